Context: an optimization exercise on an open-source flow, tuned for small area and a short achievable clock period. The choices shown serve that exercise and are no tape-out recipe. At most, simulation tests tie the RTL to the original design; equivalence was not proved. The runs stand in the order in which they began. Some may have run side by side, so a run need not build on the results above it, and the first need not be the original design. Some runs may be left out. An edit can pass the tests and still lose a function that they never use. Function not checked in runs 5, 6, 10, 24 and 25: the RTL went through the layout flow alone.

[flow/run.sh]
#!/bin/bash
# synth_recipe.tcl (not shown) runs the flow's synth.tcl, then flattens the netlist and writes it again
# the make line also repeats each setting of config.mk as NAME=value (left out here)
make -C /OpenROAD-flow-scripts/flow DESIGN_CONFIG=/design/flow/config.mk WORK_HOME=/design/flow/orfs CLKGATE_MAP_FILE= SYNTH_SCRIPT=/design/flow/synth_recipe.tcl finish
[flow/config.mk]
export PLATFORM = sky130hd
export DESIGN_NAME = memi_bch79
export DESIGN_NICKNAME = memi_bch79
export VERILOG_FILES = /design/flow/design.v
export SDC_FILE = /design/flow/constraint.sdc
export NUM_CORES = 4
export LEC_CHECK = 0
export CAP_MARGIN = 20
export CORE_MARGIN = 2
export CORE_UTILIZATION = 40
export SLEW_MARGIN = 20
[flow/constraint.sdc]
create_clock -name core_clock -period 20.0 [get_ports {clk}]
set_input_delay 4.0000 -clock core_clock [delete_from_list [all_inputs] [get_ports {clk}]]
set_output_delay 4.0000 -clock core_clock [all_outputs]
set_load 0.01 [all_outputs]
[flow/design.v]
module memi_bch79 (
    input  wire        clk,
    input  wire        rst_n,
    input  wire        enc_valid,
    input  wire [63:0] enc_data,
    output reg         enc_out_valid,
    output reg  [78:0] enc_code,
    input  wire        dec_valid,
    input  wire [78:0] dec_code,
    output reg         dec_out_valid,
    output reg  [63:0] dec_data,
    output reg  [1:0]  dec_status      
);
    localparam [13:0] GEN = 14'h0377;     
    function [6:0] gf_mul_alpha;
        input [6:0] a;
        begin
            gf_mul_alpha = {a[5:0], 1'b0} ^ (a[6] ? 7'h09 : 7'h00);
        end
    endfunction
    function [6:0] gf_mul;
        input [6:0] a;
        input [6:0] b;
        integer k;
        reg [6:0] acc;
        reg [6:0] sh;
        begin
            acc = 7'd0;
            sh  = a;
            for (k = 0; k < 7; k = k + 1) begin
                if (b[k]) acc = acc ^ sh;
                sh = gf_mul_alpha(sh);
            end
            gf_mul = acc;
        end
    endfunction
    function [6:0] gf_sq;
        input [6:0] a;
        begin
            gf_sq = gf_mul(a, a);
        end
    endfunction
    function [6:0] gf_inv;
        input [6:0] a;
        integer k;
        reg [6:0] p;
        reg [6:0] acc;
        begin
            p   = a;
            acc = 7'd1;
            for (k = 0; k < 6; k = k + 1) begin
                p   = gf_sq(p);
                acc = gf_mul(acc, p);
            end
            gf_inv = acc;
        end
    endfunction
    reg        enc_v_q;
    reg [63:0] enc_d_q;
    reg [13:0] enc_rem;
    reg        enc_fb;
    reg [77:0] enc_word;
    integer    j;
    always @* begin
        enc_rem = 14'd0;
        for (j = 63; j >= 0; j = j - 1) begin
            enc_fb  = enc_d_q[j] ^ enc_rem[13];
            enc_rem = {enc_rem[12:0], 1'b0} ^ (enc_fb ? GEN : 14'd0);
        end
        enc_word = {enc_rem, enc_d_q};
    end
    always @(posedge clk) begin
        if (!rst_n) begin
            enc_v_q       <= 1'b0;
            enc_out_valid <= 1'b0;
        end else begin
            enc_v_q       <= enc_valid;
            enc_out_valid <= enc_v_q;
        end
        enc_d_q  <= enc_data;
        enc_code <= {^enc_word, enc_word};
    end
    reg        dec_v1;
    reg [78:0] dec_c1;
    function pos_bit;
        input [78:0] c;
        input integer p;
        begin
            if (p < 14) pos_bit = c[64 + p];
            else        pos_bit = c[p - 14];
        end
    endfunction
    reg [6:0] s1_c, s3_c;
    reg [6:0] pw1, pw3;
    integer   i;
    always @* begin
        s1_c = 7'd0;
        s3_c = 7'd0;
        pw1  = 7'd1;
        pw3  = 7'd1;
        for (i = 0; i < 78; i = i + 1) begin
            if (pos_bit(dec_c1, i)) begin
                s1_c = s1_c ^ pw1;
                s3_c = s3_c ^ pw3;
            end
            pw1 = gf_mul_alpha(pw1);
            pw3 = gf_mul_alpha(gf_mul_alpha(gf_mul_alpha(pw3)));
        end
    end
    reg        dec_v2;
    reg [63:0] dec_c2;
    reg [6:0]  s1_q, s3_q;
    reg        par_q;
    reg [6:0]  sigma2;
    reg [77:0] hit;
    reg [6:0]  a1, a2;
    reg [6:0]  nroots;
    reg        s_zero;
    reg        fix;
    reg [1:0]  status_c;
    reg [63:0] data_c;
    integer    p;
    always @* begin
        s_zero = (s1_q == 7'd0) && (s3_q == 7'd0);
        if (s1_q != 7'd0)
            sigma2 = gf_mul(s3_q, gf_inv(s1_q)) ^ gf_sq(s1_q);
        else
            sigma2 = 7'd0;
        a1     = 7'd1;       
        a2     = 7'd1;       
        nroots = 7'd0;
        for (p = 0; p < 78; p = p + 1) begin
            hit[p] = (s1_q != 7'd0) && ((a2 ^ gf_mul(s1_q, a1) ^ sigma2) == 7'd0);
            nroots = nroots + {6'd0, hit[p]};
            a1 = gf_mul_alpha(a1);
            a2 = gf_mul_alpha(gf_mul_alpha(a2));
        end
        fix = 1'b0;
        if (par_q) begin
            if (s_zero) begin
                status_c = 2'd1;
            end else if (s1_q != 7'd0 && sigma2 == 7'd0 && nroots == 7'd1) begin
                status_c = 2'd1;
                fix      = 1'b1;
            end else begin
                status_c = 2'd3;
            end
        end else begin
            if (s_zero) begin
                status_c = 2'd0;
            end else if (s1_q != 7'd0 && sigma2 == 7'd0 && nroots == 7'd1) begin
                status_c = 2'd2;
                fix      = 1'b1;
            end else if (s1_q != 7'd0 && sigma2 != 7'd0 && nroots == 7'd2) begin
                status_c = 2'd2;
                fix      = 1'b1;
            end else begin
                status_c = 2'd3;
            end
        end
        data_c = dec_c2;
        if (fix)
            data_c = data_c ^ hit[77:14];
    end
    always @(posedge clk) begin
        if (!rst_n) begin
            dec_v1        <= 1'b0;
            dec_v2        <= 1'b0;
            dec_out_valid <= 1'b0;
        end else begin
            dec_v1        <= dec_valid;
            dec_v2        <= dec_v1;
            dec_out_valid <= dec_v2;
        end
        dec_c1     <= dec_code;
        dec_c2     <= dec_c1[63:0];
        s1_q       <= s1_c;
        s3_q       <= s3_c;
        par_q      <= ^dec_c1;
        dec_data   <= data_c;
        dec_status <= status_c;
    end
endmodule
==> impl_metrics.env, run 1 <==
export IMPL_status="timing/DRC/antenna clean"
export IMPL_gp_congestion=1.02
export IMPL_ys_ff_latch=372
export IMPL_cts_made_buffers=37
export IMPL_grt_util_met2=0.429
export IMPL_crit_start="s1_q[0]$_DFF_P_"
export IMPL_worst_hold_path_num_cells=0
export IMPL_met3_usage=0.0608
export IMPL_clk_pin_slew_ns=0.06
export IMPL_drt_iter0_markers=2703
export IMPL_finClkSkew_ns=0.0324
export IMPL_insertion_delay_ns=0.57
export IMPL_cp_max_fo=51
export IMPL_slowest_delay_ns=0.61
export IMPL_die_area_mm2=0.0851
export IMPL_synth_simple_area_share=0.125
export IMPL_nets=4105
export IMPL_grt_max_degree=52
export IMPL_core_mm2=0.0820
export IMPL_fin_ws_ns=0.853
export IMPL_drv_cap=0
export IMPL_cts_buffer_depth=3
export IMPL_wl_mm=118
export IMPL_grt_pass1_vias=26300
export IMPL_worstMarginPinSlew_ns=1.20
export IMPL_ys_types=102
export IMPL_met1_usage=0.355
export IMPL_first_pass_iters=6
export IMPL_crit_path_frequent_cell="xnor2_1"
export IMPL_start_kind="flop"
export IMPL_synth_comb_area_leader="XOR/XNOR gates"
export IMPL_fin_cells=4956
export IMPL_r2r_start="s1_q[0]$_DFF_P_"
export IMPL_synth_area_per_cell_um2=9.25
export IMPL_hold_viol=0
export IMPL_core_rowCount=105
export IMPL_drc=0
export IMPL_start_util=0.404
export IMPL_dieWidth_um=292
export IMPL_ios=294
export IMPL_synth_adder_area_share=0.0526
export IMPL_hold_path_class="flop to flop"
export IMPL_cts_tree="done"
export IMPL_hp_start="enc_d_q[38]$_DFF_P_"
export IMPL_areaGrowthSynthToFinish_pct=18.6
export IMPL_dp_slack_ns=-0.107
export IMPL_grt_busiest_layer="met2"
export IMPL_cts_hold_buf=0
export IMPL_synthFlopType="dfxtp_1"
export IMPL_via_per_inst=5.48
export IMPL_setup_viol=0
export IMPL_synthesis_nets=3825
export IMPL_place_hpwl_mm=89.7
export IMPL_synth_edff_count=0
export IMPL_ys_seq_area_frac=0.225
export IMPL_antenna_found_initial=6
export IMPL_dp_cells=4872
export IMPL_grt_overflow=0
export IMPL_slew_limit_headroom=0.190
export IMPL_n_antenna_cell=0
export IMPL_synthCells=3579
export IMPL_antenna_left=0
export IMPL_synth_compound_area_frac=0.0767
export IMPL_drive_gt1_frac=0.0952
export IMPL_die_y_um=292
export IMPL_drv_slew=0
export IMPL_synth_xor_area_frac=0.469
export IMPL_worstPathRequired_ns=20.45
export IMPL_synthArstFlopShare=0
export IMPL_final_period_utilization=0.957
export IMPL_wire_per_inst_um=23.8
export IMPL_critical_path_class="flop to flop"
export IMPL_max_freq_mhz=52.2
export IMPL_synth_area_mm2=0.0331
export IMPL_cts_root_buf="clkbuf_16"
export IMPL_track_usage=0.269
export IMPL_crit_slowest_cell="xnor3_4"
export IMPL_cts_sinks=372
export IMPL_grt_pass1_wl_mm=174
export IMPL_portBuffers=293
export IMPL_h_tree_depth=2
export IMPL_endpoint_kind="flop"
export IMPL_arrival_ns=19.60
export IMPL_synth_mux_area_frac=0.0102
export IMPL_synth_warnings=1
export IMPL_finalCriticalPeriod_ns=19.15
export IMPL_rr_worst_depth=65
export IMPL_num_vias=27200
[logic make-up (layout without fill, tap and decap cells)]
group	Yosys count	in the layout
buffers and inverters	311	616
flip-flops	372	372
AO/OA/AOI/OAI	362	363
multiplexers	32	32
XOR/XNOR	1588	1589
AND/OR/NAND/NOR	815	815
adder cells (fa/ha/maj)	99	99
[through the flow]
stage	instance area, um2	hold slack [ns]	util	setup TNS (ns)
after CTS	38900	0.372	0.474	0
after global placement	37600	0.358	0.458	0
after detailed placement	37600	0.359	0.458	-1.20
after floorplan	33100	0.326	-	0
after global routing	39200	0.375	0.479	-0.0126
final	39200	0.368	0.479	0
[layer usage]
metal	part of all wire	routed length [um]	vias to the layer above
met4	0.045	5260	2
met3	0.10	12000	307
li1	-	-	12400
met2	0.45	53100	1463
met5	0.00010	12	-
met1	0.40	47700	13000
[worst max-delay path, delay by kind of cell (launching register included)]
kind | cells | cell delay, ns
AO/OA/AOI/OAI | 7 | 1.43
buffers and inverters | 13 | 2.49
AND/OR/NAND/NOR | 11 | 3.24
flip-flops | 1 | 0.41
adder cells (fa/ha/maj) | 15 | 5.98
XOR/XNOR | 19 | 5.46
[cells in the mapped netlist, types with 8 or more instances]
cell type	number	area (um2)
nor2b_1	9	56.3
nand4b_1	8	70.1
nand2_1	163	612
nor4_1	44	275
xnor3_1	78	1760
or2_2	11	68.8
fa_1	67	1340
o211ai_1	24	180
inv_1	98	368
nand3b_1	10	75.1
o21ai_0	69	345
nor3_1	82	410
xnor2_2	21	342
ha_1	32	400
xnor2_1	1191	10400
nand3_1	138	691
and3_1	21	131
clkbuf_1	88	330
nor2_1	175	657
inv_2	10	37.5
nand4_1	53	332
o2111ai_1	12	105
o21ai_1	9	45.0
a211oi_1	15	113
a31oi_1	19	119
buf_4	24	180
dfxtp_1	372	7450
a21oi_1	85	425
or3_1	29	181
a211o_1	9	78.8
buf_1	23	86.3
or4_1	11	82.6
and2_1	16	100
o22ai_1	17	106
xor2_1	272	2380
o21a_1	9	67.6
mux2i_1	26	260
buf_2	62	310
[final cells by class]
cell class	count	area [um2]
repair buffers	441	4080
flip-flops and latches	372	7450
clock buffers	50	1040
fillers	7795	42700
inverters	109	413
well taps	1070	1340
clock inverters	16	259
multi-input cells	2898	24700
[final timing paths]
check | endpoint | slack [ns]
worst min-delay path | enc_code[38]$_DFF_P_ | 0.37
worst max-delay path | dec_data[13]$_DFF_P_ | 0.85
worst min register to register | enc_code[38]$_DFF_P_ | 0.37
worst max register to register | dec_data[13]$_DFF_P_ | 0.85
[sequential cells by signal, indices dropped and copies added, names as in the netlist]
register / flops
dec_status: 2
dec_v1: 1
s1_q: 7
dec_data: 64
dec_v2: 1
dec_out_valid: 1
dec_c2: 64
enc_out_valid: 1
enc_d_q: 64
enc_code: 79
dec_c1: 79
par_q: 1
s3_q: 7
enc_v_q: 1
[what timing repair did]
action | in CTS | in global routing
gates resized for setup | 1 | 40
setup endpoints to repair | 31 | 66
gates cloned | 0 | 2
setup buffers | 0 | 16
pin swaps | 0 | 7
[placed cells by master, fill, tap and decap left out, types with 16 or more instances in the layout]
cell / synthesis / layout
o22ai_1: 17 / 16
xnor2_1: 1191 / 1169
mux2i_1: 26 / 26
ha_1: 32 / 32
buf_4: 24 / 142
nand4_1: 53 / 53
nand2_1: 163 / 162
a21oi_1: 85 / 85
xnor3_1: 78 / 70
nand3_1: 138 / 138
and3_1: 21 / 20
clkbuf_16: 0 / 38
nor4_1: 44 / 43
o211ai_1: 24 / 24
o21ai_0: 69 / 69
xnor2_2: 21 / 40
clkdlybuf4s50_1: 0 / 293
nor2_1: 175 / 174
inv_1: 98 / 97
xor2_1: 272 / 270
nor3_1: 82 / 82
a31oi_1: 19 / 19
fa_1: 67 / 67
dfxtp_1: 372 / 370
or3_1: 29 / 29
Power of run 1 is left out: the tool's default activity adds up to more than one toggle a clock period on the data nets, which glitch-free logic cannot reach.
==> run 2, diff against run 1 <==
==> flow/design.v (replaced) <==
module memi_bch79 (
    input  wire        clk,
    input  wire        rst_n,
    input  wire        enc_valid,
    input  wire [63:0] enc_data,
    output reg         enc_out_valid,
    output reg  [78:0] enc_code,
    input  wire        dec_valid,
    input  wire [78:0] dec_code,
    output reg         dec_out_valid,
    output reg  [63:0] dec_data,
    output reg  [1:0]  dec_status
);
    function [6:0] gf_mul;
        input [6:0] a;
        input [6:0] b;
        integer k;
        reg [6:0] acc;
        reg [6:0] sh;
        begin
            acc = 7'd0;
            sh  = a;
            for (k = 0; k < 7; k = k + 1) begin
                if (b[k]) acc = acc ^ sh;
                sh = {sh[5:0], 1'b0} ^ (sh[6] ? 7'h09 : 7'h00);
            end
            gf_mul = acc;
        end
    endfunction
    wire [13:0] enc_chk;
    assign enc_chk[0] = ^(enc_data & 64'h2a2d78a6784ee361);
    assign enc_chk[1] = ^(enc_data & 64'h7e7789ea88d325a3);
    assign enc_chk[2] = ^(enc_data & 64'hd6c26b7369e8a827);
    assign enc_chk[3] = ^(enc_data & 64'had84d6e6d3d1504e);
    assign enc_chk[4] = ^(enc_data & 64'h7124d56bdfec43fd);
    assign enc_chk[5] = ^(enc_data & 64'hc864d271c796649b);
    assign enc_chk[6] = ^(enc_data & 64'hbae4dc45f7622a57);
    assign enc_chk[7] = ^(enc_data & 64'h75c9b88beec454ae);
    assign enc_chk[8] = ^(enc_data & 64'hc1be09b1a5c64a3d);
    assign enc_chk[9] = ^(enc_data & 64'ha9516bc533c2771b);
    assign enc_chk[10] = ^(enc_data & 64'h52a2d78a6784ee36);
    assign enc_chk[11] = ^(enc_data & 64'ha545af14cf09dc6c);
    assign enc_chk[12] = ^(enc_data & 64'h4a8b5e299e13b8d8);
    assign enc_chk[13] = ^(enc_data & 64'h9516bc533c2771b0);
    wire enc_par = ^(enc_data & 64'he61b2862283a5edf);
    always @(posedge clk) begin
        enc_out_valid <= rst_n & enc_valid;
        enc_code      <= {enc_par, enc_chk, enc_data};
    end
    wire [6:0] s1_c, s3_c;
    assign s1_c[0] = ^(dec_code & 79'h881faa16f3959836ba3);
    assign s1_c[1] = ^(dec_code & 79'h1102f542de72b306d746);
    assign s1_c[2] = ^(dec_code & 79'h2204ea85bce5660dae8c);
    assign s1_c[3] = ^(dec_code & 79'hc882faa16f3959836ba);
    assign s1_c[4] = ^(dec_code & 79'h19105f542de72b306d74);
    assign s1_c[5] = ^(dec_code & 79'h3220bea85bce5660dae8);
    assign s1_c[6] = ^(dec_code & 79'h24407d50b79cacc1b5d1);
    assign s3_c[0] = ^(dec_code & 79'h6a16c73ae13055a4a79);
    assign s3_c[1] = ^(dec_code & 79'h2130ede8b2f8819b1ceb);
    assign s3_c[2] = ^(dec_code & 79'h2f88d253c8d43fbb7a2c);
    assign s3_c[3] = ^(dec_code & 79'hbe2b494f2350feede8b);
    assign s3_c[4] = ^(dec_code & 79'h23503639d70982ad253c);
    assign s3_c[5] = ^(dec_code & 79'h309876f4597c40cd8e75);
    assign s3_c[6] = ^(dec_code & 79'h17c46929e46a1fddbd16);
    reg        v1;
    reg [63:0] d1;
    reg [6:0]  u_q, s3_q;
    reg        p_q;
    always @(posedge clk) begin
        v1   <= rst_n & dec_valid;
        d1   <= dec_code[63:0];
        u_q  <= s1_c;
        s3_q <= s3_c;
        p_q  <= ^dec_code;
    end
    wire [127:0] u_oh = 128'd1 << u_q;
    wire [6:0] w_inv3;
    assign w_inv3[0] = |(u_oh & 128'h85171f397d3521e1ec0715d9c155d956);
    assign w_inv3[1] = |(u_oh & 128'h77bca8c40edde83cfa9b8fae20590f0);
    assign w_inv3[2] = |(u_oh & 128'hd3d8a3c4b729aac8883ed3b1ef77e000);
    assign w_inv3[3] = |(u_oh & 128'h9d7459fd639529fbdb72e2c062284688);
    assign w_inv3[4] = |(u_oh & 128'h76d02a17ab13d34bf22b331b534913bc);
    assign w_inv3[5] = |(u_oh & 128'h7a55ce6bcde0f5c45424a2b9e9a25f80);
    assign w_inv3[6] = |(u_oh & 128'h4ae285f65b8d65a17edf971ddc8880a0);
    function in_range;
        input [6:0] x;
        begin
            case (x)
                7'd1, 7'd2, 7'd4, 7'd8, 7'd16, 7'd32, 7'd64, 7'd9, 7'd18, 7'd36, 7'd72, 7'd25, 7'd50, 7'd100, 7'd65, 7'd11, 7'd22, 7'd44, 7'd88, 7'd57, 7'd114, 7'd109, 7'd83, 7'd47, 7'd94, 7'd53, 7'd106, 7'd93, 7'd51, 7'd102, 7'd69, 7'd3, 7'd6, 7'd12, 7'd24, 7'd48, 7'd96, 7'd73, 7'd27, 7'd54, 7'd108, 7'd81, 7'd43, 7'd86, 7'd37, 7'd74, 7'd29, 7'd58, 7'd116, 7'd97, 7'd75, 7'd31, 7'd62, 7'd124, 7'd113, 7'd107, 7'd95, 7'd55, 7'd110, 7'd85, 7'd35, 7'd70, 7'd5, 7'd10, 7'd20, 7'd40, 7'd80, 7'd41, 7'd82, 7'd45, 7'd90, 7'd61, 7'd122, 7'd125, 7'd115, 7'd111, 7'd87, 7'd39: in_range = 1'b1;
                default: in_range = 1'b0;
            endcase
        end
    endfunction
    wire [6:0] c_v = gf_mul(s3_q, w_inv3) ^ 7'd1;
    wire       trc = c_v[0];
    wire [6:0] y_v;
    assign y_v[0] = ^(c_v & 7'h0);
    assign y_v[1] = ^(c_v & 7'h5c);
    assign y_v[2] = ^(c_v & 7'h58);
    assign y_v[3] = ^(c_v & 7'h60);
    assign y_v[4] = ^(c_v & 7'h16);
    assign y_v[5] = ^(c_v & 7'h68);
    assign y_v[6] = ^(c_v & 7'h48);
    wire [6:0] x1 = gf_mul(u_q, y_v);
    wire [6:0] x2 = x1 ^ u_q;
    wire       u_nz  = |u_q;
    wire       s3_nz = |s3_q;
    wire       x1_z  = ~|x1;
    wire       in1   = in_range(x1);
    wire       in2   = in_range(x2);
    wire       ok    = u_nz & ~trc & in2 & ((in1 & ~p_q) | x1_z);
    reg [7:0]  lo1, lo2;
    reg [15:0] hi1, hi2;
    integer i;
    always @* begin
        for (i = 0; i < 8; i = i + 1) begin
            lo1[i] = ok & (x1[2:0] == i);
            lo2[i] = ok & (x2[2:0] == i);
        end
        for (i = 0; i < 16; i = i + 1) begin
            hi1[i] = (x1[6:3] == i);
            hi2[i] = (x2[6:3] == i);
        end
    end
    wire [63:0] fix;
    assign fix[0] = (lo1[1] & hi1[8]) | (lo2[1] & hi2[8]);
    assign fix[1] = (lo1[3] & hi1[1]) | (lo2[3] & hi2[1]);
    assign fix[2] = (lo1[6] & hi1[2]) | (lo2[6] & hi2[2]);
    assign fix[3] = (lo1[4] & hi1[5]) | (lo2[4] & hi2[5]);
    assign fix[4] = (lo1[0] & hi1[11]) | (lo2[0] & hi2[11]);
    assign fix[5] = (lo1[1] & hi1[7]) | (lo2[1] & hi2[7]);
    assign fix[6] = (lo1[2] & hi1[14]) | (lo2[2] & hi2[14]);
    assign fix[7] = (lo1[5] & hi1[13]) | (lo2[5] & hi2[13]);
    assign fix[8] = (lo1[3] & hi1[10]) | (lo2[3] & hi2[10]);
    assign fix[9] = (lo1[7] & hi1[5]) | (lo2[7] & hi2[5]);
    assign fix[10] = (lo1[6] & hi1[11]) | (lo2[6] & hi2[11]);
    assign fix[11] = (lo1[5] & hi1[6]) | (lo2[5] & hi2[6]);
    assign fix[12] = (lo1[2] & hi1[13]) | (lo2[2] & hi2[13]);
    assign fix[13] = (lo1[5] & hi1[11]) | (lo2[5] & hi2[11]);
    assign fix[14] = (lo1[3] & hi1[6]) | (lo2[3] & hi2[6]);
    assign fix[15] = (lo1[6] & hi1[12]) | (lo2[6] & hi2[12]);
    assign fix[16] = (lo1[5] & hi1[8]) | (lo2[5] & hi2[8]);
    assign fix[17] = (lo1[3] & hi1[0]) | (lo2[3] & hi2[0]);
    assign fix[18] = (lo1[6] & hi1[0]) | (lo2[6] & hi2[0]);
    assign fix[19] = (lo1[4] & hi1[1]) | (lo2[4] & hi2[1]);
    assign fix[20] = (lo1[0] & hi1[3]) | (lo2[0] & hi2[3]);
    assign fix[21] = (lo1[0] & hi1[6]) | (lo2[0] & hi2[6]);
    assign fix[22] = (lo1[0] & hi1[12]) | (lo2[0] & hi2[12]);
    assign fix[23] = (lo1[1] & hi1[9]) | (lo2[1] & hi2[9]);
    assign fix[24] = (lo1[3] & hi1[3]) | (lo2[3] & hi2[3]);
    assign fix[25] = (lo1[6] & hi1[6]) | (lo2[6] & hi2[6]);
    assign fix[26] = (lo1[4] & hi1[13]) | (lo2[4] & hi2[13]);
    assign fix[27] = (lo1[1] & hi1[10]) | (lo2[1] & hi2[10]);
    assign fix[28] = (lo1[3] & hi1[5]) | (lo2[3] & hi2[5]);
    assign fix[29] = (lo1[6] & hi1[10]) | (lo2[6] & hi2[10]);
    assign fix[30] = (lo1[5] & hi1[4]) | (lo2[5] & hi2[4]);
    assign fix[31] = (lo1[2] & hi1[9]) | (lo2[2] & hi2[9]);
    assign fix[32] = (lo1[5] & hi1[3]) | (lo2[5] & hi2[3]);
    assign fix[33] = (lo1[2] & hi1[7]) | (lo2[2] & hi2[7]);
    assign fix[34] = (lo1[4] & hi1[14]) | (lo2[4] & hi2[14]);
    assign fix[35] = (lo1[1] & hi1[12]) | (lo2[1] & hi2[12]);
    assign fix[36] = (lo1[3] & hi1[9]) | (lo2[3] & hi2[9]);
    assign fix[37] = (lo1[7] & hi1[3]) | (lo2[7] & hi2[3]);
    assign fix[38] = (lo1[6] & hi1[7]) | (lo2[6] & hi2[7]);
    assign fix[39] = (lo1[4] & hi1[15]) | (lo2[4] & hi2[15]);
    assign fix[40] = (lo1[1] & hi1[14]) | (lo2[1] & hi2[14]);
    assign fix[41] = (lo1[3] & hi1[13]) | (lo2[3] & hi2[13]);
    assign fix[42] = (lo1[7] & hi1[11]) | (lo2[7] & hi2[11]);
    assign fix[43] = (lo1[7] & hi1[6]) | (lo2[7] & hi2[6]);
    assign fix[44] = (lo1[6] & hi1[13]) | (lo2[6] & hi2[13]);
    assign fix[45] = (lo1[5] & hi1[10]) | (lo2[5] & hi2[10]);
    assign fix[46] = (lo1[3] & hi1[4]) | (lo2[3] & hi2[4]);
    assign fix[47] = (lo1[6] & hi1[8]) | (lo2[6] & hi2[8]);
    assign fix[48] = (lo1[5] & hi1[0]) | (lo2[5] & hi2[0]);
    assign fix[49] = (lo1[2] & hi1[1]) | (lo2[2] & hi2[1]);
    assign fix[50] = (lo1[4] & hi1[2]) | (lo2[4] & hi2[2]);
    assign fix[51] = (lo1[0] & hi1[5]) | (lo2[0] & hi2[5]);
    assign fix[52] = (lo1[0] & hi1[10]) | (lo2[0] & hi2[10]);
    assign fix[53] = (lo1[1] & hi1[5]) | (lo2[1] & hi2[5]);
    assign fix[54] = (lo1[2] & hi1[10]) | (lo2[2] & hi2[10]);
    assign fix[55] = (lo1[5] & hi1[5]) | (lo2[5] & hi2[5]);
    assign fix[56] = (lo1[2] & hi1[11]) | (lo2[2] & hi2[11]);
    assign fix[57] = (lo1[5] & hi1[7]) | (lo2[5] & hi2[7]);
    assign fix[58] = (lo1[2] & hi1[15]) | (lo2[2] & hi2[15]);
    assign fix[59] = (lo1[5] & hi1[15]) | (lo2[5] & hi2[15]);
    assign fix[60] = (lo1[3] & hi1[14]) | (lo2[3] & hi2[14]);
    assign fix[61] = (lo1[7] & hi1[13]) | (lo2[7] & hi2[13]);
    assign fix[62] = (lo1[7] & hi1[10]) | (lo2[7] & hi2[10]);
    assign fix[63] = (lo1[7] & hi1[4]) | (lo2[7] & hi2[4]);
    reg [1:0] st;
    always @* begin
        if (ok)
            st = (x1_z & p_q) ? 2'd1 : 2'd2;
        else if (!u_nz && !s3_nz)
            st = {1'b0, p_q};
        else
            st = 2'd3;
    end
    always @(posedge clk) begin
        dec_out_valid <= rst_n & v1;
        dec_data      <= d1 ^ fix;
        dec_status    <= st;
    end
endmodule
==> run 2 against run 1 <==
  * Cell count down 48%
  * Flip-flop and latch count down 145
  * Area after synthesis down 50%
  * Cell area down 48%
  * Core utilization up 2.7 points
  * Register-to-register slack better by 9.9 ns
  * Via count down 47%
  * Non-clock buffer count down 139
  * Die area down 50%
  * Global-route usage up 2.1 points
  * First-iteration DRC count down 37%
==> impl_metrics.env, run 2 <==
export IMPL_status="timing/DRC/antenna clean"
export IMPL_portBuffers=293
export IMPL_cts_buffer_depth=3
export IMPL_synthesis_nets=1952
export IMPL_reg2reg_to="dec_data[32]$_DFF_P_"
export IMPL_endpoint_kind="flop"
export IMPL_final_common_cell="xnor2_1"
export IMPL_synth_adder_area_share=0.00761
export IMPL_via_per_inst=5.60
export IMPL_ys_ff_latch=227
export IMPL_drv_slew=0
export IMPL_drc=0
export IMPL_core_mm2=0.0407
export IMPL_drv_cap=0
export IMPL_worst_hold_path_num_cells=1
export IMPL_grt_pass1_wl_mm=92.4
export IMPL_nets=2191
export IMPL_cp_max_fo=70
export IMPL_layout_common_cells="xnor2_1, clkdlybuf4s50_1, dfxtp_1, xor2_1, nand2_1"
export IMPL_arrival_ns=9.74
export IMPL_wl_mm=63.4
export IMPL_antenna_left=0
export IMPL_track_usage=0.290
export IMPL_grt_pass1_vias=14300
export IMPL_start_util=0.404
export IMPL_ys_types=99
export IMPL_worstPathRequired_ns=20.47
export IMPL_synth_area_mm2=0.0165
export IMPL_n_antenna_cell=0
export IMPL_rr_worst_depth=24
export IMPL_hold_end="dec_data[35]$_DFF_P_"
export IMPL_insertion_delay_ns=0.55
export IMPL_synth_warnings=1
export IMPL_clk_pin_slew_ns=0.07
export IMPL_hold_viol=0
export IMPL_synth_top_area_share=0.276
export IMPL_synthFlopType="dfxtp_1"
export IMPL_antenna_found_initial=1
export IMPL_postPlaceCellArea_mm2=0.0196
export IMPL_areaGrowthSynthToFinish_pct=25.2
export IMPL_cts_resized=0
export IMPL_synth_comb_area_leader="XOR/XNOR gates"
export IMPL_synth_simple_area_share=0.149
export IMPL_start_kind="flop"
export IMPL_hold_path_class="flop to flop"
export IMPL_h_tree_depth=1
export IMPL_synth_xor_area_frac=0.397
export IMPL_wire_per_inst_um=24.5
export IMPL_synth_compound_area_frac=0.124
export IMPL_dieWidth_um=207
export IMPL_place_hpwl_mm=49.8
export IMPL_design_area_mm2=0.0206
export IMPL_finalCriticalPeriod_ns=9.27
export IMPL_synthCells=1795
export IMPL_yosys_top_cells_count="xnor2_1, dfxtp_1, xor2_1"
export IMPL_grt_overflow=0
export IMPL_final_core_util=0.505
export IMPL_rsz0062_at_grt="false"
export IMPL_cts_setup_buffers=0
export IMPL_critical_path_class="flop to flop"
export IMPL_setup_viol=0
export IMPL_gp_congestion=0.991
export IMPL_cts_hold_buf=0
export IMPL_synth_area_per_cell_um2=9.16
export IMPL_largest_reg_flops=79
export IMPL_cts_root_buf="clkbuf_16"
export IMPL_drt_iter0_markers=1700
export IMPL_drive_gt1_frac=0.0609
export IMPL_synth_area_leader_cell="dfxtp_1"
export IMPL_hp_start="d1[35]$_DFF_P_"
export IMPL_die_area_mm2=0.0428
export IMPL_cts_made_buffers=26
export IMPL_synth_mux_area_frac=0.0119
export IMPL_cts_tree="done"
export IMPL_cts_sinks=227
export IMPL_final_period_utilization=0.463
export IMPL_ff2ff_setup_slack_ns=10.73
export IMPL_num_vias=14500
export IMPL_setup_tns_ns=0
export IMPL_first_pass_iters=7
export IMPL_synth_edff_count=0
export IMPL_finClkSkew_ns=0.0132
export IMPL_largest_register="enc_code"
export IMPL_r2r_start="u_q[3]$_DFF_P_"
export IMPL_die_y_um=207
export IMPL_ios=294
export IMPL_worstMarginPinSlew_ns=1.10
export IMPL_grt_max_degree=71
export IMPL_ys_seq_area_frac=0.276
export IMPL_reg_largest_list="enc_code: 79 flops, d1: 64 flops, dec_data: 64 flops"
export IMPL_synth_area_leaders="dfxtp_1, xnor2_1, xor2_1, nand2_1, xnor3_1"
export IMPL_synth_most_common_cell="xnor2_1"
export IMPL_core_rowCount=74
export IMPL_max_freq_mhz=108
export IMPL_slew_limit_headroom=0.266
export IMPL_synthArstFlopShare=0
-- run 2: final cells by class --
type                       instances  area, um2
fill                            3922      20200
multi-input combinational       1454      11300
sequential                       227       4550
timing repair buffer             302       3000
clock buffer                      31        699
tap                              532        666
clock inverter                    16        243
inverter                          23       86.3
-- run 2: how the worst max path moves through the flow --
stage                                 endpoint  cells past startpoint  slack, ns            from
after floorplan           dec_data[55]$_DFF_P_                     29      13.32  u_q[4]$_DFF_P_
after global placement    dec_data[59]$_DFF_P_                     25      11.01  u_q[3]$_DFF_P_
after detailed placement  dec_data[13]$_DFF_P_                     24      10.97  u_q[4]$_DFF_P_
after CTS                 dec_data[32]$_DFF_P_                     25      10.89  u_q[3]$_DFF_P_
after global routing      dec_data[32]$_DFF_P_                     23      10.08  u_q[3]$_DFF_P_
final                     dec_data[32]$_DFF_P_                     24      10.73  u_q[3]$_DFF_P_
-- run 2: logic make-up after synthesis --
kind of cell / after synthesis
buf+inv: 114
xor+xnor: 692
mux: 19
fa+ha+maj: 10
flops: 227
simple gates: 458
compound gates: 275
-- run 2: layer usage --
metal	share of wire	GRT usage	wire length, um
met5	0	0	0
met4	0.026	0.0800	1680
met3	0.098	0.0507	6240
met2	0.44	0.440	27600
met1	0.44	0.422	27900
-- run 2: worst max-delay path: stages, from the launching register on --
cell and delay (ns):
dfxtp_2 0.31, buf_4 0.53, nand2b_1 0.53, nand4_1 0.24, o31ai_1 0.10, a2111oi_0 0.65
or4b_1 0.79, nand2b_1 0.29, o21ai_0 0.12, a21oi_1 0.12, xnor3_1 0.52, xnor2_4 0.45
xor2_1 0.50, o221a_2 0.32, xnor3_1 0.39, inv_1 0.23, ha_1 0.29, or3_1 0.37
o2111ai_1 0.09, o2111ai_1 0.15, a211oi_2 0.87, nor4b_4 0.41, nand2_1 0.35, o22ai_1 0.32
xor2_1 0.18
-- run 2: per-stage QoR --
stage	std cells	hold WS [ns]	worst slack, ns
detailed placement	2538	0.416	10.97
global placement	2538	0.413	11.01
CTS	2585	0.426	10.89
finish	2585	0.422	10.73
global route	2585	0.428	10.08
floorplan	1795	0.406	13.32
Power of run 2 is left out for the same reason.
==> run 3, diff against run 2 <==
--- a/flow/design.v
+++ b/flow/design.v
@@ -28,40 +28,234 @@
         end
     endfunction
     wire [13:0] enc_chk;
-    assign enc_chk[0] = ^(enc_data & 64'h2a2d78a6784ee361);
-    assign enc_chk[1] = ^(enc_data & 64'h7e7789ea88d325a3);
-    assign enc_chk[2] = ^(enc_data & 64'hd6c26b7369e8a827);
-    assign enc_chk[3] = ^(enc_data & 64'had84d6e6d3d1504e);
-    assign enc_chk[4] = ^(enc_data & 64'h7124d56bdfec43fd);
-    assign enc_chk[5] = ^(enc_data & 64'hc864d271c796649b);
-    assign enc_chk[6] = ^(enc_data & 64'hbae4dc45f7622a57);
-    assign enc_chk[7] = ^(enc_data & 64'h75c9b88beec454ae);
-    assign enc_chk[8] = ^(enc_data & 64'hc1be09b1a5c64a3d);
-    assign enc_chk[9] = ^(enc_data & 64'ha9516bc533c2771b);
-    assign enc_chk[10] = ^(enc_data & 64'h52a2d78a6784ee36);
-    assign enc_chk[11] = ^(enc_data & 64'ha545af14cf09dc6c);
-    assign enc_chk[12] = ^(enc_data & 64'h4a8b5e299e13b8d8);
-    assign enc_chk[13] = ^(enc_data & 64'h9516bc533c2771b0);
-    wire enc_par = ^(enc_data & 64'he61b2862283a5edf);
+    wire enc_par;
+    wire ex0 = enc_data[17] ^ enc_data[43];
+    wire ex1 = enc_data[14] ^ enc_data[3];
+    wire ex2 = enc_data[0] ^ enc_data[22];
+    wire ex3 = enc_data[13] ^ enc_data[46];
+    wire ex4 = enc_data[27] ^ enc_data[33];
+    wire ex5 = enc_data[30] ^ enc_data[44];
+    wire ex6 = enc_data[1] ^ enc_data[23];
+    wire ex7 = enc_data[31] ^ enc_data[47];
+    wire ex8 = enc_data[37] ^ enc_data[62];
+    wire ex9 = enc_data[2] ^ enc_data[24];
+    wire ex10 = enc_data[38] ^ enc_data[63];
+    wire ex11 = enc_data[25] ^ enc_data[26];
+    wire ex12 = enc_data[32] ^ enc_data[4];
+    wire ex13 = enc_data[18] ^ enc_data[5];
+    wire ex14 = enc_data[29] ^ enc_data[45];
+    wire ex15 = enc_data[48] ^ enc_data[61];
+    wire ex16 = enc_data[50] ^ enc_data[53];
+    wire ex17 = enc_data[56] ^ ex1;
+    wire ex18 = enc_data[28] ^ enc_data[59];
+    wire ex19 = enc_data[10] ^ enc_data[54];
+    wire ex20 = enc_data[49] ^ enc_data[57];
+    wire ex21 = enc_data[11] ^ enc_data[55];
+    wire ex22 = enc_data[12] ^ enc_data[58];
+    wire ex23 = enc_data[42] ^ enc_data[6];
+    wire ex24 = enc_data[9] ^ ex0;
+    wire ex25 = ex14 ^ ex4;
+    wire ex26 = ex16 ^ ex2;
+    wire ex27 = enc_data[39] ^ ex6;
+    wire ex28 = enc_data[7] ^ ex8;
+    wire ex29 = enc_data[40] ^ ex9;
+    wire ex30 = enc_data[41] ^ ex3;
+    wire ex31 = ex5 ^ ex7;
+    wire ex32 = enc_data[35] ^ enc_data[60];
+    wire ex33 = enc_data[34] ^ ex18;
+    wire ex34 = ex15 ^ ex19;
+    wire ex35 = enc_data[21] ^ ex10;
+    wire ex36 = ex11 ^ ex12;
+    wire ex37 = enc_data[20] ^ ex28;
+    wire ex38 = enc_data[15] ^ enc_data[19];
+    wire ex39 = enc_data[52] ^ enc_data[8];
+    wire ex40 = enc_data[16] ^ enc_data[50];
+    wire ex41 = enc_data[14] ^ ex13;
+    wire ex42 = ex20 ^ ex21;
+    wire ex43 = enc_data[61] ^ ex23;
+    wire ex44 = ex22 ^ ex40;
+    wire ex45 = enc_data[51] ^ ex24;
+    wire ex46 = ex27 ^ ex32;
+    wire ex47 = enc_data[36] ^ ex29;
+    wire ex48 = enc_data[60] ^ ex35;
+    wire ex49 = ex30 ^ ex42;
+    wire ex50 = ex17 ^ ex31;
+    wire ex51 = enc_data[5] ^ enc_data[58];
+    wire ex52 = enc_data[30] ^ enc_data[43];
+    wire ex53 = enc_data[22] ^ enc_data[55];
+    wire ex54 = enc_data[26] ^ enc_data[49];
+    wire ex55 = enc_data[10] ^ enc_data[4];
+    wire ex56 = enc_data[42] ^ enc_data[47];
+    wire ex57 = enc_data[57] ^ ex3;
+    wire ex58 = enc_data[6] ^ ex15;
+    wire ex59 = enc_data[13] ^ ex0;
+    wire ex60 = enc_data[38] ^ ex4;
+    wire ex61 = enc_data[40] ^ ex39;
+    wire ex62 = ex38 ^ ex52;
+    wire ex63 = enc_data[25] ^ ex10;
+    wire ex64 = enc_data[23] ^ ex13;
+    wire ex65 = enc_data[0] ^ ex1;
+    wire ex66 = enc_data[29] ^ ex21;
+    wire ex67 = enc_data[2] ^ ex22;
+    wire ex68 = enc_data[62] ^ ex11;
+    wire ex69 = ex12 ^ ex54;
+    wire ex70 = enc_data[27] ^ ex23;
+    wire ex71 = enc_data[37] ^ ex33;
+    wire ex72 = enc_data[39] ^ ex26;
+    wire ex73 = ex25 ^ ex41;
+    wire ex74 = ex26 ^ ex60;
+    wire ex75 = ex34 ^ ex61;
+    wire ex76 = enc_data[32] ^ ex25;
+    wire ex77 = enc_data[41] ^ ex44;
+    wire ex78 = enc_data[46] ^ ex43;
+    wire ex79 = ex27 ^ ex63;
+    wire ex80 = enc_data[9] ^ ex29;
+    wire ex81 = enc_data[24] ^ ex30;
+    wire ex82 = ex31 ^ ex36;
+    wire ex83 = ex24 ^ ex33;
+    wire ex84 = enc_data[63] ^ ex17;
+    wire ex85 = ex45 ^ ex58;
+    wire ex86 = enc_data[16] ^ ex37;
+    wire ex87 = enc_data[54] ^ ex48;
+    wire ex88 = ex47 ^ ex62;
+    wire ex89 = ex50 ^ ex53;
+    wire ex90 = ex37 ^ ex65;
+    wire ex91 = ex46 ^ ex68;
+    wire ex92 = enc_data[15] ^ ex49;
+    assign enc_chk[0] = enc_data[8] ^ ex38 ^ ex5 ^ ex57 ^ ex71 ^ ex72 ^ ex73 ^ ex85;
+    assign enc_chk[1] = enc_data[59] ^ ex20 ^ ex46 ^ ex51 ^ ex59 ^ ex7 ^ ex74 ^ ex75 ^ ex86;
+    assign enc_chk[2] = ex2 ^ ex49 ^ ex51 ^ ex6 ^ ex76 ^ ex8 ^ ex87 ^ ex88;
+    assign enc_chk[3] = enc_data[20] ^ enc_data[33] ^ ex71 ^ ex77 ^ ex78 ^ ex79 ^ ex89 ^ ex9;
+    assign enc_chk[4] = enc_data[19] ^ enc_data[21] ^ enc_data[28] ^ enc_data[8] ^ ex28 ^ ex32 ^ ex36 ^ ex50 ^ ex64 ^ ex74 ^ ex78 ^ ex80;
+    assign enc_chk[5] = enc_data[17] ^ enc_data[18] ^ enc_data[36] ^ enc_data[59] ^ ex10 ^ ex16 ^ ex19 ^ ex6 ^ ex81 ^ ex82 ^ ex90;
+    assign enc_chk[6] = enc_data[1] ^ ex26 ^ ex43 ^ ex57 ^ ex66 ^ ex82 ^ ex83 ^ ex87 ^ ex9;
+    assign enc_chk[7] = enc_data[43] ^ enc_data[51] ^ enc_data[7] ^ ex13 ^ ex34 ^ ex67 ^ ex76 ^ ex89 ^ ex91;
+    assign enc_chk[8] = enc_data[31] ^ enc_data[52] ^ ex45 ^ ex47 ^ ex64 ^ ex66 ^ ex69 ^ ex72 ^ ex8 ^ ex84;
+    assign enc_chk[9] = enc_data[12] ^ ex12 ^ ex14 ^ ex17 ^ ex2 ^ ex75 ^ ex79 ^ ex81 ^ ex83;
+    assign enc_chk[10] = enc_data[29] ^ enc_data[33] ^ enc_data[53] ^ ex41 ^ ex5 ^ ex55 ^ ex56 ^ ex80 ^ ex91 ^ ex92;
+    assign enc_chk[11] = enc_data[11] ^ enc_data[34] ^ enc_data[45] ^ enc_data[5] ^ ex11 ^ ex34 ^ ex7 ^ ex70 ^ ex77 ^ ex84 ^ ex88;
+    assign enc_chk[12] = enc_data[12] ^ enc_data[3] ^ enc_data[31] ^ enc_data[35] ^ enc_data[44] ^ enc_data[48] ^ enc_data[51] ^ ex0 ^ ex18 ^ ex36 ^ ex70 ^ ex86 ^ ex92;
+    assign enc_chk[13] = enc_data[28] ^ enc_data[36] ^ enc_data[44] ^ enc_data[56] ^ enc_data[7] ^ ex39 ^ ex44 ^ ex48 ^ ex56 ^ ex59 ^ ex69 ^ ex73;
+    assign enc_par = enc_data[1] ^ enc_data[11] ^ enc_data[19] ^ enc_data[52] ^ ex20 ^ ex25 ^ ex35 ^ ex55 ^ ex67 ^ ex85 ^ ex90;
     always @(posedge clk) begin
         enc_out_valid <= rst_n & enc_valid;
         enc_code      <= {enc_par, enc_chk, enc_data};
     end
     wire [6:0] s1_c, s3_c;
-    assign s1_c[0] = ^(dec_code & 79'h881faa16f3959836ba3);
-    assign s1_c[1] = ^(dec_code & 79'h1102f542de72b306d746);
-    assign s1_c[2] = ^(dec_code & 79'h2204ea85bce5660dae8c);
-    assign s1_c[3] = ^(dec_code & 79'hc882faa16f3959836ba);
-    assign s1_c[4] = ^(dec_code & 79'h19105f542de72b306d74);
-    assign s1_c[5] = ^(dec_code & 79'h3220bea85bce5660dae8);
-    assign s1_c[6] = ^(dec_code & 79'h24407d50b79cacc1b5d1);
-    assign s3_c[0] = ^(dec_code & 79'h6a16c73ae13055a4a79);
-    assign s3_c[1] = ^(dec_code & 79'h2130ede8b2f8819b1ceb);
-    assign s3_c[2] = ^(dec_code & 79'h2f88d253c8d43fbb7a2c);
-    assign s3_c[3] = ^(dec_code & 79'hbe2b494f2350feede8b);
-    assign s3_c[4] = ^(dec_code & 79'h23503639d70982ad253c);
-    assign s3_c[5] = ^(dec_code & 79'h309876f4597c40cd8e75);
-    assign s3_c[6] = ^(dec_code & 79'h17c46929e46a1fddbd16);
+    wire p_c;
+    wire sx0 = dec_code[41] ^ dec_code[61];
+    wire sx1 = dec_code[11] ^ dec_code[62];
+    wire sx2 = dec_code[10] ^ dec_code[37];
+    wire sx3 = dec_code[44] ^ dec_code[58];
+    wire sx4 = dec_code[13] ^ dec_code[42];
+    wire sx5 = dec_code[16] ^ dec_code[23];
+    wire sx6 = dec_code[24] ^ dec_code[36];
+    wire sx7 = dec_code[43] ^ dec_code[9];
+    wire sx8 = dec_code[45] ^ dec_code[59];
+    wire sx9 = dec_code[46] ^ dec_code[60];
+    wire sx10 = dec_code[5] ^ dec_code[53];
+    wire sx11 = dec_code[19] ^ dec_code[3];
+    wire sx12 = dec_code[38] ^ sx2;
+    wire sx13 = sx0 ^ sx3;
+    wire sx14 = dec_code[55] ^ dec_code[7];
+    wire sx15 = dec_code[12] ^ dec_code[47];
+    wire sx16 = dec_code[2] ^ dec_code[25];
+    wire sx17 = dec_code[54] ^ dec_code[6];
+    wire sx18 = dec_code[26] ^ dec_code[73];
+    wire sx19 = dec_code[17] ^ sx6;
+    wire sx20 = dec_code[35] ^ sx5;
+    wire sx21 = sx1 ^ sx8;
+    wire sx22 = dec_code[14] ^ dec_code[63];
+    wire sx23 = dec_code[32] ^ dec_code[57];
+    wire sx24 = dec_code[15] ^ dec_code[18];
+    wire sx25 = dec_code[34] ^ dec_code[39];
+    wire sx26 = dec_code[4] ^ dec_code[52];
+    wire sx27 = dec_code[8] ^ sx4;
+    wire sx28 = sx22 ^ sx9;
+    wire sx29 = dec_code[72] ^ sx15;
+    wire sx30 = dec_code[31] ^ sx13;
+    wire sx31 = dec_code[56] ^ sx12;
+    wire sx32 = dec_code[0] ^ dec_code[71];
+    wire sx33 = dec_code[1] ^ dec_code[28];
+    wire sx34 = dec_code[27] ^ dec_code[75];
+    wire sx35 = dec_code[33] ^ dec_code[76];
+    wire sx36 = dec_code[20] ^ dec_code[74];
+    wire sx37 = dec_code[40] ^ dec_code[77];
+    wire sx38 = dec_code[30] ^ sx7;
+    wire sx39 = sx10 ^ sx14;
+    wire sx40 = dec_code[29] ^ sx16;
+    wire sx41 = dec_code[48] ^ sx11;
+    wire sx42 = sx17 ^ sx26;
+    wire sx43 = dec_code[22] ^ sx18;
+    wire sx44 = sx19 ^ sx28;
+    wire sx45 = sx20 ^ sx27;
+    wire sx46 = dec_code[50] ^ sx24;
+    wire sx47 = dec_code[49] ^ sx36;
+    wire sx48 = dec_code[21] ^ sx25;
+    wire sx49 = sx21 ^ sx23;
+    wire sx50 = dec_code[51] ^ sx39;
+    wire sx51 = dec_code[69] ^ sx43;
+    wire sx52 = sx34 ^ sx44;
+    wire sx53 = sx29 ^ sx31;
+    wire sx54 = dec_code[70] ^ sx45;
+    wire sx55 = dec_code[64] ^ sx32;
+    wire sx56 = sx33 ^ sx35;
+    wire sx57 = dec_code[68] ^ sx37;
+    wire sx58 = dec_code[47] ^ sx41;
+    wire sx59 = sx38 ^ sx46;
+    wire sx60 = dec_code[67] ^ sx47;
+    wire sx61 = sx40 ^ sx48;
+    wire sx62 = sx30 ^ sx50;
+    wire sx63 = sx53 ^ sx56;
+    wire sx64 = dec_code[61] ^ dec_code[66];
+    wire sx65 = dec_code[63] ^ dec_code[77];
+    wire sx66 = dec_code[12] ^ dec_code[59];
+    wire sx67 = dec_code[23] ^ dec_code[9];
+    wire sx68 = dec_code[4] ^ dec_code[71];
+    wire sx69 = dec_code[14] ^ dec_code[58];
+    wire sx70 = dec_code[20] ^ dec_code[68];
+    wire sx71 = dec_code[11] ^ dec_code[25];
+    wire sx72 = dec_code[28] ^ dec_code[38];
+    wire sx73 = dec_code[22] ^ dec_code[36];
+    wire sx74 = dec_code[42] ^ sx7;
+    wire sx75 = dec_code[39] ^ sx11;
+    wire sx76 = dec_code[15] ^ sx37;
+    wire sx77 = dec_code[57] ^ sx72;
+    wire sx78 = dec_code[34] ^ sx32;
+    wire sx79 = dec_code[51] ^ sx16;
+    wire sx80 = sx10 ^ sx9;
+    wire sx81 = sx0 ^ sx55;
+    wire sx82 = dec_code[60] ^ sx42;
+    wire sx83 = sx13 ^ sx71;
+    wire sx84 = sx19 ^ sx21;
+    wire sx85 = dec_code[52] ^ sx29;
+    wire sx86 = sx57 ^ sx80;
+    wire sx87 = dec_code[40] ^ sx49;
+    wire sx88 = dec_code[62] ^ sx30;
+    wire sx89 = sx12 ^ sx59;
+    wire sx90 = dec_code[5] ^ sx61;
+    wire sx91 = sx51 ^ sx83;
+    wire sx92 = sx42 ^ sx51;
+    wire sx93 = sx41 ^ sx60;
+    wire sx94 = sx62 ^ sx75;
+    wire sx95 = dec_code[10] ^ sx54;
+    wire sx96 = sx52 ^ sx85;
+    wire sx97 = dec_code[65] ^ sx63;
+    assign s1_c[0] = dec_code[37] ^ dec_code[48] ^ sx33 ^ sx38 ^ sx39 ^ sx45 ^ sx52 ^ sx81 ^ sx87;
+    assign s1_c[1] = dec_code[49] ^ dec_code[8] ^ sx17 ^ sx24 ^ sx40 ^ sx44 ^ sx74 ^ sx88 ^ sx97;
+    assign s1_c[2] = dec_code[16] ^ dec_code[44] ^ sx14 ^ sx18 ^ sx25 ^ sx4 ^ sx40 ^ sx49 ^ sx58 ^ sx64 ^ sx65 ^ sx89;
+    assign s1_c[3] = dec_code[26] ^ dec_code[33] ^ dec_code[75] ^ sx23 ^ sx31 ^ sx33 ^ sx4 ^ sx6 ^ sx60 ^ sx66 ^ sx67 ^ sx68 ^ sx94;
+    assign s1_c[4] = dec_code[24] ^ dec_code[43] ^ dec_code[50] ^ dec_code[72] ^ sx27 ^ sx31 ^ sx34 ^ sx35 ^ sx69 ^ sx70 ^ sx82 ^ sx87 ^ sx90;
+    assign s1_c[5] = dec_code[3] ^ dec_code[35] ^ dec_code[6] ^ sx28 ^ sx35 ^ sx38 ^ sx48 ^ sx50 ^ sx66 ^ sx76 ^ sx77 ^ sx91;
+    assign s1_c[6] = dec_code[0] ^ dec_code[26] ^ dec_code[27] ^ dec_code[29] ^ dec_code[56] ^ dec_code[7] ^ dec_code[74] ^ sx15 ^ sx25 ^ sx73 ^ sx76 ^ sx8 ^ sx82 ^ sx88 ^ sx95;
+    assign s3_c[0] = dec_code[32] ^ dec_code[33] ^ sx10 ^ sx47 ^ sx58 ^ sx69 ^ sx74 ^ sx81 ^ sx84 ^ sx92;
+    assign s3_c[1] = dec_code[0] ^ dec_code[1] ^ dec_code[69] ^ sx17 ^ sx20 ^ sx53 ^ sx65 ^ sx70 ^ sx84 ^ sx94;
+    assign s3_c[2] = dec_code[13] ^ dec_code[54] ^ dec_code[71] ^ dec_code[77] ^ sx1 ^ sx18 ^ sx5 ^ sx7 ^ sx77 ^ sx90 ^ sx93 ^ sx96;
+    assign s3_c[3] = dec_code[1] ^ dec_code[21] ^ dec_code[32] ^ dec_code[45] ^ dec_code[65] ^ dec_code[70] ^ sx11 ^ sx14 ^ sx2 ^ sx46 ^ sx67 ^ sx78 ^ sx91 ^ sx96;
+    assign s3_c[4] = dec_code[18] ^ dec_code[21] ^ dec_code[72] ^ dec_code[73] ^ sx23 ^ sx26 ^ sx30 ^ sx58 ^ sx79 ^ sx86 ^ sx95;
+    assign s3_c[5] = dec_code[19] ^ dec_code[2] ^ dec_code[55] ^ dec_code[57] ^ dec_code[61] ^ dec_code[67] ^ dec_code[76] ^ sx1 ^ sx20 ^ sx3 ^ sx42 ^ sx73 ^ sx78 ^ sx86 ^ sx89;
+    assign s3_c[6] = dec_code[19] ^ dec_code[24] ^ dec_code[27] ^ dec_code[46] ^ dec_code[48] ^ dec_code[53] ^ sx21 ^ sx24 ^ sx36 ^ sx43 ^ sx54 ^ sx63 ^ sx64 ^ sx68 ^ sx79;
+    assign p_c = dec_code[66] ^ dec_code[78] ^ sx49 ^ sx52 ^ sx54 ^ sx55 ^ sx57 ^ sx59 ^ sx61 ^ sx62 ^ sx92 ^ sx93 ^ sx97;
     reg        v1;
     reg [63:0] d1;
     reg [6:0]  u_q, s3_q;
@@ -71,7 +265,7 @@
         d1   <= dec_code[63:0];
         u_q  <= s1_c;
         s3_q <= s3_c;
-        p_q  <= ^dec_code;
+        p_q  <= p_c;
     end
     wire [127:0] u_oh = 128'd1 << u_q;
     wire [6:0] w_inv3;
@@ -91,18 +285,124 @@
             endcase
         end
     endfunction
-    wire [6:0] c_v = gf_mul(s3_q, w_inv3) ^ 7'd1;
-    wire       trc = c_v[0];
-    wire [6:0] y_v;
-    assign y_v[0] = ^(c_v & 7'h0);
-    assign y_v[1] = ^(c_v & 7'h5c);
-    assign y_v[2] = ^(c_v & 7'h58);
-    assign y_v[3] = ^(c_v & 7'h60);
-    assign y_v[4] = ^(c_v & 7'h16);
-    assign y_v[5] = ^(c_v & 7'h68);
-    assign y_v[6] = ^(c_v & 7'h48);
-    wire [6:0] x1 = gf_mul(u_q, y_v);
-    wire [6:0] x2 = x1 ^ u_q;
+    wire [6:0] ls [0:6];
+    wire [6:0] ub [0:6];
+    wire [6:0] ts;
+    assign ls[0][0] = ^(s3_q & 7'h0);
+    assign ls[0][1] = ^(s3_q & 7'h5c);
+    assign ls[0][2] = ^(s3_q & 7'h58);
+    assign ls[0][3] = ^(s3_q & 7'h60);
+    assign ls[0][4] = ^(s3_q & 7'h16);
+    assign ls[0][5] = ^(s3_q & 7'h68);
+    assign ls[0][6] = ^(s3_q & 7'h48);
+    assign ub[0][0] = ^(u_q & 7'h1);
+    assign ub[0][1] = ^(u_q & 7'h2);
+    assign ub[0][2] = ^(u_q & 7'h4);
+    assign ub[0][3] = ^(u_q & 7'h8);
+    assign ub[0][4] = ^(u_q & 7'h10);
+    assign ub[0][5] = ^(u_q & 7'h20);
+    assign ub[0][6] = ^(u_q & 7'h40);
+    assign ts[0] = ^(s3_q & 7'h1);
+    assign ls[1][0] = ^(s3_q & 7'h0);
+    assign ls[1][1] = ^(s3_q & 7'h6e);
+    assign ls[1][2] = ^(s3_q & 7'h6c);
+    assign ls[1][3] = ^(s3_q & 7'h30);
+    assign ls[1][4] = ^(s3_q & 7'hb);
+    assign ls[1][5] = ^(s3_q & 7'h74);
+    assign ls[1][6] = ^(s3_q & 7'h64);
+    assign ub[1][0] = ^(u_q & 7'h40);
+    assign ub[1][1] = ^(u_q & 7'h1);
+    assign ub[1][2] = ^(u_q & 7'h2);
+    assign ub[1][3] = ^(u_q & 7'h44);
+    assign ub[1][4] = ^(u_q & 7'h8);
+    assign ub[1][5] = ^(u_q & 7'h10);
+    assign ub[1][6] = ^(u_q & 7'h20);
+    assign ts[1] = ^(s3_q & 7'h40);
+    assign ls[2][0] = ^(s3_q & 7'h0);
+    assign ls[2][1] = ^(s3_q & 7'h77);
+    assign ls[2][2] = ^(s3_q & 7'h76);
+    assign ls[2][3] = ^(s3_q & 7'h18);
+    assign ls[2][4] = ^(s3_q & 7'h5);
+    assign ls[2][5] = ^(s3_q & 7'h3a);
+    assign ls[2][6] = ^(s3_q & 7'h32);
+    assign ub[2][0] = ^(u_q & 7'h20);
+    assign ub[2][1] = ^(u_q & 7'h40);
+    assign ub[2][2] = ^(u_q & 7'h1);
+    assign ub[2][3] = ^(u_q & 7'h22);
+    assign ub[2][4] = ^(u_q & 7'h44);
+    assign ub[2][5] = ^(u_q & 7'h8);
+    assign ub[2][6] = ^(u_q & 7'h10);
+    assign ts[2] = ^(s3_q & 7'h20);
+    assign ls[3][0] = ^(s3_q & 7'h0);
+    assign ls[3][1] = ^(s3_q & 7'h7b);
+    assign ls[3][2] = ^(s3_q & 7'h3b);
+    assign ls[3][3] = ^(s3_q & 7'h4c);
+    assign ls[3][4] = ^(s3_q & 7'h42);
+    assign ls[3][5] = ^(s3_q & 7'h5d);
+    assign ls[3][6] = ^(s3_q & 7'h19);
+    assign ub[3][0] = ^(u_q & 7'h10);
+    assign ub[3][1] = ^(u_q & 7'h20);
+    assign ub[3][2] = ^(u_q & 7'h40);
+    assign ub[3][3] = ^(u_q & 7'h11);
+    assign ub[3][4] = ^(u_q & 7'h22);
+    assign ub[3][5] = ^(u_q & 7'h44);
+    assign ub[3][6] = ^(u_q & 7'h8);
+    assign ts[3] = ^(s3_q & 7'h10);
+    assign ls[4][0] = ^(s3_q & 7'h0);
+    assign ls[4][1] = ^(s3_q & 7'h3d);
+    assign ls[4][2] = ^(s3_q & 7'h1d);
+    assign ls[4][3] = ^(s3_q & 7'h66);
+    assign ls[4][4] = ^(s3_q & 7'h21);
+    assign ls[4][5] = ^(s3_q & 7'h2e);
+    assign ls[4][6] = ^(s3_q & 7'hc);
+    assign ub[4][0] = ^(u_q & 7'h8);
+    assign ub[4][1] = ^(u_q & 7'h10);
+    assign ub[4][2] = ^(u_q & 7'h20);
+    assign ub[4][3] = ^(u_q & 7'h48);
+    assign ub[4][4] = ^(u_q & 7'h11);
+    assign ub[4][5] = ^(u_q & 7'h22);
+    assign ub[4][6] = ^(u_q & 7'h44);
+    assign ts[4] = ^(s3_q & 7'h8);
+    assign ls[5][0] = ^(s3_q & 7'h0);
+    assign ls[5][1] = ^(s3_q & 7'h1e);
+    assign ls[5][2] = ^(s3_q & 7'he);
+    assign ls[5][3] = ^(s3_q & 7'h33);
+    assign ls[5][4] = ^(s3_q & 7'h50);
+    assign ls[5][5] = ^(s3_q & 7'h57);
+    assign ls[5][6] = ^(s3_q & 7'h46);
+    assign ub[5][0] = ^(u_q & 7'h44);
+    assign ub[5][1] = ^(u_q & 7'h8);
+    assign ub[5][2] = ^(u_q & 7'h10);
+    assign ub[5][3] = ^(u_q & 7'h64);
+    assign ub[5][4] = ^(u_q & 7'h48);
+    assign ub[5][5] = ^(u_q & 7'h11);
+    assign ub[5][6] = ^(u_q & 7'h22);
+    assign ts[5] = ^(s3_q & 7'h44);
+    assign ls[6][0] = ^(s3_q & 7'h0);
+    assign ls[6][1] = ^(s3_q & 7'h4f);
+    assign ls[6][2] = ^(s3_q & 7'h47);
+    assign ls[6][3] = ^(s3_q & 7'h59);
+    assign ls[6][4] = ^(s3_q & 7'h28);
+    assign ls[6][5] = ^(s3_q & 7'h6b);
+    assign ls[6][6] = ^(s3_q & 7'h23);
+    assign ub[6][0] = ^(u_q & 7'h22);
+    assign ub[6][1] = ^(u_q & 7'h44);
+    assign ub[6][2] = ^(u_q & 7'h8);
+    assign ub[6][3] = ^(u_q & 7'h32);
+    assign ub[6][4] = ^(u_q & 7'h64);
+    assign ub[6][5] = ^(u_q & 7'h48);
+    assign ub[6][6] = ^(u_q & 7'h11);
+    assign ts[6] = ^(s3_q & 7'h22);
+    wire [6:0] y_v = ({7{w_inv3[0]}} & ls[0]) ^ ({7{w_inv3[1]}} & ls[1]) ^
+                     ({7{w_inv3[2]}} & ls[2]) ^ ({7{w_inv3[3]}} & ls[3]) ^
+                     ({7{w_inv3[4]}} & ls[4]) ^ ({7{w_inv3[5]}} & ls[5]) ^
+                     ({7{w_inv3[6]}} & ls[6]);
+    wire       trc = ~^(w_inv3 & ts);
+    wire [6:0] x1  = ({7{y_v[0]}} & ub[0]) ^ ({7{y_v[1]}} & ub[1]) ^
+                     ({7{y_v[2]}} & ub[2]) ^ ({7{y_v[3]}} & ub[3]) ^
+                     ({7{y_v[4]}} & ub[4]) ^ ({7{y_v[5]}} & ub[5]) ^
+                     ({7{y_v[6]}} & ub[6]);
+    wire [6:0] x2  = x1 ^ u_q;
     wire       u_nz  = |u_q;
     wire       s3_nz = |s3_q;
     wire       x1_z  = ~|x1;
==> run 3 against run 2 <==
  * Critical path depth fell by 4
  * Core utilization fell by 0.84 points
  * Worst setup slack improved by 0.70 ns
  * Count of clock-buffer cells in the layout is the same
  * Global-route usage is 0.54 points lower
  * Wire length rose by 1.9%
  * Via count grew 0.32%
  * Sequential share of layout area fell by 0.22 points
  * Synthesized cell count decreased by 0.11%
  * Flip-flop and latch count stayed put
  * Register-to-register slack improved by 0.70 ns
  * First-iteration DRC count fell by 12%
  * Critical path type unchanged
  * Critical endpoint is now dec_data[63]$_DFF_P_
==> impl_metrics.env, run 3 <==
export IMPL_largest_reg_flops=79
export IMPL_slew_limit_headroom=0.228
export IMPL_rr_worst_depth=20
export IMPL_final_period_utilization=0.428
export IMPL_synth_top_area_share=0.269
export IMPL_wire_per_inst_um=25.2
export IMPL_drt_iter0_markers=1500
export IMPL_insertion_delay_ns=0.54
export IMPL_clk_pin_slew_ns=0.07
export IMPL_hp_start="d1[5]$_DFF_P_"
export IMPL_multi_input_area_mm2=0.0117
export IMPL_via_per_inst=5.66
export IMPL_antenna_left=0
export IMPL_cts_root_buf="clkbuf_16"
export IMPL_die_y_um=210
export IMPL_reg_largest_list="enc_code: 79 flops, d1: 64 flops, dec_data: 64 flops"
export IMPL_largest_register="enc_code"
export IMPL_start_util=0.404
export IMPL_cts_hold_buf=0
export IMPL_synth_comb_area_leader="XOR/XNOR gates"
export IMPL_hold_viol=0
export IMPL_synth_edff_count=0
export IMPL_reg2reg_to="dec_data[63]$_DFF_P_"
export IMPL_grt_util_met2=0.466
export IMPL_critical_path_class="flop to flop"
export IMPL_grt_pass1_wl_mm=95.1
export IMPL_dp_cells=2525
export IMPL_h_tree_depth=1
export IMPL_met3_usage=0.0352
export IMPL_synthArstFlopShare=0
export IMPL_setup_tns_ns=0
export IMPL_cts_tree="done"
export IMPL_synthFlopType="dfxtp_1"
export IMPL_nets=2172
export IMPL_worstMarginPinSlew_ns=1.13
export IMPL_cts_resized=0
export IMPL_drv_slew=0
export IMPL_synthCells=1793
export IMPL_cts_made_buffers=23
export IMPL_synth_area_per_cell_um2=9.43
export IMPL_synth_area_leaders="dfxtp_1, xnor2_1, xor2_1, a211oi_2, a22oi_1"
export IMPL_gp_congestion=0.974
export IMPL_ios=294
export IMPL_status="timing/DRC/antenna clean"
export IMPL_portBuffers=293
export IMPL_n_antenna_cell=0
export IMPL_grt_busiest_layer="met2"
export IMPL_hold_path_class="flop to flop"
export IMPL_cts_buffer_depth=3
export IMPL_crit_family="XOR/XNOR gates"
export IMPL_grt_max_degree=77
export IMPL_regArea_mm2=0.00455
export IMPL_core_mm2=0.0419
export IMPL_arrival_ns=8.96
export IMPL_finalCriticalPeriod_ns=8.57
export IMPL_ys_seq_area_frac=0.269
export IMPL_drive_gt1_frac=0.0809
export IMPL_ys_types=107
export IMPL_dieWidth_um=210
export IMPL_finClkSkew_ns=0.0299
export IMPL_die_area_mm2=0.0439
export IMPL_crit_buf_inv=2
export IMPL_synth_most_common_cell="xnor2_1"
export IMPL_synth_adder_area_share=0.0104
export IMPL_cts_setup_buffers=0
export IMPL_synthesis_nets=1954
export IMPL_drv_cap=0
export IMPL_setup_viol=0
export IMPL_endpoint_kind="flop"
export IMPL_synth_warnings=1
export IMPL_crit_slowest_cell="a2111oi_0"
export IMPL_antenna_found_initial=0
export IMPL_worst_hold_path_num_cells=1
export IMPL_core_rowCount=75
export IMPL_place_hpwl_mm=49.9
export IMPL_r2r_start="u_q[3]$_DFF_P_"
export IMPL_synth_xor_area_frac=0.372
export IMPL_grt_pass1_vias=14500
export IMPL_synth_area_mm2=0.0169
export IMPL_fin_cells=2566
export IMPL_n_fill_cell=3956
export IMPL_wl_mm=64.7
export IMPL_synth_mux_area_frac=0.00895
export IMPL_hold_end="dec_data[5]$_DFF_P_"
export IMPL_rsz0062_at_grt="false"
export IMPL_synth_area_leader_cell="dfxtp_1"
export IMPL_track_usage=0.285
export IMPL_max_freq_mhz=117
export IMPL_ys_ff_latch=227
export IMPL_crit_chain="buf_4 > xnor2_1 > o31a_1 > nand3_1 > a2111oi_0 > and4_1 > nor2_1 > xor2_1 > xnor3_1 > and2_4 > a222oi_1 > xor2_1 > xnor2_1 > nand2b_1 > nor4_1 > a221oi_2 > o2111ai_4 > buf_4 > a211oi_1 > xor2_1"
export IMPL_drc=0
export IMPL_start_kind="flop"
export IMPL_grt_overflow=0
export IMPL_synth_compound_area_frac=0.166
export IMPL_worstPathRequired_ns=20.39
export IMPL_num_vias=14500
export IMPL_ff2ff_setup_slack_ns=11.43
export IMPL_slowest_delay_ns=1.01
export IMPL_cp_max_fo=62
export IMPL_yosys_top_cells_count="xnor2_1, dfxtp_1, xor2_1"
export IMPL_layout_common_cells="xnor2_1, clkdlybuf4s50_1, dfxtp_1, xor2_1, nor2_1"
export IMPL_synth_simple_area_share=0.132
export IMPL_cts_sinks=227
export IMPL_areaGrowthSynthToFinish_pct=23.0
export IMPL_first_pass_iters=6
export IMPL_final_common_cell="xnor2_1"
export IMPL_met1_usage=0.387
export IMPL_crit_path_frequent_cell="xor2_1"
[run 3: changes by cell type after synthesis, sizes merged, moves of 12 or more]
cell / previous run / this run
nand2: 145 / 79
o22ai: 70 / 10
a22oi: 8 / 65
a211oi: 14 / 66
xnor2: 517 / 466
xor2: 151 / 187
nor2: 66 / 96
a21oi: 34 / 17
nor2b: 18 / 30
o21ai: 38 / 26
[run 3: cells by family after synthesis]
logic type | Yosys count
XOR/XNOR | 673
buffers and inverters | 133
multiplexers | 15
AND/OR/NAND/NOR | 406
flip-flops | 227
AO/OA/AOI/OAI | 325
adder cells (fa/ha/maj) | 14
[run 3: final cells by class]
| cell class | count | share of cell area |
|---|---|---|
| multi-input combinational | 1433 | 0.563 |
| sequential | 227 | 0.219 |
| tap | 539 | 0.0324 |
| inverter | 24 | 0.00445 |
| timing repair buffer | 302 | 0.144 |
| clock buffer | 31 | 0.0306 |
| clock inverter | 10 | 0.00680 |
[run 3: metrics by stage]
| stage | setup WS [ns] | hold slack [ns] | cell area, um2 | util |
|---|---|---|---|---|
| floorplan | 14.09 | 0.409 | 16900 | - |
| finish | 11.43 | 0.418 | 20800 | 0.497 |
| global route | 11.07 | 0.423 | 20800 | 0.497 |
| CTS | 11.75 | 0.419 | 20800 | 0.497 |
| detailed placement | 11.80 | 0.413 | 20000 | 0.478 |
| global placement | 11.48 | 0.411 | 20000 | 0.478 |
[run 3: worst max-delay path by stage]
stage                                 endpoint  slack, ns  depth (start not counted)           start
after floorplan            dec_data[0]$_DFF_P_      14.09                         27  u_q[2]$_DFF_P_
after global placement    dec_data[33]$_DFF_P_      11.48                         21  u_q[3]$_DFF_P_
after detailed placement  dec_data[33]$_DFF_P_      11.80                         21  u_q[3]$_DFF_P_
after CTS                 dec_data[63]$_DFF_P_      11.75                         21  u_q[3]$_DFF_P_
after global routing      dec_data[33]$_DFF_P_      11.07                         20  u_q[3]$_DFF_P_
final                     dec_data[63]$_DFF_P_      11.43                         20  u_q[3]$_DFF_P_
[run 3: worst reg2reg max path, stage by stage (launching register included)]
cell and delay [ns]:
dfxtp_2 0.56, buf_4 0.60, xnor2_1 0.36, o31a_1 0.21, nand3_1 0.12, a2111oi_0 1.01, and4_1 0.57, nor2_1 0.11
xor2_1 0.22, xnor3_1 0.58, and2_4 0.23, a222oi_1 0.43, xor2_1 0.14, xnor2_1 0.83, nand2b_1 0.42, nor4_1 0.49
a221oi_2 0.11, o2111ai_4 0.14, buf_4 0.83, a211oi_1 0.28, xor2_1 0.20
[run 3: routing by layer]
layer | part of all wire | vias to the layer above | routed length, um
met3 | 0.062 | 119 | 3980
met5 | 0 | - | 0
met2 | 0.46 | 658 | 29800
met1 | 0.44 | 7092 | 28500
li1 | - | 6664 | -
met4 | 0.036 | 0 | 2360
Power of run 3 is left out for the same reason.
==> run 4, diff against run 3 <==
==> flow/flow/run.sh (new file) <==
#!/bin/bash
# Standard ORFS layout; timing repair is asked to leave a setup margin so that
# the paths are actually optimised, and ports get plain buffers.
set -euo pipefail
bash standard.sh SETUP_SLACK_MARGIN=14.5 "BUFFER_PORTS_ARGS=-buffer_cell sky130_fd_sc_hd__buf_2" finish > orfs_flow.log 2>&1
==> flow/standard.sh (new file) <==
#!/bin/bash
# synth_recipe.tcl (not shown) runs the flow's synth.tcl, then flattens the netlist and writes it again
# the make line also repeats each setting of config.mk as NAME=value (left out here)
make -C /OpenROAD-flow-scripts/flow DESIGN_CONFIG=/design/flow/config.mk WORK_HOME=/design/flow/orfs CLKGATE_MAP_FILE= SYNTH_SCRIPT=/design/flow/synth_recipe.tcl "${@:-finish}"
removed: flow/run.sh
==> run 4 against run 3 <==
  * Worst setup slack better by 1.7 ns
  * First-iteration DRC count up 27%
  * Cell area increased by 7.8%
  * Critical endpoint is now dec_data[34]$_DFF_P_
  * Clock skew down 0.015 ns
  * Worst hold slack worse by 0.0073 ns
  * Core utilization rose by 3.9 points
  * Still clean on timing, DRC and antenna
==> impl_metrics.env, run 4 <==
export IMPL_synthArstFlopShare=0
export IMPL_clk_pin_slew_ns=0.08
export IMPL_hold_path_class="flop to flop"
export IMPL_met1_usage=0.391
export IMPL_final_core_util=0.536
export IMPL_synth_area_per_cell_um2=9.43
export IMPL_ys_seq_area_frac=0.269
export IMPL_place_hpwl_mm=45.9
export IMPL_met3_usage=0.0476
export IMPL_antenna_found_initial=0
export IMPL_cp_max_fo=21
export IMPL_setup_viol=0
export IMPL_cts_sinks=227
export IMPL_worstMarginPinSlew_ns=0.974
export IMPL_n_fill_cell=3780
export IMPL_grt_busiest_layer="met2"
export IMPL_die_y_um=210
export IMPL_first_pass_iters=6
export IMPL_nets=2329
export IMPL_cp_depth=28
export IMPL_synthesis_nets=1954
export IMPL_grt_overflow=0
export IMPL_crit_slowest_cell="a2111oi_2"
export IMPL_via_per_inst=5.88
export IMPL_max_freq_mhz=145
export IMPL_reg_largest_list="enc_code: 79 flops, d1: 64 flops, dec_data: 64 flops"
export IMPL_track_usage=0.304
export IMPL_endpoint_kind="flop"
export IMPL_rsz0062_at_grt="true"
export IMPL_start_util=0.404
export IMPL_finClkSkew_ns=0.0147
export IMPL_grt_max_degree=40
export IMPL_drt_iter0_markers=1900
export IMPL_dieWidth_um=210
export IMPL_status="timing/DRC/antenna clean"
export IMPL_synthFlopType="dfxtp_1"
export IMPL_synth_edff_count=0
export IMPL_synth_warnings=1
export IMPL_finalCriticalPeriod_ns=6.89
export IMPL_cts_root_buf="clkbuf_16"
export IMPL_n_antenna_cell=0
export IMPL_core_mm2=0.0419
export IMPL_final_period_utilization=0.345
export IMPL_ys_types=107
export IMPL_drv_cap=0
export IMPL_layout_common_cells="xnor2_1, buf_2, dfxtp_1, xor2_1, buf_4"
export IMPL_drc=0
export IMPL_grt_util_met2=0.511
export IMPL_ys_ff_latch=227
export IMPL_worst_hold_path_num_cells=1
export IMPL_crit_buf_inv=7
export IMPL_synth_area_leader_cell="dfxtp_1"
export IMPL_antenna_left=0
export IMPL_rr_worst_depth=28
export IMPL_cts_tree="done"
export IMPL_yosys_top_cells_count="xnor2_1, dfxtp_1, xor2_1"
export IMPL_die_area_mm2=0.0439
export IMPL_drive_gt1_frac=0.353
export IMPL_wl_mm=70.0
export IMPL_setup_tns_ns=0
export IMPL_worstPathRequired_ns=20.45
export IMPL_cts_made_buffers=22
export IMPL_h_tree_depth=1
export IMPL_ios=294
export IMPL_slew_limit_headroom=0.349
export IMPL_synth_area_leaders="dfxtp_1, xnor2_1, xor2_1, a211oi_2, a22oi_1"
export IMPL_dp_cells=2525
export IMPL_hold_viol=0
export IMPL_start_kind="flop"
export IMPL_largest_register="enc_code"
export IMPL_final_common_cell="xnor2_1"
export IMPL_num_vias=16000
export IMPL_largest_reg_flops=79
export IMPL_synthCells=1793
export IMPL_slowest_delay_ns=0.61
export IMPL_core_rowCount=75
export IMPL_areaGrowthSynthToFinish_pct=32.5
export IMPL_synth_top_area_share=0.269
export IMPL_portBuffers=293
export IMPL_arrival_ns=7.34
export IMPL_critical_path_class="flop to flop"
export IMPL_grt_pass1_vias=15800
export IMPL_gp_congestion=1.04
export IMPL_wire_per_inst_um=25.7
export IMPL_insertion_delay_ns=0.52
export IMPL_cts_buffer_depth=3
export IMPL_synth_most_common_cell="xnor2_1"
export IMPL_crit_family="simple AND/OR/NAND/NOR gates"
export IMPL_synth_area_mm2=0.0169
export IMPL_grt_pass1_wl_mm=102
export IMPL_drv_slew=0
export IMPL_fin_cells=2722
export IMPL_ff2ff_setup_slack_ns=13.11
export IMPL_cts_hold_buf=0
export IMPL_postPlaceCellArea_mm2=0.0188
export IMPL_design_area_mm2=0.0224
[run 4: cell counts after synthesis]
Identical to the previous run, type by type.
[run 4: stage by stage]
stage	setup WS (ns)	hold slack, ns
2_1_floorplan	14.21	0.406
6_report	13.11	0.410
3_3_place_gp	11.60	0.411
4_1_cts	13.63	0.409
5_1_grt	12.97	0.422
3_5_place_dp	11.66	0.414
[run 4: cell families after synthesis]
family                   share of synthesized area
AND/OR/NAND/NOR                              0.132
multiplexers                               0.00895
adder cells (fa/ha/maj)                     0.0104
buffers and inverters                       0.0414
AO/OA/AOI/OAI                                0.166
flip-flops                                   0.269
XOR/XNOR                                     0.372
[run 4: final timing paths]
check,start,endpoint
setup / recovery,u_q[3]$_DFF_P_,dec_data[34]$_DFF_P_
hold / removal,d1[30]$_DFF_P_,dec_data[30]$_DFF_P_
setup reg to reg,u_q[3]$_DFF_P_,dec_data[34]$_DFF_P_
hold reg to reg,d1[30]$_DFF_P_,dec_data[30]$_DFF_P_
[run 4: repair_timing]
action	CTS	global route
resized for setup	166	95
endpoints found under the setup margin	67	75
setup buffers	86	42
gates cloned	26	4
pin swaps	104	72
[run 4: final cells by class]
cell class              instances  area [um2]  area share
flip-flops and latches        227        4570       0.204
clock buffers                  30         632      0.0282
repair buffers                452        3310       0.148
well taps                     539         674      0.0301
inverters                      24         113     0.00502
clock inverters                 9        56.3     0.00251
multi-input cells            1441       13100       0.583
[run 4: per-layer routing]
layer  up-vias  routed length, um
met2      1077              32200
met4         0               3880
met3       296               6130
met5         -                  0
met1      7658              27800
li1       6984                  -
[run 4: worst reg2reg max path, delay by kind of cell, from the launching register on]
family | cells | cell delay, ns
AOI/OAI and AO/OA | 6 | 1.69
xor gates and xnor gates | 5 | 1.37
buffers and inverters | 7 | 0.99
and+or+nand+nor | 9 | 2.08
adders and majority gates | 1 | 0.26
DFF | 1 | 0.42
Power of run 4 is left out for the same reason.
==> run 5, diff against run 4 <==
--- a/flow/design.v
+++ b/flow/design.v
@@ -122,21 +122,141 @@
     wire ex90 = ex37 ^ ex65;
     wire ex91 = ex46 ^ ex68;
     wire ex92 = enc_data[15] ^ ex49;
-    assign enc_chk[0] = enc_data[8] ^ ex38 ^ ex5 ^ ex57 ^ ex71 ^ ex72 ^ ex73 ^ ex85;
-    assign enc_chk[1] = enc_data[59] ^ ex20 ^ ex46 ^ ex51 ^ ex59 ^ ex7 ^ ex74 ^ ex75 ^ ex86;
-    assign enc_chk[2] = ex2 ^ ex49 ^ ex51 ^ ex6 ^ ex76 ^ ex8 ^ ex87 ^ ex88;
-    assign enc_chk[3] = enc_data[20] ^ enc_data[33] ^ ex71 ^ ex77 ^ ex78 ^ ex79 ^ ex89 ^ ex9;
-    assign enc_chk[4] = enc_data[19] ^ enc_data[21] ^ enc_data[28] ^ enc_data[8] ^ ex28 ^ ex32 ^ ex36 ^ ex50 ^ ex64 ^ ex74 ^ ex78 ^ ex80;
-    assign enc_chk[5] = enc_data[17] ^ enc_data[18] ^ enc_data[36] ^ enc_data[59] ^ ex10 ^ ex16 ^ ex19 ^ ex6 ^ ex81 ^ ex82 ^ ex90;
-    assign enc_chk[6] = enc_data[1] ^ ex26 ^ ex43 ^ ex57 ^ ex66 ^ ex82 ^ ex83 ^ ex87 ^ ex9;
-    assign enc_chk[7] = enc_data[43] ^ enc_data[51] ^ enc_data[7] ^ ex13 ^ ex34 ^ ex67 ^ ex76 ^ ex89 ^ ex91;
-    assign enc_chk[8] = enc_data[31] ^ enc_data[52] ^ ex45 ^ ex47 ^ ex64 ^ ex66 ^ ex69 ^ ex72 ^ ex8 ^ ex84;
-    assign enc_chk[9] = enc_data[12] ^ ex12 ^ ex14 ^ ex17 ^ ex2 ^ ex75 ^ ex79 ^ ex81 ^ ex83;
-    assign enc_chk[10] = enc_data[29] ^ enc_data[33] ^ enc_data[53] ^ ex41 ^ ex5 ^ ex55 ^ ex56 ^ ex80 ^ ex91 ^ ex92;
-    assign enc_chk[11] = enc_data[11] ^ enc_data[34] ^ enc_data[45] ^ enc_data[5] ^ ex11 ^ ex34 ^ ex7 ^ ex70 ^ ex77 ^ ex84 ^ ex88;
-    assign enc_chk[12] = enc_data[12] ^ enc_data[3] ^ enc_data[31] ^ enc_data[35] ^ enc_data[44] ^ enc_data[48] ^ enc_data[51] ^ ex0 ^ ex18 ^ ex36 ^ ex70 ^ ex86 ^ ex92;
-    assign enc_chk[13] = enc_data[28] ^ enc_data[36] ^ enc_data[44] ^ enc_data[56] ^ enc_data[7] ^ ex39 ^ ex44 ^ ex48 ^ ex56 ^ ex59 ^ ex69 ^ ex73;
-    assign enc_par = enc_data[1] ^ enc_data[11] ^ enc_data[19] ^ enc_data[52] ^ ex20 ^ ex25 ^ ex35 ^ ex55 ^ ex67 ^ ex85 ^ ex90;
+    wire ex_enc_chk_0_0 = enc_data[8] ^ ex38;
+    wire ex_enc_chk_0_1 = ex5 ^ ex57;
+    wire ex_enc_chk_0_2 = ex_enc_chk_0_0 ^ ex71;
+    wire ex_enc_chk_0_3 = ex72 ^ ex73;
+    wire ex_enc_chk_0_4 = ex_enc_chk_0_1 ^ ex85;
+    wire ex_enc_chk_0_5 = ex_enc_chk_0_2 ^ ex_enc_chk_0_3;
+    assign enc_chk[0] = ex_enc_chk_0_4 ^ ex_enc_chk_0_5;
+    wire ex_enc_chk_1_0 = enc_data[59] ^ ex20;
+    wire ex_enc_chk_1_1 = ex51 ^ ex7;
+    wire ex_enc_chk_1_2 = ex59 ^ ex_enc_chk_1_0;
+    wire ex_enc_chk_1_3 = ex_enc_chk_1_1 ^ ex46;
+    wire ex_enc_chk_1_4 = ex74 ^ ex75;
+    wire ex_enc_chk_1_5 = ex_enc_chk_1_2 ^ ex86;
+    wire ex_enc_chk_1_6 = ex_enc_chk_1_3 ^ ex_enc_chk_1_4;
+    assign enc_chk[1] = ex_enc_chk_1_5 ^ ex_enc_chk_1_6;
+    wire ex_enc_chk_2_0 = ex2 ^ ex51;
+    wire ex_enc_chk_2_1 = ex6 ^ ex8;
+    wire ex_enc_chk_2_2 = ex_enc_chk_2_0 ^ ex_enc_chk_2_1;
+    wire ex_enc_chk_2_3 = ex49 ^ ex76;
+    wire ex_enc_chk_2_4 = ex_enc_chk_2_2 ^ ex87;
+    wire ex_enc_chk_2_5 = ex88 ^ ex_enc_chk_2_3;
+    assign enc_chk[2] = ex_enc_chk_2_4 ^ ex_enc_chk_2_5;
+    wire ex_enc_chk_3_0 = enc_data[20] ^ enc_data[33];
+    wire ex_enc_chk_3_1 = ex9 ^ ex_enc_chk_3_0;
+    wire ex_enc_chk_3_2 = ex_enc_chk_3_1 ^ ex71;
+    wire ex_enc_chk_3_3 = ex77 ^ ex78;
+    wire ex_enc_chk_3_4 = ex79 ^ ex89;
+    wire ex_enc_chk_3_5 = ex_enc_chk_3_2 ^ ex_enc_chk_3_3;
+    assign enc_chk[3] = ex_enc_chk_3_4 ^ ex_enc_chk_3_5;
+    wire ex_enc_chk_4_0 = enc_data[19] ^ enc_data[21];
+    wire ex_enc_chk_4_1 = enc_data[28] ^ enc_data[8];
+    wire ex_enc_chk_4_2 = ex32 ^ ex_enc_chk_4_0;
+    wire ex_enc_chk_4_3 = ex_enc_chk_4_1 ^ ex28;
+    wire ex_enc_chk_4_4 = ex36 ^ ex64;
+    wire ex_enc_chk_4_5 = ex_enc_chk_4_2 ^ ex50;
+    wire ex_enc_chk_4_6 = ex74 ^ ex78;
+    wire ex_enc_chk_4_7 = ex80 ^ ex_enc_chk_4_3;
+    wire ex_enc_chk_4_8 = ex_enc_chk_4_4 ^ ex_enc_chk_4_5;
+    wire ex_enc_chk_4_9 = ex_enc_chk_4_6 ^ ex_enc_chk_4_7;
+    assign enc_chk[4] = ex_enc_chk_4_8 ^ ex_enc_chk_4_9;
+    wire ex_enc_chk_5_0 = enc_data[17] ^ enc_data[18];
+    wire ex_enc_chk_5_1 = enc_data[36] ^ enc_data[59];
+    wire ex_enc_chk_5_2 = ex10 ^ ex16;
+    wire ex_enc_chk_5_3 = ex19 ^ ex6;
+    wire ex_enc_chk_5_4 = ex_enc_chk_5_0 ^ ex_enc_chk_5_1;
+    wire ex_enc_chk_5_5 = ex_enc_chk_5_2 ^ ex_enc_chk_5_3;
+    wire ex_enc_chk_5_6 = ex_enc_chk_5_4 ^ ex81;
+    wire ex_enc_chk_5_7 = ex82 ^ ex_enc_chk_5_5;
+    wire ex_enc_chk_5_8 = ex90 ^ ex_enc_chk_5_6;
+    assign enc_chk[5] = ex_enc_chk_5_7 ^ ex_enc_chk_5_8;
+    wire ex_enc_chk_6_0 = enc_data[1] ^ ex9;
+    wire ex_enc_chk_6_1 = ex26 ^ ex43;
+    wire ex_enc_chk_6_2 = ex57 ^ ex66;
+    wire ex_enc_chk_6_3 = ex_enc_chk_6_0 ^ ex82;
+    wire ex_enc_chk_6_4 = ex83 ^ ex_enc_chk_6_1;
+    wire ex_enc_chk_6_5 = ex_enc_chk_6_2 ^ ex87;
+    wire ex_enc_chk_6_6 = ex_enc_chk_6_3 ^ ex_enc_chk_6_4;
+    assign enc_chk[6] = ex_enc_chk_6_5 ^ ex_enc_chk_6_6;
+    wire ex_enc_chk_7_0 = enc_data[43] ^ enc_data[51];
+    wire ex_enc_chk_7_1 = enc_data[7] ^ ex13;
+    wire ex_enc_chk_7_2 = ex_enc_chk_7_0 ^ ex34;
+    wire ex_enc_chk_7_3 = ex67 ^ ex_enc_chk_7_1;
+    wire ex_enc_chk_7_4 = ex76 ^ ex_enc_chk_7_2;
+    wire ex_enc_chk_7_5 = ex_enc_chk_7_3 ^ ex89;
+    wire ex_enc_chk_7_6 = ex91 ^ ex_enc_chk_7_4;
+    assign enc_chk[7] = ex_enc_chk_7_5 ^ ex_enc_chk_7_6;
+    wire ex_enc_chk_8_0 = enc_data[31] ^ enc_data[52];
+    wire ex_enc_chk_8_1 = ex8 ^ ex_enc_chk_8_0;
+    wire ex_enc_chk_8_2 = ex64 ^ ex66;
+    wire ex_enc_chk_8_3 = ex69 ^ ex_enc_chk_8_1;
+    wire ex_enc_chk_8_4 = ex45 ^ ex47;
+    wire ex_enc_chk_8_5 = ex72 ^ ex84;
+    wire ex_enc_chk_8_6 = ex_enc_chk_8_2 ^ ex_enc_chk_8_3;
+    wire ex_enc_chk_8_7 = ex_enc_chk_8_4 ^ ex_enc_chk_8_5;
+    assign enc_chk[8] = ex_enc_chk_8_6 ^ ex_enc_chk_8_7;
+    wire ex_enc_chk_9_0 = enc_data[12] ^ ex12;
+    wire ex_enc_chk_9_1 = ex14 ^ ex2;
+    wire ex_enc_chk_9_2 = ex17 ^ ex_enc_chk_9_0;
+    wire ex_enc_chk_9_3 = ex_enc_chk_9_1 ^ ex75;
+    wire ex_enc_chk_9_4 = ex79 ^ ex81;
+    wire ex_enc_chk_9_5 = ex83 ^ ex_enc_chk_9_2;
+    wire ex_enc_chk_9_6 = ex_enc_chk_9_3 ^ ex_enc_chk_9_4;
+    assign enc_chk[9] = ex_enc_chk_9_5 ^ ex_enc_chk_9_6;
+    wire ex_enc_chk_10_0 = enc_data[29] ^ enc_data[33];
+    wire ex_enc_chk_10_1 = enc_data[53] ^ ex5;
+    wire ex_enc_chk_10_2 = ex55 ^ ex56;
+    wire ex_enc_chk_10_3 = ex_enc_chk_10_0 ^ ex41;
+    wire ex_enc_chk_10_4 = ex_enc_chk_10_1 ^ ex_enc_chk_10_2;
+    wire ex_enc_chk_10_5 = ex80 ^ ex_enc_chk_10_3;
+    wire ex_enc_chk_10_6 = ex_enc_chk_10_4 ^ ex91;
+    wire ex_enc_chk_10_7 = ex92 ^ ex_enc_chk_10_5;
+    assign enc_chk[10] = ex_enc_chk_10_6 ^ ex_enc_chk_10_7;
+    wire ex_enc_chk_11_0 = enc_data[11] ^ enc_data[34];
+    wire ex_enc_chk_11_1 = enc_data[45] ^ enc_data[5];
+    wire ex_enc_chk_11_2 = ex11 ^ ex7;
+    wire ex_enc_chk_11_3 = ex_enc_chk_11_0 ^ ex_enc_chk_11_1;
+    wire ex_enc_chk_11_4 = ex34 ^ ex70;
+    wire ex_enc_chk_11_5 = ex_enc_chk_11_2 ^ ex_enc_chk_11_3;
+    wire ex_enc_chk_11_6 = ex77 ^ ex84;
+    wire ex_enc_chk_11_7 = ex_enc_chk_11_4 ^ ex_enc_chk_11_5;
+    wire ex_enc_chk_11_8 = ex88 ^ ex_enc_chk_11_6;
+    assign enc_chk[11] = ex_enc_chk_11_7 ^ ex_enc_chk_11_8;
+    wire ex_enc_chk_12_0 = enc_data[12] ^ enc_data[3];
+    wire ex_enc_chk_12_1 = enc_data[31] ^ enc_data[35];
+    wire ex_enc_chk_12_2 = enc_data[44] ^ enc_data[48];
+    wire ex_enc_chk_12_3 = enc_data[51] ^ ex0;
+    wire ex_enc_chk_12_4 = ex18 ^ ex_enc_chk_12_0;
+    wire ex_enc_chk_12_5 = ex_enc_chk_12_1 ^ ex_enc_chk_12_2;
+    wire ex_enc_chk_12_6 = ex36 ^ ex70;
+    wire ex_enc_chk_12_7 = ex_enc_chk_12_3 ^ ex_enc_chk_12_4;
+    wire ex_enc_chk_12_8 = ex_enc_chk_12_5 ^ ex_enc_chk_12_6;
+    wire ex_enc_chk_12_9 = ex_enc_chk_12_7 ^ ex86;
+    wire ex_enc_chk_12_10 = ex92 ^ ex_enc_chk_12_8;
+    assign enc_chk[12] = ex_enc_chk_12_9 ^ ex_enc_chk_12_10;
+    wire ex_enc_chk_13_0 = enc_data[28] ^ enc_data[36];
+    wire ex_enc_chk_13_1 = enc_data[44] ^ enc_data[56];
+    wire ex_enc_chk_13_2 = enc_data[7] ^ ex39;
+    wire ex_enc_chk_13_3 = ex56 ^ ex_enc_chk_13_0;
+    wire ex_enc_chk_13_4 = ex_enc_chk_13_1 ^ ex44;
+    wire ex_enc_chk_13_5 = ex59 ^ ex69;
+    wire ex_enc_chk_13_6 = ex_enc_chk_13_2 ^ ex_enc_chk_13_3;
+    wire ex_enc_chk_13_7 = ex48 ^ ex73;
+    wire ex_enc_chk_13_8 = ex_enc_chk_13_4 ^ ex_enc_chk_13_5;
+    wire ex_enc_chk_13_9 = ex_enc_chk_13_6 ^ ex_enc_chk_13_7;
+    assign enc_chk[13] = ex_enc_chk_13_8 ^ ex_enc_chk_13_9;
+    wire ex_enc_par_0 = enc_data[1] ^ enc_data[11];
+    wire ex_enc_par_1 = enc_data[19] ^ enc_data[52];
+    wire ex_enc_par_2 = ex20 ^ ex55;
+    wire ex_enc_par_3 = ex_enc_par_0 ^ ex_enc_par_1;
+    wire ex_enc_par_4 = ex25 ^ ex35;
+    wire ex_enc_par_5 = ex67 ^ ex_enc_par_2;
+    wire ex_enc_par_6 = ex_enc_par_3 ^ ex_enc_par_4;
+    wire ex_enc_par_7 = ex_enc_par_5 ^ ex85;
+    wire ex_enc_par_8 = ex90 ^ ex_enc_par_6;
+    assign enc_par = ex_enc_par_7 ^ ex_enc_par_8;
     always @(posedge clk) begin
         enc_out_valid <= rst_n & enc_valid;
         enc_code      <= {enc_par, enc_chk, enc_data};
@@ -206,56 +326,214 @@
     wire sx60 = dec_code[67] ^ sx47;
     wire sx61 = sx40 ^ sx48;
     wire sx62 = sx30 ^ sx50;
-    wire sx63 = sx53 ^ sx56;
-    wire sx64 = dec_code[61] ^ dec_code[66];
-    wire sx65 = dec_code[63] ^ dec_code[77];
-    wire sx66 = dec_code[12] ^ dec_code[59];
-    wire sx67 = dec_code[23] ^ dec_code[9];
-    wire sx68 = dec_code[4] ^ dec_code[71];
-    wire sx69 = dec_code[14] ^ dec_code[58];
-    wire sx70 = dec_code[20] ^ dec_code[68];
-    wire sx71 = dec_code[11] ^ dec_code[25];
-    wire sx72 = dec_code[28] ^ dec_code[38];
-    wire sx73 = dec_code[22] ^ dec_code[36];
-    wire sx74 = dec_code[42] ^ sx7;
-    wire sx75 = dec_code[39] ^ sx11;
-    wire sx76 = dec_code[15] ^ sx37;
-    wire sx77 = dec_code[57] ^ sx72;
-    wire sx78 = dec_code[34] ^ sx32;
-    wire sx79 = dec_code[51] ^ sx16;
-    wire sx80 = sx10 ^ sx9;
-    wire sx81 = sx0 ^ sx55;
+    wire sx63 = dec_code[61] ^ dec_code[66];
+    wire sx64 = dec_code[63] ^ dec_code[77];
+    wire sx65 = dec_code[12] ^ dec_code[59];
+    wire sx66 = dec_code[23] ^ dec_code[9];
+    wire sx67 = dec_code[4] ^ dec_code[71];
+    wire sx68 = dec_code[14] ^ dec_code[58];
+    wire sx69 = dec_code[20] ^ dec_code[68];
+    wire sx70 = dec_code[11] ^ dec_code[25];
+    wire sx71 = dec_code[28] ^ dec_code[38];
+    wire sx72 = dec_code[22] ^ dec_code[36];
+    wire sx73 = dec_code[42] ^ sx7;
+    wire sx74 = dec_code[39] ^ sx11;
+    wire sx75 = dec_code[15] ^ sx37;
+    wire sx76 = dec_code[57] ^ sx71;
+    wire sx77 = dec_code[34] ^ sx32;
+    wire sx78 = dec_code[51] ^ sx16;
+    wire sx79 = sx10 ^ sx9;
+    wire sx80 = sx0 ^ sx55;
+    wire sx81 = sx24 ^ sx56;
     wire sx82 = dec_code[60] ^ sx42;
-    wire sx83 = sx13 ^ sx71;
+    wire sx83 = sx13 ^ sx70;
     wire sx84 = sx19 ^ sx21;
     wire sx85 = dec_code[52] ^ sx29;
-    wire sx86 = sx57 ^ sx80;
+    wire sx86 = sx57 ^ sx79;
     wire sx87 = dec_code[40] ^ sx49;
     wire sx88 = dec_code[62] ^ sx30;
     wire sx89 = sx12 ^ sx59;
-    wire sx90 = dec_code[5] ^ sx61;
-    wire sx91 = sx51 ^ sx83;
-    wire sx92 = sx42 ^ sx51;
-    wire sx93 = sx41 ^ sx60;
-    wire sx94 = sx62 ^ sx75;
-    wire sx95 = dec_code[10] ^ sx54;
-    wire sx96 = sx52 ^ sx85;
-    wire sx97 = dec_code[65] ^ sx63;
-    assign s1_c[0] = dec_code[37] ^ dec_code[48] ^ sx33 ^ sx38 ^ sx39 ^ sx45 ^ sx52 ^ sx81 ^ sx87;
-    assign s1_c[1] = dec_code[49] ^ dec_code[8] ^ sx17 ^ sx24 ^ sx40 ^ sx44 ^ sx74 ^ sx88 ^ sx97;
-    assign s1_c[2] = dec_code[16] ^ dec_code[44] ^ sx14 ^ sx18 ^ sx25 ^ sx4 ^ sx40 ^ sx49 ^ sx58 ^ sx64 ^ sx65 ^ sx89;
-    assign s1_c[3] = dec_code[26] ^ dec_code[33] ^ dec_code[75] ^ sx23 ^ sx31 ^ sx33 ^ sx4 ^ sx6 ^ sx60 ^ sx66 ^ sx67 ^ sx68 ^ sx94;
-    assign s1_c[4] = dec_code[24] ^ dec_code[43] ^ dec_code[50] ^ dec_code[72] ^ sx27 ^ sx31 ^ sx34 ^ sx35 ^ sx69 ^ sx70 ^ sx82 ^ sx87 ^ sx90;
-    assign s1_c[5] = dec_code[3] ^ dec_code[35] ^ dec_code[6] ^ sx28 ^ sx35 ^ sx38 ^ sx48 ^ sx50 ^ sx66 ^ sx76 ^ sx77 ^ sx91;
-    assign s1_c[6] = dec_code[0] ^ dec_code[26] ^ dec_code[27] ^ dec_code[29] ^ dec_code[56] ^ dec_code[7] ^ dec_code[74] ^ sx15 ^ sx25 ^ sx73 ^ sx76 ^ sx8 ^ sx82 ^ sx88 ^ sx95;
-    assign s3_c[0] = dec_code[32] ^ dec_code[33] ^ sx10 ^ sx47 ^ sx58 ^ sx69 ^ sx74 ^ sx81 ^ sx84 ^ sx92;
-    assign s3_c[1] = dec_code[0] ^ dec_code[1] ^ dec_code[69] ^ sx17 ^ sx20 ^ sx53 ^ sx65 ^ sx70 ^ sx84 ^ sx94;
-    assign s3_c[2] = dec_code[13] ^ dec_code[54] ^ dec_code[71] ^ dec_code[77] ^ sx1 ^ sx18 ^ sx5 ^ sx7 ^ sx77 ^ sx90 ^ sx93 ^ sx96;
-    assign s3_c[3] = dec_code[1] ^ dec_code[21] ^ dec_code[32] ^ dec_code[45] ^ dec_code[65] ^ dec_code[70] ^ sx11 ^ sx14 ^ sx2 ^ sx46 ^ sx67 ^ sx78 ^ sx91 ^ sx96;
-    assign s3_c[4] = dec_code[18] ^ dec_code[21] ^ dec_code[72] ^ dec_code[73] ^ sx23 ^ sx26 ^ sx30 ^ sx58 ^ sx79 ^ sx86 ^ sx95;
-    assign s3_c[5] = dec_code[19] ^ dec_code[2] ^ dec_code[55] ^ dec_code[57] ^ dec_code[61] ^ dec_code[67] ^ dec_code[76] ^ sx1 ^ sx20 ^ sx3 ^ sx42 ^ sx73 ^ sx78 ^ sx86 ^ sx89;
-    assign s3_c[6] = dec_code[19] ^ dec_code[24] ^ dec_code[27] ^ dec_code[46] ^ dec_code[48] ^ dec_code[53] ^ sx21 ^ sx24 ^ sx36 ^ sx43 ^ sx54 ^ sx63 ^ sx64 ^ sx68 ^ sx79;
-    assign p_c = dec_code[66] ^ dec_code[78] ^ sx49 ^ sx52 ^ sx54 ^ sx55 ^ sx57 ^ sx59 ^ sx61 ^ sx62 ^ sx92 ^ sx93 ^ sx97;
+    wire sx90 = sx51 ^ sx83;
+    wire sx91 = sx60 ^ sx61;
+    wire sx92 = sx53 ^ sx62;
+    wire sx93 = sx52 ^ sx91;
+    wire sx_s1_c_0_0 = dec_code[37] ^ dec_code[48];
+    wire sx_s1_c_0_1 = sx33 ^ sx_s1_c_0_0;
+    wire sx_s1_c_0_2 = sx38 ^ sx39;
+    wire sx_s1_c_0_3 = sx_s1_c_0_1 ^ sx45;
+    wire sx_s1_c_0_4 = sx80 ^ sx_s1_c_0_2;
+    wire sx_s1_c_0_5 = sx52 ^ sx87;
+    wire sx_s1_c_0_6 = sx_s1_c_0_3 ^ sx_s1_c_0_4;
+    assign s1_c[0] = sx_s1_c_0_5 ^ sx_s1_c_0_6;
+    wire sx_s1_c_1_0 = dec_code[49] ^ dec_code[65];
+    wire sx_s1_c_1_1 = dec_code[8] ^ sx17;
+    wire sx_s1_c_1_2 = sx_s1_c_1_0 ^ sx40;
+    wire sx_s1_c_1_3 = sx73 ^ sx_s1_c_1_1;
+    wire sx_s1_c_1_4 = sx44 ^ sx81;
+    wire sx_s1_c_1_5 = sx_s1_c_1_2 ^ sx_s1_c_1_3;
+    wire sx_s1_c_1_6 = sx53 ^ sx88;
+    wire sx_s1_c_1_7 = sx_s1_c_1_4 ^ sx_s1_c_1_5;
+    assign s1_c[1] = sx_s1_c_1_6 ^ sx_s1_c_1_7;
+    wire sx_s1_c_2_0 = dec_code[16] ^ dec_code[44];
+    wire sx_s1_c_2_1 = sx14 ^ sx18;
+    wire sx_s1_c_2_2 = sx25 ^ sx4;
+    wire sx_s1_c_2_3 = sx63 ^ sx64;
+    wire sx_s1_c_2_4 = sx_s1_c_2_0 ^ sx40;
+    wire sx_s1_c_2_5 = sx_s1_c_2_1 ^ sx_s1_c_2_2;
+    wire sx_s1_c_2_6 = sx_s1_c_2_3 ^ sx49;
+    wire sx_s1_c_2_7 = sx58 ^ sx_s1_c_2_4;
+    wire sx_s1_c_2_8 = sx_s1_c_2_5 ^ sx89;
+    wire sx_s1_c_2_9 = sx_s1_c_2_6 ^ sx_s1_c_2_7;
+    assign s1_c[2] = sx_s1_c_2_8 ^ sx_s1_c_2_9;
+    wire sx_s1_c_3_0 = dec_code[26] ^ dec_code[33];
+    wire sx_s1_c_3_1 = dec_code[75] ^ sx23;
+    wire sx_s1_c_3_2 = sx33 ^ sx4;
+    wire sx_s1_c_3_3 = sx6 ^ sx65;
+    wire sx_s1_c_3_4 = sx66 ^ sx67;
+    wire sx_s1_c_3_5 = sx_s1_c_3_0 ^ sx74;
+    wire sx_s1_c_3_6 = sx_s1_c_3_1 ^ sx_s1_c_3_2;
+    wire sx_s1_c_3_7 = sx_s1_c_3_3 ^ sx_s1_c_3_4;
+    wire sx_s1_c_3_8 = sx31 ^ sx60;
+    wire sx_s1_c_3_9 = sx_s1_c_3_5 ^ sx_s1_c_3_6;
+    wire sx_s1_c_3_10 = sx_s1_c_3_7 ^ sx62;
+    wire sx_s1_c_3_11 = sx_s1_c_3_8 ^ sx_s1_c_3_9;
+    assign s1_c[3] = sx_s1_c_3_10 ^ sx_s1_c_3_11;
+    wire sx_s1_c_4_0 = dec_code[24] ^ dec_code[43];
+    wire sx_s1_c_4_1 = dec_code[5] ^ dec_code[50];
+    wire sx_s1_c_4_2 = dec_code[72] ^ sx34;
+    wire sx_s1_c_4_3 = sx35 ^ sx68;
+    wire sx_s1_c_4_4 = sx69 ^ sx_s1_c_4_0;
+    wire sx_s1_c_4_5 = sx_s1_c_4_1 ^ sx27;
+    wire sx_s1_c_4_6 = sx_s1_c_4_2 ^ sx_s1_c_4_3;
+    wire sx_s1_c_4_7 = sx_s1_c_4_4 ^ sx31;
+    wire sx_s1_c_4_8 = sx61 ^ sx82;
+    wire sx_s1_c_4_9 = sx_s1_c_4_5 ^ sx_s1_c_4_6;
+    wire sx_s1_c_4_10 = sx87 ^ sx_s1_c_4_7;
+    wire sx_s1_c_4_11 = sx_s1_c_4_8 ^ sx_s1_c_4_9;
+    assign s1_c[4] = sx_s1_c_4_10 ^ sx_s1_c_4_11;
+    wire sx_s1_c_5_0 = dec_code[3] ^ dec_code[35];
+    wire sx_s1_c_5_1 = dec_code[6] ^ sx35;
+    wire sx_s1_c_5_2 = sx65 ^ sx_s1_c_5_0;
+    wire sx_s1_c_5_3 = sx28 ^ sx38;
+    wire sx_s1_c_5_4 = sx48 ^ sx75;
+    wire sx_s1_c_5_5 = sx76 ^ sx_s1_c_5_1;
+    wire sx_s1_c_5_6 = sx_s1_c_5_2 ^ sx50;
+    wire sx_s1_c_5_7 = sx_s1_c_5_3 ^ sx_s1_c_5_4;
+    wire sx_s1_c_5_8 = sx_s1_c_5_5 ^ sx90;
+    wire sx_s1_c_5_9 = sx_s1_c_5_6 ^ sx_s1_c_5_7;
+    assign s1_c[5] = sx_s1_c_5_8 ^ sx_s1_c_5_9;
+    wire sx_s1_c_6_0 = dec_code[0] ^ dec_code[10];
+    wire sx_s1_c_6_1 = dec_code[26] ^ dec_code[27];
+    wire sx_s1_c_6_2 = dec_code[29] ^ dec_code[56];
+    wire sx_s1_c_6_3 = dec_code[7] ^ dec_code[74];
+    wire sx_s1_c_6_4 = sx15 ^ sx25;
+    wire sx_s1_c_6_5 = sx72 ^ sx8;
+    wire sx_s1_c_6_6 = sx_s1_c_6_0 ^ sx_s1_c_6_1;
+    wire sx_s1_c_6_7 = sx_s1_c_6_2 ^ sx_s1_c_6_3;
+    wire sx_s1_c_6_8 = sx75 ^ sx_s1_c_6_4;
+    wire sx_s1_c_6_9 = sx_s1_c_6_5 ^ sx_s1_c_6_6;
+    wire sx_s1_c_6_10 = sx_s1_c_6_7 ^ sx82;
+    wire sx_s1_c_6_11 = sx_s1_c_6_8 ^ sx_s1_c_6_9;
+    wire sx_s1_c_6_12 = sx54 ^ sx88;
+    wire sx_s1_c_6_13 = sx_s1_c_6_10 ^ sx_s1_c_6_11;
+    assign s1_c[6] = sx_s1_c_6_12 ^ sx_s1_c_6_13;
+    wire sx_s3_c_0_0 = dec_code[32] ^ dec_code[33];
+    wire sx_s3_c_0_1 = sx10 ^ sx68;
+    wire sx_s3_c_0_2 = sx_s3_c_0_0 ^ sx42;
+    wire sx_s3_c_0_3 = sx47 ^ sx73;
+    wire sx_s3_c_0_4 = sx_s3_c_0_1 ^ sx51;
+    wire sx_s3_c_0_5 = sx58 ^ sx80;
+    wire sx_s3_c_0_6 = sx84 ^ sx_s3_c_0_2;
+    wire sx_s3_c_0_7 = sx_s3_c_0_3 ^ sx_s3_c_0_4;
+    wire sx_s3_c_0_8 = sx_s3_c_0_5 ^ sx_s3_c_0_6;
+    assign s3_c[0] = sx_s3_c_0_7 ^ sx_s3_c_0_8;
+    wire sx_s3_c_1_0 = dec_code[0] ^ dec_code[1];
+    wire sx_s3_c_1_1 = dec_code[69] ^ sx17;
+    wire sx_s3_c_1_2 = sx64 ^ sx69;
+    wire sx_s3_c_1_3 = sx_s3_c_1_0 ^ sx20;
+    wire sx_s3_c_1_4 = sx74 ^ sx_s3_c_1_1;
+    wire sx_s3_c_1_5 = sx_s3_c_1_2 ^ sx84;
+    wire sx_s3_c_1_6 = sx_s3_c_1_3 ^ sx_s3_c_1_4;
+    wire sx_s3_c_1_7 = sx_s3_c_1_5 ^ sx_s3_c_1_6;
+    assign s3_c[1] = sx92 ^ sx_s3_c_1_7;
+    wire sx_s3_c_2_0 = dec_code[13] ^ dec_code[5];
+    wire sx_s3_c_2_1 = dec_code[54] ^ dec_code[71];
+    wire sx_s3_c_2_2 = dec_code[77] ^ sx1;
+    wire sx_s3_c_2_3 = sx18 ^ sx5;
+    wire sx_s3_c_2_4 = sx7 ^ sx_s3_c_2_0;
+    wire sx_s3_c_2_5 = sx_s3_c_2_1 ^ sx41;
+    wire sx_s3_c_2_6 = sx76 ^ sx_s3_c_2_2;
+    wire sx_s3_c_2_7 = sx_s3_c_2_3 ^ sx_s3_c_2_4;
+    wire sx_s3_c_2_8 = sx85 ^ sx_s3_c_2_5;
+    wire sx_s3_c_2_9 = sx_s3_c_2_6 ^ sx_s3_c_2_7;
+    wire sx_s3_c_2_10 = sx_s3_c_2_8 ^ sx_s3_c_2_9;
+    assign s3_c[2] = sx93 ^ sx_s3_c_2_10;
+    wire sx_s3_c_3_0 = dec_code[1] ^ dec_code[21];
+    wire sx_s3_c_3_1 = dec_code[32] ^ dec_code[45];
+    wire sx_s3_c_3_2 = dec_code[65] ^ dec_code[70];
+    wire sx_s3_c_3_3 = sx11 ^ sx14;
+    wire sx_s3_c_3_4 = sx2 ^ sx66;
+    wire sx_s3_c_3_5 = sx_s3_c_3_0 ^ sx_s3_c_3_1;
+    wire sx_s3_c_3_6 = sx_s3_c_3_2 ^ sx46;
+    wire sx_s3_c_3_7 = sx77 ^ sx_s3_c_3_3;
+    wire sx_s3_c_3_8 = sx_s3_c_3_4 ^ sx_s3_c_3_5;
+    wire sx_s3_c_3_9 = sx85 ^ sx_s3_c_3_6;
+    wire sx_s3_c_3_10 = sx_s3_c_3_7 ^ sx_s3_c_3_8;
+    wire sx_s3_c_3_11 = sx52 ^ sx90;
+    wire sx_s3_c_3_12 = sx_s3_c_3_9 ^ sx_s3_c_3_10;
+    assign s3_c[3] = sx_s3_c_3_11 ^ sx_s3_c_3_12;
+    wire sx_s3_c_4_0 = dec_code[10] ^ dec_code[18];
+    wire sx_s3_c_4_1 = dec_code[21] ^ dec_code[72];
+    wire sx_s3_c_4_2 = dec_code[73] ^ sx23;
+    wire sx_s3_c_4_3 = sx26 ^ sx_s3_c_4_0;
+    wire sx_s3_c_4_4 = sx_s3_c_4_1 ^ sx78;
+    wire sx_s3_c_4_5 = sx_s3_c_4_2 ^ sx_s3_c_4_3;
+    wire sx_s3_c_4_6 = sx30 ^ sx58;
+    wire sx_s3_c_4_7 = sx86 ^ sx_s3_c_4_4;
+    wire sx_s3_c_4_8 = sx_s3_c_4_5 ^ sx54;
+    wire sx_s3_c_4_9 = sx_s3_c_4_6 ^ sx_s3_c_4_7;
+    assign s3_c[4] = sx_s3_c_4_8 ^ sx_s3_c_4_9;
+    wire sx_s3_c_5_0 = dec_code[19] ^ dec_code[2];
+    wire sx_s3_c_5_1 = dec_code[55] ^ dec_code[57];
+    wire sx_s3_c_5_2 = dec_code[61] ^ dec_code[67];
+    wire sx_s3_c_5_3 = dec_code[76] ^ sx1;
+    wire sx_s3_c_5_4 = sx3 ^ sx72;
+    wire sx_s3_c_5_5 = sx_s3_c_5_0 ^ sx_s3_c_5_1;
+    wire sx_s3_c_5_6 = sx_s3_c_5_2 ^ sx20;
+    wire sx_s3_c_5_7 = sx42 ^ sx77;
+    wire sx_s3_c_5_8 = sx_s3_c_5_3 ^ sx_s3_c_5_4;
+    wire sx_s3_c_5_9 = sx_s3_c_5_5 ^ sx86;
+    wire sx_s3_c_5_10 = sx_s3_c_5_6 ^ sx_s3_c_5_7;
+    wire sx_s3_c_5_11 = sx_s3_c_5_8 ^ sx89;
+    wire sx_s3_c_5_12 = sx_s3_c_5_9 ^ sx_s3_c_5_10;
+    assign s3_c[5] = sx_s3_c_5_11 ^ sx_s3_c_5_12;
+    wire sx_s3_c_6_0 = dec_code[19] ^ dec_code[24];
+    wire sx_s3_c_6_1 = dec_code[27] ^ dec_code[46];
+    wire sx_s3_c_6_2 = dec_code[48] ^ dec_code[53];
+    wire sx_s3_c_6_3 = sx36 ^ sx63;
+    wire sx_s3_c_6_4 = sx67 ^ sx_s3_c_6_0;
+    wire sx_s3_c_6_5 = sx_s3_c_6_1 ^ sx_s3_c_6_2;
+    wire sx_s3_c_6_6 = sx21 ^ sx43;
+    wire sx_s3_c_6_7 = sx78 ^ sx_s3_c_6_3;
+    wire sx_s3_c_6_8 = sx_s3_c_6_4 ^ sx_s3_c_6_5;
+    wire sx_s3_c_6_9 = sx81 ^ sx_s3_c_6_6;
+    wire sx_s3_c_6_10 = sx_s3_c_6_7 ^ sx_s3_c_6_8;
+    wire sx_s3_c_6_11 = sx53 ^ sx54;
+    wire sx_s3_c_6_12 = sx_s3_c_6_9 ^ sx_s3_c_6_10;
+    assign s3_c[6] = sx_s3_c_6_11 ^ sx_s3_c_6_12;
+    wire sx_p_c_0 = dec_code[65] ^ dec_code[66];
+    wire sx_p_c_1 = dec_code[78] ^ sx_p_c_0;
+    wire sx_p_c_2 = sx41 ^ sx42;
+    wire sx_p_c_3 = sx55 ^ sx56;
+    wire sx_p_c_4 = sx57 ^ sx_p_c_1;
+    wire sx_p_c_5 = sx49 ^ sx51;
+    wire sx_p_c_6 = sx59 ^ sx_p_c_2;
+    wire sx_p_c_7 = sx_p_c_3 ^ sx_p_c_4;
+    wire sx_p_c_8 = sx54 ^ sx_p_c_5;
+    wire sx_p_c_9 = sx_p_c_6 ^ sx_p_c_7;
+    wire sx_p_c_10 = sx92 ^ sx93;
+    wire sx_p_c_11 = sx_p_c_8 ^ sx_p_c_9;
+    assign p_c = sx_p_c_10 ^ sx_p_c_11;
     reg        v1;
     reg [63:0] d1;
     reg [6:0]  u_q, s3_q;
@@ -286,7 +564,6 @@
         end
     endfunction
     wire [6:0] ls [0:6];
-    wire [6:0] ub [0:6];
     wire [6:0] ts;
     assign ls[0][0] = ^(s3_q & 7'h0);
     assign ls[0][1] = ^(s3_q & 7'h5c);
@@ -295,13 +572,6 @@
     assign ls[0][4] = ^(s3_q & 7'h16);
     assign ls[0][5] = ^(s3_q & 7'h68);
     assign ls[0][6] = ^(s3_q & 7'h48);
-    assign ub[0][0] = ^(u_q & 7'h1);
-    assign ub[0][1] = ^(u_q & 7'h2);
-    assign ub[0][2] = ^(u_q & 7'h4);
-    assign ub[0][3] = ^(u_q & 7'h8);
-    assign ub[0][4] = ^(u_q & 7'h10);
-    assign ub[0][5] = ^(u_q & 7'h20);
-    assign ub[0][6] = ^(u_q & 7'h40);
     assign ts[0] = ^(s3_q & 7'h1);
     assign ls[1][0] = ^(s3_q & 7'h0);
     assign ls[1][1] = ^(s3_q & 7'h6e);
@@ -310,13 +580,6 @@
     assign ls[1][4] = ^(s3_q & 7'hb);
     assign ls[1][5] = ^(s3_q & 7'h74);
     assign ls[1][6] = ^(s3_q & 7'h64);
-    assign ub[1][0] = ^(u_q & 7'h40);
-    assign ub[1][1] = ^(u_q & 7'h1);
-    assign ub[1][2] = ^(u_q & 7'h2);
-    assign ub[1][3] = ^(u_q & 7'h44);
-    assign ub[1][4] = ^(u_q & 7'h8);
-    assign ub[1][5] = ^(u_q & 7'h10);
-    assign ub[1][6] = ^(u_q & 7'h20);
     assign ts[1] = ^(s3_q & 7'h40);
     assign ls[2][0] = ^(s3_q & 7'h0);
     assign ls[2][1] = ^(s3_q & 7'h77);
@@ -325,13 +588,6 @@
     assign ls[2][4] = ^(s3_q & 7'h5);
     assign ls[2][5] = ^(s3_q & 7'h3a);
     assign ls[2][6] = ^(s3_q & 7'h32);
-    assign ub[2][0] = ^(u_q & 7'h20);
-    assign ub[2][1] = ^(u_q & 7'h40);
-    assign ub[2][2] = ^(u_q & 7'h1);
-    assign ub[2][3] = ^(u_q & 7'h22);
-    assign ub[2][4] = ^(u_q & 7'h44);
-    assign ub[2][5] = ^(u_q & 7'h8);
-    assign ub[2][6] = ^(u_q & 7'h10);
     assign ts[2] = ^(s3_q & 7'h20);
     assign ls[3][0] = ^(s3_q & 7'h0);
     assign ls[3][1] = ^(s3_q & 7'h7b);
@@ -340,13 +596,6 @@
     assign ls[3][4] = ^(s3_q & 7'h42);
     assign ls[3][5] = ^(s3_q & 7'h5d);
     assign ls[3][6] = ^(s3_q & 7'h19);
-    assign ub[3][0] = ^(u_q & 7'h10);
-    assign ub[3][1] = ^(u_q & 7'h20);
-    assign ub[3][2] = ^(u_q & 7'h40);
-    assign ub[3][3] = ^(u_q & 7'h11);
-    assign ub[3][4] = ^(u_q & 7'h22);
-    assign ub[3][5] = ^(u_q & 7'h44);
-    assign ub[3][6] = ^(u_q & 7'h8);
     assign ts[3] = ^(s3_q & 7'h10);
     assign ls[4][0] = ^(s3_q & 7'h0);
     assign ls[4][1] = ^(s3_q & 7'h3d);
@@ -355,13 +604,6 @@
     assign ls[4][4] = ^(s3_q & 7'h21);
     assign ls[4][5] = ^(s3_q & 7'h2e);
     assign ls[4][6] = ^(s3_q & 7'hc);
-    assign ub[4][0] = ^(u_q & 7'h8);
-    assign ub[4][1] = ^(u_q & 7'h10);
-    assign ub[4][2] = ^(u_q & 7'h20);
-    assign ub[4][3] = ^(u_q & 7'h48);
-    assign ub[4][4] = ^(u_q & 7'h11);
-    assign ub[4][5] = ^(u_q & 7'h22);
-    assign ub[4][6] = ^(u_q & 7'h44);
     assign ts[4] = ^(s3_q & 7'h8);
     assign ls[5][0] = ^(s3_q & 7'h0);
     assign ls[5][1] = ^(s3_q & 7'h1e);
@@ -370,13 +612,6 @@
     assign ls[5][4] = ^(s3_q & 7'h50);
     assign ls[5][5] = ^(s3_q & 7'h57);
     assign ls[5][6] = ^(s3_q & 7'h46);
-    assign ub[5][0] = ^(u_q & 7'h44);
-    assign ub[5][1] = ^(u_q & 7'h8);
-    assign ub[5][2] = ^(u_q & 7'h10);
-    assign ub[5][3] = ^(u_q & 7'h64);
-    assign ub[5][4] = ^(u_q & 7'h48);
-    assign ub[5][5] = ^(u_q & 7'h11);
-    assign ub[5][6] = ^(u_q & 7'h22);
     assign ts[5] = ^(s3_q & 7'h44);
     assign ls[6][0] = ^(s3_q & 7'h0);
     assign ls[6][1] = ^(s3_q & 7'h4f);
@@ -385,30 +620,87 @@
     assign ls[6][4] = ^(s3_q & 7'h28);
     assign ls[6][5] = ^(s3_q & 7'h6b);
     assign ls[6][6] = ^(s3_q & 7'h23);
-    assign ub[6][0] = ^(u_q & 7'h22);
-    assign ub[6][1] = ^(u_q & 7'h44);
-    assign ub[6][2] = ^(u_q & 7'h8);
-    assign ub[6][3] = ^(u_q & 7'h32);
-    assign ub[6][4] = ^(u_q & 7'h64);
-    assign ub[6][5] = ^(u_q & 7'h48);
-    assign ub[6][6] = ^(u_q & 7'h11);
     assign ts[6] = ^(s3_q & 7'h22);
     wire [6:0] y_v = ({7{w_inv3[0]}} & ls[0]) ^ ({7{w_inv3[1]}} & ls[1]) ^
                      ({7{w_inv3[2]}} & ls[2]) ^ ({7{w_inv3[3]}} & ls[3]) ^
                      ({7{w_inv3[4]}} & ls[4]) ^ ({7{w_inv3[5]}} & ls[5]) ^
                      ({7{w_inv3[6]}} & ls[6]);
     wire       trc = ~^(w_inv3 & ts);
-    wire [6:0] x1  = ({7{y_v[0]}} & ub[0]) ^ ({7{y_v[1]}} & ub[1]) ^
-                     ({7{y_v[2]}} & ub[2]) ^ ({7{y_v[3]}} & ub[3]) ^
-                     ({7{y_v[4]}} & ub[4]) ^ ({7{y_v[5]}} & ub[5]) ^
-                     ({7{y_v[6]}} & ub[6]);
-    wire [6:0] x2  = x1 ^ u_q;
-    wire       u_nz  = |u_q;
-    wire       s3_nz = |s3_q;
+    reg        v2;
+    reg [63:0] d2;
+    reg [6:0]  u2, y2;
+    reg        p2, trc2, u_nz2, s3_nz2;
+    always @(posedge clk) begin
+        v2     <= rst_n & v1;
+        d2     <= d1;
+        u2     <= u_q;
+        y2     <= y_v;
+        p2     <= p_q;
+        trc2   <= trc;
+        u_nz2  <= |u_q;
+        s3_nz2 <= |s3_q;
+    end
+    wire [6:0] ubx [0:6];
+    assign ubx[0][0] = ^(u2 & 7'h1);
+    assign ubx[0][1] = ^(u2 & 7'h2);
+    assign ubx[0][2] = ^(u2 & 7'h4);
+    assign ubx[0][3] = ^(u2 & 7'h8);
+    assign ubx[0][4] = ^(u2 & 7'h10);
+    assign ubx[0][5] = ^(u2 & 7'h20);
+    assign ubx[0][6] = ^(u2 & 7'h40);
+    assign ubx[1][0] = ^(u2 & 7'h40);
+    assign ubx[1][1] = ^(u2 & 7'h1);
+    assign ubx[1][2] = ^(u2 & 7'h2);
+    assign ubx[1][3] = ^(u2 & 7'h44);
+    assign ubx[1][4] = ^(u2 & 7'h8);
+    assign ubx[1][5] = ^(u2 & 7'h10);
+    assign ubx[1][6] = ^(u2 & 7'h20);
+    assign ubx[2][0] = ^(u2 & 7'h20);
+    assign ubx[2][1] = ^(u2 & 7'h40);
+    assign ubx[2][2] = ^(u2 & 7'h1);
+    assign ubx[2][3] = ^(u2 & 7'h22);
+    assign ubx[2][4] = ^(u2 & 7'h44);
+    assign ubx[2][5] = ^(u2 & 7'h8);
+    assign ubx[2][6] = ^(u2 & 7'h10);
+    assign ubx[3][0] = ^(u2 & 7'h10);
+    assign ubx[3][1] = ^(u2 & 7'h20);
+    assign ubx[3][2] = ^(u2 & 7'h40);
+    assign ubx[3][3] = ^(u2 & 7'h11);
+    assign ubx[3][4] = ^(u2 & 7'h22);
+    assign ubx[3][5] = ^(u2 & 7'h44);
+    assign ubx[3][6] = ^(u2 & 7'h8);
+    assign ubx[4][0] = ^(u2 & 7'h8);
+    assign ubx[4][1] = ^(u2 & 7'h10);
+    assign ubx[4][2] = ^(u2 & 7'h20);
+    assign ubx[4][3] = ^(u2 & 7'h48);
+    assign ubx[4][4] = ^(u2 & 7'h11);
+    assign ubx[4][5] = ^(u2 & 7'h22);
+    assign ubx[4][6] = ^(u2 & 7'h44);
+    assign ubx[5][0] = ^(u2 & 7'h44);
+    assign ubx[5][1] = ^(u2 & 7'h8);
+    assign ubx[5][2] = ^(u2 & 7'h10);
+    assign ubx[5][3] = ^(u2 & 7'h64);
+    assign ubx[5][4] = ^(u2 & 7'h48);
+    assign ubx[5][5] = ^(u2 & 7'h11);
+    assign ubx[5][6] = ^(u2 & 7'h22);
+    assign ubx[6][0] = ^(u2 & 7'h22);
+    assign ubx[6][1] = ^(u2 & 7'h44);
+    assign ubx[6][2] = ^(u2 & 7'h8);
+    assign ubx[6][3] = ^(u2 & 7'h32);
+    assign ubx[6][4] = ^(u2 & 7'h64);
+    assign ubx[6][5] = ^(u2 & 7'h48);
+    assign ubx[6][6] = ^(u2 & 7'h11);
+    wire [6:0] x1  = ({7{y2[0]}} & ubx[0]) ^ ({7{y2[1]}} & ubx[1]) ^
+                     ({7{y2[2]}} & ubx[2]) ^ ({7{y2[3]}} & ubx[3]) ^
+                     ({7{y2[4]}} & ubx[4]) ^ ({7{y2[5]}} & ubx[5]) ^
+                     ({7{y2[6]}} & ubx[6]);
+    wire [6:0] x2  = x1 ^ u2;
+    wire       u_nz  = u_nz2;
+    wire       s3_nz = s3_nz2;
     wire       x1_z  = ~|x1;
     wire       in1   = in_range(x1);
     wire       in2   = in_range(x2);
-    wire       ok    = u_nz & ~trc & in2 & ((in1 & ~p_q) | x1_z);
+    wire       ok    = u_nz & ~trc2 & in2 & ((in1 & ~p2) | x1_z);
     reg [7:0]  lo1, lo2;
     reg [15:0] hi1, hi2;
     integer i;
@@ -490,15 +782,15 @@
     reg [1:0] st;
     always @* begin
         if (ok)
-            st = (x1_z & p_q) ? 2'd1 : 2'd2;
+            st = (x1_z & p2) ? 2'd1 : 2'd2;
         else if (!u_nz && !s3_nz)
-            st = {1'b0, p_q};
+            st = {1'b0, p2};
         else
             st = 2'd3;
     end
     always @(posedge clk) begin
-        dec_out_valid <= rst_n & v1;
-        dec_data      <= d1 ^ fix;
+        dec_out_valid <= rst_n & v2;
+        dec_data      <= d2 ^ fix;
         dec_status    <= st;
     end
 endmodule
==> flow/flow/run.sh (replaced) <==
#!/bin/bash
# Standard ORFS layout; timing repair is asked to leave a setup margin so that
# the paths are actually optimised, and ports get plain buffers.
set -euo pipefail
bash standard.sh SETUP_SLACK_MARGIN=15 "BUFFER_PORTS_ARGS=-buffer_cell sky130_fd_sc_hd__buf_1" finish > orfs_flow.log 2>&1
--- a/flow/config.mk
+++ b/flow/config.mk
@@ -7,5 +7,5 @@
 export LEC_CHECK = 0
 export CAP_MARGIN = 20
 export CORE_MARGIN = 2
-export CORE_UTILIZATION = 40
+export CORE_UTILIZATION = 65
 export SLEW_MARGIN = 20
==> run 5 against run 4 <==
  * The run now fails in global routing
  * Synthesized cell count increased by 3.5%
  * Area after synthesis rose by 2.1%
==> impl_metrics.env, run 5 <==
export IMPL_synth_edff_count=0
export IMPL_cts_sinks=309
export IMPL_place_hpwl_mm=45.5
export IMPL_worst_endpoint="p_q$_DFF_P_/D"
export IMPL_synth_area_leaders="dfxtp_1, xnor2_1, xor2_1, nand3_1, nand2_1"
export IMPL_synthFlopType="dfxtp_1"
export IMPL_grt_max_degree=67
export IMPL_tool_error="[ERROR GRT-0232] Routing congestion too high. Check the congestion heatmap in the GUI."
export IMPL_grt_overflow=182
export IMPL_synth_top_area_share=0.358
export IMPL_ys_types=75
export IMPL_portBuffers=293
export IMPL_cts_made_buffers=30
export IMPL_synth_warnings=1
export IMPL_ys_seq_area_frac=0.358
export IMPL_die_y_um=167
export IMPL_ios=294
export IMPL_ys_ff_latch=309
export IMPL_yosys_top_cells_count="xnor2_1, dfxtp_1, xor2_1"
export IMPL_synthArstFlopShare=0
export IMPL_synthesis_nets=2015
export IMPL_track_usage=0.865
export IMPL_dp_slack_ns=13.98
export IMPL_synthCells=1855
export IMPL_failing_step="global routing"
export IMPL_start_util=0.663
export IMPL_synth_area_per_cell_um2=9.31
export IMPL_h_tree_depth=1
export IMPL_dp_cells=2397
export IMPL_cts_root_buf="clkbuf_16"
export IMPL_synth_area_mm2=0.0173
export IMPL_cts_buffer_depth=3
export IMPL_status="stopped before the end"
export IMPL_gp_congestion=1.00
export IMPL_synth_most_common_cell="xnor2_1"
export IMPL_synth_area_leader_cell="dfxtp_1"
export IMPL_worst_ep_kind="register data pin"
export IMPL_core_rowCount=59
export IMPL_dieWidth_um=167
## run 5: logic make-up after synthesis
| kind of cell | count (synthesis) | synth area share |
|---|---|---|
| AO/OA/AOI/OAI | 292 | 0.116 |
| XOR/XNOR | 675 | 0.354 |
| adder cells (fa/ha/maj) | 13 | 0.00942 |
| buffers and inverters | 125 | 0.0308 |
| flip-flops | 309 | 0.358 |
| multiplexers | 18 | 0.0107 |
| AND/OR/NAND/NOR | 423 | 0.121 |
## run 5: how the worst max path moves through the flow
stage	to	start	cells after the start	slack [ns]
4_1_cts	enc_code[15]	enc_code[15]$_DFF_P_	1	14.93
2_1_floorplan	p_q$_DFF_P_	dec_code[16]	8	14.51
3_5_place_dp	s3_q[3]$_DFF_P_	dec_code[24]	8	13.98
3_3_place_gp	s3_q[3]$_DFF_P_	dec_code[61]	8	14.05
## run 5: layer usage
metal / GRT overflow / GRT usage
met2: 76 / 0.974
met1: 6 / 0.878
met3: 16 / 0.747
met5: 1 / 0.421
met4: 83 / 0.890
## run 5: through the flow
step	area, um2	hold WS (ns)
floorplan	18400	0.310
global placement	19600	0.310
detailed placement	19600	0.312
CTS	22600	0.322
## run 5: timing repair
item | 4_1_cts
hold buffers | 0
cloned | 0
pin swaps | 64
resized for setup | 514
setup endpoints to repair | 242
setup buffers | 29
==> run 6, diff against run 5 <==
==> flow/flow/run.sh (replaced) <==
#!/bin/bash
# Standard ORFS layout; timing repair is asked to leave a setup margin so that
# the paths are actually optimised, and ports get plain buffers.
set -euo pipefail
bash standard.sh SETUP_SLACK_MARGIN=14.5 "BUFFER_PORTS_ARGS=-buffer_cell sky130_fd_sc_hd__buf_2" finish > orfs_flow.log 2>&1
--- a/flow/config.mk
+++ b/flow/config.mk
@@ -7,5 +7,5 @@
 export LEC_CHECK = 0
 export CAP_MARGIN = 20
 export CORE_MARGIN = 2
-export CORE_UTILIZATION = 65
+export CORE_UTILIZATION = 40
 export SLEW_MARGIN = 20
==> run 6 against run 5 <==
  * Now clean on timing, DRC and antenna
  * Synthesized cell count did not move
  * Area after synthesis did not move
==> impl_metrics.env, run 6 <==
export IMPL_cp_depth=8
export IMPL_hold_viol=0
export IMPL_slew_limit_headroom=0.389
export IMPL_grt_max_degree=65
export IMPL_place_hpwl_mm=46.2
export IMPL_track_usage=0.259
export IMPL_synthCells=1855
export IMPL_endpoint_kind="flop"
export IMPL_drv_cap=0
export IMPL_r2r_start="u2[6]$_DFF_P_"
export IMPL_wire_per_inst_um=22.3
export IMPL_nets=2256
export IMPL_worstMarginPinSlew_ns=0.911
export IMPL_finClkSkew_ns=0.0305
export IMPL_core_mm2=0.0428
export IMPL_wl_met3_mm=4.55
export IMPL_antenna_found_initial=4
export IMPL_status="timing/DRC/antenna clean"
export IMPL_rr_worst_depth=12
export IMPL_critical_path_class="primary input to flop"
export IMPL_crit_family="XOR/XNOR gates"
export IMPL_drive_gt1_frac=0.185
export IMPL_max_freq_mhz=185
export IMPL_crit_slowest_cell="xnor2_1"
export IMPL_synth_warnings=1
export IMPL_portBuffers=293
export IMPL_final_common_cell="xnor2_1"
export IMPL_synth_edff_count=0
export IMPL_worst_hold_path_num_cells=0
export IMPL_first_pass_iters=6
export IMPL_ys_types=75
export IMPL_crit_chain="buf_2 > xnor2_1 > xnor2_1 > xor2_1 > xnor2_1 > xnor2_1 > xnor2_1 > xor2_1"
export IMPL_synthesis_nets=2015
export IMPL_antenna_left=0
export IMPL_crit_buf_inv=1
export IMPL_crit_start="dec_code[6]"
export IMPL_synth_most_common_cell="xnor2_1"
export IMPL_layout_common_cells="xnor2_1, dfxtp_1, buf_2, xor2_1, nand2_1"
export IMPL_arrival_ns=5.93
export IMPL_drv_slew=0
export IMPL_synth_area_leader_cell="dfxtp_1"
export IMPL_largest_reg_flops=79
export IMPL_drt_iter0_markers=1485
export IMPL_cts_tree="done"
export IMPL_routed_top_layer="met5"
export IMPL_core_rowCount=76
export IMPL_start_kind="primary input"
export IMPL_cts_buffer_depth=3
export IMPL_cts_made_buffers=31
export IMPL_synth_area_mm2=0.0173
export IMPL_via_per_inst=5.44
export IMPL_ios=294
export IMPL_wl_mm=59.4
export IMPL_areaGrowthSynthToFinish_pct=17.1
export IMPL_met2_length_mm=27.1
export IMPL_cp_max_fo=3
export IMPL_synthFlopType="dfxtp_1"
export IMPL_grt_pass1_wl_mm=87.8
export IMPL_setup_tns_ns=0
export IMPL_cts_root_buf="clkbuf_16"
export IMPL_drc=0
export IMPL_clk_pin_slew_ns=0.07
export IMPL_synth_area_leaders="dfxtp_1, xnor2_1, xor2_1, nand3_1, nand2_1"
export IMPL_final_period_utilization=0.270
export IMPL_grt_pass1_vias=14200
export IMPL_finalCriticalPeriod_ns=5.40
export IMPL_hold_path_class="flop to flop"
export IMPL_h_tree_depth=1
export IMPL_synth_area_per_cell_um2=9.31
export IMPL_crit_path_frequent_cell="xnor2_1"
export IMPL_die_area_mm2=0.0448
export IMPL_yosys_top_cells_count="xnor2_1, dfxtp_1, xor2_1"
export IMPL_ff2ff_setup_slack_ns=14.76
export IMPL_synth_top_area_share=0.358
export IMPL_ys_seq_area_frac=0.358
export IMPL_num_vias=14500
export IMPL_largest_register="enc_code"
export IMPL_start_util=0.403
export IMPL_ys_ff_latch=309
export IMPL_synthArstFlopShare=0
export IMPL_cts_sinks=309
export IMPL_dieWidth_um=212
export IMPL_worstPathRequired_ns=20.53
export IMPL_grt_overflow=0
export IMPL_rsz0062_at_grt="false"
export IMPL_hp_start="d1[61]$_DFF_P_"
export IMPL_setup_viol=0
export IMPL_slowest_delay_ns=0.58
export IMPL_wl_met1_mm=26.1
export IMPL_die_y_um=212
export IMPL_gp_congestion=0.966
export IMPL_insertion_delay_ns=0.60
-- run 6: cell counts after synthesis --
Identical to the previous run, type by type.
-- run 6: what timing repair did --
action,CTS,global route
gates resized for setup,1,4
setup endpoints to repair,54,59
hold buffers,0,0
setup buffers,0,0
pin swaps,0,0
-- run 6: cell type report --
class                      instances  area [um2]
fill                            4157       22600
multi-input combinational       1421       10700
sequential                       309        6190
timing repair buffer             305        1560
clock buffer                      39         826
tap                              546         683
clock inverter                    16         174
inverter                          28         105
antenna                            1        2.50
-- run 6: through the flow --
stage / cell area (um2) / hold WS (ns) / util / worst slack, ns / instances
4_1_cts: 20200 / 0.326 / 0.472 / 14.50 / 2664
5_1_grt: 20200 / 0.331 / 0.472 / 14.52 / 2664
3_5_place_dp: 19200 / 0.312 / 0.448 / 13.99 / 2609
3_3_place_gp: 19200 / 0.310 / 0.448 / 13.98 / 2609
2_1_floorplan: 17300 / 0.310 / - / 14.50 / 1855
6_report: 20200 / 0.316 / 0.472 / 14.60 / 2665
-- run 6: final timing paths --
path	to
min reg2reg	d2[61]$_DFF_P_
max reg2reg	dec_data[22]$_DFF_P_
min	d2[61]$_DFF_P_
max	p_q$_DFF_P_
-- run 6: metal layers --
metal | up-vias | GRT usage
li1 | 6799 | -
met1 | 6915 | 0.362
met2 | 683 | 0.413
met3 | 97 | 0.0418
met4 | 2 | 0.0755
met5 | - | 0
-- run 6: cell families (layout without fill, tap and decap cells) --
logic type | after synthesis | after routing | synth area share
xor+xnor | 675 | 675 | 0.354
other cells | 0 | 1 | 0
buf+inv | 125 | 388 | 0.0308
compound gates | 292 | 292 | 0.116
fa+ha+maj | 13 | 13 | 0.00942
flops | 309 | 309 | 0.358
simple gates | 423 | 423 | 0.121
mux | 18 | 18 | 0.0107
Power of run 6 is left out for the same reason.
==> run 7, diff against run 6 <==
--- a/flow/design.v
+++ b/flow/design.v
@@ -262,288 +262,306 @@
         enc_code      <= {enc_par, enc_chk, enc_data};
     end
     wire [6:0] s1_c, s3_c;
-    wire p_c;
+    wire p_ca, p_cb;
     wire sx0 = dec_code[41] ^ dec_code[61];
-    wire sx1 = dec_code[11] ^ dec_code[62];
-    wire sx2 = dec_code[10] ^ dec_code[37];
-    wire sx3 = dec_code[44] ^ dec_code[58];
-    wire sx4 = dec_code[13] ^ dec_code[42];
-    wire sx5 = dec_code[16] ^ dec_code[23];
-    wire sx6 = dec_code[24] ^ dec_code[36];
-    wire sx7 = dec_code[43] ^ dec_code[9];
-    wire sx8 = dec_code[45] ^ dec_code[59];
-    wire sx9 = dec_code[46] ^ dec_code[60];
-    wire sx10 = dec_code[5] ^ dec_code[53];
-    wire sx11 = dec_code[19] ^ dec_code[3];
-    wire sx12 = dec_code[38] ^ sx2;
-    wire sx13 = sx0 ^ sx3;
-    wire sx14 = dec_code[55] ^ dec_code[7];
-    wire sx15 = dec_code[12] ^ dec_code[47];
-    wire sx16 = dec_code[2] ^ dec_code[25];
-    wire sx17 = dec_code[54] ^ dec_code[6];
-    wire sx18 = dec_code[26] ^ dec_code[73];
-    wire sx19 = dec_code[17] ^ sx6;
-    wire sx20 = dec_code[35] ^ sx5;
-    wire sx21 = sx1 ^ sx8;
-    wire sx22 = dec_code[14] ^ dec_code[63];
-    wire sx23 = dec_code[32] ^ dec_code[57];
-    wire sx24 = dec_code[15] ^ dec_code[18];
-    wire sx25 = dec_code[34] ^ dec_code[39];
-    wire sx26 = dec_code[4] ^ dec_code[52];
-    wire sx27 = dec_code[8] ^ sx4;
-    wire sx28 = sx22 ^ sx9;
-    wire sx29 = dec_code[72] ^ sx15;
-    wire sx30 = dec_code[31] ^ sx13;
-    wire sx31 = dec_code[56] ^ sx12;
-    wire sx32 = dec_code[0] ^ dec_code[71];
-    wire sx33 = dec_code[1] ^ dec_code[28];
-    wire sx34 = dec_code[27] ^ dec_code[75];
-    wire sx35 = dec_code[33] ^ dec_code[76];
-    wire sx36 = dec_code[20] ^ dec_code[74];
-    wire sx37 = dec_code[40] ^ dec_code[77];
-    wire sx38 = dec_code[30] ^ sx7;
-    wire sx39 = sx10 ^ sx14;
-    wire sx40 = dec_code[29] ^ sx16;
-    wire sx41 = dec_code[48] ^ sx11;
-    wire sx42 = sx17 ^ sx26;
-    wire sx43 = dec_code[22] ^ sx18;
-    wire sx44 = sx19 ^ sx28;
-    wire sx45 = sx20 ^ sx27;
-    wire sx46 = dec_code[50] ^ sx24;
-    wire sx47 = dec_code[49] ^ sx36;
-    wire sx48 = dec_code[21] ^ sx25;
-    wire sx49 = sx21 ^ sx23;
-    wire sx50 = dec_code[51] ^ sx39;
-    wire sx51 = dec_code[69] ^ sx43;
-    wire sx52 = sx34 ^ sx44;
-    wire sx53 = sx29 ^ sx31;
-    wire sx54 = dec_code[70] ^ sx45;
-    wire sx55 = dec_code[64] ^ sx32;
-    wire sx56 = sx33 ^ sx35;
-    wire sx57 = dec_code[68] ^ sx37;
-    wire sx58 = dec_code[47] ^ sx41;
-    wire sx59 = sx38 ^ sx46;
-    wire sx60 = dec_code[67] ^ sx47;
-    wire sx61 = sx40 ^ sx48;
-    wire sx62 = sx30 ^ sx50;
-    wire sx63 = dec_code[61] ^ dec_code[66];
-    wire sx64 = dec_code[63] ^ dec_code[77];
-    wire sx65 = dec_code[12] ^ dec_code[59];
-    wire sx66 = dec_code[23] ^ dec_code[9];
-    wire sx67 = dec_code[4] ^ dec_code[71];
-    wire sx68 = dec_code[14] ^ dec_code[58];
-    wire sx69 = dec_code[20] ^ dec_code[68];
-    wire sx70 = dec_code[11] ^ dec_code[25];
-    wire sx71 = dec_code[28] ^ dec_code[38];
-    wire sx72 = dec_code[22] ^ dec_code[36];
-    wire sx73 = dec_code[42] ^ sx7;
-    wire sx74 = dec_code[39] ^ sx11;
-    wire sx75 = dec_code[15] ^ sx37;
-    wire sx76 = dec_code[57] ^ sx71;
-    wire sx77 = dec_code[34] ^ sx32;
-    wire sx78 = dec_code[51] ^ sx16;
-    wire sx79 = sx10 ^ sx9;
-    wire sx80 = sx0 ^ sx55;
-    wire sx81 = sx24 ^ sx56;
-    wire sx82 = dec_code[60] ^ sx42;
-    wire sx83 = sx13 ^ sx70;
-    wire sx84 = sx19 ^ sx21;
-    wire sx85 = dec_code[52] ^ sx29;
-    wire sx86 = sx57 ^ sx79;
-    wire sx87 = dec_code[40] ^ sx49;
-    wire sx88 = dec_code[62] ^ sx30;
-    wire sx89 = sx12 ^ sx59;
-    wire sx90 = sx51 ^ sx83;
-    wire sx91 = sx60 ^ sx61;
-    wire sx92 = sx53 ^ sx62;
-    wire sx93 = sx52 ^ sx91;
-    wire sx_s1_c_0_0 = dec_code[37] ^ dec_code[48];
-    wire sx_s1_c_0_1 = sx33 ^ sx_s1_c_0_0;
-    wire sx_s1_c_0_2 = sx38 ^ sx39;
-    wire sx_s1_c_0_3 = sx_s1_c_0_1 ^ sx45;
-    wire sx_s1_c_0_4 = sx80 ^ sx_s1_c_0_2;
-    wire sx_s1_c_0_5 = sx52 ^ sx87;
-    wire sx_s1_c_0_6 = sx_s1_c_0_3 ^ sx_s1_c_0_4;
-    assign s1_c[0] = sx_s1_c_0_5 ^ sx_s1_c_0_6;
-    wire sx_s1_c_1_0 = dec_code[49] ^ dec_code[65];
-    wire sx_s1_c_1_1 = dec_code[8] ^ sx17;
-    wire sx_s1_c_1_2 = sx_s1_c_1_0 ^ sx40;
-    wire sx_s1_c_1_3 = sx73 ^ sx_s1_c_1_1;
-    wire sx_s1_c_1_4 = sx44 ^ sx81;
-    wire sx_s1_c_1_5 = sx_s1_c_1_2 ^ sx_s1_c_1_3;
-    wire sx_s1_c_1_6 = sx53 ^ sx88;
-    wire sx_s1_c_1_7 = sx_s1_c_1_4 ^ sx_s1_c_1_5;
-    assign s1_c[1] = sx_s1_c_1_6 ^ sx_s1_c_1_7;
+    wire sx1 = dec_code[10] ^ dec_code[37];
+    wire sx2 = dec_code[44] ^ dec_code[58];
+    wire sx3 = dec_code[11] ^ dec_code[24];
+    wire sx4 = dec_code[16] ^ dec_code[23];
+    wire sx5 = dec_code[36] ^ dec_code[9];
+    wire sx6 = dec_code[42] ^ dec_code[59];
+    wire sx7 = dec_code[43] ^ dec_code[62];
+    wire sx8 = dec_code[46] ^ dec_code[60];
+    wire sx9 = dec_code[19] ^ dec_code[3];
+    wire sx10 = dec_code[38] ^ sx1;
+    wire sx11 = sx0 ^ sx2;
+    wire sx12 = dec_code[5] ^ dec_code[53];
+    wire sx13 = dec_code[2] ^ dec_code[25];
+    wire sx14 = dec_code[47] ^ dec_code[72];
+    wire sx15 = dec_code[12] ^ dec_code[26];
+    wire sx16 = dec_code[35] ^ sx4;
+    wire sx17 = dec_code[45] ^ sx6;
+    wire sx18 = dec_code[13] ^ dec_code[27];
+    wire sx19 = dec_code[14] ^ dec_code[17];
+    wire sx20 = dec_code[40] ^ dec_code[57];
+    wire sx21 = dec_code[55] ^ dec_code[63];
+    wire sx22 = dec_code[15] ^ dec_code[18];
+    wire sx23 = dec_code[54] ^ dec_code[6];
+    wire sx24 = dec_code[34] ^ dec_code[39];
+    wire sx25 = dec_code[48] ^ dec_code[73];
+    wire sx26 = dec_code[71] ^ sx5;
+    wire sx27 = dec_code[32] ^ sx9;
+    wire sx28 = dec_code[20] ^ sx3;
+    wire sx29 = dec_code[0] ^ dec_code[7];
+    wire sx30 = dec_code[1] ^ dec_code[28];
+    wire sx31 = dec_code[33] ^ dec_code[4];
+    wire sx32 = dec_code[52] ^ dec_code[77];
+    wire sx33 = dec_code[8] ^ sx18;
+    wire sx34 = sx20 ^ sx8;
+    wire sx35 = dec_code[29] ^ sx13;
+    wire sx36 = dec_code[22] ^ sx15;
+    wire sx37 = sx17 ^ sx7;
+    wire sx38 = dec_code[31] ^ sx11;
+    wire sx39 = dec_code[56] ^ sx10;
+    wire sx40 = dec_code[49] ^ dec_code[74];
+    wire sx41 = dec_code[51] ^ sx12;
+    wire sx42 = dec_code[21] ^ sx24;
+    wire sx43 = dec_code[69] ^ sx21;
+    wire sx44 = sx14 ^ sx25;
+    wire sx45 = dec_code[75] ^ sx26;
+    wire sx46 = sx16 ^ sx29;
+    wire sx47 = sx28 ^ sx31;
+    wire sx48 = dec_code[11] ^ dec_code[30];
+    wire sx49 = dec_code[50] ^ dec_code[68];
+    wire sx50 = sx19 ^ sx30;
+    wire sx51 = dec_code[76] ^ sx22;
+    wire sx52 = dec_code[67] ^ sx40;
+    wire sx53 = dec_code[4] ^ sx32;
+    wire sx54 = dec_code[13] ^ sx27;
+    wire sx55 = dec_code[5] ^ sx35;
+    wire sx56 = sx11 ^ sx43;
+    wire sx57 = dec_code[70] ^ sx36;
+    wire sx58 = dec_code[64] ^ sx37;
+    wire sx59 = sx33 ^ sx46;
+    wire sx60 = sx23 ^ sx38;
+    wire sx61 = sx42 ^ sx55;
+    wire sx62 = dec_code[42] ^ dec_code[8];
+    wire sx63 = dec_code[26] ^ dec_code[47];
+    wire sx64 = dec_code[57] ^ dec_code[7];
+    wire sx65 = dec_code[61] ^ dec_code[66];
+    wire sx66 = dec_code[77] ^ dec_code[9];
+    wire sx67 = dec_code[14] ^ dec_code[76];
+    wire sx68 = dec_code[52] ^ dec_code[58];
+    wire sx69 = dec_code[25] ^ dec_code[73];
+    wire sx70 = dec_code[28] ^ dec_code[38];
+    wire sx71 = dec_code[36] ^ dec_code[62];
+    wire sx72 = dec_code[0] ^ dec_code[22];
+    wire sx73 = dec_code[1] ^ dec_code[45];
+    wire sx74 = dec_code[51] ^ dec_code[53];
+    wire sx75 = sx0 ^ sx12;
+    wire sx76 = dec_code[12] ^ sx14;
+    wire sx77 = dec_code[63] ^ sx7;
+    wire sx78 = dec_code[65] ^ sx8;
+    wire sx79 = dec_code[50] ^ sx22;
+    wire sx80 = sx25 ^ sx63;
+    wire sx81 = sx48 ^ sx66;
+    wire sx82 = dec_code[75] ^ sx49;
+    wire sx83 = sx23 ^ sx68;
+    wire sx84 = dec_code[54] ^ sx32;
+    wire sx85 = dec_code[71] ^ sx74;
+    wire sx86 = dec_code[39] ^ sx41;
+    wire sx87 = sx15 ^ sx52;
+    wire sx88 = sx34 ^ sx41;
+    wire sx89 = dec_code[10] ^ sx53;
+    wire sx90 = sx19 ^ sx27;
+    wire sx91 = sx26 ^ sx72;
+    wire sx92 = sx28 ^ sx9;
+    wire sx93 = sx44 ^ sx84;
+    wire sx94 = sx13 ^ sx16;
+    wire sx95 = dec_code[19] ^ sx51;
+    wire sx96 = sx38 ^ sx54;
+    wire sx97 = sx39 ^ sx86;
+    wire sx98 = sx45 ^ sx87;
+    wire sx99 = sx39 ^ sx47;
+    wire sx100 = sx56 ^ sx69;
+    wire sx_s1_c_0_0 = dec_code[30] ^ dec_code[32];
+    wire sx_s1_c_0_1 = dec_code[37] ^ dec_code[48];
+    wire sx_s1_c_0_2 = sx21 ^ sx3;
+    wire sx_s1_c_0_3 = sx_s1_c_0_0 ^ sx_s1_c_0_1;
+    wire sx_s1_c_0_4 = sx34 ^ sx50;
+    wire sx_s1_c_0_5 = sx75 ^ sx_s1_c_0_2;
+    wire sx_s1_c_0_6 = sx_s1_c_0_3 ^ sx45;
+    wire sx_s1_c_0_7 = sx_s1_c_0_4 ^ sx_s1_c_0_5;
+    wire sx_s1_c_0_8 = sx58 ^ sx59;
+    wire sx_s1_c_0_9 = sx_s1_c_0_6 ^ sx_s1_c_0_7;
+    assign s1_c[0] = sx_s1_c_0_8 ^ sx_s1_c_0_9;
+    wire sx_s1_c_1_0 = dec_code[24] ^ dec_code[33];
+    wire sx_s1_c_1_1 = dec_code[49] ^ sx5;
+    wire sx_s1_c_1_2 = sx62 ^ sx_s1_c_1_0;
+    wire sx_s1_c_1_3 = sx35 ^ sx50;
+    wire sx_s1_c_1_4 = sx51 ^ sx76;
+    wire sx_s1_c_1_5 = sx77 ^ sx78;
+    wire sx_s1_c_1_6 = sx_s1_c_1_1 ^ sx_s1_c_1_2;
+    wire sx_s1_c_1_7 = sx39 ^ sx_s1_c_1_3;
+    wire sx_s1_c_1_8 = sx_s1_c_1_4 ^ sx_s1_c_1_5;
+    wire sx_s1_c_1_9 = sx_s1_c_1_6 ^ sx60;
+    wire sx_s1_c_1_10 = sx_s1_c_1_7 ^ sx_s1_c_1_8;
+    assign s1_c[1] = sx_s1_c_1_9 ^ sx_s1_c_1_10;
     wire sx_s1_c_2_0 = dec_code[16] ^ dec_code[44];
-    wire sx_s1_c_2_1 = sx14 ^ sx18;
-    wire sx_s1_c_2_2 = sx25 ^ sx4;
-    wire sx_s1_c_2_3 = sx63 ^ sx64;
-    wire sx_s1_c_2_4 = sx_s1_c_2_0 ^ sx40;
-    wire sx_s1_c_2_5 = sx_s1_c_2_1 ^ sx_s1_c_2_2;
-    wire sx_s1_c_2_6 = sx_s1_c_2_3 ^ sx49;
-    wire sx_s1_c_2_7 = sx58 ^ sx_s1_c_2_4;
-    wire sx_s1_c_2_8 = sx_s1_c_2_5 ^ sx89;
-    wire sx_s1_c_2_9 = sx_s1_c_2_6 ^ sx_s1_c_2_7;
-    assign s1_c[2] = sx_s1_c_2_8 ^ sx_s1_c_2_9;
-    wire sx_s1_c_3_0 = dec_code[26] ^ dec_code[33];
-    wire sx_s1_c_3_1 = dec_code[75] ^ sx23;
-    wire sx_s1_c_3_2 = sx33 ^ sx4;
-    wire sx_s1_c_3_3 = sx6 ^ sx65;
-    wire sx_s1_c_3_4 = sx66 ^ sx67;
-    wire sx_s1_c_3_5 = sx_s1_c_3_0 ^ sx74;
-    wire sx_s1_c_3_6 = sx_s1_c_3_1 ^ sx_s1_c_3_2;
-    wire sx_s1_c_3_7 = sx_s1_c_3_3 ^ sx_s1_c_3_4;
-    wire sx_s1_c_3_8 = sx31 ^ sx60;
-    wire sx_s1_c_3_9 = sx_s1_c_3_5 ^ sx_s1_c_3_6;
-    wire sx_s1_c_3_10 = sx_s1_c_3_7 ^ sx62;
-    wire sx_s1_c_3_11 = sx_s1_c_3_8 ^ sx_s1_c_3_9;
-    assign s1_c[3] = sx_s1_c_3_10 ^ sx_s1_c_3_11;
-    wire sx_s1_c_4_0 = dec_code[24] ^ dec_code[43];
-    wire sx_s1_c_4_1 = dec_code[5] ^ dec_code[50];
-    wire sx_s1_c_4_2 = dec_code[72] ^ sx34;
-    wire sx_s1_c_4_3 = sx35 ^ sx68;
-    wire sx_s1_c_4_4 = sx69 ^ sx_s1_c_4_0;
-    wire sx_s1_c_4_5 = sx_s1_c_4_1 ^ sx27;
-    wire sx_s1_c_4_6 = sx_s1_c_4_2 ^ sx_s1_c_4_3;
-    wire sx_s1_c_4_7 = sx_s1_c_4_4 ^ sx31;
-    wire sx_s1_c_4_8 = sx61 ^ sx82;
-    wire sx_s1_c_4_9 = sx_s1_c_4_5 ^ sx_s1_c_4_6;
-    wire sx_s1_c_4_10 = sx87 ^ sx_s1_c_4_7;
-    wire sx_s1_c_4_11 = sx_s1_c_4_8 ^ sx_s1_c_4_9;
-    assign s1_c[4] = sx_s1_c_4_10 ^ sx_s1_c_4_11;
-    wire sx_s1_c_5_0 = dec_code[3] ^ dec_code[35];
-    wire sx_s1_c_5_1 = dec_code[6] ^ sx35;
-    wire sx_s1_c_5_2 = sx65 ^ sx_s1_c_5_0;
-    wire sx_s1_c_5_3 = sx28 ^ sx38;
-    wire sx_s1_c_5_4 = sx48 ^ sx75;
-    wire sx_s1_c_5_5 = sx76 ^ sx_s1_c_5_1;
-    wire sx_s1_c_5_6 = sx_s1_c_5_2 ^ sx50;
-    wire sx_s1_c_5_7 = sx_s1_c_5_3 ^ sx_s1_c_5_4;
-    wire sx_s1_c_5_8 = sx_s1_c_5_5 ^ sx90;
-    wire sx_s1_c_5_9 = sx_s1_c_5_6 ^ sx_s1_c_5_7;
-    assign s1_c[5] = sx_s1_c_5_8 ^ sx_s1_c_5_9;
-    wire sx_s1_c_6_0 = dec_code[0] ^ dec_code[10];
-    wire sx_s1_c_6_1 = dec_code[26] ^ dec_code[27];
-    wire sx_s1_c_6_2 = dec_code[29] ^ dec_code[56];
-    wire sx_s1_c_6_3 = dec_code[7] ^ dec_code[74];
-    wire sx_s1_c_6_4 = sx15 ^ sx25;
-    wire sx_s1_c_6_5 = sx72 ^ sx8;
-    wire sx_s1_c_6_6 = sx_s1_c_6_0 ^ sx_s1_c_6_1;
-    wire sx_s1_c_6_7 = sx_s1_c_6_2 ^ sx_s1_c_6_3;
-    wire sx_s1_c_6_8 = sx75 ^ sx_s1_c_6_4;
-    wire sx_s1_c_6_9 = sx_s1_c_6_5 ^ sx_s1_c_6_6;
-    wire sx_s1_c_6_10 = sx_s1_c_6_7 ^ sx82;
+    wire sx_s1_c_2_1 = sx21 ^ sx24;
+    wire sx_s1_c_2_2 = sx64 ^ sx65;
+    wire sx_s1_c_2_3 = sx_s1_c_2_0 ^ sx10;
+    wire sx_s1_c_2_4 = sx35 ^ sx79;
+    wire sx_s1_c_2_5 = sx80 ^ sx81;
+    wire sx_s1_c_2_6 = sx_s1_c_2_1 ^ sx_s1_c_2_2;
+    wire sx_s1_c_2_7 = sx37 ^ sx54;
+    wire sx_s1_c_2_8 = sx_s1_c_2_3 ^ sx_s1_c_2_4;
+    wire sx_s1_c_2_9 = sx_s1_c_2_5 ^ sx_s1_c_2_6;
+    wire sx_s1_c_2_10 = sx_s1_c_2_7 ^ sx_s1_c_2_8;
+    assign s1_c[2] = sx_s1_c_2_9 ^ sx_s1_c_2_10;
+    wire sx_s1_c_3_0 = dec_code[20] ^ dec_code[23];
+    wire sx_s1_c_3_1 = dec_code[24] ^ dec_code[55];
+    wire sx_s1_c_3_2 = sx30 ^ sx31;
+    wire sx_s1_c_3_3 = sx6 ^ sx64;
+    wire sx_s1_c_3_4 = sx_s1_c_3_0 ^ sx_s1_c_3_1;
+    wire sx_s1_c_3_5 = sx_s1_c_3_2 ^ sx_s1_c_3_3;
+    wire sx_s1_c_3_6 = sx_s1_c_3_4 ^ sx_s1_c_3_5;
+    wire sx_s1_c_3_7 = sx96 ^ sx97;
+    wire sx_s1_c_3_8 = sx98 ^ sx_s1_c_3_6;
+    assign s1_c[3] = sx_s1_c_3_7 ^ sx_s1_c_3_8;
+    wire sx_s1_c_4_0 = dec_code[32] ^ dec_code[60];
+    wire sx_s1_c_4_1 = dec_code[72] ^ sx20;
+    wire sx_s1_c_4_2 = sx67 ^ sx_s1_c_4_0;
+    wire sx_s1_c_4_3 = sx33 ^ sx82;
+    wire sx_s1_c_4_4 = sx83 ^ sx_s1_c_4_1;
+    wire sx_s1_c_4_5 = sx_s1_c_4_2 ^ sx37;
+    wire sx_s1_c_4_6 = sx_s1_c_4_3 ^ sx_s1_c_4_4;
+    wire sx_s1_c_4_7 = sx61 ^ sx99;
+    wire sx_s1_c_4_8 = sx_s1_c_4_5 ^ sx_s1_c_4_6;
+    assign s1_c[4] = sx_s1_c_4_7 ^ sx_s1_c_4_8;
+    wire sx_s1_c_5_0 = dec_code[15] ^ dec_code[3];
+    wire sx_s1_c_5_1 = dec_code[33] ^ dec_code[35];
+    wire sx_s1_c_5_2 = dec_code[43] ^ dec_code[59];
+    wire sx_s1_c_5_3 = dec_code[6] ^ dec_code[7];
+    wire sx_s1_c_5_4 = sx67 ^ sx70;
+    wire sx_s1_c_5_5 = sx_s1_c_5_0 ^ sx_s1_c_5_1;
+    wire sx_s1_c_5_6 = sx_s1_c_5_2 ^ sx_s1_c_5_3;
+    wire sx_s1_c_5_7 = sx36 ^ sx42;
+    wire sx_s1_c_5_8 = sx81 ^ sx_s1_c_5_4;
+    wire sx_s1_c_5_9 = sx_s1_c_5_5 ^ sx_s1_c_5_6;
+    wire sx_s1_c_5_10 = sx88 ^ sx_s1_c_5_7;
+    wire sx_s1_c_5_11 = sx_s1_c_5_8 ^ sx_s1_c_5_9;
+    wire sx_s1_c_5_12 = sx100 ^ sx_s1_c_5_10;
+    assign s1_c[5] = sx_s1_c_5_11 ^ sx_s1_c_5_12;
+    wire sx_s1_c_6_0 = dec_code[15] ^ dec_code[29];
+    wire sx_s1_c_6_1 = dec_code[40] ^ dec_code[47];
+    wire sx_s1_c_6_2 = dec_code[56] ^ dec_code[60];
+    wire sx_s1_c_6_3 = dec_code[74] ^ sx24;
+    wire sx_s1_c_6_4 = sx71 ^ sx_s1_c_6_0;
+    wire sx_s1_c_6_5 = sx_s1_c_6_1 ^ sx_s1_c_6_2;
+    wire sx_s1_c_6_6 = sx17 ^ sx_s1_c_6_3;
+    wire sx_s1_c_6_7 = sx_s1_c_6_4 ^ sx_s1_c_6_5;
+    wire sx_s1_c_6_8 = sx57 ^ sx89;
+    wire sx_s1_c_6_9 = sx_s1_c_6_6 ^ sx_s1_c_6_7;
+    wire sx_s1_c_6_10 = sx59 ^ sx60;
     wire sx_s1_c_6_11 = sx_s1_c_6_8 ^ sx_s1_c_6_9;
-    wire sx_s1_c_6_12 = sx54 ^ sx88;
-    wire sx_s1_c_6_13 = sx_s1_c_6_10 ^ sx_s1_c_6_11;
-    assign s1_c[6] = sx_s1_c_6_12 ^ sx_s1_c_6_13;
-    wire sx_s3_c_0_0 = dec_code[32] ^ dec_code[33];
-    wire sx_s3_c_0_1 = sx10 ^ sx68;
-    wire sx_s3_c_0_2 = sx_s3_c_0_0 ^ sx42;
-    wire sx_s3_c_0_3 = sx47 ^ sx73;
-    wire sx_s3_c_0_4 = sx_s3_c_0_1 ^ sx51;
-    wire sx_s3_c_0_5 = sx58 ^ sx80;
-    wire sx_s3_c_0_6 = sx84 ^ sx_s3_c_0_2;
-    wire sx_s3_c_0_7 = sx_s3_c_0_3 ^ sx_s3_c_0_4;
-    wire sx_s3_c_0_8 = sx_s3_c_0_5 ^ sx_s3_c_0_6;
-    assign s3_c[0] = sx_s3_c_0_7 ^ sx_s3_c_0_8;
-    wire sx_s3_c_1_0 = dec_code[0] ^ dec_code[1];
-    wire sx_s3_c_1_1 = dec_code[69] ^ sx17;
-    wire sx_s3_c_1_2 = sx64 ^ sx69;
-    wire sx_s3_c_1_3 = sx_s3_c_1_0 ^ sx20;
-    wire sx_s3_c_1_4 = sx74 ^ sx_s3_c_1_1;
-    wire sx_s3_c_1_5 = sx_s3_c_1_2 ^ sx84;
-    wire sx_s3_c_1_6 = sx_s3_c_1_3 ^ sx_s3_c_1_4;
-    wire sx_s3_c_1_7 = sx_s3_c_1_5 ^ sx_s3_c_1_6;
-    assign s3_c[1] = sx92 ^ sx_s3_c_1_7;
-    wire sx_s3_c_2_0 = dec_code[13] ^ dec_code[5];
-    wire sx_s3_c_2_1 = dec_code[54] ^ dec_code[71];
-    wire sx_s3_c_2_2 = dec_code[77] ^ sx1;
-    wire sx_s3_c_2_3 = sx18 ^ sx5;
-    wire sx_s3_c_2_4 = sx7 ^ sx_s3_c_2_0;
-    wire sx_s3_c_2_5 = sx_s3_c_2_1 ^ sx41;
-    wire sx_s3_c_2_6 = sx76 ^ sx_s3_c_2_2;
-    wire sx_s3_c_2_7 = sx_s3_c_2_3 ^ sx_s3_c_2_4;
-    wire sx_s3_c_2_8 = sx85 ^ sx_s3_c_2_5;
-    wire sx_s3_c_2_9 = sx_s3_c_2_6 ^ sx_s3_c_2_7;
-    wire sx_s3_c_2_10 = sx_s3_c_2_8 ^ sx_s3_c_2_9;
-    assign s3_c[2] = sx93 ^ sx_s3_c_2_10;
-    wire sx_s3_c_3_0 = dec_code[1] ^ dec_code[21];
-    wire sx_s3_c_3_1 = dec_code[32] ^ dec_code[45];
-    wire sx_s3_c_3_2 = dec_code[65] ^ dec_code[70];
-    wire sx_s3_c_3_3 = sx11 ^ sx14;
-    wire sx_s3_c_3_4 = sx2 ^ sx66;
+    assign s1_c[6] = sx_s1_c_6_10 ^ sx_s1_c_6_11;
+    wire sx_s3_c_0_0 = dec_code[69] ^ sx40;
+    wire sx_s3_c_0_1 = sx75 ^ sx80;
+    wire sx_s3_c_0_2 = sx83 ^ sx_s3_c_0_0;
+    wire sx_s3_c_0_3 = sx47 ^ sx90;
+    wire sx_s3_c_0_4 = sx91 ^ sx_s3_c_0_1;
+    wire sx_s3_c_0_5 = sx_s3_c_0_2 ^ sx58;
+    wire sx_s3_c_0_6 = sx_s3_c_0_3 ^ sx_s3_c_0_4;
+    assign s3_c[0] = sx_s3_c_0_5 ^ sx_s3_c_0_6;
+    wire sx_s3_c_1_0 = dec_code[17] ^ dec_code[59];
+    wire sx_s3_c_1_1 = dec_code[68] ^ dec_code[77];
+    wire sx_s3_c_1_2 = sx71 ^ sx73;
+    wire sx_s3_c_1_3 = sx_s3_c_1_0 ^ sx_s3_c_1_1;
+    wire sx_s3_c_1_4 = sx43 ^ sx76;
+    wire sx_s3_c_1_5 = sx_s3_c_1_2 ^ sx_s3_c_1_3;
+    wire sx_s3_c_1_6 = sx46 ^ sx92;
+    wire sx_s3_c_1_7 = sx_s3_c_1_4 ^ sx_s3_c_1_5;
+    wire sx_s3_c_1_8 = sx60 ^ sx97;
+    wire sx_s3_c_1_9 = sx_s3_c_1_6 ^ sx_s3_c_1_7;
+    assign s3_c[1] = sx_s3_c_1_8 ^ sx_s3_c_1_9;
+    wire sx_s3_c_2_0 = dec_code[57] ^ sx18;
+    wire sx_s3_c_2_1 = sx19 ^ sx4;
+    wire sx_s3_c_2_2 = sx70 ^ sx8;
+    wire sx_s3_c_2_3 = sx77 ^ sx_s3_c_2_0;
+    wire sx_s3_c_2_4 = sx_s3_c_2_1 ^ sx_s3_c_2_2;
+    wire sx_s3_c_2_5 = sx92 ^ sx93;
+    wire sx_s3_c_2_6 = sx_s3_c_2_3 ^ sx_s3_c_2_4;
+    wire sx_s3_c_2_7 = sx61 ^ sx98;
+    wire sx_s3_c_2_8 = sx_s3_c_2_5 ^ sx_s3_c_2_6;
+    assign s3_c[2] = sx_s3_c_2_7 ^ sx_s3_c_2_8;
+    wire sx_s3_c_3_0 = dec_code[21] ^ dec_code[23];
+    wire sx_s3_c_3_1 = dec_code[27] ^ dec_code[34];
+    wire sx_s3_c_3_2 = dec_code[52] ^ sx1;
+    wire sx_s3_c_3_3 = sx14 ^ sx29;
+    wire sx_s3_c_3_4 = sx3 ^ sx73;
     wire sx_s3_c_3_5 = sx_s3_c_3_0 ^ sx_s3_c_3_1;
-    wire sx_s3_c_3_6 = sx_s3_c_3_2 ^ sx46;
-    wire sx_s3_c_3_7 = sx77 ^ sx_s3_c_3_3;
+    wire sx_s3_c_3_6 = sx78 ^ sx79;
+    wire sx_s3_c_3_7 = sx_s3_c_3_2 ^ sx_s3_c_3_3;
     wire sx_s3_c_3_8 = sx_s3_c_3_4 ^ sx_s3_c_3_5;
-    wire sx_s3_c_3_9 = sx85 ^ sx_s3_c_3_6;
-    wire sx_s3_c_3_10 = sx_s3_c_3_7 ^ sx_s3_c_3_8;
-    wire sx_s3_c_3_11 = sx52 ^ sx90;
-    wire sx_s3_c_3_12 = sx_s3_c_3_9 ^ sx_s3_c_3_10;
-    assign s3_c[3] = sx_s3_c_3_11 ^ sx_s3_c_3_12;
-    wire sx_s3_c_4_0 = dec_code[10] ^ dec_code[18];
-    wire sx_s3_c_4_1 = dec_code[21] ^ dec_code[72];
-    wire sx_s3_c_4_2 = dec_code[73] ^ sx23;
-    wire sx_s3_c_4_3 = sx26 ^ sx_s3_c_4_0;
-    wire sx_s3_c_4_4 = sx_s3_c_4_1 ^ sx78;
-    wire sx_s3_c_4_5 = sx_s3_c_4_2 ^ sx_s3_c_4_3;
-    wire sx_s3_c_4_6 = sx30 ^ sx58;
-    wire sx_s3_c_4_7 = sx86 ^ sx_s3_c_4_4;
-    wire sx_s3_c_4_8 = sx_s3_c_4_5 ^ sx54;
-    wire sx_s3_c_4_9 = sx_s3_c_4_6 ^ sx_s3_c_4_7;
-    assign s3_c[4] = sx_s3_c_4_8 ^ sx_s3_c_4_9;
-    wire sx_s3_c_5_0 = dec_code[19] ^ dec_code[2];
-    wire sx_s3_c_5_1 = dec_code[55] ^ dec_code[57];
-    wire sx_s3_c_5_2 = dec_code[61] ^ dec_code[67];
-    wire sx_s3_c_5_3 = dec_code[76] ^ sx1;
-    wire sx_s3_c_5_4 = sx3 ^ sx72;
-    wire sx_s3_c_5_5 = sx_s3_c_5_0 ^ sx_s3_c_5_1;
-    wire sx_s3_c_5_6 = sx_s3_c_5_2 ^ sx20;
-    wire sx_s3_c_5_7 = sx42 ^ sx77;
-    wire sx_s3_c_5_8 = sx_s3_c_5_3 ^ sx_s3_c_5_4;
-    wire sx_s3_c_5_9 = sx_s3_c_5_5 ^ sx86;
-    wire sx_s3_c_5_10 = sx_s3_c_5_6 ^ sx_s3_c_5_7;
-    wire sx_s3_c_5_11 = sx_s3_c_5_8 ^ sx89;
-    wire sx_s3_c_5_12 = sx_s3_c_5_9 ^ sx_s3_c_5_10;
-    assign s3_c[5] = sx_s3_c_5_11 ^ sx_s3_c_5_12;
-    wire sx_s3_c_6_0 = dec_code[19] ^ dec_code[24];
-    wire sx_s3_c_6_1 = dec_code[27] ^ dec_code[46];
-    wire sx_s3_c_6_2 = dec_code[48] ^ dec_code[53];
-    wire sx_s3_c_6_3 = sx36 ^ sx63;
-    wire sx_s3_c_6_4 = sx67 ^ sx_s3_c_6_0;
+    wire sx_s3_c_3_9 = sx45 ^ sx57;
+    wire sx_s3_c_3_10 = sx90 ^ sx_s3_c_3_6;
+    wire sx_s3_c_3_11 = sx_s3_c_3_7 ^ sx_s3_c_3_8;
+    wire sx_s3_c_3_12 = sx100 ^ sx_s3_c_3_9;
+    wire sx_s3_c_3_13 = sx_s3_c_3_10 ^ sx_s3_c_3_11;
+    assign s3_c[3] = sx_s3_c_3_12 ^ sx_s3_c_3_13;
+    wire sx_s3_c_4_0 = dec_code[18] ^ dec_code[21];
+    wire sx_s3_c_4_1 = dec_code[68] ^ dec_code[70];
+    wire sx_s3_c_4_2 = sx62 ^ sx_s3_c_4_0;
+    wire sx_s3_c_4_3 = sx_s3_c_4_1 ^ sx44;
+    wire sx_s3_c_4_4 = sx_s3_c_4_2 ^ sx88;
+    wire sx_s3_c_4_5 = sx89 ^ sx94;
+    wire sx_s3_c_4_6 = sx_s3_c_4_3 ^ sx96;
+    wire sx_s3_c_4_7 = sx_s3_c_4_4 ^ sx_s3_c_4_5;
+    assign s3_c[4] = sx_s3_c_4_6 ^ sx_s3_c_4_7;
+    wire sx_s3_c_5_0 = dec_code[2] ^ dec_code[34];
+    wire sx_s3_c_5_1 = dec_code[55] ^ dec_code[61];
+    wire sx_s3_c_5_2 = dec_code[67] ^ sx12;
+    wire sx_s3_c_5_3 = sx2 ^ sx23;
+    wire sx_s3_c_5_4 = sx48 ^ sx49;
+    wire sx_s3_c_5_5 = sx7 ^ sx_s3_c_5_0;
+    wire sx_s3_c_5_6 = sx_s3_c_5_1 ^ sx10;
+    wire sx_s3_c_5_7 = sx16 ^ sx34;
+    wire sx_s3_c_5_8 = sx53 ^ sx_s3_c_5_2;
+    wire sx_s3_c_5_9 = sx_s3_c_5_3 ^ sx_s3_c_5_4;
+    wire sx_s3_c_5_10 = sx_s3_c_5_5 ^ sx91;
+    wire sx_s3_c_5_11 = sx95 ^ sx_s3_c_5_6;
+    wire sx_s3_c_5_12 = sx_s3_c_5_7 ^ sx_s3_c_5_8;
+    wire sx_s3_c_5_13 = sx_s3_c_5_9 ^ sx_s3_c_5_10;
+    wire sx_s3_c_5_14 = sx_s3_c_5_11 ^ sx_s3_c_5_12;
+    assign s3_c[5] = sx_s3_c_5_13 ^ sx_s3_c_5_14;
+    wire sx_s3_c_6_0 = dec_code[46] ^ dec_code[62];
+    wire sx_s3_c_6_1 = dec_code[74] ^ sx30;
+    wire sx_s3_c_6_2 = sx65 ^ sx_s3_c_6_0;
+    wire sx_s3_c_6_3 = sx17 ^ sx33;
+    wire sx_s3_c_6_4 = sx44 ^ sx85;
     wire sx_s3_c_6_5 = sx_s3_c_6_1 ^ sx_s3_c_6_2;
-    wire sx_s3_c_6_6 = sx21 ^ sx43;
-    wire sx_s3_c_6_7 = sx78 ^ sx_s3_c_6_3;
+    wire sx_s3_c_6_6 = sx57 ^ sx94;
+    wire sx_s3_c_6_7 = sx95 ^ sx_s3_c_6_3;
     wire sx_s3_c_6_8 = sx_s3_c_6_4 ^ sx_s3_c_6_5;
-    wire sx_s3_c_6_9 = sx81 ^ sx_s3_c_6_6;
+    wire sx_s3_c_6_9 = sx99 ^ sx_s3_c_6_6;
     wire sx_s3_c_6_10 = sx_s3_c_6_7 ^ sx_s3_c_6_8;
-    wire sx_s3_c_6_11 = sx53 ^ sx54;
-    wire sx_s3_c_6_12 = sx_s3_c_6_9 ^ sx_s3_c_6_10;
-    assign s3_c[6] = sx_s3_c_6_11 ^ sx_s3_c_6_12;
-    wire sx_p_c_0 = dec_code[65] ^ dec_code[66];
-    wire sx_p_c_1 = dec_code[78] ^ sx_p_c_0;
-    wire sx_p_c_2 = sx41 ^ sx42;
-    wire sx_p_c_3 = sx55 ^ sx56;
-    wire sx_p_c_4 = sx57 ^ sx_p_c_1;
-    wire sx_p_c_5 = sx49 ^ sx51;
-    wire sx_p_c_6 = sx59 ^ sx_p_c_2;
-    wire sx_p_c_7 = sx_p_c_3 ^ sx_p_c_4;
-    wire sx_p_c_8 = sx54 ^ sx_p_c_5;
-    wire sx_p_c_9 = sx_p_c_6 ^ sx_p_c_7;
-    wire sx_p_c_10 = sx92 ^ sx93;
-    wire sx_p_c_11 = sx_p_c_8 ^ sx_p_c_9;
-    assign p_c = sx_p_c_10 ^ sx_p_c_11;
+    assign s3_c[6] = sx_s3_c_6_9 ^ sx_s3_c_6_10;
+    wire sx_p_ca_0 = dec_code[30] ^ dec_code[31];
+    wire sx_p_ca_1 = dec_code[6] ^ sx22;
+    wire sx_p_ca_2 = sx5 ^ sx_p_ca_0;
+    wire sx_p_ca_3 = sx10 ^ sx27;
+    wire sx_p_ca_4 = sx36 ^ sx50;
+    wire sx_p_ca_5 = sx_p_ca_1 ^ sx_p_ca_2;
+    wire sx_p_ca_6 = sx47 ^ sx_p_ca_3;
+    wire sx_p_ca_7 = sx_p_ca_4 ^ sx_p_ca_5;
+    wire sx_p_ca_8 = sx59 ^ sx61;
+    wire sx_p_ca_9 = sx_p_ca_6 ^ sx_p_ca_7;
+    assign p_ca = sx_p_ca_8 ^ sx_p_ca_9;
+    wire sx_p_cb_0 = dec_code[56] ^ dec_code[65];
+    wire sx_p_cb_1 = dec_code[66] ^ dec_code[70];
+    wire sx_p_cb_2 = dec_code[76] ^ dec_code[78];
+    wire sx_p_cb_3 = sx_p_cb_0 ^ sx_p_cb_1;
+    wire sx_p_cb_4 = sx_p_cb_2 ^ sx34;
+    wire sx_p_cb_5 = sx52 ^ sx82;
+    wire sx_p_cb_6 = sx85 ^ sx_p_cb_3;
+    wire sx_p_cb_7 = sx56 ^ sx93;
+    wire sx_p_cb_8 = sx_p_cb_4 ^ sx_p_cb_5;
+    wire sx_p_cb_9 = sx_p_cb_6 ^ sx58;
+    wire sx_p_cb_10 = sx_p_cb_7 ^ sx_p_cb_8;
+    assign p_cb = sx_p_cb_9 ^ sx_p_cb_10;
     reg        v1;
     reg [63:0] d1;
     reg [6:0]  u_q, s3_q;
-    reg        p_q;
+    reg        p_qa, p_qb;     
+    wire       p_q = p_qa ^ p_qb;
     always @(posedge clk) begin
         v1   <= rst_n & dec_valid;
         d1   <= dec_code[63:0];
         u_q  <= s1_c;
         s3_q <= s3_c;
-        p_q  <= p_c;
+        p_qa <= p_ca;
+        p_qb <= p_cb;
     end
     wire [127:0] u_oh = 128'd1 << u_q;
     wire [6:0] w_inv3;
==> flow/flow/run.sh (replaced) <==
#!/bin/bash
# The standard ORFS layout (standard.sh), with two changes:
# timing repair keeps a setup margin, so that paths are optimised well below
# the 20 ns clock, and the ports get plain buffers.
set -euo pipefail
bash standard.sh SETUP_SLACK_MARGIN=15.0 "BUFFER_PORTS_ARGS=-buffer_cell sky130_fd_sc_hd__buf_2"  finish > orfs_flow.log 2>&1
--- a/flow/config.mk
+++ b/flow/config.mk
@@ -7,5 +7,5 @@
 export LEC_CHECK = 0
 export CAP_MARGIN = 20
 export CORE_MARGIN = 2
-export CORE_UTILIZATION = 40
+export CORE_UTILIZATION = 50
 export SLEW_MARGIN = 20
==> run 7 against run 6 <==
  * Still clean on timing, DRC and antenna
  * Critical path depth down 7
  * Worst hold slack better by 0.010 ns
  * Die area down 20%
  * Count of clock-buffer cells in the layout up 5
  * Critical endpoint is now dec_data[7]
==> impl_metrics.env, run 7 <==
export IMPL_worstMarginPinSlew_ns=0.969
export IMPL_drv_cap=0
export IMPL_rsz0062_at_grt="true"
export IMPL_drv_slew=0
export IMPL_max_freq_mhz=198
export IMPL_drt_iter0_markers=1420
export IMPL_gp_congestion=0.955
export IMPL_slowest_delay_ns=0.36
export IMPL_start_util=0.509
export IMPL_setup_tns_ns=0
export IMPL_cts_buffer_depth=3
export IMPL_hold_viol=0
export IMPL_dieWidth_um=189
export IMPL_cts_hold_buf=0
export IMPL_final_period_utilization=0.252
export IMPL_grt_max_degree=51
export IMPL_final_common_cell="xnor2_1"
export IMPL_synth_warnings=1
export IMPL_ios=294
export IMPL_cts_sinks=310
export IMPL_track_usage=0.303
export IMPL_clk_pin_slew_ns=0.06
export IMPL_num_vias=14200
export IMPL_synthArstFlopShare=0
export IMPL_r2r_start="y2[1]$_DFF_P_"
export IMPL_ys_types=79
export IMPL_largest_reg_flops=79
export IMPL_antenna_found_initial=0
export IMPL_nets=2228
export IMPL_hp_start="d1[48]$_DFF_P_"
export IMPL_crit_family="flip-flops"
export IMPL_die_area_mm2=0.0357
export IMPL_grt_overflow=0
export IMPL_critical_path_class="flop to output pin"
export IMPL_yosys_top_cells_count="xnor2_1, dfxtp_1, nand2_1"
export IMPL_portBuffers=293
export IMPL_worstPathRequired_ns=16.00
export IMPL_grt_pass1_wl_mm=83.4
export IMPL_drive_gt1_frac=0.310
export IMPL_finalCriticalPeriod_ns=5.05
export IMPL_ff2ff_setup_slack_ns=15.07
export IMPL_synthFlopType="dfxtp_1"
export IMPL_n_antenna_cell=0
export IMPL_synth_top_area_share=0.363
export IMPL_endpoint_kind="output pin"
export IMPL_arrival_ns=1.05
export IMPL_first_pass_iters=5
export IMPL_synthesis_nets=1950
export IMPL_cts_root_buf="clkbuf_16"
export IMPL_cts_made_buffers=31
export IMPL_grt_pass1_vias=13700
export IMPL_wl_mm=56.0
export IMPL_slew_limit_headroom=0.351
export IMPL_core_mm2=0.0336
export IMPL_synth_area_leader_cell="dfxtp_1"
export IMPL_synth_area_mm2=0.0171
export IMPL_synthCells=1790
export IMPL_synth_most_common_cell="xnor2_1"
export IMPL_insertion_delay_ns=0.59
export IMPL_crit_slowest_cell="dfxtp_2"
export IMPL_crit_buf_inv=1
export IMPL_largest_register="enc_code"
export IMPL_start_kind="flop"
export IMPL_synth_area_per_cell_um2=9.56
export IMPL_cp_max_fo=1
export IMPL_antenna_left=0
export IMPL_reg2reg_to="dec_data[15]$_DFF_P_"
export IMPL_cts_tree="done"
export IMPL_synth_area_leaders="dfxtp_1, xnor2_1, xor2_1, nand2_1, a32oi_1"
export IMPL_via_per_inst=5.61
export IMPL_layout_common_cells="xnor2_1, dfxtp_1, buf_2, nand2_1, xor2_1"
export IMPL_ys_ff_latch=310
export IMPL_synth_edff_count=0
export IMPL_h_tree_depth=1
export IMPL_hold_end="d2[48]$_DFF_P_"
export IMPL_status="timing/DRC/antenna clean"
export IMPL_die_y_um=189
export IMPL_hold_path_class="flop to flop"
export IMPL_ys_seq_area_frac=0.363
export IMPL_setup_viol=0
export IMPL_finClkSkew_ns=0.0197
export IMPL_rr_worst_depth=15
export IMPL_core_rowCount=67
export IMPL_drc=0
export IMPL_worst_hold_path_num_cells=0
export IMPL_wire_per_inst_um=22.0
export IMPL_crit_chain="buf_6"
export IMPL_areaGrowthSynthToFinish_pct=31.8
export IMPL_place_hpwl_mm=43.2
run 7: changes by cell type after synthesis, moves of 14 or more:
| cell | before | now |
|---|---|---|
| a22o_1 | 8 | 26 |
| nand3_1 | 105 | 21 |
| o21ai_0 | 51 | 30 |
| nand2_1 | 106 | 131 |
| buf_2 | 29 | 12 |
| a32oi_1 | 5 | 54 |
| clkbuf_1 | 47 | 64 |
| o32ai_1 | 21 | 7 |
| o22ai_1 | 62 | 15 |
run 7: kinds of logic (layout without fill, tap and decap cells):
family / count (synthesis) / after routing / synth area share
xor gates and xnor gates: 679 / 679 / 0.359
AOI/OAI and AO/OA: 280 / 280 / 0.123
DFF: 310 / 310 / 0.363
muxes: 17 / 17 / 0.0103
buffers and inverters: 122 / 423 / 0.0298
and+or+nand+nor: 369 / 370 / 0.106
adders and majority gates: 13 / 13 / 0.00951
run 7: metal layers:
layer  GRT usage  up-vias  wire [um]
met5           0        -          0
met4      0.0721        0       1220
met2       0.482      758      25700
met3      0.0534       98       4910
li1            -     6608          -
met1       0.429     6776      24100
run 7: how the worst max path moves through the flow:
stage                                    start              end  slack [ns]  depth (start not counted)
final                      dec_data[7]$_DFF_P_      dec_data[7]       14.95                          1
after global placement            dec_code[58]   u_q[6]$_DFF_P_       14.28                          7
after detailed placement          dec_code[58]  s3_q[1]$_DFF_P_       14.26                          7
after global routing      dec_data[56]$_DFF_P_     dec_data[56]       14.92                          1
after floorplan                   dec_code[42]     p_qb$_DFF_P_       14.65                          7
after CTS                 dec_data[56]$_DFF_P_     dec_data[56]       14.92                          1
run 7: area by class of cell:
class	instances	area [um2]
flip-flops and latches	310	6300
repair buffers	335	2320
clock buffers	44	925
fillers	2664	11100
multi-input cells	1359	12100
inverters	31	120
clock inverters	13	180
well taps	448	561
run 7: timing repair:
action	CTS	global route
gates cloned	1	0
resized for setup	122	129
endpoints found under the setup margin	219	217
setup buffers	5	27
pin swaps	10	57
run 7: stage by stage:
stage          setup slack (ns)  hold WS, ns  utilization  instance area (um2)  std cells
2_1_floorplan             14.65        0.310            -                18400       1790
3_3_place_gp              14.28        0.310        0.597                20100       2450
5_1_grt                   14.92        0.330        0.671                22500       2540
6_report                  14.95        0.326        0.671                22500       2540
3_5_place_dp              14.26        0.312        0.597                20100       2450
4_1_cts                   14.92        0.326        0.646                21700       2513
Power of run 7 is left out for the same reason.
==> run 8, diff against run 7 <==
==> flow/flow/run.sh (replaced) <==
#!/bin/bash
# The standard ORFS layout (standard.sh), with two changes:
# timing repair keeps a setup margin, so that paths are optimised well below
# the 20 ns clock, and the ports get plain buffers.
set -euo pipefail
bash standard.sh SETUP_SLACK_MARGIN=15.4 "BUFFER_PORTS_ARGS=-buffer_cell sky130_fd_sc_hd__buf_2"  finish > orfs_flow.log 2>&1
==> run 8 against run 7 <==
  * Fmax fell by 5.3%
  * Sequential share of layout area decreased by 3.9 points
  * Core utilization is 11 points higher
  * Still clean
  * Worst hold slack is essentially flat
  * Area after synthesis unchanged
  * Wire length rose by 33%
  * Via count rose by 13%
  * Cell count is 4.4% higher
  * Register-to-register slack improved by 0.48 ns
==> impl_metrics.env, run 8 <==
export IMPL_critPathCapture="s3_q[3]$_DFF_P_"
export IMPL_drc=0
export IMPL_synth_top_area_share=0.363
export IMPL_via_per_inst=6.07
export IMPL_start_util=0.509
export IMPL_h_tree_depth=1
export IMPL_crit_path_frequent_cell="xnor2_2"
export IMPL_wl_mm=74.5
export IMPL_insertion_delay_ns=0.60
export IMPL_core_mm2=0.0336
export IMPL_grt_overflow=0
export IMPL_status="timing/DRC/antenna clean"
export IMPL_cts_sinks=310
export IMPL_synth_area_leaders="dfxtp_1, xnor2_1, xor2_1, nand2_1, a32oi_1"
export IMPL_start_kind="primary input"
export IMPL_ios=294
export IMPL_die_area_mm2=0.0357
export IMPL_first_pass_iters=6
export IMPL_nets=2339
export IMPL_worstPathRequired_ns=20.49
export IMPL_wire_per_inst_um=28.1
export IMPL_hold_viol=0
export IMPL_num_vias=16100
export IMPL_crit_chain="buf_2 > xor2_2 > xnor2_2 > xnor2_2 > xnor2_2 > xnor2_1 > xor2_1"
export IMPL_rsz0062_at_grt="true"
export IMPL_yosys_top_cells_count="xnor2_1, dfxtp_1, nand2_1"
export IMPL_synthesis_nets=1950
export IMPL_drt_iter0_markers=1959
export IMPL_synth_area_per_cell_um2=9.56
export IMPL_drive_gt1_frac=0.423
export IMPL_synthCells=1790
export IMPL_drv_slew=0
export IMPL_areaGrowthSynthToFinish_pct=53.3
export IMPL_slowest_delay_ns=0.36
export IMPL_cts_made_buffers=31
export IMPL_synth_compound_area_frac=0.123
export IMPL_largest_register="enc_code"
export IMPL_grt_pass1_vias=14800
export IMPL_setup_viol=0
export IMPL_drv_cap=0
export IMPL_synth_warnings=1
export IMPL_final_period_utilization=0.267
export IMPL_critical_path_class="primary input to flop"
export IMPL_die_y_um=189
export IMPL_finalCriticalPeriod_ns=5.33
export IMPL_crit_start="dec_code[25]"
export IMPL_synth_edff_count=0
export IMPL_arrival_ns=5.82
export IMPL_gp_congestion=0.955
export IMPL_ys_types=79
export IMPL_cp_max_fo=3
export IMPL_synth_most_common_cell="xnor2_1"
export IMPL_r2r_start="y2[1]$_DFF_P_"
export IMPL_track_usage=0.329
export IMPL_antenna_found_initial=2
export IMPL_cts_tree="done"
export IMPL_cts_buffer_depth=3
export IMPL_synth_mux_area_frac=0.0103
export IMPL_antenna_left=0
export IMPL_worst_hold_path_num_cells=0
export IMPL_max_freq_mhz=188
export IMPL_clk_pin_slew_ns=0.07
export IMPL_ys_seq_area_frac=0.363
export IMPL_slew_limit_headroom=0.335
export IMPL_ff2ff_setup_slack_ns=15.55
export IMPL_reg2reg_to="dec_data[26]$_DFF_P_"
export IMPL_grt_pass1_wl_mm=90.4
export IMPL_crit_slowest_cell="xnor2_2"
export IMPL_setup_tns_ns=0
export IMPL_ys_ff_latch=310
export IMPL_dieWidth_um=189
export IMPL_grt_max_degree=51
export IMPL_layout_common_cells="xnor2_1, dfxtp_1, xnor2_2, buf_6, nand2_1"
export IMPL_synthArstFlopShare=0
export IMPL_synth_comb_area_leader="XOR/XNOR gates"
export IMPL_synthFlopType="dfxtp_1"
export IMPL_hold_path_class="flop to flop"
export IMPL_final_common_cell="xnor2_1"
export IMPL_worstMarginPinSlew_ns=0.994
export IMPL_endpoint_kind="flop"
export IMPL_place_hpwl_mm=43.2
export IMPL_synth_area_mm2=0.0171
export IMPL_largest_reg_flops=79
export IMPL_cts_root_buf="clkbuf_16"
export IMPL_finClkSkew_ns=0.0213
export IMPL_synth_adder_area_share=0.00951
export IMPL_synth_area_leader_cell="dfxtp_1"
export IMPL_portBuffers=293
export IMPL_core_rowCount=67
export IMPL_synth_xor_area_frac=0.359
export IMPL_rr_worst_depth=12
export IMPL_synth_simple_area_share=0.106
run 8: changes by cell type in the layout (fill, tap and decap cells not counted), sizes merged:
cell	delta
clkbuf	-4
buf	+115
diode	+1
run 8: layout make-up:
class	count	area [um2]
well taps	448	561
diodes	1	2.50
clock buffers	44	925
repair buffers	446	4070
multi-input cells	1359	14100
clock inverters	13	180
inverters	31	120
fillers	1836	7390
flip-flops and latches	310	6310
run 8: worst min path at each step:
| stage | from | to | slack (ns) |
|---|---|---|---|
| 6_report | d1[53]$_DFF_P_ | d2[53]$_DFF_P_ | 0.33 |
| 5_1_grt | d1[44]$_DFF_P_ | d2[44]$_DFF_P_ | 0.33 |
| 4_1_cts | d1[21]$_DFF_P_ | d2[21]$_DFF_P_ | 0.33 |
| 3_5_place_dp | d1[21]$_DFF_P_ | d2[21]$_DFF_P_ | 0.31 |
| 3_3_place_gp | d1[40]$_DFF_P_ | d2[40]$_DFF_P_ | 0.31 |
| 2_1_floorplan | d1[0]$_DFF_P_ | d2[0]$_DFF_P_ | 0.31 |
run 8: layer usage:
| metal | global-route usage | share of wire | up-vias |
|---|---|---|---|
| li1 | - | - | 6811 |
| met1 | 0.448 | 0.37 | 7836 |
| met2 | 0.541 | 0.48 | 1174 |
| met3 | 0.0576 | 0.096 | 284 |
| met4 | 0.0895 | 0.053 | 0 |
| met5 | 0 | 0 | - |
run 8: what timing repair did:
item | CTS | global route
endpoints found under the hold margin | 0 | 0
gates resized for setup | 469 | 252
setup buffers | 93 | 50
gates cloned | 1 | 0
setup endpoints to repair | 244 | 240
hold buffers | 0 | 0
pin swaps | 209 | 186
run 8: worst max-delay path: cells and delay by family:
family / cells / cell delay [ns]
xor gates and xnor gates: 6 / 1.62
buffers and inverters: 1 / 0.20
run 8: kinds of logic after synthesis:
family | count (synthesis)
multiplexers | 17
AO/OA/AOI/OAI | 280
XOR/XNOR | 679
adder cells (fa/ha/maj) | 13
AND/OR/NAND/NOR | 369
flip-flops | 310
buffers and inverters | 122
run 8: through the flow:
step | utilization | instances | area (um2) | hold WS [ns] | setup slack (ns)
2_1_floorplan | - | 1790 | 18400 | 0.310 | 14.65
3_3_place_gp | 0.597 | 2450 | 20100 | 0.310 | 14.28
3_5_place_dp | 0.597 | 2450 | 20100 | 0.312 | 14.26
4_1_cts | 0.725 | 2601 | 24400 | 0.326 | 14.92
5_1_grt | 0.780 | 2652 | 26200 | 0.331 | 14.74
6_report | 0.780 | 2652 | 26200 | 0.326 | 14.67
Power of run 8 is left out for the same reason.
==> run 9, diff against run 8 <==
==> flow/flow/run.sh (replaced) <==
#!/bin/bash
# The standard ORFS layout (standard.sh), with two changes:
# timing repair keeps a setup margin, so that paths are optimised well below
# the 20 ns clock, and the ports get plain buffers.
set -euo pipefail
bash standard.sh SETUP_SLACK_MARGIN=14.6 "BUFFER_PORTS_ARGS=-buffer_cell sky130_fd_sc_hd__buf_2"  finish > orfs_flow.log 2>&1
==> run 9 against run 8 <==
  * Critical path type unchanged
  * Highest routed layer is now met5
  * Still clean
  * Non-clock buffer count decreased by 143
  * Wire length decreased by 25%
  * Count of clock-buffer cells in the layout decreased by 1
  * Synthesized cell count unchanged
  * Worst hold slack got worse by 0.0034 ns
  * Critical path depth increased by 1
  * Die area unchanged
  * Core utilization decreased by 19 points
==> impl_metrics.env, run 9 <==
export IMPL_track_usage=0.308
export IMPL_rsz0062_at_grt="false"
export IMPL_synth_area_per_cell_um2=9.56
export IMPL_place_hpwl_mm=44.2
export IMPL_ios=294
export IMPL_synthFlopType="dfxtp_1"
export IMPL_finalCriticalPeriod_ns=5.32
export IMPL_clk_pin_slew_ns=0.06
export IMPL_setup_tns_ns=0
export IMPL_n_fill_cell=3016
export IMPL_gp_congestion=0.968
export IMPL_synth_area_mm2=0.0171
export IMPL_ff2ff_setup_slack_ns=14.87
export IMPL_r2r_start="u2[6]$_DFF_P_"
export IMPL_antenna_left=0
export IMPL_synth_most_common_cell="xnor2_1"
export IMPL_hp_start="d1[22]$_DFF_P_"
export IMPL_worstMarginPinSlew_ns=0.933
export IMPL_setup_viol=0
export IMPL_finClkSkew_ns=0.0159
export IMPL_die_y_um=189
export IMPL_rr_worst_depth=16
export IMPL_portBuffers=293
export IMPL_cts_made_buffers=31
export IMPL_status="timing/DRC/antenna clean"
export IMPL_synth_edff_count=0
export IMPL_grt_pass1_vias=13800
export IMPL_crit_start="dec_code[6]"
export IMPL_grt_max_degree=67
export IMPL_ys_ff_latch=310
export IMPL_synthCells=1790
export IMPL_layout_common_cells="xnor2_1, dfxtp_1, buf_2, nand2_1, xor2_1"
export IMPL_dieWidth_um=189
export IMPL_ys_seq_area_frac=0.363
export IMPL_cp_max_fo=4
export IMPL_grt_overflow=0
export IMPL_wl_mm=56.2
export IMPL_final_common_cell="xnor2_1"
export IMPL_synth_warnings=1
export IMPL_start_util=0.509
export IMPL_hold_end="d2[22]$_DFF_P_"
export IMPL_slew_limit_headroom=0.376
export IMPL_synthesis_nets=1950
export IMPL_endpoint_kind="flop"
export IMPL_reg2reg_to="dec_data[7]$_DFF_P_"
export IMPL_drv_cap=0
export IMPL_cts_buffer_depth=3
export IMPL_largest_register="enc_code"
export IMPL_synth_area_leader_cell="dfxtp_1"
export IMPL_cts_root_buf="clkbuf_16"
export IMPL_yosys_top_cells_count="xnor2_1, dfxtp_1, nand2_1"
export IMPL_antenna_found_initial=2
export IMPL_critical_path_class="primary input to flop"
export IMPL_grt_pass1_wl_mm=84.2
export IMPL_synth_top_area_share=0.363
export IMPL_final_period_utilization=0.266
export IMPL_core_mm2=0.0336
export IMPL_cts_tree="done"
export IMPL_worstPathRequired_ns=20.49
export IMPL_synthArstFlopShare=0
export IMPL_die_area_mm2=0.0357
export IMPL_start_kind="primary input"
export IMPL_n_antenna_cell=0
export IMPL_drive_gt1_frac=0.193
export IMPL_wire_per_inst_um=22.4
export IMPL_drv_slew=0
export IMPL_ys_types=79
export IMPL_worst_hold_path_num_cells=0
export IMPL_max_freq_mhz=188
export IMPL_cts_sinks=310
export IMPL_areaGrowthSynthToFinish_pct=16.9
export IMPL_core_rowCount=67
export IMPL_first_pass_iters=6
export IMPL_nets=2195
export IMPL_arrival_ns=5.81
export IMPL_synth_area_leaders="dfxtp_1, xnor2_1, xor2_1, nand2_1, a32oi_1"
export IMPL_drt_iter0_markers=1477
export IMPL_hold_viol=0
export IMPL_h_tree_depth=1
export IMPL_insertion_delay_ns=0.56
export IMPL_num_vias=14000
export IMPL_hold_path_class="flop to flop"
export IMPL_drc=0
export IMPL_via_per_inst=5.57
export IMPL_largest_reg_flops=79
## run 9: cell counts after synthesis
Identical to the previous run, type by type.
## run 9: worst max path at each step
stage	slack (ns)	cells past startpoint	to
finish	14.68	8	u_q[4]$_DFF_P_
global route	14.60	8	u_q[4]$_DFF_P_
CTS	14.63	8	p_qa$_DFF_P_
detailed placement	14.03	8	p_qa$_DFF_P_
global placement	14.02	7	u_q[1]$_DFF_P_
floorplan	14.60	7	p_qb$_DFF_P_
## run 9: cells by family after synthesis
logic type	Yosys count	share of synthesized area
fa+ha+maj	13	0.00951
simple gates	369	0.106
compound gates	280	0.123
buf+inv	122	0.0298
mux	17	0.0103
xor+xnor	679	0.359
flops	310	0.363
## run 9: timing repair
| action | CTS | global route |
|---|---|---|
| setup buffers | 0 | 0 |
| hold buffers | 0 | 0 |
| resized for setup | 0 | 12 |
| setup endpoints to repair | 0 | 53 |
## run 9: cell type report
| cell class | instances | area (um2) | share of cell area |
|---|---|---|---|
| timing repair buffer | 303 | 1550 | 0.0773 |
| clock buffer | 43 | 881 | 0.0441 |
| multi-input combinational | 1358 | 10500 | 0.525 |
| tap | 448 | 561 | 0.0280 |
| inverter | 31 | 116 | 0.00582 |
| clock inverter | 13 | 188 | 0.00939 |
| sequential | 310 | 6210 | 0.310 |
## run 9: routing by layer
metal  part of all wire  GRT usage  up-vias
met3              0.093     0.0706      100
met2               0.44      0.477      748
li1                   -          -     6545
met4              0.028     0.0886        2
met1               0.44      0.429     6562
met5            0.00020          0        -
## run 9: metrics by stage
stage	instance area (um2)	setup WS (ns)	hold WS, ns	util	std cells
2_1_floorplan	17100	14.60	0.310	-	1790
3_3_place_gp	18800	14.02	0.310	0.560	2450
3_5_place_dp	18800	14.03	0.312	0.560	2450
4_1_cts	19900	14.63	0.326	0.592	2506
5_1_grt	20000	14.60	0.330	0.595	2506
6_report	20000	14.68	0.323	0.595	2506
## run 9: critical path, stage by stage
cell     delay, ns
buf_2         0.21
xor2_1        0.39
xnor2_1       0.25
xor2_1        0.23
xnor2_1       0.20
xnor2_1       0.13
xnor2_1       0.24
xnor2_1       0.14
Power of run 9 is left out for the same reason.
==> run 10, diff against run 9 <==
--- a/flow/design.v
+++ b/flow/design.v
@@ -644,74 +644,78 @@
                      ({7{w_inv3[4]}} & ls[4]) ^ ({7{w_inv3[5]}} & ls[5]) ^
                      ({7{w_inv3[6]}} & ls[6]);
     wire       trc = ~^(w_inv3 & ts);
+    wire [6:0] ubx [0:6];
+    assign ubx[0][0] = ^(u_q & 7'h1);
+    assign ubx[0][1] = ^(u_q & 7'h2);
+    assign ubx[0][2] = ^(u_q & 7'h4);
+    assign ubx[0][3] = ^(u_q & 7'h8);
+    assign ubx[0][4] = ^(u_q & 7'h10);
+    assign ubx[0][5] = ^(u_q & 7'h20);
+    assign ubx[0][6] = ^(u_q & 7'h40);
+    assign ubx[1][0] = ^(u_q & 7'h40);
+    assign ubx[1][1] = ^(u_q & 7'h1);
+    assign ubx[1][2] = ^(u_q & 7'h2);
+    assign ubx[1][3] = ^(u_q & 7'h44);
+    assign ubx[1][4] = ^(u_q & 7'h8);
+    assign ubx[1][5] = ^(u_q & 7'h10);
+    assign ubx[1][6] = ^(u_q & 7'h20);
+    assign ubx[2][0] = ^(u_q & 7'h20);
+    assign ubx[2][1] = ^(u_q & 7'h40);
+    assign ubx[2][2] = ^(u_q & 7'h1);
+    assign ubx[2][3] = ^(u_q & 7'h22);
+    assign ubx[2][4] = ^(u_q & 7'h44);
+    assign ubx[2][5] = ^(u_q & 7'h8);
+    assign ubx[2][6] = ^(u_q & 7'h10);
+    assign ubx[3][0] = ^(u_q & 7'h10);
+    assign ubx[3][1] = ^(u_q & 7'h20);
+    assign ubx[3][2] = ^(u_q & 7'h40);
+    assign ubx[3][3] = ^(u_q & 7'h11);
+    assign ubx[3][4] = ^(u_q & 7'h22);
+    assign ubx[3][5] = ^(u_q & 7'h44);
+    assign ubx[3][6] = ^(u_q & 7'h8);
+    assign ubx[4][0] = ^(u_q & 7'h8);
+    assign ubx[4][1] = ^(u_q & 7'h10);
+    assign ubx[4][2] = ^(u_q & 7'h20);
+    assign ubx[4][3] = ^(u_q & 7'h48);
+    assign ubx[4][4] = ^(u_q & 7'h11);
+    assign ubx[4][5] = ^(u_q & 7'h22);
+    assign ubx[4][6] = ^(u_q & 7'h44);
+    assign ubx[5][0] = ^(u_q & 7'h44);
+    assign ubx[5][1] = ^(u_q & 7'h8);
+    assign ubx[5][2] = ^(u_q & 7'h10);
+    assign ubx[5][3] = ^(u_q & 7'h64);
+    assign ubx[5][4] = ^(u_q & 7'h48);
+    assign ubx[5][5] = ^(u_q & 7'h11);
+    assign ubx[5][6] = ^(u_q & 7'h22);
+    assign ubx[6][0] = ^(u_q & 7'h22);
+    assign ubx[6][1] = ^(u_q & 7'h44);
+    assign ubx[6][2] = ^(u_q & 7'h8);
+    assign ubx[6][3] = ^(u_q & 7'h32);
+    assign ubx[6][4] = ^(u_q & 7'h64);
+    assign ubx[6][5] = ^(u_q & 7'h48);
+    assign ubx[6][6] = ^(u_q & 7'h11);
+    wire [6:0] x1_v = ({7{y_v[0]}} & ubx[0]) ^
+                      ({7{y_v[1]}} & ubx[1]) ^
+                      ({7{y_v[2]}} & ubx[2]) ^
+                      ({7{y_v[3]}} & ubx[3]) ^
+                      ({7{y_v[4]}} & ubx[4]) ^
+                      ({7{y_v[5]}} & ubx[5]) ^
+                      ({7{y_v[6]}} & ubx[6]);
     reg        v2;
     reg [63:0] d2;
-    reg [6:0]  u2, y2;
+    reg [6:0]  u2, x1_q;
     reg        p2, trc2, u_nz2, s3_nz2;
     always @(posedge clk) begin
         v2     <= rst_n & v1;
         d2     <= d1;
         u2     <= u_q;
-        y2     <= y_v;
+        x1_q     <= x1_v;
         p2     <= p_q;
         trc2   <= trc;
         u_nz2  <= |u_q;
         s3_nz2 <= |s3_q;
     end
-    wire [6:0] ubx [0:6];
-    assign ubx[0][0] = ^(u2 & 7'h1);
-    assign ubx[0][1] = ^(u2 & 7'h2);
-    assign ubx[0][2] = ^(u2 & 7'h4);
-    assign ubx[0][3] = ^(u2 & 7'h8);
-    assign ubx[0][4] = ^(u2 & 7'h10);
-    assign ubx[0][5] = ^(u2 & 7'h20);
-    assign ubx[0][6] = ^(u2 & 7'h40);
-    assign ubx[1][0] = ^(u2 & 7'h40);
-    assign ubx[1][1] = ^(u2 & 7'h1);
-    assign ubx[1][2] = ^(u2 & 7'h2);
-    assign ubx[1][3] = ^(u2 & 7'h44);
-    assign ubx[1][4] = ^(u2 & 7'h8);
-    assign ubx[1][5] = ^(u2 & 7'h10);
-    assign ubx[1][6] = ^(u2 & 7'h20);
-    assign ubx[2][0] = ^(u2 & 7'h20);
-    assign ubx[2][1] = ^(u2 & 7'h40);
-    assign ubx[2][2] = ^(u2 & 7'h1);
-    assign ubx[2][3] = ^(u2 & 7'h22);
-    assign ubx[2][4] = ^(u2 & 7'h44);
-    assign ubx[2][5] = ^(u2 & 7'h8);
-    assign ubx[2][6] = ^(u2 & 7'h10);
-    assign ubx[3][0] = ^(u2 & 7'h10);
-    assign ubx[3][1] = ^(u2 & 7'h20);
-    assign ubx[3][2] = ^(u2 & 7'h40);
-    assign ubx[3][3] = ^(u2 & 7'h11);
-    assign ubx[3][4] = ^(u2 & 7'h22);
-    assign ubx[3][5] = ^(u2 & 7'h44);
-    assign ubx[3][6] = ^(u2 & 7'h8);
-    assign ubx[4][0] = ^(u2 & 7'h8);
-    assign ubx[4][1] = ^(u2 & 7'h10);
-    assign ubx[4][2] = ^(u2 & 7'h20);
-    assign ubx[4][3] = ^(u2 & 7'h48);
-    assign ubx[4][4] = ^(u2 & 7'h11);
-    assign ubx[4][5] = ^(u2 & 7'h22);
-    assign ubx[4][6] = ^(u2 & 7'h44);
-    assign ubx[5][0] = ^(u2 & 7'h44);
-    assign ubx[5][1] = ^(u2 & 7'h8);
-    assign ubx[5][2] = ^(u2 & 7'h10);
-    assign ubx[5][3] = ^(u2 & 7'h64);
-    assign ubx[5][4] = ^(u2 & 7'h48);
-    assign ubx[5][5] = ^(u2 & 7'h11);
-    assign ubx[5][6] = ^(u2 & 7'h22);
-    assign ubx[6][0] = ^(u2 & 7'h22);
-    assign ubx[6][1] = ^(u2 & 7'h44);
-    assign ubx[6][2] = ^(u2 & 7'h8);
-    assign ubx[6][3] = ^(u2 & 7'h32);
-    assign ubx[6][4] = ^(u2 & 7'h64);
-    assign ubx[6][5] = ^(u2 & 7'h48);
-    assign ubx[6][6] = ^(u2 & 7'h11);
-    wire [6:0] x1  = ({7{y2[0]}} & ubx[0]) ^ ({7{y2[1]}} & ubx[1]) ^
-                     ({7{y2[2]}} & ubx[2]) ^ ({7{y2[3]}} & ubx[3]) ^
-                     ({7{y2[4]}} & ubx[4]) ^ ({7{y2[5]}} & ubx[5]) ^
-                     ({7{y2[6]}} & ubx[6]);
+    wire [6:0] x1  = x1_q;
     wire [6:0] x2  = x1 ^ u2;
     wire       u_nz  = u_nz2;
     wire       s3_nz = s3_nz2;
==> run 10 against run 9 <==
  * Still clean on timing, DRC and antenna
  * Core utilization rose by 3.5 points
  * Sequential share of layout area is 2.8 points lower
  * Count of clock-buffer cells in the layout increased by 3
  * Worst setup slack got worse by 0.17 ns
  * Fmax decreased by 3.1%
  * Critical endpoint is now in1$_DFF_P_
  * Highest routed layer unchanged
==> impl_metrics.env, run 10 <==
export IMPL_rsz0062_at_grt="true"
export IMPL_cts_root_buf="clkbuf_16"
export IMPL_finClkSkew_ns=0.0302
export IMPL_max_freq_mhz=182
export IMPL_synthFlopType="dfxtp_1"
export IMPL_cp_max_fo=17
export IMPL_drv_cap=0
export IMPL_start_kind="flop"
export IMPL_crit_start="u_q[5]$_DFF_P_"
export IMPL_grt_max_degree=76
export IMPL_insertion_delay_ns=0.56
export IMPL_die_y_um=193
export IMPL_yosys_top_cells_count="xnor2_1, dfxtp_1, xor2_1"
export IMPL_design_area_mm2=0.0222
export IMPL_cts_sinks=312
export IMPL_hold_path_class="flop to flop"
export IMPL_num_vias=15900
export IMPL_critical_path_class="flop to flop"
export IMPL_core_rowCount=69
export IMPL_dieWidth_um=193
export IMPL_layout_common_cells="xnor2_1, dfxtp_1, buf_2, xor2_1, nand2_1"
export IMPL_postPlaceCellArea_mm2=0.0194
export IMPL_grt_overflow=0
export IMPL_wire_per_inst_um=25.0
export IMPL_portBuffers=293
export IMPL_synthesis_nets=2041
export IMPL_core_mm2=0.0353
export IMPL_cts_buffer_depth=3
export IMPL_worstMarginPinSlew_ns=1.06
export IMPL_arrival_ns=5.92
export IMPL_setup_viol=0
export IMPL_hold_viol=0
export IMPL_setup_tns_ns=0
export IMPL_finalCriticalPeriod_ns=5.49
export IMPL_ys_seq_area_frac=0.351
export IMPL_first_pass_iters=6
export IMPL_start_util=0.504
export IMPL_synthArstFlopShare=0
export IMPL_cts_made_buffers=34
export IMPL_endpoint_kind="flop"
export IMPL_rr_worst_depth=21
export IMPL_gp_congestion=0.970
export IMPL_nets=2365
export IMPL_largest_reg_flops=79
export IMPL_areaGrowthSynthToFinish_pct=25.0
export IMPL_final_period_utilization=0.274
export IMPL_status="timing/DRC/antenna clean"
export IMPL_drive_gt1_frac=0.266
export IMPL_synth_warnings=1
export IMPL_synth_most_common_cell="xnor2_1"
export IMPL_worstPathRequired_ns=20.43
export IMPL_via_per_inst=5.91
export IMPL_cts_tree="done"
export IMPL_antenna_left=0
export IMPL_drv_slew=0
export IMPL_n_antenna_cell=0
export IMPL_drt_iter0_markers=2035
export IMPL_grt_pass1_vias=14600
export IMPL_track_usage=0.326
export IMPL_ys_ff_latch=312
export IMPL_largest_register="enc_code"
export IMPL_wl_mm=67.2
export IMPL_n_fill_cell=2994
export IMPL_synth_area_per_cell_um2=9.47
export IMPL_synth_area_leaders="dfxtp_1, xnor2_1, xor2_1, nand2_1, a22oi_1"
export IMPL_drc=0
export IMPL_synthCells=1878
export IMPL_synth_area_mm2=0.0178
export IMPL_hp_start="d1[31]$_DFF_P_"
export IMPL_r2r_start="u_q[5]$_DFF_P_"
export IMPL_multi_input_area_mm2=0.0117
export IMPL_antenna_found_initial=2
export IMPL_synth_top_area_share=0.351
export IMPL_ys_types=101
export IMPL_slew_limit_headroom=0.292
export IMPL_synth_area_leader_cell="dfxtp_1"
export IMPL_h_tree_depth=2
export IMPL_worst_hold_path_num_cells=0
export IMPL_regArea_mm2=0.00627
export IMPL_final_common_cell="xnor2_1"
export IMPL_die_area_mm2=0.0371
export IMPL_ios=294
export IMPL_synth_edff_count=0
export IMPL_hold_worst_slack_ns=0.317
export IMPL_clk_pin_slew_ns=0.06
export IMPL_grt_pass1_wl_mm=89.7
export IMPL_place_hpwl_mm=47.1
[run 10: metal layers]
layer / GRT usage / wire length (um) / up-vias
met3: 0.0569 / 6200 / 246
met4: 0.137 / 3600 / 4
met1: 0.434 / 27100 / 7533
li1: - / - / 7063
met5: 0 / 52 / -
met2: 0.522 / 30300 / 1038
[run 10: critical path: stages (launching register included)]
cell,delay (ns)
dfxtp_4,0.45
buf_12,0.20
nor2b_1,0.13
a32o_1,0.28
o31ai_2,0.19
nand4b_1,0.25
buf_4,0.22
or4b_4,0.59
nor2_4,0.17
mux2i_2,0.27
a2bb2oi_2,0.25
xnor3_2,0.47
buf_4,0.19
a31oi_2,0.19
o311a_4,0.25
xor2_4,0.25
ha_1,0.29
a21o_1,0.17
o311a_1,0.13
a31o_2,0.22
o21ai_2,0.13
nor3_1,0.05
[run 10: final timing paths]
check	end	slack (ns)
hold reg to reg	d2[31]$_DFF_P_	0.32
hold / removal	d2[31]$_DFF_P_	0.32
setup / recovery	in1$_DFF_P_	14.51
setup reg to reg	in1$_DFF_P_	14.51
[run 10: cell families (layout without fill, tap and decap cells)]
group	after synthesis	in the layout	share of synthesized area
mux	9	9	0.00514
simple gates	446	447	0.135
buf+inv	125	468	0.0352
xor+xnor	669	672	0.339
flops	312	312	0.351
compound gates	301	301	0.123
fa+ha+maj	16	16	0.0113
[run 10: timing repair]
item / 4_1_cts / 5_1_grt
hold buffers: 0 / 0
gates cloned: 0 / 18
pin swaps: 10 / 33
setup buffers: 12 / 45
gates resized for setup: 56 / 115
setup endpoints to repair: 11 / 9
[run 10: cell type report]
cell class              count  share of cell area
repair buffers            377               0.110
well taps                 461              0.0259
multi-input cells        1445               0.527
clock inverters            13             0.00670
inverters                  32             0.00597
flip-flops and latches    312               0.282
clock buffers              46              0.0431
[run 10: metrics by stage]
stage | setup slack (ns) | utilization | instances
after floorplan | 14.61 | - | 1878
after global placement | 13.39 | 0.551 | 2552
after detailed placement | 13.20 | 0.551 | 2552
after CTS | 14.47 | 0.592 | 2623
after global routing | 14.38 | 0.630 | 2686
final | 14.51 | 0.630 | 2686
Power of run 10 is left out for the same reason.
==> run 11, diff against run 10 <==
==> flow/design.v: back to that of run 7 <==
--- a/flow/config.mk
+++ b/flow/config.mk
@@ -8,4 +8,5 @@
 export CAP_MARGIN = 20
 export CORE_MARGIN = 2
 export CORE_UTILIZATION = 50
+export CTS_BUF_LIST = sky130_fd_sc_hd__clkbuf_4 sky130_fd_sc_hd__clkbuf_8
 export SLEW_MARGIN = 20
==> run 11 against run 10 <==
  * Cell count is 5.4% lower
  * Fmax is 3.5% higher
  * Count of clock-buffer cells in the layout is 32 higher
  * Clock skew is 0.0032 ns higher
  * Global-route usage is 1.3 points lower
  * Critical endpoint is now p_qb$_DFF_P_
  * Via count is 12% lower
  * Cell area is 10% lower
  * Largest cell class unchanged
  * Die area is 3.7% lower
  * First-iteration DRC count is 35% lower
==> impl_metrics.env, run 11 <==
export IMPL_status="timing/DRC/antenna clean"
export IMPL_synth_edff_count=0
export IMPL_multi_input_area_mm2=0.0104
export IMPL_wl_mm=56.6
export IMPL_gp_congestion=0.968
export IMPL_insertion_delay_ns=0.66
export IMPL_grt_overflow=0
export IMPL_final_period_utilization=0.265
export IMPL_finClkSkew_ns=0.0334
export IMPL_cts_root_buf="clkbuf_8"
export IMPL_synth_top_area_share=0.363
export IMPL_areaGrowthSynthToFinish_pct=16.8
export IMPL_synth_most_common_cell="xnor2_1"
export IMPL_cts_hold_buf=0
export IMPL_final_common_cell="xnor2_1"
export IMPL_drv_slew=0
export IMPL_setup_tns_ns=0
export IMPL_synth_area_leaders="dfxtp_1, xnor2_1, xor2_1, nand2_1, a32oi_1"
export IMPL_cts_buffer_depth=3
export IMPL_antenna_found_initial=2
export IMPL_start_kind="primary input"
export IMPL_core_rowCount=67
export IMPL_drc=0
export IMPL_cts_made_buffers=50
export IMPL_met2_length_mm=24.7
export IMPL_die_y_um=189
export IMPL_setup_viol=0
export IMPL_critical_path_class="primary input to flop"
export IMPL_ios=294
export IMPL_start_util=0.509
export IMPL_clk_pin_slew_ns=0.07
export IMPL_arrival_ns=5.86
export IMPL_cts_sinks=310
export IMPL_synthFlopType="dfxtp_1"
export IMPL_h_tree_depth=2
export IMPL_via_per_inst=5.52
export IMPL_drv_cap=0
export IMPL_ys_seq_area_frac=0.363
export IMPL_first_pass_iters=6
export IMPL_grt_pass1_wl_mm=84.7
export IMPL_dieWidth_um=189
export IMPL_core_mm2=0.0336
export IMPL_largest_reg_flops=79
export IMPL_slew_limit_headroom=0.424
export IMPL_largest_register="enc_code"
export IMPL_grt_pass1_vias=14000
export IMPL_rsz0062_at_grt="true"
export IMPL_num_vias=14000
export IMPL_cts_tree="done"
export IMPL_cp_max_fo=4
export IMPL_synthArstFlopShare=0
export IMPL_worstMarginPinSlew_ns=0.858
export IMPL_synth_area_leader_cell="dfxtp_1"
export IMPL_layout_common_cells="xnor2_1, dfxtp_1, buf_2, nand2_1, xor2_1"
export IMPL_cts_resized=0
export IMPL_n_fill_cell=3035
export IMPL_synth_area_per_cell_um2=9.56
export IMPL_grt_max_degree=67
export IMPL_wl_met3_mm=5.48
export IMPL_routed_top_layer="met5"
export IMPL_ys_types=79
export IMPL_n_antenna_cell=0
export IMPL_ys_ff_latch=310
export IMPL_drt_iter0_markers=1317
export IMPL_die_area_mm2=0.0357
export IMPL_synthesis_nets=1950
export IMPL_synthCells=1790
export IMPL_wire_per_inst_um=22.3
export IMPL_endpoint_kind="flop"
export IMPL_synth_area_mm2=0.0171
export IMPL_nets=2214
export IMPL_finalCriticalPeriod_ns=5.30
export IMPL_cts_setup_buffers=0
export IMPL_drive_gt1_frac=0.206
export IMPL_track_usage=0.313
export IMPL_yosys_top_cells_count="xnor2_1, dfxtp_1, nand2_1"
export IMPL_hold_path_class="flop to flop"
export IMPL_worstPathRequired_ns=20.56
export IMPL_portBuffers=293
export IMPL_synth_warnings=1
export IMPL_regArea_mm2=0.00621
export IMPL_antenna_left=0
export IMPL_ff2ff_setup_slack_ns=14.89
export IMPL_max_freq_mhz=189
export IMPL_place_hpwl_mm=44.2
export IMPL_wl_met1_mm=24.7
export IMPL_hold_viol=0
## run 11: kinds of logic (layout without fill, tap and decap cells)
| logic type | Yosys count | count (layout) | share of synthesized area |
|---|---|---|---|
| XOR/XNOR | 679 | 679 | 0.359 |
| AND/OR/NAND/NOR | 369 | 369 | 0.106 |
| flip-flops | 310 | 310 | 0.363 |
| AO/OA/AOI/OAI | 280 | 280 | 0.123 |
| buffers and inverters | 122 | 426 | 0.0298 |
| multiplexers | 17 | 17 | 0.0103 |
| adder cells (fa/ha/maj) | 13 | 13 | 0.00951 |
## run 11: final cells by class
class | instances | share of cell area
inverter | 31 | 0.00582
timing repair buffer | 303 | 0.0773
sequential | 310 | 0.311
clock buffer | 78 | 0.0484
clock inverter | 14 | 0.00751
tap | 448 | 0.0281
multi-input combinational | 1358 | 0.522
## run 11: path summary, 6_finish.rpt
kind,startpoint,end,depth (start not counted)
worst max-delay path,dec_code[48],p_qb$_DFF_P_,8
worst min-delay path,d1[29]$_DFF_P_,d2[29]$_DFF_P_,0
worst max register to register,u2[3]$_DFF_P_,dec_data[7]$_DFF_P_,13
worst min register to register,d1[29]$_DFF_P_,d2[29]$_DFF_P_,0
## run 11: worst max-delay path, stage by stage
cell     delay [ns]
buf_2          0.16
xor2_1         0.54
xnor2_1        0.17
xnor2_1        0.35
xnor2_1        0.19
xnor2_1        0.16
xnor2_1        0.15
xnor2_1        0.13
## run 11: per-layer routing
metal  global-route usage  vias up
met2                0.478      726
met4                0.111        2
met1                0.425     6592
met5                    0        -
li1                     -     6600
met3               0.0838      123
## run 11: per-stage QoR
step	util	cell area (um2)	hold slack [ns]	worst slack, ns	instances
3_5_place_dp	0.560	18800	0.312	14.03	2450
5_1_grt	0.594	20000	0.311	14.61	2542
4_1_cts	0.593	19900	0.285	14.70	2542
3_3_place_gp	0.560	18800	0.310	14.02	2450
2_1_floorplan	-	17100	0.310	14.60	1790
6_report	0.594	20000	0.302	14.70	2542
Power of run 11 is left out for the same reason.
==> run 12, diff against run 11 <==
==> flow/flow/run.sh (replaced) <==
#!/bin/bash
# The standard ORFS layout (standard.sh), with two changes:
# timing repair keeps a setup margin, so that paths are optimised well below
# the 20 ns clock, and the ports get plain buffers.
set -euo pipefail
bash standard.sh SETUP_SLACK_MARGIN=14.6 "BUFFER_PORTS_ARGS=-buffer_cell sky130_fd_sc_hd__buf_1"  finish > orfs_flow.log 2>&1
--- a/flow/config.mk
+++ b/flow/config.mk
@@ -8,5 +8,4 @@
 export CAP_MARGIN = 20
 export CORE_MARGIN = 2
 export CORE_UTILIZATION = 50
-export CTS_BUF_LIST = sky130_fd_sc_hd__clkbuf_4 sky130_fd_sc_hd__clkbuf_8
 export SLEW_MARGIN = 20
==> run 12 against run 11 <==
  * Non-clock buffer count increased by 5
  * Critical path type unchanged
  * Wire length is 0.88% lower
  * Die area stayed put
  * First-iteration DRC count fell by 2.4%
  * Global-route usage down 0.53 points
  * Register-to-register slack barely moved
==> impl_metrics.env, run 12 <==
export IMPL_synth_xor_area_frac=0.359
export IMPL_crit_slowest_cell="xnor2_2"
export IMPL_setup_viol=0
export IMPL_hp_start="d1[33]$_DFF_P_"
export IMPL_drv_slew=0
export IMPL_worst_hold_path_num_cells=0
export IMPL_clk_pin_slew_ns=0.06
export IMPL_track_usage=0.308
export IMPL_h_tree_depth=2
export IMPL_synth_simple_area_share=0.106
export IMPL_critical_path_class="primary input to flop"
export IMPL_largest_reg_flops=79
export IMPL_synth_most_common_cell="xnor2_1"
export IMPL_synth_comb_area_leader="XOR/XNOR gates"
export IMPL_nets=2204
export IMPL_die_area_mm2=0.0357
export IMPL_slowest_delay_ns=0.48
export IMPL_grt_max_degree=51
export IMPL_cts_tree="done"
export IMPL_ys_types=79
export IMPL_wl_mm=56.1
export IMPL_ios=294
export IMPL_met3_usage=0.0740
export IMPL_synth_warnings=1
export IMPL_worstMarginPinSlew_ns=0.973
export IMPL_start_kind="primary input"
export IMPL_final_period_utilization=0.268
export IMPL_r2r_start="u2[3]$_DFF_P_"
export IMPL_met1_usage=0.428
export IMPL_endpoint_kind="flop"
export IMPL_synth_area_leader_cell="dfxtp_1"
export IMPL_final_common_cell="xnor2_1"
export IMPL_first_pass_iters=6
export IMPL_synthArstFlopShare=0
export IMPL_crit_family="XOR/XNOR gates"
export IMPL_grt_util_met2=0.476
export IMPL_gp_congestion=0.976
export IMPL_grt_overflow=0
export IMPL_crit_buf_inv=1
export IMPL_setup_tns_ns=0
export IMPL_drt_iter0_markers=1285
export IMPL_arrival_ns=5.84
export IMPL_cts_sinks=310
export IMPL_core_mm2=0.0336
export IMPL_synthCells=1790
export IMPL_num_vias=14000
export IMPL_rr_worst_depth=13
export IMPL_synth_area_mm2=0.0171
export IMPL_synth_adder_area_share=0.00951
export IMPL_crit_chain="buf_1 > xnor2_2 > xor2_1 > xnor2_1 > xnor2_1 > xnor2_1 > xnor2_1"
export IMPL_hold_path_class="flop to flop"
export IMPL_start_util=0.509
export IMPL_cts_hold_buf=0
export IMPL_largest_register="enc_code"
export IMPL_synth_area_per_cell_um2=9.56
export IMPL_layout_common_cells="xnor2_1, dfxtp_1, buf_1, nand2_1, xor2_1"
export IMPL_grt_pass1_wl_mm=83.2
export IMPL_ys_ff_latch=310
export IMPL_insertion_delay_ns=0.55
export IMPL_max_freq_mhz=187
export IMPL_synth_top_area_share=0.363
export IMPL_final_core_util=0.589
export IMPL_hold_viol=0
export IMPL_core_rowCount=67
export IMPL_dieWidth_um=189
export IMPL_drive_gt1_frac=0.0614
export IMPL_drv_cap=0
export IMPL_areaGrowthSynthToFinish_pct=15.8
export IMPL_ff2ff_setup_slack_ns=14.88
export IMPL_die_y_um=189
export IMPL_finClkSkew_ns=0.0147
export IMPL_antenna_found_initial=3
export IMPL_drc=0
export IMPL_synth_edff_count=0
export IMPL_synth_compound_area_frac=0.123
export IMPL_dp_slack_ns=13.65
export IMPL_grt_busiest_layer="met2"
export IMPL_crit_path_frequent_cell="xnor2_1"
export IMPL_cts_root_buf="clkbuf_16"
export IMPL_rsz0062_at_grt="true"
export IMPL_cts_made_buffers=34
export IMPL_finalCriticalPeriod_ns=5.36
export IMPL_status="timing/DRC/antenna clean"
export IMPL_reg2reg_to="dec_data[7]$_DFF_P_"
export IMPL_portBuffers=293
export IMPL_fin_ws_ns=14.64
export IMPL_wire_per_inst_um=22.3
export IMPL_synth_area_leaders="dfxtp_1, xnor2_1, xor2_1, nand2_1, a32oi_1"
export IMPL_place_hpwl_mm=43.9
export IMPL_via_per_inst=5.57
export IMPL_cp_max_fo=4
export IMPL_worstPathRequired_ns=20.48
export IMPL_antenna_left=0
export IMPL_grt_pass1_vias=13600
export IMPL_slew_limit_headroom=0.346
export IMPL_yosys_top_cells_count="xnor2_1, dfxtp_1, nand2_1"
export IMPL_synthesis_nets=1950
export IMPL_ys_seq_area_frac=0.363
export IMPL_synth_mux_area_frac=0.0103
export IMPL_cts_buffer_depth=3
export IMPL_synthFlopType="dfxtp_1"
export IMPL_hold_end="d2[33]$_DFF_P_"
-- run 12: cell counts after synthesis --
No cell type changed its count.
-- run 12: layer usage --
| layer | wire, um | part of all wire | vias to the layer above |
|---|---|---|---|
| met4 | 1430 | 0.025 | 2 |
| li1 | - | - | 6563 |
| met1 | 24900 | 0.44 | 6635 |
| met5 | 15 | 0.00027 | - |
| met3 | 5030 | 0.090 | 100 |
| met2 | 24700 | 0.44 | 719 |
-- run 12: how the worst max path moves through the flow --
stage	start	endpoint	slack, ns	cells after the start
6_report	dec_code[62]	u_q[1]$_DFF_P_	14.64	7
5_1_grt	u2[6]$_DFF_P_	dec_data[7]$_DFF_P_	14.57	13
4_1_cts	dec_code[34]	u_q[4]$_DFF_P_	14.47	8
3_5_place_dp	dec_code[34]	u_q[4]$_DFF_P_	13.65	8
3_3_place_gp	dec_code[34]	u_q[4]$_DFF_P_	13.67	8
2_1_floorplan	dec_code[42]	p_qb$_DFF_P_	14.60	7
-- run 12: through the flow --
stage | cells | cell area [um2] | hold slack, ns
2_1_floorplan | 1790 | 17100 | 0.310
3_3_place_gp | 2450 | 18500 | 0.310
3_5_place_dp | 2450 | 18500 | 0.312
4_1_cts | 2510 | 19600 | 0.319
5_1_grt | 2516 | 19800 | 0.329
6_report | 2516 | 19800 | 0.318
-- run 12: final cells by class --
type / count / area [um2]
fill: 3060 / 13800
multi-input combinational: 1359 / 10600
sequential: 310 / 6210
timing repair buffer: 308 / 1220
clock buffer: 48 / 945
tap: 448 / 561
clock inverter: 11 / 118
inverter: 31 / 116
antenna: 1 / 2.50
-- run 12: cells by family (layout without fill, tap and decap cells) --
group | after synthesis | in the layout
compound gates | 280 | 280
xor+xnor | 679 | 679
fa+ha+maj | 13 | 13
buf+inv | 122 | 398
flops | 310 | 310
mux | 17 | 17
other cells | 0 | 1
simple gates | 369 | 370
-- run 12: timing repair --
action / 4_1_cts / 5_1_grt
endpoints found under the setup margin: 42 / 65
pin swaps: 1 / 3
cloned: 1 / 0
setup buffers: 0 / 5
resized for setup: 5 / 27
Power of run 12 is left out for the same reason.
==> run 13, diff against run 12 <==
--- a/flow/config.mk
+++ b/flow/config.mk
@@ -7,5 +7,5 @@
 export LEC_CHECK = 0
 export CAP_MARGIN = 20
 export CORE_MARGIN = 2
-export CORE_UTILIZATION = 50
+export CORE_UTILIZATION = 57
 export SLEW_MARGIN = 20
==> run 13 against run 12 <==
  * Fmax fell by 1.6%
  * Worst hold slack improved by 0.0038 ns
  * Die area fell by 12%
  * Still clean on timing, DRC and antenna
  * Non-clock buffer count fell by 3
  * Worst setup slack got worse by 0.087 ns
  * Cell count fell by 2.4%
  * Cell area fell by 0.33%
  * Area after synthesis did not move
  * Clock skew rose by 0.0084 ns
  * Synthesized cell count did not move
  * Via count rose by 2.0%
==> impl_metrics.env, run 13 <==
export IMPL_yosys_top_cells_count="xnor2_1, dfxtp_1, nand2_1"
export IMPL_synth_area_per_cell_um2=9.56
export IMPL_synthArstFlopShare=0
export IMPL_cts_hold_buf=0
export IMPL_max_freq_mhz=184
export IMPL_status="timing/DRC/antenna clean"
export IMPL_hold_worst_slack_ns=0.322
export IMPL_finalCriticalPeriod_ns=5.45
export IMPL_worstMarginPinSlew_ns=1.24
export IMPL_grt_max_degree=58
export IMPL_slew_limit_headroom=0.165
export IMPL_core_mm2=0.0296
export IMPL_die_area_mm2=0.0314
export IMPL_grt_busiest_layer="met2"
export IMPL_drv_slew=0
export IMPL_drive_gt1_frac=0.0606
export IMPL_cts_tree="done"
export IMPL_synth_warnings=1
export IMPL_ys_ff_latch=310
export IMPL_dieWidth_um=177
export IMPL_cts_sinks=310
export IMPL_die_y_um=177
export IMPL_final_common_cell="xnor2_1"
export IMPL_num_vias=14300
export IMPL_largest_register="enc_code"
export IMPL_drc=0
export IMPL_final_core_util=0.668
export IMPL_grt_pass1_wl_mm=82.6
export IMPL_met1_usage=0.491
export IMPL_dp_slack_ns=13.95
export IMPL_antenna_left=0
export IMPL_start_kind="primary input"
export IMPL_rsz0062_at_grt="false"
export IMPL_setup_tns_ns=0
export IMPL_gp_congestion=0.953
export IMPL_n_fill_cell=2400
export IMPL_place_hpwl_mm=42.4
export IMPL_ys_seq_area_frac=0.363
export IMPL_drt_iter0_markers=1787
export IMPL_track_usage=0.346
export IMPL_fin_ws_ns=14.55
export IMPL_insertion_delay_ns=0.58
export IMPL_antenna_found_initial=5
export IMPL_grt_pass1_vias=13800
export IMPL_synth_top_area_share=0.363
export IMPL_cp_max_fo=3
export IMPL_synth_edff_count=0
export IMPL_hold_viol=0
export IMPL_wire_per_inst_um=22.7
export IMPL_layout_common_cells="xnor2_1, dfxtp_1, buf_1, nand2_1, xor2_1"
export IMPL_h_tree_depth=1
export IMPL_cts_buffer_depth=3
export IMPL_drv_cap=0
export IMPL_endpoint_kind="flop"
export IMPL_nets=2197
export IMPL_hold_path_class="flop to flop"
export IMPL_areaGrowthSynthToFinish_pct=15.4
export IMPL_synth_area_leaders="dfxtp_1, xnor2_1, xor2_1, nand2_1, a32oi_1"
export IMPL_grt_util_met2=0.544
export IMPL_cts_made_buffers=31
export IMPL_portBuffers=293
export IMPL_first_pass_iters=6
export IMPL_synth_most_common_cell="xnor2_1"
export IMPL_finClkSkew_ns=0.0232
export IMPL_grt_overflow=0
export IMPL_start_util=0.579
export IMPL_synthesis_nets=1950
export IMPL_arrival_ns=5.91
export IMPL_via_per_inst=5.82
export IMPL_met3_usage=0.0445
export IMPL_setup_viol=0
export IMPL_synthCells=1790
export IMPL_synthFlopType="dfxtp_1"
export IMPL_core_rowCount=63
export IMPL_ys_types=79
export IMPL_synth_area_leader_cell="dfxtp_1"
export IMPL_clk_pin_slew_ns=0.06
export IMPL_regArea_mm2=0.00621
export IMPL_worstPathRequired_ns=20.46
export IMPL_final_period_utilization=0.272
export IMPL_ios=294
export IMPL_synth_area_mm2=0.0171
export IMPL_multi_input_area_mm2=0.0106
export IMPL_wl_mm=55.8
export IMPL_critical_path_class="primary input to flop"
export IMPL_largest_reg_flops=79
export IMPL_cts_root_buf="clkbuf_16"
[run 13: cell counts after synthesis]
No cell type changed its count.
[run 13: worst max-delay path: stages]
cell and delay [ns]:
buf_1 0.24, xor2_2 0.18, xnor2_1 0.44, xnor2_1 0.21, xnor2_1 0.36, xnor2_1 0.19, xor2_1 0.28
[run 13: cells by family (layout without fill, tap and decap cells)]
| kind of cell | count (synthesis) | count (layout) | synth area share |
|---|---|---|---|
| AO/OA/AOI/OAI | 280 | 280 | 0.123 |
| multiplexers | 17 | 17 | 0.0103 |
| buffers and inverters | 122 | 394 | 0.0298 |
| other | 0 | 3 | 0 |
| XOR/XNOR | 679 | 679 | 0.359 |
| AND/OR/NAND/NOR | 369 | 369 | 0.106 |
| flip-flops | 310 | 310 | 0.363 |
| adder cells (fa/ha/maj) | 13 | 13 | 0.00951 |
[run 13: metal layers]
layer / wire, um / vias to the layer above / part of all wire
li1: - / 6555 / -
met1: 23900 / 6817 / 0.43
met2: 25300 / 805 / 0.45
met3: 4700 / 117 / 0.084
met4: 1890 / 0 / 0.034
met5: 0 / - / 0
[run 13: cell type report]
type	count	area share
multi-input combinational	1358	0.536
sequential	310	0.314
timing repair buffer	305	0.0606
clock buffer	34	0.0409
tap	390	0.0247
clock inverter	24	0.0172
inverter	31	0.00590
antenna	3	0.000380
[run 13: path summary, 6_finish.rpt]
| path | from | slack [ns] | to | cells past startpoint |
|---|---|---|---|---|
| hold reg to reg | d1[6]$_DFF_P_ | 0.32 | d2[6]$_DFF_P_ | 0 |
| setup / recovery | dec_code[55] | 14.55 | s3_q[3]$_DFF_P_ | 7 |
| hold / removal | d1[6]$_DFF_P_ | 0.32 | d2[6]$_DFF_P_ | 0 |
| setup reg to reg | u2[6]$_DFF_P_ | 14.71 | dec_data[60]$_DFF_P_ | 14 |
[run 13: repair_timing]
action,CTS,global route
setup buffers,1,2
resized for setup,3,22
pin swaps,0,1
endpoints found under the setup margin,3,68
[run 13: per-stage QoR]
stage               instance area, um2  instances
finish                           19700       2455
global route                     19700       2455
CTS                              19600       2450
detailed placement               18400       2391
global placement                 18400       2391
floorplan                        17100       1790
Power of run 13 is left out for the same reason.
==> run 14, diff against run 13 <==
==> flow/flow/run.sh (replaced) <==
#!/bin/bash
# The standard ORFS layout (standard.sh), with two changes:
# timing repair keeps a setup margin, so that paths are optimised well below
# the 20 ns clock, and the ports get plain buffers.
set -euo pipefail
bash standard.sh SETUP_SLACK_MARGIN=14.6 "BUFFER_PORTS_ARGS=-buffer_cell sky130_fd_sc_hd__buf_1"  "CTS_ARGS=-sink_clustering_enable -repair_clock_nets -dont_use_dummy_load" finish > orfs_flow.log 2>&1
--- a/flow/config.mk
+++ b/flow/config.mk
@@ -7,5 +7,5 @@
 export LEC_CHECK = 0
 export CAP_MARGIN = 20
 export CORE_MARGIN = 2
-export CORE_UTILIZATION = 57
+export CORE_UTILIZATION = 50
 export SLEW_MARGIN = 20
==> run 14 against run 13 <==
  * Sequential share of layout area grew 0.11 points
  * Worst setup slack better by 0.075 ns
  * Worst hold slack got worse by 0.038 ns
  * Highest routed layer is now met5
  * Register-to-register slack gained 0.25 ns
  * Via count fell by 2.4%
  * Non-clock buffer count up 3
  * First-iteration DRC count is 24% lower
  * Cell count grew 1.5%
  * Fmax up 1.4%
  * Critical path depth is 1 higher
  * Clock skew rose by 0.028 ns
  * Flip-flop and latch count stayed put
==> impl_metrics.env, run 14 <==
export IMPL_status="timing/DRC/antenna clean"
export IMPL_grt_overflow=0
export IMPL_finalCriticalPeriod_ns=5.37
export IMPL_antenna_left=0
export IMPL_rr_worst_depth=13
export IMPL_hp_start="d1[41]$_DFF_P_"
export IMPL_first_pass_iters=5
export IMPL_critical_path_class="primary input to flop"
export IMPL_hold_viol=0
export IMPL_crit_chain="buf_1 > xor2_1 > xnor2_2 > xnor2_1 > xnor2_1 > xnor2_1 > xnor2_1 > xnor2_1"
export IMPL_cts_hold_buf=0
export IMPL_largest_register="enc_code"
export IMPL_arrival_ns=5.77
export IMPL_nets=2204
export IMPL_die_y_um=189
export IMPL_synth_most_common_cell="xnor2_1"
export IMPL_synthCells=1790
export IMPL_setup_tns_ns=0
export IMPL_slowest_delay_ns=0.38
export IMPL_insertion_delay_ns=0.55
export IMPL_layout_common_cells="xnor2_1, dfxtp_1, buf_1, nand2_1, xor2_1"
export IMPL_grt_pass1_wl_mm=83.0
export IMPL_r2r_start="u2[3]$_DFF_P_"
export IMPL_cts_tree="done"
export IMPL_synth_area_per_cell_um2=9.56
export IMPL_crit_slowest_cell="xnor2_1"
export IMPL_cts_root_buf="clkbuf_16"
export IMPL_grt_max_degree=51
export IMPL_wire_per_inst_um=22.5
export IMPL_finClkSkew_ns=0.0516
export IMPL_multi_input_area_mm2=0.0107
export IMPL_synthFlopType="dfxtp_1"
export IMPL_synthArstFlopShare=0
export IMPL_cp_max_fo=3
export IMPL_track_usage=0.308
export IMPL_die_area_mm2=0.0357
export IMPL_antenna_found_initial=3
export IMPL_gp_congestion=0.976
export IMPL_regArea_mm2=0.00621
export IMPL_synth_top_area_share=0.363
export IMPL_wl_mm=56.0
export IMPL_yosys_top_cells_count="xnor2_1, dfxtp_1, nand2_1"
export IMPL_n_fill_cell=3076
export IMPL_max_freq_mhz=186
export IMPL_cts_buffer_depth=3
export IMPL_cts_made_buffers=34
export IMPL_dp_cells=2450
export IMPL_start_util=0.509
export IMPL_ys_ff_latch=310
export IMPL_dieWidth_um=189
export IMPL_synthesis_nets=1950
export IMPL_drc=0
export IMPL_drv_slew=0
export IMPL_cts_sinks=310
export IMPL_h_tree_depth=2
export IMPL_drv_cap=0
export IMPL_ys_types=79
export IMPL_areaGrowthSynthToFinish_pct=15.0
export IMPL_rsz0062_at_grt="false"
export IMPL_synth_area_mm2=0.0171
export IMPL_drive_gt1_frac=0.0602
export IMPL_endpoint_kind="flop"
export IMPL_worstMarginPinSlew_ns=0.966
export IMPL_fin_cells=2491
export IMPL_largest_reg_flops=79
export IMPL_core_mm2=0.0336
export IMPL_synth_warnings=1
export IMPL_reg2reg_to="dec_data[7]$_DFF_P_"
export IMPL_clk_pin_slew_ns=0.05
export IMPL_crit_family="XOR/XNOR gates"
export IMPL_synth_area_leader_cell="dfxtp_1"
export IMPL_worstPathRequired_ns=20.40
export IMPL_grt_pass1_vias=13600
export IMPL_crit_buf_inv=1
export IMPL_core_rowCount=67
export IMPL_portBuffers=293
export IMPL_slew_limit_headroom=0.351
export IMPL_crit_path_frequent_cell="xnor2_1"
export IMPL_place_hpwl_mm=43.9
export IMPL_via_per_inst=5.60
export IMPL_synth_area_leaders="dfxtp_1, xnor2_1, xor2_1, nand2_1, a32oi_1"
export IMPL_worst_hold_path_num_cells=0
export IMPL_ff2ff_setup_slack_ns=14.96
export IMPL_final_period_utilization=0.269
export IMPL_setup_viol=0
export IMPL_synth_edff_count=0
export IMPL_final_common_cell="xnor2_1"
export IMPL_num_vias=13900
export IMPL_start_kind="primary input"
export IMPL_drt_iter0_markers=1360
export IMPL_ios=294
export IMPL_hold_end="d2[41]$_DFF_P_"
export IMPL_ys_seq_area_frac=0.363
export IMPL_hold_path_class="flop to flop"
run 14: cell counts after synthesis:
No cell type changed its count.
run 14: area by class of cell:
class / instances / share of cell area
antenna: 1 / 0.000127
clock buffer: 34 / 0.0433
inverter: 31 / 0.00592
multi-input combinational: 1359 / 0.545
sequential: 310 / 0.316
tap: 448 / 0.0285
timing repair buffer: 308 / 0.0619
run 14: what timing repair did:
item / in CTS / in global routing
pin swaps: 1 / 3
cloned: 1 / 0
endpoints found under the setup margin: 46 / 63
setup buffers: 0 / 5
gates resized for setup: 9 / 33
run 14: through the flow:
step                setup WS, ns  hold slack [ns]   util  cell area [um2]
global route               14.59            0.302  0.585            19700
floorplan                  14.60            0.310      -            17100
detailed placement         13.65            0.312  0.549            18500
global placement           13.67            0.310  0.549            18500
finish                     14.63            0.284  0.585            19700
CTS                        14.49            0.284  0.577            19400
run 14: layer usage:
layer | routed length [um] | GRT usage
met5 | 13 | 0
met4 | 1500 | 0.0898
met3 | 4690 | 0.0736
met2 | 24700 | 0.474
met1 | 25100 | 0.428
run 14: cells by family after synthesis:
group	count (synthesis)	synth area share
buf+inv	122	0.0298
flops	310	0.363
simple gates	369	0.106
xor+xnor	679	0.359
mux	17	0.0103
fa+ha+maj	13	0.00951
compound gates	280	0.123
run 14: worst register-to-register path, stage by stage (launching register included):
cell and delay (ns):
dfxtp_1 0.67, mux2_2 0.40, a221oi_1 0.30, xor2_1 0.14, xnor2_1 0.68, xor2_1 0.28, nand2_1 0.29, nor4_1 0.09
nor4_1 0.39, nand3_2 0.35, nor3_4 0.36, buf_4 0.38, a32oi_1 0.35, xnor2_1 0.24
run 14: how the worst max path moves through the flow:
stage	startpoint	endpoint	slack, ns	cells after the start
finish	dec_code[16]	p_qa$_DFF_P_	14.63	8
global route	dec_code[10]	u_q[4]$_DFF_P_	14.59	8
CTS	dec_code[34]	u_q[4]$_DFF_P_	14.49	8
detailed placement	dec_code[34]	u_q[4]$_DFF_P_	13.65	8
global placement	dec_code[34]	u_q[4]$_DFF_P_	13.67	8
floorplan	dec_code[42]	p_qb$_DFF_P_	14.60	7
Power of run 14 is left out for the same reason.
==> run 15, diff against run 14 <==
==> flow/flow/run.sh (replaced) <==
#!/bin/bash
# The standard ORFS layout (standard.sh), with two changes:
# timing repair keeps a setup margin, so that paths are optimised well below
# the 20 ns clock, and the ports get plain buffers.
set -euo pipefail
bash standard.sh SETUP_SLACK_MARGIN=14.6 "BUFFER_PORTS_ARGS=-buffer_cell sky130_fd_sc_hd__buf_1"  finish > orfs_flow.log 2>&1
--- a/flow/config.mk
+++ b/flow/config.mk
@@ -8,4 +8,6 @@
 export CAP_MARGIN = 20
 export CORE_MARGIN = 2
 export CORE_UTILIZATION = 50
+export CTS_CLUSTER_DIAMETER = 60
+export CTS_CLUSTER_SIZE = 30
 export SLEW_MARGIN = 20
==> run 15 against run 14 <==
  * Worst hold slack gained 0.038 ns
  * Wire length down 1.0%
  * Flip-flop and latch count did not move
  * Still clean
  * Highest routed layer unchanged
  * Sequential share of layout area up 0.12 points
  * Worst setup slack worse by 0.049 ns
  * Synthesized cell count is the same
==> impl_metrics.env, run 15 <==
export IMPL_status="timing/DRC/antenna clean"
export IMPL_ys_types=79
export IMPL_synthArstFlopShare=0
export IMPL_setup_viol=0
export IMPL_rsz0062_at_grt="true"
export IMPL_drc=0
export IMPL_cts_tree="done"
export IMPL_die_area_mm2=0.0357
export IMPL_wire_per_inst_um=22.2
export IMPL_synth_xor_area_frac=0.359
export IMPL_synthFlopType="dfxtp_1"
export IMPL_postPlaceCellArea_mm2=0.0185
export IMPL_final_common_cell="xnor2_1"
export IMPL_synth_most_common_cell="xnor2_1"
export IMPL_ios=294
export IMPL_cts_sinks=310
export IMPL_max_freq_mhz=184
export IMPL_drive_gt1_frac=0.0575
export IMPL_synth_area_per_cell_um2=9.56
export IMPL_clk_pin_slew_ns=0.08
export IMPL_grt_overflow=0
export IMPL_n_fill_cell=3070
export IMPL_grt_pass1_vias=13500
export IMPL_finClkSkew_ns=0.0316
export IMPL_synth_comb_area_leader="XOR/XNOR gates"
export IMPL_via_per_inst=5.55
export IMPL_setup_tns_ns=0
export IMPL_synth_edff_count=0
export IMPL_place_hpwl_mm=43.9
export IMPL_gp_congestion=0.976
export IMPL_synth_top_area_share=0.363
export IMPL_cts_hold_buf=0
export IMPL_largest_register="enc_code"
export IMPL_cp_max_fo=4
export IMPL_critical_path_class="primary input to flop"
export IMPL_drt_iter0_markers=1215
export IMPL_ys_seq_area_frac=0.363
export IMPL_cts_buffer_depth=3
export IMPL_areaGrowthSynthToFinish_pct=14.5
export IMPL_antenna_found_initial=3
export IMPL_synth_compound_area_frac=0.123
export IMPL_synth_area_mm2=0.0171
export IMPL_hold_path_class="flop to flop"
export IMPL_core_mm2=0.0336
export IMPL_layout_common_cells="xnor2_1, dfxtp_1, buf_1, nand2_1, xor2_1"
export IMPL_first_pass_iters=6
export IMPL_hold_viol=0
export IMPL_synth_simple_area_share=0.106
export IMPL_design_area_mm2=0.0196
export IMPL_final_period_utilization=0.271
export IMPL_ys_ff_latch=310
export IMPL_cts_made_buffers=24
export IMPL_synth_area_leader_cell="dfxtp_1"
export IMPL_grt_pass1_wl_mm=82.3
export IMPL_synth_adder_area_share=0.00951
export IMPL_cts_root_buf="clkbuf_16"
export IMPL_synth_area_leaders="dfxtp_1, xnor2_1, xor2_1, nand2_1, a32oi_1"
export IMPL_start_util=0.509
export IMPL_yosys_top_cells_count="xnor2_1, dfxtp_1, nand2_1"
export IMPL_synthesis_nets=1950
export IMPL_slew_limit_headroom=0.331
export IMPL_portBuffers=293
export IMPL_worstMarginPinSlew_ns=0.996
export IMPL_arrival_ns=5.90
export IMPL_nets=2194
export IMPL_synth_warnings=1
export IMPL_worstPathRequired_ns=20.48
export IMPL_drv_slew=0
export IMPL_synth_mux_area_frac=0.0103
export IMPL_core_rowCount=67
export IMPL_insertion_delay_ns=0.57
export IMPL_drv_cap=0
export IMPL_start_kind="primary input"
export IMPL_hold_worst_slack_ns=0.322
export IMPL_endpoint_kind="flop"
export IMPL_die_y_um=189
export IMPL_num_vias=13900
export IMPL_track_usage=0.303
export IMPL_h_tree_depth=1
export IMPL_grt_max_degree=51
export IMPL_dieWidth_um=189
export IMPL_synthCells=1790
export IMPL_largest_reg_flops=79
export IMPL_finalCriticalPeriod_ns=5.42
export IMPL_wl_mm=55.5
export IMPL_antenna_left=0
[run 15: repair_timing]
action	CTS	global route
cloned	1	0
resized for setup	4	22
setup buffers	0	5
pin swaps	1	3
setup endpoints to repair	41	66
[run 15: layer usage]
layer	wire length, um	share of wire	GRT usage	up-vias
li1	-	-	-	6539
met1	24500	0.44	0.426	6541
met2	24400	0.44	0.472	704
met3	4970	0.090	0.0608	96
met4	1570	0.028	0.0811	2
met5	16	0.00029	0	-
[run 15: cells by family (layout without fill, tap and decap cells)]
| kind of cell | after synthesis | count (layout) |
|---|---|---|
| mux | 17 | 17 |
| xor+xnor | 679 | 679 |
| flops | 310 | 310 |
| other cells | 0 | 1 |
| fa+ha+maj | 13 | 13 |
| compound gates | 280 | 280 |
| simple gates | 369 | 370 |
| buf+inv | 122 | 383 |
[run 15: final timing paths]
kind | start | endpoint | slack [ns] | cells past startpoint
max | dec_code[62] | u_q[1]$_DFF_P_ | 14.58 | 7
min reg2reg | d1[13]$_DFF_P_ | d2[13]$_DFF_P_ | 0.32 | 0
max reg2reg | u2[6]$_DFF_P_ | dec_data[7]$_DFF_P_ | 14.95 | 16
min | d1[13]$_DFF_P_ | d2[13]$_DFF_P_ | 0.32 | 0
[run 15: worst max-delay path, stage by stage]
cell and delay [ns]:
buf_1 0.20, xnor2_2 0.50, xor2_1 0.16, xnor2_1 0.48
xnor2_1 0.17, xnor2_1 0.25, xnor2_1 0.15
[run 15: metrics by stage]
stage          cells  utilization  setup WS (ns)
2_1_floorplan   1790            -          14.60
3_3_place_gp    2450        0.549          13.67
3_5_place_dp    2450        0.549          13.65
4_1_cts         2495        0.577          14.49
5_1_grt         2501        0.583          14.58
6_report        2501        0.583          14.58
[run 15: area by class of cell]
type / count / area (um2) / area share
Sequential cell: 310 / 6210 / 0.317
Clock buffer: 27 / 653 / 0.0333
Antenna cell: 1 / 2.50 / 0.000128
Clock inverter: 17 / 249 / 0.0127
Multi-Input combinational cell: 1359 / 10600 / 0.540
Timing Repair Buffer: 308 / 1220 / 0.0621
Tap cell: 448 / 561 / 0.0286
Inverter: 31 / 116 / 0.00594
Power of run 15 is left out for the same reason.
==> run 16, diff against run 15 <==
==> flow/flow/run.sh (replaced) <==
#!/bin/bash
# The standard ORFS layout (standard.sh), with two changes:
# timing repair keeps a setup margin, so that paths are optimised well below
# the 20 ns clock, and the ports get plain buffers.
set -euo pipefail
bash standard.sh SETUP_SLACK_MARGIN=14.6 "BUFFER_PORTS_ARGS=-buffer_cell sky130_fd_sc_hd__buf_1"  "CTS_ARGS=-sink_clustering_enable -repair_clock_nets -dont_use_dummy_load -sink_clustering_size 30 -sink_clustering_max_diameter 60" finish > orfs_flow.log 2>&1
--- a/flow/config.mk
+++ b/flow/config.mk
@@ -8,6 +8,5 @@
 export CAP_MARGIN = 20
 export CORE_MARGIN = 2
 export CORE_UTILIZATION = 50
-export CTS_CLUSTER_DIAMETER = 60
-export CTS_CLUSTER_SIZE = 30
+export GPL_TIMING_DRIVEN = 1
 export SLEW_MARGIN = 20
==> run 16 against run 15 <==
  * Still clean on timing, DRC and antenna
  * Area after synthesis stayed put
  * Wire length down 0.21%
  * Synthesized cell count unchanged
  * Register-to-register slack got worse by 0.08 ns
  * First-iteration DRC count up 4.4%
  * Die area unchanged
  * Sequential share of layout area increased by 0.36 points
  * Global-route usage barely moved
  * Core utilization shrank 0.66 points
  * Worst hold slack got worse by 0.025 ns
  * Flip-flop and latch count stayed put
  * Clock skew grew 0.017 ns
==> impl_metrics.env, run 16 <==
export IMPL_setup_tns_ns=0
export IMPL_grt_pass1_wl_mm=82.2
export IMPL_layout_common_cells="xnor2_1, dfxtp_1, buf_1, nand2_1, xor2_1"
export IMPL_first_pass_iters=6
export IMPL_grt_util_met2=0.471
export IMPL_core_mm2=0.0336
export IMPL_rsz0062_at_grt="true"
export IMPL_synth_top_area_share=0.363
export IMPL_synth_area_mm2=0.0171
export IMPL_track_usage=0.302
export IMPL_cts_hold_buf=0
export IMPL_cts_sinks=310
export IMPL_synth_simple_area_share=0.106
export IMPL_drt_iter0_markers=1268
export IMPL_finClkSkew_ns=0.0486
export IMPL_nets=2194
export IMPL_synth_xor_area_frac=0.359
export IMPL_synthCells=1790
export IMPL_largest_reg_flops=79
export IMPL_max_freq_mhz=185
export IMPL_start_kind="primary input"
export IMPL_crit_slowest_cell="xnor2_2"
export IMPL_drv_slew=0
export IMPL_slowest_delay_ns=0.48
export IMPL_synth_compound_area_frac=0.123
export IMPL_hold_viol=0
export IMPL_gp_congestion=0.976
export IMPL_arrival_ns=5.88
export IMPL_synth_area_leaders="dfxtp_1, xnor2_1, xor2_1, nand2_1, a32oi_1"
export IMPL_setup_viol=0
export IMPL_ys_ff_latch=310
export IMPL_critical_path_class="primary input to flop"
export IMPL_clk_pin_slew_ns=0.07
export IMPL_synth_area_per_cell_um2=9.56
export IMPL_final_period_utilization=0.271
export IMPL_wire_per_inst_um=22.3
export IMPL_cts_buffer_depth=3
export IMPL_synth_edff_count=0
export IMPL_crit_path_frequent_cell="xnor2_1"
export IMPL_grt_busiest_layer="met2"
export IMPL_hold_path_class="flop to flop"
export IMPL_ys_seq_area_frac=0.363
export IMPL_via_per_inst=5.56
export IMPL_regArea_mm2=0.00621
export IMPL_synth_mux_area_frac=0.0103
export IMPL_grt_max_degree=51
export IMPL_met1_usage=0.427
export IMPL_cts_root_buf="clkbuf_16"
export IMPL_synthArstFlopShare=0
export IMPL_synth_warnings=1
export IMPL_met3_usage=0.0623
export IMPL_multi_input_area_mm2=0.0107
export IMPL_slew_limit_headroom=0.364
export IMPL_drc=0
export IMPL_cp_max_fo=4
export IMPL_insertion_delay_ns=0.55
export IMPL_synthFlopType="dfxtp_1"
export IMPL_synth_comb_area_leader="XOR/XNOR gates"
export IMPL_start_util=0.509
export IMPL_final_common_cell="xnor2_1"
export IMPL_ios=294
export IMPL_drive_gt1_frac=0.0531
export IMPL_synth_area_leader_cell="dfxtp_1"
export IMPL_largest_register="enc_code"
export IMPL_num_vias=13800
export IMPL_crit_chain="buf_1 > xnor2_2 > xor2_1 > xnor2_1 > xnor2_1 > xnor2_1 > xnor2_1"
export IMPL_finalCriticalPeriod_ns=5.42
export IMPL_h_tree_depth=1
export IMPL_areaGrowthSynthToFinish_pct=13.3
export IMPL_endpoint_kind="flop"
export IMPL_grt_overflow=0
export IMPL_rr_worst_depth=13
export IMPL_yosys_top_cells_count="xnor2_1, dfxtp_1, nand2_1"
export IMPL_synthesis_nets=1950
export IMPL_synth_most_common_cell="xnor2_1"
export IMPL_grt_pass1_vias=13500
export IMPL_cts_tree="done"
export IMPL_die_y_um=189
export IMPL_core_rowCount=67
export IMPL_die_area_mm2=0.0357
export IMPL_wl_mm=55.3
export IMPL_worstMarginPinSlew_ns=0.947
export IMPL_status="timing/DRC/antenna clean"
export IMPL_antenna_left=0
export IMPL_drv_cap=0
export IMPL_cts_made_buffers=24
export IMPL_antenna_found_initial=3
export IMPL_dieWidth_um=189
export IMPL_synth_adder_area_share=0.00951
export IMPL_hold_worst_slack_ns=0.297
export IMPL_worstPathRequired_ns=20.46
export IMPL_worst_hold_path_num_cells=0
export IMPL_place_hpwl_mm=43.9
export IMPL_ys_types=79
export IMPL_n_fill_cell=3101
export IMPL_portBuffers=293
run 16: repair_timing:
item	CTS	global route
resized for setup	9	27
gates cloned	1	0
setup buffers	0	5
endpoints found under the setup margin	46	60
pin swaps	1	3
run 16: worst max-delay path, delay by kind of cell:
kind / cells / cell delay (ns)
xor+xnor: 6 / 1.66
buf+inv: 1 / 0.20
run 16: path summary, 6_finish.rpt:
check	start	slack (ns)	to
worst max-delay path	dec_code[62]	14.58	u_q[1]$_DFF_P_
worst min-delay path	d1[13]$_DFF_P_	0.30	d2[13]$_DFF_P_
worst max register to register	u2[6]$_DFF_P_	14.87	dec_data[7]$_DFF_P_
worst min register to register	d1[13]$_DFF_P_	0.30	d2[13]$_DFF_P_
run 16: cells by family after synthesis:
kind of cell	count (synthesis)
AOI/OAI and AO/OA	280
xor gates and xnor gates	679
adders and majority gates	13
buffers and inverters	122
DFF	310
muxes	17
and+or+nand+nor	369
run 16: metal layers:
metal	part of all wire	wire, um
met5	0.00029	16
met2	0.44	24500
met3	0.081	4500
met4	0.025	1360
met1	0.45	25000
run 16: layout make-up:
cell class,count,area share
inverters,31,0.00601
flip-flops and latches,310,0.320
well taps,448,0.0289
clock buffers,24,0.0310
multi-input cells,1359,0.551
diodes,1,0.000129
repair buffers,308,0.0628
run 16: per-stage QoR:
stage / setup slack (ns) / area, um2 / std cells / util
floorplan: 14.60 / 17100 / 1790 / -
global placement: 13.67 / 18500 / 2450 / 0.549
detailed placement: 13.65 / 18500 / 2450 / 0.549
CTS: 14.46 / 19100 / 2475 / 0.569
global route: 14.57 / 19400 / 2481 / 0.576
finish: 14.58 / 19400 / 2481 / 0.576
Power of run 16 is left out for the same reason.
==> run 17, diff against run 16 <==
==> flow/flow/run.sh (replaced) <==
#!/bin/bash
# The standard ORFS layout (standard.sh), with two changes:
# timing repair keeps a setup margin, so that paths are optimised well below
# the 20 ns clock, and the ports get plain buffers.
set -euo pipefail
bash standard.sh SETUP_SLACK_MARGIN=14.75 "BUFFER_PORTS_ARGS=-buffer_cell sky130_fd_sc_hd__buf_1"  "CTS_ARGS=-sink_clustering_enable -repair_clock_nets -dont_use_dummy_load -sink_clustering_size 30 -sink_clustering_max_diameter 60" finish > orfs_flow.log 2>&1
--- a/flow/config.mk
+++ b/flow/config.mk
@@ -8,5 +8,4 @@
 export CAP_MARGIN = 20
 export CORE_MARGIN = 2
 export CORE_UTILIZATION = 50
-export GPL_TIMING_DRIVEN = 1
 export SLEW_MARGIN = 20
==> run 17 against run 16 <==
  * Worst hold slack better by 0.0026 ns
  * Flip-flop and latch count unchanged
  * Die area did not move
  * Register-to-register slack gained 0.15 ns
  * Sequential share of layout area is 0.55 points lower
  * Clock skew increased by 0.044 ns
  * Cell area up 1.7%
  * Fmax is 4.0% higher
  * Critical path depth did not move
  * Global-route usage is essentially flat
  * Count of clock-buffer cells in the layout fell by 1
  * Area after synthesis unchanged
==> impl_metrics.env, run 17 <==
export IMPL_status="timing/DRC/antenna clean"
export IMPL_drive_gt1_frac=0.0788
export IMPL_crit_chain="buf_1 > xnor2_1 > xnor2_1 > xnor2_1 > xnor2_1 > xnor2_1 > xnor2_1"
export IMPL_cts_tree="done"
export IMPL_layout_common_cells="xnor2_1, dfxtp_1, buf_1, nand2_1, xor2_1"
export IMPL_hold_path_class="flop to flop"
export IMPL_drc=0
export IMPL_grt_pass1_vias=13500
export IMPL_cp_max_fo=3
export IMPL_synthArstFlopShare=0
export IMPL_ys_ff_latch=310
export IMPL_synth_most_common_cell="xnor2_1"
export IMPL_ys_seq_area_frac=0.363
export IMPL_dp_slack_ns=13.99
export IMPL_gp_congestion=0.974
export IMPL_hold_viol=0
export IMPL_cts_buffer_depth=3
export IMPL_num_vias=13900
export IMPL_core_mm2=0.0336
export IMPL_drt_iter0_markers=1147
export IMPL_wl_mm=55.2
export IMPL_max_freq_mhz=192
export IMPL_synth_simple_area_share=0.106
export IMPL_synth_comb_area_leader="XOR/XNOR gates"
export IMPL_cts_root_buf="clkbuf_16"
export IMPL_track_usage=0.302
export IMPL_largest_reg_flops=79
export IMPL_finalCriticalPeriod_ns=5.21
export IMPL_synth_area_leader_cell="dfxtp_1"
export IMPL_setup_tns_ns=0
export IMPL_finClkSkew_ns=0.0927
export IMPL_cts_sinks=310
export IMPL_core_rowCount=67
export IMPL_rsz0062_at_grt="true"
export IMPL_wire_per_inst_um=22.3
export IMPL_via_per_inst=5.60
export IMPL_slew_limit_headroom=0.372
export IMPL_critical_path_class="primary input to flop"
export IMPL_first_pass_iters=7
export IMPL_h_tree_depth=1
export IMPL_n_fill_cell=3066
export IMPL_start_util=0.509
export IMPL_synth_top_area_share=0.363
export IMPL_start_kind="primary input"
export IMPL_yosys_top_cells_count="xnor2_1, dfxtp_1, nand2_1"
export IMPL_crit_path_frequent_cell="xnor2_1"
export IMPL_setup_viol=0
export IMPL_final_core_util=0.586
export IMPL_synth_area_mm2=0.0171
export IMPL_fin_ws_ns=14.79
export IMPL_synth_edff_count=0
export IMPL_synthCells=1790
export IMPL_drv_cap=0
export IMPL_grt_max_degree=67
export IMPL_synth_compound_area_frac=0.123
export IMPL_place_hpwl_mm=43.1
export IMPL_synthFlopType="dfxtp_1"
export IMPL_arrival_ns=5.60
export IMPL_synthesis_nets=1950
export IMPL_insertion_delay_ns=0.58
export IMPL_crit_slowest_cell="xnor2_1"
export IMPL_antenna_found_initial=2
export IMPL_endpoint_kind="flop"
export IMPL_areaGrowthSynthToFinish_pct=15.2
export IMPL_synth_adder_area_share=0.00951
export IMPL_synth_warnings=1
export IMPL_synth_mux_area_frac=0.0103
export IMPL_final_period_utilization=0.260
export IMPL_synth_xor_area_frac=0.359
export IMPL_nets=2193
export IMPL_synth_area_per_cell_um2=9.56
export IMPL_portBuffers=293
export IMPL_synth_area_leaders="dfxtp_1, xnor2_1, xor2_1, nand2_1, a32oi_1"
export IMPL_grt_overflow=0
export IMPL_worstMarginPinSlew_ns=0.934
export IMPL_drv_slew=0
export IMPL_cts_made_buffers=23
export IMPL_final_common_cell="xnor2_1"
export IMPL_ff2ff_setup_slack_ns=15.02
export IMPL_grt_pass1_wl_mm=83.0
export IMPL_die_area_mm2=0.0357
export IMPL_clk_pin_slew_ns=0.08
export IMPL_ys_types=79
export IMPL_crit_buf_inv=1
export IMPL_antenna_left=0
export IMPL_worstPathRequired_ns=20.39
export IMPL_dieWidth_um=189
export IMPL_die_y_um=189
export IMPL_ios=294
export IMPL_largest_register="enc_code"
export IMPL_crit_family="XOR/XNOR gates"
export IMPL_slowest_delay_ns=0.50
[run 17: cell counts after synthesis]
Identical to the previous run, type by type.
[run 17: final timing paths]
check,start,to,cells after the start
worst max-delay path,enc_data[57],enc_code[76]$_DFF_P_,7
worst min-delay path,d1[60]$_DFF_P_,d2[60]$_DFF_P_,0
worst max register to register,u2[3]$_DFF_P_,dec_data[61]$_DFF_P_,12
worst min register to register,d1[60]$_DFF_P_,d2[60]$_DFF_P_,0
[run 17: cells by family (layout without fill, tap and decap cells)]
logic type / Yosys count / in the layout
muxes: 17 / 17
other: 0 / 2
buffers and inverters: 122 / 363
adders and majority gates: 13 / 13
xor gates and xnor gates: 679 / 679
DFF: 310 / 310
and+or+nand+nor: 369 / 369
AOI/OAI and AO/OA: 280 / 280
[run 17: metrics by stage]
step | std cells | cell area (um2) | hold WS [ns]
after detailed placement | 2449 | 18700 | 0.312
after global placement | 2449 | 18700 | 0.310
final | 2481 | 19700 | 0.299
after floorplan | 1790 | 17400 | 0.310
after CTS | 2472 | 19400 | 0.305
after global routing | 2480 | 19700 | 0.307
[run 17: final cells by class]
type                       instances  area [um2]  area share
multi-input combinational       1358       11000       0.558
inverter                          31         116     0.00590
clock buffer                      23         576      0.0292
timing repair buffer             309        1250      0.0632
sequential                       310        6210       0.315
tap                              448         561      0.0284
antenna                            2        5.00    0.000254
[run 17: metal layers]
metal	vias to the layer above	wire length (um)	GRT usage
met5	-	0	0
met4	0	884	0.0574
met3	67	4210	0.0465
met2	664	24900	0.474
met1	6636	25200	0.442
li1	6517	-	-
[run 17: what timing repair did]
action,in CTS,in global routing
endpoints found under the setup margin,9,67
pin swaps,0,9
setup buffers,0,7
hold buffers,0,0
resized for setup,12,45
Power of run 17 is left out for the same reason.
==> run 18, diff against run 17 <==
==> flow/flow/run.sh (replaced) <==
#!/bin/bash
# The standard ORFS layout (standard.sh), with two changes:
# timing repair keeps a setup margin, so that paths are optimised well below
# the 20 ns clock, and the ports get plain buffers.
set -euo pipefail
bash standard.sh SETUP_SLACK_MARGIN=14.85 "BUFFER_PORTS_ARGS=-buffer_cell sky130_fd_sc_hd__buf_1"  "CTS_ARGS=-sink_clustering_enable -repair_clock_nets -dont_use_dummy_load -sink_clustering_size 30 -sink_clustering_max_diameter 60" finish > orfs_flow.log 2>&1
--- a/flow/config.mk
+++ b/flow/config.mk
@@ -8,4 +8,5 @@
 export CAP_MARGIN = 20
 export CORE_MARGIN = 2
 export CORE_UTILIZATION = 50
+export GPL_TIMING_DRIVEN = 1
 export SLEW_MARGIN = 20
==> run 18 against run 17 <==
  * Global-route usage rose by 0.31 points
  * Sequential share of layout area is 0.71 points lower
  * Cell area grew 2.4%
  * Highest routed layer is now met5
  * Via count is 0.71% higher
  * Synthesized cell count is the same
  * Area after synthesis stayed put
  * Critical path depth up 3
  * Worst setup slack gained 0.070 ns
==> impl_metrics.env, run 18 <==
export IMPL_place_hpwl_mm=43.6
export IMPL_max_freq_mhz=195
export IMPL_slew_limit_headroom=0.191
export IMPL_portBuffers=293
export IMPL_hold_viol=0
export IMPL_r2r_start="u2[6]$_DFF_P_"
export IMPL_ys_types=79
export IMPL_synth_area_leaders="dfxtp_1, xnor2_1, xor2_1, nand2_1, a32oi_1"
export IMPL_grt_pass1_vias=13400
export IMPL_largest_register="enc_code"
export IMPL_first_pass_iters=7
export IMPL_cts_buffer_depth=3
export IMPL_setup_tns_ns=0
export IMPL_setup_viol=0
export IMPL_via_per_inst=5.62
export IMPL_gp_congestion=0.927
export IMPL_synth_area_leader_cell="dfxtp_1"
export IMPL_wl_mm=55.9
export IMPL_cts_sinks=310
export IMPL_grt_max_degree=67
export IMPL_yosys_top_cells_count="xnor2_1, dfxtp_1, nand2_1"
export IMPL_grt_overflow=0
export IMPL_core_rowCount=67
export IMPL_synth_edff_count=0
export IMPL_endpoint_kind="flop"
export IMPL_worstMarginPinSlew_ns=1.20
export IMPL_ios=294
export IMPL_synthCells=1790
export IMPL_start_kind="primary input"
export IMPL_finalCriticalPeriod_ns=5.14
export IMPL_arrival_ns=5.64
export IMPL_dp_cells=2450
export IMPL_wl_met1_mm=25.5
export IMPL_fin_cells=2490
export IMPL_die_y_um=189
export IMPL_ff2ff_setup_slack_ns=15.04
export IMPL_synthFlopType="dfxtp_1"
export IMPL_die_area_mm2=0.0357
export IMPL_worstPathRequired_ns=20.50
export IMPL_routed_top_layer="met5"
export IMPL_nets=2201
export IMPL_antenna_left=0
export IMPL_wl_met3_mm=4.38
export IMPL_critical_path_class="primary input to flop"
export IMPL_hold_path_class="flop to flop"
export IMPL_rsz0062_at_grt="true"
export IMPL_core_mm2=0.0336
export IMPL_drive_gt1_frac=0.109
export IMPL_drc=0
export IMPL_cts_root_buf="clkbuf_16"
export IMPL_synth_warnings=1
export IMPL_insertion_delay_ns=0.58
export IMPL_rr_worst_depth=12
export IMPL_synth_area_per_cell_um2=9.56
export IMPL_layout_common_cells="xnor2_1, dfxtp_1, buf_1, nand2_1, xor2_1"
export IMPL_dieWidth_um=189
export IMPL_grt_pass1_wl_mm=83.2
export IMPL_antenna_found_initial=4
export IMPL_reg2reg_to="dec_data[42]$_DFF_P_"
export IMPL_ys_ff_latch=310
export IMPL_hold_end="d2[26]$_DFF_P_"
export IMPL_final_common_cell="xnor2_1"
export IMPL_status="timing/DRC/antenna clean"
export IMPL_areaGrowthSynthToFinish_pct=17.9
export IMPL_hp_start="d1[26]$_DFF_P_"
export IMPL_drt_iter0_markers=1328
export IMPL_synth_top_area_share=0.363
export IMPL_cts_made_buffers=25
export IMPL_h_tree_depth=1
export IMPL_n_fill_cell=2968
export IMPL_cts_tree="done"
export IMPL_track_usage=0.305
export IMPL_clk_pin_slew_ns=0.09
export IMPL_drv_cap=0
export IMPL_final_period_utilization=0.257
export IMPL_largest_reg_flops=79
export IMPL_synth_most_common_cell="xnor2_1"
export IMPL_cp_max_fo=3
export IMPL_ys_seq_area_frac=0.363
export IMPL_num_vias=14000
export IMPL_met2_length_mm=24.9
export IMPL_synthesis_nets=1950
export IMPL_synth_area_mm2=0.0171
export IMPL_synthArstFlopShare=0
export IMPL_drv_slew=0
export IMPL_finClkSkew_ns=0.0641
export IMPL_worst_hold_path_num_cells=0
export IMPL_wire_per_inst_um=22.4
export IMPL_start_util=0.509
run 18: cell types whose count changed in the layout (fill, tap and decap cells not counted), sizes merged:
cell,before,now
buf,297,287
diode,2,3
clkbuf,35,53
run 18: kinds of logic (layout without fill, tap and decap cells):
| logic type | Yosys count | after routing | synth area share |
|---|---|---|---|
| compound gates | 280 | 280 | 0.123 |
| xor+xnor | 679 | 679 | 0.359 |
| fa+ha+maj | 13 | 13 | 0.00951 |
| buf+inv | 122 | 371 | 0.0298 |
| flops | 310 | 310 | 0.363 |
| mux | 17 | 17 | 0.0103 |
| other cells | 0 | 3 | 0 |
| simple gates | 369 | 369 | 0.106 |
run 18: per-layer routing:
metal,GRT usage,vias up
li1,-,6516
met1,0.447,6700
met2,0.478,689
met3,0.0415,75
met4,0.0676,2
met5,0,-
run 18: what timing repair did:
action | 4_1_cts | 5_1_grt
pin swaps | 2 | 17
endpoints found under the hold margin | 0 | 0
hold buffers | 0 | 0
setup buffers | 4 | 8
setup endpoints to repair | 15 | 87
resized for setup | 24 | 56
run 18: cell type report:
type / instances / area (um2) / area share
Tap cell: 448 / 561 / 0.0278
Timing Repair Buffer: 315 / 1320 / 0.0656
Multi-Input combinational cell: 1358 / 11300 / 0.562
Sequential cell: 310 / 6210 / 0.308
Antenna cell: 3 / 7.51 / 0.000372
Clock buffer: 25 / 626 / 0.0310
Inverter: 31 / 116 / 0.00577
run 18: worst max path at each step:
| stage | cells past startpoint | start | end | slack [ns] |
|---|---|---|---|---|
| CTS | 8 | dec_code[15] | s3_q[6]$_DFF_P_ | 14.78 |
| global placement | 8 | dec_code[35] | p_qa$_DFF_P_ | 14.10 |
| detailed placement | 8 | dec_code[35] | p_qa$_DFF_P_ | 14.13 |
| floorplan | 7 | dec_code[10] | s3_q[6]$_DFF_P_ | 14.64 |
| finish | 10 | dec_code[11] | p_qa$_DFF_P_ | 14.86 |
| global route | 7 | enc_data[46] | enc_code[76]$_DFF_P_ | 14.79 |
run 18: per-stage QoR:
step | area [um2] | worst slack [ns] | utilization | hold WS, ns
floorplan | 17800 | 14.64 | - | 0.310
global placement | 19100 | 14.10 | 0.569 | 0.310
detailed placement | 19100 | 14.13 | 0.569 | 0.312
CTS | 19900 | 14.78 | 0.591 | 0.300
global route | 20200 | 14.79 | 0.600 | 0.312
finish | 20200 | 14.86 | 0.600 | 0.299
run 18: critical path, stage by stage:
cell,delay (ns)
buf_2,0.15
xor2_2,0.18
buf_4,0.16
xnor2_4,0.13
xnor2_2,0.15
buf_4,0.17
xnor2_1,0.19
xnor2_1,0.19
xnor2_1,0.17
xnor2_1,0.14
Power of run 18 is left out for the same reason.
==> run 19, diff against run 18 <==
==> flow/flow/run.sh (replaced) <==
#!/bin/bash
# The standard ORFS layout (standard.sh), with two changes:
# timing repair keeps a setup margin, so that paths are optimised well below
# the 20 ns clock, and the ports get plain buffers.
set -euo pipefail
bash standard.sh SETUP_SLACK_MARGIN=14.7 "BUFFER_PORTS_ARGS=-buffer_cell sky130_fd_sc_hd__buf_1"  "CTS_ARGS=-sink_clustering_enable -repair_clock_nets -dont_use_dummy_load -sink_clustering_size 30 -sink_clustering_max_diameter 60" finish > orfs_flow.log 2>&1
--- a/flow/config.mk
+++ b/flow/config.mk
@@ -8,5 +8,4 @@
 export CAP_MARGIN = 20
 export CORE_MARGIN = 2
 export CORE_UTILIZATION = 50
-export GPL_TIMING_DRIVEN = 1
 export SLEW_MARGIN = 20
==> run 19 against run 18 <==
  * Worst setup slack worse by 0.15 ns
  * Sequential share of layout area is 0.79 points higher
  * Worst hold slack worse by 0.0032 ns
  * Area after synthesis stayed put
  * Via count is 1.3% lower
  * Cell count is 0.24% lower
  * Core utilization is 1.5 points lower
  * First-iteration DRC count is 5.6% higher
  * Still clean on timing, DRC and antenna
==> impl_metrics.env, run 19 <==
export IMPL_crit_start="dec_code[42]"
export IMPL_crit_slowest_cell="xnor2_1"
export IMPL_drt_iter0_markers=1403
export IMPL_nets=2195
export IMPL_die_y_um=189
export IMPL_yosys_top_cells_count="xnor2_1, dfxtp_1, nand2_1"
export IMPL_synthArstFlopShare=0
export IMPL_status="timing/DRC/antenna clean"
export IMPL_synth_area_per_cell_um2=9.56
export IMPL_portBuffers=293
export IMPL_rsz0062_at_grt="true"
export IMPL_grt_pass1_vias=13300
export IMPL_wl_mm=55.8
export IMPL_cts_root_buf="clkbuf_16"
export IMPL_die_area_mm2=0.0357
export IMPL_drive_gt1_frac=0.0728
export IMPL_cts_buffer_depth=3
export IMPL_cts_tree="done"
export IMPL_ff2ff_setup_slack_ns=15.00
export IMPL_critical_path_class="primary input to flop"
export IMPL_first_pass_iters=6
export IMPL_grt_pass1_wl_mm=83.3
export IMPL_setup_tns_ns=0
export IMPL_endpoint_kind="flop"
export IMPL_track_usage=0.306
export IMPL_crit_chain="buf_2 > xor2_4 > xnor2_2 > xnor2_2 > buf_4 > xnor2_1 > xor2_1 > xnor2_1"
export IMPL_synth_area_mm2=0.0171
export IMPL_place_hpwl_mm=43.5
export IMPL_fin_ws_ns=14.71
export IMPL_synth_area_leaders="dfxtp_1, xnor2_1, xor2_1, nand2_1, a32oi_1"
export IMPL_final_common_cell="xnor2_1"
export IMPL_final_period_utilization=0.264
export IMPL_critPathCapture="s3_q[0]$_DFF_P_"
export IMPL_n_fill_cell=3095
export IMPL_grt_overflow=0
export IMPL_gp_congestion=0.944
export IMPL_drv_slew=0
export IMPL_cts_hold_buf=0
export IMPL_synth_area_leader_cell="dfxtp_1"
export IMPL_final_core_util=0.585
export IMPL_hold_path_class="flop to flop"
export IMPL_finalCriticalPeriod_ns=5.29
export IMPL_worstMarginPinSlew_ns=1.15
export IMPL_ys_seq_area_frac=0.363
export IMPL_num_vias=13800
export IMPL_synth_edff_count=0
export IMPL_core_mm2=0.0336
export IMPL_cp_max_fo=4
export IMPL_drc=0
export IMPL_insertion_delay_ns=0.57
export IMPL_core_rowCount=67
export IMPL_synth_top_area_share=0.363
export IMPL_grt_max_degree=67
export IMPL_antenna_found_initial=1
export IMPL_clk_pin_slew_ns=0.07
export IMPL_synth_most_common_cell="xnor2_1"
export IMPL_antenna_left=0
export IMPL_start_util=0.509
export IMPL_cts_sinks=310
export IMPL_setup_viol=0
export IMPL_wire_per_inst_um=22.5
export IMPL_h_tree_depth=1
export IMPL_rr_worst_depth=13
export IMPL_arrival_ns=5.73
export IMPL_ys_types=79
export IMPL_finClkSkew_ns=0.0784
export IMPL_slew_limit_headroom=0.231
export IMPL_synthesis_nets=1950
export IMPL_ios=294
export IMPL_areaGrowthSynthToFinish_pct=15.0
export IMPL_hold_viol=0
export IMPL_r2r_start="u2[3]$_DFF_P_"
export IMPL_ys_ff_latch=310
export IMPL_start_kind="primary input"
export IMPL_dieWidth_um=189
export IMPL_slowest_delay_ns=0.34
export IMPL_reg2reg_to="dec_data[6]$_DFF_P_"
export IMPL_layout_common_cells="xnor2_1, dfxtp_1, buf_1, nand2_1, xor2_1"
export IMPL_worstPathRequired_ns=20.45
export IMPL_drv_cap=0
export IMPL_via_per_inst=5.56
export IMPL_synth_warnings=1
export IMPL_dp_slack_ns=13.96
export IMPL_largest_reg_flops=79
export IMPL_largest_register="enc_code"
export IMPL_synthFlopType="dfxtp_1"
export IMPL_synthCells=1790
export IMPL_cts_made_buffers=24
export IMPL_max_freq_mhz=189
==> run 19: area by class of cell <==
type / instances / area [um2] / share of cell area
clock buffer: 24 / 601 / 0.0305
timing repair buffer: 310 / 1250 / 0.0634
inverter: 31 / 116 / 0.00592
multi-input combinational: 1358 / 10900 / 0.556
tap: 448 / 561 / 0.0285
antenna: 3 / 7.51 / 0.000382
sequential: 310 / 6210 / 0.316
==> run 19: what timing repair did <==
item | CTS | global route
pin swaps | 0 | 8
resized for setup | 13 | 39
setup endpoints to repair | 6 | 47
setup buffers | 1 | 7
==> run 19: per-layer routing <==
metal | global-route usage | up-vias | share of wire
met5 | 0 | - | 0
met2 | 0.473 | 619 | 0.45
met4 | 0.0652 | 0 | 0.019
met3 | 0.0423 | 71 | 0.073
li1 | - | 6529 | -
met1 | 0.452 | 6586 | 0.46
==> run 19: worst min-delay path by stage <==
stage	to	cells after the start	startpoint	slack, ns
floorplan	d2[0]$_DFF_P_	0	d1[0]$_DFF_P_	0.31
global placement	d2[18]$_DFF_P_	0	d1[18]$_DFF_P_	0.31
detailed placement	d2[35]$_DFF_P_	0	d1[35]$_DFF_P_	0.31
CTS	d2[56]$_DFF_P_	0	d1[56]$_DFF_P_	0.29
global route	d2[56]$_DFF_P_	0	d1[56]$_DFF_P_	0.29
finish	d2[58]$_DFF_P_	0	d1[58]$_DFF_P_	0.30
==> run 19: per-stage QoR <==
step | instance area, um2 | hold WS (ns) | instances
CTS | 19300 | 0.294 | 2474
finish | 19700 | 0.295 | 2484
floorplan | 17300 | 0.310 | 1790
global route | 19700 | 0.292 | 2482
global placement | 18700 | 0.310 | 2449
detailed placement | 18700 | 0.312 | 2449
==> run 19: kinds of logic (layout without fill, tap and decap cells) <==
kind of cell / after synthesis / in the layout / share of synthesized area
xor+xnor: 679 / 679 / 0.359
simple gates: 369 / 369 / 0.106
mux: 17 / 17 / 0.0103
other cells: 0 / 3 / 0
compound gates: 280 / 280 / 0.123
flops: 310 / 310 / 0.363
buf+inv: 122 / 365 / 0.0298
fa+ha+maj: 13 / 13 / 0.00951
==> run 19: worst max-delay path, delay by kind of cell <==
kind	cells	cell delay, ns
xor+xnor	6	1.37
buf+inv	2	0.36
Power of run 19 is left out for the same reason.
==> run 20, diff against run 19 <==
==> flow/flow/run.sh (replaced) <==
#!/bin/bash
# The standard ORFS layout (standard.sh), with two changes:
# timing repair keeps a setup margin, so that paths are optimised well below
# the 20 ns clock, and the ports get plain buffers.
set -euo pipefail
bash standard.sh SETUP_SLACK_MARGIN=14.75 "BUFFER_PORTS_ARGS=-buffer_cell sky130_fd_sc_hd__buf_1"  "CTS_ARGS=-sink_clustering_enable -repair_clock_nets -dont_use_dummy_load -sink_clustering_size 30 -sink_clustering_max_diameter 60" finish > orfs_flow.log 2>&1
--- a/flow/config.mk
+++ b/flow/config.mk
@@ -8,4 +8,5 @@
 export CAP_MARGIN = 20
 export CORE_MARGIN = 2
 export CORE_UTILIZATION = 50
+export PLACE_DENSITY = 0.75
 export SLEW_MARGIN = 20
==> run 20 against run 19 <==
  * Area after synthesis stayed put
  * Register-to-register slack improved by 0.11 ns
  * Non-clock buffer count down 3
  * Worst setup slack gained 0.028 ns
  * Count of clock-buffer cells in the layout fell by 2
  * Critical path depth grew 1
  * Highest routed layer unchanged
==> impl_metrics.env, run 20 <==
export IMPL_synth_most_common_cell="xnor2_1"
export IMPL_grt_max_degree=67
export IMPL_grt_pass1_vias=13500
export IMPL_crit_family="XOR/XNOR gates"
export IMPL_insertion_delay_ns=0.57
export IMPL_critical_path_class="primary input to flop"
export IMPL_grt_pass1_wl_mm=82.4
export IMPL_h_tree_depth=1
export IMPL_grt_busiest_layer="met2"
export IMPL_core_rowCount=67
export IMPL_crit_buf_inv=2
export IMPL_synth_edff_count=0
export IMPL_synth_xor_area_frac=0.359
export IMPL_synth_adder_area_share=0.00951
export IMPL_status="timing/DRC/antenna clean"
export IMPL_synth_simple_area_share=0.106
export IMPL_fin_cells=2477
export IMPL_arrival_ns=5.70
export IMPL_synthesis_nets=1950
export IMPL_antenna_left=0
export IMPL_synth_area_leaders="dfxtp_1, xnor2_1, xor2_1, nand2_1, a32oi_1"
export IMPL_synth_mux_area_frac=0.0103
export IMPL_n_fill_cell=2950
export IMPL_layout_common_cells="xnor2_1, dfxtp_1, buf_1, nand2_1, xor2_1"
export IMPL_final_common_cell="xnor2_1"
export IMPL_setup_tns_ns=0
export IMPL_ios=294
export IMPL_hold_viol=0
export IMPL_areaGrowthSynthToFinish_pct=14.8
export IMPL_place_hpwl_mm=43.0
export IMPL_nets=2190
export IMPL_synth_warnings=1
export IMPL_synth_area_mm2=0.0171
export IMPL_wl_mm=55.4
export IMPL_drc=0
export IMPL_grt_overflow=0
export IMPL_synthArstFlopShare=0
export IMPL_met3_usage=0.0547
export IMPL_cts_root_buf="clkbuf_16"
export IMPL_met1_usage=0.413
export IMPL_cts_buffer_depth=3
export IMPL_portBuffers=293
export IMPL_grt_util_met2=0.486
export IMPL_cts_made_buffers=22
export IMPL_clk_pin_slew_ns=0.10
export IMPL_slowest_delay_ns=0.28
export IMPL_cp_max_fo=3
export IMPL_wire_per_inst_um=22.4
export IMPL_ys_types=79
export IMPL_ys_ff_latch=310
export IMPL_rsz0062_at_grt="true"
export IMPL_largest_reg_flops=79
export IMPL_setup_viol=0
export IMPL_num_vias=14100
export IMPL_synth_comb_area_leader="XOR/XNOR gates"
export IMPL_synth_area_leader_cell="dfxtp_1"
export IMPL_ys_seq_area_frac=0.363
export IMPL_first_pass_iters=6
export IMPL_crit_slowest_cell="xnor2_2"
export IMPL_drv_slew=0
export IMPL_cts_sinks=310
export IMPL_gp_congestion=0.983
export IMPL_drt_iter0_markers=1465
export IMPL_die_y_um=189
export IMPL_yosys_top_cells_count="xnor2_1, dfxtp_1, nand2_1"
export IMPL_largest_register="enc_code"
export IMPL_start_kind="primary input"
export IMPL_final_period_utilization=0.263
export IMPL_endpoint_kind="flop"
export IMPL_via_per_inst=5.69
export IMPL_slew_limit_headroom=0.170
export IMPL_dp_cells=2450
export IMPL_worstPathRequired_ns=20.44
export IMPL_antenna_found_initial=2
export IMPL_synthCells=1790
export IMPL_synthFlopType="dfxtp_1"
export IMPL_drive_gt1_frac=0.0774
export IMPL_synth_top_area_share=0.363
export IMPL_finClkSkew_ns=0.108
export IMPL_synth_compound_area_frac=0.123
export IMPL_core_mm2=0.0336
export IMPL_cts_tree="done"
export IMPL_crit_chain="buf_1 > xor2_1 > xnor2_2 > buf_4 > xnor2_2 > xnor2_2 > xnor2_1 > xnor2_1 > xnor2_1"
export IMPL_finalCriticalPeriod_ns=5.26
export IMPL_track_usage=0.299
export IMPL_hold_path_class="flop to flop"
export IMPL_max_freq_mhz=190
export IMPL_synth_area_per_cell_um2=9.56
export IMPL_worstMarginPinSlew_ns=1.24
export IMPL_start_util=0.509
export IMPL_dieWidth_um=189
export IMPL_drv_cap=0
export IMPL_die_area_mm2=0.0357
[run 20: cell counts after synthesis]
No cell type changed its count.
[run 20: per-stage QoR]
stage / util / setup slack (ns) / hold slack, ns / instance area (um2)
3_5_place_dp: 0.558 / 14.02 / 0.312 / 18800
4_1_cts: 0.577 / 14.74 / 0.304 / 19400
2_1_floorplan: - / 14.64 / 0.310 / 17400
3_3_place_gp: 0.558 / 13.97 / 0.310 / 18800
5_1_grt: 0.584 / 14.70 / 0.303 / 19600
6_report: 0.584 / 14.74 / 0.304 / 19600
[run 20: final timing paths]
kind / start / endpoint / slack [ns] / depth (start not counted)
setup / recovery: dec_code[16] / s3_q[6]$_DFF_P_ / 14.74 / 9
setup reg to reg: u2[3]$_DFF_P_ / dec_data[56]$_DFF_P_ / 15.11 / 13
hold reg to reg: d1[60]$_DFF_P_ / d2[60]$_DFF_P_ / 0.30 / 0
hold / removal: d1[60]$_DFF_P_ / d2[60]$_DFF_P_ / 0.30 / 0
[run 20: routing by layer]
metal	vias up	wire length, um
met3	109	5400
li1	6492	-
met4	0	1410
met5	-	0
met2	819	25700
met1	6665	22900
[run 20: cells by family (layout without fill, tap and decap cells)]
family / Yosys count / count (layout)
DFF: 310 / 310
other: 0 / 1
adders and majority gates: 13 / 13
xor gates and xnor gates: 679 / 679
muxes: 17 / 17
AOI/OAI and AO/OA: 280 / 280
and+or+nand+nor: 369 / 369
buffers and inverters: 122 / 360
[run 20: layout make-up]
| type | count | area, um2 | area share |
|---|---|---|---|
| well taps | 448 | 561 | 0.0285 |
| inverters | 31 | 116 | 0.00593 |
| clock buffers | 22 | 551 | 0.0280 |
| repair buffers | 307 | 1230 | 0.0628 |
| flip-flops and latches | 310 | 6210 | 0.316 |
| diodes | 1 | 2.50 | 0.000127 |
| multi-input cells | 1358 | 11000 | 0.558 |
[run 20: timing repair]
| action | CTS | global route |
|---|---|---|
| setup buffers | 1 | 3 |
| endpoints found under the setup margin | 12 | 52 |
| pin swaps | 1 | 7 |
| gates resized for setup | 15 | 42 |
| hold buffers | 0 | 0 |
| cloned | 0 | 0 |
Power of run 20 is left out for the same reason.
==> run 21, diff against run 20 <==
==> flow/config.mk (replaced) <==
export PLATFORM = sky130hd
export DESIGN_NAME = memi_bch79
export DESIGN_NICKNAME = memi_bch79
export VERILOG_FILES = /design/flow/design.v
export SDC_FILE = /design/flow/constraint.sdc
export NUM_CORES = 4
export LEC_CHECK = 0
export CAP_MARGIN = 0
export CORE_MARGIN = 2
export CORE_UTILIZATION = 50
export SLEW_MARGIN = 0
==> run 21 against run 20 <==
  * First-iteration DRC count decreased by 19%
  * Count of clock-buffer cells in the layout increased by 1
  * Sequential share of layout area decreased by 0.11 points
  * Still clean on timing, DRC and antenna
  * Register-to-register slack got worse by 0.12 ns
==> impl_metrics.env, run 21 <==
export IMPL_status="timing/DRC/antenna clean"
export IMPL_num_vias=13800
export IMPL_worst_hold_path_num_cells=0
export IMPL_ys_ff_latch=310
export IMPL_setup_tns_ns=0
export IMPL_final_core_util=0.586
export IMPL_slew_limit_headroom=0.194
export IMPL_drive_gt1_frac=0.0783
export IMPL_first_pass_iters=6
export IMPL_ff2ff_setup_slack_ns=14.99
export IMPL_h_tree_depth=1
export IMPL_core_mm2=0.0336
export IMPL_synth_top_area_share=0.363
export IMPL_setup_viol=0
export IMPL_arrival_ns=5.65
export IMPL_synthArstFlopShare=0
export IMPL_hold_viol=0
export IMPL_cts_buffer_depth=3
export IMPL_clk_pin_slew_ns=0.08
export IMPL_max_freq_mhz=192
export IMPL_nets=2193
export IMPL_portBuffers=293
export IMPL_final_period_utilization=0.260
export IMPL_die_area_mm2=0.0357
export IMPL_layout_common_cells="xnor2_1, dfxtp_1, buf_1, nand2_1, xor2_1"
export IMPL_drv_cap=0
export IMPL_worstPathRequired_ns=20.44
export IMPL_cp_max_fo=3
export IMPL_yosys_top_cells_count="xnor2_1, dfxtp_1, nand2_1"
export IMPL_rr_worst_depth=12
export IMPL_worstMarginPinSlew_ns=1.20
export IMPL_synth_most_common_cell="xnor2_1"
export IMPL_dp_cells=2449
export IMPL_largest_reg_flops=79
export IMPL_synth_area_per_cell_um2=9.56
export IMPL_drc=0
export IMPL_synth_area_leaders="dfxtp_1, xnor2_1, xor2_1, nand2_1, a32oi_1"
export IMPL_cp_depth=7
export IMPL_critical_path_class="primary input to flop"
export IMPL_ios=294
export IMPL_core_rowCount=67
export IMPL_crit_chain="buf_1 > xnor2_1 > xnor2_1 > xnor2_1 > xnor2_1 > xnor2_1 > xnor2_1"
export IMPL_via_per_inst=5.58
export IMPL_synthCells=1790
export IMPL_endpoint_kind="flop"
export IMPL_finClkSkew_ns=0.0952
export IMPL_synth_area_leader_cell="dfxtp_1"
export IMPL_largest_register="enc_code"
export IMPL_wl_mm=55.1
export IMPL_crit_slowest_cell="xnor2_1"
export IMPL_cts_root_buf="clkbuf_16"
export IMPL_track_usage=0.302
export IMPL_die_y_um=189
export IMPL_slowest_delay_ns=0.50
export IMPL_synth_warnings=1
export IMPL_start_util=0.509
export IMPL_ys_types=79
export IMPL_finalCriticalPeriod_ns=5.21
export IMPL_synthFlopType="dfxtp_1"
export IMPL_ys_seq_area_frac=0.363
export IMPL_insertion_delay_ns=0.58
export IMPL_start_kind="primary input"
export IMPL_cts_sinks=310
export IMPL_synth_edff_count=0
export IMPL_areaGrowthSynthToFinish_pct=15.2
export IMPL_place_hpwl_mm=43.1
export IMPL_gp_congestion=0.974
export IMPL_wire_per_inst_um=22.2
export IMPL_crit_family="XOR/XNOR gates"
export IMPL_fin_cells=2481
export IMPL_crit_path_frequent_cell="xnor2_1"
export IMPL_grt_pass1_vias=13500
export IMPL_antenna_left=0
export IMPL_cts_tree="done"
export IMPL_synthesis_nets=1950
export IMPL_antenna_found_initial=2
export IMPL_dieWidth_um=189
export IMPL_rsz0062_at_grt="true"
export IMPL_synth_area_mm2=0.0171
export IMPL_grt_max_degree=67
export IMPL_drt_iter0_markers=1187
export IMPL_grt_pass1_wl_mm=83.0
export IMPL_crit_buf_inv=1
export IMPL_drv_slew=0
export IMPL_final_common_cell="xnor2_1"
export IMPL_cts_made_buffers=23
export IMPL_hold_path_class="flop to flop"
export IMPL_grt_overflow=0
## run 21: cell counts after synthesis
Identical to the previous run, type by type.
## run 21: cell type report
type / instances / area (um2)
multi-input combinational: 1358 / 11000
clock buffer: 23 / 576
sequential: 310 / 6210
inverter: 31 / 116
timing repair buffer: 309 / 1250
antenna: 2 / 5.00
fill: 3065 / 13900
tap: 448 / 561
## run 21: through the flow
step / worst slack, ns / hold WS (ns) / area, um2
after floorplan: 14.64 / 0.310 / 17400
after global placement: 13.90 / 0.310 / 18700
after detailed placement: 13.99 / 0.312 / 18700
after CTS: 14.70 / 0.305 / 19400
after global routing: 14.69 / 0.307 / 19700
final: 14.79 / 0.299 / 19700
## run 21: cells by family after synthesis
kind of cell	Yosys count	synth area share
buffers and inverters	122	0.0298
and+or+nand+nor	369	0.106
adders and majority gates	13	0.00951
DFF	310	0.363
AOI/OAI and AO/OA	280	0.123
xor gates and xnor gates	679	0.359
muxes	17	0.0103
## run 21: worst paths after layout
| path | start | end |
|---|---|---|
| worst max register to register | u2[3]$_DFF_P_ | dec_data[61]$_DFF_P_ |
| worst max-delay path | enc_data[57] | enc_code[76]$_DFF_P_ |
| worst min register to register | d1[60]$_DFF_P_ | d2[60]$_DFF_P_ |
| worst min-delay path | d1[60]$_DFF_P_ | d2[60]$_DFF_P_ |
## run 21: layer usage
layer / track usage / part of all wire
met5: 0 / 0
met4: 0.0574 / 0.015
met3: 0.0465 / 0.079
met2: 0.474 / 0.45
met1: 0.442 / 0.45
## run 21: what timing repair did
action,in CTS,in global routing
pin swaps,0,9
hold buffers,0,0
gates resized for setup,12,45
setup buffers,0,7
endpoints found under the setup margin,9,67
Power of run 21 is left out for the same reason.
==> run 22, diff against run 21 <==
--- a/flow/config.mk
+++ b/flow/config.mk
@@ -5,7 +5,8 @@
 export SDC_FILE = /design/flow/constraint.sdc
 export NUM_CORES = 4
 export LEC_CHECK = 0
-export CAP_MARGIN = 0
+export CAP_MARGIN = 20
 export CORE_MARGIN = 2
 export CORE_UTILIZATION = 50
-export SLEW_MARGIN = 0
+export SLEW_MARGIN = 20
+export TNS_END_PERCENT = 20
==> run 22 against run 21 <==
  * Largest cell class unchanged
  * Synthesized cell count unchanged
  * Core utilization shrank 0.31 points
  * Via count rose by 0.34%
  * Clock skew fell by 0.012 ns
  * Area after synthesis unchanged
  * Cell area decreased by 0.53%
  * Count of clock-buffer cells in the layout increased by 2
==> impl_metrics.env, run 22 <==
export IMPL_status="timing/DRC/antenna clean"
export IMPL_wire_per_inst_um=22.2
export IMPL_clk_pin_slew_ns=0.07
export IMPL_hold_viol=0
export IMPL_core_mm2=0.0336
export IMPL_dp_slack_ns=13.90
export IMPL_worst_hold_path_num_cells=0
export IMPL_grt_pass1_wl_mm=82.0
export IMPL_synthCells=1790
export IMPL_wl_mm=55.0
export IMPL_core_rowCount=67
export IMPL_areaGrowthSynthToFinish_pct=14.6
export IMPL_largest_reg_flops=79
export IMPL_ys_ff_latch=310
export IMPL_start_util=0.509
export IMPL_synth_area_mm2=0.0171
export IMPL_final_core_util=0.583
export IMPL_drv_slew=0
export IMPL_hp_start="d1[8]$_DFF_P_"
export IMPL_num_vias=13900
export IMPL_antenna_found_initial=2
export IMPL_ys_types=79
export IMPL_crit_family="XOR/XNOR gates"
export IMPL_cp_max_fo=4
export IMPL_synthesis_nets=1950
export IMPL_ff2ff_setup_slack_ns=15.01
export IMPL_rsz0062_at_grt="true"
export IMPL_gp_congestion=0.967
export IMPL_grt_pass1_vias=13400
export IMPL_finalCriticalPeriod_ns=5.36
export IMPL_postPlaceCellArea_mm2=0.0186
export IMPL_arrival_ns=5.73
export IMPL_slowest_delay_ns=0.40
export IMPL_design_area_mm2=0.0196
export IMPL_synth_area_leaders="dfxtp_1, xnor2_1, xor2_1, nand2_1, a32oi_1"
export IMPL_hold_end="d2[8]$_DFF_P_"
export IMPL_die_y_um=189
export IMPL_synth_most_common_cell="xnor2_1"
export IMPL_synth_area_leader_cell="dfxtp_1"
export IMPL_final_common_cell="xnor2_1"
export IMPL_start_kind="primary input"
export IMPL_crit_path_frequent_cell="xnor2_1"
export IMPL_die_area_mm2=0.0357
export IMPL_grt_overflow=0
export IMPL_synthArstFlopShare=0
export IMPL_grt_max_degree=67
export IMPL_ys_seq_area_frac=0.363
export IMPL_synthFlopType="dfxtp_1"
export IMPL_yosys_top_cells_count="xnor2_1, dfxtp_1, nand2_1"
export IMPL_h_tree_depth=1
export IMPL_layout_common_cells="xnor2_1, dfxtp_1, buf_1, nand2_1, xor2_1"
export IMPL_synth_top_area_share=0.363
export IMPL_portBuffers=293
export IMPL_final_period_utilization=0.268
export IMPL_track_usage=0.300
export IMPL_worstPathRequired_ns=20.37
export IMPL_ios=294
export IMPL_reg2reg_to="dec_data[58]$_DFF_P_"
export IMPL_cts_root_buf="clkbuf_16"
export IMPL_setup_tns_ns=0
export IMPL_antenna_left=0
export IMPL_crit_slowest_cell="xnor2_1"
export IMPL_cts_sinks=310
export IMPL_place_hpwl_mm=43.2
export IMPL_first_pass_iters=5
export IMPL_critical_path_class="primary input to flop"
export IMPL_insertion_delay_ns=0.57
export IMPL_cts_made_buffers=25
export IMPL_nets=2192
export IMPL_rr_worst_depth=14
export IMPL_synth_edff_count=0
export IMPL_synth_warnings=1
export IMPL_cts_tree="done"
export IMPL_worstMarginPinSlew_ns=0.906
export IMPL_drive_gt1_frac=0.0685
export IMPL_endpoint_kind="flop"
export IMPL_via_per_inst=5.60
export IMPL_drt_iter0_markers=1388
export IMPL_r2r_start="u2[3]$_DFF_P_"
export IMPL_drc=0
export IMPL_finClkSkew_ns=0.0828
export IMPL_hold_path_class="flop to flop"
export IMPL_crit_buf_inv=1
export IMPL_crit_chain="buf_2 > xor2_4 > xnor2_2 > xnor2_2 > xor2_2 > xnor2_1 > xnor2_1 > xnor2_1"
export IMPL_slew_limit_headroom=0.392
export IMPL_cts_buffer_depth=3
export IMPL_fin_ws_ns=14.64
export IMPL_dieWidth_um=189
export IMPL_max_freq_mhz=187
export IMPL_setup_viol=0
export IMPL_largest_register="enc_code"
export IMPL_drv_cap=0
export IMPL_synth_area_per_cell_um2=9.56
[run 22: cells by family (layout without fill, tap and decap cells)]
logic type | count (synthesis) | count (layout) | synth area share
buffers and inverters | 122 | 362 | 0.0298
AO/OA/AOI/OAI | 280 | 280 | 0.123
multiplexers | 17 | 17 | 0.0103
other | 0 | 1 | 0
AND/OR/NAND/NOR | 369 | 369 | 0.106
XOR/XNOR | 679 | 679 | 0.359
flip-flops | 310 | 310 | 0.363
adder cells (fa/ha/maj) | 13 | 13 | 0.00951
[run 22: layout make-up]
class | instances | area, um2
multi-input cells | 1358 | 10900
repair buffers | 306 | 1210
clock buffers | 25 | 626
well taps | 448 | 561
flip-flops and latches | 310 | 6210
inverters | 31 | 116
fillers | 3099 | 14000
diodes | 1 | 2.50
[run 22: metrics by stage]
| stage | instances | hold slack (ns) |
|---|---|---|
| after floorplan | 1790 | 0.310 |
| after global placement | 2449 | 0.311 |
| after detailed placement | 2449 | 0.312 |
| after CTS | 2478 | 0.272 |
| after global routing | 2479 | 0.268 |
| final | 2479 | 0.267 |
[run 22: worst max-delay path by stage]
stage / from / to / cells past startpoint / slack [ns]
6_report: dec_code[42] / p_qb$_DFF_P_ / 8 / 14.64
5_1_grt: dec_code[42] / p_qb$_DFF_P_ / 8 / 14.64
4_1_cts: enc_data[43] / enc_code[70]$_DFF_P_ / 7 / 14.68
3_5_place_dp: dec_code[42] / p_qb$_DFF_P_ / 8 / 13.90
3_3_place_gp: dec_code[42] / p_qb$_DFF_P_ / 8 / 13.81
2_1_floorplan: dec_code[10] / s3_q[6]$_DFF_P_ / 7 / 14.64
[run 22: what timing repair did]
item,CTS,global route
endpoints found under the setup margin,22,87
gates resized for setup,20,28
setup buffers,4,0
pin swaps,4,0
hold buffers,0,0
hold endpoints to repair,0,0
[run 22: layer usage]
layer  wire [um]  vias to the layer above  share of wire  track usage
li1            -                     6490              -            -
met1       24900                     6613           0.45        0.435
met2       24700                      683           0.45        0.472
met3        4240                       91          0.077       0.0419
met4        1170                        2          0.021       0.0664
met5          11                        -        0.00020            0
Power of run 22 is left out for the same reason.
==> run 23, diff against run 22 <==
==> flow/flow/run.sh (replaced) <==
#!/bin/bash
# The standard ORFS layout (standard.sh) at the design's clock and SDC,
# with these layout choices:
#  - ports get plain buf_1 buffers;
#  - CTS clusters up to 30 sinks per buffer and adds no dummy loads.
# The full make/tool output goes to orfs_flow.log; ORFS keeps each step's log under orfs/logs.
set -euo pipefail
bash standard.sh SETUP_SLACK_MARGIN=14.75 "BUFFER_PORTS_ARGS=-buffer_cell sky130_fd_sc_hd__buf_1" "CTS_ARGS=-sink_clustering_enable -repair_clock_nets -dont_use_dummy_load -sink_clustering_size 30 -sink_clustering_max_diameter 60" finish > orfs_flow.log 2>&1
--- a/flow/config.mk
+++ b/flow/config.mk
@@ -9,4 +9,3 @@
 export CORE_MARGIN = 2
 export CORE_UTILIZATION = 50
 export SLEW_MARGIN = 20
-export TNS_END_PERCENT = 20
==> run 23 against run 22 <==
  * Count of clock-buffer cells in the layout is 2 lower
  * First-iteration DRC count is 17% lower
  * Die area stayed put
  * Non-clock buffer count increased by 3
  * Synthesized cell count did not move
  * Via count is essentially flat
  * Largest cell class unchanged
  * Highest routed layer is now met4
==> impl_metrics.env, run 23 <==
export IMPL_insertion_delay_ns=0.58
export IMPL_grt_pass1_wl_mm=83.0
export IMPL_portBuffers=293
export IMPL_clk_pin_slew_ns=0.08
export IMPL_design_area_mm2=0.0197
export IMPL_ys_seq_area_frac=0.363
export IMPL_final_core_util=0.586
export IMPL_slew_limit_headroom=0.372
export IMPL_synth_area_per_cell_um2=9.56
export IMPL_drv_slew=0
export IMPL_hold_worst_slack_ns=0.299
export IMPL_n_fill_cell=3066
export IMPL_cp_max_fo=3
export IMPL_worstMarginPinSlew_ns=0.934
export IMPL_synth_warnings=1
export IMPL_drc=0
export IMPL_wl_mm=55.2
export IMPL_nets=2193
export IMPL_final_period_utilization=0.260
export IMPL_finClkSkew_ns=0.0927
export IMPL_critical_path_class="primary input to flop"
export IMPL_die_y_um=189
export IMPL_num_vias=13900
export IMPL_antenna_found_initial=2
export IMPL_synth_top_area_share=0.363
export IMPL_ys_ff_latch=310
export IMPL_wire_per_inst_um=22.3
export IMPL_largest_reg_flops=79
export IMPL_crit_path_frequent_cell="xnor2_1"
export IMPL_core_rowCount=67
export IMPL_hold_path_class="flop to flop"
export IMPL_synthCells=1790
export IMPL_synth_area_leaders="dfxtp_1, xnor2_1, xor2_1, nand2_1, a32oi_1"
export IMPL_h_tree_depth=1
export IMPL_cts_tree="done"
export IMPL_multi_input_area_mm2=0.0110
export IMPL_start_util=0.509
export IMPL_layout_common_cells="xnor2_1, dfxtp_1, buf_1, nand2_1, xor2_1"
export IMPL_first_pass_iters=7
export IMPL_slowest_delay_ns=0.50
export IMPL_antenna_left=0
export IMPL_drv_cap=0
export IMPL_areaGrowthSynthToFinish_pct=15.2
export IMPL_synth_most_common_cell="xnor2_1"
export IMPL_synthArstFlopShare=0
export IMPL_cts_hold_buf=0
export IMPL_finalCriticalPeriod_ns=5.21
export IMPL_crit_chain="buf_1 > xnor2_1 > xnor2_1 > xnor2_1 > xnor2_1 > xnor2_1 > xnor2_1"
export IMPL_synthFlopType="dfxtp_1"
export IMPL_grt_overflow=0
export IMPL_setup_tns_ns=0
export IMPL_grt_pass1_vias=13500
export IMPL_drive_gt1_frac=0.0788
export IMPL_max_freq_mhz=192
export IMPL_core_mm2=0.0336
export IMPL_rsz0062_at_grt="true"
export IMPL_worstPathRequired_ns=20.39
export IMPL_cts_sinks=310
export IMPL_dieWidth_um=189
export IMPL_gp_congestion=0.974
export IMPL_via_per_inst=5.60
export IMPL_start_kind="primary input"
export IMPL_drt_iter0_markers=1147
export IMPL_postPlaceCellArea_mm2=0.0187
export IMPL_setup_viol=0
export IMPL_hold_viol=0
export IMPL_synth_edff_count=0
export IMPL_synth_area_leader_cell="dfxtp_1"
export IMPL_die_area_mm2=0.0357
export IMPL_cts_root_buf="clkbuf_16"
export IMPL_cts_made_buffers=23
export IMPL_arrival_ns=5.60
export IMPL_ios=294
export IMPL_largest_register="enc_code"
export IMPL_final_common_cell="xnor2_1"
export IMPL_endpoint_kind="flop"
export IMPL_track_usage=0.302
export IMPL_status="timing/DRC/antenna clean"
export IMPL_regArea_mm2=0.00621
export IMPL_yosys_top_cells_count="xnor2_1, dfxtp_1, nand2_1"
export IMPL_cts_buffer_depth=3
export IMPL_place_hpwl_mm=43.1
export IMPL_crit_slowest_cell="xnor2_1"
export IMPL_grt_max_degree=67
export IMPL_synthesis_nets=1950
export IMPL_synth_area_mm2=0.0171
export IMPL_ys_types=79
run 23: per-layer routing:
metal	routed length (um)	GRT usage	share of wire	up-vias
met2	24900	0.474	0.45	664
li1	-	-	-	6517
met1	25200	0.442	0.46	6636
met4	884	0.0574	0.016	0
met3	4210	0.0465	0.076	67
met5	0	0	0	-
run 23: layout make-up:
| class | count | area share |
|---|---|---|
| inverter | 31 | 0.00590 |
| antenna | 2 | 0.000254 |
| clock buffer | 23 | 0.0292 |
| timing repair buffer | 309 | 0.0632 |
| multi-input combinational | 1358 | 0.558 |
| sequential | 310 | 0.315 |
| tap | 448 | 0.0284 |
run 23: repair_timing:
action,CTS,global route
setup buffers,0,7
endpoints found under the setup margin,9,67
pin swaps,0,9
endpoints found under the hold margin,0,0
gates resized for setup,12,45
run 23: cells by family (layout without fill, tap and decap cells):
group / after synthesis / count (layout) / share of synthesized area
adder cells (fa/ha/maj): 13 / 13 / 0.00951
flip-flops: 310 / 310 / 0.363
buffers and inverters: 122 / 363 / 0.0298
AO/OA/AOI/OAI: 280 / 280 / 0.123
other: 0 / 2 / 0
multiplexers: 17 / 17 / 0.0103
AND/OR/NAND/NOR: 369 / 369 / 0.106
XOR/XNOR: 679 / 679 / 0.359
run 23: path summary, 6_finish.rpt:
| path | cells past startpoint | startpoint | slack, ns | end |
|---|---|---|---|---|
| max | 7 | enc_data[57] | 14.79 | enc_code[76]$_DFF_P_ |
| min | 0 | d1[60]$_DFF_P_ | 0.30 | d2[60]$_DFF_P_ |
| max reg2reg | 12 | u2[3]$_DFF_P_ | 15.02 | dec_data[61]$_DFF_P_ |
| min reg2reg | 0 | d1[60]$_DFF_P_ | 0.30 | d2[60]$_DFF_P_ |
run 23: metrics by stage:
step / instances / setup slack, ns
global route: 2480 / 14.69
global placement: 2449 / 13.90
detailed placement: 2449 / 13.99
CTS: 2472 / 14.70
finish: 2481 / 14.79
floorplan: 1790 / 14.64
run 23: critical path: cells and delay by family:
family / cells / cell delay, ns
XOR/XNOR: 6 / 1.47
buffers and inverters: 1 / 0.13
Power of run 23 is left out for the same reason.
==> run 24, diff against run 23 <==
--- a/flow/design.v
+++ b/flow/design.v
@@ -264,292 +264,270 @@
     wire [6:0] s1_c, s3_c;
     wire p_ca, p_cb;
     wire sx0 = dec_code[41] ^ dec_code[61];
-    wire sx1 = dec_code[10] ^ dec_code[37];
-    wire sx2 = dec_code[44] ^ dec_code[58];
-    wire sx3 = dec_code[11] ^ dec_code[24];
-    wire sx4 = dec_code[16] ^ dec_code[23];
-    wire sx5 = dec_code[36] ^ dec_code[9];
-    wire sx6 = dec_code[42] ^ dec_code[59];
-    wire sx7 = dec_code[43] ^ dec_code[62];
-    wire sx8 = dec_code[46] ^ dec_code[60];
+    wire sx1 = dec_code[43] ^ dec_code[62];
+    wire sx2 = dec_code[0] ^ dec_code[36];
+    wire sx3 = dec_code[17] ^ dec_code[24];
+    wire sx4 = dec_code[46] ^ dec_code[60];
+    wire sx5 = dec_code[10] ^ dec_code[37];
+    wire sx6 = dec_code[2] ^ dec_code[25];
+    wire sx7 = dec_code[44] ^ dec_code[58];
+    wire sx8 = dec_code[47] ^ dec_code[54];
     wire sx9 = dec_code[19] ^ dec_code[3];
-    wire sx10 = dec_code[38] ^ sx1;
-    wire sx11 = sx0 ^ sx2;
-    wire sx12 = dec_code[5] ^ dec_code[53];
-    wire sx13 = dec_code[2] ^ dec_code[25];
-    wire sx14 = dec_code[47] ^ dec_code[72];
-    wire sx15 = dec_code[12] ^ dec_code[26];
-    wire sx16 = dec_code[35] ^ sx4;
-    wire sx17 = dec_code[45] ^ sx6;
-    wire sx18 = dec_code[13] ^ dec_code[27];
-    wire sx19 = dec_code[14] ^ dec_code[17];
-    wire sx20 = dec_code[40] ^ dec_code[57];
-    wire sx21 = dec_code[55] ^ dec_code[63];
-    wire sx22 = dec_code[15] ^ dec_code[18];
-    wire sx23 = dec_code[54] ^ dec_code[6];
-    wire sx24 = dec_code[34] ^ dec_code[39];
-    wire sx25 = dec_code[48] ^ dec_code[73];
-    wire sx26 = dec_code[71] ^ sx5;
-    wire sx27 = dec_code[32] ^ sx9;
-    wire sx28 = dec_code[20] ^ sx3;
-    wire sx29 = dec_code[0] ^ dec_code[7];
-    wire sx30 = dec_code[1] ^ dec_code[28];
-    wire sx31 = dec_code[33] ^ dec_code[4];
-    wire sx32 = dec_code[52] ^ dec_code[77];
-    wire sx33 = dec_code[8] ^ sx18;
-    wire sx34 = sx20 ^ sx8;
-    wire sx35 = dec_code[29] ^ sx13;
-    wire sx36 = dec_code[22] ^ sx15;
-    wire sx37 = sx17 ^ sx7;
-    wire sx38 = dec_code[31] ^ sx11;
-    wire sx39 = dec_code[56] ^ sx10;
-    wire sx40 = dec_code[49] ^ dec_code[74];
-    wire sx41 = dec_code[51] ^ sx12;
-    wire sx42 = dec_code[21] ^ sx24;
-    wire sx43 = dec_code[69] ^ sx21;
-    wire sx44 = sx14 ^ sx25;
-    wire sx45 = dec_code[75] ^ sx26;
-    wire sx46 = sx16 ^ sx29;
-    wire sx47 = sx28 ^ sx31;
-    wire sx48 = dec_code[11] ^ dec_code[30];
-    wire sx49 = dec_code[50] ^ dec_code[68];
-    wire sx50 = sx19 ^ sx30;
-    wire sx51 = dec_code[76] ^ sx22;
-    wire sx52 = dec_code[67] ^ sx40;
-    wire sx53 = dec_code[4] ^ sx32;
-    wire sx54 = dec_code[13] ^ sx27;
-    wire sx55 = dec_code[5] ^ sx35;
-    wire sx56 = sx11 ^ sx43;
-    wire sx57 = dec_code[70] ^ sx36;
-    wire sx58 = dec_code[64] ^ sx37;
-    wire sx59 = sx33 ^ sx46;
-    wire sx60 = sx23 ^ sx38;
-    wire sx61 = sx42 ^ sx55;
-    wire sx62 = dec_code[42] ^ dec_code[8];
-    wire sx63 = dec_code[26] ^ dec_code[47];
-    wire sx64 = dec_code[57] ^ dec_code[7];
-    wire sx65 = dec_code[61] ^ dec_code[66];
-    wire sx66 = dec_code[77] ^ dec_code[9];
-    wire sx67 = dec_code[14] ^ dec_code[76];
-    wire sx68 = dec_code[52] ^ dec_code[58];
-    wire sx69 = dec_code[25] ^ dec_code[73];
-    wire sx70 = dec_code[28] ^ dec_code[38];
-    wire sx71 = dec_code[36] ^ dec_code[62];
-    wire sx72 = dec_code[0] ^ dec_code[22];
-    wire sx73 = dec_code[1] ^ dec_code[45];
-    wire sx74 = dec_code[51] ^ dec_code[53];
-    wire sx75 = sx0 ^ sx12;
-    wire sx76 = dec_code[12] ^ sx14;
-    wire sx77 = dec_code[63] ^ sx7;
-    wire sx78 = dec_code[65] ^ sx8;
-    wire sx79 = dec_code[50] ^ sx22;
-    wire sx80 = sx25 ^ sx63;
-    wire sx81 = sx48 ^ sx66;
-    wire sx82 = dec_code[75] ^ sx49;
-    wire sx83 = sx23 ^ sx68;
-    wire sx84 = dec_code[54] ^ sx32;
-    wire sx85 = dec_code[71] ^ sx74;
-    wire sx86 = dec_code[39] ^ sx41;
-    wire sx87 = sx15 ^ sx52;
-    wire sx88 = sx34 ^ sx41;
-    wire sx89 = dec_code[10] ^ sx53;
-    wire sx90 = sx19 ^ sx27;
-    wire sx91 = sx26 ^ sx72;
-    wire sx92 = sx28 ^ sx9;
-    wire sx93 = sx44 ^ sx84;
-    wire sx94 = sx13 ^ sx16;
-    wire sx95 = dec_code[19] ^ sx51;
-    wire sx96 = sx38 ^ sx54;
-    wire sx97 = sx39 ^ sx86;
-    wire sx98 = sx45 ^ sx87;
-    wire sx99 = sx39 ^ sx47;
-    wire sx100 = sx56 ^ sx69;
-    wire sx_s1_c_0_0 = dec_code[30] ^ dec_code[32];
-    wire sx_s1_c_0_1 = dec_code[37] ^ dec_code[48];
-    wire sx_s1_c_0_2 = sx21 ^ sx3;
-    wire sx_s1_c_0_3 = sx_s1_c_0_0 ^ sx_s1_c_0_1;
-    wire sx_s1_c_0_4 = sx34 ^ sx50;
-    wire sx_s1_c_0_5 = sx75 ^ sx_s1_c_0_2;
-    wire sx_s1_c_0_6 = sx_s1_c_0_3 ^ sx45;
-    wire sx_s1_c_0_7 = sx_s1_c_0_4 ^ sx_s1_c_0_5;
-    wire sx_s1_c_0_8 = sx58 ^ sx59;
-    wire sx_s1_c_0_9 = sx_s1_c_0_6 ^ sx_s1_c_0_7;
-    assign s1_c[0] = sx_s1_c_0_8 ^ sx_s1_c_0_9;
-    wire sx_s1_c_1_0 = dec_code[24] ^ dec_code[33];
-    wire sx_s1_c_1_1 = dec_code[49] ^ sx5;
-    wire sx_s1_c_1_2 = sx62 ^ sx_s1_c_1_0;
-    wire sx_s1_c_1_3 = sx35 ^ sx50;
-    wire sx_s1_c_1_4 = sx51 ^ sx76;
-    wire sx_s1_c_1_5 = sx77 ^ sx78;
-    wire sx_s1_c_1_6 = sx_s1_c_1_1 ^ sx_s1_c_1_2;
-    wire sx_s1_c_1_7 = sx39 ^ sx_s1_c_1_3;
-    wire sx_s1_c_1_8 = sx_s1_c_1_4 ^ sx_s1_c_1_5;
-    wire sx_s1_c_1_9 = sx_s1_c_1_6 ^ sx60;
-    wire sx_s1_c_1_10 = sx_s1_c_1_7 ^ sx_s1_c_1_8;
-    assign s1_c[1] = sx_s1_c_1_9 ^ sx_s1_c_1_10;
-    wire sx_s1_c_2_0 = dec_code[16] ^ dec_code[44];
-    wire sx_s1_c_2_1 = sx21 ^ sx24;
-    wire sx_s1_c_2_2 = sx64 ^ sx65;
-    wire sx_s1_c_2_3 = sx_s1_c_2_0 ^ sx10;
-    wire sx_s1_c_2_4 = sx35 ^ sx79;
-    wire sx_s1_c_2_5 = sx80 ^ sx81;
-    wire sx_s1_c_2_6 = sx_s1_c_2_1 ^ sx_s1_c_2_2;
-    wire sx_s1_c_2_7 = sx37 ^ sx54;
-    wire sx_s1_c_2_8 = sx_s1_c_2_3 ^ sx_s1_c_2_4;
-    wire sx_s1_c_2_9 = sx_s1_c_2_5 ^ sx_s1_c_2_6;
-    wire sx_s1_c_2_10 = sx_s1_c_2_7 ^ sx_s1_c_2_8;
-    assign s1_c[2] = sx_s1_c_2_9 ^ sx_s1_c_2_10;
-    wire sx_s1_c_3_0 = dec_code[20] ^ dec_code[23];
-    wire sx_s1_c_3_1 = dec_code[24] ^ dec_code[55];
-    wire sx_s1_c_3_2 = sx30 ^ sx31;
-    wire sx_s1_c_3_3 = sx6 ^ sx64;
-    wire sx_s1_c_3_4 = sx_s1_c_3_0 ^ sx_s1_c_3_1;
+    wire sx10 = dec_code[11] ^ dec_code[5];
+    wire sx11 = dec_code[13] ^ dec_code[8];
+    wire sx12 = dec_code[32] ^ dec_code[59];
+    wire sx13 = dec_code[55] ^ dec_code[63];
+    wire sx14 = dec_code[16] ^ dec_code[77];
+    wire sx15 = dec_code[48] ^ dec_code[73];
+    wire sx16 = dec_code[4] ^ dec_code[6];
+    wire sx17 = dec_code[57] ^ sx1;
+    wire sx18 = dec_code[38] ^ sx5;
+    wire sx19 = dec_code[14] ^ dec_code[9];
+    wire sx20 = dec_code[23] ^ dec_code[35];
+    wire sx21 = dec_code[42] ^ dec_code[45];
+    wire sx22 = dec_code[71] ^ dec_code[75];
+    wire sx23 = dec_code[15] ^ dec_code[18];
+    wire sx24 = dec_code[26] ^ dec_code[39];
+    wire sx25 = dec_code[21] ^ dec_code[52];
+    wire sx26 = dec_code[1] ^ sx3;
+    wire sx27 = dec_code[7] ^ sx13;
+    wire sx28 = dec_code[29] ^ sx6;
+    wire sx29 = dec_code[72] ^ sx4;
+    wire sx30 = sx0 ^ sx7;
+    wire sx31 = dec_code[74] ^ sx8;
+    wire sx32 = dec_code[22] ^ sx2;
+    wire sx33 = dec_code[33] ^ dec_code[76];
+    wire sx34 = dec_code[34] ^ dec_code[50];
+    wire sx35 = dec_code[31] ^ dec_code[70];
+    wire sx36 = dec_code[27] ^ sx11;
+    wire sx37 = sx12 ^ sx21;
+    wire sx38 = dec_code[20] ^ sx9;
+    wire sx39 = sx16 ^ sx32;
+    wire sx40 = dec_code[40] ^ dec_code[53];
+    wire sx41 = dec_code[28] ^ sx19;
+    wire sx42 = sx10 ^ sx20;
+    wire sx43 = dec_code[56] ^ sx33;
+    wire sx44 = sx14 ^ sx15;
+    wire sx45 = sx17 ^ sx22;
+    wire sx46 = dec_code[12] ^ sx26;
+    wire sx47 = sx18 ^ sx28;
+    wire sx48 = sx29 ^ sx30;
+    wire sx49 = sx23 ^ sx27;
+    wire sx50 = dec_code[40] ^ dec_code[60];
+    wire sx51 = dec_code[54] ^ dec_code[68];
+    wire sx52 = dec_code[51] ^ dec_code[69];
+    wire sx53 = dec_code[64] ^ sx0;
+    wire sx54 = dec_code[47] ^ sx9;
+    wire sx55 = dec_code[7] ^ sx35;
+    wire sx56 = dec_code[30] ^ sx42;
+    wire sx57 = dec_code[49] ^ sx41;
+    wire sx58 = sx17 ^ sx34;
+    wire sx59 = dec_code[53] ^ sx38;
+    wire sx60 = dec_code[67] ^ sx31;
+    wire sx61 = sx24 ^ sx36;
+    wire sx62 = sx45 ^ sx60;
+    wire sx63 = dec_code[52] ^ sx39;
+    wire sx64 = dec_code[31] ^ dec_code[6];
+    wire sx65 = dec_code[36] ^ dec_code[63];
+    wire sx66 = dec_code[61] ^ dec_code[9];
+    wire sx67 = dec_code[17] ^ dec_code[5];
+    wire sx68 = dec_code[23] ^ dec_code[65];
+    wire sx69 = dec_code[39] ^ dec_code[72];
+    wire sx70 = dec_code[12] ^ dec_code[34];
+    wire sx71 = dec_code[56] ^ dec_code[59];
+    wire sx72 = dec_code[26] ^ dec_code[69];
+    wire sx73 = dec_code[18] ^ dec_code[68];
+    wire sx74 = sx4 ^ sx40;
+    wire sx75 = sx64 ^ sx8;
+    wire sx76 = dec_code[13] ^ sx24;
+    wire sx77 = dec_code[14] ^ sx16;
+    wire sx78 = dec_code[51] ^ sx11;
+    wire sx79 = dec_code[58] ^ sx10;
+    wire sx80 = sx25 ^ sx50;
+    wire sx81 = dec_code[25] ^ sx22;
+    wire sx82 = dec_code[3] ^ sx15;
+    wire sx83 = dec_code[10] ^ sx20;
+    wire sx84 = dec_code[62] ^ sx14;
+    wire sx85 = sx19 ^ sx72;
+    wire sx86 = dec_code[27] ^ sx25;
+    wire sx87 = dec_code[42] ^ sx35;
+    wire sx88 = sx25 ^ sx73;
+    wire sx89 = dec_code[71] ^ sx51;
+    wire sx90 = sx2 ^ sx27;
+    wire sx91 = sx26 ^ sx53;
+    wire sx92 = sx36 ^ sx37;
+    wire sx93 = dec_code[11] ^ sx54;
+    wire sx94 = dec_code[66] ^ sx37;
+    wire sx95 = sx44 ^ sx76;
+    wire sx96 = sx28 ^ sx29;
+    wire sx97 = sx43 ^ sx80;
+    wire sx98 = dec_code[29] ^ sx31;
+    wire sx99 = sx18 ^ sx52;
+    wire sx100 = sx30 ^ sx71;
+    wire sx101 = sx40 ^ sx44;
+    wire sx102 = sx6 ^ sx87;
+    wire sx103 = sx7 ^ sx89;
+    wire sx104 = sx56 ^ sx74;
+    wire sx105 = sx43 ^ sx48;
+    wire sx106 = sx46 ^ sx47;
+    wire sx107 = sx57 ^ sx65;
+    wire sx108 = sx47 ^ sx58;
+    wire sx109 = sx49 ^ sx93;
+    wire sx110 = sx49 ^ sx67;
+    wire sx111 = sx55 ^ sx98;
+    wire sx112 = sx39 ^ sx61;
+    wire sx_s1_c_0_0 = dec_code[16] ^ dec_code[37];
+    wire sx_s1_c_0_1 = dec_code[48] ^ sx_s1_c_0_0;
+    wire sx_s1_c_0_2 = sx41 ^ sx_s1_c_0_1;
+    wire sx_s1_c_0_3 = sx45 ^ sx90;
+    wire sx_s1_c_0_4 = sx91 ^ sx92;
+    wire sx_s1_c_0_5 = sx_s1_c_0_2 ^ sx104;
+    wire sx_s1_c_0_6 = sx_s1_c_0_3 ^ sx_s1_c_0_4;
+    assign s1_c[0] = sx_s1_c_0_5 ^ sx_s1_c_0_6;
+    wire sx_s1_c_1_0 = dec_code[42] ^ dec_code[65];
+    wire sx_s1_c_1_1 = dec_code[8] ^ sx1;
+    wire sx_s1_c_1_2 = sx23 ^ sx_s1_c_1_0;
+    wire sx_s1_c_1_3 = sx75 ^ sx_s1_c_1_1;
+    wire sx_s1_c_1_4 = sx_s1_c_1_2 ^ sx_s1_c_1_3;
+    wire sx_s1_c_1_5 = sx105 ^ sx106;
+    wire sx_s1_c_1_6 = sx107 ^ sx_s1_c_1_4;
+    assign s1_c[1] = sx_s1_c_1_5 ^ sx_s1_c_1_6;
+    wire sx_s1_c_2_0 = dec_code[30] ^ dec_code[44];
+    wire sx_s1_c_2_1 = sx66 ^ sx_s1_c_2_0;
+    wire sx_s1_c_2_2 = sx_s1_c_2_1 ^ sx94;
+    wire sx_s1_c_2_3 = sx95 ^ sx108;
+    wire sx_s1_c_2_4 = sx109 ^ sx_s1_c_2_2;
+    assign s1_c[2] = sx_s1_c_2_3 ^ sx_s1_c_2_4;
+    wire sx_s1_c_3_0 = dec_code[76] ^ sx12;
+    wire sx_s1_c_3_1 = sx24 ^ sx68;
+    wire sx_s1_c_3_2 = sx77 ^ sx78;
+    wire sx_s1_c_3_3 = sx_s1_c_3_0 ^ sx_s1_c_3_1;
+    wire sx_s1_c_3_4 = sx59 ^ sx96;
     wire sx_s1_c_3_5 = sx_s1_c_3_2 ^ sx_s1_c_3_3;
-    wire sx_s1_c_3_6 = sx_s1_c_3_4 ^ sx_s1_c_3_5;
-    wire sx_s1_c_3_7 = sx96 ^ sx97;
-    wire sx_s1_c_3_8 = sx98 ^ sx_s1_c_3_6;
-    assign s1_c[3] = sx_s1_c_3_7 ^ sx_s1_c_3_8;
-    wire sx_s1_c_4_0 = dec_code[32] ^ dec_code[60];
-    wire sx_s1_c_4_1 = dec_code[72] ^ sx20;
-    wire sx_s1_c_4_2 = sx67 ^ sx_s1_c_4_0;
-    wire sx_s1_c_4_3 = sx33 ^ sx82;
-    wire sx_s1_c_4_4 = sx83 ^ sx_s1_c_4_1;
-    wire sx_s1_c_4_5 = sx_s1_c_4_2 ^ sx37;
+    wire sx_s1_c_3_6 = sx110 ^ sx62;
+    wire sx_s1_c_3_7 = sx_s1_c_3_4 ^ sx_s1_c_3_5;
+    assign s1_c[3] = sx_s1_c_3_6 ^ sx_s1_c_3_7;
+    wire sx_s1_c_4_0 = dec_code[20] ^ dec_code[24];
+    wire sx_s1_c_4_1 = dec_code[75] ^ sx51;
+    wire sx_s1_c_4_2 = sx69 ^ sx_s1_c_4_0;
+    wire sx_s1_c_4_3 = sx77 ^ sx79;
+    wire sx_s1_c_4_4 = sx_s1_c_4_1 ^ sx_s1_c_4_2;
+    wire sx_s1_c_4_5 = sx92 ^ sx97;
     wire sx_s1_c_4_6 = sx_s1_c_4_3 ^ sx_s1_c_4_4;
-    wire sx_s1_c_4_7 = sx61 ^ sx99;
-    wire sx_s1_c_4_8 = sx_s1_c_4_5 ^ sx_s1_c_4_6;
-    assign s1_c[4] = sx_s1_c_4_7 ^ sx_s1_c_4_8;
-    wire sx_s1_c_5_0 = dec_code[15] ^ dec_code[3];
-    wire sx_s1_c_5_1 = dec_code[33] ^ dec_code[35];
-    wire sx_s1_c_5_2 = dec_code[43] ^ dec_code[59];
-    wire sx_s1_c_5_3 = dec_code[6] ^ dec_code[7];
-    wire sx_s1_c_5_4 = sx67 ^ sx70;
-    wire sx_s1_c_5_5 = sx_s1_c_5_0 ^ sx_s1_c_5_1;
-    wire sx_s1_c_5_6 = sx_s1_c_5_2 ^ sx_s1_c_5_3;
-    wire sx_s1_c_5_7 = sx36 ^ sx42;
-    wire sx_s1_c_5_8 = sx81 ^ sx_s1_c_5_4;
-    wire sx_s1_c_5_9 = sx_s1_c_5_5 ^ sx_s1_c_5_6;
-    wire sx_s1_c_5_10 = sx88 ^ sx_s1_c_5_7;
-    wire sx_s1_c_5_11 = sx_s1_c_5_8 ^ sx_s1_c_5_9;
-    wire sx_s1_c_5_12 = sx100 ^ sx_s1_c_5_10;
-    assign s1_c[5] = sx_s1_c_5_11 ^ sx_s1_c_5_12;
-    wire sx_s1_c_6_0 = dec_code[15] ^ dec_code[29];
-    wire sx_s1_c_6_1 = dec_code[40] ^ dec_code[47];
-    wire sx_s1_c_6_2 = dec_code[56] ^ dec_code[60];
-    wire sx_s1_c_6_3 = dec_code[74] ^ sx24;
-    wire sx_s1_c_6_4 = sx71 ^ sx_s1_c_6_0;
-    wire sx_s1_c_6_5 = sx_s1_c_6_1 ^ sx_s1_c_6_2;
-    wire sx_s1_c_6_6 = sx17 ^ sx_s1_c_6_3;
+    wire sx_s1_c_4_7 = sx108 ^ sx_s1_c_4_5;
+    assign s1_c[4] = sx_s1_c_4_6 ^ sx_s1_c_4_7;
+    wire sx_s1_c_5_0 = dec_code[35] ^ dec_code[4];
+    wire sx_s1_c_5_1 = sx12 ^ sx_s1_c_5_0;
+    wire sx_s1_c_5_2 = sx81 ^ sx82;
+    wire sx_s1_c_5_3 = sx_s1_c_5_1 ^ sx91;
+    wire sx_s1_c_5_4 = sx97 ^ sx99;
+    wire sx_s1_c_5_5 = sx_s1_c_5_2 ^ sx111;
+    wire sx_s1_c_5_6 = sx_s1_c_5_3 ^ sx_s1_c_5_4;
+    assign s1_c[5] = sx_s1_c_5_5 ^ sx_s1_c_5_6;
+    wire sx_s1_c_6_0 = dec_code[15] ^ sx21;
+    wire sx_s1_c_6_1 = sx50 ^ sx70;
+    wire sx_s1_c_6_2 = sx83 ^ sx84;
+    wire sx_s1_c_6_3 = sx_s1_c_6_0 ^ sx_s1_c_6_1;
+    wire sx_s1_c_6_4 = sx100 ^ sx61;
+    wire sx_s1_c_6_5 = sx_s1_c_6_2 ^ sx_s1_c_6_3;
+    wire sx_s1_c_6_6 = sx111 ^ sx63;
     wire sx_s1_c_6_7 = sx_s1_c_6_4 ^ sx_s1_c_6_5;
-    wire sx_s1_c_6_8 = sx57 ^ sx89;
-    wire sx_s1_c_6_9 = sx_s1_c_6_6 ^ sx_s1_c_6_7;
-    wire sx_s1_c_6_10 = sx59 ^ sx60;
-    wire sx_s1_c_6_11 = sx_s1_c_6_8 ^ sx_s1_c_6_9;
-    assign s1_c[6] = sx_s1_c_6_10 ^ sx_s1_c_6_11;
-    wire sx_s3_c_0_0 = dec_code[69] ^ sx40;
-    wire sx_s3_c_0_1 = sx75 ^ sx80;
-    wire sx_s3_c_0_2 = sx83 ^ sx_s3_c_0_0;
-    wire sx_s3_c_0_3 = sx47 ^ sx90;
-    wire sx_s3_c_0_4 = sx91 ^ sx_s3_c_0_1;
-    wire sx_s3_c_0_5 = sx_s3_c_0_2 ^ sx58;
-    wire sx_s3_c_0_6 = sx_s3_c_0_3 ^ sx_s3_c_0_4;
-    assign s3_c[0] = sx_s3_c_0_5 ^ sx_s3_c_0_6;
-    wire sx_s3_c_1_0 = dec_code[17] ^ dec_code[59];
-    wire sx_s3_c_1_1 = dec_code[68] ^ dec_code[77];
-    wire sx_s3_c_1_2 = sx71 ^ sx73;
-    wire sx_s3_c_1_3 = sx_s3_c_1_0 ^ sx_s3_c_1_1;
-    wire sx_s3_c_1_4 = sx43 ^ sx76;
-    wire sx_s3_c_1_5 = sx_s3_c_1_2 ^ sx_s3_c_1_3;
-    wire sx_s3_c_1_6 = sx46 ^ sx92;
-    wire sx_s3_c_1_7 = sx_s3_c_1_4 ^ sx_s3_c_1_5;
-    wire sx_s3_c_1_8 = sx60 ^ sx97;
-    wire sx_s3_c_1_9 = sx_s3_c_1_6 ^ sx_s3_c_1_7;
-    assign s3_c[1] = sx_s3_c_1_8 ^ sx_s3_c_1_9;
-    wire sx_s3_c_2_0 = dec_code[57] ^ sx18;
-    wire sx_s3_c_2_1 = sx19 ^ sx4;
-    wire sx_s3_c_2_2 = sx70 ^ sx8;
-    wire sx_s3_c_2_3 = sx77 ^ sx_s3_c_2_0;
+    assign s1_c[6] = sx_s1_c_6_6 ^ sx_s1_c_6_7;
+    wire sx_s3_c_0_0 = dec_code[33] ^ dec_code[49];
+    wire sx_s3_c_0_1 = dec_code[71] ^ sx1;
+    wire sx_s3_c_0_2 = sx15 ^ sx3;
+    wire sx_s3_c_0_3 = sx_s3_c_0_0 ^ sx31;
+    wire sx_s3_c_0_4 = sx37 ^ sx53;
+    wire sx_s3_c_0_5 = sx79 ^ sx85;
+    wire sx_s3_c_0_6 = sx_s3_c_0_1 ^ sx_s3_c_0_2;
+    wire sx_s3_c_0_7 = sx59 ^ sx_s3_c_0_3;
+    wire sx_s3_c_0_8 = sx_s3_c_0_4 ^ sx_s3_c_0_5;
+    wire sx_s3_c_0_9 = sx_s3_c_0_6 ^ sx63;
+    wire sx_s3_c_0_10 = sx_s3_c_0_7 ^ sx_s3_c_0_8;
+    assign s3_c[0] = sx_s3_c_0_9 ^ sx_s3_c_0_10;
+    wire sx_s3_c_1_0 = dec_code[45] ^ dec_code[68];
+    wire sx_s3_c_1_1 = sx69 ^ sx_s3_c_1_0;
+    wire sx_s3_c_1_2 = sx42 ^ sx75;
+    wire sx_s3_c_1_3 = sx84 ^ sx_s3_c_1_1;
+    wire sx_s3_c_1_4 = sx100 ^ sx46;
+    wire sx_s3_c_1_5 = sx59 ^ sx90;
+    wire sx_s3_c_1_6 = sx99 ^ sx_s3_c_1_2;
+    wire sx_s3_c_1_7 = sx_s3_c_1_3 ^ sx_s3_c_1_4;
+    wire sx_s3_c_1_8 = sx_s3_c_1_5 ^ sx_s3_c_1_6;
+    assign s3_c[1] = sx_s3_c_1_7 ^ sx_s3_c_1_8;
+    wire sx_s3_c_2_0 = dec_code[23] ^ dec_code[38];
+    wire sx_s3_c_2_1 = sx10 ^ sx3;
+    wire sx_s3_c_2_2 = sx70 ^ sx_s3_c_2_0;
+    wire sx_s3_c_2_3 = sx38 ^ sx86;
     wire sx_s3_c_2_4 = sx_s3_c_2_1 ^ sx_s3_c_2_2;
-    wire sx_s3_c_2_5 = sx92 ^ sx93;
+    wire sx_s3_c_2_5 = sx95 ^ sx96;
     wire sx_s3_c_2_6 = sx_s3_c_2_3 ^ sx_s3_c_2_4;
-    wire sx_s3_c_2_7 = sx61 ^ sx98;
+    wire sx_s3_c_2_7 = sx107 ^ sx62;
     wire sx_s3_c_2_8 = sx_s3_c_2_5 ^ sx_s3_c_2_6;
     assign s3_c[2] = sx_s3_c_2_7 ^ sx_s3_c_2_8;
-    wire sx_s3_c_3_0 = dec_code[21] ^ dec_code[23];
-    wire sx_s3_c_3_1 = dec_code[27] ^ dec_code[34];
-    wire sx_s3_c_3_2 = dec_code[52] ^ sx1;
-    wire sx_s3_c_3_3 = sx14 ^ sx29;
-    wire sx_s3_c_3_4 = sx3 ^ sx73;
-    wire sx_s3_c_3_5 = sx_s3_c_3_0 ^ sx_s3_c_3_1;
-    wire sx_s3_c_3_6 = sx78 ^ sx79;
-    wire sx_s3_c_3_7 = sx_s3_c_3_2 ^ sx_s3_c_3_3;
-    wire sx_s3_c_3_8 = sx_s3_c_3_4 ^ sx_s3_c_3_5;
-    wire sx_s3_c_3_9 = sx45 ^ sx57;
-    wire sx_s3_c_3_10 = sx90 ^ sx_s3_c_3_6;
-    wire sx_s3_c_3_11 = sx_s3_c_3_7 ^ sx_s3_c_3_8;
-    wire sx_s3_c_3_12 = sx100 ^ sx_s3_c_3_9;
-    wire sx_s3_c_3_13 = sx_s3_c_3_10 ^ sx_s3_c_3_11;
-    assign s3_c[3] = sx_s3_c_3_12 ^ sx_s3_c_3_13;
-    wire sx_s3_c_4_0 = dec_code[18] ^ dec_code[21];
-    wire sx_s3_c_4_1 = dec_code[68] ^ dec_code[70];
-    wire sx_s3_c_4_2 = sx62 ^ sx_s3_c_4_0;
-    wire sx_s3_c_4_3 = sx_s3_c_4_1 ^ sx44;
-    wire sx_s3_c_4_4 = sx_s3_c_4_2 ^ sx88;
-    wire sx_s3_c_4_5 = sx89 ^ sx94;
-    wire sx_s3_c_4_6 = sx_s3_c_4_3 ^ sx96;
-    wire sx_s3_c_4_7 = sx_s3_c_4_4 ^ sx_s3_c_4_5;
-    assign s3_c[4] = sx_s3_c_4_6 ^ sx_s3_c_4_7;
-    wire sx_s3_c_5_0 = dec_code[2] ^ dec_code[34];
-    wire sx_s3_c_5_1 = dec_code[55] ^ dec_code[61];
-    wire sx_s3_c_5_2 = dec_code[67] ^ sx12;
-    wire sx_s3_c_5_3 = sx2 ^ sx23;
-    wire sx_s3_c_5_4 = sx48 ^ sx49;
-    wire sx_s3_c_5_5 = sx7 ^ sx_s3_c_5_0;
-    wire sx_s3_c_5_6 = sx_s3_c_5_1 ^ sx10;
-    wire sx_s3_c_5_7 = sx16 ^ sx34;
-    wire sx_s3_c_5_8 = sx53 ^ sx_s3_c_5_2;
-    wire sx_s3_c_5_9 = sx_s3_c_5_3 ^ sx_s3_c_5_4;
-    wire sx_s3_c_5_10 = sx_s3_c_5_5 ^ sx91;
-    wire sx_s3_c_5_11 = sx95 ^ sx_s3_c_5_6;
-    wire sx_s3_c_5_12 = sx_s3_c_5_7 ^ sx_s3_c_5_8;
-    wire sx_s3_c_5_13 = sx_s3_c_5_9 ^ sx_s3_c_5_10;
-    wire sx_s3_c_5_14 = sx_s3_c_5_11 ^ sx_s3_c_5_12;
-    assign s3_c[5] = sx_s3_c_5_13 ^ sx_s3_c_5_14;
-    wire sx_s3_c_6_0 = dec_code[46] ^ dec_code[62];
-    wire sx_s3_c_6_1 = dec_code[74] ^ sx30;
-    wire sx_s3_c_6_2 = sx65 ^ sx_s3_c_6_0;
-    wire sx_s3_c_6_3 = sx17 ^ sx33;
-    wire sx_s3_c_6_4 = sx44 ^ sx85;
-    wire sx_s3_c_6_5 = sx_s3_c_6_1 ^ sx_s3_c_6_2;
-    wire sx_s3_c_6_6 = sx57 ^ sx94;
-    wire sx_s3_c_6_7 = sx95 ^ sx_s3_c_6_3;
-    wire sx_s3_c_6_8 = sx_s3_c_6_4 ^ sx_s3_c_6_5;
-    wire sx_s3_c_6_9 = sx99 ^ sx_s3_c_6_6;
+    wire sx_s3_c_3_0 = dec_code[32] ^ dec_code[45];
+    wire sx_s3_c_3_1 = dec_code[70] ^ dec_code[73];
+    wire sx_s3_c_3_2 = sx34 ^ sx5;
+    wire sx_s3_c_3_3 = sx68 ^ sx_s3_c_3_0;
+    wire sx_s3_c_3_4 = sx_s3_c_3_1 ^ sx32;
+    wire sx_s3_c_3_5 = sx81 ^ sx85;
+    wire sx_s3_c_3_6 = sx86 ^ sx_s3_c_3_2;
+    wire sx_s3_c_3_7 = sx_s3_c_3_3 ^ sx46;
+    wire sx_s3_c_3_8 = sx48 ^ sx_s3_c_3_4;
+    wire sx_s3_c_3_9 = sx_s3_c_3_5 ^ sx_s3_c_3_6;
+    wire sx_s3_c_3_10 = sx109 ^ sx_s3_c_3_7;
+    wire sx_s3_c_3_11 = sx_s3_c_3_8 ^ sx_s3_c_3_9;
+    assign s3_c[3] = sx_s3_c_3_10 ^ sx_s3_c_3_11;
+    wire sx_s3_c_4_0 = dec_code[32] ^ dec_code[4];
+    wire sx_s3_c_4_1 = dec_code[5] ^ dec_code[57];
+    wire sx_s3_c_4_2 = sx_s3_c_4_0 ^ sx_s3_c_4_1;
+    wire sx_s3_c_4_3 = sx54 ^ sx78;
+    wire sx_s3_c_4_4 = sx83 ^ sx88;
+    wire sx_s3_c_4_5 = sx_s3_c_4_2 ^ sx101;
+    wire sx_s3_c_4_6 = sx102 ^ sx48;
+    wire sx_s3_c_4_7 = sx_s3_c_4_3 ^ sx_s3_c_4_4;
+    wire sx_s3_c_4_8 = sx_s3_c_4_5 ^ sx_s3_c_4_6;
+    assign s3_c[4] = sx_s3_c_4_7 ^ sx_s3_c_4_8;
+    wire sx_s3_c_5_0 = dec_code[19] ^ dec_code[2];
+    wire sx_s3_c_5_1 = dec_code[55] ^ dec_code[67];
+    wire sx_s3_c_5_2 = dec_code[76] ^ sx14;
+    wire sx_s3_c_5_3 = sx23 ^ sx66;
+    wire sx_s3_c_5_4 = sx_s3_c_5_0 ^ sx_s3_c_5_1;
+    wire sx_s3_c_5_5 = sx18 ^ sx_s3_c_5_2;
+    wire sx_s3_c_5_6 = sx_s3_c_5_3 ^ sx_s3_c_5_4;
+    wire sx_s3_c_5_7 = sx103 ^ sx58;
+    wire sx_s3_c_5_8 = sx_s3_c_5_5 ^ sx_s3_c_5_6;
+    wire sx_s3_c_5_9 = sx104 ^ sx63;
+    wire sx_s3_c_5_10 = sx_s3_c_5_7 ^ sx_s3_c_5_8;
+    assign s3_c[5] = sx_s3_c_5_9 ^ sx_s3_c_5_10;
+    wire sx_s3_c_6_0 = dec_code[28] ^ dec_code[41];
+    wire sx_s3_c_6_1 = dec_code[46] ^ dec_code[66];
+    wire sx_s3_c_6_2 = dec_code[69] ^ dec_code[74];
+    wire sx_s3_c_6_3 = dec_code[77] ^ sx33;
+    wire sx_s3_c_6_4 = sx_s3_c_6_0 ^ sx_s3_c_6_1;
+    wire sx_s3_c_6_5 = sx_s3_c_6_2 ^ sx82;
+    wire sx_s3_c_6_6 = sx_s3_c_6_3 ^ sx_s3_c_6_4;
+    wire sx_s3_c_6_7 = sx102 ^ sx103;
+    wire sx_s3_c_6_8 = sx_s3_c_6_5 ^ sx_s3_c_6_6;
+    wire sx_s3_c_6_9 = sx110 ^ sx112;
     wire sx_s3_c_6_10 = sx_s3_c_6_7 ^ sx_s3_c_6_8;
     assign s3_c[6] = sx_s3_c_6_9 ^ sx_s3_c_6_10;
-    wire sx_p_ca_0 = dec_code[30] ^ dec_code[31];
-    wire sx_p_ca_1 = dec_code[6] ^ sx22;
-    wire sx_p_ca_2 = sx5 ^ sx_p_ca_0;
-    wire sx_p_ca_3 = sx10 ^ sx27;
-    wire sx_p_ca_4 = sx36 ^ sx50;
-    wire sx_p_ca_5 = sx_p_ca_1 ^ sx_p_ca_2;
-    wire sx_p_ca_6 = sx47 ^ sx_p_ca_3;
-    wire sx_p_ca_7 = sx_p_ca_4 ^ sx_p_ca_5;
-    wire sx_p_ca_8 = sx59 ^ sx61;
-    wire sx_p_ca_9 = sx_p_ca_6 ^ sx_p_ca_7;
-    assign p_ca = sx_p_ca_8 ^ sx_p_ca_9;
-    wire sx_p_cb_0 = dec_code[56] ^ dec_code[65];
-    wire sx_p_cb_1 = dec_code[66] ^ dec_code[70];
-    wire sx_p_cb_2 = dec_code[76] ^ dec_code[78];
+    wire sx_p_ca_0 = dec_code[65] ^ sx38;
+    wire sx_p_ca_1 = sx55 ^ sx88;
+    wire sx_p_ca_2 = sx56 ^ sx57;
+    wire sx_p_ca_3 = sx_p_ca_0 ^ sx_p_ca_1;
+    wire sx_p_ca_4 = sx106 ^ sx112;
+    wire sx_p_ca_5 = sx_p_ca_2 ^ sx_p_ca_3;
+    assign p_ca = sx_p_ca_4 ^ sx_p_ca_5;
+    wire sx_p_cb_0 = dec_code[15] ^ dec_code[64];
+    wire sx_p_cb_1 = dec_code[78] ^ sx13;
+    wire sx_p_cb_2 = sx34 ^ sx52;
     wire sx_p_cb_3 = sx_p_cb_0 ^ sx_p_cb_1;
-    wire sx_p_cb_4 = sx_p_cb_2 ^ sx34;
-    wire sx_p_cb_5 = sx52 ^ sx82;
-    wire sx_p_cb_6 = sx85 ^ sx_p_cb_3;
-    wire sx_p_cb_7 = sx56 ^ sx93;
-    wire sx_p_cb_8 = sx_p_cb_4 ^ sx_p_cb_5;
-    wire sx_p_cb_9 = sx_p_cb_6 ^ sx58;
-    wire sx_p_cb_10 = sx_p_cb_7 ^ sx_p_cb_8;
-    assign p_cb = sx_p_cb_9 ^ sx_p_cb_10;
+    wire sx_p_cb_4 = sx_p_cb_2 ^ sx101;
+    wire sx_p_cb_5 = sx94 ^ sx_p_cb_3;
+    wire sx_p_cb_6 = sx105 ^ sx62;
+    wire sx_p_cb_7 = sx_p_cb_4 ^ sx_p_cb_5;
+    assign p_cb = sx_p_cb_6 ^ sx_p_cb_7;
     reg        v1;
     reg [63:0] d1;
     reg [6:0]  u_q, s3_q;
@@ -565,13 +543,13 @@
     end
     wire [127:0] u_oh = 128'd1 << u_q;
     wire [6:0] w_inv3;
-    assign w_inv3[0] = |(u_oh & 128'h85171f397d3521e1ec0715d9c155d956);
-    assign w_inv3[1] = |(u_oh & 128'h77bca8c40edde83cfa9b8fae20590f0);
-    assign w_inv3[2] = |(u_oh & 128'hd3d8a3c4b729aac8883ed3b1ef77e000);
-    assign w_inv3[3] = |(u_oh & 128'h9d7459fd639529fbdb72e2c062284688);
-    assign w_inv3[4] = |(u_oh & 128'h76d02a17ab13d34bf22b331b534913bc);
-    assign w_inv3[5] = |(u_oh & 128'h7a55ce6bcde0f5c45424a2b9e9a25f80);
-    assign w_inv3[6] = |(u_oh & 128'h4ae285f65b8d65a17edf971ddc8880a0);
+    assign w_inv3[0] = |(u_oh & 128'h15d74b29253db13504c5519f65dbdd50);
+    assign w_inv3[1] = |(u_oh & 128'h4e639acdc93586ca23c5d0b08ee9f8ba);
+    assign w_inv3[2] = |(u_oh & 128'h9b85e2807bf0ef8826ba31d14dff82e0);
+    assign w_inv3[3] = |(u_oh & 128'h5f9c939f714fd7b7b70ca4002eaa2c4);
+    assign w_inv3[4] = |(u_oh & 128'ha311734b72de0e931a419b317be33f12);
+    assign w_inv3[5] = |(u_oh & 128'h634c5feed4f9e0c5b4ee82190160bbe4);
+    assign w_inv3[6] = |(u_oh & 128'h976b81e7ca48e534dcdd95b5ba4e0a80);
     function in_range;
         input [6:0] x;
         begin
@@ -584,41 +562,41 @@
     wire [6:0] ls [0:6];
     wire [6:0] ts;
     assign ls[0][0] = ^(s3_q & 7'h0);
-    assign ls[0][1] = ^(s3_q & 7'h5c);
-    assign ls[0][2] = ^(s3_q & 7'h58);
-    assign ls[0][3] = ^(s3_q & 7'h60);
+    assign ls[0][1] = ^(s3_q & 7'h5e);
+    assign ls[0][2] = ^(s3_q & 7'h5a);
+    assign ls[0][3] = ^(s3_q & 7'h62);
     assign ls[0][4] = ^(s3_q & 7'h16);
-    assign ls[0][5] = ^(s3_q & 7'h68);
-    assign ls[0][6] = ^(s3_q & 7'h48);
+    assign ls[0][5] = ^(s3_q & 7'h6a);
+    assign ls[0][6] = ^(s3_q & 7'h4a);
     assign ts[0] = ^(s3_q & 7'h1);
     assign ls[1][0] = ^(s3_q & 7'h0);
-    assign ls[1][1] = ^(s3_q & 7'h6e);
-    assign ls[1][2] = ^(s3_q & 7'h6c);
+    assign ls[1][1] = ^(s3_q & 7'h6c);
+    assign ls[1][2] = ^(s3_q & 7'h6e);
     assign ls[1][3] = ^(s3_q & 7'h30);
     assign ls[1][4] = ^(s3_q & 7'hb);
-    assign ls[1][5] = ^(s3_q & 7'h74);
-    assign ls[1][6] = ^(s3_q & 7'h64);
-    assign ts[1] = ^(s3_q & 7'h40);
+    assign ls[1][5] = ^(s3_q & 7'h76);
+    assign ls[1][6] = ^(s3_q & 7'h66);
+    assign ts[1] = ^(s3_q & 7'h42);
     assign ls[2][0] = ^(s3_q & 7'h0);
-    assign ls[2][1] = ^(s3_q & 7'h77);
-    assign ls[2][2] = ^(s3_q & 7'h76);
+    assign ls[2][1] = ^(s3_q & 7'h75);
+    assign ls[2][2] = ^(s3_q & 7'h74);
     assign ls[2][3] = ^(s3_q & 7'h18);
     assign ls[2][4] = ^(s3_q & 7'h5);
     assign ls[2][5] = ^(s3_q & 7'h3a);
     assign ls[2][6] = ^(s3_q & 7'h32);
     assign ts[2] = ^(s3_q & 7'h20);
     assign ls[3][0] = ^(s3_q & 7'h0);
-    assign ls[3][1] = ^(s3_q & 7'h7b);
+    assign ls[3][1] = ^(s3_q & 7'h79);
     assign ls[3][2] = ^(s3_q & 7'h3b);
-    assign ls[3][3] = ^(s3_q & 7'h4c);
-    assign ls[3][4] = ^(s3_q & 7'h42);
-    assign ls[3][5] = ^(s3_q & 7'h5d);
+    assign ls[3][3] = ^(s3_q & 7'h4e);
+    assign ls[3][4] = ^(s3_q & 7'h40);
+    assign ls[3][5] = ^(s3_q & 7'h5f);
     assign ls[3][6] = ^(s3_q & 7'h19);
     assign ts[3] = ^(s3_q & 7'h10);
     assign ls[4][0] = ^(s3_q & 7'h0);
     assign ls[4][1] = ^(s3_q & 7'h3d);
     assign ls[4][2] = ^(s3_q & 7'h1d);
-    assign ls[4][3] = ^(s3_q & 7'h66);
+    assign ls[4][3] = ^(s3_q & 7'h64);
     assign ls[4][4] = ^(s3_q & 7'h21);
     assign ls[4][5] = ^(s3_q & 7'h2e);
     assign ls[4][6] = ^(s3_q & 7'hc);
@@ -627,16 +605,16 @@
     assign ls[5][1] = ^(s3_q & 7'h1e);
     assign ls[5][2] = ^(s3_q & 7'he);
     assign ls[5][3] = ^(s3_q & 7'h33);
-    assign ls[5][4] = ^(s3_q & 7'h50);
-    assign ls[5][5] = ^(s3_q & 7'h57);
-    assign ls[5][6] = ^(s3_q & 7'h46);
-    assign ts[5] = ^(s3_q & 7'h44);
+    assign ls[5][4] = ^(s3_q & 7'h52);
+    assign ls[5][5] = ^(s3_q & 7'h55);
+    assign ls[5][6] = ^(s3_q & 7'h44);
+    assign ts[5] = ^(s3_q & 7'h46);
     assign ls[6][0] = ^(s3_q & 7'h0);
-    assign ls[6][1] = ^(s3_q & 7'h4f);
-    assign ls[6][2] = ^(s3_q & 7'h47);
-    assign ls[6][3] = ^(s3_q & 7'h59);
+    assign ls[6][1] = ^(s3_q & 7'h4d);
+    assign ls[6][2] = ^(s3_q & 7'h45);
+    assign ls[6][3] = ^(s3_q & 7'h5b);
     assign ls[6][4] = ^(s3_q & 7'h28);
-    assign ls[6][5] = ^(s3_q & 7'h6b);
+    assign ls[6][5] = ^(s3_q & 7'h69);
     assign ls[6][6] = ^(s3_q & 7'h23);
     assign ts[6] = ^(s3_q & 7'h22);
     wire [6:0] y_v = ({7{w_inv3[0]}} & ls[0]) ^ ({7{w_inv3[1]}} & ls[1]) ^
@@ -662,57 +640,61 @@
     assign ubx[0][0] = ^(u2 & 7'h1);
     assign ubx[0][1] = ^(u2 & 7'h2);
     assign ubx[0][2] = ^(u2 & 7'h4);
-    assign ubx[0][3] = ^(u2 & 7'h8);
+    assign ubx[0][3] = ^(u2 & 7'ha);
     assign ubx[0][4] = ^(u2 & 7'h10);
-    assign ubx[0][5] = ^(u2 & 7'h20);
+    assign ubx[0][5] = ^(u2 & 7'h61);
     assign ubx[0][6] = ^(u2 & 7'h40);
     assign ubx[1][0] = ^(u2 & 7'h40);
     assign ubx[1][1] = ^(u2 & 7'h1);
     assign ubx[1][2] = ^(u2 & 7'h2);
     assign ubx[1][3] = ^(u2 & 7'h44);
-    assign ubx[1][4] = ^(u2 & 7'h8);
+    assign ubx[1][4] = ^(u2 & 7'ha);
     assign ubx[1][5] = ^(u2 & 7'h10);
-    assign ubx[1][6] = ^(u2 & 7'h20);
-    assign ubx[2][0] = ^(u2 & 7'h20);
+    assign ubx[1][6] = ^(u2 & 7'h61);
+    assign ubx[2][0] = ^(u2 & 7'h61);
     assign ubx[2][1] = ^(u2 & 7'h40);
     assign ubx[2][2] = ^(u2 & 7'h1);
-    assign ubx[2][3] = ^(u2 & 7'h22);
+    assign ubx[2][3] = ^(u2 & 7'h63);
     assign ubx[2][4] = ^(u2 & 7'h44);
-    assign ubx[2][5] = ^(u2 & 7'h8);
+    assign ubx[2][5] = ^(u2 & 7'ha);
     assign ubx[2][6] = ^(u2 & 7'h10);
     assign ubx[3][0] = ^(u2 & 7'h10);
-    assign ubx[3][1] = ^(u2 & 7'h20);
+    assign ubx[3][1] = ^(u2 & 7'h61);
     assign ubx[3][2] = ^(u2 & 7'h40);
     assign ubx[3][3] = ^(u2 & 7'h11);
-    assign ubx[3][4] = ^(u2 & 7'h22);
+    assign ubx[3][4] = ^(u2 & 7'h63);
     assign ubx[3][5] = ^(u2 & 7'h44);
-    assign ubx[3][6] = ^(u2 & 7'h8);
-    assign ubx[4][0] = ^(u2 & 7'h8);
+    assign ubx[3][6] = ^(u2 & 7'ha);
+    assign ubx[4][0] = ^(u2 & 7'ha);
     assign ubx[4][1] = ^(u2 & 7'h10);
-    assign ubx[4][2] = ^(u2 & 7'h20);
-    assign ubx[4][3] = ^(u2 & 7'h48);
+    assign ubx[4][2] = ^(u2 & 7'h61);
+    assign ubx[4][3] = ^(u2 & 7'h4a);
     assign ubx[4][4] = ^(u2 & 7'h11);
-    assign ubx[4][5] = ^(u2 & 7'h22);
+    assign ubx[4][5] = ^(u2 & 7'h63);
     assign ubx[4][6] = ^(u2 & 7'h44);
     assign ubx[5][0] = ^(u2 & 7'h44);
-    assign ubx[5][1] = ^(u2 & 7'h8);
+    assign ubx[5][1] = ^(u2 & 7'ha);
     assign ubx[5][2] = ^(u2 & 7'h10);
-    assign ubx[5][3] = ^(u2 & 7'h64);
-    assign ubx[5][4] = ^(u2 & 7'h48);
+    assign ubx[5][3] = ^(u2 & 7'h25);
+    assign ubx[5][4] = ^(u2 & 7'h4a);
     assign ubx[5][5] = ^(u2 & 7'h11);
-    assign ubx[5][6] = ^(u2 & 7'h22);
-    assign ubx[6][0] = ^(u2 & 7'h22);
+    assign ubx[5][6] = ^(u2 & 7'h63);
+    assign ubx[6][0] = ^(u2 & 7'h63);
     assign ubx[6][1] = ^(u2 & 7'h44);
-    assign ubx[6][2] = ^(u2 & 7'h8);
-    assign ubx[6][3] = ^(u2 & 7'h32);
-    assign ubx[6][4] = ^(u2 & 7'h64);
-    assign ubx[6][5] = ^(u2 & 7'h48);
+    assign ubx[6][2] = ^(u2 & 7'ha);
+    assign ubx[6][3] = ^(u2 & 7'h73);
+    assign ubx[6][4] = ^(u2 & 7'h25);
+    assign ubx[6][5] = ^(u2 & 7'h4a);
     assign ubx[6][6] = ^(u2 & 7'h11);
-    wire [6:0] x1  = ({7{y2[0]}} & ubx[0]) ^ ({7{y2[1]}} & ubx[1]) ^
-                     ({7{y2[2]}} & ubx[2]) ^ ({7{y2[3]}} & ubx[3]) ^
-                     ({7{y2[4]}} & ubx[4]) ^ ({7{y2[5]}} & ubx[5]) ^
-                     ({7{y2[6]}} & ubx[6]);
-    wire [6:0] x2  = x1 ^ u2;
+    wire [6:0] x1_v = ({7{y2[0]}} & ubx[0]) ^
+                      ({7{y2[1]}} & ubx[1]) ^
+                      ({7{y2[2]}} & ubx[2]) ^
+                      ({7{y2[3]}} & ubx[3]) ^
+                      ({7{y2[4]}} & ubx[4]) ^
+                      ({7{y2[5]}} & ubx[5]) ^
+                      ({7{y2[6]}} & ubx[6]);
+    wire [6:0] x1  = x1_v;
+    wire [6:0] x2  = x1 ^ ubx[0];     
     wire       u_nz  = u_nz2;
     wire       s3_nz = s3_nz2;
     wire       x1_z  = ~|x1;
==> flow/flow/run.sh (replaced) <==
#!/bin/bash
# The standard ORFS layout (standard.sh), with two changes:
# timing repair keeps a setup margin, so that paths are optimised well below
# the 20 ns clock, and the ports get plain buffers.
set -euo pipefail
bash standard.sh SETUP_SLACK_MARGIN=14.75 "BUFFER_PORTS_ARGS=-buffer_cell sky130_fd_sc_hd__buf_1"  "CTS_ARGS=-sink_clustering_enable -repair_clock_nets -dont_use_dummy_load -sink_clustering_size 30 -sink_clustering_max_diameter 60" finish > orfs_flow.log 2>&1
==> run 24 against run 23 <==
  * Area after synthesis grew 7.8%
  * First-iteration DRC count grew 31%
  * Cell count grew 6.1%
  * Non-clock buffer count grew 1
  * Count of clock-buffer cells in the layout is the same
  * Largest cell class unchanged
  * Still clean
  * Worst setup slack lost 0.038 ns
  * Register-to-register slack is essentially flat
  * Core utilization shrank 1.2 points
  * Cell area grew 6.1%
  * Fmax shrank 0.73%
  * Sequential share of layout area shrank 1.8 points
  * Flip-flop and latch count is the same
==> impl_metrics.env, run 24 <==
export IMPL_wire_per_inst_um=22.4
export IMPL_nets=2326
export IMPL_final_common_cell="xnor2_1"
export IMPL_worst_hold_path_num_cells=0
export IMPL_track_usage=0.298
export IMPL_synth_most_common_cell="xnor2_1"
export IMPL_first_pass_iters=5
export IMPL_ys_types=93
export IMPL_h_tree_depth=1
export IMPL_design_area_mm2=0.0209
export IMPL_synthesis_nets=2102
export IMPL_synth_area_per_cell_um2=9.50
export IMPL_synthArstFlopShare=0
export IMPL_cts_buffer_depth=3
export IMPL_ys_ff_latch=310
export IMPL_drive_gt1_frac=0.104
export IMPL_portBuffers=293
export IMPL_synth_area_leader_cell="dfxtp_1"
export IMPL_rr_worst_depth=15
export IMPL_start_util=0.506
export IMPL_cp_max_fo=3
export IMPL_hold_viol=0
export IMPL_start_kind="primary input"
export IMPL_die_area_mm2=0.0384
export IMPL_critical_path_class="primary input to flop"
export IMPL_final_period_utilization=0.262
export IMPL_core_mm2=0.0364
export IMPL_n_fill_cell=3348
export IMPL_finalCriticalPeriod_ns=5.25
export IMPL_core_rowCount=70
export IMPL_status="timing/DRC/antenna clean"
export IMPL_antenna_left=0
export IMPL_slew_limit_headroom=0.235
export IMPL_worstPathRequired_ns=20.43
export IMPL_ios=294
export IMPL_via_per_inst=5.66
export IMPL_synthFlopType="dfxtp_1"
export IMPL_ys_seq_area_frac=0.336
export IMPL_synth_warnings=1
export IMPL_synth_edff_count=0
export IMPL_drv_cap=0
export IMPL_hold_path_class="flop to flop"
export IMPL_synthCells=1941
export IMPL_wl_mm=58.9
export IMPL_largest_register="enc_code"
export IMPL_antenna_found_initial=3
export IMPL_grt_pass1_vias=14100
export IMPL_synth_area_mm2=0.0184
export IMPL_clk_pin_slew_ns=0.09
export IMPL_largest_reg_flops=79
export IMPL_worstMarginPinSlew_ns=1.14
export IMPL_drt_iter0_markers=1499
export IMPL_num_vias=14900
export IMPL_setup_tns_ns=0
export IMPL_cts_hold_buf=0
export IMPL_insertion_delay_ns=0.56
export IMPL_grt_pass1_wl_mm=87.3
export IMPL_die_y_um=196
export IMPL_cts_sinks=310
export IMPL_multi_input_area_mm2=0.0122
export IMPL_place_hpwl_mm=46.2
export IMPL_yosys_top_cells_count="xnor2_1, dfxtp_1, xor2_1"
export IMPL_cts_root_buf="clkbuf_16"
export IMPL_setup_viol=0
export IMPL_rsz0062_at_grt="true"
export IMPL_finClkSkew_ns=0.0731
export IMPL_synth_top_area_share=0.336
export IMPL_regArea_mm2=0.00621
export IMPL_final_core_util=0.574
export IMPL_arrival_ns=5.68
export IMPL_layout_common_cells="xnor2_1, dfxtp_1, buf_1, xor2_1, nand2_1"
export IMPL_cts_tree="done"
export IMPL_cts_made_buffers=23
export IMPL_synth_area_leaders="dfxtp_1, xnor2_1, xor2_1, nor3_2, a22oi_1"
export IMPL_grt_max_degree=68
export IMPL_grt_overflow=0
export IMPL_drc=0
export IMPL_drv_slew=0
export IMPL_dieWidth_um=196
export IMPL_max_freq_mhz=191
export IMPL_endpoint_kind="flop"
export IMPL_areaGrowthSynthToFinish_pct=13.3
export IMPL_gp_congestion=0.962
export IMPL_postPlaceCellArea_mm2=0.0200
[run 24: cell count changes in the layout (fill, tap and decap cells not counted), moves of 23 or more]
cell / change
a22oi_1: +48
xnor2_1: -57
a22o_1: -23
nand2_1: -35
xor2_1: +63
nor3_2: +57
a32oi_1: -37
[run 24: path summary, 6_finish.rpt]
kind	start	endpoint	slack, ns
worst max register to register	u2[0]$_DFF_P_	dec_data[56]$_DFF_P_	15.01
worst min register to register	d1[29]$_DFF_P_	d2[29]$_DFF_P_	0.30
worst max-delay path	dec_code[0]	p_qa$_DFF_P_	14.75
worst min-delay path	d1[29]$_DFF_P_	d2[29]$_DFF_P_	0.30
[run 24: through the flow]
step / hold WS (ns) / setup slack [ns] / cells
final: 0.303 / 14.75 / 2633
after global routing: 0.300 / 14.65 / 2633
after CTS: 0.302 / 14.74 / 2630
after detailed placement: 0.312 / 13.90 / 2603
after global placement: 0.310 / 13.92 / 2603
after floorplan: 0.310 / 14.71 / 1941
[run 24: critical path, cell delays in order]
cell,delay [ns]
buf_1,0.25
xor2_2,0.16
xnor2_2,0.32
xor2_1,0.26
xnor2_2,0.14
xnor2_2,0.24
xnor2_1,0.16
xnor2_1,0.15
[run 24: area by class of cell]
type,instances,area share
Multi-Input combinational cell,1487,0.581
Antenna cell,2,0.000239
Clock buffer,23,0.0275
Sequential cell,310,0.297
Tap cell,468,0.0280
Timing Repair Buffer,310,0.0599
Inverter,33,0.00592
[run 24: repair_timing]
item / 4_1_cts / 5_1_grt
setup buffers: 4 / 1
endpoints found under the hold margin: 0 / 0
setup endpoints to repair: 24 / 79
resized for setup: 15 / 41
pin swaps: 5 / 4
[run 24: cells by family after synthesis]
group | synth area share
AOI/OAI and AO/OA | 0.128
DFF | 0.336
and+or+nand+nor | 0.138
adders and majority gates | 0.00950
buffers and inverters | 0.0358
muxes | 0.0112
xor gates and xnor gates | 0.341
[run 24: per-layer routing]
metal | routed length, um | up-vias | global-route usage
met2 | 26600 | 658 | 0.474
li1 | - | 7056 | -
met5 | 12 | - | 0
met3 | 4400 | 84 | 0.0418
met4 | 1170 | 2 | 0.0648
met1 | 26700 | 7107 | 0.431
Power of run 24 is left out for the same reason.
==> run 25, diff against run 24 <==
==> flow/design.v: back to that of run 5 <==
==> run 25 against run 24 <==
  * Synthesized cell count shrank 4.4%
  * First-iteration DRC count is 3.3% higher
  * Worst setup slack got worse by 0.058 ns
  * Die area shrank 6.3%
  * Area after synthesis is 6.4% lower
  * Cell area down 4.7%
  * Critical endpoint is now p_q$_DFF_P_
  * Largest cell class unchanged
==> impl_metrics.env, run 25 <==
export IMPL_place_hpwl_mm=45.1
export IMPL_synth_area_leader_cell="dfxtp_1"
export IMPL_antenna_found_initial=4
export IMPL_gp_congestion=0.941
export IMPL_cp_max_fo=3
export IMPL_synth_area_mm2=0.0173
export IMPL_rsz0062_at_grt="true"
export IMPL_clk_pin_slew_ns=0.07
export IMPL_via_per_inst=5.74
export IMPL_portBuffers=293
export IMPL_cts_made_buffers=24
export IMPL_drv_cap=0
export IMPL_hold_end="d2[14]$_DFF_P_"
export IMPL_ys_ff_latch=309
export IMPL_cts_root_buf="clkbuf_16"
export IMPL_worstPathRequired_ns=20.49
export IMPL_drc=0
export IMPL_max_freq_mhz=189
export IMPL_setup_viol=0
export IMPL_drv_slew=0
export IMPL_drt_iter0_markers=1549
export IMPL_wire_per_inst_um=22.9
export IMPL_synth_top_area_share=0.358
export IMPL_crit_slowest_cell="xor2_2"
export IMPL_grt_pass1_vias=13900
export IMPL_cts_buffer_depth=3
export IMPL_finClkSkew_ns=0.0877
export IMPL_final_period_utilization=0.265
export IMPL_synthesis_nets=2015
export IMPL_arrival_ns=5.80
export IMPL_num_vias=14700
export IMPL_layout_common_cells="xnor2_1, dfxtp_1, buf_1, nand2_1, nand3_1"
export IMPL_final_common_cell="xnor2_1"
export IMPL_grt_busiest_layer="met2"
export IMPL_ios=294
export IMPL_hp_start="d1[14]$_DFF_P_"
export IMPL_antenna_left=0
export IMPL_status="timing/DRC/antenna clean"
export IMPL_crit_start="dec_code[9]"
export IMPL_synthFlopType="dfxtp_1"
export IMPL_ys_types=75
export IMPL_start_util=0.504
export IMPL_setup_tns_ns=0
export IMPL_worst_hold_path_num_cells=0
export IMPL_met1_usage=0.449
export IMPL_wl_mm=58.5
export IMPL_core_rowCount=68
export IMPL_synth_area_leaders="dfxtp_1, xnor2_1, xor2_1, nand3_1, nand2_1"
export IMPL_start_kind="primary input"
export IMPL_endpoint_kind="flop"
export IMPL_cts_tree="done"
export IMPL_grt_pass1_wl_mm=85.7
export IMPL_reg2reg_to="dec_data[14]$_DFF_P_"
export IMPL_largest_register="enc_code"
export IMPL_dieWidth_um=190
export IMPL_hold_viol=0
export IMPL_first_pass_iters=7
export IMPL_core_mm2=0.0343
export IMPL_crit_chain="buf_1 > xor2_2 > xnor2_2 > xnor2_2 > xnor2_1 > xnor2_1 > xnor2_1 > xnor2_1 > xor2_1"
export IMPL_worstMarginPinSlew_ns=1.13
export IMPL_synth_area_per_cell_um2=9.31
export IMPL_synth_edff_count=0
export IMPL_areaGrowthSynthToFinish_pct=15.4
export IMPL_synth_most_common_cell="xnor2_1"
export IMPL_n_antenna_cell=0
export IMPL_hold_path_class="flop to flop"
export IMPL_r2r_start="u2[6]$_DFF_P_"
export IMPL_synth_warnings=1
export IMPL_h_tree_depth=1
export IMPL_die_y_um=190
export IMPL_die_area_mm2=0.0360
export IMPL_crit_path_frequent_cell="xnor2_1"
export IMPL_grt_util_met2=0.491
export IMPL_ff2ff_setup_slack_ns=14.91
export IMPL_nets=2262
export IMPL_cts_sinks=309
export IMPL_track_usage=0.315
export IMPL_grt_max_degree=65
export IMPL_finalCriticalPeriod_ns=5.30
export IMPL_synthArstFlopShare=0
export IMPL_grt_overflow=0
export IMPL_ys_seq_area_frac=0.358
export IMPL_largest_reg_flops=79
export IMPL_yosys_top_cells_count="xnor2_1, dfxtp_1, xor2_1"
export IMPL_crit_buf_inv=1
export IMPL_drive_gt1_frac=0.0795
export IMPL_rr_worst_depth=12
export IMPL_slew_limit_headroom=0.242
export IMPL_slowest_delay_ns=0.28
export IMPL_insertion_delay_ns=0.59
export IMPL_met3_usage=0.0598
export IMPL_synthCells=1855
export IMPL_cts_hold_buf=0
export IMPL_critical_path_class="primary input to flop"
export IMPL_crit_family="XOR/XNOR gates"
-- run 25: cell count changes after synthesis, sizes merged, moves of 37 or more --
cell,previous run,this run
xnor2,476,548
o22ai,25,62
nand3,26,105
a22oi,62,13
xor2,194,115
nor3,95,32
-- run 25: logic make-up (layout without fill, tap and decap cells) --
logic type / after synthesis / after routing / share of synthesized area
buf+inv: 125 / 369 / 0.0308
fa+ha+maj: 13 / 13 / 0.00942
simple gates: 423 / 423 / 0.121
compound gates: 292 / 293 / 0.116
mux: 18 / 18 / 0.0107
flops: 309 / 309 / 0.358
xor+xnor: 675 / 675 / 0.354
-- run 25: what timing repair did --
action                                  CTS  global route
gates cloned                              1             0
setup buffers                             9             3
pin swaps                                11             9
gates resized for setup                  29            36
endpoints found under the setup margin   47            60
-- run 25: final cells by class --
| type | instances | area (um2) |
|---|---|---|
| tap | 455 | 569 |
| inverter | 28 | 105 |
| fill | 3123 | 14400 |
| timing repair buffer | 317 | 1320 |
| multi-input combinational | 1422 | 11100 |
| clock buffer | 24 | 601 |
| sequential | 309 | 6190 |
-- run 25: layer usage --
| layer | vias up | routed length [um] |
|---|---|---|
| met1 | 7008 | 26200 |
| met2 | 769 | 25700 |
| met3 | 102 | 5090 |
| met5 | - | 27 |
| met4 | 4 | 1390 |
| li1 | 6770 | - |
-- run 25: worst max path at each step --
stage / endpoint / slack, ns / cells past startpoint
final: p_q$_DFF_P_ / 14.70 / 9
after CTS: p_q$_DFF_P_ / 14.75 / 9
after detailed placement: p_q$_DFF_P_ / 13.98 / 9
after global routing: p_q$_DFF_P_ / 14.67 / 9
after floorplan: p_q$_DFF_P_ / 14.50 / 8
after global placement: p_q$_DFF_P_ / 14.04 / 9
-- run 25: worst reg2reg max path, cell delays in order, from the launching register on --
cell and delay [ns]:
dfxtp_1 0.64, xor3_1 0.54, nand2_1 0.09, xor3_1 0.45, xnor3_2 0.69, xor2_2 0.37, nand2_1 0.28, o21ai_1 0.22
o2111ai_1 0.28, a211oi_4 0.30, buf_4 0.40, nand3_1 0.21, xnor2_1 0.45
-- run 25: per-stage QoR --
stage	instances	setup WS [ns]	cell area (um2)	utilization	hold WS [ns]
3_3_place_gp	2518	14.04	18900	0.551	0.310
2_1_floorplan	1855	14.50	17500	-	0.310
3_5_place_dp	2518	13.98	18900	0.551	0.312
4_1_cts	2552	14.75	19700	0.575	0.297
6_report	2555	14.70	19900	0.581	0.286
5_1_grt	2555	14.67	19900	0.581	0.301
Power of run 25 is left out for the same reason.

[afterwards: timing with drivers on the ports]
The flow's constraints put no driver on any port. The routed layouts listed below were extracted and timed again, unchanged, in two steps.
Step 1, drivers: a clkbuf_16 drives clk and a buf_2 each remaining input, both assumed.
Step 2 also shifts input and output timing later by t, the mid clock arrival at the registers, as if the neighbouring blocks saw the same clock.
a / b / c = ideal / step 1 / step 2; a / b = the first two.
run | t, ns | slack for setup (ns) | worst hold slack (ns)
run 1 | 0.616 | 0.853 / 0.853 / 0.853 | 0.368 / 0.368 / 0.368
run 2 | 0.599 | 10.735 / 10.735 / 10.735 | 0.422 / 0.422 / 0.422
run 3 | 0.576 | 11.430 / 11.430 / 11.430 | 0.418 / 0.418 / 0.418
run 4 | 0.567 | 13.108 / 13.108 / 13.108 | 0.410 / 0.410 / 0.410
run 6 | 0.647 | 14.601 / 14.638 / 13.991 | 0.316 / 0.316 / 0.316
run 7 | 0.632 | 14.951 / 14.897 / 14.367 | 0.326 / 0.326 / 0.326
run 8 | 0.651 | 14.667 / 14.706 / 14.055 | 0.326 / 0.326 / 0.326
run 9 | 0.606 | 14.678 / 14.673 / 14.067 | 0.323 / 0.323 / 0.323
run 10 | 0.597 | 14.510 / 14.510 / 14.046 | 0.317 / 0.317 / 0.317
run 11 | 0.686 | 14.696 / 14.672 / 13.986 | 0.302 / 0.302 / 0.302
run 12 | 0.599 | 14.641 / 14.631 / 14.032 | 0.318 / 0.318 / 0.318
run 13 | 0.621 | 14.554 / 14.568 / 13.947 | 0.322 / 0.322 / 0.322
run 14 | 0.579 | 14.628 / 14.655 / 14.076 | 0.284 / 0.284 / 0.284
run 15 | 0.603 | 14.579 / 14.611 / 14.008 | 0.322 / 0.322 / 0.322
run 16 | 0.576 | 14.584 / 14.616 / 14.040 | 0.297 / 0.297 / 0.297
run 17 | 0.586 | 14.792 / 14.787 / 14.229 | 0.299 / 0.299 / 0.299
run 18 | 0.597 | 14.863 / 14.841 / 14.288 | 0.299 / 0.299 / 0.299
run 19 | 0.583 | 14.712 / 14.743 / 14.160 | 0.295 / 0.295 / 0.295
run 20 | 0.562 | 14.740 / 14.767 / 14.204 | 0.304 / 0.304 / 0.304
run 21 | 0.588 | 14.794 / 14.783 / 14.234 | 0.299 / 0.299 / 0.299
run 22 | 0.575 | 14.645 / 14.680 / 14.105 | 0.267 / 0.267 / 0.267
run 23 | 0.586 | 14.792 / 14.787 / 14.229 | 0.299 / 0.299 / 0.299
run 24 | 0.579 | 14.754 / 14.782 / 14.204 | 0.303 / 0.303 / 0.303
run 25 | 0.592 | 14.696 / 14.728 / 14.136 | 0.286 / 0.286 / 0.286
After both steps setup and hold are still met in every run listed. The setup slack of run 11, which loses most, moves by -0.024 ns with the drivers and by -0.710 ns with both steps.
